Source: an optimization exercise on an open RTL-to-GDS flow (aim: small area, a short achievable clock period and few clock cycles per item). Production flows keep margins and buffers that such runs may drop. Where RTL was checked, it was by simulation tests only, not by an equivalence proof against the original. Order is by start time. A run may have started before the one above it ended, and the first run may already hold edits. Not every run is shown, and edits may drop behaviour that the tests do not exercise. The RTL of runs 1 to 7 and 11 to 15 was laid out without a check of its function.

File: run.sh
#!/bin/bash
# synth_recipe.tcl (not shown) runs the flow's synth.tcl, then flattens the netlist and writes it again
# the make line also repeats each setting of config.mk as NAME=value (left out here)
make -C /OpenROAD-flow-scripts/flow DESIGN_CONFIG=/design/flow/config.mk WORK_HOME=/design/flow/orfs CLKGATE_MAP_FILE= SYNTH_SCRIPT=/design/flow/synth_recipe.tcl finish
File: config.mk
export PLATFORM = sky130hd
export DESIGN_NAME = vfix_unit
export DESIGN_NICKNAME = vfix_unit
export VERILOG_FILES = /design/flow/design.v
export SDC_FILE = /design/flow/constraint.sdc
export NUM_CORES = 8
export LEC_CHECK = 0
export CAP_MARGIN = 20
export CORE_MARGIN = 2
export CORE_UTILIZATION = 25
export SLEW_MARGIN = 20
File: constraint.sdc
create_clock -name core_clock -period 25.0 [get_ports {clk}]
set_input_delay 5.0000 -clock core_clock [delete_from_list [all_inputs] [get_ports {clk}]]
set_output_delay 5.0000 -clock core_clock [all_outputs]
set_load 0.01 [all_outputs]
File: design.v
module vfix_lane (
    input  wire [2:0]  func,
    input  wire        typ,
    input  wire [1:0]  rnd,
    input  wire [15:0] a,
    input  wire [15:0] b,
    input  wire [15:0] c,
    output reg  [15:0] res,
    output reg         sat
);
    localparam F_MUL = 3'd0, F_FMA = 3'd1, F_FMS = 3'd2, F_LERP = 3'd3,
               F_ADD = 3'd4, F_SUB = 3'd5, F_RSH = 3'd6, F_CONV = 3'd7;
    function automatic signed [35:0] round_shift(input signed [35:0] p,
                                                 input [4:0] s,
                                                 input [1:0] mode);
        reg signed [35:0] q;
        reg        [35:0] rem;
        reg        [35:0] half;
        begin
            if (s == 5'd0) begin
                round_shift = p;
            end else begin
                q    = p >>> s;
                rem  = p - (q <<< s);
                half = 36'd1 << (s - 5'd1);
                case (mode)
                    2'd0:    round_shift = (p + $signed(half)) >>> s;
                    2'd1:    round_shift = q;
                    default: begin
                        if (rem > half)
                            round_shift = q + 36'sd1;
                        else if (rem == half)
                            round_shift = q + {35'd0, q[0]};
                        else
                            round_shift = q;
                    end
                endcase
            end
        end
    endfunction
    wire signed [16:0] a_x = typ ? $signed({1'b0, a}) : $signed({a[15], a});
    wire signed [16:0] b_x = typ ? $signed({1'b0, b}) : $signed({b[15], b});
    wire signed [16:0] c_x = typ ? $signed({1'b0, c}) : $signed({c[15], c});
    wire signed [16:0] m_x = (func == F_LERP) ? (b_x - a_x) : a_x;
    wire signed [16:0] m_y = (func == F_LERP) ? $signed({1'b0, c}) : b_x;
    wire signed [33:0] prod = m_x * m_y;
    reg signed [35:0] r_in;
    reg        [4:0]  r_s;
    wire signed [35:0] r_out = round_shift(r_in, r_s, rnd);
    always @* begin
        case (func)
            F_RSH:   begin r_in = {{19{a_x[16]}}, a_x};  r_s = {1'b0, b[3:0]}; end
            F_CONV:  begin r_in = {20'd0, a};            r_s = 5'd1;           end
            F_LERP:  begin r_in = {{2{prod[33]}}, prod}; r_s = 5'd16;          end
            default: begin r_in = {{2{prod[33]}}, prod}; r_s = typ ? 5'd16 : 5'd15; end
        endcase
    end
    reg signed [35:0] v;
    always @* begin
        case (func)
            F_MUL:   v = r_out;
            F_FMA:   v = c_x + r_out;
            F_FMS:   v = c_x - r_out;
            F_LERP:  v = $signed({20'd0, a}) + r_out;
            F_ADD:   v = a_x + b_x;
            F_SUB:   v = a_x - b_x;
            F_RSH:   v = r_out;
            default: v = typ ? ({{20{a[15]}}, a} <<< 1)       
                             : r_out;                         
        endcase
    end
    always @* begin
        if (typ) begin
            if (v < 0) begin
                res = 16'h0000; sat = 1'b1;
            end else if (v > 36'sd65535) begin
                res = 16'hFFFF; sat = 1'b1;
            end else begin
                res = v[15:0];  sat = 1'b0;
            end
        end else begin
            if (v < -36'sd32768) begin
                res = 16'h8000; sat = 1'b1;
            end else if (v > 36'sd32767) begin
                res = 16'h7FFF; sat = 1'b1;
            end else begin
                res = v[15:0];  sat = 1'b0;
            end
        end
    end
endmodule
module vfix_unit #(
    parameter LANES = 4
) (
    input  wire                  clk,
    input  wire                  rst,
    input  wire                  in_valid,
    output wire                  in_ready,
    input  wire [2:0]            in_func,
    input  wire                  in_type,
    input  wire [1:0]            in_rnd,
    input  wire                  in_zero,
    input  wire [LANES-1:0]      in_pred,
    input  wire [16*LANES-1:0]   in_a,
    input  wire [16*LANES-1:0]   in_b,
    input  wire [16*LANES-1:0]   in_c,
    input  wire [16*LANES-1:0]   in_d,
    output reg                   out_valid,
    output reg  [16*LANES-1:0]   out_d,
    output reg                   out_sat
);
    assign in_ready = 1'b1;
    reg                 s1_valid;
    reg [2:0]           s1_func;
    reg                 s1_type;
    reg [1:0]           s1_rnd;
    reg                 s1_zero;
    reg [LANES-1:0]     s1_pred;
    reg [16*LANES-1:0]  s1_a, s1_b, s1_c, s1_d;
    always @(posedge clk) begin
        if (rst)
            s1_valid <= 1'b0;
        else
            s1_valid <= in_valid;
        if (in_valid) begin
            s1_func <= in_func;
            s1_type <= in_type;
            s1_rnd  <= in_rnd;
            s1_zero <= in_zero;
            s1_pred <= in_pred;
            s1_a    <= in_a;
            s1_b    <= in_b;
            s1_c    <= in_c;
            s1_d    <= in_d;
        end
    end
    wire [16*LANES-1:0] lane_res;
    wire [LANES-1:0]    lane_sat;
    genvar i;
    generate
        for (i = 0; i < LANES; i = i + 1) begin : g_lane
            vfix_lane u_lane (
                .func (s1_func),
                .typ  (s1_type),
                .rnd  (s1_rnd),
                .a    (s1_a[16*i +: 16]),
                .b    (s1_b[16*i +: 16]),
                .c    (s1_c[16*i +: 16]),
                .res  (lane_res[16*i +: 16]),
                .sat  (lane_sat[i])
            );
        end
    endgenerate
    reg [16*LANES-1:0] merged;
    integer k;
    always @* begin
        for (k = 0; k < LANES; k = k + 1) begin
            if (s1_pred[k])
                merged[16*k +: 16] = lane_res[16*k +: 16];
            else if (s1_zero)
                merged[16*k +: 16] = 16'h0000;
            else
                merged[16*k +: 16] = s1_d[16*k +: 16];
        end
    end
    always @(posedge clk) begin
        if (rst)
            out_valid <= 1'b0;
        else
            out_valid <= s1_valid;
        if (s1_valid) begin
            out_d   <= merged;
            out_sat <= |(lane_sat & s1_pred);
        end
    end
endmodule
==> results of run 1 <==
## registers in the layout, indices dropped and copies added, names as in the netlist, 2 cells and up
signal	flops
s1_b	64
s1_func	3
s1_pred	4
s1_a	64
s1_d	64
s1_c	64
s1_rnd	2
out_d	64
## path summary, 6_finish.rpt
| kind | to | slack, ps | cells past startpoint |
|---|---|---|---|
| min | out_d[14]$_DFFE_PP_ | 530 | 2 |
| max | out_d[12]$_DFFE_PP_ | 1140 | 90 |
| min reg2reg | out_d[14]$_DFFE_PP_ | 530 | 2 |
| max reg2reg | out_d[12]$_DFFE_PP_ | 1140 | 90 |
## worst min-delay path: stages, from the launching register on
cell and delay [ps]:
edfxtp_1 320, nand2_1 40, o21ai_0 60
## metrics by stage
step / hold slack [ps] / setup slack, ps
floorplan: 494.6 / 3781
CTS: 533.2 / 257.4
finish: 530.4 / 1144
detailed placement: 514.8 / 157.0
global placement: 511.0 / 235.2
global route: 553.2 / -38.95
## area by class of cell
| type | instances | area, µm² | share of cell area (%) |
|---|---|---|---|
| Multi-Input combinational cell | 14650 | 111800 | 76.58 |
| Sequential cell | 334 | 10010 | 6.856 |
| Tap cell | 6968 | 8718 | 5.970 |
| Inverter | 1910 | 7179 | 4.916 |
| Timing Repair Buffer | 773 | 6769 | 4.635 |
| Clock buffer | 43 | 1033 | 0.7077 |
| Clock inverter | 32 | 427.9 | 0.2930 |
| Antenna cell | 24 | 60.06 | 0.04112 |
## logic make-up (layout without fill, tap and decap cells)
logic type                 Yosys count  count (layout)
xor gates and xnor gates           668             668
adders and majority gates         2428            2428
DFF                                334             334
other                                2             145
muxes                              310             310
and+or+nand+nor                   5721            5721
buffers and inverters             2827            2758
AOI/OAI and AO/OA                 5406            5406
## per-layer routing
| metal | GRT usage, % | up-vias | share of wire [%] |
|---|---|---|---|
| met1 | 28.60 | 67580 | 39 |
| met5 | 0.1179 | - | 0.036 |
| met4 | 14.26 | 22 | 7.7 |
| li1 | - | 62470 | - |
| met3 | 4.352 | 1630 | 9.8 |
| met2 | 34.73 | 7608 | 43 |
## timing repair
action / 4_1_cts / 5_1_grt
pin swaps: 0 / 3
hold buffers: 0 / 0
setup buffers: 0 / 9
gates resized for setup: 1 / 59
gates cloned: 0 / 0
endpoints found under the setup margin: 1 / 49
## cells in the mapped netlist, types with 332 or more instances
master	count	area share (%)
inv_1	1902	5.4
nor3_1	334	1.3
ha_1	1216	12
nor2_1	2026	5.8
clkbuf_1	662	1.9
a21oi_1	1349	5.1
o21ai_0	1108	4.2
xnor2_1	462	3.1
fa_1	1212	18
a21o_1	446	2.5
nand3_1	389	1.5
nand2_1	1719	4.9
edfxtp_1	332	7.6
==> summary.txt, run 1 <==
Max-cap violation count -> 0
Number of global-route vias before repair -> 133300
Max frequency -> 0.04192 GHz
Initial Utilization -> 25.08%
Die height -> 729.4 µm
Post-layout instance area -> 0.1460 mm²
Routability cong. -> 1.023
TritonCTS Sinks -> 334
Area of the die -> 0.5320 mm²
Inst Count DP -> 24630
Buf+Inv Stages, Crit Path -> 4
Clock Tree Buf Depth -> 3
Syn_area_per_cell -> 7.433 µm²
CTS tree -> built
Adder-Cell Fraction of Synth Area -> 30.01%
Final ANT Viol Nets -> 0
Final net count -> 20410
Top FF cell, synth -> edfxtp_1
Most common cell after layout, fill and taps aside -> nor2_1
Final Hold Vio Count -> 0
Compound-gate portion of the synthesized area -> 27.18%
Fraction of layout cells with a size suffix above 1 -> 5.483%
Worst r2r src -> s1_b[0]$_DFFE_PP_
Netlist Area Pre-Place -> 0.1315 mm²
Max incr delay on CP -> 730 ps
Wire per inst -> 25.16 µm
# setup viols final -> 0
Post-synthesis mux area share -> 2.509%
GR Overflow Total -> 0
Final worst-path cycle share -> 95.43%
Worst min path class -> register to register
First-pass GRT wire length -> 904000 µm
Total core area -> 0.5245 mm²
Crit Path Max Fanout -> 17
Clock network latency to the later pin of the worst-skew pair -> 740 ps
Pins over their slew limit -> 0
Clock Tree Root -> clkbuf_16
Critical path's top delay family -> compound AO/OA/AOI/OAI gates
Post-DP HPWL -> 500700 µm
Warnings from Yosys -> 2
Initial antenna violation count -> 35
Register bit total from synthesis -> 334
Wirelength, routed -> 622300 µm
Sum Neg Setup Slack -> 0 ps
Xor and xnor fraction of the mapped netlist area -> 4.479%
Number of synthesized flops with an enable pin -> 332
Num ports -> 337
Cell Rows -> 266
GRT Util Overall -> 22.45%
H-tree depth -> 2
Largest family of logic cells by synthesized area -> adder cells
Most frequent cells in the layout -> 2005 x nor2_1, 1898 x inv_1, 1708 x nand2_1
Synth async-reset ratio -> 0%
Rel. slew slack -> 11.42%
Non-Filler Instances -> 24740
Cell variety after synth -> 128
Largest net degree at the start of global routing -> 90
Kind of critical path -> register to register
Remaining DRCs -> 0
Seq/Total Area, Yosys -> 7.610%
Final clock skew -> 47.16 ps
Slowest stage cell, crit path -> o22ai_1
Most used cell, CP -> o21ai_0
CTS buffer count -> 41
CP startpoint -> s1_b[0]$_DFFE_PP_
Vias per cell -> 5.631
Minimum clock period -> 23860 ps
Initial DRC Count -> 16170
Drt pass-1 iters -> 9
Worst Path Arrival -> 24460 ps
Least-Margin Pin Slew -> 1292 ps
Worst setup EP type -> register
Layout overhead on the synthesized area -> 11.03%
Placed inst area -> 0.1442 mm²
Startpoint Class -> register
Post-layout util -> 27.84%
# fillers -> 57170
Vias after detailed routing -> 139300
Status -> finished clean
Fraction of the mapped netlist area in simple logic gates -> 19.86%
Number of port buffers -> 335
Req. time, crit path -> 25600 ps
Hold path start -> s1_d[14]$_DFFE_PP_
Mapped Cells -> 17700
Worst-path clk slew -> 80 ps
Die Span X -> 729.4 µm
Power of run 1 is left out: the tool's default activity adds up to more than one toggle a clock period on the data nets, which glitch-free logic cannot reach.
==> run 2, diff against run 1 <==
==> design.v (replaced) <==
module vfix_lane (
    input  wire [2:0]  func,
    input  wire        typ,
    input  wire [1:0]  rnd,
    input  wire        act,
    input  wire [15:0] a,
    input  wire [15:0] b,
    input  wire [15:0] cd,
    output wire [15:0] res,
    output wire        sat
);
    wire f_fms  = (func == 3'd2);
    wire f_lerp = (func == 3'd3);
    wire f_add  = (func == 3'd4);
    wire f_sub  = (func == 3'd5);
    wire f_rsh  = (func == 3'd6);
    wire f_conv = (func == 3'd7);
    wire f_fmx  = (func == 3'd1) | f_fms;
    wire f_pow2 = func[2];                  
    wire a_sgn = f_conv ? typ : ~typ;
    wire [16:0] a_x = {a_sgn & a[15], a};
    wire [16:0] b_x = {~typ & b[15], b};
    wire [16:0] c_x = {~typ & cd[15], cd};
    wire [16:0] bma = {1'b0, b} - {1'b0, a};
    wire [16:0] X   = f_lerp ? bma : a_x;
    wire [17:0] Ym = f_lerp ? {2'b00, cd} : (typ ? {2'b00, b} : {b[15], b, 1'b0});
    wire [18:0] Ye = {Ym, 1'b0};
    wire [3:0] nsh = f_rsh ? b[3:0] : {3'b000, f_conv & ~typ};
    wire [4:0] k   = 5'd16 - {1'b0, nsh};
    reg  [8:0] one, two, neg;
    integer i;
    always @* begin
        for (i = 0; i < 9; i = i + 1) begin
            if (!act) begin
                one[i] = 1'b0; two[i] = 1'b0; neg[i] = 1'b0;
            end else if (f_pow2) begin
                one[i] = (k[4:1] == i) & ~k[0];
                two[i] = (k[4:1] == i) &  k[0];
                neg[i] = 1'b0;
            end else begin
                one[i] = Ye[2*i+1] ^ Ye[2*i];
                two[i] = (Ye[2*i+2] & ~Ye[2*i+1] & ~Ye[2*i]) | (~Ye[2*i+2] & Ye[2*i+1] & Ye[2*i]);
                neg[i] = Ye[2*i+2] ^ f_fms;
            end
        end
    end
    wire [17:0] Xs = {X[16], X};
    wire [17:0] X2 = {X, 1'b0};
    wire [17:0] pp0 = (({18{one[0]}} & Xs) | ({18{two[0]}} & X2)) ^ {18{neg[0]}};
    wire [17:0] pp1 = (({18{one[1]}} & Xs) | ({18{two[1]}} & X2)) ^ {18{neg[1]}};
    wire [17:0] pp2 = (({18{one[2]}} & Xs) | ({18{two[2]}} & X2)) ^ {18{neg[2]}};
    wire [17:0] pp3 = (({18{one[3]}} & Xs) | ({18{two[3]}} & X2)) ^ {18{neg[3]}};
    wire [17:0] pp4 = (({18{one[4]}} & Xs) | ({18{two[4]}} & X2)) ^ {18{neg[4]}};
    wire [17:0] pp5 = (({18{one[5]}} & Xs) | ({18{two[5]}} & X2)) ^ {18{neg[5]}};
    wire [17:0] pp6 = (({18{one[6]}} & Xs) | ({18{two[6]}} & X2)) ^ {18{neg[6]}};
    wire [17:0] pp7 = (({18{one[7]}} & Xs) | ({18{two[7]}} & X2)) ^ {18{neg[7]}};
    wire [17:0] pp8 = (({18{one[8]}} & Xs) | ({18{two[8]}} & X2)) ^ {18{neg[8]}};
    reg [17:0] A;
    always @* begin
        if (!act)                  A = {c_x[16], c_x};
        else if (f_fmx)            A = {c_x[16], c_x};
        else if (f_lerp)           A = {2'b00, a};
        else if (f_conv & typ)     A = {a_x[16], a_x};
        else if (f_add)            A = {b_x[16], b_x};
        else if (f_sub)            A = ~{b_x[16], b_x};
        else                       A = 18'd0;
    end
    wire k15 = f_fms ? (rnd != 2'd0) : (rnd != 2'd1);
    wire klo = f_fms & ~rnd[1];
    wire [33:0] cr = 34'h15555ffff + {17'd0, act & f_sub, k15, {15{klo}}};
    wire hs0, hc0, hs1, hc1, fs0, fc0, fs1, fc1, fs2, fc2, fs3, fc3, fs4, fc4, hs2, hc2, fs5, fc5, hs3, hc3, fs6, fc6, hs4, hc4, hs5, hc5, hs6, hc6, fs7, fc7, hs7, hc7, fs8, fc8, hs8, hc8, fs9, fc9, fs10, fc10, hs9, hc9, fs11, fc11, fs12, fc12, hs10, hc10, fs13, fc13, fs14, fc14, fs15, fc15, fs16, fc16, fs17, fc17, fs18, fc18, fs19, fc19, fs20, fc20, fs21, fc21, fs22, fc22, fs23, fc23, fs24, fc24, fs25, fc25, fs26, fc26, fs27, fc27, fs28, fc28, fs29, fc29, fs30, fc30, fs31, fc31, fs32, fc32, fs33, fc33, fs34, fc34, fs35, fc35, fs36, fc36, fs37, fc37, fs38, fc38, fs39, fc39, fs40, fc40, fs41, fc41, hs11, hc11, fs42, fc42, fs43, fc43, fs44, fc44, hs12, hc12, fs45, fc45, hs13, hc13, hs14, hc14, hs15, hc15, fs46, fc46, hs16, hc16, fs47, fc47, hs17, hc17, fs48, fc48, fs49, fc49, fs50, fc50, fs51, fc51, fs52, fc52, fs53, fc53, fs54, fc54, fs55, fc55, fs56, fc56, fs57, fc57, fs58, fc58, fs59, fc59, fs60, fc60, fs61, fc61, fs62, fc62, fs63, fc63, fs64, fc64, fs65, fc65, fs66, fc66, fs67, fc67, fs68, fc68, fs69, fc69, fs70, fc70, fs71, fc71, fs72, fc72, fs73, fc73, fs74, fc74, fs75, fc75, fs76, fc76, fs77, fc77, fs78, fc78, fs79, fc79, fs80, fc80, fs81, fc81, fs82, fc82, fs83, fc83, fs84, fc84, fs85, fc85, fs86, fc86, fs87, fc87, fs88, fc88, fs89, fc89, fs90, fc90, hs18, hc18, fs91, fc91, hs19, hc19, hs20, hc20, hs21, hc21, fs92, fc92, fs93, fc93, fs94, fc94, fs95, fc95, fs96, fc96, fs97, fc97, fs98, fc98, fs99, fc99, fs100, fc100, fs101, fc101, fs102, fc102, fs103, fc103, fs104, fc104, fs105, fc105, fs106, fc106, fs107, fc107, fs108, fc108, fs109, fc109, fs110, fc110, fs111, fc111, fs112, fc112, fs113, fc113, fs114, fc114, fs115, fc115, fs116, fc116, fs117, fc117, fs118, fc118, fs119, fc119, fs120, fc120, hs22, hc22, hs23, hc23, hs24, hc24, fs121, fc121, fs122, fc122, fs123, fc123, fs124, fc124, fs125, fc125, fs126, fc126, fs127, fc127, fs128, fc128, fs129, fc129, fs130, fc130, fs131, fc131, fs132, fc132, fs133, fc133, fs134, fc134, fs135, fc135, fs136, fc136, fs137, fc137, fs138, fc138, fs139, fc139, fs140, fc140, fs141, fc141, fs142, fc142, fs143, fc143, fs144, fc144, fs145, fc145, fs146, fc146, fs147, fc147, fs148, fc148, fs149, fc149, fs150, fc150, fs151, fc151, fs152, fc152;
    assign hs0 = pp0[14] ^ pp1[12];
    assign hc0 = pp0[14] & pp1[12];
    assign hs1 = pp0[15] ^ pp1[13];
    assign hc1 = pp0[15] & pp1[13];
    assign fs0 = pp0[16] ^ pp1[14] ^ pp2[12];
    assign fc0 = (pp0[16] & pp1[14]) | (pp0[16] & pp2[12]) | (pp1[14] & pp2[12]);
    assign fs1 = pp3[10] ^ pp4[8] ^ pp5[6];
    assign fc1 = (pp3[10] & pp4[8]) | (pp3[10] & pp5[6]) | (pp4[8] & pp5[6]);
    assign fs2 = ~pp0[17] ^ pp1[15] ^ pp2[13];
    assign fc2 = (~pp0[17] & pp1[15]) | (~pp0[17] & pp2[13]) | (pp1[15] & pp2[13]);
    assign fs3 = pp3[11] ^ pp4[9] ^ pp5[7];
    assign fc3 = (pp3[11] & pp4[9]) | (pp3[11] & pp5[7]) | (pp4[9] & pp5[7]);
    assign fs4 = pp1[16] ^ pp2[14] ^ pp3[12];
    assign fc4 = (pp1[16] & pp2[14]) | (pp1[16] & pp3[12]) | (pp2[14] & pp3[12]);
    assign hs2 = pp4[10] ^ pp5[8];
    assign hc2 = pp4[10] & pp5[8];
    assign fs5 = ~pp1[17] ^ pp2[15] ^ pp3[13];
    assign fc5 = (~pp1[17] & pp2[15]) | (~pp1[17] & pp3[13]) | (pp2[15] & pp3[13]);
    assign hs3 = pp4[11] ^ pp5[9];
    assign hc3 = pp4[11] & pp5[9];
    assign fs6 = pp2[16] ^ pp3[14] ^ pp4[12];
    assign fc6 = (pp2[16] & pp3[14]) | (pp2[16] & pp4[12]) | (pp3[14] & pp4[12]);
    assign hs4 = ~pp2[17] ^ pp3[15];
    assign hc4 = ~pp2[17] & pp3[15];
    assign hs5 = pp0[8] ^ pp1[6];
    assign hc5 = pp0[8] & pp1[6];
    assign hs6 = pp0[9] ^ pp1[7];
    assign hc6 = pp0[9] & pp1[7];
    assign fs7 = pp0[10] ^ pp1[8] ^ pp2[6];
    assign fc7 = (pp0[10] & pp1[8]) | (pp0[10] & pp2[6]) | (pp1[8] & pp2[6]);
    assign hs7 = pp3[4] ^ pp4[2];
    assign hc7 = pp3[4] & pp4[2];
    assign fs8 = pp0[11] ^ pp1[9] ^ pp2[7];
    assign fc8 = (pp0[11] & pp1[9]) | (pp0[11] & pp2[7]) | (pp1[9] & pp2[7]);
    assign hs8 = pp3[5] ^ pp4[3];
    assign hc8 = pp3[5] & pp4[3];
    assign fs9 = pp0[12] ^ pp1[10] ^ pp2[8];
    assign fc9 = (pp0[12] & pp1[10]) | (pp0[12] & pp2[8]) | (pp1[10] & pp2[8]);
    assign fs10 = pp3[6] ^ pp4[4] ^ pp5[2];
    assign fc10 = (pp3[6] & pp4[4]) | (pp3[6] & pp5[2]) | (pp4[4] & pp5[2]);
    assign hs9 = pp6[0] ^ neg[6];
    assign hc9 = pp6[0] & neg[6];
    assign fs11 = pp0[13] ^ pp1[11] ^ pp2[9];
    assign fc11 = (pp0[13] & pp1[11]) | (pp0[13] & pp2[9]) | (pp1[11] & pp2[9]);
    assign fs12 = pp3[7] ^ pp4[5] ^ pp5[3];
    assign fc12 = (pp3[7] & pp4[5]) | (pp3[7] & pp5[3]) | (pp4[5] & pp5[3]);
    assign hs10 = pp6[1] ^ cr[13];
    assign hc10 = pp6[1] & cr[13];
    assign fs13 = pp2[10] ^ pp3[8] ^ pp4[6];
    assign fc13 = (pp2[10] & pp3[8]) | (pp2[10] & pp4[6]) | (pp3[8] & pp4[6]);
    assign fs14 = pp5[4] ^ pp6[2] ^ pp7[0];
    assign fc14 = (pp5[4] & pp6[2]) | (pp5[4] & pp7[0]) | (pp6[2] & pp7[0]);
    assign fs15 = neg[7] ^ cr[14] ^ hs0;
    assign fc15 = (neg[7] & cr[14]) | (neg[7] & hs0) | (cr[14] & hs0);
    assign fs16 = pp2[11] ^ pp3[9] ^ pp4[7];
    assign fc16 = (pp2[11] & pp3[9]) | (pp2[11] & pp4[7]) | (pp3[9] & pp4[7]);
    assign fs17 = pp5[5] ^ pp6[3] ^ pp7[1];
    assign fc17 = (pp5[5] & pp6[3]) | (pp5[5] & pp7[1]) | (pp6[3] & pp7[1]);
    assign fs18 = cr[15] ^ hc0 ^ hs1;
    assign fc18 = (cr[15] & hc0) | (cr[15] & hs1) | (hc0 & hs1);
    assign fs19 = pp6[4] ^ pp7[2] ^ pp8[0];
    assign fc19 = (pp6[4] & pp7[2]) | (pp6[4] & pp8[0]) | (pp7[2] & pp8[0]);
    assign fs20 = neg[8] ^ A[0] ^ cr[16];
    assign fc20 = (neg[8] & A[0]) | (neg[8] & cr[16]) | (A[0] & cr[16]);
    assign fs21 = hc1 ^ fs0 ^ fs1;
    assign fc21 = (hc1 & fs0) | (hc1 & fs1) | (fs0 & fs1);
    assign fs22 = pp6[5] ^ pp7[3] ^ pp8[1];
    assign fc22 = (pp6[5] & pp7[3]) | (pp6[5] & pp8[1]) | (pp7[3] & pp8[1]);
    assign fs23 = A[1] ^ cr[17] ^ fc0;
    assign fc23 = (A[1] & cr[17]) | (A[1] & fc0) | (cr[17] & fc0);
    assign fs24 = fc1 ^ fs2 ^ fs3;
    assign fc24 = (fc1 & fs2) | (fc1 & fs3) | (fs2 & fs3);
    assign fs25 = pp6[6] ^ pp7[4] ^ pp8[2];
    assign fc25 = (pp6[6] & pp7[4]) | (pp6[6] & pp8[2]) | (pp7[4] & pp8[2]);
    assign fs26 = A[2] ^ cr[18] ^ fc2;
    assign fc26 = (A[2] & cr[18]) | (A[2] & fc2) | (cr[18] & fc2);
    assign fs27 = fc3 ^ fs4 ^ hs2;
    assign fc27 = (fc3 & fs4) | (fc3 & hs2) | (fs4 & hs2);
    assign fs28 = pp6[7] ^ pp7[5] ^ pp8[3];
    assign fc28 = (pp6[7] & pp7[5]) | (pp6[7] & pp8[3]) | (pp7[5] & pp8[3]);
    assign fs29 = A[3] ^ cr[19] ^ fc4;
    assign fc29 = (A[3] & cr[19]) | (A[3] & fc4) | (cr[19] & fc4);
    assign fs30 = hc2 ^ fs5 ^ hs3;
    assign fc30 = (hc2 & fs5) | (hc2 & hs3) | (fs5 & hs3);
    assign fs31 = pp5[10] ^ pp6[8] ^ pp7[6];
    assign fc31 = (pp5[10] & pp6[8]) | (pp5[10] & pp7[6]) | (pp6[8] & pp7[6]);
    assign fs32 = pp8[4] ^ A[4] ^ cr[20];
    assign fc32 = (pp8[4] & A[4]) | (pp8[4] & cr[20]) | (A[4] & cr[20]);
    assign fs33 = fc5 ^ hc3 ^ fs6;
    assign fc33 = (fc5 & hc3) | (fc5 & fs6) | (hc3 & fs6);
    assign fs34 = pp4[13] ^ pp5[11] ^ pp6[9];
    assign fc34 = (pp4[13] & pp5[11]) | (pp4[13] & pp6[9]) | (pp5[11] & pp6[9]);
    assign fs35 = pp7[7] ^ pp8[5] ^ A[5];
    assign fc35 = (pp7[7] & pp8[5]) | (pp7[7] & A[5]) | (pp8[5] & A[5]);
    assign fs36 = cr[21] ^ fc6 ^ hs4;
    assign fc36 = (cr[21] & fc6) | (cr[21] & hs4) | (fc6 & hs4);
    assign fs37 = pp3[16] ^ pp4[14] ^ pp5[12];
    assign fc37 = (pp3[16] & pp4[14]) | (pp3[16] & pp5[12]) | (pp4[14] & pp5[12]);
    assign fs38 = pp6[10] ^ pp7[8] ^ pp8[6];
    assign fc38 = (pp6[10] & pp7[8]) | (pp6[10] & pp8[6]) | (pp7[8] & pp8[6]);
    assign fs39 = A[6] ^ cr[22] ^ hc4;
    assign fc39 = (A[6] & cr[22]) | (A[6] & hc4) | (cr[22] & hc4);
    assign fs40 = ~pp3[17] ^ pp4[15] ^ pp5[13];
    assign fc40 = (~pp3[17] & pp4[15]) | (~pp3[17] & pp5[13]) | (pp4[15] & pp5[13]);
    assign fs41 = pp6[11] ^ pp7[9] ^ pp8[7];
    assign fc41 = (pp6[11] & pp7[9]) | (pp6[11] & pp8[7]) | (pp7[9] & pp8[7]);
    assign hs11 = A[7] ^ cr[23];
    assign hc11 = A[7] & cr[23];
    assign fs42 = pp4[16] ^ pp5[14] ^ pp6[12];
    assign fc42 = (pp4[16] & pp5[14]) | (pp4[16] & pp6[12]) | (pp5[14] & pp6[12]);
    assign fs43 = pp7[10] ^ pp8[8] ^ A[8];
    assign fc43 = (pp7[10] & pp8[8]) | (pp7[10] & A[8]) | (pp8[8] & A[8]);
    assign fs44 = ~pp4[17] ^ pp5[15] ^ pp6[13];
    assign fc44 = (~pp4[17] & pp5[15]) | (~pp4[17] & pp6[13]) | (pp5[15] & pp6[13]);
    assign hs12 = pp7[11] ^ pp8[9];
    assign hc12 = pp7[11] & pp8[9];
    assign fs45 = pp5[16] ^ pp6[14] ^ pp7[12];
    assign fc45 = (pp5[16] & pp6[14]) | (pp5[16] & pp7[12]) | (pp6[14] & pp7[12]);
    assign hs13 = ~pp5[17] ^ pp6[15];
    assign hc13 = ~pp5[17] & pp6[15];
    assign hs14 = pp0[4] ^ pp1[2];
    assign hc14 = pp0[4] & pp1[2];
    assign hs15 = pp0[5] ^ pp1[3];
    assign hc15 = pp0[5] & pp1[3];
    assign fs46 = pp0[6] ^ pp1[4] ^ pp2[2];
    assign fc46 = (pp0[6] & pp1[4]) | (pp0[6] & pp2[2]) | (pp1[4] & pp2[2]);
    assign hs16 = pp3[0] ^ neg[3];
    assign hc16 = pp3[0] & neg[3];
    assign fs47 = pp0[7] ^ pp1[5] ^ pp2[3];
    assign fc47 = (pp0[7] & pp1[5]) | (pp0[7] & pp2[3]) | (pp1[5] & pp2[3]);
    assign hs17 = pp3[1] ^ cr[7];
    assign hc17 = pp3[1] & cr[7];
    assign fs48 = pp2[4] ^ pp3[2] ^ pp4[0];
    assign fc48 = (pp2[4] & pp3[2]) | (pp2[4] & pp4[0]) | (pp3[2] & pp4[0]);
    assign fs49 = neg[4] ^ cr[8] ^ hs5;
    assign fc49 = (neg[4] & cr[8]) | (neg[4] & hs5) | (cr[8] & hs5);
    assign fs50 = pp2[5] ^ pp3[3] ^ pp4[1];
    assign fc50 = (pp2[5] & pp3[3]) | (pp2[5] & pp4[1]) | (pp3[3] & pp4[1]);
    assign fs51 = cr[9] ^ hc5 ^ hs6;
    assign fc51 = (cr[9] & hc5) | (cr[9] & hs6) | (hc5 & hs6);
    assign fs52 = pp5[0] ^ neg[5] ^ cr[10];
    assign fc52 = (pp5[0] & neg[5]) | (pp5[0] & cr[10]) | (neg[5] & cr[10]);
    assign fs53 = hc6 ^ fs7 ^ hs7;
    assign fc53 = (hc6 & fs7) | (hc6 & hs7) | (fs7 & hs7);
    assign fs54 = pp5[1] ^ cr[11] ^ fc7;
    assign fc54 = (pp5[1] & cr[11]) | (pp5[1] & fc7) | (cr[11] & fc7);
    assign fs55 = hc7 ^ fs8 ^ hs8;
    assign fc55 = (hc7 & fs8) | (hc7 & hs8) | (fs8 & hs8);
    assign fs56 = cr[12] ^ fc8 ^ hc8;
    assign fc56 = (cr[12] & fc8) | (cr[12] & hc8) | (fc8 & hc8);
    assign fs57 = fs9 ^ fs10 ^ hs9;
    assign fc57 = (fs9 & fs10) | (fs9 & hs9) | (fs10 & hs9);
    assign fs58 = fc9 ^ fc10 ^ hc9;
    assign fc58 = (fc9 & fc10) | (fc9 & hc9) | (fc10 & hc9);
    assign fs59 = fs11 ^ fs12 ^ hs10;
    assign fc59 = (fs11 & fs12) | (fs11 & hs10) | (fs12 & hs10);
    assign fs60 = fc11 ^ fc12 ^ hc10;
    assign fc60 = (fc11 & fc12) | (fc11 & hc10) | (fc12 & hc10);
    assign fs61 = fs13 ^ fs14 ^ fs15;
    assign fc61 = (fs13 & fs14) | (fs13 & fs15) | (fs14 & fs15);
    assign fs62 = fc13 ^ fc14 ^ fc15;
    assign fc62 = (fc13 & fc14) | (fc13 & fc15) | (fc14 & fc15);
    assign fs63 = fs16 ^ fs17 ^ fs18;
    assign fc63 = (fs16 & fs17) | (fs16 & fs18) | (fs17 & fs18);
    assign fs64 = fc16 ^ fc17 ^ fc18;
    assign fc64 = (fc16 & fc17) | (fc16 & fc18) | (fc17 & fc18);
    assign fs65 = fs19 ^ fs20 ^ fs21;
    assign fc65 = (fs19 & fs20) | (fs19 & fs21) | (fs20 & fs21);
    assign fs66 = fc19 ^ fc20 ^ fc21;
    assign fc66 = (fc19 & fc20) | (fc19 & fc21) | (fc20 & fc21);
    assign fs67 = fs22 ^ fs23 ^ fs24;
    assign fc67 = (fs22 & fs23) | (fs22 & fs24) | (fs23 & fs24);
    assign fs68 = fc22 ^ fc23 ^ fc24;
    assign fc68 = (fc22 & fc23) | (fc22 & fc24) | (fc23 & fc24);
    assign fs69 = fs25 ^ fs26 ^ fs27;
    assign fc69 = (fs25 & fs26) | (fs25 & fs27) | (fs26 & fs27);
    assign fs70 = fc25 ^ fc26 ^ fc27;
    assign fc70 = (fc25 & fc26) | (fc25 & fc27) | (fc26 & fc27);
    assign fs71 = fs28 ^ fs29 ^ fs30;
    assign fc71 = (fs28 & fs29) | (fs28 & fs30) | (fs29 & fs30);
    assign fs72 = fc28 ^ fc29 ^ fc30;
    assign fc72 = (fc28 & fc29) | (fc28 & fc30) | (fc29 & fc30);
    assign fs73 = fs31 ^ fs32 ^ fs33;
    assign fc73 = (fs31 & fs32) | (fs31 & fs33) | (fs32 & fs33);
    assign fs74 = fc31 ^ fc32 ^ fc33;
    assign fc74 = (fc31 & fc32) | (fc31 & fc33) | (fc32 & fc33);
    assign fs75 = fs34 ^ fs35 ^ fs36;
    assign fc75 = (fs34 & fs35) | (fs34 & fs36) | (fs35 & fs36);
    assign fs76 = fc34 ^ fc35 ^ fc36;
    assign fc76 = (fc34 & fc35) | (fc34 & fc36) | (fc35 & fc36);
    assign fs77 = fs37 ^ fs38 ^ fs39;
    assign fc77 = (fs37 & fs38) | (fs37 & fs39) | (fs38 & fs39);
    assign fs78 = fc37 ^ fc38 ^ fc39;
    assign fc78 = (fc37 & fc38) | (fc37 & fc39) | (fc38 & fc39);
    assign fs79 = fs40 ^ fs41 ^ hs11;
    assign fc79 = (fs40 & fs41) | (fs40 & hs11) | (fs41 & hs11);
    assign fs80 = cr[24] ^ fc40 ^ fc41;
    assign fc80 = (cr[24] & fc40) | (cr[24] & fc41) | (fc40 & fc41);
    assign fs81 = hc11 ^ fs42 ^ fs43;
    assign fc81 = (hc11 & fs42) | (hc11 & fs43) | (fs42 & fs43);
    assign fs82 = A[9] ^ cr[25] ^ fc42;
    assign fc82 = (A[9] & cr[25]) | (A[9] & fc42) | (cr[25] & fc42);
    assign fs83 = fc43 ^ fs44 ^ hs12;
    assign fc83 = (fc43 & fs44) | (fc43 & hs12) | (fs44 & hs12);
    assign fs84 = pp8[10] ^ A[10] ^ cr[26];
    assign fc84 = (pp8[10] & A[10]) | (pp8[10] & cr[26]) | (A[10] & cr[26]);
    assign fs85 = fc44 ^ hc12 ^ fs45;
    assign fc85 = (fc44 & hc12) | (fc44 & fs45) | (hc12 & fs45);
    assign fs86 = pp7[13] ^ pp8[11] ^ A[11];
    assign fc86 = (pp7[13] & pp8[11]) | (pp7[13] & A[11]) | (pp8[11] & A[11]);
    assign fs87 = cr[27] ^ fc45 ^ hs13;
    assign fc87 = (cr[27] & fc45) | (cr[27] & hs13) | (fc45 & hs13);
    assign fs88 = pp6[16] ^ pp7[14] ^ pp8[12];
    assign fc88 = (pp6[16] & pp7[14]) | (pp6[16] & pp8[12]) | (pp7[14] & pp8[12]);
    assign fs89 = A[12] ^ cr[28] ^ hc13;
    assign fc89 = (A[12] & cr[28]) | (A[12] & hc13) | (cr[28] & hc13);
    assign fs90 = ~pp6[17] ^ pp7[15] ^ pp8[13];
    assign fc90 = (~pp6[17] & pp7[15]) | (~pp6[17] & pp8[13]) | (pp7[15] & pp8[13]);
    assign hs18 = A[13] ^ cr[29];
    assign hc18 = A[13] & cr[29];
    assign fs91 = pp7[16] ^ pp8[14] ^ A[14];
    assign fc91 = (pp7[16] & pp8[14]) | (pp7[16] & A[14]) | (pp8[14] & A[14]);
    assign hs19 = ~pp7[17] ^ pp8[15];
    assign hc19 = ~pp7[17] & pp8[15];
    assign hs20 = pp0[2] ^ pp1[0];
    assign hc20 = pp0[2] & pp1[0];
    assign hs21 = pp0[3] ^ pp1[1];
    assign hc21 = pp0[3] & pp1[1];
    assign fs92 = pp2[0] ^ neg[2] ^ cr[4];
    assign fc92 = (pp2[0] & neg[2]) | (pp2[0] & cr[4]) | (neg[2] & cr[4]);
    assign fs93 = pp2[1] ^ cr[5] ^ hc14;
    assign fc93 = (pp2[1] & cr[5]) | (pp2[1] & hc14) | (cr[5] & hc14);
    assign fs94 = cr[6] ^ hc15 ^ fs46;
    assign fc94 = (cr[6] & hc15) | (cr[6] & fs46) | (hc15 & fs46);
    assign fs95 = fc46 ^ hc16 ^ fs47;
    assign fc95 = (fc46 & hc16) | (fc46 & fs47) | (hc16 & fs47);
    assign fs96 = fc47 ^ hc17 ^ fs48;
    assign fc96 = (fc47 & hc17) | (fc47 & fs48) | (hc17 & fs48);
    assign fs97 = fc48 ^ fc49 ^ fs50;
    assign fc97 = (fc48 & fc49) | (fc48 & fs50) | (fc49 & fs50);
    assign fs98 = fc50 ^ fc51 ^ fs52;
    assign fc98 = (fc50 & fc51) | (fc50 & fs52) | (fc51 & fs52);
    assign fs99 = fc52 ^ fc53 ^ fs54;
    assign fc99 = (fc52 & fc53) | (fc52 & fs54) | (fc53 & fs54);
    assign fs100 = fc54 ^ fc55 ^ fs56;
    assign fc100 = (fc54 & fc55) | (fc54 & fs56) | (fc55 & fs56);
    assign fs101 = fc56 ^ fc57 ^ fs58;
    assign fc101 = (fc56 & fc57) | (fc56 & fs58) | (fc57 & fs58);
    assign fs102 = fc58 ^ fc59 ^ fs60;
    assign fc102 = (fc58 & fc59) | (fc58 & fs60) | (fc59 & fs60);
    assign fs103 = fc60 ^ fc61 ^ fs62;
    assign fc103 = (fc60 & fc61) | (fc60 & fs62) | (fc61 & fs62);
    assign fs104 = fc62 ^ fc63 ^ fs64;
    assign fc104 = (fc62 & fc63) | (fc62 & fs64) | (fc63 & fs64);
    assign fs105 = fc64 ^ fc65 ^ fs66;
    assign fc105 = (fc64 & fc65) | (fc64 & fs66) | (fc65 & fs66);
    assign fs106 = fc66 ^ fc67 ^ fs68;
    assign fc106 = (fc66 & fc67) | (fc66 & fs68) | (fc67 & fs68);
    assign fs107 = fc68 ^ fc69 ^ fs70;
    assign fc107 = (fc68 & fc69) | (fc68 & fs70) | (fc69 & fs70);
    assign fs108 = fc70 ^ fc71 ^ fs72;
    assign fc108 = (fc70 & fc71) | (fc70 & fs72) | (fc71 & fs72);
    assign fs109 = fc72 ^ fc73 ^ fs74;
    assign fc109 = (fc72 & fc73) | (fc72 & fs74) | (fc73 & fs74);
    assign fs110 = fc74 ^ fc75 ^ fs76;
    assign fc110 = (fc74 & fc75) | (fc74 & fs76) | (fc75 & fs76);
    assign fs111 = fc76 ^ fc77 ^ fs78;
    assign fc111 = (fc76 & fc77) | (fc76 & fs78) | (fc77 & fs78);
    assign fs112 = fc78 ^ fc79 ^ fs80;
    assign fc112 = (fc78 & fc79) | (fc78 & fs80) | (fc79 & fs80);
    assign fs113 = fc80 ^ fc81 ^ fs82;
    assign fc113 = (fc80 & fc81) | (fc80 & fs82) | (fc81 & fs82);
    assign fs114 = fc82 ^ fc83 ^ fs84;
    assign fc114 = (fc82 & fc83) | (fc82 & fs84) | (fc83 & fs84);
    assign fs115 = fc84 ^ fc85 ^ fs86;
    assign fc115 = (fc84 & fc85) | (fc84 & fs86) | (fc85 & fs86);
    assign fs116 = fc86 ^ fc87 ^ fs88;
    assign fc116 = (fc86 & fc87) | (fc86 & fs88) | (fc87 & fs88);
    assign fs117 = fc88 ^ fc89 ^ fs90;
    assign fc117 = (fc88 & fc89) | (fc88 & fs90) | (fc89 & fs90);
    assign fs118 = cr[30] ^ fc90 ^ hc18;
    assign fc118 = (cr[30] & fc90) | (cr[30] & hc18) | (fc90 & hc18);
    assign fs119 = A[15] ^ cr[31] ^ fc91;
    assign fc119 = (A[15] & cr[31]) | (A[15] & fc91) | (cr[31] & fc91);
    assign fs120 = pp8[16] ^ A[16] ^ cr[32];
    assign fc120 = (pp8[16] & A[16]) | (pp8[16] & cr[32]) | (A[16] & cr[32]);
    assign hs22 = ~pp8[17] ^ A[17];
    assign hc22 = ~pp8[17] & A[17];
    assign hs23 = pp0[0] ^ neg[0];
    assign hc23 = pp0[0] & neg[0];
    assign hs24 = pp0[1] ^ cr[1];
    assign hc24 = pp0[1] & cr[1];
    assign fs121 = neg[1] ^ cr[2] ^ hs20;
    assign fc121 = (neg[1] & cr[2]) | (neg[1] & hs20) | (cr[2] & hs20);
    assign fs122 = cr[3] ^ hc20 ^ hs21;
    assign fc122 = (cr[3] & hc20) | (cr[3] & hs21) | (hc20 & hs21);
    assign fs123 = hs14 ^ hc21 ^ fs92;
    assign fc123 = (hs14 & hc21) | (hs14 & fs92) | (hc21 & fs92);
    assign fs124 = hs15 ^ fc92 ^ fs93;
    assign fc124 = (hs15 & fc92) | (hs15 & fs93) | (fc92 & fs93);
    assign fs125 = hs16 ^ fc93 ^ fs94;
    assign fc125 = (hs16 & fc93) | (hs16 & fs94) | (fc93 & fs94);
    assign fs126 = hs17 ^ fc94 ^ fs95;
    assign fc126 = (hs17 & fc94) | (hs17 & fs95) | (fc94 & fs95);
    assign fs127 = fs49 ^ fc95 ^ fs96;
    assign fc127 = (fs49 & fc95) | (fs49 & fs96) | (fc95 & fs96);
    assign fs128 = fs51 ^ fc96 ^ fs97;
    assign fc128 = (fs51 & fc96) | (fs51 & fs97) | (fc96 & fs97);
    assign fs129 = fs53 ^ fc97 ^ fs98;
    assign fc129 = (fs53 & fc97) | (fs53 & fs98) | (fc97 & fs98);
    assign fs130 = fs55 ^ fc98 ^ fs99;
    assign fc130 = (fs55 & fc98) | (fs55 & fs99) | (fc98 & fs99);
    assign fs131 = fs57 ^ fc99 ^ fs100;
    assign fc131 = (fs57 & fc99) | (fs57 & fs100) | (fc99 & fs100);
    assign fs132 = fs59 ^ fc100 ^ fs101;
    assign fc132 = (fs59 & fc100) | (fs59 & fs101) | (fc100 & fs101);
    assign fs133 = fs61 ^ fc101 ^ fs102;
    assign fc133 = (fs61 & fc101) | (fs61 & fs102) | (fc101 & fs102);
    assign fs134 = fs63 ^ fc102 ^ fs103;
    assign fc134 = (fs63 & fc102) | (fs63 & fs103) | (fc102 & fs103);
    assign fs135 = fs65 ^ fc103 ^ fs104;
    assign fc135 = (fs65 & fc103) | (fs65 & fs104) | (fc103 & fs104);
    assign fs136 = fs67 ^ fc104 ^ fs105;
    assign fc136 = (fs67 & fc104) | (fs67 & fs105) | (fc104 & fs105);
    assign fs137 = fs69 ^ fc105 ^ fs106;
    assign fc137 = (fs69 & fc105) | (fs69 & fs106) | (fc105 & fs106);
    assign fs138 = fs71 ^ fc106 ^ fs107;
    assign fc138 = (fs71 & fc106) | (fs71 & fs107) | (fc106 & fs107);
    assign fs139 = fs73 ^ fc107 ^ fs108;
    assign fc139 = (fs73 & fc107) | (fs73 & fs108) | (fc107 & fs108);
    assign fs140 = fs75 ^ fc108 ^ fs109;
    assign fc140 = (fs75 & fc108) | (fs75 & fs109) | (fc108 & fs109);
    assign fs141 = fs77 ^ fc109 ^ fs110;
    assign fc141 = (fs77 & fc109) | (fs77 & fs110) | (fc109 & fs110);
    assign fs142 = fs79 ^ fc110 ^ fs111;
    assign fc142 = (fs79 & fc110) | (fs79 & fs111) | (fc110 & fs111);
    assign fs143 = fs81 ^ fc111 ^ fs112;
    assign fc143 = (fs81 & fc111) | (fs81 & fs112) | (fc111 & fs112);
    assign fs144 = fs83 ^ fc112 ^ fs113;
    assign fc144 = (fs83 & fc112) | (fs83 & fs113) | (fc112 & fs113);
    assign fs145 = fs85 ^ fc113 ^ fs114;
    assign fc145 = (fs85 & fc113) | (fs85 & fs114) | (fc113 & fs114);
    assign fs146 = fs87 ^ fc114 ^ fs115;
    assign fc146 = (fs87 & fc114) | (fs87 & fs115) | (fc114 & fs115);
    assign fs147 = fs89 ^ fc115 ^ fs116;
    assign fc147 = (fs89 & fc115) | (fs89 & fs116) | (fc115 & fs116);
    assign fs148 = hs18 ^ fc116 ^ fs117;
    assign fc148 = (hs18 & fc116) | (hs18 & fs117) | (fc116 & fs117);
    assign fs149 = fs91 ^ fc117 ^ fs118;
    assign fc149 = (fs91 & fc117) | (fs91 & fs118) | (fc117 & fs118);
    assign fs150 = hs19 ^ fc118 ^ fs119;
    assign fc150 = (hs19 & fc118) | (hs19 & fs119) | (fc118 & fs119);
    assign fs151 = hc19 ^ fc119 ^ fs120;
    assign fc151 = (hc19 & fc119) | (hc19 & fs120) | (fc119 & fs120);
    assign fs152 = cr[33] ^ fc120 ^ hs22;
    assign fc152 = (cr[33] & fc120) | (cr[33] & hs22) | (fc120 & hs22);
    wire [33:0] ts = {fc151, fc150, fc149, fc148, fc147, fc146, fc145, fc144, fc143, fc142, fc141, fc140, fc139, fc138, fc137, fc136, fc135, fc134, fc133, fc132, fc131, fc130, fc129, fc128, fc127, fc126, fc125, fc124, fc123, fc122, fc121, hc24, hc23, cr[0]};
    wire [33:0] tc = {fs152, fs151, fs150, fs149, fs148, fs147, fs146, fs145, fs144, fs143, fs142, fs141, fs140, fs139, fs138, fs137, fs136, fs135, fs134, fs133, fs132, fs131, fs130, fs129, fs128, fs127, fs126, fs125, fs124, fs123, fs122, fs121, hs24, hs23};
    wire cin0 = rnd[1] ? (ts[16] ^ tc[16] ^ A[0]) : 1'b1;
    wire [34:0] sum = {ts, cin0} + {tc, cin0};
    wire [17:0] v = sum[34:17];
    wire ovf_q = ~((v[17] == v[16]) & (v[16] == v[15]));
    wire ovf_u = v[17] | v[16];
    assign sat = typ ? ovf_u : ovf_q;
    assign res = typ ? (ovf_u ? {16{~v[17]}} : v[15:0])
                     : (ovf_q ? {v[17], {15{~v[17]}}} : v[15:0]);
endmodule
module vfix_unit #(
    parameter LANES = 4
) (
    input  wire                  clk,
    input  wire                  rst,
    input  wire                  in_valid,
    output wire                  in_ready,
    input  wire [2:0]            in_func,
    input  wire                  in_type,
    input  wire [1:0]            in_rnd,
    input  wire                  in_zero,
    input  wire [LANES-1:0]      in_pred,
    input  wire [16*LANES-1:0]   in_a,
    input  wire [16*LANES-1:0]   in_b,
    input  wire [16*LANES-1:0]   in_c,
    input  wire [16*LANES-1:0]   in_d,
    output reg                   out_valid,
    output reg  [16*LANES-1:0]   out_d,
    output reg                   out_sat
);
    assign in_ready = 1'b1;
    reg                 s1_valid;
    reg [2:0]           s1_func;
    reg                 s1_type;
    reg [1:0]           s1_rnd;
    reg [LANES-1:0]     s1_pred;
    reg [16*LANES-1:0]  s1_a, s1_b, s1_cd;
    integer k;
    always @(posedge clk) begin
        if (rst)
            s1_valid <= 1'b0;
        else
            s1_valid <= in_valid;
        s1_func <= in_func;
        s1_type <= in_type;
        s1_rnd  <= in_rnd;
        s1_pred <= in_pred;
        s1_a    <= in_a;
        s1_b    <= in_b;
        for (k = 0; k < LANES; k = k + 1)
            s1_cd[16*k +: 16] <= in_pred[k] ? in_c[16*k +: 16]
                               : (in_zero ? 16'h0000 : in_d[16*k +: 16]);
    end
    wire [16*LANES-1:0] lane_res;
    wire [LANES-1:0]    lane_sat;
    genvar i;
    generate
        for (i = 0; i < LANES; i = i + 1) begin : g_lane
            vfix_lane u_lane (
                .func (s1_func),
                .typ  (s1_type),
                .rnd  (s1_rnd),
                .act  (s1_pred[i]),
                .a    (s1_a[16*i +: 16]),
                .b    (s1_b[16*i +: 16]),
                .cd   (s1_cd[16*i +: 16]),
                .res  (lane_res[16*i +: 16]),
                .sat  (lane_sat[i])
            );
        end
    endgenerate
    always @(posedge clk) begin
        if (rst)
            out_valid <= 1'b0;
        else
            out_valid <= s1_valid;
        out_d   <= lane_res;
        out_sat <= |lane_sat;
    end
endmodule
==> summary.txt, run 2 <==
Status -> finished clean (unchanged)
Most common cell after layout, fill and taps aside -> inv_1 (was nor2_1)
Slowest stage cell, crit path -> buf_4 (was o22ai_1)
Minimum clock period -> 11330 ps (was 23860 ps)
Die height -> 452.4 µm (was 729.4 µm)
Register bit total from synthesis -> 269 (was 334)
Top cells by count, synth -> 1012 x inv_1, 616 x xnor2_1, 508 x fa_1 (was 2026 x nor2_1, 1902 x inv_1, 1719 x nand2_1)
Number of synthesized flops with an enable pin -> 0 (was 332)
Wirelength, routed -> 197300 µm (was 622300 µm)
CTS tree -> built (unchanged)
Least-Margin Pin Slew -> 1205 ps (was 1292 ps)
Netlist Area Pre-Place -> 0.05028 mm² (was 0.1315 mm²)
Critical path's top delay family -> adder cells (was compound AO/OA/AOI/OAI gates)
Wire per inst -> 21.54 µm (was 25.16 µm)
Max incr delay on CP -> 670 ps (was 730 ps)
R2r setup slk -> 13670 ps (was 1140 ps)
Clock network latency to the later pin of the worst-skew pair -> 660 ps (was 740 ps)
Worst-path clk slew -> 60 ps (was 80 ps)
GRT Util Overall -> 18.80% (was 22.45%)
Crit Path Max Fanout -> 36 (was 17)
Startpoint Class -> register (unchanged)
Final Hold Vio Count -> 0 (unchanged)
Worst setup EP type -> register (unchanged)
Number of global-route vias before repair -> 46770 (was 133300)
Post-synth top area share -> 20.23% (was 18.45%)
Req. time, crit path -> 25450 ps (was 25600 ps)
Post-DP HPWL -> 155600 µm (was 500700 µm)
Final clock skew -> 59.47 ps (was 47.16 ps)
Number of port buffers -> 335 (unchanged)
Most common cell in the synthesized netlist -> inv_1 (was nor2_1)
Kind of critical path -> register to register (unchanged)
Post-CTS Setup Repair Bufs -> 0 (unchanged)
Syn_area_per_cell -> 8.007 µm² (was 7.433 µm²)
Sum Neg Setup Slack -> 0 ps (unchanged)
# setup viols final -> 0 (unchanged)
Warnings from Yosys -> 2 (unchanged)
Final net count -> 7622 (was 20410)
Buf+Inv Stages, Crit Path -> 6 (was 4)
Worst min path class -> register to register (unchanged)
CTS buffer count -> 35 (was 41)
Initial antenna violation count -> 19 (was 35)
Top FF cell, synth -> dfxtp_1 (was edfxtp_1)
Initial DRC Count -> 4034 (was 16170)
Final ANT Viol Nets -> 0 (unchanged)
Vias after detailed routing -> 46250 (was 139300)
Die Span X -> 452.4 µm (was 729.4 µm)
H-tree depth -> 2 (unchanged)
Area of the die -> 0.2047 mm² (was 0.5320 mm²)
Top cells by area, synth -> fa_1 20%, xnor2_1 11%, dfxtp_1 11% (was fa_1 18%, ha_1 12%, edfxtp_1 7.6%)
Routability cong. -> 0.9472 (was 1.023)
Worst Path Arrival -> 11780 ps (was 24460 ps)
Max frequency -> 0.08824 GHz (was 0.04192 GHz)
Pins over their slew limit -> 0 (unchanged)
Rel. slew slack -> 19.67% (was 11.42%)
Remaining DRCs -> 0 (unchanged)
Final worst-path cycle share -> 45.33% (was 95.43%)
RSZ-0062 raised after global routing -> no
Post-CTS Resized -> 0 (was 1)
Clock Tree Buf Depth -> 3 (unchanged)
Synth async-reset ratio -> 0% (unchanged)
Initial Utilization -> 25.16% (was 25.08%)
Cell variety after synth -> 100 (was 128)
Most frequent cells in the layout -> 1012 x inv_1, 616 x xnor2_1, 508 x fa_1 (was 2005 x nor2_1, 1898 x inv_1, 1708 x nand2_1)
Clock Tree Root -> clkbuf_16 (unchanged)
Num ports -> 337 (unchanged)
Dominant cell type by area after synthesis -> fa_1 (unchanged)
GR Overflow Total -> 0 (unchanged)
Vias per cell -> 5.050 (was 5.631)
Layout overhead on the synthesized area -> 15.90% (was 11.03%)
First-pass GRT wire length -> 295400 µm (was 904000 µm)
Cell Rows -> 164 (was 266)
Mapped Cells -> 6279 (was 17700)
Max-cap violation count -> 0 (unchanged)
Drt pass-1 iters -> 7 (was 9)
Seq/Total Area, Yosys -> 10.71% (was 7.610%)
Fraction of layout cells with a size suffix above 1 -> 5.489% (was 5.483%)
TritonCTS Sinks -> 269 (was 334)
Total core area -> 0.1999 mm² (was 0.5245 mm²)
CTS Hold Bufs -> 0 (unchanged)
Largest net degree at the start of global routing -> 71 (was 90)
## run 2: area by class of cell
cell class	count	area (µm²)
fill	21430	141600
inverter	1025	3847
sequential	269	5396
clock buffer	44	939.7
clock inverter	17	178.9
tap	2656	3323
multi-input combinational	4636	39970
antenna	17	42.54
timing repair buffer	495	4574
## run 2: final timing paths
kind                        from                   end  cells after the start
max           s1_func[0]$_DFF_P_     out_d[28]$_DFF_P_                     35
min reg2reg  s1_valid$_SDFF_PP0_  out_valid$_SDFF_PP0_                      1
max reg2reg   s1_func[0]$_DFF_P_     out_d[28]$_DFF_P_                     35
min          s1_valid$_SDFF_PP0_  out_valid$_SDFF_PP0_                      1
## run 2: kinds of logic after synthesis
family | after synthesis | synth area share (%)
XOR/XNOR | 889 | 15.60
AND/OR/NAND/NOR | 1149 | 10.77
buffers and inverters | 1374 | 10.50
flip-flops | 269 | 10.71
other | 1 | 0.007459
adder cells (fa/ha/maj) | 890 | 29.73
AO/OA/AOI/OAI | 1643 | 21.39
multiplexers | 64 | 1.287
## run 2: worst register-to-register path, delay by kind of cell (launching register included)
family | cells | cell delay (ps)
AOI/OAI and AO/OA | 13 | 3040
adders and majority gates | 9 | 3920
and+or+nand+nor | 4 | 1620
xor gates and xnor gates | 3 | 960
DFF | 1 | 570
buffers and inverters | 6 | 990
## run 2: per-stage QoR
step                cells  hold WS, ps  instance area, µm²  utilization, %  setup slack (ps)
floorplan            6279        413.8               50280               -             14440
global placement     9080        422.5               57050           28.54             13510
detailed placement   9080        456.9               57050           28.55             13170
CTS                  9141        464.2               58170           29.10             13110
global route         9157        474.3               58260           29.15             12980
finish               9159        458.8               58270           29.15             13670
## run 2: layer usage
layer	up-vias	part of all wire [%]	GRT usage [%]	wire, µm
met5	-	0.069	0	137
li1	21400	-	-	-
met2	1865	48	31.80	94030
met1	22500	39	22.34	76290
met3	469	6.1	2.074	11980
met4	20	7.5	12.88	14820
Power of run 2 is not shown: the default activity estimate is doubtful for this run.
==> run 3, diff against run 2 <==
==> design.v (replaced) <==
module vfix_lane (
    input  wire        typ,       
    input  wire        rne,       
    input  wire        k15,       
    input  wire        klo,       
    input  wire [16:0] X,
    input  wire [8:0]  one,       
    input  wire [8:0]  two,       
    input  wire [8:0]  nb,        
    input  wire [16:0] A,
    output wire [15:0] res,
    output wire        sat
);
    wire [17:0] Xs = {X[16], X};
    wire [17:0] X2 = {X, 1'b0};
    wire [17:0] pp0 = ((({18{one[0]}} & Xs) | ({18{two[0]}} & X2)) ^ {18{nb[0]}}) ^ 18'h20000;
    wire [17:0] pp1 = ((({18{one[1]}} & Xs) | ({18{two[1]}} & X2)) ^ {18{nb[1]}}) ^ 18'h20000;
    wire [17:0] pp2 = ((({18{one[2]}} & Xs) | ({18{two[2]}} & X2)) ^ {18{nb[2]}}) ^ 18'h20000;
    wire [17:0] pp3 = ((({18{one[3]}} & Xs) | ({18{two[3]}} & X2)) ^ {18{nb[3]}}) ^ 18'h20000;
    wire [17:0] pp4 = ((({18{one[4]}} & Xs) | ({18{two[4]}} & X2)) ^ {18{nb[4]}}) ^ 18'h20000;
    wire [17:0] pp5 = ((({18{one[5]}} & Xs) | ({18{two[5]}} & X2)) ^ {18{nb[5]}}) ^ 18'h20000;
    wire [17:0] pp6 = ((({18{one[6]}} & Xs) | ({18{two[6]}} & X2)) ^ {18{nb[6]}}) ^ 18'h20000;
    wire [17:0] pp7 = ((({18{one[7]}} & Xs) | ({18{two[7]}} & X2)) ^ {18{nb[7]}}) ^ 18'h20000;
    wire [17:0] pp8 = ((({18{one[8]}} & Xs) | ({18{two[8]}} & X2)) ^ {18{nb[8]}}) ^ 18'h20000;
    wire cr0 = ~klo;
    wire cr15 = ~(k15 ^ klo);
    wire cr16 = ~(k15 | klo);
    wire cr17 = (k15 | klo);
    wire ks0, kc0, ks1, kc1, ks2, kc2, ks3, kc3, ks4, kc4, ks5, kc5;
    wire ks6, kc6, ks7, kc7, ks8, kc8, ks9, kc9, ks10, kc10, ks11, kc11;
    wire ks12, kc12, ks13, kc13, ks14, kc14, ks15, kc15, ks16, kc16, ks17, kc17;
    wire ks18, kc18, ks19, kc19, ks20, kc20, hs0, hc0, fs0, fc0, fs1, fc1;
    wire fs2, fc2, fs3, fc3, hs1, hc1, fs4, fc4, hs2, hc2, hs3, hc3;
    wire fs5, fc5, hs4, hc4, fs6, fc6, hs5, hc5, fs7, fc7, fs8, fc8;
    wire hs6, hc6, fs9, fc9, fs10, fc10, fs11, fc11, fs12, fc12, fs13, fc13;
    wire fs14, fc14, fs15, fc15, fs16, fc16, fs17, fc17, fs18, fc18, fs19, fc19;
    wire fs20, fc20, fs21, fc21, fs22, fc22, fs23, fc23, fs24, fc24, fs25, fc25;
    wire hs7, hc7, fs26, fc26, fs27, fc27, fs28, fc28, fs29, fc29, hs8, hc8;
    wire fs30, fc30, fs31, fc31, hs9, hc9, fs32, fc32, hs10, hc10, hs11, hc11;
    wire fs33, fc33, hs12, hc12, fs34, fc34, hs13, hc13, fs35, fc35, fs36, fc36;
    wire fs37, fc37, fs38, fc38, fs39, fc39, fs40, fc40, fs41, fc41, fs42, fc42;
    wire fs43, fc43, fs44, fc44, fs45, fc45, fs46, fc46, fs47, fc47, fs48, fc48;
    wire fs49, fc49, fs50, fc50, fs51, fc51, fs52, fc52, fs53, fc53, fs54, fc54;
    wire fs55, fc55, fs56, fc56, fs57, fc57, fs58, fc58, fs59, fc59, fs60, fc60;
    wire fs61, fc61, fs62, fc62, fs63, fc63, fs64, fc64, fs65, fc65, fs66, fc66;
    wire fs67, fc67, hs14, hc14, fs68, fc68, fs69, fc69, hs15, hc15, fs70, fc70;
    wire hs16, hc16, hs17, hc17, fs71, fc71, fs72, fc72, fs73, fc73, fs74, fc74;
    wire fs75, fc75, fs76, fc76, fs77, fc77, fs78, fc78, fs79, fc79, fs80, fc80;
    wire fs81, fc81, fs82, fc82, fs83, fc83, fs84, fc84, fs85, fc85, fs86, fc86;
    wire fs87, fc87, fs88, fc88, fs89, fc89, fs90, fc90, fs91, fc91, fs92, fc92;
    wire fs93, fc93, fs94, fc94, hs18, hc18, fs95, fc95, hs19, hc19, hs20, hc20;
    wire hs21, hc21, hs22, hc22, fs96, fc96, fs97, fc97, fs98, fc98, fs99, fc99;
    wire fs100, fc100, fs101, fc101, fs102, fc102, fs103, fc103, fs104, fc104, fs105, fc105;
    wire fs106, fc106, fs107, fc107, fs108, fc108, fs109, fc109, fs110, fc110, fs111, fc111;
    wire fs112, fc112, fs113, fc113, fs114, fc114, fs115, fc115, fs116, fc116, fs117, fc117;
    wire fs118, fc118, fs119, fc119, fs120, fc120, fs121, fc121, fs122, fc122, fs123, fc123;
    wire hs23, hc23, fs124, fc124, g0, p0, g1, p1, g2, p2, g3, p3;
    wire g4, p4, g5, p5, g6, p6, g7, p7, g8, p8, g9, p9;
    wire g10, p10, g11, p11, g12, p12, g13, p13, g14, p14, g15, p15;
    wire g16, p16, g17, p17, g18, p18, g19, p19, g20, p20, g21, p21;
    wire g22, p22, g23, p23, g24, p24, g25, p25, g26, p26, g27, p27;
    wire g28, p28, g29, p29, g30, p30, g31, p31, g32, p32, g33, p33;
    wire G0, G1, G2, G3, G4, G5, G6, G7, G8, P8, G9, G10;
    wire P10, G11, G12, P12, G13, P13, G14, G15, G16, P16, G17, P17;
    wire G18, P18, G19, P19, G20, P20, G21, P21, G22, P22, G23, P23;
    wire G24, P24, G25, P25, G26, P26, G27, P27, G28, P28, G29, P29;
    wire G30, P30, G31, P31, G32, P32, G33, P33, G34, P34, G35, P35;
    wire G36, P36, G37, P37, G38, P38, G39, P39, G40, P40, G41, P41;
    wire G42, P42, G43, P43, G44, P44, G45, P45, G46, P46, G47, P47;
    wire G48, P48, G49, P49, G50, P50, C51, C52, C53, C54, C55, C56;
    wire C57, C58, C59, C60, C61, C62, C63, C64, C65, C66, C67, vs0;
    wire vs1, vs2, vs3, vs4, vs5, vs6, vs7, vs8, vs9, vs10, vs11, vs12;
    wire vs13, vs14, vs15, vs16, vs17;
    assign ks0 = ~(nb[1] ^ pp0[2]);
    assign kc0 = nb[1] | pp0[2];
    assign ks1 = ~(pp0[3] ^ pp1[1]);
    assign kc1 = pp0[3] | pp1[1];
    assign ks2 = ~(nb[2] ^ pp0[4]);
    assign kc2 = nb[2] | pp0[4];
    assign ks3 = ~(pp0[5] ^ pp1[3]);
    assign kc3 = pp0[5] | pp1[3];
    assign ks4 = ~(nb[3] ^ pp0[6]);
    assign kc4 = nb[3] | pp0[6];
    assign ks5 = ~(pp0[7] ^ pp1[5]);
    assign kc5 = pp0[7] | pp1[5];
    assign ks6 = ~(nb[4] ^ pp0[8]);
    assign kc6 = nb[4] | pp0[8];
    assign ks7 = ~(pp0[9] ^ pp1[7]);
    assign kc7 = pp0[9] | pp1[7];
    assign ks8 = ~(nb[5] ^ pp0[10]);
    assign kc8 = nb[5] | pp0[10];
    assign ks9 = ~(pp0[11] ^ pp1[9]);
    assign kc9 = pp0[11] | pp1[9];
    assign ks10 = ~(nb[6] ^ pp0[12]);
    assign kc10 = nb[6] | pp0[12];
    assign ks11 = ~(pp0[13] ^ pp1[11]);
    assign kc11 = pp0[13] | pp1[11];
    assign ks12 = ~(nb[7] ^ pp0[14]);
    assign kc12 = nb[7] | pp0[14];
    assign ks13 = ~(A[2] ^ pp1[16]);
    assign kc13 = A[2] | pp1[16];
    assign ks14 = ~(A[4] ^ pp2[16]);
    assign kc14 = A[4] | pp2[16];
    assign ks15 = ~(A[6] ^ pp3[16]);
    assign kc15 = A[6] | pp3[16];
    assign ks16 = ~(A[8] ^ pp4[16]);
    assign kc16 = A[8] | pp4[16];
    assign ks17 = ~(A[10] ^ pp5[16]);
    assign kc17 = A[10] | pp5[16];
    assign ks18 = ~(A[12] ^ pp6[16]);
    assign kc18 = A[12] | pp6[16];
    assign ks19 = ~(A[14] ^ pp7[16]);
    assign kc19 = A[14] | pp7[16];
    assign ks20 = ~(A[16] ^ pp8[16]);
    assign kc20 = A[16] | pp8[16];
    assign hs0 = cr15 ^ pp0[15];
    assign hc0 = cr15 & pp0[15];
    vfix_fa u_fa0 (.a(A[0]), .b(nb[8]), .ci(cr16), .s(fs0), .co(fc0));
    vfix_fa u_fa1 (.a(pp0[16]), .b(pp1[14]), .ci(pp2[12]), .s(fs1), .co(fc1));
    vfix_fa u_fa2 (.a(A[1]), .b(cr17), .ci(pp0[17]), .s(fs2), .co(fc2));
    vfix_fa u_fa3 (.a(pp1[15]), .b(pp2[13]), .ci(pp3[11]), .s(fs3), .co(fc3));
    assign hs1 = pp2[14] ^ pp3[12];
    assign hc1 = pp2[14] & pp3[12];
    vfix_fa u_fa4 (.a(A[3]), .b(pp1[17]), .ci(pp2[15]), .s(fs4), .co(fc4));
    assign hs2 = pp1[8] ^ pp2[6];
    assign hc2 = pp1[8] & pp2[6];
    assign hs3 = pp2[7] ^ pp3[5];
    assign hc3 = pp2[7] & pp3[5];
    vfix_fa u_fa5 (.a(pp1[10]), .b(pp2[8]), .ci(pp3[6]), .s(fs5), .co(fc5));
    assign hs4 = pp4[4] ^ pp5[2];
    assign hc4 = pp4[4] & pp5[2];
    vfix_fa u_fa6 (.a(pp2[9]), .b(pp3[7]), .ci(pp4[5]), .s(fs6), .co(fc6));
    assign hs5 = pp5[3] ^ pp6[1];
    assign hc5 = pp5[3] & pp6[1];
    vfix_fa u_fa7 (.a(pp1[12]), .b(pp2[10]), .ci(pp3[8]), .s(fs7), .co(fc7));
    vfix_fa u_fa8 (.a(pp4[6]), .b(pp5[4]), .ci(pp6[2]), .s(fs8), .co(fc8));
    assign hs6 = pp7[0] ^ kc11;
    assign hc6 = pp7[0] & kc11;
    vfix_fa u_fa9 (.a(pp1[13]), .b(pp2[11]), .ci(pp3[9]), .s(fs9), .co(fc9));
    vfix_fa u_fa10 (.a(pp4[7]), .b(pp5[5]), .ci(pp6[3]), .s(fs10), .co(fc10));
    vfix_fa u_fa11 (.a(pp7[1]), .b(kc12), .ci(hs0), .s(fs11), .co(fc11));
    vfix_fa u_fa12 (.a(fs0), .b(pp3[10]), .ci(pp4[8]), .s(fs12), .co(fc12));
    vfix_fa u_fa13 (.a(pp5[6]), .b(pp6[4]), .ci(pp7[2]), .s(fs13), .co(fc13));
    vfix_fa u_fa14 (.a(pp8[0]), .b(hc0), .ci(fs1), .s(fs14), .co(fc14));
    vfix_fa u_fa15 (.a(fc0), .b(pp4[9]), .ci(pp5[7]), .s(fs15), .co(fc15));
    vfix_fa u_fa16 (.a(pp6[5]), .b(pp7[3]), .ci(pp8[1]), .s(fs16), .co(fc16));
    vfix_fa u_fa17 (.a(fc1), .b(fs2), .ci(fs3), .s(fs17), .co(fc17));
    vfix_fa u_fa18 (.a(pp4[10]), .b(pp5[8]), .ci(pp6[6]), .s(fs18), .co(fc18));
    vfix_fa u_fa19 (.a(pp7[4]), .b(pp8[2]), .ci(hs1), .s(fs19), .co(fc19));
    vfix_fa u_fa20 (.a(ks13), .b(fc2), .ci(fc3), .s(fs20), .co(fc20));
    vfix_fa u_fa21 (.a(pp3[13]), .b(pp4[11]), .ci(pp5[9]), .s(fs21), .co(fc21));
    vfix_fa u_fa22 (.a(pp6[7]), .b(pp7[5]), .ci(pp8[3]), .s(fs22), .co(fc22));
    vfix_fa u_fa23 (.a(hc1), .b(kc13), .ci(fs4), .s(fs23), .co(fc23));
    vfix_fa u_fa24 (.a(pp3[14]), .b(pp4[12]), .ci(pp5[10]), .s(fs24), .co(fc24));
    vfix_fa u_fa25 (.a(pp6[8]), .b(pp7[6]), .ci(pp8[4]), .s(fs25), .co(fc25));
    assign hs7 = ks14 ^ fc4;
    assign hc7 = ks14 & fc4;
    vfix_fa u_fa26 (.a(A[5]), .b(pp2[17]), .ci(pp3[15]), .s(fs26), .co(fc26));
    vfix_fa u_fa27 (.a(pp4[13]), .b(pp5[11]), .ci(pp6[9]), .s(fs27), .co(fc27));
    vfix_fa u_fa28 (.a(pp7[7]), .b(pp8[5]), .ci(kc14), .s(fs28), .co(fc28));
    vfix_fa u_fa29 (.a(pp4[14]), .b(pp5[12]), .ci(pp6[10]), .s(fs29), .co(fc29));
    assign hs8 = pp7[8] ^ pp8[6];
    assign hc8 = pp7[8] & pp8[6];
    vfix_fa u_fa30 (.a(A[7]), .b(pp3[17]), .ci(pp4[15]), .s(fs30), .co(fc30));
    vfix_fa u_fa31 (.a(pp5[13]), .b(pp6[11]), .ci(pp7[9]), .s(fs31), .co(fc31));
    assign hs9 = pp5[14] ^ pp6[12];
    assign hc9 = pp5[14] & pp6[12];
    vfix_fa u_fa32 (.a(A[9]), .b(pp4[17]), .ci(pp5[15]), .s(fs32), .co(fc32));
    assign hs10 = pp1[4] ^ pp2[2];
    assign hc10 = pp1[4] & pp2[2];
    assign hs11 = pp2[3] ^ pp3[1];
    assign hc11 = pp2[3] & pp3[1];
    vfix_fa u_fa33 (.a(pp1[6]), .b(pp2[4]), .ci(pp3[2]), .s(fs33), .co(fc33));
    assign hs12 = pp4[0] ^ kc5;
    assign hc12 = pp4[0] & kc5;
    vfix_fa u_fa34 (.a(pp2[5]), .b(pp3[3]), .ci(pp4[1]), .s(fs34), .co(fc34));
    assign hs13 = kc6 ^ ks7;
    assign hc13 = kc6 & ks7;
    vfix_fa u_fa35 (.a(pp3[4]), .b(pp4[2]), .ci(pp5[0]), .s(fs35), .co(fc35));
    vfix_fa u_fa36 (.a(kc7), .b(hs2), .ci(ks8), .s(fs36), .co(fc36));
    vfix_fa u_fa37 (.a(pp4[3]), .b(pp5[1]), .ci(hc2), .s(fs37), .co(fc37));
    vfix_fa u_fa38 (.a(kc8), .b(hs3), .ci(ks9), .s(fs38), .co(fc38));
    vfix_fa u_fa39 (.a(pp6[0]), .b(hc3), .ci(kc9), .s(fs39), .co(fc39));
    vfix_fa u_fa40 (.a(hs4), .b(ks10), .ci(fs5), .s(fs40), .co(fc40));
    vfix_fa u_fa41 (.a(hc4), .b(kc10), .ci(hs5), .s(fs41), .co(fc41));
    vfix_fa u_fa42 (.a(ks11), .b(fc5), .ci(fs6), .s(fs42), .co(fc42));
    vfix_fa u_fa43 (.a(hc5), .b(ks12), .ci(fc6), .s(fs43), .co(fc43));
    vfix_fa u_fa44 (.a(hs6), .b(fs7), .ci(fs8), .s(fs44), .co(fc44));
    vfix_fa u_fa45 (.a(hc6), .b(fc7), .ci(fc8), .s(fs45), .co(fc45));
    vfix_fa u_fa46 (.a(fs10), .b(fs9), .ci(fs11), .s(fs46), .co(fc46));
    vfix_fa u_fa47 (.a(fc10), .b(fc9), .ci(fs12), .s(fs47), .co(fc47));
    vfix_fa u_fa48 (.a(fs13), .b(fc11), .ci(fs14), .s(fs48), .co(fc48));
    vfix_fa u_fa49 (.a(fc12), .b(fc13), .ci(fs15), .s(fs49), .co(fc49));
    vfix_fa u_fa50 (.a(fs16), .b(fc14), .ci(fs17), .s(fs50), .co(fc50));
    vfix_fa u_fa51 (.a(fc15), .b(fc16), .ci(fs18), .s(fs51), .co(fc51));
    vfix_fa u_fa52 (.a(fs19), .b(fs20), .ci(fc17), .s(fs52), .co(fc52));
    vfix_fa u_fa53 (.a(fc18), .b(fs21), .ci(fs22), .s(fs53), .co(fc53));
    vfix_fa u_fa54 (.a(fc19), .b(fc20), .ci(fs23), .s(fs54), .co(fc54));
    vfix_fa u_fa55 (.a(fc21), .b(fc22), .ci(fs24), .s(fs55), .co(fc55));
    vfix_fa u_fa56 (.a(fs25), .b(hs7), .ci(fc23), .s(fs56), .co(fc56));
    vfix_fa u_fa57 (.a(fc24), .b(fc25), .ci(fs26), .s(fs57), .co(fc57));
    vfix_fa u_fa58 (.a(fs27), .b(hc7), .ci(fs28), .s(fs58), .co(fc58));
    vfix_fa u_fa59 (.a(hs8), .b(ks15), .ci(fc26), .s(fs59), .co(fc59));
    vfix_fa u_fa60 (.a(fc27), .b(fs29), .ci(fc28), .s(fs60), .co(fc60));
    vfix_fa u_fa61 (.a(pp8[7]), .b(hc8), .ci(kc15), .s(fs61), .co(fc61));
    vfix_fa u_fa62 (.a(fc29), .b(fs30), .ci(fs31), .s(fs62), .co(fc62));
    vfix_fa u_fa63 (.a(pp7[10]), .b(pp8[8]), .ci(hs9), .s(fs63), .co(fc63));
    vfix_fa u_fa64 (.a(ks16), .b(fc30), .ci(fc31), .s(fs64), .co(fc64));
    vfix_fa u_fa65 (.a(pp6[13]), .b(pp7[11]), .ci(pp8[9]), .s(fs65), .co(fc65));
    vfix_fa u_fa66 (.a(hc9), .b(kc16), .ci(fs32), .s(fs66), .co(fc66));
    vfix_fa u_fa67 (.a(pp6[14]), .b(pp7[12]), .ci(pp8[10]), .s(fs67), .co(fc67));
    assign hs14 = ks17 ^ fc32;
    assign hc14 = ks17 & fc32;
    vfix_fa u_fa68 (.a(A[11]), .b(pp5[17]), .ci(pp6[15]), .s(fs68), .co(fc68));
    vfix_fa u_fa69 (.a(pp7[13]), .b(pp8[11]), .ci(kc17), .s(fs69), .co(fc69));
    assign hs15 = pp7[14] ^ pp8[12];
    assign hc15 = pp7[14] & pp8[12];
    vfix_fa u_fa70 (.a(A[13]), .b(pp6[17]), .ci(pp7[15]), .s(fs70), .co(fc70));
    assign hs16 = pp1[2] ^ pp2[0];
    assign hc16 = pp1[2] & pp2[0];
    assign hs17 = pp2[1] ^ kc2;
    assign hc17 = pp2[1] & kc2;
    vfix_fa u_fa71 (.a(pp3[0]), .b(kc3), .ci(hs10), .s(fs71), .co(fc71));
    vfix_fa u_fa72 (.a(hc10), .b(kc4), .ci(hs11), .s(fs72), .co(fc72));
    vfix_fa u_fa73 (.a(hc11), .b(ks6), .ci(hs12), .s(fs73), .co(fc73));
    vfix_fa u_fa74 (.a(hc12), .b(fc33), .ci(fs34), .s(fs74), .co(fc74));
    vfix_fa u_fa75 (.a(fc34), .b(hc13), .ci(fs35), .s(fs75), .co(fc75));
    vfix_fa u_fa76 (.a(fc35), .b(fs37), .ci(fc36), .s(fs76), .co(fc76));
    vfix_fa u_fa77 (.a(fc37), .b(fs39), .ci(fc38), .s(fs77), .co(fc77));
    vfix_fa u_fa78 (.a(fc39), .b(fs41), .ci(fc40), .s(fs78), .co(fc78));
    vfix_fa u_fa79 (.a(fc41), .b(fs43), .ci(fc42), .s(fs79), .co(fc79));
    vfix_fa u_fa80 (.a(fc43), .b(fs45), .ci(fc44), .s(fs80), .co(fc80));
    vfix_fa u_fa81 (.a(fc45), .b(fs47), .ci(fc46), .s(fs81), .co(fc81));
    vfix_fa u_fa82 (.a(fc47), .b(fs49), .ci(fc48), .s(fs82), .co(fc82));
    vfix_fa u_fa83 (.a(fc49), .b(fs51), .ci(fc50), .s(fs83), .co(fc83));
    vfix_fa u_fa84 (.a(fc51), .b(fs53), .ci(fc52), .s(fs84), .co(fc84));
    vfix_fa u_fa85 (.a(fc53), .b(fs55), .ci(fc54), .s(fs85), .co(fc85));
    vfix_fa u_fa86 (.a(fc55), .b(fs57), .ci(fs58), .s(fs86), .co(fc86));
    vfix_fa u_fa87 (.a(fs59), .b(fc57), .ci(fs60), .s(fs87), .co(fc87));
    vfix_fa u_fa88 (.a(fs61), .b(fc59), .ci(fs62), .s(fs88), .co(fc88));
    vfix_fa u_fa89 (.a(fc61), .b(fs63), .ci(fs64), .s(fs89), .co(fc89));
    vfix_fa u_fa90 (.a(fs65), .b(fc63), .ci(fc64), .s(fs90), .co(fc90));
    vfix_fa u_fa91 (.a(fc65), .b(fs67), .ci(hs14), .s(fs91), .co(fc91));
    vfix_fa u_fa92 (.a(fc67), .b(fs68), .ci(hc14), .s(fs92), .co(fc92));
    vfix_fa u_fa93 (.a(hs15), .b(ks18), .ci(fc68), .s(fs93), .co(fc93));
    vfix_fa u_fa94 (.a(pp8[13]), .b(hc15), .ci(kc18), .s(fs94), .co(fc94));
    assign hs18 = pp8[14] ^ ks19;
    assign hc18 = pp8[14] & ks19;
    vfix_fa u_fa95 (.a(A[15]), .b(pp7[17]), .ci(pp8[15]), .s(fs95), .co(fc95));
    assign hs19 = nb[0] ^ cr0;
    assign hc19 = nb[0] & cr0;
    assign hs20 = 1'b1 ^ pp0[1];
    assign hc20 = 1'b1 & pp0[1];
    assign hs21 = pp1[0] ^ ks0;
    assign hc21 = pp1[0] & ks0;
    assign hs22 = kc0 ^ ks1;
    assign hc22 = kc0 & ks1;
    vfix_fa u_fa96 (.a(kc1), .b(hs16), .ci(ks2), .s(fs96), .co(fc96));
    vfix_fa u_fa97 (.a(hc16), .b(ks3), .ci(hs17), .s(fs97), .co(fc97));
    vfix_fa u_fa98 (.a(ks4), .b(hc17), .ci(fs71), .s(fs98), .co(fc98));
    vfix_fa u_fa99 (.a(ks5), .b(fc71), .ci(fs72), .s(fs99), .co(fc99));
    vfix_fa u_fa100 (.a(fs33), .b(fc72), .ci(fs73), .s(fs100), .co(fc100));
    vfix_fa u_fa101 (.a(hs13), .b(fc73), .ci(fs74), .s(fs101), .co(fc101));
    vfix_fa u_fa102 (.a(fs36), .b(fc74), .ci(fs75), .s(fs102), .co(fc102));
    vfix_fa u_fa103 (.a(fs38), .b(fc75), .ci(fs76), .s(fs103), .co(fc103));
    vfix_fa u_fa104 (.a(fs40), .b(fc76), .ci(fs77), .s(fs104), .co(fc104));
    vfix_fa u_fa105 (.a(fs42), .b(fc77), .ci(fs78), .s(fs105), .co(fc105));
    vfix_fa u_fa106 (.a(fs44), .b(fc78), .ci(fs79), .s(fs106), .co(fc106));
    vfix_fa u_fa107 (.a(fs46), .b(fc79), .ci(fs80), .s(fs107), .co(fc107));
    vfix_fa u_fa108 (.a(fc80), .b(fs48), .ci(fs81), .s(fs108), .co(fc108));
    vfix_fa u_fa109 (.a(fs50), .b(fc81), .ci(fs82), .s(fs109), .co(fc109));
    vfix_fa u_fa110 (.a(fs52), .b(fc82), .ci(fs83), .s(fs110), .co(fc110));
    vfix_fa u_fa111 (.a(fs54), .b(fc83), .ci(fs84), .s(fs111), .co(fc111));
    vfix_fa u_fa112 (.a(fs56), .b(fc84), .ci(fs85), .s(fs112), .co(fc112));
    vfix_fa u_fa113 (.a(fc56), .b(fs86), .ci(fc85), .s(fs113), .co(fc113));
    vfix_fa u_fa114 (.a(fc58), .b(fc86), .ci(fs87), .s(fs114), .co(fc114));
    vfix_fa u_fa115 (.a(fc60), .b(fs88), .ci(fc87), .s(fs115), .co(fc115));
    vfix_fa u_fa116 (.a(fc62), .b(fc88), .ci(fs89), .s(fs116), .co(fc116));
    vfix_fa u_fa117 (.a(fs66), .b(fc89), .ci(fs90), .s(fs117), .co(fc117));
    vfix_fa u_fa118 (.a(fc66), .b(fs91), .ci(fc90), .s(fs118), .co(fc118));
    vfix_fa u_fa119 (.a(fs69), .b(fs92), .ci(fc91), .s(fs119), .co(fc119));
    vfix_fa u_fa120 (.a(fc69), .b(fs93), .ci(fc92), .s(fs120), .co(fc120));
    vfix_fa u_fa121 (.a(fs70), .b(fs94), .ci(fc93), .s(fs121), .co(fc121));
    vfix_fa u_fa122 (.a(fc70), .b(hs18), .ci(fc94), .s(fs122), .co(fc122));
    vfix_fa u_fa123 (.a(kc19), .b(hc18), .ci(fs95), .s(fs123), .co(fc123));
    assign hs23 = ks20 ^ fc95;
    assign hc23 = ks20 & fc95;
    vfix_fa u_fa124 (.a(A[16]), .b(pp8[17]), .ci(kc20), .s(fs124), .co(fc124));
    assign g0 = pp0[0] & hs19;
    assign p0 = pp0[0] ^ hs19;
    assign g1 = hc19 & hs20;
    assign p1 = hc19 ^ hs20;
    assign g2 = hc20 & hs21;
    assign p2 = hc20 ^ hs21;
    assign g3 = hc21 & hs22;
    assign p3 = hc21 ^ hs22;
    assign g4 = hc22 & fs96;
    assign p4 = hc22 ^ fs96;
    assign g5 = fc96 & fs97;
    assign p5 = fc96 ^ fs97;
    assign g6 = fc97 & fs98;
    assign p6 = fc97 ^ fs98;
    assign g7 = fc98 & fs99;
    assign p7 = fc98 ^ fs99;
    assign g8 = fc99 & fs100;
    assign p8 = fc99 ^ fs100;
    assign g9 = fc100 & fs101;
    assign p9 = fc100 ^ fs101;
    assign g10 = fc101 & fs102;
    assign p10 = fc101 ^ fs102;
    assign g11 = fc102 & fs103;
    assign p11 = fc102 ^ fs103;
    assign g12 = fc103 & fs104;
    assign p12 = fc103 ^ fs104;
    assign g13 = fc104 & fs105;
    assign p13 = fc104 ^ fs105;
    assign g14 = fc105 & fs106;
    assign p14 = fc105 ^ fs106;
    assign g15 = fc106 & fs107;
    assign p15 = fc106 ^ fs107;
    assign g16 = fc107 & fs108;
    assign p16 = fc107 ^ fs108;
    assign g17 = fc108 & fs109;
    assign p17 = fc108 ^ fs109;
    assign g18 = fc109 & fs110;
    assign p18 = fc109 ^ fs110;
    assign g19 = fc110 & fs111;
    assign p19 = fc110 ^ fs111;
    assign g20 = fc111 & fs112;
    assign p20 = fc111 ^ fs112;
    assign g21 = fc112 & fs113;
    assign p21 = fc112 ^ fs113;
    assign g22 = fc113 & fs114;
    assign p22 = fc113 ^ fs114;
    assign g23 = fc114 & fs115;
    assign p23 = fc114 ^ fs115;
    assign g24 = fc115 & fs116;
    assign p24 = fc115 ^ fs116;
    assign g25 = fc116 & fs117;
    assign p25 = fc116 ^ fs117;
    assign g26 = fc117 & fs118;
    assign p26 = fc117 ^ fs118;
    assign g27 = fc118 & fs119;
    assign p27 = fc118 ^ fs119;
    assign g28 = fc119 & fs120;
    assign p28 = fc119 ^ fs120;
    assign g29 = fc120 & fs121;
    assign p29 = fc120 ^ fs121;
    assign g30 = fc121 & fs122;
    assign p30 = fc121 ^ fs122;
    assign g31 = fc122 & fs123;
    assign p31 = fc122 ^ fs123;
    assign g32 = fc123 & hs23;
    assign p32 = fc123 ^ hs23;
    assign g33 = hc23 & fs124;
    assign p33 = hc23 ^ fs124;
    wire cin0 = rne ? (p16 ^ A[0]) : 1'b1;
    assign G0 = g0 | (p0 & cin0);
    assign G1 = g1 | (p1 & G0);
    assign G2 = g2 | (p2 & G1);
    assign G3 = g3 | (p3 & G2);
    assign G4 = g4 | (p4 & G3);
    assign G5 = g5 | (p5 & G4);
    assign G6 = g6 | (p6 & G5);
    assign G7 = g7 | (p7 & G6);
    assign G8 = g9 | (p9 & g8);
    assign P8 = p9 & p8;
    assign G9 = G8 | (P8 & G7);
    assign G10 = g11 | (p11 & g10);
    assign P10 = p11 & p10;
    assign G11 = G10 | (P10 & G9);
    assign G12 = g13 | (p13 & g12);
    assign P12 = p13 & p12;
    assign G13 = g15 | (p15 & g14);
    assign P13 = p15 & p14;
    assign G14 = G12 | (P12 & G11);
    assign G15 = G13 | (P13 & G14);
    assign G16 = g17 | (p17 & g16);
    assign P16 = p17 & p16;
    assign G17 = g19 | (p19 & g18);
    assign P17 = p19 & p18;
    assign G18 = g21 | (p21 & g20);
    assign P18 = p21 & p20;
    assign G19 = g23 | (p23 & g22);
    assign P19 = p23 & p22;
    assign G20 = g25 | (p25 & g24);
    assign P20 = p25 & p24;
    assign G21 = g27 | (p27 & g26);
    assign P21 = p27 & p26;
    assign G22 = g29 | (p29 & g28);
    assign P22 = p29 & p28;
    assign G23 = g31 | (p31 & g30);
    assign P23 = p31 & p30;
    assign G24 = g33 | (p33 & g32);
    assign P24 = p33 & p32;
    assign G25 = g18 | (p18 & G16);
    assign P25 = p18 & P16;
    assign G26 = G17 | (P17 & G16);
    assign P26 = P17 & P16;
    assign G27 = g22 | (p22 & G18);
    assign P27 = p22 & P18;
    assign G28 = G19 | (P19 & G18);
    assign P28 = P19 & P18;
    assign G29 = g26 | (p26 & G20);
    assign P29 = p26 & P20;
    assign G30 = G21 | (P21 & G20);
    assign P30 = P21 & P20;
    assign G31 = g30 | (p30 & G22);
    assign P31 = p30 & P22;
    assign G32 = G23 | (P23 & G22);
    assign P32 = P23 & P22;
    assign G33 = g20 | (p20 & G26);
    assign P33 = p20 & P26;
    assign G34 = G18 | (P18 & G26);
    assign P34 = P18 & P26;
    assign G35 = G27 | (P27 & G26);
    assign P35 = P27 & P26;
    assign G36 = G28 | (P28 & G26);
    assign P36 = P28 & P26;
    assign G37 = g28 | (p28 & G30);
    assign P37 = p28 & P30;
    assign G38 = G22 | (P22 & G30);
    assign P38 = P22 & P30;
    assign G39 = G31 | (P31 & G30);
    assign P39 = P31 & P30;
    assign G40 = G32 | (P32 & G30);
    assign P40 = P32 & P30;
    assign G41 = g24 | (p24 & G36);
    assign P41 = p24 & P36;
    assign G42 = G20 | (P20 & G36);
    assign P42 = P20 & P36;
    assign G43 = G29 | (P29 & G36);
    assign P43 = P29 & P36;
    assign G44 = G30 | (P30 & G36);
    assign P44 = P30 & P36;
    assign G45 = G37 | (P37 & G36);
    assign P45 = P37 & P36;
    assign G46 = G38 | (P38 & G36);
    assign P46 = P38 & P36;
    assign G47 = G39 | (P39 & G36);
    assign P47 = P39 & P36;
    assign G48 = G40 | (P40 & G36);
    assign P48 = P40 & P36;
    assign G49 = g32 | (p32 & G48);
    assign P49 = p32 & P48;
    assign G50 = G24 | (P24 & G48);
    assign P50 = P24 & P48;
    assign C51 = g16 | (p16 & G15);
    assign C52 = G16 | (P16 & G15);
    assign C53 = G25 | (P25 & G15);
    assign C54 = G26 | (P26 & G15);
    assign C55 = G33 | (P33 & G15);
    assign C56 = G34 | (P34 & G15);
    assign C57 = G35 | (P35 & G15);
    assign C58 = G36 | (P36 & G15);
    assign C59 = G41 | (P41 & G15);
    assign C60 = G42 | (P42 & G15);
    assign C61 = G43 | (P43 & G15);
    assign C62 = G44 | (P44 & G15);
    assign C63 = G45 | (P45 & G15);
    assign C64 = G46 | (P46 & G15);
    assign C65 = G47 | (P47 & G15);
    assign C66 = G48 | (P48 & G15);
    assign C67 = G49 | (P49 & G15);
    assign vs0 = p16 ^ G15;
    assign vs1 = p17 ^ C51;
    assign vs2 = p18 ^ C52;
    assign vs3 = p19 ^ C53;
    assign vs4 = p20 ^ C54;
    assign vs5 = p21 ^ C55;
    assign vs6 = p22 ^ C56;
    assign vs7 = p23 ^ C57;
    assign vs8 = p24 ^ C58;
    assign vs9 = p25 ^ C59;
    assign vs10 = p26 ^ C60;
    assign vs11 = p27 ^ C61;
    assign vs12 = p28 ^ C62;
    assign vs13 = p29 ^ C63;
    assign vs14 = p30 ^ C64;
    assign vs15 = p31 ^ C65;
    assign vs16 = p32 ^ C66;
    assign vs17 = p33 ^ C67;
    wire [17:0] v = {vs17, vs16, vs15, vs14, vs13, vs12, vs11, vs10, vs9, vs8, vs7, vs6, vs5, vs4, vs3, vs2, vs1, vs0};
    wire ovf_q = ~((v[17] == v[16]) & (v[16] == v[15]));
    wire ovf_u = v[17] | v[16];
    assign sat = typ ? ovf_u : ovf_q;
    assign res = typ ? (ovf_u ? {16{~v[17]}} : v[15:0])
                     : (ovf_q ? {v[17], {15{~v[17]}}} : v[15:0]);
endmodule
module vfix_fa (
    input  wire a,
    input  wire b,
    input  wire ci,
    output wire s,
    output wire co
);
    assign s  = a ^ b ^ ci;
    assign co = (a & b) | (a & ci) | (b & ci);
endmodule
module vfix_unit #(
    parameter LANES = 4
) (
    input  wire                  clk,
    input  wire                  rst,
    input  wire                  in_valid,
    output wire                  in_ready,
    input  wire [2:0]            in_func,
    input  wire                  in_type,
    input  wire [1:0]            in_rnd,
    input  wire                  in_zero,
    input  wire [LANES-1:0]      in_pred,
    input  wire [16*LANES-1:0]   in_a,
    input  wire [16*LANES-1:0]   in_b,
    input  wire [16*LANES-1:0]   in_c,
    input  wire [16*LANES-1:0]   in_d,
    output reg                   out_valid,
    output reg  [16*LANES-1:0]   out_d,
    output reg                   out_sat
);
    assign in_ready = 1'b1;
    wire f_fma  = (in_func == 3'd1);
    wire f_fms  = (in_func == 3'd2);
    wire f_lerp = (in_func == 3'd3);
    wire f_add  = (in_func == 3'd4);
    wire f_sub  = (in_func == 3'd5);
    wire f_rsh  = (in_func == 3'd6);
    wire f_conv = (in_func == 3'd7);
    wire f_pow2 = in_func[2];            
    wire typ    = in_type;
    wire a_sgn  = f_conv ? typ : ~typ;   
    wire neg    = f_fms | f_sub;         
    wire k15 = f_fms ? (in_rnd != 2'd0) : (in_rnd != 2'd1);
    wire klo = f_fms & ~in_rnd[1];
    wire sx_lerp = f_lerp;
    wire sx_sub  = f_sub;
    wire sx_a    = ~f_lerp & ~f_sub;
    reg [17*LANES-1:0] p_x, p_a;
    reg [9*LANES-1:0]  p_one, p_two, p_nb;
    reg [15:0] a, b, c, d, a16;
    reg [15:0] sg, sp;
    reg [16:0] sg0, sp0;
    reg [16:0] sg1, sp1;
    reg [16:0] sg2, sp2;
    reg [16:0] sg3, sp3;
    reg [16:0] sg4, sp4;
    reg [16:0] bma;
    reg [17:0] yp, y;
    reg [18:0] ye;
    reg        pr, sa_d, sa_c, sa_a, sa_b, sy_c, sy_b, sy_b2, sy_p;
    integer l, j;
    always @* begin
        for (l = 0; l < LANES; l = l + 1) begin
            a  = in_a[16*l +: 16];
            b  = in_b[16*l +: 16];
            c  = in_c[16*l +: 16];
            d  = in_d[16*l +: 16];
            pr = in_pred[l];
            sg = b & ~a;
            sp = ~(b ^ a);
            sg0[1] = sg[0] | (sp[0] & 1'b1);
            sg0[3] = sg[2] | (sp[2] & sg[1]);
            sp0[3] = sp[2] & sp[1];
            sg0[5] = sg[4] | (sp[4] & sg[3]);
            sp0[5] = sp[4] & sp[3];
            sg0[7] = sg[6] | (sp[6] & sg[5]);
            sp0[7] = sp[6] & sp[5];
            sg0[9] = sg[8] | (sp[8] & sg[7]);
            sp0[9] = sp[8] & sp[7];
            sg0[11] = sg[10] | (sp[10] & sg[9]);
            sp0[11] = sp[10] & sp[9];
            sg0[13] = sg[12] | (sp[12] & sg[11]);
            sp0[13] = sp[12] & sp[11];
            sg0[15] = sg[14] | (sp[14] & sg[13]);
            sp0[15] = sp[14] & sp[13];
            sg1[2] = sg[1] | (sp[1] & sg0[1]);
            sp1[2] = sp[1] & 1'b0;
            sg1[3] = sg0[3] | (sp0[3] & sg0[1]);
            sp1[3] = sp0[3] & 1'b0;
            sg1[6] = sg[5] | (sp[5] & sg0[5]);
            sp1[6] = sp[5] & sp0[5];
            sg1[7] = sg0[7] | (sp0[7] & sg0[5]);
            sp1[7] = sp0[7] & sp0[5];
            sg1[10] = sg[9] | (sp[9] & sg0[9]);
            sp1[10] = sp[9] & sp0[9];
            sg1[11] = sg0[11] | (sp0[11] & sg0[9]);
            sp1[11] = sp0[11] & sp0[9];
            sg1[14] = sg[13] | (sp[13] & sg0[13]);
            sp1[14] = sp[13] & sp0[13];
            sg1[15] = sg0[15] | (sp0[15] & sg0[13]);
            sp1[15] = sp0[15] & sp0[13];
            sg2[4] = sg[3] | (sp[3] & sg1[3]);
            sp2[4] = sp[3] & sp1[3];
            sg2[5] = sg0[5] | (sp0[5] & sg1[3]);
            sp2[5] = sp0[5] & sp1[3];
            sg2[6] = sg1[6] | (sp1[6] & sg1[3]);
            sp2[6] = sp1[6] & sp1[3];
            sg2[7] = sg1[7] | (sp1[7] & sg1[3]);
            sp2[7] = sp1[7] & sp1[3];
            sg2[12] = sg[11] | (sp[11] & sg1[11]);
            sp2[12] = sp[11] & sp1[11];
            sg2[13] = sg0[13] | (sp0[13] & sg1[11]);
            sp2[13] = sp0[13] & sp1[11];
            sg2[14] = sg1[14] | (sp1[14] & sg1[11]);
            sp2[14] = sp1[14] & sp1[11];
            sg2[15] = sg1[15] | (sp1[15] & sg1[11]);
            sp2[15] = sp1[15] & sp1[11];
            sg3[8] = sg[7] | (sp[7] & sg2[7]);
            sp3[8] = sp[7] & sp2[7];
            sg3[9] = sg0[9] | (sp0[9] & sg2[7]);
            sp3[9] = sp0[9] & sp2[7];
            sg3[10] = sg1[10] | (sp1[10] & sg2[7]);
            sp3[10] = sp1[10] & sp2[7];
            sg3[11] = sg1[11] | (sp1[11] & sg2[7]);
            sp3[11] = sp1[11] & sp2[7];
            sg3[12] = sg2[12] | (sp2[12] & sg2[7]);
            sp3[12] = sp2[12] & sp2[7];
            sg3[13] = sg2[13] | (sp2[13] & sg2[7]);
            sp3[13] = sp2[13] & sp2[7];
            sg3[14] = sg2[14] | (sp2[14] & sg2[7]);
            sp3[14] = sp2[14] & sp2[7];
            sg3[15] = sg2[15] | (sp2[15] & sg2[7]);
            sp3[15] = sp2[15] & sp2[7];
            sg4[16] = sg[15] | (sp[15] & sg3[15]);
            sp4[16] = sp[15] & sp3[15];
            bma = {~sg4[16], sp[15] ^ sg3[15], sp[14] ^ sg3[14], sp[13] ^ sg3[13], sp[12] ^ sg3[12], sp[11] ^ sg3[11], sp[10] ^ sg3[10], sp[9] ^ sg3[9], sp[8] ^ sg3[8], sp[7] ^ sg2[7], sp[6] ^ sg2[6], sp[5] ^ sg2[5], sp[4] ^ sg2[4], sp[3] ^ sg1[3], sp[2] ^ sg1[2], sp[1] ^ sg0[1], sp[0] ^ 1'b1};
            p_x[17*l +: 17] = ({17{sx_lerp}} & bma)
                            | ({17{sx_sub}}  & {~typ & b[15], b})
                            | ({17{sx_a}}    & {a_sgn & a[15], a});
            sa_d = ~pr & ~in_zero;
            sa_c = pr & (f_fma | f_fms);
            sa_a = pr & (f_lerp | f_sub | (f_conv & typ));
            sa_b = pr & f_add;
            a16  = ({16{sa_d}} & d) | ({16{sa_c}} & c) | ({16{sa_a}} & a) | ({16{sa_b}} & b);
            p_a[17*l +: 17] = {a16[15] & (~typ | (pr & f_conv)), a16};
            sy_c  = pr & f_lerp;
            sy_b  = pr & ~f_pow2 & ~f_lerp & typ;
            sy_b2 = pr & ~f_pow2 & ~f_lerp & ~typ;
            sy_p  = pr & f_pow2;
            for (j = 0; j < 18; j = j + 1)
                yp[j] = f_rsh ? (b[3:0] == 16 - j)
                              : ((f_conv & ~typ) ? (j == 15) : (j == 16));
            y = ({18{sy_c}} & {2'b00, c}) | ({18{sy_b}} & {2'b00, b})
              | ({18{sy_b2}} & {b[15], b, 1'b0}) | ({18{sy_p}} & yp);
            ye = {y, 1'b0};
            for (j = 0; j < 9; j = j + 1) begin
                p_one[9*l+j] = ye[2*j+1] ^ ye[2*j];
                p_two[9*l+j] = (ye[2*j+2] & ~ye[2*j+1] & ~ye[2*j]) | (~ye[2*j+2] & ye[2*j+1] & ye[2*j]);
                p_nb[9*l+j]  = ye[2*j+2] ^ neg;
            end
        end
    end
    reg                 s1_valid;
    reg                 s1_typ, s1_rne, s1_k15, s1_klo;
    reg [17*LANES-1:0]  s1_x, s1_a;
    reg [9*LANES-1:0]   s1_one, s1_two, s1_nb;
    always @(posedge clk) begin
        if (rst)
            s1_valid <= 1'b0;
        else
            s1_valid <= in_valid;
        s1_typ <= typ;
        s1_rne <= in_rnd[1];
        s1_k15 <= k15;
        s1_klo <= klo;
        s1_x   <= p_x;
        s1_a   <= p_a;
        s1_one <= p_one;
        s1_two <= p_two;
        s1_nb  <= p_nb;
    end
    wire [16*LANES-1:0] lane_res;
    wire [LANES-1:0]    lane_sat;
    genvar i;
    generate
        for (i = 0; i < LANES; i = i + 1) begin : g_lane
            vfix_lane u_lane (
                .typ (s1_typ),
                .rne (s1_rne),
                .k15 (s1_k15),
                .klo (s1_klo),
                .X   (s1_x[17*i +: 17]),
                .one (s1_one[9*i +: 9]),
                .two (s1_two[9*i +: 9]),
                .nb  (s1_nb[9*i +: 9]),
                .A   (s1_a[17*i +: 17]),
                .res (lane_res[16*i +: 16]),
                .sat (lane_sat[i])
            );
        end
    endgenerate
    always @(posedge clk) begin
        if (rst)
            out_valid <= 1'b0;
        else
            out_valid <= s1_valid;
        out_d   <= lane_res;
        out_sat <= |lane_sat;
    end
endmodule
--- a/config.mk
+++ b/config.mk
@@ -7,5 +7,7 @@
 export LEC_CHECK = 0
+export ABC_AREA = 1
 export CAP_MARGIN = 20
 export CORE_MARGIN = 2
-export CORE_UTILIZATION = 25
+export CORE_UTILIZATION = 50
 export SLEW_MARGIN = 20
+export SYNTH_HIERARCHICAL = 1
==> summary.txt, run 3 <==
Status -> finished clean (unchanged)
CTS tree -> built (unchanged)
Sum Neg Setup Slack -> 0 ps (unchanged)
TritonCTS Sinks -> 315 (was 269)
Top FF cell, synth -> dfxtp_1 (unchanged)
Final Hold Vio Count -> 0 (unchanged)
Post-DP HPWL -> 135500 µm (was 155600 µm)
Number of synthesized flops with an enable pin -> 0 (unchanged)
Worst min path class -> register to register (unchanged)
Rel. slew slack -> 24.91% (was 19.67%)
Critical R2R Capture -> out_sat$_DFF_P_ (was out_d[28]$_DFF_P_)
Startpoint Class -> input port (was register)
Post-synthesis mux area share -> 0% (was 1.287%)
Fraction of the mapped netlist area in simple logic gates -> 20.06% (was 10.77%)
Final clock skew -> 24.17 ps (was 59.47 ps)
Adder-Cell Fraction of Synth Area -> 31.35% (was 29.73%)
# fillers -> 9245 (was 21430)
Layout overhead on the synthesized area -> 11.20% (was 15.90%)
Top cells by area, synth -> fa_1 22%, dfxtp_1 13%, xor2_1 13% (was fa_1 20%, xnor2_1 11%, dfxtp_1 11%)
Clock Tree Buf Depth -> 3 (unchanged)
Vias after detailed routing -> 45150 (was 46250)
Die Span X -> 314.8 µm (was 452.4 µm)
Num ports -> 337 (unchanged)
Dominant cell type by area after synthesis -> fa_1 (unchanged)
H-tree depth -> 2 (unchanged)
CTS buffer count -> 41 (was 35)
Cell variety after synth -> 49 (was 100)
Fraction of layout cells with a size suffix above 1 -> 3.809% (was 5.489%)
Final ANT Viol Nets -> 0 (unchanged)
Top cells by count, synth -> 1480 x nand2_1, 829 x inv_1, 702 x xor2_1 (was 1012 x inv_1, 616 x xnor2_1, 508 x fa_1)
Dpl ws -> 16200 ps (was 13170 ps)
Total core area -> 0.09529 mm² (was 0.1999 mm²)
Largest net degree at the start of global routing -> 49 (was 71)
Inst Count DP -> 7702 (was 9080)
Most frequent cells in the layout -> 1479 x nand2_1, 828 x inv_1, 702 x xor2_1 (was 1012 x inv_1, 616 x xnor2_1, 508 x fa_1)
Syn_area_per_cell -> 7.570 µm² (was 8.007 µm²)
Warnings from Yosys -> 7 (was 2)
Req. time, crit path -> 25480 ps (was 25450 ps)
Slowest stage cell, crit path -> clkdlybuf4s50_1 (was buf_4)
Cell Rows -> 113 (was 164)
Mapped Cells -> 6380 (was 6279)
Number of global-route vias before repair -> 43520 (was 46770)
FF+latch area -> 0.006307 mm² (was 0.005396 mm²)
Worst Reg-to-Reg Cells -> 28 (was 35)
RSZ-0062 raised after global routing -> no (unchanged)
Die height -> 314.8 µm (was 452.4 µm)
Post-synth top area share -> 21.55% (was 20.23%)
Worst r2r src -> s1_x[65]$_DFF_P_ (was s1_func[0]$_DFF_P_)
Largest family of logic cells by synthesized area -> adder cells (unchanged)
Final worst-path cycle share -> 33.12% (was 45.33%)
Area of the die -> 0.09909 mm² (was 0.2047 mm²)
Worst-path clk slew -> 60 ps (about the same)
Seq/Total Area, Yosys -> 13.06% (was 10.71%)
Max-cap violation count -> 0 (unchanged)
Register bit total from synthesis -> 315 (was 269)
Netlist Area Pre-Place -> 0.04830 mm² (was 0.05028 mm²)
Most common cell after layout, fill and taps aside -> nand2_1 (was inv_1)
Clock Tree Root -> clkbuf_16 (unchanged)
Xor and xnor fraction of the mapped netlist area -> 13.17% (was 15.60%)
Wire per inst -> 22.53 µm (was 21.54 µm)
Clock network latency to the later pin of the worst-skew pair -> 610 ps (was 660 ps)
Wirelength, routed -> 175300 µm (was 197300 µm)
Hold path start -> s1_valid$_SDFF_PP0_ (unchanged)
GR Overflow Total -> 0 (unchanged)
Non-Filler Instances -> 7784 (was 9159)
First-pass GRT wire length -> 265700 µm (was 295400 µm)
# setup viols final -> 0 (unchanged)
Kind of critical path -> input port to register (was register to register)
Drt pass-1 iters -> 6 (was 7)
CTS Hold Bufs -> 0 (unchanged)
GRT Util Overall -> 34.84% (was 18.80%)
Crit Path Max Fanout -> 32 (was 36)
Most common cell in the synthesized netlist -> nand2_1 (was inv_1)
Routability cong. -> 1.022 (was 0.9472)
Buf+Inv Stages, Crit Path -> 5 (was 6)
Initial Utilization -> 50.68% (was 25.16%)
Final net count -> 7649 (was 7622)
Minimum clock period -> 8280 ps (was 11330 ps)
Critical path's top delay family -> buffers and inverters (was adder cells)
Post-CTS Setup Repair Bufs -> 0 (unchanged)
Max incr delay on CP -> 990 ps (was 670 ps)
Hold Path End -> out_valid$_SDFF_PP0_ (unchanged)
Setup ws final -> 16720 ps (was 13670 ps)
Worst setup EP type -> register (unchanged)
Number of port buffers -> 335 (unchanged)
Worst hold path depth -> 2 (was 1)
Post-CTS Resized -> 0 (unchanged)
Max frequency -> 0.1208 GHz (was 0.08824 GHz)
Least-Margin Pin Slew -> 1125 ps (was 1205 ps)
R2r setup slk -> 16940 ps (was 13670 ps)
Multi-input gate area -> 0.03723 mm² (was 0.03997 mm²)
Cell Chain, Critical Path -> clkdlybuf4s50_1 > inv_2 > nor2_4 > nor2_4 > buf_4 > inv_2 > o22ai_1 > inv_1 > nand2_1
Top Registers -> s1_a: 68 flops, s1_x: 68 flops, out_d: 64 flops
Initial antenna violation count -> 26 (was 19)
Pins over their slew limit -> 0 (unchanged)
Vias per cell -> 5.800 (was 5.050)
Compound-gate portion of the synthesized area -> 12.37% (was 21.39%)
Remaining DRCs -> 0 (unchanged)
Worst Path Arrival -> 8760 ps (was 11780 ps)
Synth async-reset ratio -> 0% (unchanged)
Initial DRC Count -> 4351 (was 4034)
run 3: cell types whose count changed in the layout (fill, tap and decap cells not counted), moves of 89 or more:
cell and change:
xor2_1 +435, inv_1 -184, nand4_1 +105, nand3_1 +238, o22ai_1 +342, a21o_1 -89, nor3_1 -90, a22oi_1 -270
buf_4 -118, o21ai_0 -93, a21oi_1 -187, xnor2_1 -592, nand2_1 +1102, nor2_1 -122
run 3: worst max-delay path by stage:
| stage | depth (start not counted) | endpoint | slack (ps) | from |
|---|---|---|---|---|
| floorplan | 30 | out_sat$_DFF_P_ | 18180 | s1_nb[11]$_DFF_P_ |
| global placement | 9 | s1_x[47]$_DFF_P_ | 16250 | in_func[2] |
| detailed placement | 9 | s1_x[31]$_DFF_P_ | 16200 | in_func[2] |
| CTS | 9 | s1_x[31]$_DFF_P_ | 16830 | in_func[2] |
| global route | 46 | out_sat$_DFF_P_ | 16410 | s1_x[31]$_DFF_P_ |
| finish | 9 | s1_x[31]$_DFF_P_ | 16720 | in_func[2] |
run 3: area by class of cell:
cell class / instances / area share (%)
Inverter: 928 / 6.486
Clock inverter: 21 / 0.4613
Tap cell: 1265 / 2.947
Clock buffer: 52 / 2.160
Sequential cell: 315 / 11.74
Multi-Input combinational cell: 4818 / 69.32
Antenna cell: 8 / 0.03728
Timing Repair Buffer: 377 / 6.845
run 3: cells by family after synthesis:
kind of cell,Yosys count
DFF,315
AOI/OAI and AO/OA,956
and+or+nand+nor,2233
adders and majority gates,898
other,2
xor gates and xnor gates,726
buffers and inverters,1250
run 3: metrics by stage:
step                      utilization, %  cell area (µm²)  hold slack, ps
final                              56.36            53710           403.4
after global routing               56.34            53690           421.7
after CTS                          56.31            53660           405.7
after detailed placement           54.83            52250           397.2
after global placement             54.83            52250           388.5
after floorplan                        -            48310           388.3
run 3: routing by layer:
metal	vias up	routed length, µm	GRT usage, %
met5	-	226	0
met4	38	5951	11.15
met3	354	16620	7.920
met2	2139	77900	54.49
met1	21630	74640	47.69
li1	20990	-	-
run 3: per-module statistics from Yosys (local to each module, per instance):
module     copies in the design  cells inside
vfix_lane                     4           900
vfix_unit                     1          2280
vfix_fa                     500             1
run 3: tightest hold or removal path: cells and delay by family, from the launching register on:
family                 cells  cell delay, ps
buffers and inverters      1              40
AND/OR/NAND/NOR            1              30
flip-flops                 1             300
Power of run 3 is left out: the tool's default activity adds up to more than one toggle a clock period on the data nets, which glitch-free logic cannot reach.
==> run 4, diff against run 3 <==
==> flow/run.sh (new file) <==
#!/bin/bash
# Standard synthesis and layout; the layout's timing repair aims at a
# setup slack of MARGIN ns (the clock period is unchanged), so that it
# shortens the design's paths instead of stopping at 25 ns.
set -euo pipefail
MARGIN=17.5
bash standard.sh synth > synth.log 2>&1
bash standard.sh SETUP_SLACK_MARGIN=$MARGIN finish > layout.log 2>&1
==> standard.sh (new file) <==
#!/bin/bash
# synth_recipe.tcl (not shown) runs the flow's synth.tcl, then flattens the netlist and writes it again
# the make line also repeats each setting of config.mk as NAME=value (left out here)
make -C /OpenROAD-flow-scripts/flow DESIGN_CONFIG=/design/flow/config.mk WORK_HOME=/design/flow/orfs CLKGATE_MAP_FILE= SYNTH_SCRIPT=/design/flow/synth_recipe.tcl "${@:-finish}"
removed: run.sh
==> summary.txt, run 4 <==
Worst setup EP type -> register (unchanged)
Clock Tree Root -> clkbuf_16 (unchanged)
Slowest stage cell, crit path -> clkdlybuf4s50_1 (unchanged)
Mapped Cells -> 6380 (unchanged)
Top cells by count, synth -> 1480 x nand2_1, 829 x inv_1, 702 x xor2_1 (unchanged)
Minimum clock period -> 7393 ps (was 8280 ps)
CTS Hold Bufs -> 0 (unchanged)
Layout overhead on the synthesized area -> 12.10% (was 11.20%)
CTS tree -> built (unchanged)
H-tree depth -> 2 (unchanged)
Netlist Area Pre-Place -> 0.04830 mm² (unchanged)
Least-Margin Pin Slew -> 1136 ps (was 1125 ps)
Dominant cell type by area after synthesis -> fa_1 (unchanged)
Top FF cell, synth -> dfxtp_1 (unchanged)
Final clock skew -> 26.27 ps (was 24.17 ps)
Max-cap violation count -> 0 (unchanged)
Worst min path class -> register to register (unchanged)
Final worst-path cycle share -> 29.57% (was 33.12%)
Buf+Inv Stages, Crit Path -> 3 (was 5)
Top Registers -> s1_a: 68 flops, s1_x: 68 flops, out_d: 64 flops (unchanged)
Register bit total from synthesis -> 315 (unchanged)
Final net count -> 7655 (was 7649)
First-pass GRT wire length -> 266400 µm (was 265700 µm)
Total core area -> 0.09529 mm² (unchanged)
Initial DRC Count -> 4373 (was 4351)
Number of synthesized flops with an enable pin -> 0 (unchanged)
Initial antenna violation count -> 25 (was 26)
Routability cong. -> 1.022 (unchanged)
Pins over their slew limit -> 0 (unchanged)
Initial Utilization -> 50.68% (unchanged)
Syn_area_per_cell -> 7.570 µm² (unchanged)
Remaining DRCs -> 0 (unchanged)
Crit Path Max Fanout -> 41 (was 32)
Number of global-route vias before repair -> 43670 (was 43520)
Area of the die -> 0.09909 mm² (unchanged)
Final ANT Viol Nets -> 0 (unchanged)
Most common cell after layout, fill and taps aside -> nand2_1 (unchanged)
Wirelength, routed -> 175800 µm (was 175300 µm)
Status -> finished clean (unchanged)
Vias after detailed routing -> 45190 (was 45150)
# fillers -> 9221 (was 9245)
Max incr delay on CP -> 590 ps (was 990 ps)
Top cells by area, synth -> fa_1 22%, dfxtp_1 13%, xor2_1 13% (unchanged)
CTS buffer count -> 41 (unchanged)
Wire per inst -> 22.58 µm (was 22.53 µm)
Cell variety after synth -> 49 (unchanged)
# setup viols final -> 0 (unchanged)
Most frequent cells in the layout -> 1475 x nand2_1, 825 x inv_1, 702 x xor2_1 (was 1479 x nand2_1, 828 x inv_1, 702 x xor2_1)
Die height -> 314.8 µm (unchanged)
Clock network latency to the later pin of the worst-skew pair -> 610 ps (about the same)
Warnings from Yosys -> 7 (unchanged)
RSZ-0062 raised after global routing -> yes (was no)
Most used cell, CP -> nand2_1
Startpoint Class -> input port (unchanged)
Seq/Total Area, Yosys -> 13.06% (unchanged)
Fraction of layout cells with a size suffix above 1 -> 5.509% (was 3.809%)
Critical path's top delay family -> simple AND/OR/NAND/NOR gates (was buffers and inverters)
Worst Path Arrival -> 7840 ps (was 8760 ps)
Post-synth top area share -> 21.55% (unchanged)
Req. time, crit path -> 25450 ps (was 25480 ps)
Drt pass-1 iters -> 8 (was 6)
Final Hold Vio Count -> 0 (unchanged)
Worst-path clk slew -> 60 ps (about the same)
GR Overflow Total -> 0 (unchanged)
Die Span X -> 314.8 µm (unchanged)
Rel. slew slack -> 24.15% (was 24.91%)
Sum Neg Setup Slack -> 0 ps (unchanged)
Cell Rows -> 113 (unchanged)
Kind of critical path -> input port to register (unchanged)
Cell Chain, Critical Path -> clkdlybuf4s50_1 > nand2_2 > nor2_4 > buf_6 > nor2_4 > nand2_1 > nand2_1 > clkinvlp_4 > nand2_1 > nand4_1 (was clkdlybuf4s50_1 > inv_2 > nor2_4 > nor2_4 > buf_4 > inv_2 > o22ai_1 > inv_1 > nand2_1)
GRT Util Overall -> 34.97% (was 34.84%)
Number of port buffers -> 335 (unchanged)
Most common cell in the synthesized netlist -> nand2_1 (unchanged)
Post-DP HPWL -> 135500 µm (unchanged)
Clock Tree Buf Depth -> 3 (unchanged)
Max frequency -> 0.1353 GHz (was 0.1208 GHz)
TritonCTS Sinks -> 315 (unchanged)
Vias per cell -> 5.802 (was 5.800)
Synth async-reset ratio -> 0% (unchanged)
Largest net degree at the start of global routing -> 49 (unchanged)
Num ports -> 337 (unchanged)
-- run 4: metal layers --
layer | GRT usage, % | routed length (µm) | part of all wire [%]
met2 | 54.71 | 78090 | 44
met3 | 7.834 | 16570 | 9.4
met5 | 0 | 203 | 0.12
met1 | 47.91 | 74570 | 42
met4 | 11.21 | 6385 | 3.6
-- run 4: tightest hold or removal path, stage by stage (launching register included) --
cell	delay [ps]
dfxtp_1	300
inv_1	40
nor2_1	30
-- run 4: worst paths after layout --
kind                                          start                    to  depth (start not counted)  slack (ps)
worst max-delay path                     in_func[0]      s1_a[46]$_DFF_P_                         10       17610
worst min-delay path            s1_valid$_SDFF_PP0_  out_valid$_SDFF_PP0_                          2         400
worst max register to register    s1_nb[30]$_DFF_P_       out_sat$_DFF_P_                         28       17650
worst min register to register  s1_valid$_SDFF_PP0_  out_valid$_SDFF_PP0_                          2         400
-- run 4: kinds of logic (layout without fill, tap and decap cells) --
family                     after synthesis  after routing  share of synthesized area, %
other                                    2             11                       0.01555
buffers and inverters                 1250           1382                         9.982
adders and majority gates              898            898                         31.35
AOI/OAI and AO/OA                      956            956                         12.37
xor gates and xnor gates               726            726                         13.17
and+or+nand+nor                       2233           2235                         20.06
DFF                                    315            315                         13.06
-- run 4: area by class of cell --
cell class	count	area (µm²)	area share [%]
Antenna cell	6	15.01	0.02773
Timing Repair Buffer	381	3709	6.850
Clock buffer	52	1160	2.142
Tap cell	1265	1583	2.924
Inverter	928	3667	6.774
Clock inverter	21	247.7	0.4576
Sequential cell	315	6327	11.69
Multi-Input combinational cell	4820	37430	69.14
-- run 4: per-stage QoR --
step	util [%]	worst slack, ps	std cells	instance area [µm²]	hold slack (ps)
CTS	56.44	17500	7777	53790	405.7
floorplan	-	18180	6383	48310	388.3
global route	56.80	17300	7785	54130	421.7
detailed placement	54.83	16200	7702	52250	397.2
global placement	54.83	16250	7702	52250	388.5
finish	56.81	17610	7788	54140	402.5
-- run 4: what timing repair did --
action / CTS / global route
pin swaps: 1 / 5
setup buffers: 1 / 3
gates resized for setup: 70 / 74
gates cloned: 1 / 1
endpoints found under the setup margin: 243 / 182
-- run 4: per-module statistics from Yosys, one instance, submodules excluded --
| module | flip-flops and latches | copies in the design | cells inside | cell area, µm² |
|---|---|---|---|---|
| vfix_fa | 0 | 500 | 1 | 20.02 |
| vfix_unit | 315 | 1 | 2280 | 16020 |
| vfix_lane | 0 | 4 | 900 | 5565 |
Power of run 4 is left out for the same reason.
==> run 5, diff against run 4 <==
==> flow/run.sh (replaced) <==
#!/bin/bash
# Standard synthesis, then the standard layout steps with a stronger timing
# repair: the repair aims at a setup slack of MARGIN ns (the clock period
# and constraints are unchanged), may resize cells across footprints, and
# the port buffers are buf_2 cells.
set -euo pipefail
MARGIN=18.5
bash standard.sh synth > synth.log 2>&1
bash standard.sh SETUP_SLACK_MARGIN=$MARGIN MATCH_CELL_FOOTPRINT=0 \
    "BUFFER_PORTS_ARGS=-buffer_cell sky130_fd_sc_hd__buf_2" finish > layout.log 2>&1
==> summary.txt, run 5 <==
CTS tree -> built (unchanged)
Most frequent cells in the layout -> 1372 x nand2_1, 742 x inv_1, 702 x xor2_1 (was 1475 x nand2_1, 825 x inv_1, 702 x xor2_1)
Multi-input gate area -> 0.03873 mm² (was 0.03743 mm²)
Top cells by count, synth -> 1480 x nand2_1, 829 x inv_1, 702 x xor2_1 (unchanged)
Least-Margin Pin Slew -> 1167 ps (was 1136 ps)
Sum Neg Setup Slack -> 0 ps (unchanged)
Syn_area_per_cell -> 7.570 µm² (unchanged)
Rel. slew slack -> 22.13% (was 24.15%)
Clock Tree Root -> clkbuf_16 (unchanged)
Seq/Total Area, Yosys -> 13.06% (unchanged)
Drt pass-1 iters -> 6 (was 8)
Largest net degree at the start of global routing -> 50 (was 49)
GRT Util Overall -> 35.51% (was 34.97%)
Top FF cell, synth -> dfxtp_1 (unchanged)
Initial DRC Count -> 4507 (was 4373)
Final net count -> 8034 (was 7655)
CTS Hold Bufs -> 0 (unchanged)
TritonCTS Sinks -> 315 (unchanged)
Cell variety after synth -> 49 (unchanged)
Most common cell after layout, fill and taps aside -> nand2_1 (unchanged)
Status -> finished clean (unchanged)
Final Hold Vio Count -> 0 (unchanged)
Clock network latency to the later pin of the worst-skew pair -> 620 ps (was 610 ps)
Most common cell in the synthesized netlist -> nand2_1 (unchanged)
Layout overhead on the synthesized area -> 18.73% (was 12.10%)
Max frequency -> 0.1443 GHz (was 0.1353 GHz)
Netlist Area Pre-Place -> 0.04830 mm² (unchanged)
Total core area -> 0.09529 mm² (unchanged)
Cell Rows -> 113 (unchanged)
Fraction of layout cells with a size suffix above 1 -> 19.77% (was 5.509%)
Wirelength, routed -> 180400 µm (was 175800 µm)
H-tree depth -> 2 (unchanged)
Worst min path class -> register to register (unchanged)
Post-layout instance area -> 0.05734 mm² (was 0.05414 mm²)
Warnings from Yosys -> 7 (unchanged)
Worst-path clk slew -> 60 ps (about the same)
Slowest stage cell, crit path -> fa_1 (was clkdlybuf4s50_1)
Dominant cell type by area after synthesis -> fa_1 (unchanged)
Synth async-reset ratio -> 0% (unchanged)
Vias after detailed routing -> 47400 (was 45190)
Initial antenna violation count -> 27 (was 25)
CTS buffer count -> 39 (was 41)
Kind of critical path -> register to register (was input port to register)
Number of synthesized flops with an enable pin -> 0 (unchanged)
Minimum clock period -> 6931 ps (was 7393 ps)
Final worst-path cycle share -> 27.72% (was 29.57%)
Register bit total from synthesis -> 315 (unchanged)
GR Overflow Total -> 0 (unchanged)
Top Registers -> s1_a: 68 flops, s1_x: 68 flops, out_d: 64 flops (unchanged)
Initial Utilization -> 50.68% (unchanged)
Pins over their slew limit -> 0 (unchanged)
Final clock skew -> 41.22 ps (was 26.27 ps)
Remaining DRCs -> 0 (unchanged)
Placed inst area -> 0.05110 mm² (was 0.05225 mm²)
Die Span X -> 314.8 µm (unchanged)
Most used cell, CP -> fa_1 (was nand2_1)
Num ports -> 337 (unchanged)
Crit Path Max Fanout -> 16 (was 41)
# setup viols final -> 0 (unchanged)
Routability cong. -> 1.006 (was 1.022)
Post-DP HPWL -> 131500 µm (was 135500 µm)
Area of the die -> 0.09909 mm² (unchanged)
Number of port buffers -> 335 (unchanged)
Wire per inst -> 22.06 µm (was 22.58 µm)
Final ANT Viol Nets -> 0 (unchanged)
Max-cap violation count -> 0 (unchanged)
FF+latch area -> 0.006356 mm² (was 0.006327 mm²)
# fillers -> 8869 (was 9221)
Startpoint Class -> register (was input port)
First-pass GRT wire length -> 272100 µm (was 266400 µm)
Worst setup EP type -> register (unchanged)
RSZ-0062 raised after global routing -> yes (unchanged)
Req. time, crit path -> 25500 ps (was 25450 ps)
Clock Tree Buf Depth -> 3 (unchanged)
Mapped Cells -> 6380 (unchanged)
Post-synth top area share -> 21.55% (unchanged)
Top cells by area, synth -> fa_1 22%, dfxtp_1 13%, xor2_1 13% (unchanged)
Max incr delay on CP -> 520 ps (was 590 ps)
Vias per cell -> 5.797 (was 5.802)
Number of global-route vias before repair -> 45990 (was 43670)
Die height -> 314.8 µm (unchanged)
Worst Path Arrival -> 7430 ps (was 7840 ps)
run 5: cell counts after synthesis:
Identical to the previous run, type by type.
run 5: worst paths after layout:
check,from,end,slack [ps],cells past startpoint
setup / recovery,s1_one[3]$_DFF_P_,out_sat$_DFF_P_,18070,30
hold / removal,s1_valid$_SDFF_PP0_,out_valid$_SDFF_PP0_,410,2
setup reg to reg,s1_one[3]$_DFF_P_,out_sat$_DFF_P_,18070,30
hold reg to reg,s1_valid$_SDFF_PP0_,out_valid$_SDFF_PP0_,410,2
run 5: per-layer routing:
layer  vias up  track usage (%)  part of all wire (%)
li1      21750                -                     -
met1     22660            46.94                    41
met2      2447            56.02                    44
met3       512            8.361                    10
met4        24            14.13                   4.6
met5         -                0                 0.085
run 5: timing repair:
| action | in CTS | in global routing |
|---|---|---|
| gates resized for setup | 267 | 173 |
| setup endpoints to repair | 282 | 166 |
| setup buffers | 277 | 102 |
| cloned | 10 | 4 |
| pin swaps | 70 | 133 |
run 5: per-stage QoR:
step | utilization (%) | worst slack (ps) | hold WS [ps] | cells
2_1_floorplan | - | 18400 | 388.3 | 6383
3_3_place_gp | 53.62 | 16950 | 392.7 | 7697
3_5_place_dp | 53.62 | 16820 | 400.0 | 7697
4_1_cts | 58.54 | 18200 | 406.7 | 8053
5_1_grt | 60.15 | 17720 | 436.3 | 8166
6_report | 60.17 | 18070 | 406.3 | 8176
run 5: critical path, delay by kind of cell (launching register included):
family | cells | cell delay (ps)
compound gates | 6 | 1200
xor+xnor | 1 | 200
fa+ha+maj | 7 | 2910
buf+inv | 5 | 800
flops | 1 | 340
simple gates | 11 | 1350
run 5: cells by family after synthesis:
| kind of cell | Yosys count | share of synthesized area [%] |
|---|---|---|
| AO/OA/AOI/OAI | 956 | 12.37 |
| XOR/XNOR | 726 | 13.17 |
| adder cells (fa/ha/maj) | 898 | 31.35 |
| buffers and inverters | 1250 | 9.982 |
| flip-flops | 315 | 13.06 |
| other | 2 | 0.01555 |
| AND/OR/NAND/NOR | 2233 | 20.06 |
run 5: cell type report:
class                   count  area share (%)
multi-input cells        4823           67.54
flip-flops and latches    315           11.08
repair buffers            758           9.398
inverters                 928           6.930
well taps                1265           2.760
clock buffers              53           1.935
clock inverters            16          0.2662
diodes                     17         0.07419
repair inverters            1        0.008728
run 5: Yosys stat by module (local to each module, per instance):
| module | cells inside | flip-flops and latches | area [µm²] |
|---|---|---|---|
| vfix_fa | 1 | 0 | 20.02 |
| vfix_unit | 2280 | 315 | 16020 |
| vfix_lane | 900 | 0 | 5565 |
Power of run 5 is left out for the same reason.
==> run 6, diff against run 5 <==
--- a/design.v
+++ b/design.v
@@ -1,3 +1,3 @@
 module vfix_lane (
-    input  wire        typ,       
+    input  wire        neg,       
     input  wire        rne,       
@@ -6,9 +6,16 @@
     input  wire [16:0] X,
-    input  wire [8:0]  one,       
-    input  wire [8:0]  two,       
-    input  wire [8:0]  nb,        
+    input  wire [17:0] Y,
     input  wire [16:0] A,
-    output wire [15:0] res,
-    output wire        sat
+    output wire [17:0] v
 );
+    wire [18:0] Ye = {Y, 1'b0};
+    reg  [8:0] one, two, nb;
+    integer i;
+    always @* begin
+        for (i = 0; i < 9; i = i + 1) begin
+            one[i] = Ye[2*i+1] ^ Ye[2*i];
+            two[i] = (Ye[2*i+2] & ~Ye[2*i+1] & ~Ye[2*i]) | (~Ye[2*i+2] & Ye[2*i+1] & Ye[2*i]);
+            nb[i]  = Ye[2*i+2] ^ neg;
+        end
+    end
     wire [17:0] Xs = {X[16], X};
@@ -56,19 +63,19 @@
     wire fs118, fc118, fs119, fc119, fs120, fc120, fs121, fc121, fs122, fc122, fs123, fc123;
-    wire hs23, hc23, fs124, fc124, g0, p0, g1, p1, g2, p2, g3, p3;
-    wire g4, p4, g5, p5, g6, p6, g7, p7, g8, p8, g9, p9;
-    wire g10, p10, g11, p11, g12, p12, g13, p13, g14, p14, g15, p15;
-    wire g16, p16, g17, p17, g18, p18, g19, p19, g20, p20, g21, p21;
-    wire g22, p22, g23, p23, g24, p24, g25, p25, g26, p26, g27, p27;
-    wire g28, p28, g29, p29, g30, p30, g31, p31, g32, p32, g33, p33;
-    wire G0, G1, G2, G3, G4, G5, G6, G7, G8, P8, G9, G10;
-    wire P10, G11, G12, P12, G13, P13, G14, G15, G16, P16, G17, P17;
-    wire G18, P18, G19, P19, G20, P20, G21, P21, G22, P22, G23, P23;
-    wire G24, P24, G25, P25, G26, P26, G27, P27, G28, P28, G29, P29;
-    wire G30, P30, G31, P31, G32, P32, G33, P33, G34, P34, G35, P35;
-    wire G36, P36, G37, P37, G38, P38, G39, P39, G40, P40, G41, P41;
-    wire G42, P42, G43, P43, G44, P44, G45, P45, G46, P46, G47, P47;
-    wire G48, P48, G49, P49, G50, P50, C51, C52, C53, C54, C55, C56;
-    wire C57, C58, C59, C60, C61, C62, C63, C64, C65, C66, C67, vs0;
-    wire vs1, vs2, vs3, vs4, vs5, vs6, vs7, vs8, vs9, vs10, vs11, vs12;
-    wire vs13, vs14, vs15, vs16, vs17;
+    wire hs23, hc23, fs124, fc124, g0_0, p0_0, g1_1, p1_1, g2_2, p2_2, g3_3, p3_3;
+    wire g4_4, p4_4, g5_5, p5_5, g6_6, p6_6, g7_7, p7_7, g8_8, p8_8, g9_9, p9_9;
+    wire g10_10, p10_10, g11_11, p11_11, g12_12, p12_12, g13_13, p13_13, g14_14, p14_14, g15_15, p15_15;
+    wire g16_16, p16_16, g17_17, p17_17, g18_18, p18_18, g19_19, p19_19, g20_20, p20_20, g21_21, p21_21;
+    wire g22_22, p22_22, g23_23, p23_23, g24_24, p24_24, g25_25, p25_25, g26_26, p26_26, g27_27, p27_27;
+    wire g28_28, p28_28, g29_29, p29_29, g30_30, p30_30, g31_31, p31_31, g32_32, p32_32, g33_33, p33_33;
+    wire G34, G35, P35, G36, P36, G37, P37, G38, P38, G39, P39, G40;
+    wire P40, G41, P41, G42, G43, P43, G44, P44, G45, P45, G46, G47;
+    wire P47, G48, G49, G50, P50, G51, P51, G52, P52, G53, P53, G54;
+    wire P54, G55, P55, G56, P56, G57, P57, G58, P58, G59, P59, G60;
+    wire P60, G61, P61, G62, P62, G63, P63, G64, P64, G65, P65, G66;
+    wire P66, G67, P67, G68, P68, G69, P69, G70, P70, G71, P71, G72;
+    wire P72, G73, P73, G74, P74, G75, P75, G76, P76, G77, P77, G78;
+    wire P78, G79, P79, G80, P80, G81, P81, G82, P82, G83, P83, G84;
+    wire P84, C85, C86, C87, C88, C89, C90, C91, C92, C93, C94, C95;
+    wire C96, C97, C98, C99, C100, C101, vs0, vs1, vs2, vs3, vs4, vs5;
+    wire vs6, vs7, vs8, vs9, vs10, vs11, vs12, vs13, vs14, vs15, vs16, vs17;
     assign ks0 = ~(nb[1] ^ pp0[2]);
@@ -288,202 +295,204 @@
     vfix_fa u_fa124 (.a(A[16]), .b(pp8[17]), .ci(kc20), .s(fs124), .co(fc124));
-    assign g0 = pp0[0] & hs19;
-    assign p0 = pp0[0] ^ hs19;
-    assign g1 = hc19 & hs20;
-    assign p1 = hc19 ^ hs20;
-    assign g2 = hc20 & hs21;
-    assign p2 = hc20 ^ hs21;
-    assign g3 = hc21 & hs22;
-    assign p3 = hc21 ^ hs22;
-    assign g4 = hc22 & fs96;
-    assign p4 = hc22 ^ fs96;
-    assign g5 = fc96 & fs97;
-    assign p5 = fc96 ^ fs97;
-    assign g6 = fc97 & fs98;
-    assign p6 = fc97 ^ fs98;
-    assign g7 = fc98 & fs99;
-    assign p7 = fc98 ^ fs99;
-    assign g8 = fc99 & fs100;
-    assign p8 = fc99 ^ fs100;
-    assign g9 = fc100 & fs101;
-    assign p9 = fc100 ^ fs101;
-    assign g10 = fc101 & fs102;
-    assign p10 = fc101 ^ fs102;
-    assign g11 = fc102 & fs103;
-    assign p11 = fc102 ^ fs103;
-    assign g12 = fc103 & fs104;
-    assign p12 = fc103 ^ fs104;
-    assign g13 = fc104 & fs105;
-    assign p13 = fc104 ^ fs105;
-    assign g14 = fc105 & fs106;
-    assign p14 = fc105 ^ fs106;
-    assign g15 = fc106 & fs107;
-    assign p15 = fc106 ^ fs107;
-    assign g16 = fc107 & fs108;
-    assign p16 = fc107 ^ fs108;
-    assign g17 = fc108 & fs109;
-    assign p17 = fc108 ^ fs109;
-    assign g18 = fc109 & fs110;
-    assign p18 = fc109 ^ fs110;
-    assign g19 = fc110 & fs111;
-    assign p19 = fc110 ^ fs111;
-    assign g20 = fc111 & fs112;
-    assign p20 = fc111 ^ fs112;
-    assign g21 = fc112 & fs113;
-    assign p21 = fc112 ^ fs113;
-    assign g22 = fc113 & fs114;
-    assign p22 = fc113 ^ fs114;
-    assign g23 = fc114 & fs115;
-    assign p23 = fc114 ^ fs115;
-    assign g24 = fc115 & fs116;
-    assign p24 = fc115 ^ fs116;
-    assign g25 = fc116 & fs117;
-    assign p25 = fc116 ^ fs117;
-    assign g26 = fc117 & fs118;
-    assign p26 = fc117 ^ fs118;
-    assign g27 = fc118 & fs119;
-    assign p27 = fc118 ^ fs119;
-    assign g28 = fc119 & fs120;
-    assign p28 = fc119 ^ fs120;
-    assign g29 = fc120 & fs121;
-    assign p29 = fc120 ^ fs121;
-    assign g30 = fc121 & fs122;
-    assign p30 = fc121 ^ fs122;
-    assign g31 = fc122 & fs123;
-    assign p31 = fc122 ^ fs123;
-    assign g32 = fc123 & hs23;
-    assign p32 = fc123 ^ hs23;
-    assign g33 = hc23 & fs124;
-    assign p33 = hc23 ^ fs124;
-    wire cin0 = rne ? (p16 ^ A[0]) : 1'b1;
-    assign G0 = g0 | (p0 & cin0);
-    assign G1 = g1 | (p1 & G0);
-    assign G2 = g2 | (p2 & G1);
-    assign G3 = g3 | (p3 & G2);
-    assign G4 = g4 | (p4 & G3);
-    assign G5 = g5 | (p5 & G4);
-    assign G6 = g6 | (p6 & G5);
-    assign G7 = g7 | (p7 & G6);
-    assign G8 = g9 | (p9 & g8);
-    assign P8 = p9 & p8;
-    assign G9 = G8 | (P8 & G7);
-    assign G10 = g11 | (p11 & g10);
-    assign P10 = p11 & p10;
-    assign G11 = G10 | (P10 & G9);
-    assign G12 = g13 | (p13 & g12);
-    assign P12 = p13 & p12;
-    assign G13 = g15 | (p15 & g14);
-    assign P13 = p15 & p14;
-    assign G14 = G12 | (P12 & G11);
-    assign G15 = G13 | (P13 & G14);
-    assign G16 = g17 | (p17 & g16);
-    assign P16 = p17 & p16;
-    assign G17 = g19 | (p19 & g18);
-    assign P17 = p19 & p18;
-    assign G18 = g21 | (p21 & g20);
-    assign P18 = p21 & p20;
-    assign G19 = g23 | (p23 & g22);
-    assign P19 = p23 & p22;
-    assign G20 = g25 | (p25 & g24);
-    assign P20 = p25 & p24;
-    assign G21 = g27 | (p27 & g26);
-    assign P21 = p27 & p26;
-    assign G22 = g29 | (p29 & g28);
-    assign P22 = p29 & p28;
-    assign G23 = g31 | (p31 & g30);
-    assign P23 = p31 & p30;
-    assign G24 = g33 | (p33 & g32);
-    assign P24 = p33 & p32;
-    assign G25 = g18 | (p18 & G16);
-    assign P25 = p18 & P16;
-    assign G26 = G17 | (P17 & G16);
-    assign P26 = P17 & P16;
-    assign G27 = g22 | (p22 & G18);
-    assign P27 = p22 & P18;
-    assign G28 = G19 | (P19 & G18);
-    assign P28 = P19 & P18;
-    assign G29 = g26 | (p26 & G20);
-    assign P29 = p26 & P20;
-    assign G30 = G21 | (P21 & G20);
-    assign P30 = P21 & P20;
-    assign G31 = g30 | (p30 & G22);
-    assign P31 = p30 & P22;
-    assign G32 = G23 | (P23 & G22);
-    assign P32 = P23 & P22;
-    assign G33 = g20 | (p20 & G26);
-    assign P33 = p20 & P26;
-    assign G34 = G18 | (P18 & G26);
-    assign P34 = P18 & P26;
-    assign G35 = G27 | (P27 & G26);
-    assign P35 = P27 & P26;
-    assign G36 = G28 | (P28 & G26);
-    assign P36 = P28 & P26;
-    assign G37 = g28 | (p28 & G30);
-    assign P37 = p28 & P30;
-    assign G38 = G22 | (P22 & G30);
-    assign P38 = P22 & P30;
-    assign G39 = G31 | (P31 & G30);
-    assign P39 = P31 & P30;
-    assign G40 = G32 | (P32 & G30);
-    assign P40 = P32 & P30;
-    assign G41 = g24 | (p24 & G36);
-    assign P41 = p24 & P36;
-    assign G42 = G20 | (P20 & G36);
-    assign P42 = P20 & P36;
-    assign G43 = G29 | (P29 & G36);
-    assign P43 = P29 & P36;
-    assign G44 = G30 | (P30 & G36);
-    assign P44 = P30 & P36;
-    assign G45 = G37 | (P37 & G36);
-    assign P45 = P37 & P36;
-    assign G46 = G38 | (P38 & G36);
-    assign P46 = P38 & P36;
-    assign G47 = G39 | (P39 & G36);
-    assign P47 = P39 & P36;
-    assign G48 = G40 | (P40 & G36);
-    assign P48 = P40 & P36;
-    assign G49 = g32 | (p32 & G48);
-    assign P49 = p32 & P48;
-    assign G50 = G24 | (P24 & G48);
-    assign P50 = P24 & P48;
-    assign C51 = g16 | (p16 & G15);
-    assign C52 = G16 | (P16 & G15);
-    assign C53 = G25 | (P25 & G15);
-    assign C54 = G26 | (P26 & G15);
-    assign C55 = G33 | (P33 & G15);
-    assign C56 = G34 | (P34 & G15);
-    assign C57 = G35 | (P35 & G15);
-    assign C58 = G36 | (P36 & G15);
-    assign C59 = G41 | (P41 & G15);
-    assign C60 = G42 | (P42 & G15);
-    assign C61 = G43 | (P43 & G15);
-    assign C62 = G44 | (P44 & G15);
-    assign C63 = G45 | (P45 & G15);
-    assign C64 = G46 | (P46 & G15);
-    assign C65 = G47 | (P47 & G15);
-    assign C66 = G48 | (P48 & G15);
-    assign C67 = G49 | (P49 & G15);
-    assign vs0 = p16 ^ G15;
-    assign vs1 = p17 ^ C51;
-    assign vs2 = p18 ^ C52;
-    assign vs3 = p19 ^ C53;
-    assign vs4 = p20 ^ C54;
-    assign vs5 = p21 ^ C55;
-    assign vs6 = p22 ^ C56;
-    assign vs7 = p23 ^ C57;
-    assign vs8 = p24 ^ C58;
-    assign vs9 = p25 ^ C59;
-    assign vs10 = p26 ^ C60;
-    assign vs11 = p27 ^ C61;
-    assign vs12 = p28 ^ C62;
-    assign vs13 = p29 ^ C63;
-    assign vs14 = p30 ^ C64;
-    assign vs15 = p31 ^ C65;
-    assign vs16 = p32 ^ C66;
-    assign vs17 = p33 ^ C67;
-    wire [17:0] v = {vs17, vs16, vs15, vs14, vs13, vs12, vs11, vs10, vs9, vs8, vs7, vs6, vs5, vs4, vs3, vs2, vs1, vs0};
-    wire ovf_q = ~((v[17] == v[16]) & (v[16] == v[15]));
-    wire ovf_u = v[17] | v[16];
-    assign sat = typ ? ovf_u : ovf_q;
-    assign res = typ ? (ovf_u ? {16{~v[17]}} : v[15:0])
-                     : (ovf_q ? {v[17], {15{~v[17]}}} : v[15:0]);
+    assign g0_0 = pp0[0] & hs19;
+    assign p0_0 = pp0[0] ^ hs19;
+    assign g1_1 = hc19 & hs20;
+    assign p1_1 = hc19 ^ hs20;
+    assign g2_2 = hc20 & hs21;
+    assign p2_2 = hc20 ^ hs21;
+    assign g3_3 = hc21 & hs22;
+    assign p3_3 = hc21 ^ hs22;
+    assign g4_4 = hc22 & fs96;
+    assign p4_4 = hc22 ^ fs96;
+    assign g5_5 = fc96 & fs97;
+    assign p5_5 = fc96 ^ fs97;
+    assign g6_6 = fc97 & fs98;
+    assign p6_6 = fc97 ^ fs98;
+    assign g7_7 = fc98 & fs99;
+    assign p7_7 = fc98 ^ fs99;
+    assign g8_8 = fc99 & fs100;
+    assign p8_8 = fc99 ^ fs100;
+    assign g9_9 = fc100 & fs101;
+    assign p9_9 = fc100 ^ fs101;
+    assign g10_10 = fc101 & fs102;
+    assign p10_10 = fc101 ^ fs102;
+    assign g11_11 = fc102 & fs103;
+    assign p11_11 = fc102 ^ fs103;
+    assign g12_12 = fc103 & fs104;
+    assign p12_12 = fc103 ^ fs104;
+    assign g13_13 = fc104 & fs105;
+    assign p13_13 = fc104 ^ fs105;
+    assign g14_14 = fc105 & fs106;
+    assign p14_14 = fc105 ^ fs106;
+    assign g15_15 = fc106 & fs107;
+    assign p15_15 = fc106 ^ fs107;
+    assign g16_16 = fc107 & fs108;
+    assign p16_16 = fc107 ^ fs108;
+    assign g17_17 = fc108 & fs109;
+    assign p17_17 = fc108 ^ fs109;
+    assign g18_18 = fc109 & fs110;
+    assign p18_18 = fc109 ^ fs110;
+    assign g19_19 = fc110 & fs111;
+    assign p19_19 = fc110 ^ fs111;
+    assign g20_20 = fc111 & fs112;
+    assign p20_20 = fc111 ^ fs112;
+    assign g21_21 = fc112 & fs113;
+    assign p21_21 = fc112 ^ fs113;
+    assign g22_22 = fc113 & fs114;
+    assign p22_22 = fc113 ^ fs114;
+    assign g23_23 = fc114 & fs115;
+    assign p23_23 = fc114 ^ fs115;
+    assign g24_24 = fc115 & fs116;
+    assign p24_24 = fc115 ^ fs116;
+    assign g25_25 = fc116 & fs117;
+    assign p25_25 = fc116 ^ fs117;
+    assign g26_26 = fc117 & fs118;
+    assign p26_26 = fc117 ^ fs118;
+    assign g27_27 = fc118 & fs119;
+    assign p27_27 = fc118 ^ fs119;
+    assign g28_28 = fc119 & fs120;
+    assign p28_28 = fc119 ^ fs120;
+    assign g29_29 = fc120 & fs121;
+    assign p29_29 = fc120 ^ fs121;
+    assign g30_30 = fc121 & fs122;
+    assign p30_30 = fc121 ^ fs122;
+    assign g31_31 = fc122 & fs123;
+    assign p31_31 = fc122 ^ fs123;
+    assign g32_32 = fc123 & hs23;
+    assign p32_32 = fc123 ^ hs23;
+    assign g33_33 = hc23 & fs124;
+    assign p33_33 = hc23 ^ fs124;
+    wire cin0 = rne ? (p16_16 ^ A[0]) : 1'b1;
+    assign G34 = g0_0 | (p0_0 & cin0);
+    assign G35 = g2_2 | (p2_2 & g1_1);
+    assign P35 = p2_2 & p1_1;
+    assign G36 = g4_4 | (p4_4 & g3_3);
+    assign P36 = p4_4 & p3_3;
+    assign G37 = g6_6 | (p6_6 & g5_5);
+    assign P37 = p6_6 & p5_5;
+    assign G38 = g8_8 | (p8_8 & g7_7);
+    assign P38 = p8_8 & p7_7;
+    assign G39 = g10_10 | (p10_10 & g9_9);
+    assign P39 = p10_10 & p9_9;
+    assign G40 = g12_12 | (p12_12 & g11_11);
+    assign P40 = p12_12 & p11_11;
+    assign G41 = g14_14 | (p14_14 & g13_13);
+    assign P41 = p14_14 & p13_13;
+    assign G42 = G35 | (P35 & G34);
+    assign G43 = G37 | (P37 & G36);
+    assign P43 = P37 & P36;
+    assign G44 = G39 | (P39 & G38);
+    assign P44 = P39 & P38;
+    assign G45 = G41 | (P41 & G40);
+    assign P45 = P41 & P40;
+    assign G46 = G43 | (P43 & G42);
+    assign G47 = G45 | (P45 & G44);
+    assign P47 = P45 & P44;
+    assign G48 = G47 | (P47 & G46);
+    assign G49 = g15_15 | (p15_15 & G48);
+    assign G50 = g17_17 | (p17_17 & g16_16);
+    assign P50 = p17_17 & p16_16;
+    assign G51 = g19_19 | (p19_19 & g18_18);
+    assign P51 = p19_19 & p18_18;
+    assign G52 = g21_21 | (p21_21 & g20_20);
+    assign P52 = p21_21 & p20_20;
+    assign G53 = g23_23 | (p23_23 & g22_22);
+    assign P53 = p23_23 & p22_22;
+    assign G54 = g25_25 | (p25_25 & g24_24);
+    assign P54 = p25_25 & p24_24;
+    assign G55 = g27_27 | (p27_27 & g26_26);
+    assign P55 = p27_27 & p26_26;
+    assign G56 = g29_29 | (p29_29 & g28_28);
+    assign P56 = p29_29 & p28_28;
+    assign G57 = g31_31 | (p31_31 & g30_30);
+    assign P57 = p31_31 & p30_30;
+    assign G58 = g33_33 | (p33_33 & g32_32);
+    assign P58 = p33_33 & p32_32;
+    assign G59 = g18_18 | (p18_18 & G50);
+    assign P59 = p18_18 & P50;
+    assign G60 = G51 | (P51 & G50);
+    assign P60 = P51 & P50;
+    assign G61 = g22_22 | (p22_22 & G52);
+    assign P61 = p22_22 & P52;
+    assign G62 = G53 | (P53 & G52);
+    assign P62 = P53 & P52;
+    assign G63 = g26_26 | (p26_26 & G54);
+    assign P63 = p26_26 & P54;
+    assign G64 = G55 | (P55 & G54);
+    assign P64 = P55 & P54;
+    assign G65 = g30_30 | (p30_30 & G56);
+    assign P65 = p30_30 & P56;
+    assign G66 = G57 | (P57 & G56);
+    assign P66 = P57 & P56;
+    assign G67 = g20_20 | (p20_20 & G60);
+    assign P67 = p20_20 & P60;
+    assign G68 = G52 | (P52 & G60);
+    assign P68 = P52 & P60;
+    assign G69 = G61 | (P61 & G60);
+    assign P69 = P61 & P60;
+    assign G70 = G62 | (P62 & G60);
+    assign P70 = P62 & P60;
+    assign G71 = g28_28 | (p28_28 & G64);
+    assign P71 = p28_28 & P64;
+    assign G72 = G56 | (P56 & G64);
+    assign P72 = P56 & P64;
+    assign G73 = G65 | (P65 & G64);
+    assign P73 = P65 & P64;
+    assign G74 = G66 | (P66 & G64);
+    assign P74 = P66 & P64;
+    assign G75 = g24_24 | (p24_24 & G70);
+    assign P75 = p24_24 & P70;
+    assign G76 = G54 | (P54 & G70);
+    assign P76 = P54 & P70;
+    assign G77 = G63 | (P63 & G70);
+    assign P77 = P63 & P70;
+    assign G78 = G64 | (P64 & G70);
+    assign P78 = P64 & P70;
+    assign G79 = G71 | (P71 & G70);
+    assign P79 = P71 & P70;
+    assign G80 = G72 | (P72 & G70);
+    assign P80 = P72 & P70;
+    assign G81 = G73 | (P73 & G70);
+    assign P81 = P73 & P70;
+    assign G82 = G74 | (P74 & G70);
+    assign P82 = P74 & P70;
+    assign G83 = g32_32 | (p32_32 & G82);
+    assign P83 = p32_32 & P82;
+    assign G84 = G58 | (P58 & G82);
+    assign P84 = P58 & P82;
+    assign C85 = g16_16 | (p16_16 & G49);
+    assign C86 = G50 | (P50 & G49);
+    assign C87 = G59 | (P59 & G49);
+    assign C88 = G60 | (P60 & G49);
+    assign C89 = G67 | (P67 & G49);
+    assign C90 = G68 | (P68 & G49);
+    assign C91 = G69 | (P69 & G49);
+    assign C92 = G70 | (P70 & G49);
+    assign C93 = G75 | (P75 & G49);
+    assign C94 = G76 | (P76 & G49);
+    assign C95 = G77 | (P77 & G49);
+    assign C96 = G78 | (P78 & G49);
+    assign C97 = G79 | (P79 & G49);
+    assign C98 = G80 | (P80 & G49);
+    assign C99 = G81 | (P81 & G49);
+    assign C100 = G82 | (P82 & G49);
+    assign C101 = G83 | (P83 & G49);
+    assign vs0 = p16_16 ^ G49;
+    assign vs1 = p17_17 ^ C85;
+    assign vs2 = p18_18 ^ C86;
+    assign vs3 = p19_19 ^ C87;
+    assign vs4 = p20_20 ^ C88;
+    assign vs5 = p21_21 ^ C89;
+    assign vs6 = p22_22 ^ C90;
+    assign vs7 = p23_23 ^ C91;
+    assign vs8 = p24_24 ^ C92;
+    assign vs9 = p25_25 ^ C93;
+    assign vs10 = p26_26 ^ C94;
+    assign vs11 = p27_27 ^ C95;
+    assign vs12 = p28_28 ^ C96;
+    assign vs13 = p29_29 ^ C97;
+    assign vs14 = p30_30 ^ C98;
+    assign vs15 = p31_31 ^ C99;
+    assign vs16 = p32_32 ^ C100;
+    assign vs17 = p33_33 ^ C101;
+    assign v = {vs17, vs16, vs15, vs14, vs13, vs12, vs11, vs10, vs9, vs8, vs7, vs6, vs5, vs4, vs3, vs2, vs1, vs0};
 endmodule
@@ -537,3 +546,3 @@
     reg [17*LANES-1:0] p_x, p_a;
-    reg [9*LANES-1:0]  p_one, p_two, p_nb;
+    reg [18*LANES-1:0] p_y;
     reg [15:0] a, b, c, d, a16;
@@ -643,8 +652,3 @@
               | ({18{sy_b2}} & {b[15], b, 1'b0}) | ({18{sy_p}} & yp);
-            ye = {y, 1'b0};
-            for (j = 0; j < 9; j = j + 1) begin
-                p_one[9*l+j] = ye[2*j+1] ^ ye[2*j];
-                p_two[9*l+j] = (ye[2*j+2] & ~ye[2*j+1] & ~ye[2*j]) | (~ye[2*j+2] & ye[2*j+1] & ye[2*j]);
-                p_nb[9*l+j]  = ye[2*j+2] ^ neg;
-            end
+            p_y[18*l +: 18] = y;
         end
@@ -652,5 +656,5 @@
     reg                 s1_valid;
-    reg                 s1_typ, s1_rne, s1_k15, s1_klo;
+    reg                 s1_neg, s1_typ, s1_rne, s1_k15, s1_klo;
     reg [17*LANES-1:0]  s1_x, s1_a;
-    reg [9*LANES-1:0]   s1_one, s1_two, s1_nb;
+    reg [18*LANES-1:0]  s1_y;
     always @(posedge clk) begin
@@ -660,2 +664,3 @@
             s1_valid <= in_valid;
+        s1_neg <= neg;
         s1_typ <= typ;
@@ -665,9 +670,6 @@
         s1_x   <= p_x;
+        s1_y   <= p_y;
         s1_a   <= p_a;
-        s1_one <= p_one;
-        s1_two <= p_two;
-        s1_nb  <= p_nb;
     end
-    wire [16*LANES-1:0] lane_res;
-    wire [LANES-1:0]    lane_sat;
+    wire [18*LANES-1:0] lane_v;
     genvar i;
@@ -676,3 +678,3 @@
             vfix_lane u_lane (
-                .typ (s1_typ),
+                .neg (s1_neg),
                 .rne (s1_rne),
@@ -681,8 +683,5 @@
                 .X   (s1_x[17*i +: 17]),
-                .one (s1_one[9*i +: 9]),
-                .two (s1_two[9*i +: 9]),
-                .nb  (s1_nb[9*i +: 9]),
+                .Y   (s1_y[18*i +: 18]),
                 .A   (s1_a[17*i +: 17]),
-                .res (lane_res[16*i +: 16]),
-                .sat (lane_sat[i])
+                .v   (lane_v[18*i +: 18])
             );
@@ -690,2 +689,32 @@
     endgenerate
+    reg                 s2_valid;
+    reg                 s2_typ;
+    reg [18*LANES-1:0]  s2_v;
+    always @(posedge clk) begin
+        if (rst)
+            s2_valid <= 1'b0;
+        else
+            s2_valid <= s1_valid;
+        s2_typ <= s1_typ;
+        s2_v   <= lane_v;
+    end
+    reg [16*LANES-1:0] res;
+    reg                sat;
+    reg [17:0]         v;
+    reg                ovf;
+    integer q;
+    always @* begin
+        sat = 1'b0;
+        for (q = 0; q < LANES; q = q + 1) begin
+            v   = s2_v[18*q +: 18];
+            ovf = s2_typ ? (v[17] | v[16]) : ~((v[17] == v[16]) & (v[16] == v[15]));
+            sat = sat | ovf;
+            if (!ovf)
+                res[16*q +: 16] = v[15:0];
+            else if (s2_typ)
+                res[16*q +: 16] = {16{~v[17]}};
+            else
+                res[16*q +: 16] = {v[17], {15{~v[17]}}};
+        end
+    end
     always @(posedge clk) begin
@@ -694,5 +723,5 @@
         else
-            out_valid <= s1_valid;
-        out_d   <= lane_res;
-        out_sat <= |lane_sat;
+            out_valid <= s2_valid;
+        out_d   <= res;
+        out_sat <= sat;
     end
==> run.sh (new file) <==
#!/bin/bash
# synth_recipe.tcl (not shown) runs the flow's synth.tcl, then flattens the netlist and writes it again
# the make line also repeats each setting of config.mk as NAME=value (left out here)
make -C /OpenROAD-flow-scripts/flow DESIGN_CONFIG=/design/flow/config.mk WORK_HOME=/design/flow/orfs CLKGATE_MAP_FILE= SYNTH_SCRIPT=/design/flow/synth_recipe.tcl finish
removed: flow/run.sh
removed: standard.sh
==> summary.txt, run 6 <==
Post-CTS Resized -> 0 (was 267)
H-tree depth -> 2 (unchanged)
Initial Utilization -> 50.51% (was 50.68%)
Req. time, crit path -> 25550 ps (was 25500 ps)
Wirelength, routed -> 164000 µm (was 180400 µm)
Vias per cell -> 5.797 (about the same)
Mapped Cells -> 5831 (was 6380)
Kind of critical path -> input port to register (was register to register)
Number of global-route vias before repair -> 40800 (was 45990)
Netlist Area Pre-Place -> 0.04714 mm² (was 0.04830 mm²)
Clock Tree Buf Depth -> 3 (unchanged)
RSZ-0062 raised after global routing -> no (was yes)
# fillers -> 8806 (was 8869)
Num ports -> 337 (unchanged)
Worst-path clk slew -> 60 ps (about the same)
CTS tree -> built (unchanged)
Final worst-path cycle share -> 30.41% (was 27.72%)
Register bit total from synthesis -> 354 (was 315)
Post-CTS Setup Repair Bufs -> 0 (was 277)
Final ANT Viol Nets -> 0 (unchanged)
Initial DRC Count -> 4608 (was 4507)
Worst Path Arrival -> 8160 ps (was 7430 ps)
Top cells by area, synth -> fa_1 22%, dfxtp_1 15%, xor2_1 12% (was fa_1 22%, dfxtp_1 13%, xor2_1 13%)
Routability cong. -> 0.9658 (was 1.006)
Initial antenna violation count -> 13 (was 27)
CTS Hold Bufs -> 0 (unchanged)
Least-Margin Pin Slew -> 1152 ps (was 1167 ps)
Die Span X -> 311.1 µm (was 314.8 µm)
Pins over their slew limit -> 0 (unchanged)
Wire per inst -> 22.58 µm (was 22.06 µm)
Final net count -> 7135 (was 8034)
Most common cell in the synthesized netlist -> nand2_1 (unchanged)
Most common cell after layout, fill and taps aside -> nand2_1 (unchanged)
Most frequent cells in the layout -> 1032 x nand2_1, 689 x inv_1, 644 x xor2_1 (was 1372 x nand2_1, 742 x inv_1, 702 x xor2_1)
Max frequency -> 0.1315 GHz (was 0.1443 GHz)
Area of the die -> 0.09675 mm² (was 0.09909 mm²)
Post-DP HPWL -> 125200 µm (was 131500 µm)
Max-cap violation count -> 0 (unchanged)
Vias after detailed routing -> 42090 (was 47400)
Dpl ws -> 16830 ps (was 16820 ps)
Startpoint Class -> input port (was register)
Largest net degree at the start of global routing -> 47 (was 50)
Seq/Total Area, Yosys -> 15.03% (was 13.06%)
TritonCTS Sinks -> 354 (was 315)
Cell Rows -> 112 (was 113)
Clock network latency to the later pin of the worst-skew pair -> 630 ps (was 620 ps)
Dominant cell type by area after synthesis -> fa_1 (unchanged)
Setup ws final -> 17400 ps (was 18070 ps)
Die height -> 311.1 µm (was 314.8 µm)
Sum Neg Setup Slack -> 0 ps (unchanged)
Crit Path Max Fanout -> 33 (was 16)
Status -> finished clean (unchanged)
Layout overhead on the synthesized area -> 11.36% (was 18.73%)
CTS buffer count -> 47 (was 39)
First-pass GRT wire length -> 250700 µm (was 272100 µm)
Clock Tree Root -> clkbuf_16 (unchanged)
GRT Util Overall -> 33.44% (was 35.51%)
GR Overflow Total -> 0 (unchanged)
Top cells by count, synth -> 1032 x nand2_1, 689 x inv_1, 644 x xor2_1 (was 1480 x nand2_1, 829 x inv_1, 702 x xor2_1)
Warnings from Yosys -> 8 (was 7)
Post-layout util -> 56.25% (was 60.17%)
Final clock skew -> 19.40 ps (was 41.22 ps)
Remaining DRCs -> 0 (unchanged)
Number of port buffers -> 335 (unchanged)
Syn_area_per_cell -> 8.084 µm² (was 7.570 µm²)
Drt pass-1 iters -> 7 (was 6)
Rel. slew slack -> 23.09% (was 22.13%)
Minimum clock period -> 7603 ps (was 6931 ps)
Final Hold Vio Count -> 0 (unchanged)
Fraction of layout cells with a size suffix above 1 -> 5.748% (was 19.77%)
Top FF cell, synth -> dfxtp_1 (unchanged)
Worst min path class -> register to register (unchanged)
Synth async-reset ratio -> 0% (unchanged)
Post-synth top area share -> 22.08% (was 21.55%)
Top Registers -> s1_y: 72 flops, s2_v: 72 flops (was s1_a: 68 flops, s1_x: 68 flops, out_d: 64 flops)
Cell variety after synth -> 54 (was 49)
Worst setup EP type -> register (unchanged)
# setup viols final -> 0 (unchanged)
Total core area -> 0.09333 mm² (was 0.09529 mm²)
Number of synthesized flops with an enable pin -> 0 (unchanged)
==> run 6: cell count changes in the layout (fill, tap and decap cells not counted), moves of 115 or more <==
cell / change
buf_2: -327
nand4_1: -134
clkdlybuf4s50_1: +335
a21oi_1: +130
buf_4: -320
nand2_1: -340
clkinvlp_4: -115
==> run 6: area by class of cell <==
type | instances | area, µm² | share of cell area (%)
diodes | 4 | 10.01 | 0.01907
clock buffers | 65 | 1366 | 2.603
clock inverters | 19 | 290.3 | 0.5530
inverters | 832 | 3131 | 5.964
multi-input cells | 4346 | 35300 | 67.25
flip-flops and latches | 354 | 7091 | 13.51
well taps | 1254 | 1569 | 2.989
repair buffers | 386 | 3736 | 7.117
==> run 6: path summary, 6_finish.rpt <==
check                                    start               end  slack (ps)  cells past startpoint
worst min register to register  s1_typ$_DFF_P_    s2_typ$_DFF_P_         340                      0
worst max-delay path                in_func[2]  s1_a[33]$_DFF_P_       17400                     10
worst max register to register  s1_neg$_DFF_P_  s2_v[55]$_DFF_P_       18170                     25
worst min-delay path            s1_typ$_DFF_P_    s2_typ$_DFF_P_         340                      0
==> run 6: cells by family (layout without fill, tap and decap cells) <==
kind of cell	count (synthesis)	after routing	synth area share, %
and+or+nand+nor	1579	1579	14.15
AOI/OAI and AO/OA	1164	1164	15.28
buffers and inverters	1131	1302	10.11
adders and majority gates	898	898	32.12
xor gates and xnor gates	704	704	13.30
DFF	354	354	15.03
other	1	5	0.007955
==> run 6: per-layer routing <==
layer	track usage, %	wire [µm]
met1	47.54	71570
met2	50.30	70200
met3	6.432	15580
met4	12.44	6495
met5	0	103
==> run 6: through the flow <==
stage / area (µm²) / std cells / hold slack [ps]
after floorplan: 47140 / 5831 / 309.6
after global placement: 50810 / 7172 / 311.0
after detailed placement: 50810 / 7172 / 318.6
after CTS: 52470 / 7256 / 332.7
after global routing: 52490 / 7257 / 341.8
final: 52490 / 7260 / 335.8
==> run 6: worst max-delay path, cell delays in order <==
cell and delay (ps):
clkdlybuf4s50_1 460, buf_4 270, inv_1 170, nor2_4 880
nor2_8 350, nand2_8 240, nand2_2 220, inv_2 240
nand2_1 110, a21oi_1 150
==> run 6: Yosys stat by module, one instance, submodules excluded <==
module	cell area, µm²	copies in the design
vfix_lane	5365	4
vfix_fa	20.02	500
vfix_unit	15670	1
Power of run 6 is left out for the same reason.
==> run 7, diff against run 6 <==
==> flow/run.sh (new file) <==
#!/bin/bash
# Standard synthesis and layout, with buf_2 cells as the port buffers.
set -euo pipefail
bash standard.sh synth > synth.log 2>&1
bash standard.sh "BUFFER_PORTS_ARGS=-buffer_cell sky130_fd_sc_hd__buf_2" finish > layout.log 2>&1
==> standard.sh (new file) <==
#!/bin/bash
# synth_recipe.tcl (not shown) runs the flow's synth.tcl, then flattens the netlist and writes it again
# the make line also repeats each setting of config.mk as NAME=value (left out here)
make -C /OpenROAD-flow-scripts/flow DESIGN_CONFIG=/design/flow/config.mk WORK_HOME=/design/flow/orfs CLKGATE_MAP_FILE= SYNTH_SCRIPT=/design/flow/synth_recipe.tcl "${@:-finish}"
removed: run.sh
==> summary.txt, run 7 <==
Number of port buffers -> 335 (unchanged)
Post-CTS Setup Repair Bufs -> 0 (unchanged)
# setup viols final -> 0 (unchanged)
Vias after detailed routing -> 42180 (was 42090)
First-pass GRT wire length -> 250100 µm (was 250700 µm)
Req. time, crit path -> 25530 ps (was 25550 ps)
GRT Util Overall -> 33.47% (was 33.44%)
H-tree depth -> 2 (unchanged)
Dpl ws -> 17200 ps (was 16830 ps)
Hold WS -> 330.2 ps (was 335.8 ps)
Worst-path clk slew -> 60 ps (about the same)
Clock Tree Buf Depth -> 3 (unchanged)
# fillers -> 9020 (was 8806)
GR Overflow Total -> 0 (unchanged)
Layout overhead on the synthesized area -> 7.806% (was 11.36%)
Synth async-reset ratio -> 0% (unchanged)
Clock Tree Root -> clkbuf_16 (unchanged)
FF+latch area -> 0.007091 mm² (unchanged)
CTS buffer count -> 46 (was 47)
Buf+Inv Stages, Crit Path -> 4 (unchanged)
Critical path's top delay family -> simple AND/OR/NAND/NOR gates (unchanged)
Status -> finished clean (unchanged)
Multi-input gate area -> 0.03529 mm² (was 0.03530 mm²)
Syn_area_per_cell -> 8.084 µm² (unchanged)
Top Registers -> s1_y: 72 flops, s2_v: 72 flops (unchanged)
Most common cell after layout, fill and taps aside -> nand2_1 (unchanged)
Area of the die -> 0.09675 mm² (unchanged)
Total core area -> 0.09333 mm² (unchanged)
Warnings from Yosys -> 8 (unchanged)
Seq/Total Area, Yosys -> 15.03% (unchanged)
Max incr delay on CP -> 930 ps (was 880 ps)
Dominant cell type by area after synthesis -> fa_1 (unchanged)
Worst r2r src -> s1_neg$_DFF_P_ (unchanged)
TritonCTS Sinks -> 354 (unchanged)
Routing usage on met3 -> 7.245% (was 6.432%)
Clock network latency to the later pin of the worst-skew pair -> 640 ps (was 630 ps)
Number of synthesized flops with an enable pin -> 0 (unchanged)
Cell Chain, Critical Path -> buf_2 > inv_1 > nor2_4 > nor2_8 > inv_4 > o22ai_1 > inv_1 > nand2_1 (was clkdlybuf4s50_1 > buf_4 > inv_1 > nor2_4 > nor2_8 > nand2_8 > nand2_2 > inv_2 > nand2_1 > a21oi_1)
Most used cell, CP -> inv_1
Fraction of layout cells with a size suffix above 1 -> 11.31% (was 5.748%)
Routability cong. -> 0.9707 (was 0.9658)
Initial Utilization -> 50.51% (unchanged)
Netlist Area Pre-Place -> 0.04714 mm² (unchanged)
Post-synth top area share -> 22.08% (unchanged)
Busiest layer in global routing -> met2 (unchanged)
Startpoint Class -> input port (unchanged)
Cell Rows -> 112 (unchanged)
Final clock skew -> 18.52 ps (was 19.40 ps)
Worst min path class -> register to register (unchanged)
Final worst-path cycle share -> 29.05% (was 30.41%)
Final net count -> 7135 (unchanged)
CP startpoint -> in_func[2] (unchanged)
Initial antenna violation count -> 30 (was 13)
Rel. slew slack -> 20.45% (was 23.09%)
Top FF cell, synth -> dfxtp_1 (unchanged)
Vias per cell -> 5.801 (was 5.797)
Die Span X -> 311.1 µm (unchanged)
Worst setup EP type -> register (unchanged)
Kind of critical path -> input port to register (unchanged)
Minimum clock period -> 7262 ps (was 7603 ps)
Cell variety after synth -> 54 (unchanged)
CTS tree -> built (unchanged)
Pins over their slew limit -> 0 (unchanged)
Number of global-route vias before repair -> 40940 (was 40800)
Top cells by count, synth -> 1032 x nand2_1, 689 x inv_1, 644 x xor2_1 (unchanged)
Hold path start -> s1_typ$_DFF_P_ (unchanged)
Max-cap violation count -> 0 (unchanged)
Largest net degree at the start of global routing -> 47 (unchanged)
Num ports -> 337 (unchanged)
Setup ws final -> 17740 ps (was 17400 ps)
Post-DP HPWL -> 124200 µm (was 125200 µm)
Met1 usage -> 46.21% (was 47.54%)
Die height -> 311.1 µm (unchanged)
Max frequency -> 0.1377 GHz (was 0.1315 GHz)
Most common cell in the synthesized netlist -> nand2_1 (unchanged)
Post-layout util -> 54.45% (was 56.25%)
Initial DRC Count -> 4503 (was 4608)
Post-CTS Resized -> 0 (unchanged)
Sum Neg Setup Slack -> 0 ps (unchanged)
Slowest stage cell, crit path -> nor2_4 (unchanged)
Worst Path Arrival -> 7790 ps (was 8160 ps)
Top cells by area, synth -> fa_1 22%, dfxtp_1 15%, xor2_1 12% (unchanged)
CTS Hold Bufs -> 0 (unchanged)
Grt met2 use -> 50.29% (was 50.30%)
Least-Margin Pin Slew -> 1193 ps (was 1152 ps)
RSZ-0062 raised after global routing -> no (unchanged)
Final Hold Vio Count -> 0 (unchanged)
Register bit total from synthesis -> 354 (unchanged)
Final ANT Viol Nets -> 0 (unchanged)
Most frequent cells in the layout -> 1032 x nand2_1, 689 x inv_1, 644 x xor2_1 (unchanged)
Drt pass-1 iters -> 6 (was 7)
Wire per inst -> 22.57 µm (was 22.58 µm)
Remaining DRCs -> 0 (unchanged)
Mapped Cells -> 5831 (unchanged)
Crit Path Max Fanout -> 37 (was 33)
Wirelength, routed -> 164100 µm (was 164000 µm)
-- run 7: final cells by class --
cell class / instances / share of cell area [%]
clock buffer: 71 / 2.831
tap: 1254 / 3.087
multi-input combinational: 4346 / 69.43
inverter: 832 / 6.160
sequential: 354 / 13.95
timing repair buffer: 387 / 4.121
clock inverter: 12 / 0.3398
antenna: 15 / 0.07386
-- run 7: worst register-to-register path, cell delays in order (launching register included) --
cell and delay (ps):
dfxtp_4 1040, xnor2_1 350, inv_2 480, fa_1 550
fa_1 570, fa_1 460, fa_1 540, fa_1 430
ha_1 410, inv_1 90, nand2_1 50, nand3_1 90
nand2_1 60, nand2_1 80, nand2_1 50, nand2_1 60
nand2_1 50, nand2_1 70, nand2_1 60, nand2_1 150
nand2_1 120, nand2_4 200, inv_1 100, fa_1 440
xnor2_1 130
-- run 7: cells by family after synthesis --
family,share of synthesized area [%]
flip-flops,15.03
AO/OA/AOI/OAI,15.28
adder cells (fa/ha/maj),32.12
AND/OR/NAND/NOR,14.15
buffers and inverters,10.11
XOR/XNOR,13.30
other,0.007955
-- run 7: final timing paths --
check | endpoint | slack (ps) | cells past startpoint
max | s1_x[13]$_DFF_P_ | 17740 | 8
min | s2_typ$_DFF_P_ | 330 | 0
max reg2reg | s2_v[19]$_DFF_P_ | 18250 | 24
min reg2reg | s2_typ$_DFF_P_ | 330 | 0
-- run 7: metrics by stage --
| stage | std cells | instance area [µm²] |
|---|---|---|
| final | 7271 | 50820 |
| after global routing | 7265 | 50810 |
| after CTS | 7255 | 50750 |
| after detailed placement | 7172 | 49140 |
| after global placement | 7171 | 49130 |
| after floorplan | 5831 | 47140 |
-- run 7: metal layers --
metal	vias up	part of all wire, %
met5	-	0.086
met3	396	10
li1	19420	-
met1	20090	43
met4	24	4.7
met2	2248	43
-- run 7: per-module statistics from Yosys (local to each module, per instance) --
module / cells / flip-flops and latches
vfix_lane: 820 / 0
vfix_fa: 1 / 0
vfix_unit: 2051 / 354
Power of run 7 is left out for the same reason.
==> run 8, diff against run 7 <==
--- a/design.v
+++ b/design.v
@@ -542,5 +542,2 @@
     wire klo = f_fms & ~in_rnd[1];
-    wire sx_lerp = f_lerp;
-    wire sx_sub  = f_sub;
-    wire sx_a    = ~f_lerp & ~f_sub;
     reg [17*LANES-1:0] p_x, p_a;
@@ -557,3 +554,3 @@
     reg [18:0] ye;
-    reg        pr, sa_d, sa_c, sa_a, sa_b, sy_c, sy_b, sy_b2, sy_p;
+    reg        pr, sx_lerp, sx_sub, sx_a, sa_d, sa_c, sa_a, sa_b, sy_c, sy_b, sy_b2, sy_p;
     integer l, j;
@@ -634,2 +631,5 @@
             bma = {~sg4[16], sp[15] ^ sg3[15], sp[14] ^ sg3[14], sp[13] ^ sg3[13], sp[12] ^ sg3[12], sp[11] ^ sg3[11], sp[10] ^ sg3[10], sp[9] ^ sg3[9], sp[8] ^ sg3[8], sp[7] ^ sg2[7], sp[6] ^ sg2[6], sp[5] ^ sg2[5], sp[4] ^ sg2[4], sp[3] ^ sg1[3], sp[2] ^ sg1[2], sp[1] ^ sg0[1], sp[0] ^ 1'b1};
+            sx_lerp = pr & f_lerp;
+            sx_sub  = pr & f_sub;
+            sx_a    = pr & ~f_lerp & ~f_sub;
             p_x[17*l +: 17] = ({17{sx_lerp}} & bma)
@@ -656,3 +656,4 @@
     reg                 s1_valid;
-    reg                 s1_neg, s1_typ, s1_rne, s1_k15, s1_klo;
+    reg                 s1_typ, s1_rne, s1_k15, s1_klo;
+    reg [LANES-1:0]     s1_neg;
     reg [17*LANES-1:0]  s1_x, s1_a;
@@ -664,3 +665,3 @@
             s1_valid <= in_valid;
-        s1_neg <= neg;
+        s1_neg <= {LANES{neg}} & in_pred;    
         s1_typ <= typ;
@@ -678,3 +679,3 @@
             vfix_lane u_lane (
-                .neg (s1_neg),
+                .neg (s1_neg[i]),
                 .rne (s1_rne),
==> summary.txt, run 8 <==
Cell variety after synth -> 53 (was 54)
Hold Path End -> s2_typ$_DFF_P_ (unchanged)
Seq/Total Area, Yosys -> 15.18% (was 15.03%)
Worst Path Arrival -> 7380 ps (was 7790 ps)
Worst setup EP type -> register (unchanged)
Wire per inst -> 21.86 µm (was 22.57 µm)
Max frequency -> 0.1464 GHz (was 0.1377 GHz)
Post-DP HPWL -> 123400 µm (was 124200 µm)
Sum Neg Setup Slack -> 0 ps (unchanged)
Setup ws final -> 18170 ps (was 17740 ps)
Syn_area_per_cell -> 8.074 µm² (was 8.084 µm²)
Initial DRC Count -> 4224 (was 4503)
Area of the die -> 0.09661 mm² (was 0.09675 mm²)
Max-cap violation count -> 0 (unchanged)
# fillers -> 8982 (was 9020)
Worst hold path depth -> 0 (unchanged)
Placed inst area -> 0.04899 mm² (was 0.04914 mm²)
Die Span X -> 310.8 µm (was 311.1 µm)
Top cells by count, synth -> 1044 x nand2_1, 671 x inv_1, 644 x xor2_1 (was 1032 x nand2_1, 689 x inv_1, 644 x xor2_1)
H-tree depth -> 2 (unchanged)
Most common cell after layout, fill and taps aside -> nand2_1 (unchanged)
Initial antenna violation count -> 34 (was 30)
Top Registers -> s1_y: 72 flops, s2_v: 72 flops (unchanged)
Rel. slew slack -> 22.53% (was 20.45%)
Kind of critical path -> input port to register (unchanged)
Layout overhead on the synthesized area -> 7.504% (was 7.806%)
Dominant cell type by area after synthesis -> fa_1 (unchanged)
Worst r2r src -> s1_neg[1]$_DFF_P_ (was s1_neg$_DFF_P_)
Dpl ws -> 17600 ps (was 17200 ps)
Most common cell in the synthesized netlist -> nand2_1 (unchanged)
Register bit total from synthesis -> 357 (was 354)
Number of synthesized flops with an enable pin -> 0 (unchanged)
Mapped Cells -> 5830 (was 5831)
Crit Path Max Fanout -> 14 (was 37)
# setup viols final -> 0 (unchanged)
Clock Tree Root -> clkbuf_16 (unchanged)
Initial Utilization -> 50.43% (was 50.51%)
Number of port buffers -> 335 (unchanged)
GRT Util Overall -> 32.13% (was 33.47%)
CTS Hold Bufs -> 0 (unchanged)
Warnings from Yosys -> 8 (unchanged)
First-pass GRT wire length -> 242900 µm (was 250100 µm)
RSZ-0062 raised after global routing -> no (unchanged)
Netlist Area Pre-Place -> 0.04707 mm² (was 0.04714 mm²)
Synth async-reset ratio -> 0% (unchanged)
Fraction of layout cells with a size suffix above 1 -> 10.83% (was 11.31%)
Req. time, crit path -> 25550 ps (was 25530 ps)
Least-Margin Pin Slew -> 1162 ps (was 1193 ps)
Vias per cell -> 5.782 (was 5.801)
CTS tree -> built (unchanged)
Post-CTS Setup Repair Bufs -> 0 (unchanged)
Most frequent cells in the layout -> 1044 x nand2_1, 671 x inv_1, 644 x xor2_1 (was 1032 x nand2_1, 689 x inv_1, 644 x xor2_1)
Final worst-path cycle share -> 27.33% (was 29.05%)
Number of global-route vias before repair -> 40930 (was 40940)
Post-CTS Resized -> 0 (unchanged)
Post-synth top area share -> 22.12% (was 22.08%)
Num ports -> 337 (unchanged)
Hold path start -> s1_typ$_DFF_P_ (unchanged)
Startpoint Class -> input port (unchanged)
Xor and xnor fraction of the mapped netlist area -> 13.10% (was 13.30%)
Compound-gate portion of the synthesized area -> 15.51% (was 15.28%)
Clock network latency to the later pin of the worst-skew pair -> 620 ps (was 640 ps)
Largest family of logic cells by synthesized area -> adder cells (unchanged)
Vias after detailed routing -> 41930 (was 42180)
Fraction of the mapped netlist area in simple logic gates -> 14.17% (was 14.15%)
Die height -> 310.8 µm (was 311.1 µm)
Final net count -> 7116 (was 7135)
Top FF cell, synth -> dfxtp_1 (unchanged)
Status -> finished clean (unchanged)
R2r setup slk -> 18320 ps (was 18250 ps)
Final ANT Viol Nets -> 0 (unchanged)
Cell Rows -> 112 (unchanged)
Post-synthesis mux area share -> 0% (unchanged)
Worst min path class -> register to register (unchanged)
Clock Tree Buf Depth -> 3 (unchanged)
CTS buffer count -> 45 (was 46)
Largest net degree at the start of global routing -> 28 (was 47)
Adder-Cell Fraction of Synth Area -> 32.16% (was 32.12%)
Pins over their slew limit -> 0 (unchanged)
Worst Reg-to-Reg Cells -> 24 (unchanged)
Minimum clock period -> 6833 ps (was 7262 ps)
Worst-path clk slew -> 70 ps (was 60 ps)
Post-layout instance area -> 0.05060 mm² (was 0.05082 mm²)
Final clock skew -> 39.21 ps (was 18.52 ps)
TritonCTS Sinks -> 357 (was 354)
Critical R2R Capture -> s2_v[19]$_DFF_P_ (unchanged)
GR Overflow Total -> 0 (unchanged)
Top cells by area, synth -> fa_1 22%, dfxtp_1 15%, xor2_1 12% (unchanged)
Final Hold Vio Count -> 0 (unchanged)
Total core area -> 0.09333 mm² (unchanged)
Wirelength, routed -> 158500 µm (was 164100 µm)
Routability cong. -> 0.9968 (was 0.9707)
Drt pass-1 iters -> 6 (unchanged)
Remaining DRCs -> 0 (unchanged)
-- run 8: changes by cell type after synthesis, moves of 7 or more --
cell | before | now
xnor2_1 | 52 | 40
o21ai_1 | 10 | 0
o22ai_1 | 622 | 597
or2_2 | 7 | 16
nand2_1 | 1032 | 1044
inv_2 | 63 | 54
o21ai_0 | 114 | 129
nor2_1 | 240 | 251
inv_1 | 689 | 671
nand4_1 | 8 | 15
a22oi_1 | 0 | 30
-- run 8: metal layers --
layer	track usage [%]	wire length, µm	vias up
met5	0	161	-
li1	-	-	19420
met4	9.870	5374	26
met1	43.37	66790	20040
met2	50.84	70460	2089
met3	7.831	15750	352
-- run 8: logic make-up after synthesis --
kind of cell	Yosys count
xor gates and xnor gates	692
adders and majority gates	898
buffers and inverters	1107
other	1
and+or+nand+nor	1599
DFF	357
AOI/OAI and AO/OA	1176
-- run 8: stage by stage --
stage | std cells | hold WS (ps) | utilization [%]
2_1_floorplan | 5830 | 309.6 | -
3_5_place_dp | 7155 | 312.1 | 52.49
6_report | 7251 | 329.3 | 54.22
4_1_cts | 7237 | 329.5 | 54.18
3_3_place_gp | 7155 | 311.5 | 52.49
5_1_grt | 7240 | 339.3 | 54.19
-- run 8: per-module statistics from Yosys (local to each module, per instance) --
module / copies in the design / flops+latches / cells / area, µm²
vfix_fa: 500 / 0 / 1 / 20.02
vfix_lane: 4 / 0 / 820 / 5365
vfix_unit: 1 / 357 / 2050 / 15600
-- run 8: final cells by class --
cell class                 count  area (µm²)  area share (%)
clock inverter                27       347.8          0.6874
antenna                       14       35.03         0.06923
inverter                     803        3014           5.957
multi-input combinational   4366       35290           69.74
clock buffer                  55        1225           2.421
tap                         1254        1569           3.101
sequential                   357        7147           14.12
timing repair buffer         375        1977           3.907
-- run 8: worst max-delay path by stage --
stage / slack (ps) / cells past startpoint / start / end
2_1_floorplan: 18260 / 10 / in_a[4] / s1_x[8]$_DFF_P_
3_3_place_gp: 17710 / 10 / in_func[2] / s1_y[55]$_DFF_P_
3_5_place_dp: 17600 / 10 / in_func[0] / s1_a[33]$_DFF_P_
4_1_cts: 18250 / 10 / in_func[0] / s1_a[33]$_DFF_P_
5_1_grt: 17990 / 10 / in_func[0] / s1_a[67]$_DFF_P_
6_report: 18170 / 10 / in_func[2] / s1_a[33]$_DFF_P_
-- run 8: critical path, stage by stage --
cell	delay, ps
buf_2	340
inv_1	220
nor2_1	410
ha_1	230
inv_1	40
nand2_2	160
nand2_1	280
inv_1	400
nand2_1	130
a21oi_1	140
Testbench counts for the RTL of run 8, summed over its fixed seeds: cycles 16,024, items 16,000.
Power of run 8 is not shown: the default activity estimate is doubtful for this run.
==> run 9, diff against run 8 <==
==> flow/run.sh (replaced) <==
#!/bin/bash
# Standard synthesis and layout, with buf_2 cells as the port buffers; the
# layout's timing repair aims at a setup slack of MARGIN ns (the clock
# period and constraints are unchanged) on the worst endpoints, and may
# resize cells across footprints.
set -euo pipefail
MARGIN=19
bash standard.sh synth > synth.log 2>&1
bash standard.sh "BUFFER_PORTS_ARGS=-buffer_cell sky130_fd_sc_hd__buf_2" \
    SETUP_SLACK_MARGIN=$MARGIN TNS_END_PERCENT=5 MATCH_CELL_FOOTPRINT=0 finish > layout.log 2>&1
==> summary.txt, run 9 <==
Status -> finished clean (unchanged)
Final net count -> 7290 (was 7116)
Top Registers -> s1_y: 72 flops, s2_v: 72 flops (unchanged)
Warnings from Yosys -> 8 (unchanged)
# setup viols final -> 0 (unchanged)
Register bit total from synthesis -> 357 (unchanged)
CTS tree -> built (unchanged)
CTS Hold Bufs -> 0 (unchanged)
Most common cell in the synthesized netlist -> nand2_1 (unchanged)
First-pass GRT wire length -> 246000 µm (was 242900 µm)
Worst hold path depth -> 0 (unchanged)
Seq/Total Area, Yosys -> 15.18% (unchanged)
Final Hold Vio Count -> 0 (unchanged)
TritonCTS Sinks -> 357 (unchanged)
Crit Path Max Fanout -> 5 (was 14)
Vias per cell -> 5.770 (was 5.782)
Initial antenna violation count -> 19 (was 34)
Dominant cell type by area after synthesis -> fa_1 (unchanged)
Wire per inst -> 21.72 µm (was 21.86 µm)
Post-DP HPWL -> 123200 µm (was 123400 µm)
Mapped Cells -> 5830 (unchanged)
Die height -> 310.8 µm (unchanged)
Cell variety after synth -> 53 (unchanged)
Syn_area_per_cell -> 8.074 µm² (unchanged)
Initial Utilization -> 50.43% (unchanged)
Final clock skew -> 33.34 ps (was 39.21 ps)
Max-cap violation count -> 0 (unchanged)
Remaining DRCs -> 0 (unchanged)
Number of synthesized flops with an enable pin -> 0 (unchanged)
Initial DRC Count -> 4191 (was 4224)
Worst setup EP type -> register (unchanged)
Critical R2R Capture -> s2_v[55]$_DFF_P_ (was s2_v[19]$_DFF_P_)
Final ANT Viol Nets -> 0 (unchanged)
Req. time, crit path -> 25460 ps (was 25550 ps)
Kind of critical path -> input port to register (unchanged)
Sum Neg Setup Slack -> 0 ps (unchanged)
Rel. slew slack -> 21.53% (was 22.53%)
Final worst-path cycle share -> 24.85% (was 27.33%)
Max frequency -> 0.1610 GHz (was 0.1464 GHz)
Largest net degree at the start of global routing -> 28 (unchanged)
H-tree depth -> 2 (unchanged)
Number of port buffers -> 335 (unchanged)
Top cells by area, synth -> fa_1 22%, dfxtp_1 15%, xor2_1 12% (unchanged)
Pins over their slew limit -> 0 (unchanged)
Vias after detailed routing -> 42770 (was 41930)
R2r setup slk -> 19270 ps (was 18320 ps)
Top FF cell, synth -> dfxtp_1 (unchanged)
Num ports -> 337 (unchanged)
Most common cell after layout, fill and taps aside -> nand2_1 (unchanged)
Minimum clock period -> 6211 ps (was 6833 ps)
Fraction of layout cells with a size suffix above 1 -> 19.76% (was 10.83%)
CTS buffer count -> 43 (was 45)
Synth async-reset ratio -> 0% (unchanged)
Clock Tree Buf Depth -> 3 (unchanged)
Die Span X -> 310.8 µm (unchanged)
Cell Rows -> 112 (unchanged)
Least-Margin Pin Slew -> 1177 ps (was 1162 ps)
Worst Reg-to-Reg Cells -> 24 (unchanged)
Number of global-route vias before repair -> 41730 (was 40930)
Routability cong. -> 0.9727 (was 0.9968)
Top cells by count, synth -> 1044 x nand2_1, 671 x inv_1, 644 x xor2_1 (unchanged)
Worst Path Arrival -> 6680 ps (was 7380 ps)
Startpoint Class -> input port (unchanged)
Clock Tree Root -> clkbuf_16 (unchanged)
Wirelength, routed -> 161000 µm (was 158500 µm)
RSZ-0062 raised after global routing -> yes (was no)
GR Overflow Total -> 0 (unchanged)
Layout overhead on the synthesized area -> 16.42% (was 7.504%)
GRT Util Overall -> 32.42% (was 32.13%)
Worst r2r src -> s1_neg[3]$_DFF_P_ (was s1_neg[1]$_DFF_P_)
Most frequent cells in the layout -> 928 x nand2_1, 644 x xor2_1, 597 x o22ai_1 (was 1044 x nand2_1, 671 x inv_1, 644 x xor2_1)
Hold Path End -> s2_typ$_DFF_P_ (unchanged)
Worst min path class -> register to register (unchanged)
Hold path start -> s1_typ$_DFF_P_ (unchanged)
# fillers -> 8655 (was 8982)
Post-synth top area share -> 22.12% (unchanged)
Total core area -> 0.09333 mm² (unchanged)
Area of the die -> 0.09661 mm² (unchanged)
Worst-path clk slew -> 60 ps (was 70 ps)
Drt pass-1 iters -> 7 (was 6)
Netlist Area Pre-Place -> 0.04707 mm² (unchanged)
Clock network latency to the later pin of the worst-skew pair -> 620 ps (about the same)
## run 9: worst max-delay path, cell delays in order
cell and delay [ps]:
buf_6 120, ha_4 280, nand2_2 50, inv_2 80
nand2_4 70, nor3_4 220, nand2_4 80, nand2_4 90
a21oi_4 60, fa_1 550, o221ai_2 80
## run 9: worst max-delay path by stage
stage                           from               end  slack [ps]
after floorplan             in_a[40]  s1_x[49]$_DFF_P_       18430
after global placement    in_func[0]  s1_a[67]$_DFF_P_       17690
after detailed placement  in_func[0]  s1_a[67]$_DFF_P_       17550
after CTS                    in_a[4]  s1_x[15]$_DFF_P_       18830
after global routing      in_func[2]  s1_x[56]$_DFF_P_       18730
final                       in_b[42]  s1_x[49]$_DFF_P_       18790
## run 9: Yosys stat by module, one instance, submodules excluded
module / times used / cells inside / area, µm² / flops+latches
vfix_unit: 1 / 2050 / 15600 / 357
vfix_lane: 4 / 820 / 5365 / 0
vfix_fa: 500 / 1 / 20.02 / 0
## run 9: area by class of cell
type,instances,area [µm²],area share (%)
Sequential cell,357,7191,13.12
Tap cell,1254,1569,2.863
Antenna cell,6,15.01,0.02740
Timing Repair inverter,4,27.53,0.05023
Multi-Input combinational cell,4366,37220,67.93
Clock buffer,59,1246,2.274
Inverter,803,3368,6.147
Timing Repair Buffer,547,3916,7.147
Clock inverter,17,242.7,0.4430
## run 9: routing by layer
metal  vias up  GRT usage, %  wire length [µm]
li1      19790             -                 -
met4        22         10.34              5650
met5         -             0               126
met1     20540         44.25             68100
met3       357         6.592             15120
met2      2062         51.53             71990
## run 9: kinds of logic (layout without fill, tap and decap cells)
kind of cell / count (synthesis) / after routing / share of synthesized area [%]
DFF: 357 / 357 / 15.18
adders and majority gates: 898 / 898 / 32.16
buffers and inverters: 1107 / 1430 / 9.864
xor gates and xnor gates: 692 / 692 / 13.10
and+or+nand+nor: 1599 / 1599 / 14.17
other: 1 / 7 / 0.007967
AOI/OAI and AO/OA: 1176 / 1176 / 15.51
## run 9: stage by stage
step	area (µm²)	utilization (%)	setup slack, ps	instances	hold WS (ps)
finish	54800	58.71	18790	7413	327.0
global route	54790	58.70	18730	7408	335.9
CTS	52420	56.17	18830	7282	327.3
detailed placement	49710	53.26	17550	7152	315.1
global placement	49710	53.26	17690	7152	310.2
floorplan	47810	-	18430	5830	309.6
## run 9: repair_timing
| action | in CTS | in global routing |
|---|---|---|
| endpoints found under the setup margin | 315 | 325 |
| cloned | 3 | 1 |
| setup buffers | 51 | 123 |
| gates resized for setup | 258 | 343 |
| pin swaps | 57 | 99 |
| hold endpoints to repair | 0 | 0 |
Power of run 9 is not shown: the default activity estimate is doubtful for this run.
==> run 10, diff against run 9 <==
--- a/config.mk
+++ b/config.mk
@@ -8,6 +8,6 @@
 export ABC_AREA = 1
-export CAP_MARGIN = 20
+export CAP_MARGIN = 0
 export CORE_MARGIN = 2
-export CORE_UTILIZATION = 50
-export SLEW_MARGIN = 20
+export CORE_UTILIZATION = 65
+export SLEW_MARGIN = 0
 export SYNTH_HIERARCHICAL = 1
==> summary.txt, run 10 <==
Kind of critical path -> input port to register (unchanged)
Wirelength, routed -> 153300 µm (was 161000 µm)
Top FF cell, synth -> dfxtp_1 (unchanged)
Synth async-reset ratio -> 0% (unchanged)
CTS tree -> built (unchanged)
Max incr delay on CP -> 530 ps (was 550 ps)
Inst Count DP -> 6846 (was 7152)
Number of synthesized flops with an enable pin -> 0 (unchanged)
Most common cell after layout, fill and taps aside -> nand2_1 (unchanged)
Initial Utilization -> 65.73% (was 50.43%)
Crit Path Max Fanout -> 6 (was 5)
Number of port buffers -> 335 (unchanged)
Clock network latency to the later pin of the worst-skew pair -> 620 ps (about the same)
CTS buffer count -> 44 (was 43)
Top cells by count, synth -> 1044 x nand2_1, 671 x inv_1, 644 x xor2_1 (unchanged)
Worst min path class -> register to register (unchanged)
Mapped Cells -> 5830 (unchanged)
CTS Hold Bufs -> 0 (unchanged)
Clock Tree Root -> clkbuf_16 (unchanged)
Max-cap violation count -> 0 (unchanged)
Dominant cell type by area after synthesis -> fa_1 (unchanged)
Max frequency -> 0.1597 GHz (was 0.1610 GHz)
H-tree depth -> 2 (unchanged)
Final net count -> 7243 (was 7290)
Fraction of the mapped netlist area in simple logic gates -> 14.17% (unchanged)
Drt pass-1 iters -> 8 (was 7)
Area of the die -> 0.07458 mm² (was 0.09661 mm²)
Most common cell in the synthesized netlist -> nand2_1 (unchanged)
TritonCTS Sinks -> 357 (unchanged)
Num ports -> 337 (unchanged)
Die height -> 273.1 µm (was 310.8 µm)
Minimum clock period -> 6263 ps (was 6211 ps)
# setup viols final -> 0 (unchanged)
Post-layout instance area -> 0.05370 mm² (was 0.05480 mm²)
Critical path's top delay family -> adder cells (unchanged)
Final ANT Viol Nets -> 0 (unchanged)
Total core area -> 0.07161 mm² (was 0.09333 mm²)
Register bit total from synthesis -> 357 (unchanged)
Post-synth top area share -> 22.12% (unchanged)
GRT Util Overall -> 39.78% (was 32.42%)
Initial DRC Count -> 5242 (was 4191)
Worst setup EP type -> register (unchanged)
Wire per inst -> 21.71 µm (was 21.72 µm)
Post-synthesis mux area share -> 0% (unchanged)
Cell variety after synth -> 53 (unchanged)
Seq/Total Area, Yosys -> 15.18% (unchanged)
R2r setup slk -> 19190 ps (was 19270 ps)
Cell Chain, Critical Path -> buf_4 > ha_4 > nand2_4 > inv_4 > nand2_4 > nor3_4 > nand2_2 > nand2_2 > a21oi_2 > fa_1 > o221ai_2 (was buf_6 > ha_4 > nand2_2 > inv_2 > nand2_4 > nor3_4 > nand2_4 > nand2_4 > a21oi_4 > fa_1 > o221ai_2)
Syn_area_per_cell -> 8.074 µm² (unchanged)
Vias after detailed routing -> 43730 (was 42770)
Non-Filler Instances -> 7062 (was 7413)
Final worst-path cycle share -> 25.05% (was 24.85%)
Xor and xnor fraction of the mapped netlist area -> 13.10% (unchanged)
Adder-Cell Fraction of Synth Area -> 32.16% (unchanged)
GR Overflow Total -> 0 (unchanged)
Pins over their slew limit -> 0 (unchanged)
Slowest stage cell, crit path -> fa_1 (unchanged)
Layout overhead on the synthesized area -> 14.07% (was 16.42%)
Number of global-route vias before repair -> 42160 (was 41730)
Warnings from Yosys -> 8 (unchanged)
First-pass GRT wire length -> 233800 µm (was 246000 µm)
Compound-gate portion of the synthesized area -> 15.51% (unchanged)
Worst Path Arrival -> 6730 ps (was 6680 ps)
Netlist Area Pre-Place -> 0.04707 mm² (unchanged)
Req. time, crit path -> 25460 ps (about the same)
Vias per cell -> 6.193 (was 5.770)
Most frequent cells in the layout -> 921 x nand2_1, 644 x xor2_1, 597 x o22ai_1 (was 928 x nand2_1, 644 x xor2_1, 597 x o22ai_1)
Cell Rows -> 98 (was 112)
Largest net degree at the start of global routing -> 28 (unchanged)
Final clock skew -> 36.32 ps (was 33.34 ps)
Least-Margin Pin Slew -> 1196 ps (was 1177 ps)
Sum Neg Setup Slack -> 0 ps (unchanged)
Post-DP HPWL -> 116600 µm (was 123200 µm)
Rel. slew slack -> 20.00% (was 21.53%)
Routability cong. -> 0.9915 (was 0.9727)
Placed inst area -> 0.04931 mm² (was 0.04971 mm²)
Largest family of logic cells by synthesized area -> adder cells (unchanged)
Final Hold Vio Count -> 0 (unchanged)
Status -> finished clean (unchanged)
Top cells by area, synth -> fa_1 22%, dfxtp_1 15%, xor2_1 12% (unchanged)
Remaining DRCs -> 0 (unchanged)
Buf+Inv Stages, Crit Path -> 2 (unchanged)
Top Registers -> s1_y: 72 flops, s2_v: 72 flops (unchanged)
Worst-path clk slew -> 60 ps (about the same)
Initial antenna violation count -> 13 (was 19)
Fraction of layout cells with a size suffix above 1 -> 18.72% (was 19.76%)
Startpoint Class -> input port (unchanged)
Die Span X -> 273.1 µm (was 310.8 µm)
RSZ-0062 raised after global routing -> yes (unchanged)
Clock Tree Buf Depth -> 3 (unchanged)
-- run 10: metal layers --
layer | track usage, % | vias up | routed length, µm
li1 | - | 19710 | -
met1 | 51.84 | 20880 | 59000
met2 | 62.54 | 2604 | 68930
met3 | 9.718 | 519 | 17350
met4 | 18.25 | 18 | 7940
met5 | 0 | - | 111
-- run 10: path summary, 6_finish.rpt --
check,start,end,cells after the start
max reg2reg,s1_x[33]$_DFF_P_,s2_v[18]$_DFF_P_,24
max,in_b[39],s1_x[49]$_DFF_P_,11
min,s1_typ$_DFF_P_,s2_typ$_DFF_P_,0
min reg2reg,s1_typ$_DFF_P_,s2_typ$_DFF_P_,0
-- run 10: logic make-up after synthesis --
family                     Yosys count
and+or+nand+nor                   1599
DFF                                357
other                                1
buffers and inverters             1107
adders and majority gates          898
AOI/OAI and AO/OA                 1176
xor gates and xnor gates           692
-- run 10: per-module statistics from Yosys (local to each module, per instance) --
module     cells  area (µm²)  flops+latches  copies in the design
vfix_fa        1       20.02              0                   500
vfix_lane    820        5365              0                     4
vfix_unit   2050       15600            357                     1
-- run 10: repair_timing --
action | in CTS | in global routing
setup buffers | 49 | 80
endpoints found under the setup margin | 286 | 324
endpoints found under the hold margin | 0 | 0
resized for setup | 218 | 295
cloned | 3 | 1
pin swaps | 62 | 81
-- run 10: per-stage QoR --
step	hold slack (ps)	worst slack (ps)	utilization [%]
final	327.8	18740	74.98
after global routing	334.9	18690	74.96
after floorplan	309.6	18430	-
after CTS	331.0	18840	72.43
after detailed placement	317.8	17680	68.86
after global placement	314.3	17730	68.86
-- run 10: layout make-up --
type                       count  area (µm²)
sequential                   357        7173
antenna                        6       15.01
timing repair inverter         4       30.03
clock buffer                  51        1189
tap                          950        1189
clock inverter                26       322.8
multi-input combinational   4366       37050
timing repair buffer         499        3412
fill                        5499       17910
inverter                     803        3318
Power of run 10 is not shown: the default activity estimate is doubtful for this run.
==> run 11, diff against run 10 <==
--- a/design.v
+++ b/design.v
@@ -478,20 +478,20 @@
     assign C101 = G83 | (P83 & G49);
-    assign vs0 = p16_16 ^ G49;
-    assign vs1 = p17_17 ^ C85;
-    assign vs2 = p18_18 ^ C86;
-    assign vs3 = p19_19 ^ C87;
-    assign vs4 = p20_20 ^ C88;
-    assign vs5 = p21_21 ^ C89;
-    assign vs6 = p22_22 ^ C90;
-    assign vs7 = p23_23 ^ C91;
-    assign vs8 = p24_24 ^ C92;
-    assign vs9 = p25_25 ^ C93;
-    assign vs10 = p26_26 ^ C94;
-    assign vs11 = p27_27 ^ C95;
-    assign vs12 = p28_28 ^ C96;
-    assign vs13 = p29_29 ^ C97;
-    assign vs14 = p30_30 ^ C98;
-    assign vs15 = p31_31 ^ C99;
-    assign vs16 = p32_32 ^ C100;
-    assign vs17 = p33_33 ^ C101;
+    vfix_xor2 u_vs0 (.a(p16_16), .b(G49), .y(vs0));
+    vfix_xor2 u_vs1 (.a(p17_17), .b(C85), .y(vs1));
+    vfix_xor2 u_vs2 (.a(p18_18), .b(C86), .y(vs2));
+    vfix_xor2 u_vs3 (.a(p19_19), .b(C87), .y(vs3));
+    vfix_xor2 u_vs4 (.a(p20_20), .b(C88), .y(vs4));
+    vfix_xor2 u_vs5 (.a(p21_21), .b(C89), .y(vs5));
+    vfix_xor2 u_vs6 (.a(p22_22), .b(C90), .y(vs6));
+    vfix_xor2 u_vs7 (.a(p23_23), .b(C91), .y(vs7));
+    vfix_xor2 u_vs8 (.a(p24_24), .b(C92), .y(vs8));
+    vfix_xor2 u_vs9 (.a(p25_25), .b(C93), .y(vs9));
+    vfix_xor2 u_vs10 (.a(p26_26), .b(C94), .y(vs10));
+    vfix_xor2 u_vs11 (.a(p27_27), .b(C95), .y(vs11));
+    vfix_xor2 u_vs12 (.a(p28_28), .b(C96), .y(vs12));
+    vfix_xor2 u_vs13 (.a(p29_29), .b(C97), .y(vs13));
+    vfix_xor2 u_vs14 (.a(p30_30), .b(C98), .y(vs14));
+    vfix_xor2 u_vs15 (.a(p31_31), .b(C99), .y(vs15));
+    vfix_xor2 u_vs16 (.a(p32_32), .b(C100), .y(vs16));
+    vfix_xor2 u_vs17 (.a(p33_33), .b(C101), .y(vs17));
     assign v = {vs17, vs16, vs15, vs14, vs13, vs12, vs11, vs10, vs9, vs8, vs7, vs6, vs5, vs4, vs3, vs2, vs1, vs0};
@@ -508,2 +508,16 @@
 endmodule
+module vfix_xor2 (
+    input  wire a,
+    input  wire b,
+    output wire y
+);
+    assign y = a ^ b;
+endmodule
+module vfix_xnor2 (
+    input  wire a,
+    input  wire b,
+    output wire y
+);
+    assign y = ~(a ^ b);
+endmodule
 module vfix_unit #(
@@ -542,2 +556,117 @@
     wire klo = f_fms & ~in_rnd[1];
+    wire [17*LANES-1:0] bma_all;
+    genvar gl;
+    generate
+        for (gl = 0; gl < LANES; gl = gl + 1) begin : g_sub
+            wire [15:0] sa = in_a[16*gl +: 16];
+            wire [15:0] sb = in_b[16*gl +: 16];
+            wire [15:0] sg = sb & ~sa;
+            wire [15:0] sx, bm;
+            wire sg0_1, sg0_3, sp0_3, sg0_5, sp0_5, sg0_7, sp0_7, sg0_9, sp0_9, sg0_11;
+            wire sp0_11, sg0_13, sp0_13, sg0_15, sp0_15, sg1_2, sp1_2, sg1_3, sp1_3, sg1_6;
+            wire sp1_6, sg1_7, sp1_7, sg1_10, sp1_10, sg1_11, sp1_11, sg1_14, sp1_14, sg1_15;
+            wire sp1_15, sg2_4, sp2_4, sg2_5, sp2_5, sg2_6, sp2_6, sg2_7, sp2_7, sg2_12;
+            wire sp2_12, sg2_13, sp2_13, sg2_14, sp2_14, sg2_15, sp2_15, sg3_8, sp3_8, sg3_9;
+            wire sp3_9, sg3_10, sp3_10, sg3_11, sp3_11, sg3_12, sp3_12, sg3_13, sp3_13, sg3_14;
+            wire sp3_14, sg3_15, sp3_15, sg4_16, sp4_16;
+            assign sg0_1 = sg[0] | (~sx[0] & 1'b1);
+            assign sg0_3 = sg[2] | (~sx[2] & sg[1]);
+            assign sp0_3 = ~sx[2] & ~sx[1];
+            assign sg0_5 = sg[4] | (~sx[4] & sg[3]);
+            assign sp0_5 = ~sx[4] & ~sx[3];
+            assign sg0_7 = sg[6] | (~sx[6] & sg[5]);
+            assign sp0_7 = ~sx[6] & ~sx[5];
+            assign sg0_9 = sg[8] | (~sx[8] & sg[7]);
+            assign sp0_9 = ~sx[8] & ~sx[7];
+            assign sg0_11 = sg[10] | (~sx[10] & sg[9]);
+            assign sp0_11 = ~sx[10] & ~sx[9];
+            assign sg0_13 = sg[12] | (~sx[12] & sg[11]);
+            assign sp0_13 = ~sx[12] & ~sx[11];
+            assign sg0_15 = sg[14] | (~sx[14] & sg[13]);
+            assign sp0_15 = ~sx[14] & ~sx[13];
+            assign sg1_2 = sg[1] | (~sx[1] & sg0_1);
+            assign sp1_2 = ~sx[1] & 1'b0;
+            assign sg1_3 = sg0_3 | (sp0_3 & sg0_1);
+            assign sp1_3 = sp0_3 & 1'b0;
+            assign sg1_6 = sg[5] | (~sx[5] & sg0_5);
+            assign sp1_6 = ~sx[5] & sp0_5;
+            assign sg1_7 = sg0_7 | (sp0_7 & sg0_5);
+            assign sp1_7 = sp0_7 & sp0_5;
+            assign sg1_10 = sg[9] | (~sx[9] & sg0_9);
+            assign sp1_10 = ~sx[9] & sp0_9;
+            assign sg1_11 = sg0_11 | (sp0_11 & sg0_9);
+            assign sp1_11 = sp0_11 & sp0_9;
+            assign sg1_14 = sg[13] | (~sx[13] & sg0_13);
+            assign sp1_14 = ~sx[13] & sp0_13;
+            assign sg1_15 = sg0_15 | (sp0_15 & sg0_13);
+            assign sp1_15 = sp0_15 & sp0_13;
+            assign sg2_4 = sg[3] | (~sx[3] & sg1_3);
+            assign sp2_4 = ~sx[3] & sp1_3;
+            assign sg2_5 = sg0_5 | (sp0_5 & sg1_3);
+            assign sp2_5 = sp0_5 & sp1_3;
+            assign sg2_6 = sg1_6 | (sp1_6 & sg1_3);
+            assign sp2_6 = sp1_6 & sp1_3;
+            assign sg2_7 = sg1_7 | (sp1_7 & sg1_3);
+            assign sp2_7 = sp1_7 & sp1_3;
+            assign sg2_12 = sg[11] | (~sx[11] & sg1_11);
+            assign sp2_12 = ~sx[11] & sp1_11;
+            assign sg2_13 = sg0_13 | (sp0_13 & sg1_11);
+            assign sp2_13 = sp0_13 & sp1_11;
+            assign sg2_14 = sg1_14 | (sp1_14 & sg1_11);
+            assign sp2_14 = sp1_14 & sp1_11;
+            assign sg2_15 = sg1_15 | (sp1_15 & sg1_11);
+            assign sp2_15 = sp1_15 & sp1_11;
+            assign sg3_8 = sg[7] | (~sx[7] & sg2_7);
+            assign sp3_8 = ~sx[7] & sp2_7;
+            assign sg3_9 = sg0_9 | (sp0_9 & sg2_7);
+            assign sp3_9 = sp0_9 & sp2_7;
+            assign sg3_10 = sg1_10 | (sp1_10 & sg2_7);
+            assign sp3_10 = sp1_10 & sp2_7;
+            assign sg3_11 = sg1_11 | (sp1_11 & sg2_7);
+            assign sp3_11 = sp1_11 & sp2_7;
+            assign sg3_12 = sg2_12 | (sp2_12 & sg2_7);
+            assign sp3_12 = sp2_12 & sp2_7;
+            assign sg3_13 = sg2_13 | (sp2_13 & sg2_7);
+            assign sp3_13 = sp2_13 & sp2_7;
+            assign sg3_14 = sg2_14 | (sp2_14 & sg2_7);
+            assign sp3_14 = sp2_14 & sp2_7;
+            assign sg3_15 = sg2_15 | (sp2_15 & sg2_7);
+            assign sp3_15 = sp2_15 & sp2_7;
+            assign sg4_16 = sg[15] | (~sx[15] & sg3_15);
+            assign sp4_16 = ~sx[15] & sp3_15;
+            assign sx[0] = sa[0] ^ sb[0];
+            vfix_xnor2 u_s0 (.a(sx[0]), .b(1'b1), .y(bm[0]));
+            assign sx[1] = sa[1] ^ sb[1];
+            vfix_xnor2 u_s1 (.a(sx[1]), .b(sg0_1), .y(bm[1]));
+            assign sx[2] = sa[2] ^ sb[2];
+            vfix_xnor2 u_s2 (.a(sx[2]), .b(sg1_2), .y(bm[2]));
+            assign sx[3] = sa[3] ^ sb[3];
+            vfix_xnor2 u_s3 (.a(sx[3]), .b(sg1_3), .y(bm[3]));
+            assign sx[4] = sa[4] ^ sb[4];
+            vfix_xnor2 u_s4 (.a(sx[4]), .b(sg2_4), .y(bm[4]));
+            assign sx[5] = sa[5] ^ sb[5];
+            vfix_xnor2 u_s5 (.a(sx[5]), .b(sg2_5), .y(bm[5]));
+            assign sx[6] = sa[6] ^ sb[6];
+            vfix_xnor2 u_s6 (.a(sx[6]), .b(sg2_6), .y(bm[6]));
+            assign sx[7] = sa[7] ^ sb[7];
+            vfix_xnor2 u_s7 (.a(sx[7]), .b(sg2_7), .y(bm[7]));
+            assign sx[8] = sa[8] ^ sb[8];
+            vfix_xnor2 u_s8 (.a(sx[8]), .b(sg3_8), .y(bm[8]));
+            assign sx[9] = sa[9] ^ sb[9];
+            vfix_xnor2 u_s9 (.a(sx[9]), .b(sg3_9), .y(bm[9]));
+            assign sx[10] = sa[10] ^ sb[10];
+            vfix_xnor2 u_s10 (.a(sx[10]), .b(sg3_10), .y(bm[10]));
+            assign sx[11] = sa[11] ^ sb[11];
+            vfix_xnor2 u_s11 (.a(sx[11]), .b(sg3_11), .y(bm[11]));
+            assign sx[12] = sa[12] ^ sb[12];
+            vfix_xnor2 u_s12 (.a(sx[12]), .b(sg3_12), .y(bm[12]));
+            assign sx[13] = sa[13] ^ sb[13];
+            vfix_xnor2 u_s13 (.a(sx[13]), .b(sg3_13), .y(bm[13]));
+            assign sx[14] = sa[14] ^ sb[14];
+            vfix_xnor2 u_s14 (.a(sx[14]), .b(sg3_14), .y(bm[14]));
+            assign sx[15] = sa[15] ^ sb[15];
+            vfix_xnor2 u_s15 (.a(sx[15]), .b(sg3_15), .y(bm[15]));
+            assign bma_all[17*gl +: 17] = {~sg4_16, bm};
+        end
+    endgenerate
     reg [17*LANES-1:0] p_x, p_a;
@@ -545,8 +674,2 @@
     reg [15:0] a, b, c, d, a16;
-    reg [15:0] sg, sp;
-    reg [16:0] sg0, sp0;
-    reg [16:0] sg1, sp1;
-    reg [16:0] sg2, sp2;
-    reg [16:0] sg3, sp3;
-    reg [16:0] sg4, sp4;
     reg [16:0] bma;
@@ -563,70 +686,3 @@
             pr = in_pred[l];
-            sg = b & ~a;
-            sp = ~(b ^ a);
-            sg0[1] = sg[0] | (sp[0] & 1'b1);
-            sg0[3] = sg[2] | (sp[2] & sg[1]);
-            sp0[3] = sp[2] & sp[1];
-            sg0[5] = sg[4] | (sp[4] & sg[3]);
-            sp0[5] = sp[4] & sp[3];
-            sg0[7] = sg[6] | (sp[6] & sg[5]);
-            sp0[7] = sp[6] & sp[5];
-            sg0[9] = sg[8] | (sp[8] & sg[7]);
-            sp0[9] = sp[8] & sp[7];
-            sg0[11] = sg[10] | (sp[10] & sg[9]);
-            sp0[11] = sp[10] & sp[9];
-            sg0[13] = sg[12] | (sp[12] & sg[11]);
-            sp0[13] = sp[12] & sp[11];
-            sg0[15] = sg[14] | (sp[14] & sg[13]);
-            sp0[15] = sp[14] & sp[13];
-            sg1[2] = sg[1] | (sp[1] & sg0[1]);
-            sp1[2] = sp[1] & 1'b0;
-            sg1[3] = sg0[3] | (sp0[3] & sg0[1]);
-            sp1[3] = sp0[3] & 1'b0;
-            sg1[6] = sg[5] | (sp[5] & sg0[5]);
-            sp1[6] = sp[5] & sp0[5];
-            sg1[7] = sg0[7] | (sp0[7] & sg0[5]);
-            sp1[7] = sp0[7] & sp0[5];
-            sg1[10] = sg[9] | (sp[9] & sg0[9]);
-            sp1[10] = sp[9] & sp0[9];
-            sg1[11] = sg0[11] | (sp0[11] & sg0[9]);
-            sp1[11] = sp0[11] & sp0[9];
-            sg1[14] = sg[13] | (sp[13] & sg0[13]);
-            sp1[14] = sp[13] & sp0[13];
-            sg1[15] = sg0[15] | (sp0[15] & sg0[13]);
-            sp1[15] = sp0[15] & sp0[13];
-            sg2[4] = sg[3] | (sp[3] & sg1[3]);
-            sp2[4] = sp[3] & sp1[3];
-            sg2[5] = sg0[5] | (sp0[5] & sg1[3]);
-            sp2[5] = sp0[5] & sp1[3];
-            sg2[6] = sg1[6] | (sp1[6] & sg1[3]);
-            sp2[6] = sp1[6] & sp1[3];
-            sg2[7] = sg1[7] | (sp1[7] & sg1[3]);
-            sp2[7] = sp1[7] & sp1[3];
-            sg2[12] = sg[11] | (sp[11] & sg1[11]);
-            sp2[12] = sp[11] & sp1[11];
-            sg2[13] = sg0[13] | (sp0[13] & sg1[11]);
-            sp2[13] = sp0[13] & sp1[11];
-            sg2[14] = sg1[14] | (sp1[14] & sg1[11]);
-            sp2[14] = sp1[14] & sp1[11];
-            sg2[15] = sg1[15] | (sp1[15] & sg1[11]);
-            sp2[15] = sp1[15] & sp1[11];
-            sg3[8] = sg[7] | (sp[7] & sg2[7]);
-            sp3[8] = sp[7] & sp2[7];
-            sg3[9] = sg0[9] | (sp0[9] & sg2[7]);
-            sp3[9] = sp0[9] & sp2[7];
-            sg3[10] = sg1[10] | (sp1[10] & sg2[7]);
-            sp3[10] = sp1[10] & sp2[7];
-            sg3[11] = sg1[11] | (sp1[11] & sg2[7]);
-            sp3[11] = sp1[11] & sp2[7];
-            sg3[12] = sg2[12] | (sp2[12] & sg2[7]);
-            sp3[12] = sp2[12] & sp2[7];
-            sg3[13] = sg2[13] | (sp2[13] & sg2[7]);
-            sp3[13] = sp2[13] & sp2[7];
-            sg3[14] = sg2[14] | (sp2[14] & sg2[7]);
-            sp3[14] = sp2[14] & sp2[7];
-            sg3[15] = sg2[15] | (sp2[15] & sg2[7]);
-            sp3[15] = sp2[15] & sp2[7];
-            sg4[16] = sg[15] | (sp[15] & sg3[15]);
-            sp4[16] = sp[15] & sp3[15];
-            bma = {~sg4[16], sp[15] ^ sg3[15], sp[14] ^ sg3[14], sp[13] ^ sg3[13], sp[12] ^ sg3[12], sp[11] ^ sg3[11], sp[10] ^ sg3[10], sp[9] ^ sg3[9], sp[8] ^ sg3[8], sp[7] ^ sg2[7], sp[6] ^ sg2[6], sp[5] ^ sg2[5], sp[4] ^ sg2[4], sp[3] ^ sg1[3], sp[2] ^ sg1[2], sp[1] ^ sg0[1], sp[0] ^ 1'b1};
+            bma = bma_all[17*l +: 17];
             sx_lerp = pr & f_lerp;
==> summary.txt, run 11 <==
Worst setup EP type -> register (unchanged)
Routing usage on met3 -> 7.911% (was 9.718%)
Final Hold Vio Count -> 0 (unchanged)
Pins over their slew limit -> 0 (unchanged)
Syn_area_per_cell -> 7.850 µm² (was 8.074 µm²)
Worst min path class -> register to register (unchanged)
RSZ-0062 raised after global routing -> yes (unchanged)
Crit Path Max Fanout -> 10 (was 6)
Most frequent cells in the layout -> 1373 x nand2_1, 919 x inv_1, 648 x xor2_1 (was 921 x nand2_1, 644 x xor2_1, 597 x o22ai_1)
Max incr delay on CP -> 430 ps (was 530 ps)
GR Overflow Total -> 0 (unchanged)
Minimum clock period -> 6118 ps (was 6263 ps)
Die height -> 280.2 µm (was 273.1 µm)
Register bit total from synthesis -> 357 (unchanged)
Dominant cell type by area after synthesis -> fa_1 (unchanged)
Max-cap violation count -> 0 (unchanged)
H-tree depth -> 2 (unchanged)
Top cells by count, synth -> 1399 x nand2_1, 946 x inv_1, 648 x xor2_1 (was 1044 x nand2_1, 671 x inv_1, 644 x xor2_1)
GRT Util Overall -> 38.40% (was 39.78%)
Top cells by area, synth -> fa_1 20%, dfxtp_1 14%, xor2_1 11% (was fa_1 22%, dfxtp_1 15%, xor2_1 12%)
Initial DRC Count -> 4902 (was 5242)
Remaining DRCs -> 0 (unchanged)
Status -> finished clean (unchanged)
Post-synth top area share -> 20.19% (was 22.12%)
Worst-path clk slew -> 60 ps (about the same)
Clock network latency to the later pin of the worst-skew pair -> 610 ps (was 620 ps)
Clock Tree Buf Depth -> 3 (unchanged)
Number of synthesized flops with an enable pin -> 0 (unchanged)
Total core area -> 0.07570 mm² (was 0.07161 mm²)
Top FF cell, synth -> dfxtp_1 (unchanged)
Number of port buffers -> 335 (unchanged)
Fraction of layout cells with a size suffix above 1 -> 12.55% (was 18.72%)
Grt met2 use -> 60.79% (was 62.54%)
Final worst-path cycle share -> 24.47% (was 25.05%)
Kind of critical path -> input port to register (unchanged)
Busiest layer in global routing -> met2 (unchanged)
Seq/Total Area, Yosys -> 14.42% (was 15.18%)
Initial antenna violation count -> 13 (unchanged)
Netlist Area Pre-Place -> 0.04957 mm² (was 0.04707 mm²)
Routability cong. -> 1.005 (was 0.9915)
Final clock skew -> 19.65 ps (was 36.32 ps)
Post-DP HPWL -> 117000 µm (was 116600 µm)
First-pass GRT wire length -> 235800 µm (was 233800 µm)
Initial Utilization -> 65.49% (was 65.73%)
CTS tree -> built (unchanged)
Area of the die -> 0.07849 mm² (was 0.07458 mm²)
# setup viols final -> 0 (unchanged)
Number of global-route vias before repair -> 42980 (was 42160)
Met1 usage -> 50.82% (was 51.84%)
CTS buffer count -> 44 (unchanged)
CTS Hold Bufs -> 0 (unchanged)
Wire per inst -> 20.51 µm (was 21.71 µm)
TritonCTS Sinks -> 357 (unchanged)
Mapped Cells -> 6315 (was 5830)
Most common cell after layout, fill and taps aside -> nand2_1 (unchanged)
Cell Chain, Critical Path -> buf_2 > nor2_2 > nand3_1 > inv_2 > nand2_1 > nand2_1 > a21oi_1 > o21ai_0 (was buf_4 > ha_4 > nand2_4 > inv_4 > nand2_4 > nor3_4 > nand2_2 > nand2_2 > a21oi_2 > fa_1 > o221ai_2)
Cell Rows -> 101 (was 98)
Most used cell, CP -> nand2_1
Wirelength, routed -> 153700 µm (was 153300 µm)
Synth async-reset ratio -> 0% (unchanged)
Req. time, crit path -> 25480 ps (was 25460 ps)
Worst Path Arrival -> 6600 ps (was 6730 ps)
Num ports -> 337 (unchanged)
Drt pass-1 iters -> 7 (was 8)
Top Registers -> s1_y: 72 flops, s2_v: 72 flops (unchanged)
Sum Neg Setup Slack -> 0 ps (unchanged)
Warnings from Yosys -> 8 (unchanged)
Vias after detailed routing -> 44590 (was 43730)
Final net count -> 7623 (was 7243)
Vias per cell -> 5.950 (was 6.193)
Final ANT Viol Nets -> 0 (unchanged)
Max frequency -> 0.1635 GHz (was 0.1597 GHz)
Layout overhead on the synthesized area -> 7.779% (was 14.07%)
Startpoint Class -> input port (unchanged)
Die Span X -> 280.2 µm (was 273.1 µm)
Cell variety after synth -> 53 (unchanged)
Largest net degree at the start of global routing -> 32 (was 28)
Slowest stage cell, crit path -> nand3_1 (was fa_1)
Least-Margin Pin Slew -> 979.7 ps (was 1196 ps)
Rel. slew slack -> 34.69% (was 20.00%)
Most common cell in the synthesized netlist -> nand2_1 (unchanged)
Clock Tree Root -> clkbuf_16 (unchanged)
-- run 11: timing repair --
| action | CTS | global route |
|---|---|---|
| gates resized for setup | 22 | 107 |
| pin swaps | 0 | 22 |
| setup endpoints to repair | 304 | 290 |
| setup buffers | 4 | 58 |
-- run 11: per-layer routing --
metal  part of all wire [%]  vias up
li1                       -    20530
met1                     40    20980
met2                     45     2596
met3                     11      466
met4                    4.6       16
met5                  0.062        -
-- run 11: critical path, delay by kind of cell --
family	cells	cell delay, ps
AO/OA/AOI/OAI	2	180
AND/OR/NAND/NOR	4	950
buffers and inverters	2	460
-- run 11: Yosys stat by module, one instance, submodules excluded --
module	flops+latches	area, µm²	cells
vfix_fa	0	20.02	1
vfix_lane	0	5354	770
vfix_unit	357	15590	2055
vfix_xnor2	0	18.77	5
vfix_xor2	0	18.77	5
-- run 11: per-stage QoR --
step / hold slack (ps) / area [µm²] / utilization, % / instances / setup WS, ps
3_3_place_gp: 312.2 / 50710 / 66.99 / 7341 / 17840
2_1_floorplan: 309.6 / 49950 / - / 6323 / 18660
5_1_grt: 344.7 / 53400 / 70.55 / 7483 / 18840
4_1_cts: 337.9 / 52480 / 69.33 / 7423 / 18780
3_5_place_dp: 316.1 / 50710 / 66.99 / 7341 / 17760
6_report: 340.0 / 53430 / 70.58 / 7494 / 18880
-- run 11: logic make-up after synthesis --
kind of cell	Yosys count	share of synthesized area [%]
and+or+nand+nor	1856	15.15
buffers and inverters	1387	12.79
AOI/OAI and AO/OA	1140	14.22
adders and majority gates	882	29.83
xor gates and xnor gates	692	13.59
DFF	357	14.42
other	1	0.007565
-- run 11: worst paths after layout --
kind                    start               end  slack (ps)  cells after the start
min            s1_typ$_DFF_P_    s2_typ$_DFF_P_         340                      0
max reg2reg  s1_y[57]$_DFF_P_  s2_v[67]$_DFF_P_       19100                     21
max                in_func[0]   s1_a[6]$_DFF_P_       18880                      8
min reg2reg    s1_typ$_DFF_P_    s2_typ$_DFF_P_         340                      0
-- run 11: area by class of cell --
type / instances / area, µm²
multi-input combinational: 4579 / 36820
fill: 6333 / 22270
sequential: 357 / 7169
inverter: 1077 / 4168
timing repair buffer: 412 / 2361
clock buffer: 53 / 1226
tap: 978 / 1224
clock inverter: 25 / 432.9
antenna: 13 / 32.53
Power of run 11 is not shown: the default activity estimate is doubtful for this run.
==> run 12, diff against run 11 <==
--- a/config.mk
+++ b/config.mk
@@ -11,2 +11,4 @@
 export CORE_UTILIZATION = 65
+export CTS_CLUSTER_DIAMETER = 100
+export CTS_CLUSTER_SIZE = 30
 export SLEW_MARGIN = 0
==> summary.txt, run 12 <==
Status -> finished clean (unchanged)
Max incr delay on CP -> 390 ps (was 430 ps)
CTS tree -> built (unchanged)
Most used cell, CP -> nand2_1 (unchanged)
RSZ-0062 raised after global routing -> yes (unchanged)
Most common cell in the synthesized netlist -> nand2_1 (unchanged)
Number of synthesized flops with an enable pin -> 0 (unchanged)
# fillers -> 6425 (was 6333)
Top cells by count, synth -> 1399 x nand2_1, 946 x inv_1, 648 x xor2_1 (unchanged)
Final ANT Viol Nets -> 0 (unchanged)
Post-layout instance area -> 0.05273 mm² (was 0.05343 mm²)
Sum Neg Setup Slack -> 0 ps (unchanged)
Vias per cell -> 5.939 (was 5.950)
Placed inst area -> 0.05071 mm² (unchanged)
Final net count -> 7613 (was 7623)
TritonCTS Sinks -> 357 (unchanged)
Rel. slew slack -> 34.85% (was 34.69%)
GR Overflow Total -> 0 (unchanged)
Final worst-path cycle share -> 24.53% (was 24.47%)
Synth async-reset ratio -> 0% (unchanged)
Buf+Inv Stages, Crit Path -> 2 (unchanged)
Top FF cell, synth -> dfxtp_1 (unchanged)
Post-DP HPWL -> 117000 µm (unchanged)
Number of port buffers -> 335 (unchanged)
Drt pass-1 iters -> 6 (was 7)
Cell variety after synth -> 53 (unchanged)
Netlist Area Pre-Place -> 0.04957 mm² (unchanged)
Wirelength, routed -> 153000 µm (was 153700 µm)
Slowest stage cell, crit path -> nand3_1 (unchanged)
Minimum clock period -> 6131 ps (was 6118 ps)
Kind of critical path -> input port to register (unchanged)
Final clock skew -> 29.47 ps (was 19.65 ps)
Die Span X -> 280.2 µm (unchanged)
Post-layout util -> 69.65% (was 70.58%)
Most common cell after layout, fill and taps aside -> nand2_1 (unchanged)
Layout overhead on the synthesized area -> 6.360% (was 7.779%)
Clock network latency to the later pin of the worst-skew pair -> 620 ps (was 610 ps)
Mapped Cells -> 6315 (unchanged)
# setup viols final -> 0 (unchanged)
Seq/Total Area, Yosys -> 14.42% (unchanged)
Clock Tree Root -> clkbuf_16 (unchanged)
Cell Chain, Critical Path -> buf_2 > nor2_2 > nand3_1 > inv_2 > nand2_1 > nand2_1 > a21oi_1 > o21ai_0 (unchanged)
Initial DRC Count -> 5023 (was 4902)
Die height -> 280.2 µm (unchanged)
Crit Path Max Fanout -> 9 (was 10)
Top cells by area, synth -> fa_1 20%, dfxtp_1 14%, xor2_1 11% (unchanged)
Remaining DRCs -> 0 (unchanged)
H-tree depth -> 1 (was 2)
Least-Margin Pin Slew -> 977.3 ps (was 979.7 ps)
Number of global-route vias before repair -> 42800 (was 42980)
Final Hold Vio Count -> 0 (unchanged)
Register bit total from synthesis -> 357 (unchanged)
Largest net degree at the start of global routing -> 32 (unchanged)
Clock Tree Buf Depth -> 3 (unchanged)
Inst Count DP -> 7341 (unchanged)
Pins over their slew limit -> 0 (unchanged)
Req. time, crit path -> 25470 ps (was 25480 ps)
Post-synth top area share -> 20.19% (unchanged)
Critical path's top delay family -> simple AND/OR/NAND/NOR gates (unchanged)
Most frequent cells in the layout -> 1376 x nand2_1, 918 x inv_1, 648 x xor2_1 (was 1373 x nand2_1, 919 x inv_1, 648 x xor2_1)
Cell Rows -> 101 (unchanged)
Top Registers -> s1_y: 72 flops, s2_v: 72 flops (unchanged)
First-pass GRT wire length -> 235200 µm (was 235800 µm)
Worst Path Arrival -> 6600 ps (about the same)
Max-cap violation count -> 0 (unchanged)
Area of the die -> 0.07849 mm² (unchanged)
Max frequency -> 0.1631 GHz (was 0.1635 GHz)
Warnings from Yosys -> 8 (unchanged)
Dominant cell type by area after synthesis -> fa_1 (unchanged)
Startpoint Class -> input port (unchanged)
GRT Util Overall -> 38.16% (was 38.40%)
Total core area -> 0.07570 mm² (unchanged)
CTS buffer count -> 24 (was 44)
Num ports -> 337 (unchanged)
Worst-path clk slew -> 100 ps (was 60 ps)
Non-Filler Instances -> 7467 (was 7494)
Worst min path class -> register to register (unchanged)
Syn_area_per_cell -> 7.850 µm² (unchanged)
Wire per inst -> 20.48 µm (was 20.51 µm)
Worst setup EP type -> register (unchanged)
Initial Utilization -> 65.49% (unchanged)
Vias after detailed routing -> 44350 (was 44590)
Routability cong. -> 1.005 (unchanged)
Initial antenna violation count -> 13 (unchanged)
Fraction of layout cells with a size suffix above 1 -> 12.22% (was 12.55%)
==> run 12: modules after synthesis, one instance, submodules excluded <==
module | flops+latches | times used
vfix_unit | 357 | 1
vfix_fa | 0 | 500
vfix_xnor2 | 0 | 64
vfix_lane | 0 | 4
vfix_xor2 | 0 | 72
==> run 12: path summary, 6_finish.rpt <==
kind / cells past startpoint / end / start / slack [ps]
worst max-delay path: 8 / s1_a[22]$_DFF_P_ / in_func[0] / 18870
worst max register to register: 21 / s2_v[67]$_DFF_P_ / s1_y[55]$_DFF_P_ / 19080
worst min-delay path: 0 / s2_typ$_DFF_P_ / s1_typ$_DFF_P_ / 350
worst min register to register: 0 / s2_typ$_DFF_P_ / s1_typ$_DFF_P_ / 350
==> run 12: per-layer routing <==
layer,up-vias,track usage (%),share of wire [%]
li1,20470,-,-
met1,20930,50.88,40
met2,2458,60.11,44
met3,469,7.528,11
met4,20,17.08,4.8
met5,-,0,0.079
==> run 12: cell type report <==
type / instances / area (µm²) / share of cell area, %
multi-input cells: 4579 / 36740 / 69.68
diodes: 10 / 25.02 / 0.04746
repair buffers: 422 / 2444 / 4.635
flip-flops and latches: 357 / 7181 / 13.62
clock inverters: 18 / 305.3 / 0.5790
clock buffers: 26 / 639.4 / 1.213
inverters: 1077 / 4170 / 7.909
well taps: 978 / 1224 / 2.321
==> run 12: worst register-to-register path: cells and delay by family (launching register included) <==
kind / cells / cell delay [ps]
AO/OA/AOI/OAI: 7 / 1730
adder cells (fa/ha/maj): 6 / 2730
flip-flops: 1 / 570
AND/OR/NAND/NOR: 5 / 410
buffers and inverters: 2 / 220
XOR/XNOR: 1 / 190
==> run 12: kinds of logic after synthesis <==
family | after synthesis | synth area share, %
AOI/OAI and AO/OA | 1140 | 14.22
xor gates and xnor gates | 692 | 13.59
adders and majority gates | 882 | 29.83
buffers and inverters | 1387 | 12.79
DFF | 357 | 14.42
other | 1 | 0.007565
and+or+nand+nor | 1856 | 15.15
==> run 12: metrics by stage <==
stage	hold WS [ps]	worst slack, ps
2_1_floorplan	309.6	18660
3_3_place_gp	312.2	17840
3_5_place_dp	316.1	17760
4_1_cts	344.6	18770
5_1_grt	351.5	18860
6_report	347.6	18870
==> run 12: timing repair <==
item                       CTS  global route
pin swaps                    0            18
gates resized for setup     20            95
hold buffers                 0             0
setup buffers                8            64
setup endpoints to repair  300           265
Power of run 12 is not shown: the default activity estimate is doubtful for this run.
==> run 13, diff against run 12 <==
--- a/config.mk
+++ b/config.mk
@@ -10,5 +10,3 @@
 export CORE_MARGIN = 2
-export CORE_UTILIZATION = 65
-export CTS_CLUSTER_DIAMETER = 100
-export CTS_CLUSTER_SIZE = 30
+export CORE_UTILIZATION = 75
 export SLEW_MARGIN = 0
==> summary.txt, run 13 <==
Max-cap violation count -> 0 (unchanged)
Max incr delay on CP -> 420 ps (was 390 ps)
Number of synthesized flops with an enable pin -> 0 (unchanged)
Final Hold Vio Count -> 0 (unchanged)
Minimum clock period -> 6172 ps (was 6131 ps)
Number of port buffers -> 335 (unchanged)
Pins over their slew limit -> 0 (unchanged)
Wirelength, routed -> 158100 µm (was 153000 µm)
Clock network latency to the later pin of the worst-skew pair -> 600 ps (was 620 ps)
Clock Tree Buf Depth -> 3 (unchanged)
Setup ws final -> 18830 ps (was 18870 ps)
Vias per cell -> 6.296 (was 5.939)
Most common cell after layout, fill and taps aside -> nand2_1 (unchanged)
Most frequent cells in the layout -> 1347 x nand2_1, 909 x inv_1, 648 x xor2_1 (was 1376 x nand2_1, 918 x inv_1, 648 x xor2_1)
Worst setup EP type -> register (unchanged)
CP startpoint -> in_type (was in_func[0])
Sum Neg Setup Slack -> 0 ps (unchanged)
Initial antenna violation count -> 13 (unchanged)
Most common cell in the synthesized netlist -> nand2_1 (unchanged)
Syn_area_per_cell -> 7.850 µm² (unchanged)
First-pass GRT wire length -> 242300 µm (was 235200 µm)
Most used cell, CP -> inv_2 (was nand2_1)
Num ports -> 337 (unchanged)
Routability cong. -> 1.031 (was 1.005)
Worst-path clk slew -> 70 ps (was 100 ps)
R2r setup slk -> 19010 ps (was 19080 ps)
Remaining DRCs -> 0 (unchanged)
Post-DP HPWL -> 116900 µm (was 117000 µm)
Max frequency -> 0.1620 GHz (was 0.1631 GHz)
Kind of critical path -> input port to register (unchanged)
Wire per inst -> 21.42 µm (was 20.48 µm)
Register bit total from synthesis -> 357 (unchanged)
Worst Path Arrival -> 6640 ps (was 6600 ps)
Warnings from Yosys -> 8 (unchanged)
Worst Setup EP -> s1_y[50]$_DFF_P_ (was s1_a[22]$_DFF_P_)
Post-layout util -> 81.41% (was 69.65%)
Synth async-reset ratio -> 0% (unchanged)
Top cells by count, synth -> 1399 x nand2_1, 946 x inv_1, 648 x xor2_1 (unchanged)
CTS buffer count -> 42 (was 24)
Rel. slew slack -> 29.35% (was 34.85%)
Least-Margin Pin Slew -> 1060 ps (was 977.3 ps)
Critical R2R Capture -> s2_v[33]$_DFF_P_ (was s2_v[67]$_DFF_P_)
Largest net degree at the start of global routing -> 32 (unchanged)
Post-synth top area share -> 20.19% (unchanged)
Top Registers -> s1_y: 72 flops, s2_v: 72 flops (unchanged)
GRT Util Overall -> 45.13% (was 38.16%)
Slowest stage cell, crit path -> nand3_1 (unchanged)
Top cells by area, synth -> fa_1 20%, dfxtp_1 14%, xor2_1 11% (unchanged)
Clock Tree Root -> clkbuf_16 (unchanged)
# setup viols final -> 0 (unchanged)
Dominant cell type by area after synthesis -> fa_1 (unchanged)
Total core area -> 0.06563 mm² (was 0.07570 mm²)
Mapped Cells -> 6315 (unchanged)
Drt pass-1 iters -> 10 (was 6)
Netlist Area Pre-Place -> 0.04957 mm² (unchanged)
Layout overhead on the synthesized area -> 7.779% (was 6.360%)
CTS tree -> built (unchanged)
Final ANT Viol Nets -> 0 (unchanged)
Worst r2r src -> s1_y[18]$_DFF_P_ (was s1_y[55]$_DFF_P_)
Worst Reg-to-Reg Cells -> 28 (was 21)
Final worst-path cycle share -> 24.69% (was 24.53%)
Seq/Total Area, Yosys -> 14.42% (unchanged)
Die height -> 261.1 µm (was 280.2 µm)
Area of the die -> 0.06817 mm² (was 0.07849 mm²)
GR Overflow Total -> 0 (unchanged)
Vias after detailed routing -> 46480 (was 44350)
TritonCTS Sinks -> 357 (unchanged)
Die Span X -> 261.1 µm (was 280.2 µm)
Status -> finished clean (unchanged)
Initial Utilization -> 75.54% (was 65.49%)
Final clock skew -> 18.87 ps (was 29.47 ps)
H-tree depth -> 2 (was 1)
RSZ-0062 raised after global routing -> yes (unchanged)
Top FF cell, synth -> dfxtp_1 (unchanged)
Dpl ws -> 17730 ps (was 17760 ps)
Number of global-route vias before repair -> 45610 (was 42800)
Final net count -> 7624 (was 7613)
Req. time, crit path -> 25470 ps (about the same)
Cell variety after synth -> 53 (unchanged)
Startpoint Class -> input port (unchanged)
Initial DRC Count -> 5608 (was 5023)
Cell Rows -> 94 (was 101)
Crit Path Max Fanout -> 11 (was 9)
Worst min path class -> register to register (unchanged)
CTS Hold Bufs -> 0 (unchanged)
Fraction of layout cells with a size suffix above 1 -> 13.30% (was 12.22%)
Cell Chain, Critical Path -> buf_2 > inv_2 > nand3_1 > inv_2 > a21oi_1 > o21ai_0 (was buf_2 > nor2_2 > nand3_1 > inv_2 > nand2_1 > nand2_1 > a21oi_1 > o21ai_0)
run 13: per-layer routing:
layer	routed length [µm]	global-route usage (%)	vias up
met4	10540	26.59	18
met1	56330	55.01	21650
li1	-	-	20550
met2	71070	71.87	3389
met3	20000	12.29	873
met5	197	1.111	-
run 13: per-module statistics from Yosys (local to each module, per instance):
module      times used  cells inside
vfix_fa            500             1
vfix_lane            4           770
vfix_unit            1          2055
vfix_xnor2          64             5
vfix_xor2           72             5
run 13: logic make-up (layout without fill, tap and decap cells):
kind of cell	count (synthesis)	count (layout)	share of synthesized area (%)
AOI/OAI and AO/OA	1140	1140	14.22
xor gates and xnor gates	692	692	13.59
adders and majority gates	882	882	29.83
buffers and inverters	1387	1570	12.79
DFF	357	357	14.42
other	1	21	0.007565
and+or+nand+nor	1856	1856	15.15
run 13: stage by stage:
| stage | hold WS [ps] | instances | instance area, µm² |
|---|---|---|---|
| floorplan | 309.6 | 6323 | 49950 |
| global placement | 312.8 | 7223 | 50540 |
| detailed placement | 326.2 | 7223 | 50540 |
| CTS | 342.0 | 7306 | 52120 |
| global route | 353.0 | 7373 | 53410 |
| finish | 342.8 | 7382 | 53430 |
run 13: final cells by class:
| type | count | area (µm²) |
|---|---|---|
| clock inverter | 15 | 157.7 |
| sequential | 357 | 7168 |
| inverter | 1077 | 4183 |
| tap | 864 | 1081 |
| clock buffer | 63 | 1304 |
| timing repair inverter | 1 | 7.507 |
| multi-input combinational | 4579 | 37110 |
| antenna | 12 | 30.03 |
| timing repair buffer | 414 | 2392 |
| fill | 4404 | 12200 |
run 13: how the worst min path moves through the flow:
stage,from,to,slack (ps),cells past startpoint
2_1_floorplan,s1_typ$_DFF_P_,s2_typ$_DFF_P_,310,0
3_3_place_gp,s1_typ$_DFF_P_,s2_typ$_DFF_P_,310,0
3_5_place_dp,s1_typ$_DFF_P_,s2_typ$_DFF_P_,330,0
4_1_cts,s1_typ$_DFF_P_,s2_typ$_DFF_P_,340,0
5_1_grt,s1_typ$_DFF_P_,s2_typ$_DFF_P_,350,0
6_report,s1_typ$_DFF_P_,s2_typ$_DFF_P_,340,0
run 13: critical path: cells and delay by family:
family | cells | cell delay, ps
buffers and inverters | 3 | 800
and+or+nand+nor | 1 | 420
AOI/OAI and AO/OA | 2 | 400
run 13: repair_timing:
action | CTS | global route
cloned | 0 | 1
resized for setup | 24 | 188
pin swaps | 2 | 35
setup endpoints to repair | 304 | 318
setup buffers | 5 | 63
Power of run 13 is not shown: the default activity estimate is doubtful for this run.
==> run 14, diff against run 13 <==
--- a/design.v
+++ b/design.v
@@ -677,3 +677,3 @@
     reg [18:0] ye;
-    reg        pr, sx_lerp, sx_sub, sx_a, sa_d, sa_c, sa_a, sa_b, sy_c, sy_b, sy_b2, sy_p;
+    reg        pr, sx_lerp, sx_b, sx_a, sa_d, sa_c, sa_a, sy_c, sy_b, sy_b2, sy_p;
     integer l, j;
@@ -688,6 +688,6 @@
             sx_lerp = pr & f_lerp;
-            sx_sub  = pr & f_sub;
-            sx_a    = pr & ~f_lerp & ~f_sub;
+            sx_b    = pr & (f_sub | f_add);
+            sx_a    = pr & ~f_lerp & ~f_sub & ~f_add;
             p_x[17*l +: 17] = ({17{sx_lerp}} & bma)
-                            | ({17{sx_sub}}  & {~typ & b[15], b})
+                            | ({17{sx_b}}    & {~typ & b[15], b})
                             | ({17{sx_a}}    & {a_sgn & a[15], a});
@@ -695,5 +695,4 @@
             sa_c = pr & (f_fma | f_fms);
-            sa_a = pr & (f_lerp | f_sub | (f_conv & typ));
-            sa_b = pr & f_add;
-            a16  = ({16{sa_d}} & d) | ({16{sa_c}} & c) | ({16{sa_a}} & a) | ({16{sa_b}} & b);
+            sa_a = pr & (f_lerp | f_add | f_sub | (f_conv & typ));
+            a16  = ({16{sa_d}} & d) | ({16{sa_c}} & c) | ({16{sa_a}} & a);
             p_a[17*l +: 17] = {a16[15] & (~typ | (pr & f_conv)), a16};
--- a/config.mk
+++ b/config.mk
@@ -10,3 +10,5 @@
 export CORE_MARGIN = 2
-export CORE_UTILIZATION = 75
+export CORE_UTILIZATION = 65
+export CTS_CLUSTER_DIAMETER = 80
+export CTS_CLUSTER_SIZE = 25
 export SLEW_MARGIN = 0
==> summary.txt, run 14 <==
Non-Filler Instances -> 7354 (was 7382)
Fraction of layout cells with a size suffix above 1 -> 12.27% (was 13.30%)
Req. time, crit path -> 25520 ps (was 25470 ps)
Final Hold Vio Count -> 0 (unchanged)
Hold WS -> 333.0 ps (was 342.8 ps)
Synth async-reset ratio -> 0% (unchanged)
Least-Margin Pin Slew -> 1059 ps (was 1060 ps)
Worst min path class -> register to register (unchanged)
Top Registers -> s1_y: 72 flops, s2_v: 72 flops (unchanged)
Final clock skew -> 24.62 ps (was 18.87 ps)
Dominant cell type by area after synthesis -> fa_1 (unchanged)
Pins over their slew limit -> 0 (unchanged)
Number of synthesized flops with an enable pin -> 0 (unchanged)
Vias after detailed routing -> 43660 (was 46480)
Drt pass-1 iters -> 6 (was 10)
Wirelength, routed -> 153700 µm (was 158100 µm)
First-pass GRT wire length -> 238500 µm (was 242300 µm)
Syn_area_per_cell -> 7.939 µm² (was 7.850 µm²)
Max incr delay on CP -> 500 ps (was 420 ps)
Seq/Total Area, Yosys -> 14.48% (was 14.42%)
Cell variety after synth -> 54 (was 53)
Worst setup EP type -> register (unchanged)
Sum Neg Setup Slack -> 0 ps (unchanged)
Max-cap violation count -> 0 (unchanged)
Routability cong. -> 0.9978 (was 1.031)
Post-synth top area share -> 20.28% (was 20.19%)
CTS tree -> built (unchanged)
Initial DRC Count -> 4523 (was 5608)
Initial antenna violation count -> 27 (was 13)
Number of global-route vias before repair -> 42430 (was 45610)
Max frequency -> 0.1610 GHz (was 0.1620 GHz)
Cell Rows -> 101 (was 94)
Netlist Area Pre-Place -> 0.04937 mm² (was 0.04957 mm²)
Vias per cell -> 5.936 (was 6.296)
Crit Path Max Fanout -> 10 (was 11)
RSZ-0062 raised after global routing -> yes (unchanged)
Most frequent cells in the layout -> 1328 x nand2_1, 945 x inv_1, 648 x xor2_1 (was 1347 x nand2_1, 909 x inv_1, 648 x xor2_1)
Die Span X -> 279.6 µm (was 261.1 µm)
Register bit total from synthesis -> 357 (unchanged)
GRT Util Overall -> 38.83% (was 45.13%)
Layout overhead on the synthesized area -> 6.164% (was 7.779%)
Minimum clock period -> 6211 ps (was 6172 ps)
Clock Tree Root -> clkbuf_16 (unchanged)
Startpoint Class -> input port (unchanged)
Cell Chain, Critical Path -> clkbuf_4 > nand2_4 > nor2_2 > clkinv_1 > o211ai_1 (was buf_2 > inv_2 > nand3_1 > inv_2 > a21oi_1 > o21ai_0)
Slowest stage cell, crit path -> clkinv_1 (was nand3_1)
Area of the die -> 0.07817 mm² (was 0.06817 mm²)
Remaining DRCs -> 0 (unchanged)
H-tree depth -> 1 (was 2)
Kind of critical path -> input port to register (unchanged)
Total core area -> 0.07557 mm² (was 0.06563 mm²)
Top cells by area, synth -> fa_1 20%, dfxtp_1 14%, xor2_1 11% (unchanged)
Initial Utilization -> 65.33% (was 75.54%)
Status -> finished clean (unchanged)
GR Overflow Total -> 0 (unchanged)
Post-layout util -> 69.35% (was 81.41%)
Worst-path clk slew -> 100 ps (was 70 ps)
Post-DP HPWL -> 118900 µm (was 116900 µm)
Largest net degree at the start of global routing -> 35 (was 32)
Num ports -> 337 (unchanged)
Buf+Inv Stages, Crit Path -> 2 (was 3)
Most common cell in the synthesized netlist -> nand2_1 (unchanged)
TritonCTS Sinks -> 357 (unchanged)
Warnings from Yosys -> 8 (unchanged)
Final net count -> 7492 (was 7624)
Most common cell after layout, fill and taps aside -> nand2_1 (unchanged)
Mapped Cells -> 6218 (was 6315)
# setup viols final -> 0 (unchanged)
Wire per inst -> 20.91 µm (was 21.42 µm)
Final ANT Viol Nets -> 0 (unchanged)
Rel. slew slack -> 29.31% (was 29.35%)
Worst Path Arrival -> 6730 ps (was 6640 ps)
Clock network latency to the later pin of the worst-skew pair -> 610 ps (was 600 ps)
Top cells by count, synth -> 1344 x nand2_1, 976 x inv_1, 648 x xor2_1 (was 1399 x nand2_1, 946 x inv_1, 648 x xor2_1)
CTS buffer count -> 26 (was 42)
Final worst-path cycle share -> 24.84% (was 24.69%)
CTS Hold Bufs -> 0 (unchanged)
Die height -> 279.6 µm (was 261.1 µm)
Inst Count DP -> 7241 (was 7223)
Top FF cell, synth -> dfxtp_1 (unchanged)
Number of port buffers -> 335 (unchanged)
Clock Tree Buf Depth -> 3 (unchanged)
Critical path's top delay family -> buffers and inverters (unchanged)
run 14: timing repair:
action	CTS	global route
resized for setup	20	35
setup buffers	3	45
pin swaps	0	7
endpoints found under the hold margin	0	0
endpoints found under the setup margin	323	296
gates cloned	1	0
run 14: cell type report:
class	instances	area, µm²
clock buffer	28	679.4
timing repair inverter	1	7.507
clock inverter	19	327.8
timing repair buffer	393	2165
tap	978	1224
fill	6518	23160
sequential	357	7164
antenna	17	42.54
multi-input combinational	4463	36520
inverter	1098	4282
run 14: metal layers:
| metal | part of all wire [%] | vias to the layer above | global-route usage, % |
|---|---|---|---|
| li1 | - | 20130 | - |
| met1 | 40 | 20600 | 52.43 |
| met2 | 44 | 2432 | 61.32 |
| met3 | 10 | 469 | 7.031 |
| met4 | 5.0 | 26 | 16.51 |
| met5 | 0.11 | - | 0 |
run 14: final timing paths:
path / to / slack [ps] / cells past startpoint / from
setup / recovery: s1_x[27]$_DFF_P_ / 18790 / 5 / in_func[2]
hold / removal: s2_typ$_DFF_P_ / 330 / 0 / s1_typ$_DFF_P_
setup reg to reg: s2_v[35]$_DFF_P_ / 18960 / 19 / s1_neg[1]$_DFF_P_
hold reg to reg: s2_typ$_DFF_P_ / 330 / 0 / s1_typ$_DFF_P_
run 14: stage by stage:
step / area [µm²] / worst slack [ps]
3_5_place_dp: 50700 / 17810
2_1_floorplan: 49900 / 18770
6_report: 52410 / 18790
3_3_place_gp: 50700 / 17830
4_1_cts: 51800 / 18800
5_1_grt: 52380 / 18770
run 14: worst register-to-register path, cell delays in order (launching register included):
cell	delay, ps
dfxtp_4	680
xnor2_4	200
clkinv_2	400
fa_1	660
fa_1	580
fa_1	440
fa_1	540
fa_1	420
ha_1	600
nand2_1	180
nor2_1	240
nand2_1	260
nor2_1	230
nand2_1	110
nor2_1	100
nand2_1	60
nand2_1	110
inv_1	50
nand2_1	50
nand2_1	40
run 14: cell families after synthesis:
kind of cell / synth area share (%)
adder cells (fa/ha/maj): 29.96
AND/OR/NAND/NOR: 14.69
XOR/XNOR: 13.65
AO/OA/AOI/OAI: 14.38
flip-flops: 14.48
buffers and inverters: 12.84
other: 0.007596
run 14: per-module statistics from Yosys (local to each module, per instance):
| module | copies in the design | cells inside | flops+latches |
|---|---|---|---|
| vfix_fa | 500 | 1 | 0 |
| vfix_lane | 4 | 770 | 0 |
| vfix_unit | 1 | 1958 | 357 |
| vfix_xnor2 | 64 | 5 | 0 |
| vfix_xor2 | 72 | 5 | 0 |
Power of run 14 is not shown: the default activity estimate is doubtful for this run.
==> run 15, diff against run 14 <==
--- a/flow/run.sh
+++ b/flow/run.sh
@@ -6,3 +6,3 @@
 set -euo pipefail
-MARGIN=19
+MARGIN=19.4
 bash standard.sh synth > synth.log 2>&1
==> summary.txt, run 15 <==
Largest family of logic cells by synthesized area -> adder cells (unchanged)
Pins over their slew limit -> 0 (unchanged)
Fraction of the mapped netlist area in simple logic gates -> 14.69% (unchanged)
Final worst-path cycle share -> 24.43% (was 24.84%)
Initial DRC Count -> 4489 (was 4523)
Post-synth top area share -> 20.28% (unchanged)
Sum Neg Setup Slack -> 0 ps (unchanged)
First-pass GRT wire length -> 238100 µm (was 238500 µm)
Least-Margin Pin Slew -> 1108 ps (was 1059 ps)
Drt pass-1 iters -> 6 (unchanged)
Final Hold Vio Count -> 0 (unchanged)
Final clock skew -> 32.38 ps (was 24.62 ps)
Wirelength, routed -> 155700 µm (was 153700 µm)
Area of the die -> 0.07817 mm² (unchanged)
RSZ-0062 raised after global routing -> yes (unchanged)
Mapped Cells -> 6218 (unchanged)
Most frequent cells in the layout -> 1316 x nand2_1, 942 x inv_1, 648 x xor2_1 (was 1328 x nand2_1, 945 x inv_1, 648 x xor2_1)
CTS buffer count -> 27 (was 26)
Max-cap violation count -> 0 (unchanged)
Req. time, crit path -> 20000 ps (was 25520 ps)
Total core area -> 0.07557 mm² (unchanged)
Largest net degree at the start of global routing -> 26 (was 35)
R2r setup slk -> 19100 ps (was 18960 ps)
Clock Tree Root -> clkbuf_16 (unchanged)
Worst Path Arrival -> 1110 ps (was 6730 ps)
# setup viols final -> 0 (unchanged)
Cell Rows -> 101 (unchanged)
Compound-gate portion of the synthesized area -> 14.38% (unchanged)
Num ports -> 337 (unchanged)
Number of global-route vias before repair -> 42350 (was 42430)
Clock Tree Buf Depth -> 3 (unchanged)
Slowest stage cell, crit path -> dfxtp_4 (was clkinv_1)
Xor and xnor fraction of the mapped netlist area -> 13.65% (unchanged)
Remaining DRCs -> 0 (unchanged)
Buf+Inv Stages, Crit Path -> 1 (was 2)
Top Registers -> s1_y: 72 flops, s2_v: 72 flops (unchanged)
Status -> finished clean (unchanged)
Rel. slew slack -> 26.10% (was 29.31%)
Crit Path Max Fanout -> 1 (was 10)
Top cells by count, synth -> 1344 x nand2_1, 976 x inv_1, 648 x xor2_1 (unchanged)
Top FF cell, synth -> dfxtp_1 (unchanged)
Die Span X -> 279.6 µm (unchanged)
# fillers -> 6254 (was 6518)
Non-Filler Instances -> 7471 (was 7354)
Adder-Cell Fraction of Synth Area -> 29.96% (unchanged)
CTS tree -> built (unchanged)
Final ANT Viol Nets -> 0 (unchanged)
Cell variety after synth -> 54 (unchanged)
Inst Count DP -> 7245 (was 7241)
Max frequency -> 0.1637 GHz (was 0.1610 GHz)
Most common cell after layout, fill and taps aside -> nand2_1 (unchanged)
TritonCTS Sinks -> 357 (unchanged)
Max incr delay on CP -> 370 ps (was 500 ps)
Vias after detailed routing -> 43950 (was 43660)
Setup ws final -> 18890 ps (was 18790 ps)
Worst-path clk slew -> 80 ps (was 100 ps)
Syn_area_per_cell -> 7.939 µm² (unchanged)
Post-DP HPWL -> 118900 µm (about the same)
Initial antenna violation count -> 32 (was 27)
Startpoint Class -> register (was input port)
Warnings from Yosys -> 8 (unchanged)
Critical path's top delay family -> flip-flops (was buffers and inverters)
Kind of critical path -> register to output port (was input port to register)
GRT Util Overall -> 38.89% (was 38.83%)
Top cells by area, synth -> fa_1 20%, dfxtp_1 14%, xor2_1 11% (unchanged)
Dominant cell type by area after synthesis -> fa_1 (unchanged)
Hold WS -> 337.5 ps (was 333.0 ps)
Post-synthesis mux area share -> 0% (unchanged)
H-tree depth -> 1 (unchanged)
Worst setup EP type -> output port (was register)
Number of synthesized flops with an enable pin -> 0 (unchanged)
Initial Utilization -> 65.33% (unchanged)
Dpl ws -> 17780 ps (was 17810 ps)
Synth async-reset ratio -> 0% (unchanged)
Register bit total from synthesis -> 357 (unchanged)
Worst min path class -> register to register (unchanged)
Die height -> 279.6 µm (unchanged)
Clock network latency to the later pin of the worst-skew pair -> 630 ps (was 610 ps)
Vias per cell -> 5.883 (was 5.936)
Minimum clock period -> 6108 ps (was 6211 ps)
Netlist Area Pre-Place -> 0.04937 mm² (unchanged)
Number of port buffers -> 335 (unchanged)
Layout overhead on the synthesized area -> 9.345% (was 6.164%)
Routability cong. -> 1.007 (was 0.9978)
Final net count -> 7606 (was 7492)
Cell Chain, Critical Path -> buf_6 (was clkbuf_4 > nand2_4 > nor2_2 > clkinv_1 > o211ai_1)
Wire per inst -> 20.85 µm (was 20.91 µm)
Most common cell in the synthesized netlist -> nand2_1 (unchanged)
Fraction of layout cells with a size suffix above 1 -> 15.09% (was 12.27%)
Seq/Total Area, Yosys -> 14.48% (unchanged)
GR Overflow Total -> 0 (unchanged)
-- run 15: cell counts after synthesis --
Identical to the previous run, type by type.
-- run 15: cells by family (layout without fill, tap and decap cells) --
| group | count (synthesis) | after routing |
|---|---|---|
| fa+ha+maj | 882 | 882 |
| flops | 357 | 357 |
| buf+inv | 1406 | 1654 |
| simple gates | 1797 | 1798 |
| compound gates | 1083 | 1083 |
| other cells | 1 | 27 |
| xor+xnor | 692 | 692 |
-- run 15: metal layers --
metal	GRT usage, %	vias up	wire, µm
met4	18.39	30	8711
met2	60.50	2471	68420
li1	-	20360	-
met3	8.599	505	17040
met5	0	-	205
met1	51.56	20590	61380
-- run 15: cell type report --
type | instances | area (µm²) | share of cell area, %
antenna | 18 | 45.04 | 0.08344
inverter | 1098 | 4407 | 8.164
clock buffer | 30 | 696.9 | 1.291
sequential | 357 | 7207 | 13.35
multi-input combinational | 4464 | 36850 | 68.27
timing repair buffer | 503 | 3213 | 5.952
timing repair inverter | 3 | 22.52 | 0.04172
clock inverter | 20 | 312.8 | 0.5795
tap | 978 | 1224 | 2.267
-- run 15: path summary, 6_finish.rpt --
kind	start	to	cells after the start
setup reg to reg	s1_neg[0]$_DFF_P_	s2_v[1]$_DFF_P_	26
hold reg to reg	s1_typ$_DFF_P_	s2_typ$_DFF_P_	0
setup / recovery	out_d[63]$_DFF_P_	out_d[63]	1
hold / removal	s1_typ$_DFF_P_	s2_typ$_DFF_P_	0
-- run 15: worst reg2reg max path, cell delays in order (launching register included) --
cell and delay (ps):
dfxtp_4 450, buf_4 360, xnor2_4 170, inv_2 400, xor2_1 300, fa_1 490, fa_1 490, fa_1 550
fa_1 410, ha_1 480, inv_1 90, nand2_1 70, nand3_1 220, nand2_1 130, nand2_1 50, nand2_1 50
nand2_1 70, nand2_1 70, nand2_1 60, nand2_1 120, nand2_1 80, nand2_1 70, nand2_2 230, nand2_1 150
nand2_1 70, nand2_1 70, nand2_1 90
-- run 15: what timing repair did --
action                     CTS  global route
hold endpoints to repair     0             0
gates cloned                 3             1
setup endpoints to repair  343           337
hold buffers                 0             0
setup buffers               21           133
pin swaps                    4            39
gates resized for setup     65           148
-- run 15: Yosys stat by module (local to each module, per instance) --
module	cells inside	times used	cell area, µm²
vfix_unit	1958	1	15390
vfix_lane	770	4	5354
vfix_fa	1	500	20.02
vfix_xnor2	5	64	18.77
vfix_xor2	5	72	18.77
-- run 15: stage by stage --
stage               util, %  instance area [µm²]
global placement      67.13                50730
detailed placement    67.13                50730
finish                71.43                53980
global route          71.40                53960
floorplan                 -                49900
CTS                   68.99                52140
Power of run 15 is not shown: the default activity estimate is doubtful for this run.
==> run 16, diff against run 15 <==
--- a/design.v
+++ b/design.v
@@ -19,2 +19,3 @@
         end
+        two[8] = 1'b0;
     end
--- a/flow/run.sh
+++ b/flow/run.sh
@@ -6,3 +6,3 @@
 set -euo pipefail
-MARGIN=19.4
+MARGIN=19
 bash standard.sh synth > synth.log 2>&1
==> summary.txt, run 16 <==
Status -> finished clean (unchanged)
Num ports -> 337 (unchanged)
Drt pass-1 iters -> 8 (was 6)
Initial antenna violation count -> 17 (was 32)
# fillers -> 6308 (was 6254)
Netlist Area Pre-Place -> 0.04906 mm² (was 0.04937 mm²)
Req. time, crit path -> 20000 ps (about the same)
Multi-input gate area -> 0.03657 mm² (was 0.03685 mm²)
GRT Util Overall -> 38.37% (was 38.89%)
Final clock skew -> 29.91 ps (was 32.38 ps)
Top FF cell, synth -> dfxtp_1 (unchanged)
Minimum clock period -> 6109 ps (was 6108 ps)
Warnings from Yosys -> 8 (unchanged)
CTS tree -> built (unchanged)
Wire per inst -> 20.47 µm (was 20.85 µm)
H-tree depth -> 1 (unchanged)
Area of the die -> 0.07768 mm² (was 0.07817 mm²)
CTS buffer count -> 27 (unchanged)
Kind of critical path -> register to output port (unchanged)
Least-Margin Pin Slew -> 907.3 ps (was 1108 ps)
Syn_area_per_cell -> 7.935 µm² (was 7.939 µm²)
Dpl ws -> 17610 ps (was 17780 ps)
First-pass GRT wire length -> 234700 µm (was 238100 µm)
Crit Path Max Fanout -> 1 (unchanged)
Routability cong. -> 0.9677 (was 1.007)
Die height -> 278.7 µm (was 279.6 µm)
Vias after detailed routing -> 43070 (was 43950)
Cell variety after synth -> 58 (was 54)
Mapped Cells -> 6182 (was 6218)
Die Span X -> 278.7 µm (was 279.6 µm)
CP startpoint -> out_d[11]$_DFF_P_ (was out_d[63]$_DFF_P_)
# setup viols final -> 0 (unchanged)
Register bit total from synthesis -> 357 (unchanged)
Layout overhead on the synthesized area -> 7.680% (was 9.345%)
Final ANT Viol Nets -> 0 (unchanged)
Number of synthesized flops with an enable pin -> 0 (unchanged)
Sum Neg Setup Slack -> 0 ps (unchanged)
Worst r2r src -> s1_y[54]$_DFF_P_ (was s1_neg[0]$_DFF_P_)
Cell Chain, Critical Path -> buf_2 (was buf_6)
Final worst-path cycle share -> 24.44% (was 24.43%)
Worst-path clk slew -> 90 ps (was 80 ps)
Post-synth top area share -> 20.40% (was 20.28%)
Most frequent cells in the layout -> 1341 x nand2_1, 1008 x inv_1, 644 x xor2_1 (was 1316 x nand2_1, 942 x inv_1, 648 x xor2_1)
Top cells by area, synth -> fa_1 20%, dfxtp_1 15%, xor2_1 11% (was fa_1 20%, dfxtp_1 14%, xor2_1 11%)
Critical path's top delay family -> flip-flops (unchanged)
Clock network latency to the later pin of the worst-skew pair -> 610 ps (was 630 ps)
Max incr delay on CP -> 360 ps (was 370 ps)
Worst Path Arrival -> 1110 ps (about the same)
RSZ-0062 raised after global routing -> yes (unchanged)
GR Overflow Total -> 0 (unchanged)
Clock Tree Buf Depth -> 3 (unchanged)
Max-cap violation count -> 0 (unchanged)
Initial Utilization -> 65.79% (was 65.33%)
Synth async-reset ratio -> 0% (unchanged)
Cell depth of the worst setup path -> 1 (unchanged)
Number of port buffers -> 335 (unchanged)
Worst Setup EP -> out_d[11] (was out_d[63])
Seq/Total Area, Yosys -> 14.57% (was 14.48%)
Initial DRC Count -> 4641 (was 4489)
Critical R2R Capture -> s2_v[69]$_DFF_P_ (was s2_v[1]$_DFF_P_)
Buf+Inv Stages, Crit Path -> 1 (unchanged)
Rel. slew slack -> 39.51% (was 26.10%)
Worst Reg-to-Reg Cells -> 27 (was 26)
Post-DP HPWL -> 117400 µm (was 118900 µm)
TritonCTS Sinks -> 357 (unchanged)
Largest net degree at the start of global routing -> 26 (unchanged)
Slowest stage cell, crit path -> dfxtp_1 (was dfxtp_4)
Worst min path class -> register to register (unchanged)
Most common cell after layout, fill and taps aside -> nand2_1 (unchanged)
FF+latch area -> 0.007162 mm² (was 0.007207 mm²)
Worst setup EP type -> output port (unchanged)
Wirelength, routed -> 150500 µm (was 155700 µm)
Cell Rows -> 100 (was 101)
Dominant cell type by area after synthesis -> fa_1 (unchanged)
Clock Tree Root -> clkbuf_16 (unchanged)
Max frequency -> 0.1637 GHz (about the same)
Remaining DRCs -> 0 (unchanged)
Setup ws final -> 18890 ps (about the same)
R2r setup slk -> 19200 ps (was 19100 ps)
Top cells by count, synth -> 1376 x nand2_1, 1040 x inv_1, 644 x xor2_1 (was 1344 x nand2_1, 976 x inv_1, 648 x xor2_1)
Final net count -> 7504 (was 7606)
Number of global-route vias before repair -> 42080 (was 42350)
Pins over their slew limit -> 0 (unchanged)
Fraction of layout cells with a size suffix above 1 -> 14.64% (was 15.09%)
Total core area -> 0.07457 mm² (was 0.07557 mm²)
Top Registers -> s1_y: 72 flops, s2_v: 72 flops (unchanged)
Final Hold Vio Count -> 0 (unchanged)
Post-layout util -> 70.84% (was 71.43%)
Startpoint Class -> register (unchanged)
Most common cell in the synthesized netlist -> nand2_1 (unchanged)
Vias per cell -> 5.860 (was 5.883)
==> run 16: layout make-up <==
class                   instances  share of cell area (%)
clock buffers                  30                   1.319
repair buffers                436                   4.882
multi-input cells            4435                   69.23
repair inverters                1                 0.01421
well taps                     969                   2.295
clock inverters                18                  0.5614
flip-flops and latches        357                   13.56
diodes                         10                 0.04737
inverters                    1094                   8.089
==> run 16: cell families after synthesis <==
family	share of synthesized area [%]
AO/OA/AOI/OAI	14.22
flip-flops	14.57
AND/OR/NAND/NOR	15.25
adder cells (fa/ha/maj)	30.15
other	0.007644
buffers and inverters	12.47
XOR/XNOR	13.33
==> run 16: metrics by stage <==
stage               hold WS, ps  cell area (µm²)  std cells
global placement          309.9            50640       7209
finish                    340.1            52820       7350
floorplan                 309.6            49590       6190
CTS                       338.8            51790       7268
detailed placement        322.0            50640       7209
global route              343.2            52810       7344
==> run 16: timing repair <==
item | CTS | global route
hold buffers | 0 | 0
setup buffers | 10 | 72
endpoints found under the setup margin | 327 | 327
gates cloned | 1 | 0
gates resized for setup | 21 | 92
pin swaps | 3 | 22
==> run 16: how the worst min path moves through the flow <==
stage / start / end / slack, ps / depth (start not counted)
3_5_place_dp: s1_typ$_DFF_P_ / s2_typ$_DFF_P_ / 320 / 0
5_1_grt: s1_typ$_DFF_P_ / s2_typ$_DFF_P_ / 340 / 0
6_report: s1_typ$_DFF_P_ / s2_typ$_DFF_P_ / 340 / 0
4_1_cts: s1_typ$_DFF_P_ / s2_typ$_DFF_P_ / 340 / 0
2_1_floorplan: s1_typ$_DFF_P_ / s2_typ$_DFF_P_ / 310 / 0
3_3_place_gp: s1_typ$_DFF_P_ / s2_typ$_DFF_P_ / 310 / 0
==> run 16: routing by layer <==
metal / GRT usage (%) / part of all wire [%] / routed length [µm] / up-vias
li1: - / - / - / 19990
met1: 49.35 / 39 / 59050 / 20260
met2: 64.01 / 46 / 69640 / 2348
met3: 6.468 / 9.5 / 14250 / 466
met4: 16.03 / 4.9 / 7429 / 16
met5: 0 / 0.062 / 94 / -
==> run 16: modules after synthesis (local to each module, per instance) <==
| module | cells inside | cell area [µm²] | flops+latches | copies in the design |
|---|---|---|---|---|
| vfix_unit | 1958 | 15390 | 357 | 1 |
| vfix_lane | 761 | 5276 | 0 | 4 |
| vfix_fa | 1 | 20.02 | 0 | 500 |
| vfix_xnor2 | 5 | 18.77 | 0 | 64 |
| vfix_xor2 | 5 | 18.77 | 0 | 72 |
Testbench counts for the RTL of run 16, summed over its fixed seeds: cycles 16,024, items 16,000.
Power of run 16 is not shown: the default activity estimate is doubtful for this run.
==> run 17, diff against run 16 <==
--- a/config.mk
+++ b/config.mk
@@ -13,2 +13,4 @@
 export CTS_CLUSTER_SIZE = 25
+export GPL_ROUTABILITY_DRIVEN = 0
+export PLACE_DENSITY = 0.75
 export SLEW_MARGIN = 0
==> summary.txt, run 17 <==
Area of the die -> 0.07768 mm² (unchanged)
Initial Utilization -> 65.79% (unchanged)
Most common cell in the synthesized netlist -> nand2_1 (unchanged)
Sum Neg Setup Slack -> 0 ps (unchanged)
Dominant cell type by area after synthesis -> fa_1 (unchanged)
Worst-path clk slew -> 90 ps (about the same)
Worst Path Arrival -> 1140 ps (was 1110 ps)
Worst setup EP type -> output port (unchanged)
Top FF cell, synth -> dfxtp_1 (unchanged)
H-tree depth -> 1 (unchanged)
Final worst-path cycle share -> 24.55% (was 24.44%)
First-pass GRT wire length -> 230200 µm (was 234700 µm)
Drt pass-1 iters -> 6 (was 8)
Kind of critical path -> register to output port (unchanged)
Final net count -> 7455 (was 7504)
GR Overflow Total -> 0 (unchanged)
Total core area -> 0.07457 mm² (unchanged)
Crit Path Max Fanout -> 1 (unchanged)
Rel. slew slack -> 25.77% (was 39.51%)
CTS buffer count -> 27 (unchanged)
Status -> finished clean (unchanged)
Netlist Area Pre-Place -> 0.04906 mm² (unchanged)
Final clock skew -> 31.18 ps (was 29.91 ps)
Syn_area_per_cell -> 7.935 µm² (unchanged)
TritonCTS Sinks -> 357 (unchanged)
Cell Rows -> 100 (unchanged)
Clock Tree Buf Depth -> 3 (unchanged)
Cell Chain, Critical Path -> buf_2 (unchanged)
Top cells by count, synth -> 1376 x nand2_1, 1040 x inv_1, 644 x xor2_1 (unchanged)
Clock Tree Root -> clkbuf_16 (unchanged)
RSZ-0062 raised after global routing -> yes (unchanged)
Startpoint Class -> register (unchanged)
Initial antenna violation count -> 19 (was 17)
Buf+Inv Stages, Crit Path -> 1 (unchanged)
Vias per cell -> 5.951 (was 5.860)
Register bit total from synthesis -> 357 (unchanged)
Most common cell after layout, fill and taps aside -> nand2_1 (unchanged)
Final ANT Viol Nets -> 0 (unchanged)
GRT Util Overall -> 37.42% (was 38.37%)
Wire per inst -> 20.24 µm (was 20.47 µm)
# fillers -> 6169 (was 6308)
Pins over their slew limit -> 0 (unchanged)
Worst min path class -> register to register (unchanged)
Number of port buffers -> 335 (unchanged)
Number of global-route vias before repair -> 42190 (was 42080)
Minimum clock period -> 6138 ps (was 6109 ps)
Num ports -> 337 (unchanged)
Mapped Cells -> 6182 (unchanged)
Slowest stage cell, crit path -> dfxtp_2 (was dfxtp_1)
Req. time, crit path -> 20000 ps (about the same)
Layout overhead on the synthesized area -> 6.545% (was 7.680%)
Post-synth top area share -> 20.40% (unchanged)
Clock network latency to the later pin of the worst-skew pair -> 640 ps (was 610 ps)
Max frequency -> 0.1629 GHz (was 0.1637 GHz)
Most frequent cells in the layout -> 1351 x nand2_1, 1009 x inv_1, 644 x xor2_1 (was 1341 x nand2_1, 1008 x inv_1, 644 x xor2_1)
Max incr delay on CP -> 370 ps (was 360 ps)
CTS tree -> built (unchanged)
Cell variety after synth -> 58 (unchanged)
Least-Margin Pin Slew -> 1113 ps (was 907.3 ps)
Vias after detailed routing -> 43450 (was 43070)
# setup viols final -> 0 (unchanged)
Largest net degree at the start of global routing -> 26 (unchanged)
Max-cap violation count -> 0 (unchanged)
Die Span X -> 278.7 µm (unchanged)
Critical path's top delay family -> flip-flops (unchanged)
Die height -> 278.7 µm (unchanged)
Remaining DRCs -> 0 (unchanged)
Warnings from Yosys -> 8 (unchanged)
Number of synthesized flops with an enable pin -> 0 (unchanged)
Top cells by area, synth -> fa_1 20%, dfxtp_1 15%, xor2_1 11% (unchanged)
Synth async-reset ratio -> 0% (unchanged)
Wirelength, routed -> 147800 µm (was 150500 µm)
Post-DP HPWL -> 116300 µm (was 117400 µm)
Fraction of layout cells with a size suffix above 1 -> 13.71% (was 14.64%)
Initial DRC Count -> 4450 (was 4641)
Top Registers -> s1_y: 72 flops, s2_v: 72 flops (unchanged)
Final Hold Vio Count -> 0 (unchanged)
Seq/Total Area, Yosys -> 14.57% (unchanged)
==> run 17: changes by cell type in the layout (fill, tap and decap cells not counted), sizes merged <==
cell and change:
clkinvlp -2, clkinv +3, clkbuf -10, buf -41, inv +1, bufinv +1
==> run 17: final timing paths <==
check,depth (start not counted),start,end,slack (ps)
worst max-delay path,1,out_d[58]$_DFF_P_,out_d[58],18860
worst min-delay path,0,s1_typ$_DFF_P_,s2_typ$_DFF_P_,330
worst max register to register,21,s1_y[59]$_DFF_P_,s2_v[67]$_DFF_P_,19100
worst min register to register,0,s1_typ$_DFF_P_,s2_typ$_DFF_P_,330
==> run 17: final cells by class <==
cell class                 instances  area, µm²  share of cell area [%]
multi-input combinational       4435      36460                   69.76
antenna                           10      25.02                 0.04788
inverter                        1094       4262                   8.153
timing repair buffer             387       2120                   4.055
clock inverter                    21      335.3                  0.6415
sequential                       357       7154                   13.69
clock buffer                      28      689.4                   1.319
timing repair inverter             1      7.507                 0.01436
tap                              969       1212                   2.320
==> run 17: cells by family (layout without fill, tap and decap cells) <==
group	count (synthesis)	count (layout)	share of synthesized area, %
fa+ha+maj	882	882	30.15
simple gates	1833	1833	15.25
xor+xnor	692	692	13.33
flops	357	357	14.57
compound gates	1019	1019	14.22
buf+inv	1398	1531	12.47
other cells	1	19	0.007644
==> run 17: metrics by stage <==
stage	utilization (%)	worst slack (ps)	hold WS, ps	std cells	area [µm²]
floorplan	-	18770	309.6	6190	49590
global placement	67.87	17780	310.5	7205	50610
detailed placement	67.87	17760	313.6	7205	50610
CTS	69.33	18780	327.0	7257	51700
global route	70.07	18800	337.3	7296	52250
finish	70.09	18860	327.6	7302	52270
==> run 17: routing by layer <==
metal  wire length, µm  global-route usage (%)  vias up
met2             66980                   60.68     2544
li1                  -                       -    19890
met5               119                       0        -
met1             56970                   47.93    20530
met3             15400                   7.389      471
met4              8345                   18.25       20
==> run 17: what timing repair did <==
action / CTS / global route
hold buffers: 0 / 0
pin swaps: 0 / 12
gates cloned: 1 / 0
setup endpoints to repair: 317 / 295
setup buffers: 2 / 35
gates resized for setup: 15 / 50
==> run 17: modules after synthesis (local to each module, per instance) <==
| module | flip-flops and latches | cell area (µm²) |
|---|---|---|
| vfix_fa | 0 | 20.02 |
| vfix_xor2 | 0 | 18.77 |
| vfix_unit | 357 | 15390 |
| vfix_xnor2 | 0 | 18.77 |
| vfix_lane | 0 | 5276 |
Power of run 17 is not shown: the default activity estimate is doubtful for this run.
==> run 18, diff against run 17 <==
==> flow/run.sh (replaced) <==
#!/bin/bash
# Synthesis: the standard synthesis script (synth_recipe.tcl), with ABC's
# technology mapping given a delay target (flow/abc_map.script) so that it
# recovers area instead of mapping for the least delay. Then the standard
# layout steps, with buf_2 cells as the port buffers; the layout's timing
# repair aims at a setup slack of MARGIN ns (the clock period and
# constraints are unchanged) on the worst endpoints, and may resize cells
# across footprints.
set -euo pipefail
MARGIN=19
W=$PWD
cat > $W/own_synth.tcl <<EOC
proc abc {args} {
  set i [lsearch \$args -script]
  if {\$i >= 0} { lset args [expr {\$i + 1}] $W/flow/abc_map.script }
  yosys abc {*}\$args
}
source $W/synth_recipe.tcl
EOC
bash standard.sh SYNTH_SCRIPT=$W/own_synth.tcl synth > synth.log 2>&1
bash standard.sh SYNTH_SCRIPT=$W/own_synth.tcl "BUFFER_PORTS_ARGS=-buffer_cell sky130_fd_sc_hd__buf_2" \
    SETUP_SLACK_MARGIN=$MARGIN TNS_END_PERCENT=5 MATCH_CELL_FOOTPRINT=0 finish > layout.log 2>&1
==> flow/abc_map.script (new file) <==
strash
dch
map -B 0.9 -D 4000
topo
stime -c
buffer -c
upsize -c -D 4000
dnsize -c -D 4000
--- a/config.mk
+++ b/config.mk
@@ -13,4 +13,2 @@
 export CTS_CLUSTER_SIZE = 25
-export GPL_ROUTABILITY_DRIVEN = 0
-export PLACE_DENSITY = 0.75
 export SLEW_MARGIN = 0
==> summary.txt, run 18 <==
Status -> finished clean (unchanged)
# fillers -> 5406 (was 6169)
Minimum clock period -> 6354 ps (was 6138 ps)
Clock network latency to the later pin of the worst-skew pair -> 610 ps (was 640 ps)
GRT Util Overall -> 39.29% (was 37.42%)
Most frequent cells in the layout -> 720 x xor2_1, 675 x inv_1, 611 x nand2_1 (was 1351 x nand2_1, 1009 x inv_1, 644 x xor2_1)
GR Overflow Total -> 0 (unchanged)
Largest net degree at the start of global routing -> 33 (was 26)
Netlist Area Pre-Place -> 0.04464 mm² (was 0.04906 mm²)
Worst Path Arrival -> 6830 ps (was 1140 ps)
Kind of critical path -> input port to register (was register to output port)
Top cells by area, synth -> fa_1 22%, dfxtp_1 16%, xor2_1 14% (was fa_1 20%, dfxtp_1 15%, xor2_1 11%)
CTS tree -> built (unchanged)
Initial DRC Count -> 4370 (was 4450)
Die Span X -> 266.1 µm (was 278.7 µm)
Clock Tree Buf Depth -> 3 (unchanged)
Mapped Cells -> 5299 (was 6182)
Worst setup EP type -> register (was output port)
Post-DP HPWL -> 110000 µm (was 116300 µm)
Synth async-reset ratio -> 0% (unchanged)
Syn_area_per_cell -> 8.423 µm² (was 7.935 µm²)
Final clock skew -> 29.23 ps (was 31.18 ps)
Startpoint Class -> input port (was register)
Drt pass-1 iters -> 7 (was 6)
Number of global-route vias before repair -> 38230 (was 42190)
Worst-path clk slew -> 100 ps (was 90 ps)
Final Hold Vio Count -> 0 (unchanged)
Initial Utilization -> 65.31% (was 65.79%)
Warnings from Yosys -> 8 (unchanged)
Top Registers -> s1_y: 72 flops, s2_v: 72 flops (unchanged)
Fraction of layout cells with a size suffix above 1 -> 16.61% (was 13.71%)
Vias after detailed routing -> 40010 (was 43450)
FF+latch area -> 0.007214 mm² (was 0.007154 mm²)
Number of synthesized flops with an enable pin -> 0 (unchanged)
Max frequency -> 0.1574 GHz (was 0.1629 GHz)
Wire per inst -> 22.22 µm (was 20.24 µm)
Post-synth top area share -> 22.43% (was 20.40%)
Num ports -> 337 (unchanged)
Wirelength, routed -> 144300 µm (was 147800 µm)
Crit Path Max Fanout -> 2 (was 1)
Max-cap violation count -> 0 (unchanged)
Top cells by count, synth -> 739 x inv_1, 720 x xor2_1, 664 x nand2_1 (was 1376 x nand2_1, 1040 x inv_1, 644 x xor2_1)
First-pass GRT wire length -> 216700 µm (was 230200 µm)
Layout overhead on the synthesized area -> 13.56% (was 6.545%)
Pins over their slew limit -> 0 (unchanged)
Top FF cell, synth -> dfxtp_1 (unchanged)
Multi-input gate area -> 0.03475 mm² (was 0.03646 mm²)
CTS Hold Bufs -> 0 (unchanged)
Vias per cell -> 6.160 (was 5.951)
Sum Neg Setup Slack -> 0 ps (unchanged)
Clock Tree Root -> clkbuf_16 (unchanged)
Cell variety after synth -> 35 (was 58)
Req. time, crit path -> 25480 ps (was 20000 ps)
Worst min path class -> register to register (unchanged)
H-tree depth -> 1 (unchanged)
TritonCTS Sinks -> 357 (unchanged)
Register bit total from synthesis -> 357 (unchanged)
Final net count -> 6743 (was 7455)
Rel. slew slack -> 22.29% (was 25.77%)
Remaining DRCs -> 0 (unchanged)
Area of the die -> 0.07078 mm² (was 0.07768 mm²)
Most common cell in the synthesized netlist -> inv_1 (was nand2_1)
CTS buffer count -> 24 (was 27)
Routability cong. -> 0.9857
Initial antenna violation count -> 12 (was 19)
Most common cell after layout, fill and taps aside -> xor2_1 (was nand2_1)
Total core area -> 0.06835 mm² (was 0.07457 mm²)
Dominant cell type by area after synthesis -> fa_1 (unchanged)
Final ANT Viol Nets -> 0 (unchanged)
# setup viols final -> 0 (unchanged)
Number of port buffers -> 335 (unchanged)
Cell Rows -> 96 (was 100)
Least-Margin Pin Slew -> 1158 ps (was 1113 ps)
RSZ-0062 raised after global routing -> yes (unchanged)
Die height -> 266.1 µm (was 278.7 µm)
Seq/Total Area, Yosys -> 16.01% (was 14.57%)
Final worst-path cycle share -> 25.41% (was 24.55%)
## run 18: changes by cell type after synthesis, sizes merged, moves of 20 or more
cell / before / now
nand2: 1454 / 664
inv: 1084 / 767
buf: 234 / 97
clkbuf: 70 / 204
xor2: 648 / 720
o21ai: 67 / 137
xnor2: 44 / 105
nand3: 120 / 61
a221oi: 0 / 33
o31ai: 1 / 21
## run 18: per-module statistics from Yosys, one instance, submodules excluded
module,flops+latches,cells inside
vfix_xor2,0,1
vfix_fa,0,1
vfix_lane,0,712
vfix_xnor2,0,1
vfix_unit,357,1815
## run 18: cell type report
cell class,instances,share of cell area [%]
Antenna cell,7,0.03456
Clock buffer,28,1.296
Clock inverter,13,0.3925
Inverter,777,6.149
Multi-Input combinational cell,3870,68.56
Sequential cell,357,14.23
Tap cell,882,2.177
Timing Repair Buffer,560,7.144
Timing Repair inverter,1,0.009874
## run 18: per-layer routing
layer,track usage (%),vias up,part of all wire [%]
li1,-,18100,-
met1,51.93,19120,39
met2,63.64,2375,46
met3,7.588,408,11
met4,15.72,10,4.6
met5,0,-,0.048
## run 18: cells by family (layout without fill, tap and decap cells)
| kind of cell | count (synthesis) | count (layout) | synth area share [%] |
|---|---|---|---|
| xor gates and xnor gates | 825 | 825 | 16.19 |
| buffers and inverters | 1078 | 1379 | 9.679 |
| other | 1 | 12 | 0.008401 |
| DFF | 357 | 357 | 16.01 |
| adders and majority gates | 882 | 882 | 33.13 |
| and+or+nand+nor | 1004 | 1006 | 8.802 |
| AOI/OAI and AO/OA | 1152 | 1152 | 16.18 |
## run 18: critical path: stages
cell      delay [ps]
clkbuf_4         160
inv_2             60
ha_2             210
a21oi_4          150
inv_1             80
a221oi_4         400
inv_2             70
nand2_2           80
nand2_2           70
inv_2             70
o21ai_2           70
nand2_1           80
nand2_1           60
xnor2_1          120
nand2_1           70
o211ai_1         100
## run 18: what timing repair did
action | 4_1_cts | 5_1_grt
setup buffers | 43 | 108
resized for setup | 156 | 269
hold endpoints to repair | 0 | 0
gates cloned | 2 | 6
endpoints found under the setup margin | 343 | 331
pin swaps | 31 | 59
## run 18: path summary, 6_finish.rpt
check | cells past startpoint | slack (ps) | from | to
min reg2reg | 0 | 340 | s1_typ$_DFF_P_ | s2_typ$_DFF_P_
max reg2reg | 24 | 19110 | s1_neg[1]$_DFF_P_ | s2_v[21]$_DFF_P_
min | 0 | 340 | s1_typ$_DFF_P_ | s2_typ$_DFF_P_
max | 16 | 18650 | in_a[35] | s1_x[48]$_DFF_P_
## run 18: per-stage QoR
stage	hold WS, ps	setup WS, ps	instances	instance area, µm²	utilization [%]
final	336.8	18650	6495	50690	74.16
after global routing	349.5	18540	6490	50670	74.15
after CTS	337.8	18680	6374	48910	71.56
after detailed placement	314.3	16990	6288	47100	68.91
after global placement	310.0	17000	6288	47100	68.91
after floorplan	309.6	18360	5303	45130	-
Power of run 18 is not shown: the default activity estimate is doubtful for this run.
==> run 19, diff against run 18 <==
==> flow/run.sh (replaced) <==
#!/bin/bash
# Synthesis: the standard synthesis script (synth_recipe.tcl), except that
# ABC maps the lane modules with a delay target (flow/abc_lane.script), so
# that it recovers area there instead of mapping for the least delay; the
# top module keeps the standard ABC script. Then the standard layout
# steps, with buf_2 cells as the port buffers; the layout's timing repair
# aims at a setup slack of MARGIN ns (the clock period and constraints are
# unchanged) on the worst endpoints, and may resize cells across
# footprints.
set -euo pipefail
MARGIN=19
W=$PWD
cat > $W/own_synth.tcl <<EOC
proc abc {args} {
  set i [lsearch \$args -script]
  set lane_args \$args
  lset lane_args [expr {\$i + 1}] $W/flow/abc_lane.script
  yosys abc {*}\$lane_args vfix_lane vfix_fa vfix_xor2 vfix_xnor2
  yosys abc {*}\$args vfix_unit
}
source $W/synth_recipe.tcl
EOC
bash standard.sh SYNTH_SCRIPT=$W/own_synth.tcl synth > synth.log 2>&1
bash standard.sh SYNTH_SCRIPT=$W/own_synth.tcl "BUFFER_PORTS_ARGS=-buffer_cell sky130_fd_sc_hd__buf_2" \
    SETUP_SLACK_MARGIN=$MARGIN TNS_END_PERCENT=5 MATCH_CELL_FOOTPRINT=0 finish > layout.log 2>&1
==> flow/abc_lane.script (new file) <==
strash
dch
map -B 0.9 -D 4000
topo
stime -c
buffer -c
upsize -c -D 4000
dnsize -c -D 4000
removed: flow/abc_map.script
==> summary.txt, run 19 <==
GR Overflow Total -> 0 (unchanged)
Startpoint Class -> input port (unchanged)
Cell Rows -> 97 (was 96)
Busiest layer in global routing -> met2 (unchanged)
Syn_area_per_cell -> 8.369 µm² (was 8.423 µm²)
Most used cell, CP -> nand2_1
Max frequency -> 0.1613 GHz (was 0.1574 GHz)
Post-layout util -> 73.47% (was 74.16%)
# fillers -> 5493 (was 5406)
Final Hold Vio Count -> 0 (unchanged)
Worst Reg-to-Reg Cells -> 26 (was 24)
CTS tree -> built (unchanged)
Initial antenna violation count -> 20 (was 12)
Worst min path class -> register to register (unchanged)
Most common cell in the synthesized netlist -> nand2_1 (was inv_1)
Drt pass-1 iters -> 8 (was 7)
Vias per cell -> 6.125 (was 6.160)
Crit Path Max Fanout -> 19 (was 2)
Cell depth of the worst setup path -> 7 (was 16)
Area of the die -> 0.07220 mm² (was 0.07078 mm²)
# setup viols final -> 0 (unchanged)
Netlist Area Pre-Place -> 0.04554 mm² (was 0.04464 mm²)
Largest net degree at the start of global routing -> 26 (was 33)
Wirelength, routed -> 149600 µm (was 144300 µm)
Total core area -> 0.06966 mm² (was 0.06835 mm²)
Final clock skew -> 39.07 ps (was 29.23 ps)
Status -> finished clean (unchanged)
Least-Margin Pin Slew -> 897.9 ps (was 1158 ps)
Grt met2 use -> 65.23% (was 63.64%)
Vias after detailed routing -> 40730 (was 40010)
Worst setup EP type -> register (unchanged)
Dominant cell type by area after synthesis -> fa_1 (unchanged)
Die height -> 268.7 µm (was 266.1 µm)
First-pass GRT wire length -> 223900 µm (was 216700 µm)
CTS buffer count -> 31 (was 24)
Remaining DRCs -> 0 (unchanged)
Buf+Inv Stages, Crit Path -> 3 (was 5)
Kind of critical path -> input port to register (unchanged)
Most frequent cells in the layout -> 774 x nand2_1, 719 x inv_1, 719 x xor2_1 (was 720 x xor2_1, 675 x inv_1, 611 x nand2_1)
Slowest stage cell, crit path -> buf_4 (was a221oi_4)
Critical path's top delay family -> simple AND/OR/NAND/NOR gates (was compound AO/OA/AOI/OAI gates)
Register bit total from synthesis -> 357 (unchanged)
Die Span X -> 268.7 µm (was 266.1 µm)
Top FF cell, synth -> dfxtp_1 (unchanged)
Pins over their slew limit -> 0 (unchanged)
H-tree depth -> 1 (unchanged)
Final ANT Viol Nets -> 0 (unchanged)
Post-synth top area share -> 21.98% (was 22.43%)
Initial DRC Count -> 4178 (was 4370)
Fraction of layout cells with a size suffix above 1 -> 16.07% (was 16.61%)
Clock Tree Buf Depth -> 3 (unchanged)
Number of global-route vias before repair -> 39110 (was 38230)
Rel. slew slack -> 40.06% (was 22.29%)
Top cells by count, synth -> 820 x nand2_1, 752 x inv_1, 720 x xor2_1 (was 739 x inv_1, 720 x xor2_1, 664 x nand2_1)
Max incr delay on CP -> 370 ps (was 400 ps)
Number of port buffers -> 335 (unchanged)
Seq/Total Area, Yosys -> 15.69% (was 16.01%)
Clock Tree Root -> clkbuf_16 (unchanged)
Routing usage on met3 -> 10.11% (was 7.588%)
Final net count -> 6828 (was 6743)
Initial Utilization -> 65.38% (was 65.31%)
Synth async-reset ratio -> 0% (unchanged)
Final worst-path cycle share -> 24.80% (was 25.41%)
Worst hold path depth -> 0 (unchanged)
Routability cong. -> 1.028 (was 0.9857)
Max-cap violation count -> 0 (unchanged)
Number of synthesized flops with an enable pin -> 0 (unchanged)
Post-DP HPWL -> 114400 µm (was 110000 µm)
GRT Util Overall -> 40.23% (was 39.29%)
Warnings from Yosys -> 8 (unchanged)
Met1 usage -> 50.71% (was 51.93%)
Cell Chain, Critical Path -> buf_2 > inv_1 > nand2_1 > nand2_4 > buf_4 > nand2_1 > o221ai_1 (was clkbuf_4 > inv_2 > ha_2 > a21oi_4 > inv_1 > a221oi_4 > inv_2 > nand2_2 > nand2_2 > inv_2 > o21ai_2 > nand2_1 > nand2_1 > xnor2_1 > nand2_1 > o211ai_1)
RSZ-0062 raised after global routing -> yes (unchanged)
Mapped Cells -> 5442 (was 5299)
Clock network latency to the later pin of the worst-skew pair -> 660 ps (was 610 ps)
Most common cell after layout, fill and taps aside -> nand2_1 (was xor2_1)
Sum Neg Setup Slack -> 0 ps (unchanged)
Minimum clock period -> 6201 ps (was 6354 ps)
Num ports -> 337 (unchanged)
Cell variety after synth -> 49 (was 35)
Worst Path Arrival -> 6760 ps (was 6830 ps)
Top cells by area, synth -> fa_1 22%, dfxtp_1 16%, xor2_1 14% (unchanged)
Layout overhead on the synthesized area -> 12.38% (was 13.56%)
TritonCTS Sinks -> 357 (unchanged)
Worst-path clk slew -> 80 ps (was 100 ps)
Top Registers -> s1_y: 72 flops, s2_v: 72 flops (unchanged)
Wire per inst -> 22.50 µm (was 22.22 µm)
Req. time, crit path -> 25560 ps (was 25480 ps)
## run 19: Yosys stat by module, one instance, submodules excluded
module / cells inside / area [µm²]
vfix_unit: 1958 / 15390
vfix_lane: 712 / 4738
vfix_fa: 1 / 20.02
vfix_xnor2: 1 / 8.758
vfix_xor2: 1 / 8.758
## run 19: final timing paths
kind	startpoint	to	slack [ps]
worst max-delay path	in_func[0]	s1_a[59]$_DFF_P_	18800
worst min-delay path	s1_typ$_DFF_P_	s2_typ$_DFF_P_	330
worst max register to register	s1_neg[2]$_DFF_P_	s2_v[49]$_DFF_P_	19090
worst min register to register	s1_typ$_DFF_P_	s2_typ$_DFF_P_	330
## run 19: routing by layer
metal,vias to the layer above,part of all wire [%]
met5,-,0.14
li1,18310,-
met3,529,11
met4,32,5.5
met1,19470,38
met2,2389,45
## run 19: timing repair
item / CTS / global route
endpoints found under the setup margin: 323 / 328
pin swaps: 3 / 24
gates cloned: 1 / 4
hold buffers: 0 / 0
setup buffers: 28 / 85
resized for setup: 118 / 206
## run 19: final cells by class
cell class              instances  area (µm²)  area share, %
diodes                          8       20.02        0.03911
inverters                     802        3174          6.202
repair inverters                1       7.507        0.01467
multi-input cells            3983       35270          68.90
clock inverters                26       407.9         0.7969
flip-flops and latches        357        7217          14.10
repair buffers                500        3127          6.109
well taps                     940        1176          2.298
clock buffers                  32       789.5          1.542
## run 19: kinds of logic after synthesis
kind of cell | share of synthesized area [%]
AND/OR/NAND/NOR | 10.65
other | 0.008234
adder cells (fa/ha/maj) | 32.47
XOR/XNOR | 15.92
buffers and inverters | 9.953
AO/OA/AOI/OAI | 15.30
flip-flops | 15.69
## run 19: stage by stage
stage / hold slack, ps / instances / cell area, µm² / worst slack, ps
finish: 334.0 / 6649 / 51180 / 18800
global route: 342.0 / 6643 / 51170 / 18780
CTS: 333.8 / 6552 / 49680 / 18830
detailed placement: 315.1 / 6465 / 47730 / 17850
global placement: 311.2 / 6465 / 47730 / 17840
floorplan: 309.6 / 5446 / 45940 / 18750
Power of run 19 is not shown: the default activity estimate is doubtful for this run.
==> run 20, diff against run 19 <==
==> flow/abc_lane.script (replaced) <==
strash
dch
map -B 0.9 -D 2000
topo
stime -c
buffer -c
upsize -c -D 2000
dnsize -c -D 2000
==> summary.txt, run 20 <==
Status -> finished clean (unchanged)
Fraction of layout cells with a size suffix above 1 -> 11.86% (was 16.07%)
Clock Tree Root -> clkbuf_16 (unchanged)
Initial DRC Count -> 4366 (was 4178)
Pins over their slew limit -> 0 (unchanged)
Warnings from Yosys -> 8 (unchanged)
CTS buffer count -> 28 (was 31)
GRT Util Overall -> 39.10% (was 40.23%)
Mapped Cells -> 5638 (was 5442)
Final net count -> 6907 (was 6828)
Register bit total from synthesis -> 357 (unchanged)
Worst setup EP type -> output port (was register)
Top FF cell, synth -> dfxtp_1 (unchanged)
Minimum clock period -> 6153 ps (was 6201 ps)
Initial antenna violation count -> 23 (was 20)
Critical path's top delay family -> flip-flops (was simple AND/OR/NAND/NOR gates)
GR Overflow Total -> 0 (unchanged)
Post-synth top area share -> 21.71% (was 21.98%)
Req. time, crit path -> 20000 ps (was 25560 ps)
Crit Path Max Fanout -> 1 (was 19)
Netlist Area Pre-Place -> 0.04610 mm² (was 0.04554 mm²)
Vias after detailed routing -> 40480 (was 40730)
Synth async-reset ratio -> 0% (unchanged)
Routability cong. -> 0.9996 (was 1.028)
Most common cell in the synthesized netlist -> nand2_1 (unchanged)
Top cells by count, synth -> 1032 x nand2_1, 772 x inv_1, 720 x xor2_1 (was 820 x nand2_1, 752 x inv_1, 720 x xor2_1)
Most frequent cells in the layout -> 1006 x nand2_1, 746 x inv_1, 720 x xor2_1 (was 774 x nand2_1, 719 x inv_1, 719 x xor2_1)
H-tree depth -> 1 (unchanged)
Kind of critical path -> register to output port (was input port to register)
Remaining DRCs -> 0 (unchanged)
Final clock skew -> 70.61 ps (was 39.07 ps)
Hold path start -> s1_typ$_DFF_P_ (unchanged)
Number of synthesized flops with an enable pin -> 0 (unchanged)
Cell variety after synth -> 50 (was 49)
R2r setup slk -> 18900 ps (was 19090 ps)
Max incr delay on CP -> 350 ps (was 370 ps)
TritonCTS Sinks -> 357 (unchanged)
Least-Margin Pin Slew -> 1072 ps (was 897.9 ps)
Drt pass-1 iters -> 9 (was 8)
Vias per cell -> 6.018 (was 6.125)
Layout overhead on the synthesized area -> 7.779% (was 12.38%)
Final worst-path cycle share -> 24.61% (was 24.80%)
Top cells by area, synth -> fa_1 22%, dfxtp_1 16%, xor2_1 14% (unchanged)
Largest net degree at the start of global routing -> 35 (was 26)
Post-layout util -> 70.83% (was 73.47%)
Final Hold Vio Count -> 0 (unchanged)
Cell Chain, Critical Path -> buf_2 (was buf_2 > inv_1 > nand2_1 > nand2_4 > buf_4 > nand2_1 > o221ai_1)
Initial Utilization -> 65.72% (was 65.38%)
# fillers -> 5905 (was 5493)
Die height -> 270.3 µm (was 268.7 µm)
Total core area -> 0.07015 mm² (was 0.06966 mm²)
CP startpoint -> out_d[29]$_DFF_P_ (was in_func[0])
Clock Tree Buf Depth -> 3 (unchanged)
Top Registers -> s1_y: 72 flops, s2_v: 72 flops (unchanged)
Worst Path Arrival -> 1150 ps (was 6760 ps)
Seq/Total Area, Yosys -> 15.50% (was 15.69%)
Cell Rows -> 97 (unchanged)
Slowest stage cell, crit path -> dfxtp_1 (was buf_4)
Wirelength, routed -> 143500 µm (was 149600 µm)
Number of port buffers -> 335 (unchanged)
Worst-path clk slew -> 90 ps (was 80 ps)
Post-DP HPWL -> 113300 µm (was 114400 µm)
Number of global-route vias before repair -> 40260 (was 39110)
Buf+Inv Stages, Crit Path -> 1 (was 3)
Max frequency -> 0.1625 GHz (was 0.1613 GHz)
First-pass GRT wire length -> 226200 µm (was 223900 µm)
Most common cell after layout, fill and taps aside -> nand2_1 (unchanged)
CTS Hold Bufs -> 0 (unchanged)
RSZ-0062 raised after global routing -> yes (unchanged)
Syn_area_per_cell -> 8.177 µm² (was 8.369 µm²)
Clock network latency to the later pin of the worst-skew pair -> 670 ps (was 660 ps)
Num ports -> 337 (unchanged)
# setup viols final -> 0 (unchanged)
Worst r2r src -> s1_neg[0]$_DFF_P_ (was s1_neg[2]$_DFF_P_)
CTS tree -> built (unchanged)
Rel. slew slack -> 28.55% (was 40.06%)
Area of the die -> 0.07307 mm² (was 0.07220 mm²)
Max-cap violation count -> 0 (unchanged)
Worst min path class -> register to register (unchanged)
Final ANT Viol Nets -> 0 (unchanged)
Dominant cell type by area after synthesis -> fa_1 (unchanged)
Wire per inst -> 21.33 µm (was 22.50 µm)
Die Span X -> 270.3 µm (was 268.7 µm)
Sum Neg Setup Slack -> 0 ps (unchanged)
Startpoint Class -> register (was input port)
-- run 20: cell count changes after synthesis, sizes merged, moves of 8 or more --
cell	before	now
inv	796	816
a221oi	12	0
o211ai	94	82
nand4	22	10
nor2	185	221
o31ai	17	1
o21ai	111	67
nand2	834	1046
nand3	112	120
-- run 20: area by class of cell --
type | count | area, µm² | share of cell area, %
diodes | 10 | 25.02 | 0.05037
clock buffers | 31 | 732.0 | 1.473
clock inverters | 21 | 361.6 | 0.7278
inverters | 822 | 3169 | 6.379
multi-input cells | 4159 | 34980 | 70.40
flip-flops and latches | 357 | 7157 | 14.40
well taps | 940 | 1176 | 2.367
repair buffers | 386 | 2078 | 4.183
repair inverters | 1 | 7.507 | 0.01511
-- run 20: path summary, 6_finish.rpt --
path	endpoint	cells past startpoint
min	s2_typ$_DFF_P_	0
max reg2reg	s2_v[15]$_DFF_P_	25
min reg2reg	s2_typ$_DFF_P_	0
max	out_d[29]	1
-- run 20: cells by family after synthesis --
group	after synthesis	synth area share, %
AOI/OAI and AO/OA	1019	14.20
other	1	0.008135
xor gates and xnor gates	828	15.73
adders and majority gates	882	32.08
and+or+nand+nor	1425	12.47
buffers and inverters	1126	10.01
DFF	357	15.50
-- run 20: stage by stage --
step | instances | setup WS (ps) | hold slack, ps | instance area [µm²]
after floorplan | 5642 | 18750 | 309.6 | 46490
after global placement | 6661 | 17870 | 311.4 | 48260
after detailed placement | 6661 | 17880 | 320.5 | 48260
after CTS | 6717 | 18820 | 340.0 | 49530
after global routing | 6717 | 18790 | 350.6 | 49660
final | 6727 | 18850 | 337.6 | 49690
-- run 20: timing repair --
| item | in CTS | in global routing |
|---|---|---|
| gates resized for setup | 37 | 34 |
| setup buffers | 3 | 0 |
| endpoints found under the setup margin | 315 | 255 |
| gates cloned | 1 | 0 |
-- run 20: Yosys stat by module, one instance, submodules excluded --
module	cells	area, µm²	copies in the design
vfix_unit	1958	15390	1
vfix_lane	761	4877	4
vfix_fa	1	20.02	500
vfix_xnor2	1	8.758	64
vfix_xor2	1	8.758	72
-- run 20: routing by layer --
layer  GRT usage [%]  vias up  wire (µm)
met2           62.92     2167      64980
met1           51.79    19380      57050
li1                -    18510          -
met3           7.637      402      14480
met5               0        -        143
met4           15.95       22       6827
-- run 20: worst register-to-register path: stages (launching register included) --
cell     delay (ps)
dfxtp_2         460
xnor2_1         760
inv_2           440
xor2_1          370
fa_1            500
fa_1            450
fa_1            510
fa_1            410
ha_1            490
inv_1            80
nand2_1          70
nand3_1          70
nand2_1          70
nand2_1          50
nand2_1          50
nand2_1          50
nand2_1          60
nand2_1         110
nand2_1          90
nand2_1          60
nand2_1          70
nand2_1          50
buf_4           190
nand2_1          90
nand2_1          60
xor2_1          390
Power of run 20 is not shown: the default activity estimate is doubtful for this run.
==> run 21, diff against run 20 <==
==> flow/abc_lane.script (replaced) <==
strash
dch
map -B 0.9 -D 2500
topo
stime -c
buffer -c
upsize -c -D 2500
dnsize -c -D 2500
==> summary.txt, run 21 <==
Status -> finished clean (unchanged)
GRT Util Overall -> 39.17% (was 39.10%)
Vias per cell -> 6.010 (was 6.018)
Area of the die -> 0.07286 mm² (was 0.07307 mm²)
Die height -> 269.9 µm (was 270.3 µm)
# fillers -> 5830 (was 5905)
Num ports -> 337 (unchanged)
Cell Rows -> 97 (unchanged)
Buf+Inv Stages, Crit Path -> 4 (was 1)
Inst Count DP -> 6623 (was 6661)
Startpoint Class -> input port (was register)
Warnings from Yosys -> 8 (unchanged)
Slowest stage cell, crit path -> clkinvlp_4 (was dfxtp_1)
Most common cell after layout, fill and taps aside -> nand2_1 (unchanged)
Register bit total from synthesis -> 357 (unchanged)
Final net count -> 6887 (was 6907)
Number of synthesized flops with an enable pin -> 0 (unchanged)
Dominant cell type by area after synthesis -> fa_1 (unchanged)
Routability cong. -> 1.009 (was 0.9996)
Clock Tree Buf Depth -> 3 (unchanged)
Remaining DRCs -> 0 (unchanged)
Top Registers -> s1_y: 72 flops, s2_v: 72 flops (unchanged)
Wirelength, routed -> 145100 µm (was 143500 µm)
Clock network latency to the later pin of the worst-skew pair -> 650 ps (was 670 ps)
Least-Margin Pin Slew -> 837.4 ps (was 1072 ps)
Most frequent cells in the layout -> 979 x nand2_1, 743 x inv_1, 719 x xor2_1 (was 1006 x nand2_1, 746 x inv_1, 720 x xor2_1)
GR Overflow Total -> 0 (unchanged)
Max-cap violation count -> 0 (unchanged)
Req. time, crit path -> 25520 ps (was 20000 ps)
Critical path's top delay family -> buffers and inverters (was flip-flops)
Final ANT Viol Nets -> 0 (unchanged)
RSZ-0062 raised after global routing -> yes (unchanged)
Worst setup EP type -> register (was output port)
Netlist Area Pre-Place -> 0.04597 mm² (was 0.04610 mm²)
Crit Path Max Fanout -> 13 (was 1)
Worst min path class -> register to register (unchanged)
Sum Neg Setup Slack -> 0 ps (unchanged)
H-tree depth -> 1 (unchanged)
Kind of critical path -> input port to register (was register to output port)
CTS Hold Bufs -> 0 (unchanged)
Final worst-path cycle share -> 24.76% (was 24.61%)
Hold WS -> 329.1 ps (was 337.6 ps)
Top FF cell, synth -> dfxtp_1 (unchanged)
Seq/Total Area, Yosys -> 15.55% (was 15.50%)
FF+latch area -> 0.007184 mm² (was 0.007157 mm²)
Drt pass-1 iters -> 6 (was 9)
CTS buffer count -> 30 (was 28)
Max frequency -> 0.1615 GHz (was 0.1625 GHz)
Post-synth top area share -> 21.77% (was 21.71%)
Initial antenna violation count -> 16 (was 23)
Top cells by area, synth -> fa_1 22%, dfxtp_1 16%, xor2_1 14% (unchanged)
Worst Path Arrival -> 6710 ps (was 1150 ps)
Initial DRC Count -> 4164 (was 4366)
Number of global-route vias before repair -> 39880 (was 40260)
# setup viols final -> 0 (unchanged)
Pins over their slew limit -> 0 (unchanged)
Final Hold Vio Count -> 0 (unchanged)
Die Span X -> 269.9 µm (was 270.3 µm)
First-pass GRT wire length -> 225300 µm (was 226200 µm)
Minimum clock period -> 6190 ps (was 6153 ps)
Initial Utilization -> 65.64% (was 65.72%)
Cell variety after synth -> 52 (was 50)
Clock Tree Root -> clkbuf_16 (unchanged)
CTS tree -> built (unchanged)
Top cells by count, synth -> 1012 x nand2_1, 768 x inv_1, 720 x xor2_1 (was 1032 x nand2_1, 772 x inv_1, 720 x xor2_1)
Multi-input gate area -> 0.03496 mm² (was 0.03498 mm²)
Post-DP HPWL -> 113500 µm (was 113300 µm)
TritonCTS Sinks -> 357 (unchanged)
Fraction of layout cells with a size suffix above 1 -> 12.69% (was 11.86%)
Largest net degree at the start of global routing -> 35 (unchanged)
Layout overhead on the synthesized area -> 8.756% (was 7.779%)
Number of port buffers -> 335 (unchanged)
Most common cell in the synthesized netlist -> nand2_1 (unchanged)
Synth async-reset ratio -> 0% (unchanged)
Non-Filler Instances -> 6713 (was 6727)
Max incr delay on CP -> 300 ps (was 350 ps)
Final clock skew -> 23.81 ps (was 70.61 ps)
Wire per inst -> 21.61 µm (was 21.33 µm)
Cell Chain, Critical Path -> clkbuf_4 > inv_4 > nand2_1 > clkinvlp_4 > nand3_1 > inv_1 > a21oi_1 > o21ai_0 (was buf_2)
Vias after detailed routing -> 40340 (was 40480)
Total core area -> 0.07003 mm² (was 0.07015 mm²)
Syn_area_per_cell -> 8.212 µm² (was 8.177 µm²)
Rel. slew slack -> 43.97% (was 28.55%)
Worst-path clk slew -> 100 ps (was 90 ps)
Mapped Cells -> 5598 (was 5638)
## run 21: cell count changes in the layout (fill, tap and decap cells not counted), moves of 6 or more
cell,previous run,this run
a21oi_1,202,194
buf_4,49,63
buf_6,1,7
dfxtp_1,353,339
dfxtp_2,2,12
nand2_1,1006,979
nor2_1,213,197
## run 21: cell families after synthesis
family	Yosys count	share of synthesized area (%)
AND/OR/NAND/NOR	1393	12.30
buffers and inverters	1122	9.992
flip-flops	357	15.55
adder cells (fa/ha/maj)	882	32.17
other	1	0.008158
AO/OA/AOI/OAI	1015	14.21
XOR/XNOR	828	15.78
## run 21: routing by layer
| layer | vias up | GRT usage (%) | share of wire (%) |
|---|---|---|---|
| li1 | 18450 | - | - |
| met1 | 19250 | 51.06 | 39 |
| met2 | 2197 | 63.64 | 46 |
| met3 | 441 | 7.415 | 10 |
| met4 | 12 | 17.05 | 5.1 |
| met5 | - | 0 | 0.058 |
## run 21: worst paths after layout
kind                                          to  slack (ps)  cells past startpoint         startpoint
worst max-delay path            s1_y[31]$_DFF_P_       18810                      8         in_func[2]
worst min-delay path              s2_typ$_DFF_P_         330                      0     s1_typ$_DFF_P_
worst max register to register  s2_v[23]$_DFF_P_       18980                     22  s1_neg[1]$_DFF_P_
worst min register to register    s2_typ$_DFF_P_         330                      0     s1_typ$_DFF_P_
## run 21: modules after synthesis (local to each module, per instance)
module / area (µm²) / cells inside
vfix_xnor2: 8.758 / 1
vfix_lane: 4845 / 751
vfix_fa: 20.02 / 1
vfix_unit: 15390 / 1958
vfix_xor2: 8.758 / 1
## run 21: timing repair
item,CTS,global route
gates cloned,0,1
endpoints found under the setup margin,321,277
setup buffers,0,19
gates resized for setup,53,62
pin swaps,0,1
## run 21: per-stage QoR
step                      setup WS [ps]  util (%)  cell area, µm²
final                             18810     71.39           49990
after global routing              18730     71.34           49960
after CTS                         18840     70.76           49550
after detailed placement          17870     68.76           48150
after global placement            17910     68.76           48150
after floorplan                   18750         -           46360
## run 21: final cells by class
class	count	share of cell area, %
timing repair buffer	404	4.512
clock inverter	24	0.8709
tap	940	2.353
inverter	818	6.312
multi-input combinational	4123	69.94
antenna	14	0.07008
sequential	357	14.37
timing repair inverter	1	0.01502
clock buffer	32	1.559
Power of run 21 is not shown: the default activity estimate is doubtful for this run.
==> run 22, diff against run 21 <==
--- a/flow/run.sh
+++ b/flow/run.sh
@@ -4,3 +4,3 @@
 # that it recovers area there instead of mapping for the least delay; the
-# top module keeps the standard ABC script. Then the standard layout
+# top module gets its own (flow/abc_top.script). Then the standard layout
 # steps, with buf_2 cells as the port buffers; the layout's timing repair
@@ -18,3 +18,5 @@
   yosys abc {*}\$lane_args vfix_lane vfix_fa vfix_xor2 vfix_xnor2
-  yosys abc {*}\$args vfix_unit
+  set top_args \$args
+  lset top_args [expr {\$i + 1}] $W/flow/abc_top.script
+  yosys abc {*}\$top_args vfix_unit
 }
==> flow/abc_lane.script (replaced) <==
strash
dch
map -B 0.9 -D 2000
topo
stime -c
buffer -c
upsize -c -D 2000
dnsize -c -D 2000
==> flow/abc_top.script (new file) <==
strash
dch
map -B 0.9 -D 1500
topo
stime -c
buffer -c
upsize -c -D 1500
dnsize -c -D 1500
==> summary.txt, run 22 <==
Status -> finished clean (unchanged)
Number of global-route vias before repair -> 40050 (was 39880)
Num ports -> 337 (unchanged)
Max frequency -> 0.1639 GHz (was 0.1615 GHz)
CTS tree -> built (unchanged)
Vias after detailed routing -> 40960 (was 40340)
Post-DP HPWL -> 114900 µm (was 113500 µm)
Total core area -> 0.06895 mm² (was 0.07003 mm²)
Final ANT Viol Nets -> 0 (unchanged)
Final net count -> 6925 (was 6887)
Layout overhead on the synthesized area -> 9.737% (was 8.756%)
Fraction of layout cells with a size suffix above 1 -> 12.52% (was 12.69%)
Clock Tree Root -> clkbuf_16 (unchanged)
Post-synth top area share -> 22.01% (was 21.77%)
Top cells by area, synth -> fa_1 22%, dfxtp_1 16%, xor2_1 14% (unchanged)
Buf+Inv Stages, Crit Path -> 1 (was 4)
Cell Rows -> 96 (was 97)
Clock Tree Buf Depth -> 3 (unchanged)
Top Registers -> s1_y: 72 flops, s2_v: 72 flops (unchanged)
Netlist Area Pre-Place -> 0.04548 mm² (was 0.04597 mm²)
Startpoint Class -> register (was input port)
Max incr delay on CP -> 380 ps (was 300 ps)
R2r setup slk -> 19200 ps (was 18980 ps)
Cell variety after synth -> 39 (was 52)
Hold path start -> s1_typ$_DFF_P_ (unchanged)
Worst r2r src -> s1_neg[3]$_DFF_P_ (was s1_neg[1]$_DFF_P_)
Worst-path clk slew -> 90 ps (was 100 ps)
Most frequent cells in the layout -> 969 x nand2_1, 724 x inv_1, 720 x xor2_1 (was 979 x nand2_1, 743 x inv_1, 719 x xor2_1)
Grt met2 use -> 65.52% (was 63.64%)
Rel. slew slack -> 22.87% (was 43.97%)
Worst hold path depth -> 0 (unchanged)
CTS Hold Bufs -> 0 (unchanged)
Syn_area_per_cell -> 8.125 µm² (was 8.212 µm²)
First-pass GRT wire length -> 223900 µm (was 225300 µm)
GRT Util Overall -> 39.90% (was 39.17%)
Clock network latency to the later pin of the worst-skew pair -> 630 ps (was 650 ps)
Sum Neg Setup Slack -> 0 ps (unchanged)
CTS buffer count -> 24 (was 30)
Largest net degree at the start of global routing -> 26 (was 35)
Worst Reg-to-Reg Cells -> 24 (was 22)
Crit Path Max Fanout -> 1 (was 13)
Pins over their slew limit -> 0 (unchanged)
Most common cell after layout, fill and taps aside -> nand2_1 (unchanged)
Warnings from Yosys -> 8 (unchanged)
Worst min path class -> register to register (unchanged)
Area of the die -> 0.07210 mm² (was 0.07286 mm²)
Seq/Total Area, Yosys -> 15.72% (was 15.55%)
Met1 usage -> 49.87% (was 51.06%)
RSZ-0062 raised after global routing -> yes (unchanged)
Number of port buffers -> 335 (unchanged)
Initial Utilization -> 65.96% (was 65.64%)
Hold Path End -> s2_typ$_DFF_P_ (unchanged)
Register bit total from synthesis -> 357 (unchanged)
Slowest stage cell, crit path -> dfxtp_2 (was clkinvlp_4)
H-tree depth -> 1 (unchanged)
Routability cong. -> 1.009 (about the same)
Number of synthesized flops with an enable pin -> 0 (unchanged)
Most common cell in the synthesized netlist -> nand2_1 (unchanged)
Vias per cell -> 6.089 (was 6.010)
Mapped Cells -> 5597 (was 5598)
Worst Path Arrival -> 1100 ps (was 6710 ps)
Req. time, crit path -> 20000 ps (was 25520 ps)
Busiest layer in global routing -> met2 (unchanged)
Die Span X -> 268.5 µm (was 269.9 µm)
GR Overflow Total -> 0 (unchanged)
Dominant cell type by area after synthesis -> fa_1 (unchanged)
Top FF cell, synth -> dfxtp_1 (unchanged)
TritonCTS Sinks -> 357 (unchanged)
Critical path's top delay family -> flip-flops (was buffers and inverters)
Worst setup EP type -> output port (was register)
Final Hold Vio Count -> 0 (unchanged)
Initial DRC Count -> 4219 (was 4164)
Kind of critical path -> register to output port (was input port to register)
Top cells by count, synth -> 1016 x nand2_1, 762 x inv_1, 720 x xor2_1 (was 1012 x nand2_1, 768 x inv_1, 720 x xor2_1)
Wire per inst -> 21.80 µm (was 21.61 µm)
Remaining DRCs -> 0 (unchanged)
Drt pass-1 iters -> 7 (was 6)
Least-Margin Pin Slew -> 1149 ps (was 837.4 ps)
Wirelength, routed -> 146700 µm (was 145100 µm)
Minimum clock period -> 6100 ps (was 6190 ps)
Final worst-path cycle share -> 24.40% (was 24.76%)
Die height -> 268.5 µm (was 269.9 µm)
Max-cap violation count -> 0 (unchanged)
Cell Chain, Critical Path -> buf_6 (was clkbuf_4 > inv_4 > nand2_1 > clkinvlp_4 > nand3_1 > inv_1 > a21oi_1 > o21ai_0)
# setup viols final -> 0 (unchanged)
Initial antenna violation count -> 13 (was 16)
Synth async-reset ratio -> 0% (unchanged)
Routing usage on met3 -> 9.379% (was 7.415%)
Critical R2R Capture -> s2_v[65]$_DFF_P_ (was s2_v[23]$_DFF_P_)
Final clock skew -> 24.42 ps (was 23.81 ps)
-- run 22: layout make-up --
class | count | area [µm²]
Antenna cell | 6 | 15.01
Multi-Input combinational cell | 4145 | 34930
Timing Repair Buffer | 440 | 2604
Clock buffer | 29 | 660.6
Tap cell | 931 | 1165
Fill cell | 5602 | 19040
Sequential cell | 357 | 7171
Inverter | 799 | 3109
Clock inverter | 14 | 205.2
Timing Repair inverter | 6 | 45.04
-- run 22: per-layer routing --
layer	vias up	wire length (µm)
met2	2465	67400
met4	10	7883
met5	-	57
li1	18520	-
met1	19440	54430
met3	534	16900
-- run 22: worst max path at each step --
stage	from	to	slack, ps	cells after the start
global placement	in_func[1]	s1_x[33]$_DFF_P_	17380	10
global route	in_pred[1]	s1_y[20]$_DFF_P_	18860	7
detailed placement	in_func[1]	s1_x[33]$_DFF_P_	17350	10
CTS	in_pred[2]	s1_y[47]$_DFF_P_	18870	7
finish	out_d[47]$_DFF_P_	out_d[47]	18900	1
floorplan	in_b[50]	s1_x[64]$_DFF_P_	18730	11
-- run 22: through the flow --
| step | hold slack (ps) | setup slack [ps] | utilization, % | instances | cell area (µm²) |
|---|---|---|---|---|---|
| floorplan | 309.6 | 18730 | - | 5601 | 45880 |
| finish | 319.0 | 18900 | 72.38 | 6727 | 49910 |
| CTS | 314.9 | 18870 | 71.41 | 6690 | 49240 |
| global route | 321.9 | 18860 | 72.37 | 6722 | 49890 |
| global placement | 312.5 | 17380 | 69.33 | 6621 | 47800 |
| detailed placement | 315.7 | 17350 | 69.33 | 6621 | 47800 |
-- run 22: per-module statistics from Yosys (local to each module, per instance) --
| module | copies in the design | flip-flops and latches |
|---|---|---|
| vfix_xnor2 | 64 | 0 |
| vfix_xor2 | 72 | 0 |
| vfix_fa | 500 | 0 |
| vfix_lane | 4 | 0 |
| vfix_unit | 1 | 357 |
-- run 22: logic make-up (layout without fill, tap and decap cells) --
group / Yosys count / in the layout / synth area share [%]
AOI/OAI and AO/OA: 1022 / 1022 / 14.00
adders and majority gates: 882 / 882 / 32.52
and+or+nand+nor: 1411 / 1411 / 12.16
other: 1 / 11 / 0.008246
DFF: 357 / 357 / 15.72
xor gates and xnor gates: 825 / 825 / 15.89
buffers and inverters: 1099 / 1288 / 9.715
-- run 22: worst reg2reg max path, stage by stage, from the launching register on --
cell     delay (ps)
dfxtp_4         430
xnor2_1         620
inv_2           430
xor2_1          300
fa_1            480
fa_1            520
fa_1            540
fa_1            430
ha_2            450
inv_1            60
nand2_1          60
nand3_1          70
nand2_1          80
nand2_1          60
nand2_1          60
nand2_1          50
nand2_1          60
nand2_1          80
nand2_1          70
nand2_1          80
nand2_1          90
nand2_2         230
nand2_1         160
nand2_1          90
xor2_1          180
-- run 22: timing repair --
action,4_1_cts,5_1_grt
gates resized for setup,84,111
pin swaps,5,10
gates cloned,5,1
setup endpoints to repair,341,335
setup buffers,21,30
Power of run 22 is not shown: the default activity estimate is doubtful for this run.
==> run 23, diff against run 22 <==
==> flow/abc_lane.script (replaced) <==
strash
dch
map -B 0.9 -D 1500
topo
stime -c
buffer -c
upsize -c -D 1500
dnsize -c -D 1500
==> flow/abc_top.script (replaced) <==
strash
dch
map -B 0.9 -D 1200
topo
stime -c
buffer -c
upsize -c -D 1200
dnsize -c -D 1200
==> summary.txt, run 23 <==
Status -> finished clean (unchanged)
Drt pass-1 iters -> 5 (was 7)
CTS Hold Bufs -> 0 (unchanged)
Remaining DRCs -> 0 (unchanged)
Top cells by count, synth -> 1045 x nand2_1, 779 x inv_1, 720 x xor2_1 (was 1016 x nand2_1, 762 x inv_1, 720 x xor2_1)
Kind of critical path -> register to output port (unchanged)
Vias per cell -> 5.977 (was 6.089)
Critical R2R Capture -> s2_v[16]$_DFF_P_ (was s2_v[65]$_DFF_P_)
Rel. slew slack -> 28.24% (was 22.87%)
Most common cell after layout, fill and taps aside -> nand2_1 (unchanged)
Total core area -> 0.06991 mm² (was 0.06895 mm²)
Number of port buffers -> 335 (unchanged)
Clock network latency to the later pin of the worst-skew pair -> 620 ps (was 630 ps)
Max incr delay on CP -> 380 ps (about the same)
Least-Margin Pin Slew -> 1075 ps (was 1149 ps)
Worst Path Arrival -> 1110 ps (was 1100 ps)
Initial Utilization -> 65.48% (was 65.96%)
Syn_area_per_cell -> 8.119 µm² (was 8.125 µm²)
Adder-Cell Fraction of Synth Area -> 32.31% (was 32.52%)
Post-DP HPWL -> 111700 µm (was 114900 µm)
Vias after detailed routing -> 40350 (was 40960)
Final ANT Viol Nets -> 0 (unchanged)
Die Span X -> 269.4 µm (was 268.5 µm)
Number of synthesized flops with an enable pin -> 0 (unchanged)
Slowest stage cell, crit path -> dfxtp_2 (unchanged)
Compound-gate portion of the synthesized area -> 13.83% (was 14.00%)
Mapped Cells -> 5638 (was 5597)
Register bit total from synthesis -> 357 (unchanged)
Seq/Total Area, Yosys -> 15.61% (was 15.72%)
Startpoint Class -> register (unchanged)
Worst min path class -> register to register (unchanged)
Cell variety after synth -> 40 (was 39)
Final worst-path cycle share -> 24.46% (was 24.40%)
Worst r2r src -> s1_neg[0]$_DFF_P_ (was s1_neg[3]$_DFF_P_)
Wire per inst -> 21.03 µm (was 21.80 µm)
Worst Reg-to-Reg Cells -> 25 (was 24)
Final clock skew -> 28.48 ps (was 24.42 ps)
Die height -> 269.4 µm (was 268.5 µm)
CTS tree -> built (unchanged)
Warnings from Yosys -> 8 (unchanged)
Worst setup EP type -> output port (unchanged)
Max-cap violation count -> 0 (unchanged)
Most frequent cells in the layout -> 1006 x nand2_1, 745 x inv_1, 719 x xor2_1 (was 969 x nand2_1, 724 x inv_1, 720 x xor2_1)
Number of global-route vias before repair -> 40340 (was 40050)
Dominant cell type by area after synthesis -> fa_1 (unchanged)
Routability cong. -> 0.9659 (was 1.009)
Fraction of layout cells with a size suffix above 1 -> 11.81% (was 12.52%)
Xor and xnor fraction of the mapped netlist area -> 15.91% (was 15.89%)
TritonCTS Sinks -> 357 (unchanged)
Req. time, crit path -> 20000 ps (about the same)
Post-synth top area share -> 21.87% (was 22.01%)
Largest family of logic cells by synthesized area -> adder cells (unchanged)
Minimum clock period -> 6115 ps (was 6100 ps)
Initial antenna violation count -> 21 (was 13)
Synth async-reset ratio -> 0% (unchanged)
Sum Neg Setup Slack -> 0 ps (unchanged)
Final net count -> 6935 (was 6925)
Wirelength, routed -> 142000 µm (was 146700 µm)
Num ports -> 337 (unchanged)
Final Hold Vio Count -> 0 (unchanged)
# setup viols final -> 0 (unchanged)
Buf+Inv Stages, Crit Path -> 1 (unchanged)
Initial DRC Count -> 3906 (was 4219)
Fraction of the mapped netlist area in simple logic gates -> 12.24% (was 12.16%)
Crit Path Max Fanout -> 1 (unchanged)
Dpl ws -> 17820 ps (was 17350 ps)
H-tree depth -> 1 (unchanged)
Top FF cell, synth -> dfxtp_1 (unchanged)
Most common cell in the synthesized netlist -> nand2_1 (unchanged)
GRT Util Overall -> 38.59% (was 39.90%)
Cell Chain, Critical Path -> buf_2 (was buf_6)
Clock Tree Buf Depth -> 3 (unchanged)
GR Overflow Total -> 0 (unchanged)
Layout overhead on the synthesized area -> 8.602% (was 9.737%)
RSZ-0062 raised after global routing -> yes (unchanged)
CTS buffer count -> 24 (unchanged)
Cell Rows -> 97 (was 96)
Top Registers -> s1_y: 72 flops, s2_v: 72 flops (unchanged)
Setup ws final -> 18890 ps (was 18900 ps)
Netlist Area Pre-Place -> 0.04578 mm² (was 0.04548 mm²)
Max frequency -> 0.1635 GHz (was 0.1639 GHz)
CP startpoint -> out_d[14]$_DFF_P_ (was out_d[47]$_DFF_P_)
Area of the die -> 0.07256 mm² (was 0.07210 mm²)
Worst Setup EP -> out_d[14] (was out_d[47])
Top cells by area, synth -> fa_1 22%, dfxtp_1 16%, xor2_1 14% (unchanged)
Cell depth of the worst setup path -> 1 (unchanged)
R2r setup slk -> 19100 ps (was 19200 ps)
Post-synthesis mux area share -> 0% (unchanged)
Critical path's top delay family -> flip-flops (unchanged)
Worst-path clk slew -> 90 ps (about the same)
Pins over their slew limit -> 0 (unchanged)
Largest net degree at the start of global routing -> 35 (was 26)
Clock Tree Root -> clkbuf_16 (unchanged)
First-pass GRT wire length -> 223000 µm (was 223900 µm)
==> run 23: how the worst min path moves through the flow <==
stage	startpoint	end	cells past startpoint
floorplan	s1_typ$_DFF_P_	s2_typ$_DFF_P_	0
global placement	s1_typ$_DFF_P_	s2_typ$_DFF_P_	0
detailed placement	s1_typ$_DFF_P_	s2_typ$_DFF_P_	0
CTS	s1_typ$_DFF_P_	s2_typ$_DFF_P_	0
global route	s1_typ$_DFF_P_	s2_typ$_DFF_P_	0
finish	s1_typ$_DFF_P_	s2_typ$_DFF_P_	0
==> run 23: worst register-to-register path: stages, from the launching register on <==
cell and delay [ps]:
dfxtp_2 630, xnor2_2 170, buf_4 310, inv_1 150, fa_1 530, fa_1 590
fa_1 440, fa_1 540, fa_1 420, ha_1 480, inv_1 80, nand2_1 60
nand3_1 70, nand2_1 90, nand2_1 60, nand2_1 50, nand2_1 50, nand2_1 70
nand2_1 120, nand2_1 90, nand2_1 60, nand2_1 80, nand2_2 240, nand2_1 150
nand2_1 70, xor2_1 220
==> run 23: logic make-up after synthesis <==
family / count (synthesis)
and+or+nand+nor: 1425
buffers and inverters: 1126
AOI/OAI and AO/OA: 1019
adders and majority gates: 882
xor gates and xnor gates: 828
DFF: 357
other: 1
==> run 23: per-layer routing <==
metal / GRT usage, % / vias to the layer above / wire length, µm
met5: 0 / - / 101
met4: 16.58 / 16 / 7068
met3: 7.721 / 432 / 15150
met2: 62.69 / 2270 / 64640
met1: 50.20 / 19080 / 55040
li1: - / 18550 / -
==> run 23: cell type report <==
cell class | instances | area (µm²)
Clock buffer | 28 | 635.6
Fill cell | 5793 | 20190
Timing Repair Buffer | 414 | 2328
Clock inverter | 14 | 250.2
Inverter | 822 | 3199
Sequential cell | 357 | 7167
Timing Repair inverter | 5 | 37.54
Multi-Input combinational cell | 4159 | 34890
Tap cell | 940 | 1176
Antenna cell | 12 | 30.03
==> run 23: repair_timing <==
action | CTS | global route
pin swaps | 4 | 3
setup buffers | 23 | 12
gates cloned | 4 | 1
hold endpoints to repair | 0 | 0
resized for setup | 73 | 63
setup endpoints to repair | 338 | 337
==> run 23: through the flow <==
step	hold WS, ps	cells	cell area (µm²)	util (%)
6_report	351.3	6751	49710	71.11
5_1_grt	345.3	6745	49700	71.09
4_1_cts	347.9	6726	49320	70.56
3_5_place_dp	323.3	6657	47900	68.52
3_3_place_gp	310.9	6657	47900	68.52
2_1_floorplan	309.6	5642	46180	-
==> run 23: per-module statistics from Yosys (local to each module, per instance) <==
| module | cell area, µm² | copies in the design |
|---|---|---|
| vfix_fa | 20.02 | 500 |
| vfix_lane | 4900 | 4 |
| vfix_unit | 14980 | 1 |
| vfix_xnor2 | 8.758 | 64 |
| vfix_xor2 | 8.758 | 72 |
Power of run 23 is not shown: the default activity estimate is doubtful for this run.
==> run 24, diff against run 23 <==
--- a/flow/run.sh
+++ b/flow/run.sh
@@ -5,3 +5,3 @@
 # top module gets its own (flow/abc_top.script). Then the standard layout
-# steps, with buf_2 cells as the port buffers; the layout's timing repair
+# steps, with buf_1 cells as the port buffers; the layout's timing repair
 # aims at a setup slack of MARGIN ns (the clock period and constraints are
@@ -25,3 +25,3 @@
 bash standard.sh SYNTH_SCRIPT=$W/own_synth.tcl synth > synth.log 2>&1
-bash standard.sh SYNTH_SCRIPT=$W/own_synth.tcl "BUFFER_PORTS_ARGS=-buffer_cell sky130_fd_sc_hd__buf_2" \
+bash standard.sh SYNTH_SCRIPT=$W/own_synth.tcl "BUFFER_PORTS_ARGS=-buffer_cell sky130_fd_sc_hd__buf_1" \
     SETUP_SLACK_MARGIN=$MARGIN TNS_END_PERCENT=5 MATCH_CELL_FOOTPRINT=0 finish > layout.log 2>&1
==> flow/abc_lane.script (replaced) <==
strash
dch
map -B 0.9 -D 2500
topo
stime -c
buffer -c
upsize -c -D 2500
dnsize -c -D 2500
==> flow/abc_top.script (replaced) <==
strash
dch
map -B 0.9 -D 1500
topo
stime -c
buffer -c
upsize -c -D 1500
dnsize -c -D 1500
==> summary.txt, run 24 <==
Sum Neg Setup Slack -> 0 ps (unchanged)
Top layer in use -> met5 (unchanged)
Drt pass-1 iters -> 6 (was 5)
Clock Tree Buf Depth -> 3 (unchanged)
Max-cap violation count -> 0 (unchanged)
Number of global-route vias before repair -> 39370 (was 40340)
Max frequency -> 0.1634 GHz (was 0.1635 GHz)
Cell Rows -> 96 (was 97)
# fillers -> 5645 (was 5793)
Most common cell in the synthesized netlist -> nand2_1 (unchanged)
Clock network latency to the later pin of the worst-skew pair -> 610 ps (was 620 ps)
GR Overflow Total -> 0 (unchanged)
Top Registers -> s1_y: 72 flops, s2_v: 72 flops (unchanged)
Die Span X -> 268.1 µm (was 269.4 µm)
Cell Chain, Critical Path -> clkbuf_2 (was buf_2)
Metal3 WL -> 15450 µm (was 15150 µm)
Seq/Total Area, Yosys -> 15.76% (was 15.61%)
Kind of critical path -> register to output port (unchanged)
Least-Margin Pin Slew -> 1229 ps (was 1075 ps)
Routability cong. -> 0.9918 (was 0.9659)
Final clock skew -> 29.30 ps (was 28.48 ps)
Worst-path clk slew -> 100 ps (was 90 ps)
Wire per inst -> 21.75 µm (was 21.03 µm)
Register bit total from synthesis -> 357 (unchanged)
Non-Filler Instances -> 6702 (was 6751)
Post-DP HPWL -> 113400 µm (was 111700 µm)
Top cells by count, synth -> 996 x nand2_1, 758 x inv_1, 720 x xor2_1 (was 1045 x nand2_1, 779 x inv_1, 720 x xor2_1)
Clock Tree Root -> clkbuf_16 (unchanged)
Inst Count DP -> 6588 (was 6657)
Final worst-path cycle share -> 24.48% (was 24.46%)
CTS buffer count -> 24 (unchanged)
Critical path's top delay family -> flip-flops (unchanged)
Rel. slew slack -> 18.08% (was 28.24%)
Warnings from Yosys -> 8 (unchanged)
CTS tree -> built (unchanged)
Total core area -> 0.06883 mm² (was 0.06991 mm²)
Vias per cell -> 6.064 (was 5.977)
H-tree depth -> 1 (unchanged)
Area of the die -> 0.07189 mm² (was 0.07256 mm²)
First-pass GRT wire length -> 220900 µm (was 223000 µm)
Post-layout util -> 71.89% (was 71.11%)
M1 WL -> 56380 µm (was 55040 µm)
TritonCTS Sinks -> 357 (unchanged)
Status -> finished clean (unchanged)
Metal2 WL -> 65570 µm (was 64640 µm)
Cell variety after synth -> 41 (was 40)
RSZ-0062 raised after global routing -> yes (unchanged)
Initial DRC Count -> 4506 (was 3906)
# setup viols final -> 0 (unchanged)
Largest net degree at the start of global routing -> 33 (was 35)
Number of port buffers -> 335 (unchanged)
Worst min path class -> register to register (unchanged)
Minimum clock period -> 6119 ps (was 6115 ps)
Pins over their slew limit -> 0 (unchanged)
Dominant cell type by area after synthesis -> fa_1 (unchanged)
Post-synth top area share -> 22.07% (was 21.87%)
Layout overhead on the synthesized area -> 9.114% (was 8.602%)
Worst Path Arrival -> 1120 ps (was 1110 ps)
Initial antenna violation count -> 11 (was 21)
Fraction of layout cells with a size suffix above 1 -> 8.203% (was 11.81%)
Initial Utilization -> 65.89% (was 65.48%)
Startpoint Class -> register (unchanged)
Wirelength, routed -> 145700 µm (was 142000 µm)
Final ANT Viol Nets -> 0 (unchanged)
Final Hold Vio Count -> 0 (unchanged)
Mapped Cells -> 5557 (was 5638)
Syn_area_per_cell -> 8.160 µm² (was 8.119 µm²)
Final net count -> 6902 (was 6935)
Max incr delay on CP -> 380 ps (about the same)
Buf+Inv Stages, Crit Path -> 1 (unchanged)
Num ports -> 337 (unchanged)
Slowest stage cell, crit path -> dfxtp_1 (was dfxtp_2)
Most common cell after layout, fill and taps aside -> nand2_1 (unchanged)
Top cells by area, synth -> fa_1 22%, dfxtp_1 16%, xor2_1 14% (unchanged)
Crit Path Max Fanout -> 1 (unchanged)
Req. time, crit path -> 20000 ps (about the same)
Remaining DRCs -> 0 (unchanged)
Vias after detailed routing -> 40640 (was 40350)
Top FF cell, synth -> dfxtp_1 (unchanged)
Synth async-reset ratio -> 0% (unchanged)
Number of synthesized flops with an enable pin -> 0 (unchanged)
GRT Util Overall -> 39.55% (was 38.59%)
Worst setup EP type -> output port (unchanged)
Most frequent cells in the layout -> 948 x nand2_1, 720 x xor2_1, 719 x inv_1 (was 1006 x nand2_1, 745 x inv_1, 719 x xor2_1)
Die height -> 268.1 µm (was 269.4 µm)
Netlist Area Pre-Place -> 0.04535 mm² (was 0.04578 mm²)
[run 24: path summary, 6_finish.rpt]
path	cells past startpoint	end	slack (ps)	from
setup / recovery	1	out_d[31]	18880	out_d[31]$_DFF_P_
hold / removal	0	s2_typ$_DFF_P_	340	s1_typ$_DFF_P_
setup reg to reg	23	s2_v[61]$_DFF_P_	19150	s1_neg[3]$_DFF_P_
hold reg to reg	0	s2_typ$_DFF_P_	340	s1_typ$_DFF_P_
[run 24: cell families after synthesis]
group	after synthesis	synth area share (%)
and+or+nand+nor	1379	11.98
other	1	0.008270
adders and majority gates	882	32.61
DFF	357	15.76
xor gates and xnor gates	825	15.93
AOI/OAI and AO/OA	1018	14.01
buffers and inverters	1095	9.698
[run 24: cell type report]
type	count	area (µm²)	area share, %
sequential	357	7182	14.51
clock inverter	15	193.9	0.3919
clock buffer	27	643.1	1.300
antenna	5	12.51	0.02529
timing repair inverter	8	57.56	0.1163
inverter	795	3082	6.228
timing repair buffer	454	2307	4.663
tap	931	1165	2.354
multi-input combinational	4110	34840	70.41
[run 24: per-stage QoR]
step | hold WS, ps | worst slack (ps) | instance area [µm²]
final | 339.0 | 18880 | 49480
after CTS | 335.9 | 18850 | 48520
after floorplan | 309.6 | 18730 | 45750
after global routing | 346.6 | 18830 | 49470
after global placement | 311.2 | 17180 | 47280
after detailed placement | 312.1 | 17150 | 47280
[run 24: modules after synthesis (local to each module, per instance)]
module / cells / flip-flops and latches / area, µm²
vfix_unit: 1917 / 357 / 14770
vfix_lane: 751 / 0 / 4845
vfix_fa: 1 / 0 / 20.02
vfix_xnor2: 1 / 0 / 8.758
vfix_xor2: 1 / 0 / 8.758
[run 24: timing repair]
item | 4_1_cts | 5_1_grt
gates cloned | 4 | 5
setup buffers | 12 | 46
pin swaps | 2 | 10
gates resized for setup | 101 | 160
hold buffers | 0 | 0
endpoints found under the setup margin | 344 | 317
[run 24: per-layer routing]
metal	track usage [%]	vias to the layer above
met5	0	-
met4	18.19	16
met3	8.614	534
met2	63.65	2455
met1	50.99	19180
li1	-	18460
Power of run 24 is not shown: the default activity estimate is doubtful for this run.
==> run 25, diff against run 24 <==
--- a/flow/run.sh
+++ b/flow/run.sh
@@ -5,3 +5,3 @@
 # top module gets its own (flow/abc_top.script). Then the standard layout
-# steps, with buf_1 cells as the port buffers; the layout's timing repair
+# steps, with buf_2 cells as the port buffers; the layout's timing repair
 # aims at a setup slack of MARGIN ns (the clock period and constraints are
@@ -10,3 +10,3 @@
 set -euo pipefail
-MARGIN=19
+MARGIN=18.85
 W=$PWD
@@ -25,3 +25,3 @@
 bash standard.sh SYNTH_SCRIPT=$W/own_synth.tcl synth > synth.log 2>&1
-bash standard.sh SYNTH_SCRIPT=$W/own_synth.tcl "BUFFER_PORTS_ARGS=-buffer_cell sky130_fd_sc_hd__buf_1" \
+bash standard.sh SYNTH_SCRIPT=$W/own_synth.tcl "BUFFER_PORTS_ARGS=-buffer_cell sky130_fd_sc_hd__buf_2" \
     SETUP_SLACK_MARGIN=$MARGIN TNS_END_PERCENT=5 MATCH_CELL_FOOTPRINT=0 finish > layout.log 2>&1
==> summary.txt, run 25 <==
Number of global-route vias before repair -> 38910 (was 39370)
Clock Tree Root -> clkbuf_16 (unchanged)
First-pass GRT wire length -> 221400 µm (was 220900 µm)
Area of the die -> 0.07189 mm² (unchanged)
Minimum clock period -> 6379 ps (was 6119 ps)
Layout overhead on the synthesized area -> 8.236% (was 9.114%)
Initial antenna violation count -> 12 (was 11)
Number of port buffers -> 335 (unchanged)
Max-cap violation count -> 0 (unchanged)
Vias per cell -> 6.032 (was 6.064)
Hold path start -> s1_typ$_DFF_P_ (unchanged)
Final ANT Viol Nets -> 0 (unchanged)
Dominant cell type by area after synthesis -> fa_1 (unchanged)
Routability cong. -> 1.004 (was 0.9918)
Placed inst area -> 0.04766 mm² (was 0.04728 mm²)
Remaining DRCs -> 0 (unchanged)
Fraction of layout cells with a size suffix above 1 -> 10.96% (was 8.203%)
Num ports -> 337 (unchanged)
Most frequent cells in the layout -> 961 x nand2_1, 729 x inv_1, 720 x xor2_1 (was 948 x nand2_1, 720 x xor2_1, 719 x inv_1)
Worst setup EP type -> register (was output port)
Worst-path clk slew -> 100 ps (about the same)
Post-layout util -> 71.31% (was 71.89%)
Die height -> 268.1 µm (unchanged)
Top cells by area, synth -> fa_1 22%, dfxtp_1 16%, xor2_1 14% (unchanged)
RSZ-0062 raised after global routing -> yes (unchanged)
Final net count -> 6842 (was 6902)
Worst hold path depth -> 0 (unchanged)
Top Registers -> s1_y: 72 flops, s2_v: 72 flops (unchanged)
Register bit total from synthesis -> 357 (unchanged)
TritonCTS Sinks -> 357 (unchanged)
Final Hold Vio Count -> 0 (unchanged)
# fillers -> 5687 (was 5645)
Worst min path class -> register to register (unchanged)
Worst Path Arrival -> 6920 ps (was 1120 ps)
Warnings from Yosys -> 8 (unchanged)
Sum Neg Setup Slack -> 0 ps (unchanged)
Startpoint Class -> input port (was register)
Drt pass-1 iters -> 8 (was 6)
# setup viols final -> 0 (unchanged)
Most common cell after layout, fill and taps aside -> nand2_1 (unchanged)
Top cells by count, synth -> 996 x nand2_1, 758 x inv_1, 720 x xor2_1 (unchanged)
Max frequency -> 0.1568 GHz (was 0.1634 GHz)
Pins over their slew limit -> 0 (unchanged)
Syn_area_per_cell -> 8.160 µm² (unchanged)
Synth async-reset ratio -> 0% (unchanged)
Seq/Total Area, Yosys -> 15.76% (unchanged)
Final worst-path cycle share -> 25.52% (was 24.48%)
Top FF cell, synth -> dfxtp_1 (unchanged)
GRT Util Overall -> 39.90% (was 39.55%)
CTS Hold Bufs -> 0 (unchanged)
Worst Reg-to-Reg Cells -> 22 (was 23)
Initial Utilization -> 65.89% (unchanged)
Rel. slew slack -> 21.01% (was 18.08%)
CTS tree -> built (unchanged)
Clock Tree Buf Depth -> 3 (unchanged)
Netlist Area Pre-Place -> 0.04535 mm² (unchanged)
Vias after detailed routing -> 40120 (was 40640)
Post-DP HPWL -> 114700 µm (was 113400 µm)
Post-layout instance area -> 0.04908 mm² (was 0.04948 mm²)
Critical R2R Capture -> s2_v[34]$_DFF_P_ (was s2_v[61]$_DFF_P_)
Req. time, crit path -> 25550 ps (was 20000 ps)
Mapped Cells -> 5557 (unchanged)
Initial DRC Count -> 4516 (was 4506)
R2r setup slk -> 18830 ps (was 19150 ps)
Die Span X -> 268.1 µm (unchanged)
Crit Path Max Fanout -> 13 (was 1)
Status -> finished clean (unchanged)
Total core area -> 0.06883 mm² (unchanged)
CTS buffer count -> 26 (was 24)
H-tree depth -> 1 (unchanged)
Least-Margin Pin Slew -> 1185 ps (was 1229 ps)
Most common cell in the synthesized netlist -> nand2_1 (unchanged)
Post-synth top area share -> 22.07% (unchanged)
Number of synthesized flops with an enable pin -> 0 (unchanged)
Cell Rows -> 96 (unchanged)
Wirelength, routed -> 145100 µm (was 145700 µm)
Worst r2r src -> s1_neg[1]$_DFF_P_ (was s1_neg[3]$_DFF_P_)
Hold Path End -> s2_typ$_DFF_P_ (unchanged)
Multi-input gate area -> 0.03452 mm² (was 0.03484 mm²)
Kind of critical path -> input port to register (was register to output port)
FF+latch area -> 0.007157 mm² (was 0.007182 mm²)
GR Overflow Total -> 0 (unchanged)
Wire per inst -> 21.82 µm (was 21.75 µm)
Cell variety after synth -> 41 (unchanged)
Clock network latency to the later pin of the worst-skew pair -> 630 ps (was 610 ps)
Largest net degree at the start of global routing -> 33 (unchanged)
Final clock skew -> 21.78 ps (was 29.30 ps)
run 25: repair_timing:
item	CTS	global route
endpoints found under the setup margin	270	239
setup buffers	9	0
pin swaps	1	0
gates cloned	4	0
resized for setup	32	50
run 25: how the worst max path moves through the flow:
stage	slack, ps	to	cells past startpoint	from
after floorplan	18730	s1_x[64]$_DFF_P_	11	in_b[50]
after global placement	17570	s1_y[65]$_DFF_P_	5	in_func[2]
after detailed placement	17520	s1_x[33]$_DFF_P_	10	in_func[1]
after CTS	18610	s2_v[35]$_DFF_P_	21	s1_neg[1]$_DFF_P_
after global routing	18580	s2_v[35]$_DFF_P_	22	s1_y[21]$_DFF_P_
final	18620	s1_x[9]$_DFF_P_	5	in_func[2]
run 25: through the flow:
| stage | setup slack [ps] | hold slack (ps) | std cells |
|---|---|---|---|
| 3_3_place_gp | 17570 | 311.8 | 6580 |
| 2_1_floorplan | 18730 | 309.6 | 5561 |
| 4_1_cts | 18610 | 337.0 | 6641 |
| 5_1_grt | 18580 | 354.1 | 6645 |
| 3_5_place_dp | 17520 | 315.4 | 6580 |
| 6_report | 18620 | 337.7 | 6651 |
run 25: cell type report:
class	count	share of cell area, %
inverters	795	6.225
repair buffers	397	4.415
multi-input cells	4109	70.34
clock buffers	30	1.420
diodes	10	0.05098
repair inverters	4	0.06118
flip-flops and latches	357	14.58
well taps	931	2.373
clock inverters	18	0.5379
run 25: logic make-up after synthesis:
group	share of synthesized area, %
and+or+nand+nor	11.98
buffers and inverters	9.698
AOI/OAI and AO/OA	14.01
adders and majority gates	32.61
xor gates and xnor gates	15.93
DFF	15.76
other	0.008270
run 25: worst max-delay path: stages:
cell	delay, ps
buf_2	310
nand2_1	310
nor2_1	550
inv_1	440
o211ai_1	300
run 25: Yosys stat by module, one instance, submodules excluded:
| module | cells | flip-flops and latches | area (µm²) |
|---|---|---|---|
| vfix_fa | 1 | 0 | 20.02 |
| vfix_lane | 751 | 0 | 4845 |
| vfix_unit | 1917 | 357 | 14770 |
| vfix_xor2 | 1 | 0 | 8.758 |
| vfix_xnor2 | 1 | 0 | 8.758 |
run 25: routing by layer:
layer,global-route usage [%],vias to the layer above,routed length [µm]
li1,-,18350,-
met4,16.79,8,7149
met2,63.88,2351,64970
met3,9.081,420,16390
met1,52.09,18990,56540
met5,0,-,54
Power of run 25 is not shown: the default activity estimate is doubtful for this run.
==> run 26, diff against run 25 <==
--- a/flow/run.sh
+++ b/flow/run.sh
@@ -10,3 +10,3 @@
 set -euo pipefail
-MARGIN=18.85
+MARGIN=19.2
 W=$PWD
==> summary.txt, run 26 <==
Fraction of layout cells with a size suffix above 1 -> 13.90% (was 10.96%)
Top cells by count, synth -> 996 x nand2_1, 758 x inv_1, 720 x xor2_1 (unchanged)
CTS buffer count -> 26 (unchanged)
Warnings from Yosys -> 8 (unchanged)
Die Span X -> 268.1 µm (unchanged)
Cell Rows -> 96 (unchanged)
Vias per cell -> 6.068 (was 6.032)
Hold WS -> 343.1 ps (was 337.7 ps)
Post-DP HPWL -> 113500 µm (was 114700 µm)
Final net count -> 6931 (was 6842)
Minimum clock period -> 6121 ps (was 6379 ps)
Vias after detailed routing -> 40880 (was 40120)
Initial antenna violation count -> 14 (was 12)
GRT Util Overall -> 39.74% (was 39.90%)
Crit Path Max Fanout -> 1 (was 13)
Number of global-route vias before repair -> 39640 (was 38910)
Max-cap violation count -> 0 (unchanged)
Largest net degree at the start of global routing -> 33 (unchanged)
Startpoint Class -> register (was input port)
Netlist Area Pre-Place -> 0.04535 mm² (unchanged)
Most common cell in the synthesized netlist -> nand2_1 (unchanged)
Worst Setup EP -> out_d[6] (was s1_x[9]$_DFF_P_)
Max frequency -> 0.1634 GHz (was 0.1568 GHz)
GR Overflow Total -> 0 (unchanged)
Compound-gate portion of the synthesized area -> 14.01% (unchanged)
Top FF cell, synth -> dfxtp_1 (unchanged)
Kind of critical path -> register to output port (was input port to register)
Critical R2R Capture -> s2_v[44]$_DFF_P_ (was s2_v[34]$_DFF_P_)
Adder-Cell Fraction of Synth Area -> 32.61% (unchanged)
Most frequent cells in the layout -> 936 x nand2_1, 719 x xor2_1, 718 x inv_1 (was 961 x nand2_1, 729 x inv_1, 720 x xor2_1)
Initial DRC Count -> 4680 (was 4516)
Critical path's top delay family -> flip-flops (was simple AND/OR/NAND/NOR gates)
Final clock skew -> 24.87 ps (was 21.78 ps)
Pins over their slew limit -> 0 (unchanged)
Synth async-reset ratio -> 0% (unchanged)
Mapped Cells -> 5557 (unchanged)
Cell depth of the worst setup path -> 1 (was 5)
Status -> finished clean (unchanged)
Clock Tree Buf Depth -> 3 (unchanged)
Number of port buffers -> 335 (unchanged)
Inst Count DP -> 6580 (unchanged)
Cell variety after synth -> 41 (unchanged)
Dpl ws -> 17350 ps (was 17520 ps)
TritonCTS Sinks -> 357 (unchanged)
Sum Neg Setup Slack -> 0 ps (unchanged)
H-tree depth -> 1 (unchanged)
Worst r2r src -> s1_neg[2]$_DFF_P_ (was s1_neg[1]$_DFF_P_)
Routability cong. -> 0.9975 (was 1.004)
Cell Chain, Critical Path -> buf_6 (was buf_2 > nand2_1 > nor2_1 > inv_1 > o211ai_1)
Final ANT Viol Nets -> 0 (unchanged)
Xor and xnor fraction of the mapped netlist area -> 15.93% (unchanged)
Clock Tree Root -> clkbuf_16 (unchanged)
RSZ-0062 raised after global routing -> yes (unchanged)
Post-synth top area share -> 22.07% (unchanged)
Worst Reg-to-Reg Cells -> 23 (was 22)
Least-Margin Pin Slew -> 1026 ps (was 1185 ps)
Worst setup EP type -> output port (was register)
Post-synthesis mux area share -> 0% (unchanged)
Area of the die -> 0.07189 mm² (unchanged)
Seq/Total Area, Yosys -> 15.76% (unchanged)
Fraction of the mapped netlist area in simple logic gates -> 11.98% (unchanged)
First-pass GRT wire length -> 221700 µm (was 221400 µm)
Clock network latency to the later pin of the worst-skew pair -> 630 ps (about the same)
Buf+Inv Stages, Crit Path -> 1 (was 2)
Most common cell after layout, fill and taps aside -> nand2_1 (unchanged)
Register bit total from synthesis -> 357 (unchanged)
Layout overhead on the synthesized area -> 11.56% (was 8.236%)
Drt pass-1 iters -> 8 (unchanged)
Initial Utilization -> 65.89% (unchanged)
Die height -> 268.1 µm (unchanged)
Worst Path Arrival -> 1120 ps (was 6920 ps)
Wirelength, routed -> 145700 µm (was 145100 µm)
CTS tree -> built (unchanged)
Non-Filler Instances -> 6737 (was 6651)
Req. time, crit path -> 20000 ps (was 25550 ps)
Dominant cell type by area after synthesis -> fa_1 (unchanged)
Max incr delay on CP -> 380 ps (was 550 ps)
Top cells by area, synth -> fa_1 22%, dfxtp_1 16%, xor2_1 14% (unchanged)
Rel. slew slack -> 31.51% (was 21.01%)
# setup viols final -> 0 (unchanged)
Wire per inst -> 21.62 µm (was 21.82 µm)
Remaining DRCs -> 0 (unchanged)
Total core area -> 0.06883 mm² (unchanged)
Num ports -> 337 (unchanged)
Top Registers -> s1_y: 72 flops, s2_v: 72 flops (unchanged)
Number of synthesized flops with an enable pin -> 0 (unchanged)
Final worst-path cycle share -> 24.48% (was 25.52%)
Slowest stage cell, crit path -> dfxtp_2 (was nor2_1)
Syn_area_per_cell -> 8.160 µm² (unchanged)
Largest family of logic cells by synthesized area -> adder cells (unchanged)
R2r setup slk -> 19210 ps (was 18830 ps)
CP startpoint -> out_d[6]$_DFF_P_ (was in_func[2])
Final Hold Vio Count -> 0 (unchanged)
Worst-path clk slew -> 80 ps (was 100 ps)
Setup ws final -> 18880 ps (was 18620 ps)
Worst min path class -> register to register (unchanged)
==> run 26: cell counts after synthesis <==
No cell type changed its count.
==> run 26: what timing repair did <==
item / 4_1_cts / 5_1_grt
hold buffers: 0 / 0
setup buffers: 26 / 70
setup endpoints to repair: 343 / 338
cloned: 5 / 1
resized for setup: 146 / 152
pin swaps: 21 / 8
==> run 26: cell families after synthesis <==
family / after synthesis
DFF: 357
other: 1
adders and majority gates: 882
buffers and inverters: 1095
xor gates and xnor gates: 825
and+or+nand+nor: 1379
AOI/OAI and AO/OA: 1018
==> run 26: worst min path at each step <==
stage	from	end	slack, ps	depth (start not counted)
floorplan	s1_typ$_DFF_P_	s2_typ$_DFF_P_	310	0
global placement	s1_typ$_DFF_P_	s2_typ$_DFF_P_	310	0
detailed placement	s1_typ$_DFF_P_	s2_typ$_DFF_P_	320	0
CTS	s1_typ$_DFF_P_	s2_typ$_DFF_P_	340	0
global route	s1_typ$_DFF_P_	s2_typ$_DFF_P_	360	0
finish	s1_typ$_DFF_P_	s2_typ$_DFF_P_	340	0
==> run 26: per-layer routing <==
metal | vias up | track usage, % | part of all wire (%)
met5 | - | 0 | 0.076
met4 | 16 | 18.96 | 5.5
met3 | 521 | 8.183 | 11
met2 | 2569 | 63.20 | 45
met1 | 19230 | 51.91 | 39
li1 | 18540 | - | -
==> run 26: modules after synthesis, one instance, submodules excluded <==
module	area (µm²)	copies in the design	flops+latches	cells inside
vfix_xor2	8.758	72	0	1
vfix_fa	20.02	500	0	1
vfix_xnor2	8.758	64	0	1
vfix_unit	14770	1	357	1917
vfix_lane	4845	4	0	751
==> run 26: area by class of cell <==
cell class	instances	area [µm²]
Timing Repair inverter	5	35.03
Antenna cell	8	20.02
Multi-Input combinational cell	4110	35040
Timing Repair Buffer	484	3087
Tap cell	931	1165
Clock inverter	17	251.5
Sequential cell	357	7199
Clock buffer	30	675.6
Inverter	795	3117
Fill cell	5399	18240
==> run 26: metrics by stage <==
stage | area (µm²) | utilization [%]
2_1_floorplan | 45750 | -
3_3_place_gp | 47670 | 69.26
3_5_place_dp | 47670 | 69.26
4_1_cts | 49380 | 71.74
5_1_grt | 50580 | 73.48
6_report | 50590 | 73.51
Power of run 26 is not shown: the default activity estimate is doubtful for this run.
==> run 27, diff against run 26 <==
--- a/flow/run.sh
+++ b/flow/run.sh
@@ -10,3 +10,3 @@
 set -euo pipefail
-MARGIN=19.2
+MARGIN=19
 W=$PWD
==> summary.txt, run 27 <==
Seq/Total Area, Yosys -> 15.76% (unchanged)
Top cells by area, synth -> fa_1 22%, dfxtp_1 16%, xor2_1 14% (unchanged)
Most common cell in the synthesized netlist -> nand2_1 (unchanged)
Critical path's top delay family -> buffers and inverters (was flip-flops)
Total core area -> 0.06883 mm² (unchanged)
Wire per inst -> 21.65 µm (was 21.62 µm)
Cell Rows -> 96 (unchanged)
Cell Chain, Critical Path -> clkbuf_4 > clkinvlp_4 > buf_4 > nand3_1 > clkinvlp_4 > buf_2 > a21oi_1 > o21ai_0 (was buf_6)
Number of synthesized flops with an enable pin -> 0 (unchanged)
Vias per cell -> 6.055 (was 6.068)
Worst setup EP type -> register (was output port)
Initial Utilization -> 65.89% (unchanged)
Area of the die -> 0.07189 mm² (unchanged)
Final Hold Vio Count -> 0 (unchanged)
Mapped Cells -> 5557 (unchanged)
Req. time, crit path -> 25490 ps (was 20000 ps)
Vias after detailed routing -> 40480 (was 40880)
GRT Util Overall -> 39.29% (was 39.74%)
Pins over their slew limit -> 0 (unchanged)
Drt pass-1 iters -> 6 (was 8)
Largest net degree at the start of global routing -> 33 (unchanged)
Most used cell, CP -> clkinvlp_4
Post-synth top area share -> 22.07% (unchanged)
CTS tree -> built (unchanged)
Remaining DRCs -> 0 (unchanged)
# fillers -> 5660 (was 5399)
Kind of critical path -> input port to register (was register to output port)
FF+latch area -> 0.007177 mm² (was 0.007199 mm²)
Clock Tree Root -> clkbuf_16 (unchanged)
Final ANT Viol Nets -> 0 (unchanged)
Worst-path clk slew -> 100 ps (was 80 ps)
Num ports -> 337 (unchanged)
Final clock skew -> 16.27 ps (was 24.87 ps)
Synth async-reset ratio -> 0% (unchanged)
# setup viols final -> 0 (unchanged)
Syn_area_per_cell -> 8.160 µm² (unchanged)
Most frequent cells in the layout -> 953 x nand2_1, 723 x inv_1, 720 x xor2_1 (was 936 x nand2_1, 719 x xor2_1, 718 x inv_1)
Die height -> 268.1 µm (unchanged)
First-pass GRT wire length -> 218900 µm (was 221700 µm)
Least-Margin Pin Slew -> 1175 ps (was 1026 ps)
Buf+Inv Stages, Crit Path -> 5 (was 1)
GR Overflow Total -> 0 (unchanged)
Status -> finished clean (unchanged)
Die Span X -> 268.1 µm (unchanged)
Warnings from Yosys -> 8 (unchanged)
Final net count -> 6885 (was 6931)
Top FF cell, synth -> dfxtp_1 (unchanged)
Number of port buffers -> 335 (unchanged)
Initial DRC Count -> 4331 (was 4680)
Initial antenna violation count -> 11 (was 14)
RSZ-0062 raised after global routing -> yes (unchanged)
Routability cong. -> 0.9962 (was 0.9975)
Number of global-route vias before repair -> 38940 (was 39640)
Worst Path Arrival -> 6600 ps (was 1120 ps)
Minimum clock period -> 6114 ps (was 6121 ps)
Fraction of layout cells with a size suffix above 1 -> 12.32% (was 13.90%)
Netlist Area Pre-Place -> 0.04535 mm² (unchanged)
CTS buffer count -> 22 (was 26)
Clock network latency to the later pin of the worst-skew pair -> 600 ps (was 630 ps)
Layout overhead on the synthesized area -> 9.271% (was 11.56%)
Cell variety after synth -> 41 (unchanged)
Post-DP HPWL -> 113000 µm (was 113500 µm)
Multi-input gate area -> 0.03475 mm² (was 0.03504 mm²)
Clock Tree Buf Depth -> 3 (unchanged)
Most common cell after layout, fill and taps aside -> nand2_1 (unchanged)
TritonCTS Sinks -> 357 (unchanged)
Top cells by count, synth -> 996 x nand2_1, 758 x inv_1, 720 x xor2_1 (unchanged)
Crit Path Max Fanout -> 11 (was 1)
Max incr delay on CP -> 260 ps (was 380 ps)
Sum Neg Setup Slack -> 0 ps (unchanged)
Startpoint Class -> input port (was register)
Slowest stage cell, crit path -> clkbuf_4 (was dfxtp_2)
Max-cap violation count -> 0 (unchanged)
Final worst-path cycle share -> 24.46% (was 24.48%)
Wirelength, routed -> 144700 µm (was 145700 µm)
Worst min path class -> register to register (unchanged)
Max frequency -> 0.1636 GHz (was 0.1634 GHz)
Register bit total from synthesis -> 357 (unchanged)
Top Registers -> s1_y: 72 flops, s2_v: 72 flops (unchanged)
Rel. slew slack -> 21.64% (was 31.51%)
Dominant cell type by area after synthesis -> fa_1 (unchanged)
H-tree depth -> 1 (unchanged)
## run 27: cell counts after synthesis
No cell type changed its count.
## run 27: area by class of cell
type | instances | share of cell area [%]
diodes | 6 | 0.03030
clock buffers | 25 | 1.197
clock inverters | 14 | 0.2651
inverters | 795 | 6.244
multi-input cells | 4110 | 70.13
flip-flops and latches | 357 | 14.48
well taps | 931 | 2.351
repair buffers | 440 | 5.197
repair inverters | 7 | 0.1061
## run 27: worst paths after layout
kind	slack [ps]	start	depth (start not counted)	to
max	18890	in_type	8	s1_y[32]$_DFF_P_
min	340	s1_typ$_DFF_P_	0	s2_typ$_DFF_P_
max reg2reg	19130	s1_y[37]$_DFF_P_	23	s2_v[53]$_DFF_P_
min reg2reg	340	s1_typ$_DFF_P_	0	s2_typ$_DFF_P_
## run 27: logic make-up after synthesis
| group | share of synthesized area [%] |
|---|---|
| AOI/OAI and AO/OA | 14.01 |
| xor gates and xnor gates | 15.93 |
| adders and majority gates | 32.61 |
| buffers and inverters | 9.698 |
| DFF | 15.76 |
| other | 0.008270 |
| and+or+nand+nor | 11.98 |
## run 27: layer usage
metal | vias up | GRT usage (%) | wire, µm
li1 | 18420 | - | -
met1 | 19180 | 51.60 | 56410
met2 | 2385 | 63.22 | 64800
met3 | 477 | 7.780 | 15970
met4 | 12 | 16.99 | 7460
met5 | - | 0 | 75
## run 27: Yosys stat by module (local to each module, per instance)
module	area [µm²]	copies in the design	flip-flops and latches	cells
vfix_xnor2	8.758	64	0	1
vfix_xor2	8.758	72	0	1
vfix_fa	20.02	500	0	1
vfix_lane	4845	4	0	751
vfix_unit	14770	1	357	1917
## run 27: what timing repair did
item / CTS / global route
endpoints found under the hold margin: 0 / 0
resized for setup: 56 / 113
setup buffers: 16 / 30
gates cloned: 4 / 4
hold buffers: 0 / 0
pin swaps: 5 / 3
setup endpoints to repair: 341 / 314
## run 27: through the flow
step / hold WS (ps) / utilization [%] / instances / cell area (µm²) / worst slack (ps)
after global routing: 330.8 / 71.97 / 6679 / 49540 / 18830
after CTS: 332.2 / 70.92 / 6645 / 48810 / 18840
after global placement: 310.2 / 69.29 / 6586 / 47690 / 17380
after detailed placement: 320.1 / 69.29 / 6586 / 47690 / 17310
final: 343.0 / 72.00 / 6685 / 49550 / 18890
after floorplan: 309.6 / - / 5561 / 45750 / 18730
Power of run 27 is not shown: the default activity estimate is doubtful for this run.
==> run 28, diff against run 27 <==
==> flow/abc_lane.script (replaced) <==
strash
dch
map -B 0.9 -D 3000
topo
stime -c
buffer -c
upsize -c -D 3000
dnsize -c -D 3000
==> flow/abc_top.script (replaced) <==
strash
dch
map -B 0.9 -D 1000
topo
stime -c
buffer -c
upsize -c -D 1000
dnsize -c -D 1000
==> summary.txt, run 28 <==
Status -> finished clean (unchanged)
Req. time, crit path -> 20000 ps (was 25490 ps)
Die Span X -> 269.6 µm (was 268.1 µm)
Cell Chain, Critical Path -> buf_6 (was clkbuf_4 > clkinvlp_4 > buf_4 > nand3_1 > clkinvlp_4 > buf_2 > a21oi_1 > o21ai_0)
Max-cap violation count -> 0 (unchanged)
Initial DRC Count -> 4257 (was 4331)
Layout overhead on the synthesized area -> 9.064% (was 9.271%)
Final net count -> 6856 (was 6885)
Clock network latency to the later pin of the worst-skew pair -> 650 ps (was 600 ps)
Number of global-route vias before repair -> 40020 (was 38940)
Vias per cell -> 6.035 (was 6.055)
Cell variety after synth -> 52 (was 41)
Top cells by count, synth -> 960 x nand2_1, 764 x inv_1, 724 x xor2_1 (was 996 x nand2_1, 758 x inv_1, 720 x xor2_1)
Mapped Cells -> 5558 (was 5557)
Kind of critical path -> register to output port (was input port to register)
Sum Neg Setup Slack -> 0 ps (unchanged)
FF+latch area -> 0.007174 mm² (was 0.007177 mm²)
CTS buffer count -> 28 (was 22)
First-pass GRT wire length -> 226700 µm (was 218900 µm)
Die height -> 269.6 µm (was 268.1 µm)
Warnings from Yosys -> 8 (unchanged)
Initial Utilization -> 65.58% (was 65.89%)
Worst Path Arrival -> 1150 ps (was 6600 ps)
Final worst-path cycle share -> 24.59% (was 24.46%)
Worst Reg-to-Reg Cells -> 21 (was 23)
Vias after detailed routing -> 40250 (was 40480)
Buf+Inv Stages, Crit Path -> 1 (was 5)
Top FF cell, synth -> dfxtp_1 (unchanged)
Worst hold path depth -> 0 (unchanged)
Final clock skew -> 41.30 ps (was 16.27 ps)
Hold Path End -> s2_typ$_DFF_P_ (unchanged)
Synth async-reset ratio -> 0% (unchanged)
# fillers -> 5711 (was 5660)
Top cells by area, synth -> fa_1 22%, dfxtp_1 16%, xor2_1 14% (unchanged)
Fraction of layout cells with a size suffix above 1 -> 13.10% (was 12.32%)
# setup viols final -> 0 (unchanged)
Seq/Total Area, Yosys -> 15.59% (was 15.76%)
Hold path start -> s1_typ$_DFF_P_ (unchanged)
Area of the die -> 0.07267 mm² (was 0.07189 mm²)
GRT Util Overall -> 39.54% (was 39.29%)
Most frequent cells in the layout -> 925 x nand2_1, 738 x inv_1, 721 x xor2_1 (was 953 x nand2_1, 723 x inv_1, 720 x xor2_1)
TritonCTS Sinks -> 357 (unchanged)
Most common cell in the synthesized netlist -> nand2_1 (unchanged)
Max frequency -> 0.1627 GHz (was 0.1636 GHz)
Clock Tree Buf Depth -> 3 (unchanged)
Pins over their slew limit -> 0 (unchanged)
Slowest stage cell, crit path -> dfxtp_4 (was clkbuf_4)
Routability cong. -> 0.9843 (was 0.9962)
Multi-input gate area -> 0.03497 mm² (was 0.03475 mm²)
GR Overflow Total -> 0 (unchanged)
Startpoint Class -> register (was input port)
Total core area -> 0.06991 mm² (was 0.06883 mm²)
Critical path's top delay family -> flip-flops (was buffers and inverters)
Worst-path clk slew -> 100 ps (about the same)
CTS tree -> built (unchanged)
Remaining DRCs -> 0 (unchanged)
Register bit total from synthesis -> 357 (unchanged)
Post-DP HPWL -> 114300 µm (was 113000 µm)
Worst r2r src -> s1_neg[1]$_DFF_P_ (was s1_y[37]$_DFF_P_)
Worst setup EP type -> output port (was register)
Cell Rows -> 97 (was 96)
Minimum clock period -> 6147 ps (was 6114 ps)
Netlist Area Pre-Place -> 0.04584 mm² (was 0.04535 mm²)
Num ports -> 337 (unchanged)
Critical R2R Capture -> s2_v[23]$_DFF_P_ (was s2_v[53]$_DFF_P_)
Drt pass-1 iters -> 6 (unchanged)
Most common cell after layout, fill and taps aside -> nand2_1 (unchanged)
Max incr delay on CP -> 380 ps (was 260 ps)
Crit Path Max Fanout -> 1 (was 11)
Wirelength, routed -> 145600 µm (was 144700 µm)
R2r setup slk -> 19070 ps (was 19130 ps)
Final Hold Vio Count -> 0 (unchanged)
Clock Tree Root -> clkbuf_16 (unchanged)
Final ANT Viol Nets -> 0 (unchanged)
RSZ-0062 raised after global routing -> yes (unchanged)
Number of port buffers -> 335 (unchanged)
Worst min path class -> register to register (unchanged)
Dominant cell type by area after synthesis -> fa_1 (unchanged)
Number of synthesized flops with an enable pin -> 0 (unchanged)
Largest net degree at the start of global routing -> 26 (was 33)
H-tree depth -> 1 (unchanged)
Wire per inst -> 21.84 µm (was 21.65 µm)
Syn_area_per_cell -> 8.248 µm² (was 8.160 µm²)
Top Registers -> s1_y: 72 flops, s2_v: 72 flops (unchanged)
Rel. slew slack -> 36.63% (was 21.64%)
Post-synth top area share -> 21.83% (was 22.07%)
Least-Margin Pin Slew -> 949.8 ps (was 1175 ps)
Initial antenna violation count -> 14 (was 11)
run 28: changes by cell type after synthesis, sizes merged, moves of 6 or more:
| cell | previous run | this run |
|---|---|---|
| o211ai | 71 | 86 |
| nor2 | 213 | 229 |
| nand2 | 996 | 974 |
| buf | 108 | 138 |
| a21oi | 199 | 205 |
| clkbuf | 192 | 166 |
| inv | 786 | 808 |
| nand4 | 12 | 18 |
| nor3 | 19 | 10 |
| nand3 | 121 | 112 |
| a21o | 24 | 16 |
| o21bai | 16 | 9 |
run 28: worst register-to-register path, cell delays in order (launching register included):
cell and delay (ps):
dfxtp_4 540, xnor2_2 180, buf_6 250, inv_1 120, fa_1 550, fa_1 580
fa_1 430, fa_1 530, fa_1 410, ha_2 480, xor2_1 220, o21ai_0 110
inv_1 60, o211ai_1 70, nand2_1 80, nand4_1 110, a21oi_1 240, o21ai_1 130
nand2_4 240, nand2_1 100, nand2_1 80, xor2_1 310
run 28: repair_timing:
item | CTS | global route
gates cloned | 1 | 0
setup buffers | 7 | 21
hold buffers | 0 | 0
pin swaps | 2 | 4
hold endpoints to repair | 0 | 0
setup endpoints to repair | 306 | 330
gates resized for setup | 69 | 72
run 28: kinds of logic (layout without fill, tap and decap cells):
| group | count (synthesis) | after routing | synth area share [%] |
|---|---|---|---|
| buf+inv | 1118 | 1280 | 9.986 |
| other cells | 1 | 11 | 0.008180 |
| compound gates | 1015 | 1015 | 14.31 |
| xor+xnor | 832 | 832 | 15.90 |
| fa+ha+maj | 882 | 882 | 32.26 |
| simple gates | 1353 | 1353 | 11.95 |
| flops | 357 | 357 | 15.59 |
run 28: final cells by class:
| type | instances | share of cell area (%) |
|---|---|---|
| tap | 940 | 2.352 |
| inverter | 814 | 6.296 |
| timing repair inverter | 1 | 0.01501 |
| multi-input combinational | 4087 | 69.95 |
| clock inverter | 21 | 0.7858 |
| antenna | 6 | 0.03003 |
| sequential | 357 | 14.35 |
| timing repair buffer | 415 | 4.772 |
| clock buffer | 29 | 1.451 |
run 28: through the flow:
step	hold slack [ps]	std cells	utilization [%]	worst slack, ps	cell area [µm²]
4_1_cts	282.4	6643	70.86	18800	49540
6_report	291.2	6670	71.52	18850	50000
5_1_grt	285.3	6666	71.51	18770	49990
2_1_floorplan	309.6	5562	-	18750	46240
3_3_place_gp	309.9	6585	68.75	17900	48060
3_5_place_dp	317.5	6585	68.75	17840	48060
run 28: how the worst max path moves through the flow:
stage	from	cells past startpoint	to
global placement	in_func[2]	7	s1_y[63]$_DFF_P_
finish	out_d[63]$_DFF_P_	1	out_d[63]
CTS	s1_neg[2]$_DFF_P_	22	s2_v[51]$_DFF_P_
detailed placement	in_func[2]	7	s1_y[33]$_DFF_P_
floorplan	in_b[2]	10	s1_x[10]$_DFF_P_
global route	s1_y[61]$_DFF_P_	23	s2_v[66]$_DFF_P_
run 28: modules after synthesis, one instance, submodules excluded:
| module | copies in the design | flip-flops and latches | area, µm² |
|---|---|---|---|
| vfix_fa | 500 | 0 | 20.02 |
| vfix_lane | 4 | 0 | 4813 |
| vfix_unit | 1 | 357 | 15390 |
| vfix_xnor2 | 64 | 0 | 8.758 |
| vfix_xor2 | 72 | 0 | 8.758 |
run 28: per-layer routing:
layer / share of wire (%) / GRT usage, %
met5: 0.069 / 0
met4: 5.1 / 17.15
met3: 10 / 7.249
met2: 46 / 64.18
met1: 39 / 51.82
Power of run 28 is not shown: the default activity estimate is doubtful for this run.
==> run 29, diff against run 28 <==
--- a/flow/run.sh
+++ b/flow/run.sh
@@ -26,2 +26,2 @@
 bash standard.sh SYNTH_SCRIPT=$W/own_synth.tcl "BUFFER_PORTS_ARGS=-buffer_cell sky130_fd_sc_hd__buf_2" \
-    SETUP_SLACK_MARGIN=$MARGIN TNS_END_PERCENT=5 MATCH_CELL_FOOTPRINT=0 finish > layout.log 2>&1
+    SETUP_SLACK_MARGIN=$MARGIN TNS_END_PERCENT=15 MATCH_CELL_FOOTPRINT=0 finish > layout.log 2>&1
==> flow/abc_lane.script (replaced) <==
strash
dch
map -B 0.9 -D 2500
topo
stime -c
buffer -c
upsize -c -D 2500
dnsize -c -D 2500
==> flow/abc_top.script (replaced) <==
strash
dch
map -B 0.9 -D 1500
topo
stime -c
buffer -c
upsize -c -D 1500
dnsize -c -D 1500
==> summary.txt, run 29 <==
Num ports -> 337 (unchanged)
Largest net degree at the start of global routing -> 33 (was 26)
Post-DP HPWL -> 113300 µm (was 114300 µm)
Layout overhead on the synthesized area -> 10.56% (was 9.064%)
Most common cell after layout, fill and taps aside -> nand2_1 (unchanged)
Req. time, crit path -> 20000 ps (about the same)
Final ANT Viol Nets -> 0 (unchanged)
Mapped Cells -> 5557 (was 5558)
Die Span X -> 268.1 µm (was 269.6 µm)
Top Registers -> s1_y: 72 flops, s2_v: 72 flops (unchanged)
Cell Rows -> 96 (was 97)
Adder-Cell Fraction of Synth Area -> 32.61% (was 32.26%)
Fraction of layout cells with a size suffix above 1 -> 13.31% (was 13.10%)
Worst Reg-to-Reg Cells -> 21 (unchanged)
Compound-gate portion of the synthesized area -> 14.01% (was 14.31%)
Clock Tree Buf Depth -> 3 (unchanged)
Initial Utilization -> 65.89% (was 65.58%)
Number of synthesized flops with an enable pin -> 0 (unchanged)
Number of global-route vias before repair -> 39040 (was 40020)
# setup viols final -> 0 (unchanged)
GRT Util Overall -> 39.43% (was 39.54%)
Rel. slew slack -> 22.81% (was 36.63%)
Top cells by count, synth -> 996 x nand2_1, 758 x inv_1, 720 x xor2_1 (was 960 x nand2_1, 764 x inv_1, 724 x xor2_1)
Drt pass-1 iters -> 8 (was 6)
Xor and xnor fraction of the mapped netlist area -> 15.93% (was 15.90%)
Hold path start -> s1_typ$_DFF_P_ (unchanged)
Dominant cell type by area after synthesis -> fa_1 (unchanged)
Register bit total from synthesis -> 357 (unchanged)
Wirelength, routed -> 144000 µm (was 145600 µm)
Kind of critical path -> register to output port (unchanged)
Fraction of the mapped netlist area in simple logic gates -> 11.98% (was 11.95%)
Hold Path End -> s2_typ$_DFF_P_ (unchanged)
Worst hold path depth -> 0 (unchanged)
Crit Path Max Fanout -> 1 (unchanged)
Final net count -> 6900 (was 6856)
Initial DRC Count -> 4602 (was 4257)
Worst r2r src -> s1_neg[1]$_DFF_P_ (unchanged)
Critical path's top delay family -> flip-flops (unchanged)
Worst-path clk slew -> 80 ps (was 100 ps)
CTS tree -> built (unchanged)
Sum Neg Setup Slack -> 0 ps (unchanged)
Max-cap violation count -> 0 (unchanged)
CTS buffer count -> 26 (was 28)
Critical R2R Capture -> s2_v[35]$_DFF_P_ (was s2_v[23]$_DFF_P_)
Vias after detailed routing -> 40290 (was 40250)
Syn_area_per_cell -> 8.160 µm² (was 8.248 µm²)
H-tree depth -> 1 (unchanged)
Synth async-reset ratio -> 0% (unchanged)
Remaining DRCs -> 0 (unchanged)
Number of port buffers -> 335 (unchanged)
GR Overflow Total -> 0 (unchanged)
Post-synthesis mux area share -> 0% (unchanged)
Max incr delay on CP -> 400 ps (was 380 ps)
Die height -> 268.1 µm (was 269.6 µm)
Final clock skew -> 31.02 ps (was 41.30 ps)
# fillers -> 5582 (was 5711)
CTS Hold Bufs -> 0 (unchanged)
Most frequent cells in the layout -> 948 x nand2_1, 723 x inv_1, 716 x xor2_1 (was 925 x nand2_1, 738 x inv_1, 721 x xor2_1)
Worst setup EP type -> output port (unchanged)
Worst Path Arrival -> 1130 ps (was 1150 ps)
Slowest stage cell, crit path -> dfxtp_4 (unchanged)
TritonCTS Sinks -> 357 (unchanged)
Post-synth top area share -> 22.07% (was 21.83%)
Netlist Area Pre-Place -> 0.04535 mm² (was 0.04584 mm²)
Largest family of logic cells by synthesized area -> adder cells (unchanged)
Worst min path class -> register to register (unchanged)
Clock network latency to the later pin of the worst-skew pair -> 630 ps (was 650 ps)
First-pass GRT wire length -> 220500 µm (was 226700 µm)
Top FF cell, synth -> dfxtp_1 (unchanged)
Final worst-path cycle share -> 24.52% (was 24.59%)
Area of the die -> 0.07189 mm² (was 0.07267 mm²)
Most common cell in the synthesized netlist -> nand2_1 (unchanged)
Top cells by area, synth -> fa_1 22%, dfxtp_1 16%, xor2_1 14% (unchanged)
Cell variety after synth -> 41 (was 52)
Max frequency -> 0.1631 GHz (was 0.1627 GHz)
Cell Chain, Critical Path -> buf_6 (unchanged)
Pins over their slew limit -> 0 (unchanged)
Startpoint Class -> register (unchanged)
Buf+Inv Stages, Crit Path -> 1 (unchanged)
Warnings from Yosys -> 8 (unchanged)
Least-Margin Pin Slew -> 1158 ps (was 949.8 ps)
Final Hold Vio Count -> 0 (unchanged)
Wire per inst -> 21.49 µm (was 21.84 µm)
Seq/Total Area, Yosys -> 15.76% (was 15.59%)
Total core area -> 0.06883 mm² (was 0.06991 mm²)
Initial antenna violation count -> 13 (was 14)
R2r setup slk -> 19180 ps (was 19070 ps)
Status -> finished clean (unchanged)
Minimum clock period -> 6131 ps (was 6147 ps)
RSZ-0062 raised after global routing -> yes (unchanged)
Clock Tree Root -> clkbuf_16 (unchanged)
Routability cong. -> 0.9835 (was 0.9843)
Vias per cell -> 6.012 (was 6.035)
[run 29: cell types whose count changed in the layout (fill, tap and decap cells not counted), moves of 8 or more]
cell / delta
a21o_1: +8
a21oi_1: -9
buf_4: +35
clkinvlp_4: +11
dfxtp_1: -9
inv_1: -15
inv_2: -12
nand2_1: +23
nand3_1: +15
nor2_1: -18
nor3_1: +8
o211ai_1: +13
o211ai_2: -28
o21ai_0: +8
[run 29: how the worst max path moves through the flow]
stage	cells past startpoint	endpoint	slack, ps	start
after global routing	14	s1_x[47]$_DFF_P_	18830	in_a[36]
final	1	out_d[31]	18870	out_d[31]$_DFF_P_
after detailed placement	6	s1_x[20]$_DFF_P_	17680	in_func[2]
after CTS	1	out_d[7]	18860	out_d[7]$_DFF_P_
after floorplan	10	s1_x[44]$_DFF_P_	18730	in_b[34]
after global placement	6	s1_y[19]$_DFF_P_	17760	in_func[2]
[run 29: kinds of logic (layout without fill, tap and decap cells)]
group           after synthesis  after routing
buf+inv                    1095           1302
fa+ha+maj                   882            882
flops                       357            357
simple gates               1379           1379
other cells                   1              8
compound gates             1018           1018
xor+xnor                    825            825
[run 29: layer usage]
layer  vias up  GRT usage [%]  share of wire [%]
met1     19150          51.69                 39
met4        20          17.24                5.1
li1      18450              -                  -
met5         -              0              0.088
met2      2231          62.85                 45
met3       433          8.614                 10
[run 29: Yosys stat by module, one instance, submodules excluded]
module,flops+latches,times used,cells inside
vfix_fa,0,500,1
vfix_lane,0,4,751
vfix_unit,357,1,1917
vfix_xnor2,0,64,1
vfix_xor2,0,72,1
[run 29: metrics by stage]
step / worst slack (ps) / instance area, µm² / hold slack (ps) / utilization (%) / cells
final: 18870 / 50140 / 344.5 / 72.85 / 6702
after global routing: 18830 / 50130 / 359.4 / 72.84 / 6700
after CTS: 18860 / 49180 / 343.4 / 71.46 / 6650
after detailed placement: 17680 / 47860 / 312.1 / 69.53 / 6586
after global placement: 17760 / 47860 / 311.4 / 69.53 / 6586
after floorplan: 18730 / 45940 / 309.6 / - / 5561
[run 29: what timing repair did]
action / in CTS / in global routing
setup buffers: 12 / 47
setup endpoints to repair: 336 / 326
gates cloned: 4 / 2
gates resized for setup: 71 / 128
pin swaps: 1 / 4
[run 29: cell type report]
type | count | area [µm²] | area share [%]
multi-input cells | 4109 | 34960 | 69.74
flip-flops and latches | 357 | 7193 | 14.35
inverters | 795 | 3105 | 6.194
repair buffers | 453 | 2719 | 5.423
well taps | 931 | 1165 | 2.323
clock buffers | 29 | 681.9 | 1.360
clock inverters | 19 | 257.7 | 0.5141
repair inverters | 6 | 42.54 | 0.08485
diodes | 3 | 7.507 | 0.01497
Power of run 29 is not shown: the default activity estimate is doubtful for this run.
==> run 30, diff against run 29 <==
--- a/flow/run.sh
+++ b/flow/run.sh
@@ -26,2 +26,2 @@
 bash standard.sh SYNTH_SCRIPT=$W/own_synth.tcl "BUFFER_PORTS_ARGS=-buffer_cell sky130_fd_sc_hd__buf_2" \
-    SETUP_SLACK_MARGIN=$MARGIN TNS_END_PERCENT=15 MATCH_CELL_FOOTPRINT=0 finish > layout.log 2>&1
+    SETUP_SLACK_MARGIN=$MARGIN TNS_END_PERCENT=1 MATCH_CELL_FOOTPRINT=0 finish > layout.log 2>&1
==> summary.txt, run 30 <==
Status -> finished clean (unchanged)
Final ANT Viol Nets -> 0 (unchanged)
Number of synthesized flops with an enable pin -> 0 (unchanged)
Worst min path class -> register to register (unchanged)
Non-Filler Instances -> 6681 (was 6702)
Initial Utilization -> 65.89% (unchanged)
Final net count -> 6875 (was 6900)
Die Span X -> 268.1 µm (unchanged)
Top Registers -> s1_y: 72 flops, s2_v: 72 flops (unchanged)
Worst Path Arrival -> 1150 ps (was 1130 ps)
Minimum clock period -> 6151 ps (was 6131 ps)
Slowest stage cell, crit path -> dfxtp_2 (was dfxtp_4)
Max frequency -> 0.1626 GHz (was 0.1631 GHz)
Cell depth of the worst setup path -> 1 (unchanged)
Initial DRC Count -> 4423 (was 4602)
Req. time, crit path -> 20000 ps (about the same)
Startpoint Class -> register (unchanged)
Clock Tree Buf Depth -> 3 (unchanged)
Netlist Area Pre-Place -> 0.04535 mm² (unchanged)
TritonCTS Sinks -> 357 (unchanged)
Worst setup EP type -> output port (unchanged)
# fillers -> 5568 (was 5582)
Post-synth top area share -> 22.07% (unchanged)
Worst hold path depth -> 0 (unchanged)
Rel. slew slack -> 28.76% (was 22.81%)
Layout overhead on the synthesized area -> 9.425% (was 10.56%)
GR Overflow Total -> 0 (unchanged)
Wire per inst -> 21.68 µm (was 21.49 µm)
Number of port buffers -> 335 (unchanged)
Wirelength, routed -> 144800 µm (was 144000 µm)
First-pass GRT wire length -> 220700 µm (was 220500 µm)
Largest net degree at the start of global routing -> 26 (was 33)
Kind of critical path -> register to output port (unchanged)
CTS buffer count -> 28 (was 26)
Top cells by count, synth -> 996 x nand2_1, 758 x inv_1, 720 x xor2_1 (unchanged)
Post-DP HPWL -> 113800 µm (was 113300 µm)
Number of global-route vias before repair -> 39280 (was 39040)
Inst Count DP -> 6588 (was 6586)
Fraction of layout cells with a size suffix above 1 -> 12.17% (was 13.31%)
Worst Reg-to-Reg Cells -> 22 (was 21)
H-tree depth -> 1 (unchanged)
CTS Hold Bufs -> 0 (unchanged)
Worst-path clk slew -> 100 ps (was 80 ps)
Clock Tree Root -> clkbuf_16 (unchanged)
Cell Rows -> 96 (unchanged)
Least-Margin Pin Slew -> 1067 ps (was 1158 ps)
Final clock skew -> 24.49 ps (was 31.02 ps)
Vias after detailed routing -> 40380 (was 40290)
Most common cell after layout, fill and taps aside -> nand2_1 (unchanged)
Warnings from Yosys -> 8 (unchanged)
Drt pass-1 iters -> 6 (was 8)
Routability cong. -> 0.9982 (was 0.9835)
Cell variety after synth -> 41 (unchanged)
GRT Util Overall -> 39.55% (was 39.43%)
Syn_area_per_cell -> 8.160 µm² (unchanged)
Register bit total from synthesis -> 357 (unchanged)
Vias per cell -> 6.044 (was 6.012)
Critical path's top delay family -> flip-flops (unchanged)
Area of the die -> 0.07189 mm² (unchanged)
Total core area -> 0.06883 mm² (unchanged)
Final worst-path cycle share -> 24.60% (was 24.52%)
Cell Chain, Critical Path -> buf_2 (was buf_6)
Seq/Total Area, Yosys -> 15.76% (unchanged)
Buf+Inv Stages, Crit Path -> 1 (unchanged)
Crit Path Max Fanout -> 1 (unchanged)
Most common cell in the synthesized netlist -> nand2_1 (unchanged)
Most frequent cells in the layout -> 952 x nand2_1, 729 x inv_1, 719 x xor2_1 (was 948 x nand2_1, 723 x inv_1, 716 x xor2_1)
Initial antenna violation count -> 13 (unchanged)
Pins over their slew limit -> 0 (unchanged)
Num ports -> 337 (unchanged)
Dominant cell type by area after synthesis -> fa_1 (unchanged)
Clock network latency to the later pin of the worst-skew pair -> 650 ps (was 630 ps)
CTS tree -> built (unchanged)
R2r setup slk -> 19050 ps (was 19180 ps)
Final Hold Vio Count -> 0 (unchanged)
# setup viols final -> 0 (unchanged)
RSZ-0062 raised after global routing -> yes (unchanged)
Placed inst area -> 0.04767 mm² (was 0.04786 mm²)
Mapped Cells -> 5557 (unchanged)
Post-layout instance area -> 0.04962 mm² (was 0.05014 mm²)
Max incr delay on CP -> 370 ps (was 400 ps)
Max-cap violation count -> 0 (unchanged)
Hold WS -> 331.2 ps (was 344.5 ps)
Top FF cell, synth -> dfxtp_1 (unchanged)
Synth async-reset ratio -> 0% (unchanged)
Top cells by area, synth -> fa_1 22%, dfxtp_1 16%, xor2_1 14% (unchanged)
Remaining DRCs -> 0 (unchanged)
Sum Neg Setup Slack -> 0 ps (unchanged)
Die height -> 268.1 µm (unchanged)
-- run 30: cell counts after synthesis --
No cell type changed its count.
-- run 30: kinds of logic after synthesis --
group	synth area share (%)
simple gates	11.98
buf+inv	9.698
compound gates	14.01
fa+ha+maj	32.61
xor+xnor	15.93
flops	15.76
other cells	0.008270
-- run 30: worst paths after layout --
kind	start	end
setup / recovery	out_d[47]$_DFF_P_	out_d[47]
hold / removal	s1_typ$_DFF_P_	s2_typ$_DFF_P_
setup reg to reg	s1_neg[3]$_DFF_P_	s2_v[70]$_DFF_P_
hold reg to reg	s1_typ$_DFF_P_	s2_typ$_DFF_P_
-- run 30: worst reg2reg max path, cell delays in order, from the launching register on --
cell     delay [ps]
dfxtp_4         500
xnor2_2         140
buf_4           340
inv_1           200
fa_1            580
fa_1            590
fa_1            430
fa_1            530
fa_1            420
ha_2            460
nand2_1          80
nand3_1          80
a21oi_1          90
o21ai_0         230
nand4_1         160
nand2_1         140
nand2_1         100
nand3_1          90
nand2_1          90
nand2_4         210
nand2_1          80
nand2_1          80
xor2_1          220
-- run 30: final cells by class --
| class | instances | area (µm²) | share of cell area [%] |
|---|---|---|---|
| antenna | 5 | 12.51 | 0.02521 |
| clock buffer | 29 | 714.4 | 1.440 |
| clock inverter | 23 | 372.9 | 0.7514 |
| inverter | 795 | 3049 | 6.145 |
| multi-input combinational | 4109 | 34670 | 69.86 |
| sequential | 357 | 7177 | 14.46 |
| tap | 931 | 1165 | 2.348 |
| timing repair buffer | 428 | 2434 | 4.904 |
| timing repair inverter | 4 | 30.03 | 0.06052 |
-- run 30: repair_timing --
action / in CTS / in global routing
cloned: 4 / 0
pin swaps: 3 / 2
setup buffers: 16 / 16
resized for setup: 65 / 87
endpoints found under the setup margin: 337 / 336
-- run 30: per-module statistics from Yosys (local to each module, per instance) --
module / cells / flip-flops and latches / cell area (µm²) / copies in the design
vfix_fa: 1 / 0 / 20.02 / 500
vfix_lane: 751 / 0 / 4845 / 4
vfix_unit: 1917 / 357 / 14770 / 1
vfix_xnor2: 1 / 0 / 8.758 / 64
vfix_xor2: 1 / 0 / 8.758 / 72
-- run 30: per-layer routing --
metal	GRT usage (%)	up-vias	part of all wire (%)
li1	-	18390	-
met1	50.22	19160	38
met2	64.59	2349	45
met3	7.963	466	11
met4	19.21	16	5.7
met5	0	-	0.066
-- run 30: per-stage QoR --
step | util, % | worst slack, ps
3_3_place_gp | 69.26 | 17340
4_1_cts | 71.42 | 18840
2_1_floorplan | - | 18720
5_1_grt | 72.09 | 18810
6_report | 72.10 | 18850
3_5_place_dp | 69.26 | 17320
Power of run 30 is not shown: the default activity estimate is doubtful for this run.
==> run 31, diff against run 30 <==
--- a/flow/run.sh
+++ b/flow/run.sh
@@ -26,2 +26,2 @@
 bash standard.sh SYNTH_SCRIPT=$W/own_synth.tcl "BUFFER_PORTS_ARGS=-buffer_cell sky130_fd_sc_hd__buf_2" \
-    SETUP_SLACK_MARGIN=$MARGIN TNS_END_PERCENT=1 MATCH_CELL_FOOTPRINT=0 finish > layout.log 2>&1
+    SETUP_SLACK_MARGIN=$MARGIN TNS_END_PERCENT=5 MATCH_CELL_FOOTPRINT=0 finish > layout.log 2>&1
==> flow/abc_top.script (replaced) <==
strash
dch
map -B 0.9 -D 1200
topo
stime -c
buffer -c
upsize -c -D 1200
dnsize -c -D 1200
==> summary.txt, run 31 <==
Status -> finished clean (unchanged)
Max incr delay on CP -> 400 ps (was 370 ps)
Top FF cell, synth -> dfxtp_1 (unchanged)
Final ANT Viol Nets -> 0 (unchanged)
# fillers -> 5835 (was 5568)
Routability cong. -> 0.9854 (was 0.9982)
Register bit total from synthesis -> 357 (unchanged)
Worst min path class -> register to register (unchanged)
Grt met2 use -> 62.55% (was 64.59%)
Final net count -> 6900 (was 6875)
Most common cell after layout, fill and taps aside -> nand2_1 (unchanged)
CTS buffer count -> 25 (was 28)
Wirelength, routed -> 144000 µm (was 144800 µm)
Seq/Total Area, Yosys -> 15.69% (was 15.76%)
Initial Utilization -> 65.39% (was 65.89%)
Clock network latency to the later pin of the worst-skew pair -> 620 ps (was 650 ps)
Post-DP HPWL -> 113100 µm (was 113800 µm)
Max frequency -> 0.1635 GHz (was 0.1626 GHz)
Worst setup EP type -> output port (unchanged)
Area of the die -> 0.07222 mm² (was 0.07189 mm²)
Top cells by area, synth -> fa_1 22%, dfxtp_1 16%, xor2_1 14% (unchanged)
Cell Rows -> 97 (was 96)
Sum Neg Setup Slack -> 0 ps (unchanged)
Max-cap violation count -> 0 (unchanged)
Number of synthesized flops with an enable pin -> 0 (unchanged)
Worst r2r src -> s1_neg[1]$_DFF_P_ (was s1_neg[3]$_DFF_P_)
Final worst-path cycle share -> 24.47% (was 24.60%)
Final Hold Vio Count -> 0 (unchanged)
Cell variety after synth -> 42 (was 41)
Num ports -> 337 (unchanged)
Warnings from Yosys -> 8 (unchanged)
Top cells by count, synth -> 1025 x nand2_1, 775 x inv_1, 720 x xor2_1 (was 996 x nand2_1, 758 x inv_1, 720 x xor2_1)
Die height -> 268.7 µm (was 268.1 µm)
Initial antenna violation count -> 17 (was 13)
Clock Tree Buf Depth -> 3 (unchanged)
Kind of critical path -> register to output port (unchanged)
# setup viols final -> 0 (unchanged)
Busiest layer in global routing -> met2 (unchanged)
Netlist Area Pre-Place -> 0.04555 mm² (was 0.04535 mm²)
Most frequent cells in the layout -> 980 x nand2_1, 739 x inv_1, 720 x xor2_1 (was 952 x nand2_1, 729 x inv_1, 719 x xor2_1)
Syn_area_per_cell -> 8.138 µm² (was 8.160 µm²)
RSZ-0062 raised after global routing -> yes (unchanged)
Drt pass-1 iters -> 8 (was 6)
Hold path start -> s1_typ$_DFF_P_ (unchanged)
Mapped Cells -> 5598 (was 5557)
Fraction of layout cells with a size suffix above 1 -> 12.25% (was 12.17%)
Startpoint Class -> register (unchanged)
Least-Margin Pin Slew -> 1097 ps (was 1067 ps)
Met1 usage -> 51.24% (was 50.22%)
Critical path's top delay family -> flip-flops (unchanged)
GRT Util Overall -> 39.19% (was 39.55%)
CTS tree -> built (unchanged)
Worst Reg-to-Reg Cells -> 22 (unchanged)
Slowest stage cell, crit path -> dfxtp_4 (was dfxtp_2)
Pins over their slew limit -> 0 (unchanged)
Total core area -> 0.06966 mm² (was 0.06883 mm²)
Vias after detailed routing -> 40010 (was 40380)
Final clock skew -> 32.14 ps (was 24.49 ps)
Initial DRC Count -> 4071 (was 4423)
Buf+Inv Stages, Crit Path -> 1 (unchanged)
Worst-path clk slew -> 90 ps (was 100 ps)
Rel. slew slack -> 26.88% (was 28.76%)
Hold Path End -> s2_typ$_DFF_P_ (unchanged)
GR Overflow Total -> 0 (unchanged)
Vias per cell -> 5.961 (was 6.044)
Placed inst area -> 0.04778 mm² (was 0.04767 mm²)
Cell Chain, Critical Path -> buf_6 (was buf_2)
Clock Tree Root -> clkbuf_16 (unchanged)
Worst Path Arrival -> 1120 ps (was 1150 ps)
Largest net degree at the start of global routing -> 35 (was 26)
Req. time, crit path -> 20000 ps (about the same)
Layout overhead on the synthesized area -> 9.182% (was 9.425%)
Number of global-route vias before repair -> 38460 (was 39280)
Routing usage on met3 -> 8.804% (was 7.963%)
Die Span X -> 268.7 µm (was 268.1 µm)
R2r setup slk -> 19100 ps (was 19050 ps)
Wire per inst -> 21.46 µm (was 21.68 µm)
Dominant cell type by area after synthesis -> fa_1 (unchanged)
Remaining DRCs -> 0 (unchanged)
H-tree depth -> 1 (unchanged)
Minimum clock period -> 6118 ps (was 6151 ps)
Top Registers -> s1_y: 72 flops, s2_v: 72 flops (unchanged)
Worst hold path depth -> 0 (unchanged)
Synth async-reset ratio -> 0% (unchanged)
Crit Path Max Fanout -> 1 (unchanged)
TritonCTS Sinks -> 357 (unchanged)
Post-synth top area share -> 21.97% (was 22.07%)
Number of port buffers -> 335 (unchanged)
Most common cell in the synthesized netlist -> nand2_1 (unchanged)
Critical R2R Capture -> s2_v[32]$_DFF_P_ (was s2_v[70]$_DFF_P_)
First-pass GRT wire length -> 219100 µm (was 220700 µm)
Post-layout instance area -> 0.04974 mm² (was 0.04962 mm²)
-- run 31: cell count changes after synthesis, sizes merged, moves of 4 or more --
cell / previous run / this run
nand2: 996 / 1026
o31ai: 5 / 1
nor3: 19 / 14
and2: 4 / 0
o211ai: 71 / 82
o2111ai: 25 / 21
inv: 786 / 809
a21oi: 199 / 205
nor2: 213 / 205
clkbuf: 192 / 175
nand3: 121 / 116
buf: 108 / 129
o221ai: 32 / 28
-- run 31: final cells by class --
class | instances | area, µm² | share of cell area, %
Multi-Input combinational cell | 4123 | 34760 | 69.89
Sequential cell | 357 | 7191 | 14.46
Inverter | 818 | 3182 | 6.397
Timing Repair Buffer | 418 | 2450 | 4.926
Tap cell | 940 | 1176 | 2.365
Clock buffer | 27 | 643.1 | 1.293
Clock inverter | 16 | 277.8 | 0.5585
Timing Repair inverter | 5 | 35.03 | 0.07044
Antenna cell | 8 | 20.02 | 0.04025
-- run 31: kinds of logic (layout without fill, tap and decap cells) --
logic type | count (synthesis) | in the layout | synth area share, %
simple gates | 1393 | 1393 | 12.09
buf+inv | 1122 | 1284 | 9.962
compound gates | 1015 | 1015 | 13.86
fa+ha+maj | 882 | 882 | 32.46
xor+xnor | 828 | 828 | 15.92
flops | 357 | 357 | 15.69
other cells | 1 | 13 | 0.008232
-- run 31: worst max-delay path by stage --
| stage | start | cells after the start | end | slack [ps] |
|---|---|---|---|---|
| after CTS | out_d[15]$_DFF_P_ | 1 | out_d[15] | 18880 |
| final | out_d[15]$_DFF_P_ | 1 | out_d[15] | 18880 |
| after floorplan | in_b[2] | 10 | s1_x[10]$_DFF_P_ | 18750 |
| after global placement | in_func[2] | 10 | s1_y[47]$_DFF_P_ | 17890 |
| after detailed placement | in_func[2] | 10 | s1_y[47]$_DFF_P_ | 17820 |
| after global routing | in_func[2] | 8 | s1_y[20]$_DFF_P_ | 18840 |
-- run 31: per-stage QoR --
stage | setup WS [ps] | hold slack (ps) | cells | util [%]
6_report | 18880 | 330.9 | 6712 | 71.40
5_1_grt | 18840 | 333.3 | 6707 | 71.38
3_5_place_dp | 17820 | 313.8 | 6620 | 68.58
3_3_place_gp | 17890 | 310.6 | 6620 | 68.58
2_1_floorplan | 18750 | 309.6 | 5602 | -
4_1_cts | 18880 | 331.5 | 6685 | 70.62
-- run 31: metal layers --
layer / routed length [µm] / vias up
li1: - / 18440
met1: 56250 / 18920
met2: 64930 / 2241
met3: 15860 / 394
met4: 6860 / 20
met5: 115 / -
-- run 31: timing repair --
| action | CTS | global route |
|---|---|---|
| pin swaps | 4 | 4 |
| hold buffers | 0 | 0 |
| hold endpoints to repair | 0 | 0 |
| setup buffers | 17 | 19 |
| cloned | 5 | 0 |
| gates resized for setup | 78 | 90 |
| setup endpoints to repair | 335 | 312 |
-- run 31: per-module statistics from Yosys (local to each module, per instance) --
| module | cell area (µm²) | flip-flops and latches |
|---|---|---|
| vfix_unit | 14980 | 357 |
| vfix_xor2 | 8.758 | 0 |
| vfix_fa | 20.02 | 0 |
| vfix_lane | 4845 | 0 |
| vfix_xnor2 | 8.758 | 0 |
Power of run 31 is not shown: the default activity estimate is doubtful for this run.
==> run 32, diff against run 31 <==
==> flow/abc_top.script (replaced) <==
strash
dch
map -B 0.9 -D 1500
topo
stime -c
buffer -c
upsize -c -D 1500
dnsize -c -D 1500
--- a/config.mk
+++ b/config.mk
@@ -11,4 +11,4 @@
 export CORE_UTILIZATION = 65
-export CTS_CLUSTER_DIAMETER = 80
-export CTS_CLUSTER_SIZE = 25
+export CTS_CLUSTER_DIAMETER = 60
+export CTS_CLUSTER_SIZE = 30
 export SLEW_MARGIN = 0
==> summary.txt, run 32 <==
Setup ws final -> 18890 ps (was 18880 ps)
Final net count -> 6898 (was 6900)
Vias per cell -> 6.092 (was 5.961)
Cell Rows -> 96 (was 97)
Initial antenna violation count -> 11 (was 17)
Dpl ws -> 17310 ps (was 17820 ps)
CP startpoint -> out_d[44]$_DFF_P_ (was out_d[15]$_DFF_P_)
Non-Filler Instances -> 6707 (was 6712)
Post-synth top area share -> 22.07% (was 21.97%)
Number of port buffers -> 335 (unchanged)
Slowest stage cell, crit path -> dfxtp_1 (was dfxtp_4)
Synth async-reset ratio -> 0% (unchanged)
Worst Path Arrival -> 1110 ps (was 1120 ps)
Kind of critical path -> register to output port (unchanged)
Area of the die -> 0.07189 mm² (was 0.07222 mm²)
Post-DP HPWL -> 113000 µm (was 113100 µm)
Register bit total from synthesis -> 357 (unchanged)
Initial Utilization -> 65.89% (was 65.39%)
Routability cong. -> 0.9962 (was 0.9854)
GRT Util Overall -> 39.67% (was 39.19%)
Most common cell in the synthesized netlist -> nand2_1 (unchanged)
Layout overhead on the synthesized area -> 10.80% (was 9.182%)
TritonCTS Sinks -> 357 (unchanged)
Req. time, crit path -> 20000 ps (about the same)
Final Hold Vio Count -> 0 (unchanged)
Dominant cell type by area after synthesis -> fa_1 (unchanged)
Clock Tree Root -> clkbuf_16 (unchanged)
Met1 usage -> 51.54% (was 51.24%)
# fillers -> 5549 (was 5835)
Minimum clock period -> 6109 ps (was 6118 ps)
Busiest layer in global routing -> met2 (unchanged)
Least-Margin Pin Slew -> 1205 ps (was 1097 ps)
CTS buffer count -> 35 (was 25)
Routing usage on met3 -> 8.174% (was 8.804%)
Cell Chain, Critical Path -> buf_2 (was buf_6)
Startpoint Class -> register (unchanged)
Wirelength, routed -> 146300 µm (was 144000 µm)
Largest net degree at the start of global routing -> 33 (was 35)
Final ANT Viol Nets -> 0 (unchanged)
Max frequency -> 0.1637 GHz (was 0.1635 GHz)
Clock Tree Buf Depth -> 3 (unchanged)
Adder-Cell Fraction of Synth Area -> 32.61% (was 32.46%)
Fraction of layout cells with a size suffix above 1 -> 13.22% (was 12.25%)
Top Registers -> s1_y: 72 flops, s2_v: 72 flops (unchanged)
Sum Neg Setup Slack -> 0 ps (unchanged)
Seq/Total Area, Yosys -> 15.76% (was 15.69%)
Final clock skew -> 24.99 ps (was 32.14 ps)
Most frequent cells in the layout -> 938 x nand2_1, 720 x xor2_1, 719 x inv_1 (was 980 x nand2_1, 739 x inv_1, 720 x xor2_1)
Netlist Area Pre-Place -> 0.04535 mm² (was 0.04555 mm²)
Die Span X -> 268.1 µm (was 268.7 µm)
H-tree depth -> 2 (was 1)
Mapped Cells -> 5557 (was 5598)
Cell variety after synth -> 41 (was 42)
Remaining DRCs -> 0 (unchanged)
GR Overflow Total -> 0 (unchanged)
Max-cap violation count -> 0 (unchanged)
# setup viols final -> 0 (unchanged)
Die height -> 268.1 µm (was 268.7 µm)
Largest family of logic cells by synthesized area -> adder cells (unchanged)
Rel. slew slack -> 19.69% (was 26.88%)
Worst min path class -> register to register (unchanged)
CTS tree -> built (unchanged)
Wire per inst -> 21.81 µm (was 21.46 µm)
Buf+Inv Stages, Crit Path -> 1 (unchanged)
Critical path's top delay family -> flip-flops (unchanged)
Xor and xnor fraction of the mapped netlist area -> 15.93% (was 15.92%)
Pins over their slew limit -> 0 (unchanged)
Initial DRC Count -> 4377 (was 4071)
Final worst-path cycle share -> 24.44% (was 24.47%)
Worst r2r src -> s1_k15$_DFF_P_ (was s1_neg[1]$_DFF_P_)
Warnings from Yosys -> 8 (unchanged)
Post-synthesis mux area share -> 0% (unchanged)
Top FF cell, synth -> dfxtp_1 (unchanged)
Vias after detailed routing -> 40860 (was 40010)
Top cells by count, synth -> 996 x nand2_1, 758 x inv_1, 720 x xor2_1 (was 1025 x nand2_1, 775 x inv_1, 720 x xor2_1)
Status -> finished clean (unchanged)
RSZ-0062 raised after global routing -> yes (unchanged)
First-pass GRT wire length -> 220200 µm (was 219100 µm)
Most common cell after layout, fill and taps aside -> nand2_1 (unchanged)
Total core area -> 0.06883 mm² (was 0.06966 mm²)
Clock network latency to the later pin of the worst-skew pair -> 590 ps (was 620 ps)
Drt pass-1 iters -> 7 (was 8)
Grt met2 use -> 63.27% (was 62.55%)
Num ports -> 337 (unchanged)
Hold path start -> s1_typ$_DFF_P_ (unchanged)
Fraction of the mapped netlist area in simple logic gates -> 11.98% (was 12.09%)
Number of global-route vias before repair -> 39210 (was 38460)
Crit Path Max Fanout -> 1 (unchanged)
Syn_area_per_cell -> 8.160 µm² (was 8.138 µm²)
Number of synthesized flops with an enable pin -> 0 (unchanged)
Worst-path clk slew -> 80 ps (was 90 ps)
Top cells by area, synth -> fa_1 22%, dfxtp_1 16%, xor2_1 14% (unchanged)
Compound-gate portion of the synthesized area -> 14.01% (was 13.86%)
Max incr delay on CP -> 370 ps (was 400 ps)
Inst Count DP -> 6586 (was 6620)
Worst setup EP type -> output port (unchanged)
[run 32: layout make-up]
type                            count  area (µm²)  area share, %
Sequential cell                   357        7174          14.28
Clock inverter                     24       306.5         0.6101
Clock buffer                       37       925.9          1.843
Antenna cell                        6       15.01        0.02988
Timing Repair inverter              7       52.55         0.1046
Multi-Input combinational cell   4110       34920          69.50
Tap cell                          931        1165          2.318
Timing Repair Buffer              440        2587          5.150
Inverter                          795        3099          6.168
[run 32: what timing repair did]
item,CTS,global route
setup endpoints to repair,341,328
cloned,4,4
setup buffers,16,30
resized for setup,67,164
pin swaps,9,25
hold buffers,0,0
[run 32: per-layer routing]
layer,part of all wire [%],vias up
met5,0.10,-
met4,5.6,14
met3,11,499
met2,45,2495
met1,39,19390
li1,-,18460
[run 32: cells by family (layout without fill, tap and decap cells)]
family                   count (synthesis)  count (layout)
AND/OR/NAND/NOR                       1379            1380
buffers and inverters                 1095            1303
AO/OA/AOI/OAI                         1018            1018
adder cells (fa/ha/maj)                882             882
XOR/XNOR                               825             825
flip-flops                             357             357
other                                    1              11
[run 32: final timing paths]
check	endpoint	slack [ps]	cells past startpoint
setup / recovery	out_d[44]	18890	1
hold / removal	s2_typ$_DFF_P_	330	0
setup reg to reg	s2_v[53]$_DFF_P_	19050	22
hold reg to reg	s2_typ$_DFF_P_	330	0
[run 32: through the flow]
| stage | hold WS, ps | instance area, µm² | util, % |
|---|---|---|---|
| CTS | 321.9 | 49340 | 71.69 |
| global route | 330.6 | 50230 | 72.98 |
| floorplan | 309.6 | 45750 | - |
| detailed placement | 320.1 | 47690 | 69.29 |
| global placement | 310.2 | 47690 | 69.29 |
| finish | 331.4 | 50240 | 73.00 |
[run 32: modules after synthesis (local to each module, per instance)]
module / copies in the design / area, µm² / flip-flops and latches / cells
vfix_unit: 1 / 14770 / 357 / 1917
vfix_xor2: 72 / 8.758 / 0 / 1
vfix_lane: 4 / 4845 / 0 / 751
vfix_fa: 500 / 20.02 / 0 / 1
vfix_xnor2: 64 / 8.758 / 0 / 1
Power of run 32 is not shown: the default activity estimate is doubtful for this run.
==> run 33, diff against run 32 <==
--- a/flow/run.sh
+++ b/flow/run.sh
@@ -26,2 +26,2 @@
 bash standard.sh SYNTH_SCRIPT=$W/own_synth.tcl "BUFFER_PORTS_ARGS=-buffer_cell sky130_fd_sc_hd__buf_2" \
-    SETUP_SLACK_MARGIN=$MARGIN TNS_END_PERCENT=5 MATCH_CELL_FOOTPRINT=0 finish > layout.log 2>&1
+    SETUP_SLACK_MARGIN=$MARGIN TNS_END_PERCENT=5 MATCH_CELL_FOOTPRINT=0 SKIP_LAST_GASP=1 finish > layout.log 2>&1
--- a/config.mk
+++ b/config.mk
@@ -11,4 +11,4 @@
 export CORE_UTILIZATION = 65
-export CTS_CLUSTER_DIAMETER = 60
-export CTS_CLUSTER_SIZE = 30
+export CTS_CLUSTER_DIAMETER = 80
+export CTS_CLUSTER_SIZE = 25
 export SLEW_MARGIN = 0
==> summary.txt, run 33 <==
Clock network latency to the later pin of the worst-skew pair -> 600 ps (was 590 ps)
Most frequent cells in the layout -> 953 x nand2_1, 723 x inv_1, 720 x xor2_1 (was 938 x nand2_1, 720 x xor2_1, 719 x inv_1)
GR Overflow Total -> 0 (unchanged)
Pins over their slew limit -> 0 (unchanged)
Num ports -> 337 (unchanged)
# setup viols final -> 0 (unchanged)
Initial Utilization -> 65.89% (unchanged)
Worst r2r src -> s1_y[37]$_DFF_P_ (was s1_k15$_DFF_P_)
RSZ-0062 raised after global routing -> yes (unchanged)
First-pass GRT wire length -> 218900 µm (was 220200 µm)
Worst setup EP type -> register (was output port)
Vias per cell -> 6.055 (was 6.092)
Critical R2R Capture -> s2_v[53]$_DFF_P_ (unchanged)
Largest net degree at the start of global routing -> 33 (unchanged)
Post-layout instance area -> 0.04955 mm² (was 0.05024 mm²)
Final worst-path cycle share -> 24.46% (was 24.44%)
Area of the die -> 0.07189 mm² (unchanged)
Number of synthesized flops with an enable pin -> 0 (unchanged)
Top FF cell, synth -> dfxtp_1 (unchanged)
Post-DP HPWL -> 113000 µm (unchanged)
Layout overhead on the synthesized area -> 9.271% (was 10.80%)
Final clock skew -> 16.27 ps (was 24.99 ps)
Most common cell in the synthesized netlist -> nand2_1 (unchanged)
Clock Tree Root -> clkbuf_16 (unchanged)
CTS buffer count -> 22 (was 35)
Cell Rows -> 96 (unchanged)
Max frequency -> 0.1636 GHz (was 0.1637 GHz)
Register bit total from synthesis -> 357 (unchanged)
Seq/Total Area, Yosys -> 15.76% (unchanged)
Crit Path Max Fanout -> 11 (was 1)
Placed inst area -> 0.04769 mm² (unchanged)
Final ANT Viol Nets -> 0 (unchanged)
Dominant cell type by area after synthesis -> fa_1 (unchanged)
Sum Neg Setup Slack -> 0 ps (unchanged)
Cell variety after synth -> 41 (unchanged)
Worst Reg-to-Reg Cells -> 23 (was 22)
Wire per inst -> 21.65 µm (was 21.81 µm)
Rel. slew slack -> 21.64% (was 19.69%)
Req. time, crit path -> 25490 ps (was 20000 ps)
Initial DRC Count -> 4331 (was 4377)
Netlist Area Pre-Place -> 0.04535 mm² (unchanged)
Fraction of the mapped netlist area in simple logic gates -> 11.98% (unchanged)
Post-synth top area share -> 22.07% (unchanged)
H-tree depth -> 1 (was 2)
CP startpoint -> in_type (was out_d[44]$_DFF_P_)
Die height -> 268.1 µm (unchanged)
Mapped Cells -> 5557 (unchanged)
Drt pass-1 iters -> 6 (was 7)
Startpoint Class -> input port (was register)
Post-synthesis mux area share -> 0% (unchanged)
Largest family of logic cells by synthesized area -> adder cells (unchanged)
R2r setup slk -> 19130 ps (was 19050 ps)
Worst Setup EP -> s1_y[32]$_DFF_P_ (was out_d[44])
Top cells by area, synth -> fa_1 22%, dfxtp_1 16%, xor2_1 14% (unchanged)
Compound-gate portion of the synthesized area -> 14.01% (unchanged)
Warnings from Yosys -> 8 (unchanged)
Clock Tree Buf Depth -> 3 (unchanged)
Post-layout util -> 72.00% (was 73.00%)
Xor and xnor fraction of the mapped netlist area -> 15.93% (unchanged)
TritonCTS Sinks -> 357 (unchanged)
Fraction of layout cells with a size suffix above 1 -> 12.32% (was 13.22%)
Least-Margin Pin Slew -> 1175 ps (was 1205 ps)
Most common cell after layout, fill and taps aside -> nand2_1 (unchanged)
Routability cong. -> 0.9962 (unchanged)
Adder-Cell Fraction of Synth Area -> 32.61% (unchanged)
Worst Path Arrival -> 6600 ps (was 1110 ps)
Top cells by count, synth -> 996 x nand2_1, 758 x inv_1, 720 x xor2_1 (unchanged)
Final Hold Vio Count -> 0 (unchanged)
Minimum clock period -> 6114 ps (was 6109 ps)
Status -> finished clean (unchanged)
Remaining DRCs -> 0 (unchanged)
Wirelength, routed -> 144700 µm (was 146300 µm)
Kind of critical path -> input port to register (was register to output port)
GRT Util Overall -> 39.29% (was 39.67%)
Synth async-reset ratio -> 0% (unchanged)
Worst-path clk slew -> 100 ps (was 80 ps)
Max-cap violation count -> 0 (unchanged)
Die Span X -> 268.1 µm (unchanged)
Top Registers -> s1_y: 72 flops, s2_v: 72 flops (unchanged)
Number of global-route vias before repair -> 38940 (was 39210)
Total core area -> 0.06883 mm² (unchanged)
Number of port buffers -> 335 (unchanged)
Final net count -> 6885 (was 6898)
CTS tree -> built (unchanged)
Syn_area_per_cell -> 8.160 µm² (unchanged)
Vias after detailed routing -> 40480 (was 40860)
Worst min path class -> register to register (unchanged)
Initial antenna violation count -> 11 (unchanged)
## run 33: changes by cell type in the layout (fill, tap and decap cells not counted), sizes merged
cell      previous run  this run
buf                434       437
clkbuf              43        28
clkinvlp            24        25
bufinv               1         0
clkinv              11         5
inv                790       786
## run 33: logic make-up (layout without fill, tap and decap cells)
family                     after synthesis  after routing
and+or+nand+nor                       1379           1380
xor gates and xnor gates               825            825
AOI/OAI and AO/OA                     1018           1018
DFF                                    357            357
other                                    1             11
buffers and inverters                 1095           1281
adders and majority gates              882            882
## run 33: final cells by class
class	instances	area, µm²
Multi-Input combinational cell	4110	34750
Fill cell	5660	19270
Sequential cell	357	7177
Inverter	795	3094
Timing Repair Buffer	440	2575
Tap cell	931	1165
Clock buffer	25	593.1
Clock inverter	14	131.4
Timing Repair inverter	7	52.55
Antenna cell	6	15.01
## run 33: how the worst min path moves through the flow
stage / from / endpoint / slack [ps] / depth (start not counted)
global placement: s1_typ$_DFF_P_ / s2_typ$_DFF_P_ / 310 / 0
floorplan: s1_typ$_DFF_P_ / s2_typ$_DFF_P_ / 310 / 0
finish: s1_typ$_DFF_P_ / s2_typ$_DFF_P_ / 340 / 0
CTS: s1_typ$_DFF_P_ / s2_typ$_DFF_P_ / 330 / 0
detailed placement: s1_typ$_DFF_P_ / s2_typ$_DFF_P_ / 320 / 0
global route: s1_typ$_DFF_P_ / s2_typ$_DFF_P_ / 330 / 0
## run 33: critical path, cell delays in order
cell and delay [ps]:
clkbuf_4 260, clkinvlp_4 200, buf_4 190, nand3_1 240, clkinvlp_4 220, buf_2 210
a21oi_1 160, o21ai_0 100
## run 33: repair_timing
action	in CTS	in global routing
gates cloned	4	4
hold buffers	0	0
setup buffers	16	30
gates resized for setup	56	113
pin swaps	5	3
setup endpoints to repair	341	314
## run 33: Yosys stat by module, one instance, submodules excluded
module,times used,area [µm²]
vfix_xnor2,64,8.758
vfix_unit,1,14770
vfix_fa,500,20.02
vfix_xor2,72,8.758
vfix_lane,4,4845
## run 33: per-layer routing
layer	global-route usage (%)	part of all wire [%]	routed length, µm
met2	63.22	45	64800
met5	0	0.052	75
met1	51.60	39	56410
met3	7.780	11	15970
met4	16.99	5.2	7460
## run 33: stage by stage
stage	hold WS (ps)	setup slack, ps	instances
after floorplan	309.6	18730	5561
after global placement	310.2	17380	6586
after CTS	332.2	18840	6645
final	343.0	18890	6685
after global routing	330.8	18830	6679
after detailed placement	320.1	17310	6586
Power of run 33 is not shown: the default activity estimate is doubtful for this run.
==> run 34, diff against run 33 <==
--- a/flow/run.sh
+++ b/flow/run.sh
@@ -26,2 +26,2 @@
 bash standard.sh SYNTH_SCRIPT=$W/own_synth.tcl "BUFFER_PORTS_ARGS=-buffer_cell sky130_fd_sc_hd__buf_2" \
-    SETUP_SLACK_MARGIN=$MARGIN TNS_END_PERCENT=5 MATCH_CELL_FOOTPRINT=0 SKIP_LAST_GASP=1 finish > layout.log 2>&1
+    SETUP_SLACK_MARGIN=$MARGIN TNS_END_PERCENT=5 MATCH_CELL_FOOTPRINT=0 SKIP_GATE_CLONING=1 finish > layout.log 2>&1
==> summary.txt, run 34 <==
GR Overflow Total -> 0 (unchanged)
H-tree depth -> 1 (unchanged)
Register bit total from synthesis -> 357 (unchanged)
# fillers -> 5673 (was 5660)
Warnings from Yosys -> 8 (unchanged)
Routability cong. -> 0.9962 (unchanged)
Cell depth of the worst setup path -> 1 (was 8)
Kind of critical path -> register to output port (was input port to register)
Netlist Area Pre-Place -> 0.04535 mm² (unchanged)
Status -> finished clean (unchanged)
Worst Path Arrival -> 1110 ps (was 6600 ps)
Initial Utilization -> 65.89% (unchanged)
Non-Filler Instances -> 6678 (was 6685)
Slowest stage cell, crit path -> dfxtp_1 (was clkbuf_4)
# setup viols final -> 0 (unchanged)
Top cells by area, synth -> fa_1 22%, dfxtp_1 16%, xor2_1 14% (unchanged)
Post-synth top area share -> 22.07% (unchanged)
Inst Count DP -> 6586 (unchanged)
Cell Chain, Critical Path -> buf_2 (was clkbuf_4 > clkinvlp_4 > buf_4 > nand3_1 > clkinvlp_4 > buf_2 > a21oi_1 > o21ai_0)
Startpoint Class -> register (was input port)
Synth async-reset ratio -> 0% (unchanged)
Most common cell after layout, fill and taps aside -> nand2_1 (unchanged)
Clock Tree Root -> clkbuf_16 (unchanged)
Top FF cell, synth -> dfxtp_1 (unchanged)
Clock Tree Buf Depth -> 3 (unchanged)
CTS tree -> built (unchanged)
GRT Util Overall -> 39.35% (was 39.29%)
Cell variety after synth -> 41 (unchanged)
Rel. slew slack -> 21.44% (was 21.64%)
TritonCTS Sinks -> 357 (unchanged)
Number of global-route vias before repair -> 38930 (was 38940)
RSZ-0062 raised after global routing -> yes (unchanged)
Layout overhead on the synthesized area -> 9.155% (was 9.271%)
Final Hold Vio Count -> 0 (unchanged)
Placed inst area -> 0.04769 mm² (unchanged)
Least-Margin Pin Slew -> 1178 ps (was 1175 ps)
Max-cap violation count -> 0 (unchanged)
Pins over their slew limit -> 0 (unchanged)
Post-layout util -> 71.92% (was 72.00%)
Fraction of layout cells with a size suffix above 1 -> 12.24% (was 12.32%)
Post-layout instance area -> 0.04950 mm² (was 0.04955 mm²)
Syn_area_per_cell -> 8.160 µm² (unchanged)
Worst hold path depth -> 0 (unchanged)
Largest net degree at the start of global routing -> 33 (unchanged)
Die Span X -> 268.1 µm (unchanged)
Top cells by count, synth -> 996 x nand2_1, 758 x inv_1, 720 x xor2_1 (unchanged)
First-pass GRT wire length -> 219100 µm (was 218900 µm)
Final clock skew -> 18.13 ps (was 16.27 ps)
Die height -> 268.1 µm (unchanged)
Worst Reg-to-Reg Cells -> 22 (was 23)
Area of the die -> 0.07189 mm² (unchanged)
CTS buffer count -> 22 (unchanged)
Remaining DRCs -> 0 (unchanged)
Num ports -> 337 (unchanged)
Max incr delay on CP -> 370 ps (was 260 ps)
Cell Rows -> 96 (unchanged)
Most common cell in the synthesized netlist -> nand2_1 (unchanged)
Worst min path class -> register to register (unchanged)
Initial antenna violation count -> 11 (unchanged)
Worst-path clk slew -> 100 ps (about the same)
Final net count -> 6879 (was 6885)
Total core area -> 0.06883 mm² (unchanged)
Worst setup EP type -> output port (was register)
Wire per inst -> 21.69 µm (was 21.65 µm)
Number of synthesized flops with an enable pin -> 0 (unchanged)
Initial DRC Count -> 4710 (was 4331)
Number of port buffers -> 335 (unchanged)
Clock network latency to the later pin of the worst-skew pair -> 600 ps (about the same)
Vias per cell -> 6.066 (was 6.055)
Top Registers -> s1_y: 72 flops, s2_v: 72 flops (unchanged)
Post-DP HPWL -> 113000 µm (unchanged)
Req. time, crit path -> 20000 ps (was 25490 ps)
Dominant cell type by area after synthesis -> fa_1 (unchanged)
Seq/Total Area, Yosys -> 15.76% (unchanged)
Final worst-path cycle share -> 24.44% (was 24.46%)
Drt pass-1 iters -> 6 (unchanged)
Wirelength, routed -> 144800 µm (was 144700 µm)
Sum Neg Setup Slack -> 0 ps (unchanged)
Minimum clock period -> 6110 ps (was 6114 ps)
Critical path's top delay family -> flip-flops (was buffers and inverters)
Final ANT Viol Nets -> 0 (unchanged)
Most frequent cells in the layout -> 952 x nand2_1, 723 x inv_1, 720 x xor2_1 (was 953 x nand2_1, 723 x inv_1, 720 x xor2_1)
Mapped Cells -> 5557 (unchanged)
Vias after detailed routing -> 40510 (was 40480)
Crit Path Max Fanout -> 1 (was 11)
Max frequency -> 0.1637 GHz (was 0.1636 GHz)
Buf+Inv Stages, Crit Path -> 1 (was 5)
run 34: cell counts after synthesis:
No cell type changed its count.
run 34: worst paths after layout:
check | from | end | slack, ps
hold reg to reg | s1_typ$_DFF_P_ | s2_typ$_DFF_P_ | 330
setup reg to reg | s1_klo$_DFF_P_ | s2_v[61]$_DFF_P_ | 19130
setup / recovery | out_d[44]$_DFF_P_ | out_d[44] | 18890
hold / removal | s1_typ$_DFF_P_ | s2_typ$_DFF_P_ | 330
run 34: per-module statistics from Yosys (local to each module, per instance):
| module | cells | area, µm² |
|---|---|---|
| vfix_unit | 1917 | 14770 |
| vfix_lane | 751 | 4845 |
| vfix_fa | 1 | 20.02 |
| vfix_xnor2 | 1 | 8.758 |
| vfix_xor2 | 1 | 8.758 |
run 34: area by class of cell:
class | count | area [µm²] | share of cell area, %
Multi-Input combinational cell | 4109 | 34730 | 70.17
Sequential cell | 357 | 7179 | 14.50
Inverter | 795 | 3094 | 6.251
Timing Repair Buffer | 442 | 2592 | 5.237
Tap cell | 931 | 1165 | 2.353
Clock buffer | 25 | 593.1 | 1.198
Clock inverter | 14 | 131.4 | 0.2654
Antenna cell | 5 | 12.51 | 0.02528
run 34: repair_timing:
action,4_1_cts,5_1_grt
hold buffers,0,0
endpoints found under the hold margin,0,0
pin swaps,5,4
setup buffers,20,28
resized for setup,52,110
endpoints found under the setup margin,341,313
run 34: per-stage QoR:
step	setup slack [ps]	hold slack, ps
6_report	18890	334.5
5_1_grt	18840	330.4
4_1_cts	18840	332.2
3_5_place_dp	17310	320.1
3_3_place_gp	17380	310.2
2_1_floorplan	18730	309.6
run 34: kinds of logic (layout without fill, tap and decap cells):
| kind of cell | after synthesis | in the layout | synth area share [%] |
|---|---|---|---|
| and+or+nand+nor | 1379 | 1379 | 11.98 |
| adders and majority gates | 882 | 882 | 32.61 |
| other | 1 | 10 | 0.008270 |
| buffers and inverters | 1095 | 1276 | 9.698 |
| DFF | 357 | 357 | 15.76 |
| xor gates and xnor gates | 825 | 825 | 15.93 |
| AOI/OAI and AO/OA | 1018 | 1018 | 14.01 |
run 34: layer usage:
metal	track usage (%)	vias up	wire, µm
met5	0	-	72
met4	16.96	12	7411
met3	8.045	461	15650
met2	63.18	2425	65040
met1	51.65	19200	56650
li1	-	18410	-
run 34: worst register-to-register path: stages (launching register included):
cell     delay [ps]
dfxtp_1         740
inv_1           180
ha_1            250
fa_1            530
fa_1            580
fa_1            430
fa_1            540
fa_1            430
ha_1            430
inv_1           100
nand2_1          50
nand3_1         100
a21oi_1          80
o21ai_0         190
nand4_1         100
nand2_1         120
nand2_1          80
nand3_1          90
nand2_1          90
nand2_4         210
nand2_1         100
nand2_1          80
xor2_1          240
Power of run 34 is not shown: the default activity estimate is doubtful for this run.
==> run 35, diff against run 34 <==
==> flow/abc_lane.script (replaced) <==
strash
dch
map -B 0.9 -D 2000
topo
stime -c
buffer -c
upsize -c -D 2000
dnsize -c -D 2000
==> summary.txt, run 35 <==
Status -> finished clean (unchanged)
Final net count -> 6918 (was 6879)
Clock Tree Buf Depth -> 3 (unchanged)
Hold WS -> 329.4 ps (was 334.5 ps)
Clock network latency to the later pin of the worst-skew pair -> 620 ps (was 600 ps)
GR Overflow Total -> 0 (unchanged)
Post-DP HPWL -> 114900 µm (was 113000 µm)
Pins over their slew limit -> 0 (unchanged)
Most common cell after layout, fill and taps aside -> nand2_1 (unchanged)
# fillers -> 5613 (was 5673)
Startpoint Class -> register (unchanged)
Final clock skew -> 22.47 ps (was 18.13 ps)
Worst-path clk slew -> 90 ps (was 100 ps)
Final worst-path cycle share -> 24.43% (was 24.44%)
TritonCTS Sinks -> 357 (unchanged)
Cell Chain, Critical Path -> buf_6 (was buf_2)
Total core area -> 0.06895 mm² (was 0.06883 mm²)
CTS tree -> built (unchanged)
CTS Hold Bufs -> 0 (unchanged)
Synth async-reset ratio -> 0% (unchanged)
Top FF cell, synth -> dfxtp_1 (unchanged)
Clock Tree Root -> clkbuf_16 (unchanged)
Worst Path Arrival -> 1110 ps (about the same)
Initial Utilization -> 65.96% (was 65.89%)
Routing usage on met3 -> 10.02% (was 8.045%)
Inst Count DP -> 6621 (was 6586)
Max incr delay on CP -> 380 ps (was 370 ps)
Max-cap violation count -> 0 (unchanged)
Num ports -> 337 (unchanged)
Grt met2 use -> 65.26% (was 63.18%)
Critical path's top delay family -> flip-flops (unchanged)
RSZ-0062 raised after global routing -> yes (unchanged)
Number of synthesized flops with an enable pin -> 0 (unchanged)
CTS buffer count -> 24 (was 22)
Top cells by area, synth -> fa_1 22%, dfxtp_1 16%, xor2_1 14% (unchanged)
Placed inst area -> 0.04780 mm² (was 0.04769 mm²)
Warnings from Yosys -> 8 (unchanged)
Register bit total from synthesis -> 357 (unchanged)
Sum Neg Setup Slack -> 0 ps (unchanged)
Met1 usage -> 49.59% (was 51.65%)
Cell Rows -> 96 (unchanged)
Drt pass-1 iters -> 6 (unchanged)
Final Hold Vio Count -> 0 (unchanged)
Top cells by count, synth -> 1016 x nand2_1, 762 x inv_1, 720 x xor2_1 (was 996 x nand2_1, 758 x inv_1, 720 x xor2_1)
Cell variety after synth -> 39 (was 41)
Worst setup EP type -> output port (unchanged)
Post-layout instance area -> 0.04986 mm² (was 0.04950 mm²)
Slowest stage cell, crit path -> dfxtp_2 (was dfxtp_1)
Seq/Total Area, Yosys -> 15.72% (was 15.76%)
GRT Util Overall -> 39.91% (was 39.35%)
# setup viols final -> 0 (unchanged)
Netlist Area Pre-Place -> 0.04548 mm² (was 0.04535 mm²)
Post-synth top area share -> 22.01% (was 22.07%)
Most common cell in the synthesized netlist -> nand2_1 (unchanged)
Syn_area_per_cell -> 8.125 µm² (was 8.160 µm²)
Remaining DRCs -> 0 (unchanged)
Number of port buffers -> 335 (unchanged)
Dominant cell type by area after synthesis -> fa_1 (unchanged)
H-tree depth -> 1 (unchanged)
Initial antenna violation count -> 15 (was 11)
Max frequency -> 0.1637 GHz (about the same)
Most frequent cells in the layout -> 969 x nand2_1, 724 x inv_1, 720 x xor2_1 (was 952 x nand2_1, 723 x inv_1, 720 x xor2_1)
Minimum clock period -> 6108 ps (was 6110 ps)
Wire per inst -> 21.83 µm (was 21.69 µm)
Req. time, crit path -> 20000 ps (about the same)
Kind of critical path -> register to output port (unchanged)
Rel. slew slack -> 23.46% (was 21.44%)
Top Registers -> s1_y: 72 flops, s2_v: 72 flops (unchanged)
Non-Filler Instances -> 6721 (was 6678)
Wirelength, routed -> 146700 µm (was 144800 µm)
Least-Margin Pin Slew -> 1140 ps (was 1178 ps)
Vias per cell -> 6.087 (was 6.066)
First-pass GRT wire length -> 223800 µm (was 219100 µm)
Die Span X -> 268.5 µm (was 268.1 µm)
Number of global-route vias before repair -> 40030 (was 38930)
Routability cong. -> 1.009 (was 0.9962)
Area of the die -> 0.07210 mm² (was 0.07189 mm²)
Final ANT Viol Nets -> 0 (unchanged)
Initial DRC Count -> 4455 (was 4710)
Crit Path Max Fanout -> 1 (unchanged)
Busiest layer in global routing -> met2 (unchanged)
Fraction of layout cells with a size suffix above 1 -> 12.43% (was 12.24%)
Buf+Inv Stages, Crit Path -> 1 (unchanged)
Layout overhead on the synthesized area -> 9.643% (was 9.155%)
Largest net degree at the start of global routing -> 26 (was 33)
Vias after detailed routing -> 40910 (was 40510)
Mapped Cells -> 5597 (was 5557)
Worst min path class -> register to register (unchanged)
Die height -> 268.5 µm (was 268.1 µm)
-- run 35: area by class of cell --
| cell class | instances | area, µm² | share of cell area (%) |
|---|---|---|---|
| multi-input cells | 4145 | 34920 | 70.03 |
| flip-flops and latches | 357 | 7171 | 14.38 |
| inverters | 799 | 3110 | 6.238 |
| repair buffers | 439 | 2613 | 5.239 |
| well taps | 931 | 1165 | 2.336 |
| clock buffers | 29 | 660.6 | 1.325 |
| clock inverters | 14 | 205.2 | 0.4115 |
| diodes | 7 | 17.52 | 0.03513 |
-- run 35: per-module statistics from Yosys (local to each module, per instance) --
module,cells inside,cell area (µm²),copies in the design
vfix_xor2,1,8.758,72
vfix_fa,1,20.02,500
vfix_xnor2,1,8.758,64
vfix_unit,1917,14770,1
vfix_lane,761,4877,4
-- run 35: worst paths after layout --
check	endpoint	start	depth (start not counted)	slack, ps
setup / recovery	out_d[47]	out_d[47]$_DFF_P_	1	18890
hold / removal	s2_typ$_DFF_P_	s1_typ$_DFF_P_	0	330
setup reg to reg	s2_v[65]$_DFF_P_	s1_neg[3]$_DFF_P_	24	19180
hold reg to reg	s2_typ$_DFF_P_	s1_typ$_DFF_P_	0	330
-- run 35: kinds of logic (layout without fill, tap and decap cells) --
family / count (synthesis) / in the layout / synth area share, %
buffers and inverters: 1099 / 1281 / 9.715
AO/OA/AOI/OAI: 1022 / 1022 / 14.00
other: 1 / 12 / 0.008246
XOR/XNOR: 825 / 825 / 15.89
adder cells (fa/ha/maj): 882 / 882 / 32.52
AND/OR/NAND/NOR: 1411 / 1411 / 12.16
flip-flops: 357 / 357 / 15.72
-- run 35: per-stage QoR --
step | setup slack (ps) | util [%]
after floorplan | 18730 | -
after global placement | 17380 | 69.33
after detailed placement | 17350 | 69.33
after CTS | 18810 | 71.31
after global routing | 18860 | 72.30
final | 18890 | 72.32
-- run 35: timing repair --
action | CTS | global route
setup buffers | 21 | 29
pin swaps | 6 | 9
resized for setup | 68 | 121
setup endpoints to repair | 341 | 334
-- run 35: layer usage --
metal,vias to the layer above,share of wire (%)
met4,12,5.4
met3,525,12
met2,2489,46
li1,18530,-
met5,-,0.046
met1,19360,37
Power of run 35 is not shown: the default activity estimate is doubtful for this run.
==> run 36, diff against run 35 <==
==> flow/abc_lane.script (replaced) <==
strash
dch
map -B 0.9 -D 2500
topo
stime -c
buffer -c
upsize -c -D 2500
dnsize -c -D 2500
==> flow/abc_top.script (replaced) <==
strash
dch
map -B 0.9 -D 1200
topo
stime -c
buffer -c
upsize -c -D 1200
dnsize -c -D 1200
==> summary.txt, run 36 <==
Status -> finished clean (unchanged)
Routability cong. -> 0.9854 (was 1.009)
Top Registers -> s1_y: 72 flops, s2_v: 72 flops (unchanged)
Netlist Area Pre-Place -> 0.04555 mm² (was 0.04548 mm²)
Placed inst area -> 0.04778 mm² (was 0.04780 mm²)
Clock Tree Root -> clkbuf_16 (unchanged)
Initial DRC Count -> 4203 (was 4455)
TritonCTS Sinks -> 357 (unchanged)
Most frequent cells in the layout -> 982 x nand2_1, 739 x inv_1, 720 x xor2_1 (was 969 x nand2_1, 724 x inv_1, 720 x xor2_1)
Most common cell in the synthesized netlist -> nand2_1 (unchanged)
Post-layout util -> 71.19% (was 72.32%)
Wirelength, routed -> 144000 µm (was 146700 µm)
Critical path's top delay family -> flip-flops (unchanged)
Minimum clock period -> 6128 ps (was 6108 ps)
Final net count -> 6892 (was 6918)
Area of the die -> 0.07222 mm² (was 0.07210 mm²)
Final clock skew -> 29.35 ps (was 22.47 ps)
Post-DP HPWL -> 113100 µm (was 114900 µm)
Wire per inst -> 21.48 µm (was 21.83 µm)
Cell Chain, Critical Path -> buf_6 (unchanged)
Final Hold Vio Count -> 0 (unchanged)
Max-cap violation count -> 0 (unchanged)
Initial Utilization -> 65.39% (was 65.96%)
Syn_area_per_cell -> 8.138 µm² (was 8.125 µm²)
Largest net degree at the start of global routing -> 35 (was 26)
Vias per cell -> 5.979 (was 6.087)
Dominant cell type by area after synthesis -> fa_1 (unchanged)
Initial antenna violation count -> 18 (was 15)
Register bit total from synthesis -> 357 (unchanged)
CTS buffer count -> 25 (was 24)
CTS Hold Bufs -> 0 (unchanged)
# setup viols final -> 0 (unchanged)
Crit Path Max Fanout -> 1 (unchanged)
Final ANT Viol Nets -> 0 (unchanged)
GRT Util Overall -> 39.11% (was 39.91%)
Synth async-reset ratio -> 0% (unchanged)
Startpoint Class -> register (unchanged)
RSZ-0062 raised after global routing -> yes (unchanged)
Number of global-route vias before repair -> 38450 (was 40030)
Mapped Cells -> 5598 (was 5597)
Die height -> 268.7 µm (was 268.5 µm)
Worst Path Arrival -> 1130 ps (was 1110 ps)
Post-synth top area share -> 21.97% (was 22.01%)
Least-Margin Pin Slew -> 1117 ps (was 1140 ps)
Total core area -> 0.06966 mm² (was 0.06895 mm²)
Rel. slew slack -> 25.51% (was 23.46%)
Worst min path class -> register to register (unchanged)
Die Span X -> 268.7 µm (was 268.5 µm)
Clock network latency to the later pin of the worst-skew pair -> 620 ps (about the same)
Remaining DRCs -> 0 (unchanged)
Req. time, crit path -> 20000 ps (about the same)
Most common cell after layout, fill and taps aside -> nand2_1 (unchanged)
Cell Rows -> 97 (was 96)
Worst setup EP type -> output port (unchanged)
Top cells by area, synth -> fa_1 22%, dfxtp_1 16%, xor2_1 14% (unchanged)
Number of port buffers -> 335 (unchanged)
Buf+Inv Stages, Crit Path -> 1 (unchanged)
Worst-path clk slew -> 90 ps (about the same)
GR Overflow Total -> 0 (unchanged)
CTS tree -> built (unchanged)
Drt pass-1 iters -> 8 (was 6)
Post-layout instance area -> 0.04960 mm² (was 0.04986 mm²)
Fraction of layout cells with a size suffix above 1 -> 12.02% (was 12.43%)
H-tree depth -> 1 (unchanged)
Final worst-path cycle share -> 24.51% (was 24.43%)
Clock Tree Buf Depth -> 3 (unchanged)
Top cells by count, synth -> 1025 x nand2_1, 775 x inv_1, 720 x xor2_1 (was 1016 x nand2_1, 762 x inv_1, 720 x xor2_1)
Sum Neg Setup Slack -> 0 ps (unchanged)
Cell variety after synth -> 42 (was 39)
Pins over their slew limit -> 0 (unchanged)
Number of synthesized flops with an enable pin -> 0 (unchanged)
Layout overhead on the synthesized area -> 8.871% (was 9.643%)
Kind of critical path -> register to output port (unchanged)
Vias after detailed routing -> 40080 (was 40910)
Max incr delay on CP -> 400 ps (was 380 ps)
# fillers -> 5855 (was 5613)
Max frequency -> 0.1632 GHz (was 0.1637 GHz)
Warnings from Yosys -> 8 (unchanged)
First-pass GRT wire length -> 218600 µm (was 223800 µm)
Top FF cell, synth -> dfxtp_1 (unchanged)
Num ports -> 337 (unchanged)
Slowest stage cell, crit path -> dfxtp_2 (unchanged)
Seq/Total Area, Yosys -> 15.69% (was 15.72%)
## run 36: final timing paths
| check | endpoint | slack [ps] | cells past startpoint | startpoint |
|---|---|---|---|---|
| min reg2reg | s2_typ$_DFF_P_ | 330 | 0 | s1_typ$_DFF_P_ |
| max reg2reg | s2_v[32]$_DFF_P_ | 19100 | 22 | s1_neg[1]$_DFF_P_ |
| max | out_d[14] | 18870 | 1 | out_d[14]$_DFF_P_ |
| min | s2_typ$_DFF_P_ | 330 | 0 | s1_typ$_DFF_P_ |
## run 36: metal layers
| metal | global-route usage [%] | routed length (µm) |
|---|---|---|
| met4 | 17.48 | 7045 |
| met1 | 50.86 | 55830 |
| met3 | 9.132 | 16400 |
| met5 | 0 | 146 |
| met2 | 62.22 | 64580 |
## run 36: final cells by class
cell class	instances	area, µm²	area share (%)
Sequential cell	357	7187	14.49
Clock buffer	27	643.1	1.297
Tap cell	940	1176	2.371
Clock inverter	16	277.8	0.5601
Timing Repair Buffer	415	2380	4.798
Multi-Input combinational cell	4123	34730	70.03
Inverter	818	3178	6.408
Antenna cell	8	20.02	0.04036
## run 36: cells by family (layout without fill, tap and decap cells)
group / Yosys count / count (layout) / synth area share [%]
other cells: 1 / 13 / 0.008232
buf+inv: 1122 / 1276 / 9.962
flops: 357 / 357 / 15.69
compound gates: 1015 / 1015 / 13.86
simple gates: 1393 / 1393 / 12.09
fa+ha+maj: 882 / 882 / 32.46
xor+xnor: 828 / 828 / 15.92
## run 36: what timing repair did
item	CTS	global route
setup endpoints to repair	335	316
setup buffers	20	13
pin swaps	4	1
gates resized for setup	73	76
## run 36: per-stage QoR
stage	hold WS, ps	worst slack, ps	cells
2_1_floorplan	309.6	18750	5602
5_1_grt	333.3	18840	6700
3_3_place_gp	310.6	17890	6620
3_5_place_dp	313.8	17820	6620
4_1_cts	331.5	18860	6683
6_report	332.7	18870	6704
## run 36: modules after synthesis (local to each module, per instance)
module	flip-flops and latches	cell area, µm²	copies in the design
vfix_xor2	0	8.758	72
vfix_lane	0	4845	4
vfix_fa	0	20.02	500
vfix_unit	357	14980	1
vfix_xnor2	0	8.758	64
Power of run 36 is not shown: the default activity estimate is doubtful for this run.

re-timing with driven ports:
The flow's constraints put no driver on any port. The routed layouts listed below were extracted and timed again, unchanged, in two steps.
Step 1 (the two cells are an assumption about what drives the block):
set clk [get_ports {clk}]
set_driving_cell -lib_cell sky130_fd_sc_hd__clkbuf_16 $clk
set_driving_cell -lib_cell sky130_fd_sc_hd__buf_2 [delete_from_list [all_inputs] $clk]
Step 2 times the ports against the registers' clock, not the clock port: input delays grow and output delays shrink by t, the midpoint of the rising clock arrivals with the driver on.
Three values: ideal ports, drivers, drivers and shift; two values: the first two.
| run | t (ns) | slack for setup (ns) | worst hold slack (ns) | worst register clock-pin slew, ns | worst data-port slew with drivers (ns) |
|---|---|---|---|---|---|
| run 1 | 0.825 | 1.144 / 1.144 / 1.144 | 0.530 / 0.530 / 0.530 | 0.11 / 0.11 | 0.33 |
| run 2 | 0.698 | 13.667 / 13.667 / 13.667 | 0.459 / 0.459 / 0.459 | 0.07 / 0.07 | 0.14 |
| run 3 | 0.673 | 16.720 / 16.764 / 16.091 | 0.403 / 0.403 / 0.403 | 0.08 / 0.08 | 0.16 |
| run 4 | 0.674 | 17.607 / 17.638 / 16.964 | 0.403 / 0.403 / 0.403 | 0.09 / 0.09 | 0.15 |
| run 5 | 0.674 | 18.069 / 18.069 / 17.859 | 0.406 / 0.406 / 0.406 | 0.06 / 0.06 | 0.19 |
| run 6 | 0.689 | 17.397 / 17.442 / 16.754 | 0.336 / 0.336 / 0.336 | 0.07 / 0.07 | 0.16 |
| run 7 | 0.691 | 17.738 / 17.774 / 17.083 | 0.330 / 0.330 / 0.330 | 0.07 / 0.07 | 0.16 |
| run 8 | 0.673 | 18.167 / 18.202 / 17.528 | 0.329 / 0.329 / 0.329 | 0.07 / 0.07 | 0.18 |
| run 9 | 0.670 | 18.789 / 18.770 / 18.100 | 0.327 / 0.327 / 0.327 | 0.07 / 0.07 | 0.18 |
| run 10 | 0.672 | 18.737 / 18.748 / 18.076 | 0.328 / 0.328 / 0.328 | 0.07 / 0.07 | 0.15 |
| run 11 | 0.661 | 18.882 / 18.819 / 18.228 | 0.340 / 0.340 / 0.340 | 0.07 / 0.07 | 0.15 |
| run 12 | 0.683 | 18.868 / 18.806 / 18.214 | 0.348 / 0.348 / 0.348 | 0.12 / 0.12 | 0.14 |
| run 13 | 0.663 | 18.828 / 18.838 / 18.181 | 0.343 / 0.343 / 0.343 | 0.07 / 0.07 | 0.14 |
| run 14 | 0.671 | 18.789 / 18.768 / 18.103 | 0.333 / 0.333 / 0.333 | 0.10 / 0.10 | 0.13 |
| run 15 | 0.686 | 18.892 / 18.819 / 18.218 | 0.337 / 0.337 / 0.337 | 0.10 / 0.10 | 0.19 |
| run 16 | 0.669 | 18.891 / 18.824 / 18.253 | 0.340 / 0.340 / 0.340 | 0.10 / 0.10 | 0.21 |
| run 17 | 0.699 | 18.862 / 18.795 / 18.173 | 0.328 / 0.328 / 0.328 | 0.11 / 0.11 | 0.15 |
| run 18 | 0.665 | 18.646 / 18.547 / 17.882 | 0.337 / 0.337 / 0.337 | 0.10 / 0.10 | 0.18 |
| run 19 | 0.712 | 18.799 / 18.738 / 18.083 | 0.334 / 0.334 / 0.334 | 0.09 / 0.09 | 0.15 |
| run 20 | 0.701 | 18.847 / 18.778 / 18.163 | 0.338 / 0.338 / 0.338 | 0.10 / 0.10 | 0.16 |
| run 21 | 0.709 | 18.810 / 18.786 / 18.144 | 0.329 / 0.329 / 0.329 | 0.10 / 0.10 | 0.14 |
| run 22 | 0.678 | 18.900 / 18.831 / 18.262 | 0.319 / 0.319 / 0.319 | 0.11 / 0.11 | 0.17 |
| run 23 | 0.672 | 18.885 / 18.816 / 18.205 | 0.351 / 0.351 / 0.351 | 0.10 / 0.10 | 0.16 |
| run 24 | 0.667 | 18.881 / 18.808 / 18.226 | 0.339 / 0.339 / 0.339 | 0.11 / 0.11 | 0.16 |
| run 25 | 0.682 | 18.621 / 18.621 / 17.939 | 0.338 / 0.338 / 0.338 | 0.10 / 0.10 | 0.14 |
| run 26 | 0.689 | 18.879 / 18.807 / 18.203 | 0.343 / 0.343 / 0.343 | 0.10 / 0.10 | 0.14 |
| run 27 | 0.661 | 18.886 / 18.817 / 18.193 | 0.343 / 0.343 / 0.343 | 0.10 / 0.10 | 0.15 |
| run 28 | 0.701 | 18.853 / 18.780 / 18.190 | 0.291 / 0.291 / 0.291 | 0.10 / 0.10 | 0.20 |
| run 29 | 0.693 | 18.869 / 18.797 / 18.214 | 0.345 / 0.345 / 0.345 | 0.10 / 0.10 | 0.14 |
| run 30 | 0.698 | 18.849 / 18.788 / 18.187 | 0.331 / 0.331 / 0.331 | 0.10 / 0.10 | 0.16 |
| run 31 | 0.675 | 18.882 / 18.810 / 18.250 | 0.331 / 0.331 / 0.331 | 0.11 / 0.11 | 0.14 |
| run 32 | 0.649 | 18.891 / 18.819 / 18.288 | 0.331 / 0.331 / 0.331 | 0.09 / 0.09 | 0.16 |
| run 33 | 0.661 | 18.886 / 18.817 / 18.193 | 0.343 / 0.343 / 0.343 | 0.10 / 0.10 | 0.15 |
| run 34 | 0.667 | 18.890 / 18.818 / 18.187 | 0.334 / 0.334 / 0.334 | 0.10 / 0.10 | 0.16 |
| run 35 | 0.675 | 18.892 / 18.826 / 18.250 | 0.329 / 0.329 / 0.329 | 0.11 / 0.11 | 0.17 |
| run 36 | 0.677 | 18.872 / 18.798 / 18.255 | 0.333 / 0.333 / 0.333 | 0.11 / 0.11 | 0.15 |
After both steps setup and hold are still met in every run listed. The setup slack of run 18, which loses most, moves by -0.099 ns with the drivers and by -0.764 ns with both steps.
